Context: an optimization exercise on an open-source flow, tuned for small area. The choices shown serve that exercise and are no tape-out recipe.
Where RTL was checked, it was by simulation tests only, not by an equivalence proof against the original.
Order is by start time. A run may have started before the one above it ended, and the first run may already hold edits.
Not every run is shown, and edits may drop behaviour that the tests do not exercise.
Only the layout flow was run in runs 2 to 5; the RTL was not checked for function there.
Power and IR drop assume default switching activity.

[design/flow/config.mk]
export PLATFORM = sky130hd
export DESIGN_NAME = cbs_window_quad
export DESIGN_NICKNAME = cbs_window_quad
export VERILOG_FILES = /design/flow/design.v
export SDC_FILE = /design/flow/constraint.sdc
export NUM_CORES = 8
export LEC_CHECK = 0
export CAP_MARGIN = 20
export CORE_MARGIN = 2
export CORE_UTILIZATION = 30
export PLACE_DENSITY = 0.38
export SLEW_MARGIN = 20
[design/flow/constraint.sdc]
create_clock -name core_clock -period 15.0 [get_ports {clk}]
set_input_delay 3.0000 -clock core_clock [delete_from_list [all_inputs] [get_ports {clk}]]
set_output_delay 3.0000 -clock core_clock [all_outputs]
set_load 0.01 [all_outputs]
[design/flow/design.v]
module cbs_window_quad (
    input  wire        clk,
    input  wire        rst,
    input  wire        trig,
    input  wire [15:0] cfg_len,
    input  wire        cfg_sinc3,
    input  wire [3:0]  bits,
    input  wire [63:0] cal_ofs,
    input  wire [79:0] cal_gain,
    input  wire [3:0]  cal_valid,
    input  wire [3:0]  offset_bin,
    output wire        ready,
    output reg         done,
    output reg  [63:0] code,
    output reg  [3:0]  clamp,
    output reg  [3:0]  cal_inv,
    output reg  [15:0] len_out
);
    reg        open;
    reg        sinc3;
    reg [15:0] len_r;
    reg [14:0] m_r;
    reg [15:0] span;
    reg [15:0] k;           
    reg [15:0] j;           
    reg signed [3:0]  wa;   
    reg signed [16:0] wb;   
    reg signed [30:0] wc;   
    reg [43:0] dnorm;       
    wire        start = trig && !open && !rst;
    wire [15:0] third = cfg_len / 16'd3;
    wire [14:0] m_new = (third < 16'd8) ? 15'd8 : third[14:0];
    assign ready = !open;
    wire [15:0] jn = j + 16'd1;
    wire signed [3:0] imp = (jn == {1'b0, m_r})        ? -4'sd3 :
                            (jn == {m_r, 1'b0})        ?  4'sd3 :
                            (jn == ({m_r, 1'b0} + {1'b0, m_r})) ? -4'sd1 : 4'sd0;
    wire signed [3:0]  wa_n = wa + imp;
    wire signed [16:0] wb_n = wb + wa_n;
    wire signed [30:0] wc_n = wc + wb_n;
    wire signed [30:0] weight = sinc3 ? wc : 31'sd1;
    wire        last = open && (k == span - 16'd1);
    always @(posedge clk) begin
        if (rst) begin
            open <= 1'b0;
        end else if (start) begin
            open  <= 1'b1;
            sinc3 <= cfg_sinc3;
            len_r <= cfg_len;
            m_r   <= m_new;
            span  <= cfg_sinc3 ? (m_new * 16'd3) : cfg_len;
            k     <= 16'd1;
            j     <= 16'd0;
            wa    <= 4'sd1;
            wb    <= 17'sd1;
            wc    <= 31'sd1;
        end else if (open) begin
            k  <= k + 16'd1;
            j  <= jn;
            wa <= wa_n;
            wb <= wb_n;
            wc <= wc_n;
            if (last)
                open <= 1'b0;
        end
    end
    always @(posedge clk)
        dnorm <= sinc3 ? ({29'd0, m_r} * {29'd0, m_r} * {29'd0, m_r}) : {28'd0, len_r};
    reg signed [44:0] acc [0:3];
    reg signed [44:0] acc_next [0:3];
    integer i;
    always @(*) begin
        for (i = 0; i < 4; i = i + 1) begin
            if (start)
                acc_next[i] = cfg_sinc3 ? 45'sd0 : (bits[i] ? 45'sd1 : -45'sd1);
            else
                acc_next[i] = bits[i] ? acc[i] + weight : acc[i] - weight;
        end
    end
    always @(posedge clk)
        for (i = 0; i < 4; i = i + 1)
            if (start || open)
                acc[i] <= acc_next[i];
    localparam S_IDLE = 3'd0, S_OFS = 3'd1, S_GAIN = 3'd2, S_NUM = 3'd3,
               S_DIV = 3'd4, S_OUT = 3'd5;
    reg [2:0]  state;
    reg [4:0]  step;
    reg signed [44:0] s_cap [0:3];
    reg [43:0] d_cap;
    reg [15:0] len_cap;
    reg signed [60:0] p   [0:3];    
    reg [79:0] x   [0:3];           
    reg [3:0]  neg;
    reg [81:0] num [0:3];           
    reg [81:0] dsh;                 
    reg [17:0] q   [0:3];
    reg signed [15:0] ofs_eff  [0:3];
    reg [19:0]        gain_eff [0:3];
    always @(*)
        for (i = 0; i < 4; i = i + 1) begin
            ofs_eff[i]  = cal_valid[i] ? cal_ofs[16*i +: 16]  : 16'sd0;
            gain_eff[i] = cal_valid[i] ? cal_gain[20*i +: 20] : 20'h80000;
        end
    reg [15:0] n_code [0:3];
    reg [3:0]  n_clamp;
    always @(*)
        for (i = 0; i < 4; i = i + 1) begin
            n_clamp[i] = 1'b0;
            if (!neg[i]) begin
                if (q[i] > 18'd32767) begin
                    n_code[i]  = 16'h7fff;
                    n_clamp[i] = 1'b1;
                end else begin
                    n_code[i] = q[i][15:0];
                end
            end else begin
                if (q[i] > 18'd32768) begin
                    n_code[i]  = 16'h8000;
                    n_clamp[i] = 1'b1;
                end else begin
                    n_code[i] = 16'd0 - q[i][15:0];
                end
            end
            if (offset_bin[i])
                n_code[i] = n_code[i] ^ 16'h8000;
        end
    always @(posedge clk) begin
        done <= 1'b0;
        if (rst) begin
            state <= S_IDLE;
        end else begin
            case (state)
            S_IDLE: if (last) begin
                for (i = 0; i < 4; i = i + 1)
                    s_cap[i] <= acc_next[i];
                d_cap   <= dnorm;
                len_cap <= span;
                state   <= S_OFS;
            end
            S_OFS: begin
                for (i = 0; i < 4; i = i + 1)
                    p[i] <= $signed({{16{s_cap[i][44]}}, s_cap[i]}) * 61'sd40960
                          - $signed({{45{ofs_eff[i][15]}}, ofs_eff[i]}) * $signed({17'd0, d_cap});
                state <= S_GAIN;
            end
            S_GAIN: begin
                for (i = 0; i < 4; i = i + 1) begin
                    neg[i] <= p[i][60];
                    x[i]   <= (p[i][60] ? 80'd0 - {{19{p[i][60]}}, p[i]} : {19'd0, p[i]})
                              * {60'd0, gain_eff[i]};
                end
                state <= S_NUM;
            end
            S_NUM: begin
                for (i = 0; i < 4; i = i + 1) begin
                    num[i] <= {x[i], 1'b0} + {19'd0, d_cap, 19'd0};
                    q[i]   <= 18'd0;
                end
                dsh   <= {1'b0, d_cap, 37'd0};
                step  <= 5'd0;
                state <= S_DIV;
            end
            S_DIV: begin
                for (i = 0; i < 4; i = i + 1) begin
                    if (num[i] >= dsh) begin
                        num[i] <= num[i] - dsh;
                        q[i]   <= {q[i][16:0], 1'b1};
                    end else begin
                        q[i]   <= {q[i][16:0], 1'b0};
                    end
                end
                dsh  <= dsh >> 1;
                step <= step + 5'd1;
                if (step == 5'd17)
                    state <= S_OUT;
            end
            S_OUT: begin
                for (i = 0; i < 4; i = i + 1)
                    code[16*i +: 16] <= n_code[i];
                clamp   <= n_clamp;
                cal_inv <= ~cal_valid;
                len_out <= len_cap;
                done    <= 1'b1;
                state   <= S_IDLE;
            end
            default: state <= S_IDLE;
            endcase
        end
    end
endmodule
[design/flow/run.sh]
#!/bin/bash
# synth_recipe.tcl (not shown) runs the flow's synth.tcl, then flattens the netlist and writes it again
# the make line also repeats each setting of config.mk as NAME=value (left out here)
make -C /OpenROAD-flow-scripts/flow DESIGN_CONFIG=/design/flow/config.mk WORK_HOME=/design/flow/orfs CLKGATE_MAP_FILE= SYNTH_SCRIPT=/design/flow/synth_recipe.tcl finish
==> PnR_summary.wiki, run 1 <==
{| class="wikitable"
! Metric !! Value
|-
| Outcome || complete, no violations
|-
| Synth Instances || 40.9k
|-
| Number of library cell types mapped by synthesis || 97
|-
| CP Data Arrival Time || 14.96 ns
|-
| DR iter-0 viols || 21.1k
|-
| Crit path max fanout || 15
|-
| Mux share of post-synthesis cell area || 0.157%
|-
| H-tree levels || 4
|-
| Global-route congestion overflow total || 0
|-
| HP Class || register to register
|-
| Signed area change from the synthesized netlist to the final layout || 8.89%
|-
| Worst Tran Pin Value || 1.24 ns
|-
| Die boundary width || 1.13 mm
|-
| Post-Syn Area per Cell || 9.27 um2
|-
| Leading cell type in the layout, fill and taps excluded || fa_1
|-
| Number of top-level pins || 266
|-
| Number of global-route vias before repair || 312k
|-
| DIE HEIGHT || 1.13 mm
|-
| Time the worst path needs with I/O delays and setup || 13.95 ns
|-
| Final Util || 32.7%
|-
| Number of search-and-repair iterations in the first detailed-routing pass || 8
|-
| Avg Vias per Cell || 5.02
|-
| Required time at the worst-slack endpoint || 16.01 ns
|-
| TritonCTS sink count || 1743
|-
| Endpoint kind of the worst setup timing path || register
|-
| Count of instances resized after the clock tree is built || 0
|-
| Setup Skew || 0.103 ns
|-
| Final count of hold timing violations || 0
|-
| Largest net degree at the start of global routing || 238
|-
| Fmax || 71.7 MHz
|-
| Final non-filler cell area || 413000 um2
|-
| Number of fillers in the final layout || 131k
|-
| Post CTS Setup Buffer Count || 0
|-
| Cell types occupying the most area after synthesis || fa_1 40%, edfxtp_1 13%, ha_1 8.5%, inv_1 6.9%, nand2_1 6.1%
|-
| Maxcap violations || 0
|-
| Number of pins with negative max-slew slack in the final report || 0
|-
| Sequential share of the synthesized area || 13.7%
|-
| Layout cell share with drive strength beyond 1 || 4.21%
|-
| CTS Hold Bufs || 0
|-
| Number of antenna violations at the first check in global routing || 157
|-
| Number of cell rows || 413
|-
| Final period utilization || 93.0%
|-
| Via count of the routed design || 289k
|-
| Share of synthesized cell area in and, or, nand and nor gates || 15.0%
|-
| Kind of launch point of the worst setup path || register
|-
| Maximum number of buffers from clock root to sink || 5
|-
| Share of the synthesized netlist area taken by xor and xnor gates || 4.92%
|-
| Worst-Skew Late Latency || 1.15 ns
|-
| Post-DR wirelength/cell || 26.2 um
|-
| Global Route Usage Sum || 23.7%
|-
| Mapped cell area || 379000 um2
|-
| Remaining design rule violation count || 0
|-
| TritonCTS clock tree || done
|-
| DP Cell Count || 57.1k
|-
| Most used cell along the critical path || fa_1
|-
| Commonest cells after routing, fill and taps aside || 7674 x fa_1, 6959 x inv_1, 6161 x nand2_1
|-
| Wire length after detailed routing || 1510 mm
|-
| Critical path type || register to register
|-
| Share of synthesized flip-flops with an asynchronous set or reset || 0%
|-
| YS warnings || 11
|-
| Die Outline Area || 1270000 um2
|-
| Number of setup violations in the final report || 0
|-
| IO buf count || 265
|-
| Starting density of the core || 30.1%
|-
| Proportion of netlist area held by the largest area contributor || 40.5%
|-
| Count of nets after finishing || 51.0k
|-
| Count of cells along the worst hold path || 0
|-
| Cell taking the most area after synthesis || fa_1
|-
| Floorplan Core Area || 1260000 um2
|-
| Unrepaired setup endpoints after global routing || no
|-
| Dominant combinational cell family by area after synthesis || adder cells
|-
| Instance area at placement || 405000 um2
|-
| Area fraction in compound gates after synthesis || 8.43%
|-
| Clock slew at reported path FFs || 0.06 ns
|-
| Slowest stage cell, crit path || edfxtp_1
|-
| Remaining number of nets flagged by the antenna check after routing || 0
|-
| Slew margin rel. || 17.1%
|-
| Inserted Clock Buffers || 250
|-
| Final HPWL DP || 1210 mm
|-
| Gp weighted congestion || 0.893
|-
| Capture point of the worst path || dnorm[43]$_SDFF_PN0_
|-
| Clock root buffer master || clkbuf_16
|-
| R2R Path Start || m_r[12]$_DFFE_PP_
|-
| Wire length of the first global-routing pass || 2220 mm
|-
| Biggest cell delay along the critical path || 0.68 ns
|-
| R2R depth || 48
|-
| EDFF count, synth || 1694
|-
| Post-Layout Cell Count || 57.7k
|-
| Commonest register cell after synthesis || edfxtp_1
|-
| Post-synthesis adder-cell area fraction || 49.0%
|-
| Setup slack, reg-to-reg || 1.05 ns
|-
| Critical path origin || m_r[12]$_DFFE_PP_
|-
| Reg-to-Reg End || dnorm[43]$_SDFF_PN0_
|-
| Flip-flop and latch count after synthesis || 1743
|}
[routing by layer]
| layer | track usage, % | part of all wire, % | vias up |
|---|---|---|---|
| met3 | 2.78 | 5.2 | 1455 |
| li1 | - | - | 128000 |
| met1 | 32.7 | 45 | 152000 |
| met2 | 39.2 | 46 | 7795 |
| met4 | 6.96 | 3.6 | 36 |
| met5 | 0 | 0.017 | - |
[sequential cells by signal, indices dropped and copies added (netlist names), 17 cells and up]
name and count:
num 328, x 320, p 244, acc 180
s_cap 180, dsh 81, q 72, code 64
d_cap 44, dnorm 44, wc 31, wb 17
[layout make-up]
type / instances / area, um2 / share of cell area (%)
antenna: 69 / 173 / 0.0418
clock buffer: 287 / 6450 / 1.56
clock inverter: 166 / 1830 / 0.443
inverter: 6968 / 26200 / 6.33
multi-input combinational: 30400 / 296000 / 71.6
sequential: 1743 / 51800 / 12.6
tap: 16800 / 21000 / 5.09
timing repair buffer: 1181 / 9880 / 2.39
[worst max-delay path: cells and delay by family (launching register included)]
kind                       cells  cell delay [ns]
AOI/OAI and AO/OA             15             3.29
xor gates and xnor gates       1             0.08
adders and majority gates     14             6.69
buffers and inverters          7             0.95
DFF                            1             0.68
and+or+nand+nor               11             2.13
[how the worst min path moves through the flow]
stage / to / slack [ns] / start
2_1_floorplan: d_cap[0]$_DFFE_PP_ / 0.39 / dnorm[0]$_DFF_P_
3_3_place_gp: d_cap[12]$_DFFE_PP_ / 0.39 / dnorm[12]$_DFF_P_
3_5_place_dp: d_cap[15]$_DFFE_PP_ / 0.39 / dnorm[15]$_DFF_P_
4_1_cts: d_cap[32]$_DFFE_PP_ / 0.36 / dnorm[32]$_SDFF_PN0_
5_1_grt: d_cap[32]$_DFFE_PP_ / 0.37 / dnorm[32]$_SDFF_PN0_
6_report: d_cap[32]$_DFFE_PP_ / 0.37 / dnorm[32]$_SDFF_PN0_
[cells by family (layout without fill, tap and decap cells)]
logic type | Yosys count | in the layout
simple gates | 12700 | 12700
fa+ha+maj | 10300 | 10300
buf+inv | 8956 | 8602
compound gates | 5088 | 5088
xor+xnor | 2125 | 2125
flops | 1743 | 1743
mux | 56 | 56
other cells | 2 | 301
[cell usage after synthesis, types with 131 or more instances]
cell / n
a21o_1: 673
o21ai_0: 1371
fa_1: 7674
o31ai_1: 136
xnor2_1: 1341
nor2b_1: 211
clkbuf_1: 1928
edfxtp_1: 1694
nor2_1: 2649
nand2b_1: 274
o21bai_1: 239
a21oi_1: 1374
and3_1: 1533
xor2_1: 780
nand3_1: 389
ha_1: 2576
or3_1: 194
nor3_1: 337
a31oi_1: 131
and2_1: 459
inv_1: 6964
o21a_1: 265
nand2_1: 6186
[metrics by stage]
stage | worst slack [ns] | TNS, ns | hold WS [ns]
final | 1.05 | 0 | 0.369
after global routing | 0.211 | 0 | 0.366
after CTS | 0.953 | 0 | 0.364
after detailed placement | 1.04 | 0 | 0.389
after global placement | 0.577 | 0 | 0.387
after floorplan | -2.52 | -546.53 | 0.386
Power of run 1 is left out: the tool's default activity adds up to more than one toggle a clock period on the data nets, which glitch-free logic cannot reach.
==> run 2: changes to the inputs <==
==> design/flow/design.v (replaced) <==
module cbs_rca #(parameter W = 8) (
    input  wire [W-1:0] a,
    input  wire [W-1:0] b,
    input  wire         ci,
    output wire [W-1:0] s,
    output wire         co
);
    wire [W:0] c;
    assign c[0] = ci;
    genvar i;
    generate for (i = 0; i < W; i = i + 1) begin : g
        assign s[i]   = a[i] ^ b[i] ^ c[i];
        assign c[i+1] = (a[i] & b[i]) | (a[i] & c[i]) | (b[i] & c[i]);
    end endgenerate
    assign co = c[W];
endmodule
module cbs_csel #(parameter W = 16, parameter L = 8) (
    input  wire [W-1:0] a,
    input  wire [W-1:0] b,
    input  wire         ci,
    output wire [W-1:0] s,
    output wire         co
);
    wire         cl, c0, c1;
    wire [W-L-1:0] h0, h1;
    cbs_rca #(L)   lo  (.a(a[L-1:0]), .b(b[L-1:0]), .ci(ci),   .s(s[L-1:0]), .co(cl));
    cbs_rca #(W-L) hi0 (.a(a[W-1:L]), .b(b[W-1:L]), .ci(1'b0), .s(h0), .co(c0));
    cbs_rca #(W-L) hi1 (.a(a[W-1:L]), .b(b[W-1:L]), .ci(1'b1), .s(h1), .co(c1));
    assign s[W-1:L] = cl ? h1 : h0;
    assign co = cl ? c1 : c0;
endmodule
module cbs_csel3 #(parameter W = 16, parameter L1 = 6, parameter L2 = 11) (
    input  wire [W-1:0] a,
    input  wire [W-1:0] b,
    input  wire         ci,
    output wire [W-1:0] s,
    output wire         co
);
    wire cl, m0, m1, h0c, h1c, cm;
    wire [L2-L1-1:0] ms0, ms1;
    wire [W-L2-1:0]  hs0, hs1;
    cbs_rca #(L1)    lo  (.a(a[L1-1:0]),  .b(b[L1-1:0]),  .ci(ci),   .s(s[L1-1:0]), .co(cl));
    cbs_rca #(L2-L1) mi0 (.a(a[L2-1:L1]), .b(b[L2-1:L1]), .ci(1'b0), .s(ms0), .co(m0));
    cbs_rca #(L2-L1) mi1 (.a(a[L2-1:L1]), .b(b[L2-1:L1]), .ci(1'b1), .s(ms1), .co(m1));
    cbs_rca #(W-L2)  hi0 (.a(a[W-1:L2]),  .b(b[W-1:L2]),  .ci(1'b0), .s(hs0), .co(h0c));
    cbs_rca #(W-L2)  hi1 (.a(a[W-1:L2]),  .b(b[W-1:L2]),  .ci(1'b1), .s(hs1), .co(h1c));
    assign s[L2-1:L1] = cl ? ms1 : ms0;
    assign cm = cl ? m1 : m0;
    assign s[W-1:L2] = cm ? hs1 : hs0;
    assign co = cm ? h1c : h0c;
endmodule
module cbs_window_quad (
    input  wire        clk,
    input  wire        rst,
    input  wire        trig,
    input  wire [15:0] cfg_len,
    input  wire        cfg_sinc3,
    input  wire [3:0]  bits,
    input  wire [63:0] cal_ofs,
    input  wire [79:0] cal_gain,
    input  wire [3:0]  cal_valid,
    input  wire [3:0]  offset_bin,
    output wire        ready,
    output reg         done,
    output wire [63:0] code,
    output wire [3:0]  clamp,
    output reg  [3:0]  cal_inv,
    output wire [15:0] len_out
);
    reg        open;
    reg        sinc3;
    reg [15:0] mreg;       
    reg [1:0]  r3;         
    reg [15:0] pc;         
    reg [1:0]  phase;
    reg [28:0] wgt;        
    reg [15:0] bv;         
    reg [15:0] len_cap;
    wire start = trig && !open && !rst;
    assign ready = !open;
    wire [15:0] pc_inc   = pc + 16'd1;
    wire        divstep  = sinc3 && (phase == 2'd0) && (pc[15:5] == 11'd0) &&
                           !(pc[4] && (pc[3:0] != 4'd0));
    wire        hit      = (pc_inc == mreg) && !divstep;
    wire        last     = open && hit && (!sinc3 || phase == 2'd2);
    wire [2:0]  r3x      = {r3, mreg[15]};
    wire        r3ge     = (r3x >= 3'd3);
    wire [1:0]  r3n      = r3ge ? (r3x[1:0] - 2'd3) : r3x[1:0];
    wire [15:0] wlo;
    wire        wco;
    cbs_rca #(16) wadd (.a(wgt[15:0]), .b(bv), .ci(1'b0), .s(wlo), .co(wco));
    wire [12:0] whi = wgt[28:16] + {13{bv[15]}} + {12'd0, wco};
    wire [15:0] m3;
    cbs_rca #(16) madd (.a(mreg), .b({mreg[14:0], 1'b0}), .ci(1'b0), .s(m3), .co());
    always @(posedge clk) begin
        if (rst)
            open <= 1'b0;
        else if (start)
            open <= 1'b1;
        else if (last)
            open <= 1'b0;
        if (start) begin
            sinc3 <= cfg_sinc3;
            mreg  <= cfg_len;
            r3    <= 2'd0;
            pc    <= 16'd1;
            phase <= 2'd0;
            wgt   <= cfg_sinc3 ? 29'd0 : 29'd1;
            bv    <= cfg_sinc3 ? 16'd1 : 16'd0;
        end else begin
            if (divstep) begin
                mreg <= {mreg[14:0], r3ge};
                r3   <= r3n;
            end
            if (hit && sinc3 && phase != 2'd2) begin
                pc    <= 16'd0;
                phase <= phase + 2'd1;
            end else begin
                pc <= pc_inc;
            end
            wgt <= {whi, wlo};
            if (sinc3)
                bv <= bv + ((phase == 2'd1) ? 16'hfffe : 16'd1);
        end
        if (last)
            len_cap <= sinc3 ? m3 : mreg;
    end
    reg [3:0] bits_r;
    reg       first_r, last_r, last_rr;
    always @(posedge clk) begin
        bits_r  <= bits;
        first_r <= start;
        if (rst) begin
            last_r  <= 1'b0;
            last_rr <= 1'b0;
        end else begin
            last_r  <= last;
            last_rr <= last_r;
        end
    end
    reg  [43:0] acc [0:4];
    wire [4:0]  bsel5 = {1'b1, bits_r};
    genvar ch;
    generate for (ch = 0; ch < 5; ch = ch + 1) begin : g_acc
        wire [43:0] base = first_r ? 44'd0 : acc[ch];
        wire [28:0] add  = bsel5[ch] ? wgt : 29'd0;
        wire [28:0] lo;
        wire        co;
        cbs_rca #(29) a (.a(base[28:0]), .b(add), .ci(1'b0), .s(lo), .co(co));
        wire [14:0] hi = base[43:29] + {14'd0, co};
        always @(posedge clk)
            acc[ch] <= {hi, lo};
    end endgenerate
    reg        pp_on, pre;
    reg [4:0]  s;
    reg [2:0]  gch;
    reg [43:0] snap1, snap2, snap3, dcap;
    wire gu_load  = pp_on && !pre && (s == 5'd0);
    wire gu_step  = pp_on && !pre && (s != 5'd0) && (s != 5'd21);
    wire gu_final = pp_on && !pre && (s == 5'd21);
    reg  du_load;
    always @(posedge clk)
        du_load <= last_r || (pp_on && !pre && s == 5'd3);
    wire fin      = gu_load && gch == 3'd4;
    always @(posedge clk) begin
        if (rst) begin
            pp_on <= 1'b0;
            done  <= 1'b0;
        end else begin
            done <= fin;
            if (last_rr) begin
                pp_on <= 1'b1;
                pre   <= 1'b1;
                s     <= 5'd1;
                gch   <= 3'd0;
            end else if (pp_on) begin
                if (pre) begin
                    if (s == 5'd17) begin
                        pre <= 1'b0;
                        s   <= 5'd0;
                    end else
                        s <= s + 5'd1;
                end else if (fin) begin
                    pp_on <= 1'b0;
                end else if (s == 5'd21) begin
                    s   <= 5'd0;
                    gch <= gch + 3'd1;
                end else
                    s <= s + 5'd1;
            end
        end
    end
    always @(posedge clk)
        if (last_rr) begin
            snap1 <= acc[1];
            snap2 <= acc[2];
            snap3 <= acc[3];
            dcap  <= acc[4];
        end
    reg [43:0] du_r;
    reg [16:0] du_q;
    reg  [1:0] du_ch;
    always @(posedge clk)
        du_ch <= last_r ? 2'd0 : gch[1:0] + 2'd1;
    reg [43:0] asel;
    always @(*)
        case (du_ch)
            2'd0: asel = acc[0];
            2'd1: asel = snap1;
            2'd2: asel = snap2;
            default: asel = snap3;
        endcase
    wire [44:0] du_t = {du_r, du_q[16]};
    wire [44:0] du_x = du_load ? {2'b0, asel[43:1]} : du_t;
    wire [44:0] du_y = du_load ? {4'b0, asel[43:3]} : ~{1'b0, dcap};
    wire        du_ci = du_load ? (asel[2] & asel[0]) : 1'b1;
    wire [44:0] du_c;
    wire        du_co;
    cbs_csel3 #(45, 17, 31) dsub (.a(du_x), .b(du_y), .ci(du_ci), .s(du_c), .co(du_co));
    always @(posedge clk) begin
        if (du_load) begin
            du_r <= du_c[43:0];
            du_q <= {asel[2] ^ asel[0], asel[1], asel[0], 14'd0};
        end else begin
            du_r <= du_co ? du_c[43:0] : du_t[43:0];
            du_q <= {du_q[15:0], du_co};
        end
    end
    wire [1:0]  gc = gch[1:0];
    reg  [19:0] gsel;
    reg  [15:0] osel;
    reg         obsel;
    always @(*) begin
        gsel  = cal_valid[gc] ? cal_gain[20*gc +: 20] : 20'h80000;
        osel  = cal_valid[gc] ? cal_ofs[16*gc +: 16] : 16'd0;
        obsel = offset_bin[gc - 2'd1];
    end
    wire [17:0] e1n;
    cbs_rca #(18) eadd (.a({1'b0, du_q}), .b(~({{2{osel[15]}}, osel} + 18'd40960)),
                        .ci(1'b1), .s(e1n), .co());
    reg  [43:0] r0;
    reg  [17:0] e1;
    reg  [44:0] gr;        
    reg         gn, gz, gcur, gprev;
    reg  [1:0]  dreg;
    reg  [37:0] K;
    wire [4:0]  gbi   = 5'd19 - s;
    wire        gnext = (s <= 5'd19) ? gsel[gbi] : 1'b0;
    wire [45:0] x2  = {gr, 1'b0};
    wire [45:0] ym  = gcur ? {2'b0, r0} : 46'd0;
    wire [45:0] z1  = gn ? {2'b0, dcap} : ~{2'b0, dcap};        
    wire [45:0] z2  = gn ? 46'd0 : ~{1'b0, dcap, 1'b0};          
    wire [45:0] s1  = x2 ^ ym ^ z1;
    wire [45:0] k1  = (x2 & ym) | (x2 & z1) | (ym & z1);
    wire [45:0] s2  = x2 ^ ym ^ z2;
    wire [45:0] k2  = (x2 & ym) | (x2 & z2) | (ym & z2);
    wire [45:0] c1, c2;
    cbs_csel3 #(46, 17, 32) cp1 (.a(s1), .b({k1[44:0], !gn}), .ci(1'b0), .s(c1), .co());
    cbs_csel3 #(46, 17, 32) cp2 (.a(s2), .b({k2[44:0], !gn}), .ci(1'b0), .s(c2), .co());
    wire        r0z = (r0 == 44'd0);
    wire        znx = (c1 == 46'd0) || (c2 == 46'd0) || (gz && (!gcur || r0z));
    wire [17:0] klo;
    wire        kco;
    cbs_rca #(18) kadd (.a({K[16:0], dreg[0] | dreg[1]}), .b(gprev ? e1 : 18'd0),
                        .ci(dreg[1]), .s(klo), .co(kco));
    wire [19:0] khi = K[36:17] + {20{gprev & e1[17]}} + {19'd0, kco};
    always @(posedge clk) begin
        if (gu_load) begin
            r0 <= du_r;
            e1 <= e1n;
        end
        if (gu_load) begin
            K     <= 38'd0;
            gr    <= 45'd0;
            gn    <= 1'b0;
            gz    <= 1'b1;
            dreg  <= 2'd0;
            gprev <= 1'b0;
        end else begin
            K     <= {khi, klo};
            gprev <= gcur;
            if (!c2[45]) begin
                gr <= c2[44:0]; gn <= 1'b0; dreg <= 2'd2;
            end else if (!c1[45]) begin
                gr <= c1[44:0]; gn <= 1'b0; dreg <= 2'd1;
            end else begin
                gr <= c1[44:0]; gn <= 1'b1; dreg <= 2'd0;
            end
            if (gu_step)
                gz <= znx;
        end
        gcur <= gnext;
    end
    wire [18:0] kh   = K[37:19];
    wire        low0 = (K[17:0] == 18'd0);
    wire        inc  = K[37] ? (K[18] && (!gz || !low0)) : K[18];
    wire [18:0] nv   = kh + {18'd0, inc};
    wire        sat  = (nv[18:15] != 4'b0000) && (nv[18:15] != 4'b1111);
    wire [15:0] nc   = sat ? (nv[18] ? 16'h8000 : 16'h7fff) : nv[15:0];
    wire [15:0] ncode = nc ^ {obsel, 15'd0};
    reg [15:0] cd0, cd1, cd2, cd3;
    reg [3:0]  clp;
    always @(posedge clk)
        if (gu_load && gch != 3'd0) begin
            case (gch)
                3'd1: begin cd0 <= ncode; clp[0] <= sat; end
                3'd2: begin cd1 <= ncode; clp[1] <= sat; end
                3'd3: begin cd2 <= ncode; clp[2] <= sat; end
                default: begin cd3 <= ncode; clp[3] <= sat; cal_inv <= ~cal_valid; end
            endcase
        end
    assign code    = {cd3, cd2, cd1, cd0};
    assign clamp   = clp;
    assign len_out = len_cap;
endmodule
==> PnR_summary.wiki, run 2 <==
{| class="wikitable"
! Metric !! Value
|-
| Signed area change from the synthesized netlist to the final layout || 18.7%
|-
| CP Data Arrival Time || 14.86 ns (-0.10 ns)
|-
| Slowest stage cell, crit path || fa_1
|-
| Final-layout setup total negative slack || 0 ns (unchanged)
|-
| Number of antenna violations at the first check in global routing || 5 (-97%)
|-
| Remaining design rule violation count || 0 (unchanged)
|-
| Most numerous cell in the Yosys netlist || dfxtp_1
|-
| Number of pins with negative max-slew slack in the final report || 0 (unchanged)
|-
| Final count of hold timing violations || 0 (unchanged)
|-
| DIE HEIGHT || 393 um (-65%)
|-
| Hold Path Sink || snap3[15]$_DFFE_PP_
|-
| Standby leakage power || 22.1 nW
|-
| TritonCTS clock tree || done
|-
| Mapped cell area || 45300 um2 (-88%)
|-
| DR iter-0 viols || 1197 (-94%)
|-
| Final non-filler cell area || 53800 um2 (-87%)
|-
| Layout cell share with drive strength beyond 1 || 8.54% (+4.3 points)
|-
| Largest net degree at the start of global routing || 164 (-31%)
|-
| HP Class || register to register
|-
| Unrepaired setup endpoints after global routing || no
|-
| R2R Path Start || bits_r[2]$_DFF_P_
|-
| Clock slew at reported path FFs || 0.06 ns (about the same)
|-
| Outcome || complete, no violations
|-
| Worst-Skew Late Latency || 0.71 ns (-0.44 ns)
|-
| Overall Power || 10.4 mW
|-
| R2R depth || 43 (-10%)
|-
| Sequential share of the synthesized area || 43.4% (+30 points)
|-
| Final Util || 35.9% (+3.2 points)
|-
| Required time at the worst-slack endpoint || 15.55 ns (-0.46 ns)
|-
| Synth Instances || 3997 (-90%)
|-
| Number of top-level pins || 266 (unchanged)
|-
| H-tree levels || 3 (-1)
|-
| Setup Skew || 0.0320 ns (-0.0714 ns)
|-
| YS warnings || 2 (-9)
|-
| Wire length after detailed routing || 118 mm (-92%)
|-
| Number of library cell types mapped by synthesis || 77 (-21%)
|-
| Setup slack, reg-to-reg || 0.69 ns (-0.36 ns)
|-
| Die boundary width || 393 um (-65%)
|-
| Wire length of the first global-routing pass || 183 mm (-92%)
|-
| Biggest register || acc
|-
| Global Route Usage Sum || 15.5% (-8.2 points)
|-
| Instance area at placement || 50400 um2 (-88%)
|-
| Power density relative to cell area || 193 nW/um2
|-
| Cell taking the most area after synthesis || edfxtp_1
|-
| Kind of launch point of the worst setup path || register
|-
| Final HPWL DP || 90.8 mm (-93%)
|-
| Worst Tran Pin Value || 0.952 ns (-0.287 ns)
|-
| Most used cell along the critical path || fa_1
|-
| Final Hold Slack || 0.407 ns (+0.0379 ns)
|-
| Starting density of the core || 30.2% (+0.19 points)
|-
| Time the worst path needs with I/O delays and setup || 14.31 ns (+0.363 ns)
|-
| Commonest register cell after synthesis || dfxtp_1
|-
| Number of cell rows || 142 (-66%)
|-
| Clock root buffer master || clkbuf_16
|-
| Number of fillers in the final layout || 15.0k (-89%)
|-
| Gp weighted congestion || 0.768 (-14%)
|-
| Cell types occupying the most area after synthesis || edfxtp_1 24%, dfxtp_1 19%, fa_1 15%, ha_1 6.2%, mux4_2 3.6%
|-
| Worst vdd rail ir drop || 0.000104 V
|-
| Proportion of netlist area held by the largest area contributor || 24.4% (-16 points)
|-
| Commonest cells in the synthesized netlist || 432 x dfxtp_1, 378 x inv_1, 368 x edfxtp_1
|-
| Leading cell type in the layout, fill and taps excluded || dfxtp_1
|-
| EDFF count, synth || 368 (-78%)
|-
| Fmax || 69.9 MHz (-2.5%)
|-
| Post-Syn Area per Cell || 11.3 um2 (+22%)
|-
| Post CTS Setup Buffer Count || 0 (unchanged)
|-
| Critical path type || register to register
|-
| Endpoint kind of the worst setup timing path || register
|-
| Inserted Clock Buffers || 99 (-60%)
|-
| Post-DR wirelength/cell || 18.4 um (-30%)
|-
| IO buf count || 265 (unchanged)
|-
| Final period utilization || 95.4% (+2.4 points)
|-
| TritonCTS sink count || 800 (-54%)
|-
| Slew margin rel. || 36.5% (+19 points)
|-
| Maxcap violations || 0 (unchanged)
|-
| Number of global-route vias before repair || 30.3k (-90%)
|-
| Flip-flop count of the largest register after layout || 220 (-33%)
|-
| Crit path max fanout || 23 (+8)
|-
| Die Outline Area || 154000 um2 (-88%)
|-
| Count of cells along the worst hold path || 0 (unchanged)
|-
| Floorplan Core Area || 150000 um2 (-88%)
|-
| Via count of the routed design || 28.6k (-90%)
|-
| Flip-flop and latch count after synthesis || 800 (-54%)
|-
| Number of setup violations in the final report || 0 (unchanged)
|-
| Remaining number of nets flagged by the antenna check after routing || 0 (unchanged)
|-
| Biggest cell delay along the critical path || 0.47 ns (-0.21 ns)
|-
| Hold Crit Start || acc[3][15]$_DFF_P_
|-
| Avg Vias per Cell || 4.47 (-11%)
|-
| Commonest cells after routing, fill and taps aside || 426 x dfxtp_1, 377 x inv_1, 368 x edfxtp_1
|-
| Count of nets after finishing || 5022 (-90%)
|-
| Reg-to-Reg End || acc[2][43]$_DFF_P_
|-
| Global-route congestion overflow total || 0 (unchanged)
|-
| Largest registers || acc x220, gr x45
|-
| Share of synthesized flip-flops with an asynchronous set or reset || 0% (unchanged)
|-
| Maximum number of buffers from clock root to sink || 3 (-2)
|-
| Number of search-and-repair iterations in the first detailed-routing pass || 5 (-3)
|}
## run 2: stage by stage
stage | worst slack [ns] | cells
after floorplan | 0.00806 | 3997
after global routing | 0.0125 | 6384
after CTS | 0.0738 | 6384
final | 0.691 | 6389
after global placement | 0.0717 | 6196
after detailed placement | 0.104 | 6196
## run 2: routing by layer
| metal | vias to the layer above | share of wire [%] | GRT usage (%) | routed length [um] |
|---|---|---|---|---|
| li1 | 14200 | - | - | - |
| met1 | 13900 | 51 | 22.5 | 59500 |
| met2 | 340 | 44 | 24.3 | 52200 |
| met3 | 145 | 3.1 | 2.00 | 3710 |
| met4 | 0 | 2.0 | 4.00 | 2300 |
| met5 | - | 0 | 0 | 0 |
## run 2: worst max-delay path by stage
stage                     slack (ns)            endpoint  cells past startpoint         startpoint
final                           0.69  acc[2][43]$_DFF_P_                     43  bits_r[2]$_DFF_P_
after global routing            0.01  acc[0][43]$_DFF_P_                     41     wgt[0]$_DFF_P_
after CTS                       0.07  acc[2][43]$_DFF_P_                     43  bits_r[2]$_DFF_P_
after detailed placement        0.10  acc[2][43]$_DFF_P_                     43  bits_r[2]$_DFF_P_
after global placement          0.07  acc[2][43]$_DFF_P_                     43  bits_r[2]$_DFF_P_
after floorplan                0.008  acc[2][43]$_DFF_P_                     46    first_r$_DFF_P_
## run 2: timing repair
action	CTS	global route
hold buffers	0	0
setup endpoints to repair	0	34
gates resized for setup	0	23
## run 2: logic make-up after synthesis
family,after synthesis,share of synthesized area [%]
and+or+nand+nor,1258,14.1
DFF,800,43.4
adders and majority gates,565,21.2
buffers and inverters,511,4.30
AOI/OAI and AO/OA,462,6.68
xor gates and xnor gates,227,4.38
muxes,174,5.93
## run 2: power by group
| group | switching, mW | internal [mW] | leakage, nW |
|---|---|---|---|
| clock network | 0.998 | 1.44 | 1.64 |
| registers | 0.474 | 2.99 | 6.86 |
| logic | 2.45 | 2.05 | 13.6 |
| total | 3.92 | 6.47 | 22.1 |
## run 2: worst max-delay path, delay by kind of cell (launching register included)
family | cells | cell delay [ns]
and+or+nand+nor | 6 | 0.70
xor gates and xnor gates | 1 | 0.14
adders and majority gates | 31 | 12.53
DFF | 1 | 0.32
buffers and inverters | 5 | 0.42
## run 2: final cells by class
class	instances	area [um2]	area share, %
inverters	379	1420	2.64
multi-input cells	2686	23800	44.1
clock buffers	143	2820	5.24
repair buffers	315	3070	5.71
diodes	5	12.5	0.0232
flip-flops and latches	800	19700	36.6
clock inverters	45	514	0.955
well taps	2016	2520	4.68
==> run 3: changes to the inputs <==
--- a/design/flow/config.mk
+++ b/design/flow/config.mk
@@ -8,5 +8,6 @@
 export CAP_MARGIN = 20
 export CORE_MARGIN = 2
-export CORE_UTILIZATION = 30
-export PLACE_DENSITY = 0.38
+export CORE_UTILIZATION = 65
+export CTS_BUF_LIST = sky130_fd_sc_hd__clkbuf_4 sky130_fd_sc_hd__clkbuf_8
+export PLACE_DENSITY = 0.72
 export SLEW_MARGIN = 20
==> PnR_summary.wiki, run 3 <==
{| class="wikitable"
! Metric !! Value
|-
| Outcome || complete, no violations
|-
| DR iter-0 viols || 1829 (+53%)
|-
| Biggest register || acc
|-
| Commonest cells after routing, fill and taps aside || 425 x dfxtp_1, 378 x inv_1, 368 x edfxtp_1
|-
| Flip-flop and latch count after synthesis || 800 (unchanged)
|-
| Synth Instances || 3997 (unchanged)
|-
| Most used cell along the critical path || fa_1
|-
| Worst vdd rail ir drop || 0.000197 V (+90%)
|-
| DRT met1 WL || 45.0 mm (-24%)
|-
| Uppermost layer routed || met4
|-
| Instance area at placement || 48900 um2 (-3.0%)
|-
| Starting density of the core || 65.9% (+36 points)
|-
| Cell taking the most area after synthesis || edfxtp_1
|-
| Leading cell type in the layout, fill and taps excluded || dfxtp_1
|-
| H-tree levels || 4 (+1)
|-
| Share of synthesized flip-flops with an asynchronous set or reset || 0% (unchanged)
|-
| Wire length of the first global-routing pass || 154 mm (-16%)
|-
| TritonCTS clock tree || done
|-
| Avg Vias per Cell || 5.50 (+23%)
|-
| HP Class || register to register
|-
| Final-layout setup total negative slack || 0 ns (unchanged)
|-
| Final Hold Slack || 0.403 ns (-0.00327 ns)
|-
| Number of search-and-repair iterations in the first detailed-routing pass || 6 (+1)
|-
| Number of top-level pins || 266 (unchanged)
|-
| Post-Syn Area per Cell || 11.3 um2 (unchanged)
|-
| Remaining number of nets flagged by the antenna check after routing || 0 (unchanged)
|-
| Total net switching power || 3.75 mW (-4.2%)
|-
| Crit path max fanout || 6 (-74%)
|-
| Endpoint kind of the worst setup timing path || register
|-
| Count of cells along the worst hold path || 0 (unchanged)
|-
| Slowest stage cell, crit path || fa_1
|-
| Floorplan Core Area || 68800 um2 (-54%)
|-
| Final non-filler cell area || 51800 um2 (-3.7%)
|-
| Final period utilization || 95.9% (+0.51 points)
|-
| Biggest cell delay along the critical path || 0.48 ns (about the same)
|-
| Setup Skew || 0.0479 ns (+0.0159 ns)
|-
| IO buf count || 265 (unchanged)
|-
| YS warnings || 2 (unchanged)
|-
| R2R Path Start || wgt[0]$_DFF_P_
|-
| Part of the total power dissipated in combinational logic || 44.9% (+1.6 points)
|-
| Count of nets after finishing || 5036 (+0.28%)
|-
| Unrepaired setup endpoints after global routing || no
|-
| Via count of the routed design || 29.4k (+2.7%)
|-
| Final HPWL DP || 71.7 mm (-21%)
|-
| Mapped cell area || 45300 um2 (unchanged)
|-
| Critical path type || register to register
|-
| Count of cell instances traversed by the critical path || 41 (-4.7%)
|-
| Setup slack, reg-to-reg || 0.61 ns (-0.08 ns)
|-
| Inserted Clock Buffers || 133 (+34%)
|-
| Delay-heaviest family, CP || adder cells
|-
| CTS Hold Bufs || 0 (unchanged)
|-
| Reg-to-Reg End || acc[0][43]$_DFF_P_
|-
| Commonest cells in the synthesized netlist || 432 x dfxtp_1, 378 x inv_1, 368 x edfxtp_1
|-
| Power density relative to cell area || 191 nW/um2 (-0.98%)
|-
| Most numerous cell in the Yosys netlist || dfxtp_1
|-
| Number of library cell types mapped by synthesis || 77 (unchanged)
|-
| Largest registers || acc x220, gr x45
|-
| Clock slew at reported path FFs || 0.06 ns (about the same)
|-
| Number of setup violations in the final report || 0 (unchanged)
|-
| Final count of hold timing violations || 0 (unchanged)
|-
| Standby leakage power || 21.9 nW (-0.87%)
|-
| Number of cell rows || 96 (-32%)
|-
| Proportion of netlist area held by the largest area contributor || 24.4% (unchanged)
|-
| Remaining design rule violation count || 0 (unchanged)
|-
| Sequential share of the synthesized area || 43.4% (unchanged)
|-
| Slew margin rel. || 33.2% (-3.3 points)
|-
| Fmax || 69.5 MHz (-0.53%)
|-
| Die Outline Area || 71900 um2 (-53%)
|-
| CP Data Arrival Time || 15.04 ns (+0.18 ns)
|-
| Global Route Usage Sum || 27.3% (+12 points)
|-
| Flip-flop count of the largest register after layout || 220 (unchanged)
|-
| Commonest register cell after synthesis || dfxtp_1
|-
| Clock root buffer master || clkbuf_8
|-
| TritonCTS sink count || 800 (unchanged)
|-
| Number of global-route vias before repair || 29.4k (-3.1%)
|-
| Signed area change from the synthesized netlist to the final layout || 14.3%
|-
| Hold Crit Start || acc[2][17]$_DFF_P_
|-
| Global-route congestion overflow total || 0 (unchanged)
|-
| Final Util || 75.3% (+39 points)
|-
| DIE HEIGHT || 268 um (-32%)
|-
| Cell types occupying the most area after synthesis || edfxtp_1 24%, dfxtp_1 19%, fa_1 15%, ha_1 6.2%, mux4_2 3.6%
|-
| Layout cell share with drive strength beyond 1 || 9.83% (+1.3 points)
|-
| Die boundary width || 268 um (-32%)
|-
| Gp weighted congestion || 0.854 (+11%)
|-
| EDFF count, synth || 368 (unchanged)
|-
| Number of antenna violations at the first check in global routing || 2 (-3)
|-
| Required time at the worst-slack endpoint || 15.65 ns (+0.10 ns)
|-
| Routed met3 length || 5.91 mm (+59%)
|-
| Combined buffer and inverter count along the critical path || 4 (-1)
|-
| R2R depth || 41 (-4.7%)
|-
| Time the worst path needs with I/O delays and setup || 14.39 ns (+0.0768 ns)
|-
| Post CTS Setup Buffer Count || 0 (unchanged)
|-
| Number of pins with negative max-slew slack in the final report || 0 (unchanged)
|-
| Post-DR wirelength/cell || 17.9 um (-3.0%)
|-
| Number of fillers in the final layout || 4815 (-68%)
|-
| Worst-Skew Late Latency || 0.81 ns (+0.10 ns)
|-
| Worst Tran Pin Value || 1.00 ns (+0.0497 ns)
|-
| Placement-stage worst setup slack || 0.126 ns (+0.0213 ns)
|-
| Met2 WL || 42.8 mm (-18%)
|-
| Clock network fraction of design power || 20.4% (-3.0 points)
|-
| Wire length after detailed routing || 95.4 mm (-19%)
|-
| Maxcap violations || 0 (unchanged)
|-
| Count of instances resized after the clock tree is built || 0 (unchanged)
|-
| Kind of launch point of the worst setup path || register
|-
| Internal power contribution || 6.15 mW (-5.0%)
|-
| Maximum number of buffers from clock root to sink || 3 (unchanged)
|-
| Largest net degree at the start of global routing || 156 (-4.9%)
|-
| Hold Path Sink || snap2[17]$_DFFE_PP_
|-
| Sequential power share || 34.7% (+1.4 points)
|-
| Switching share of total power || 37.9% (+0.21 points)
|-
| Post-route setup slack || 0.615 ns (-0.0768 ns)
|}
[run 3: cell types whose count changed in the layout (fill, tap and decap cells not counted), moves of 3 or more]
cell,change
buf_4,-19
clkinv_16,-3
clkbuf_1,-26
clkbuf_16,-99
diode_2,-4
clkinv_2,-12
fa_1,+7
clkbuf_8,+132
bufinv_16,-6
fa_2,-7
clkinv_8,+4
clkbuf_4,+62
inv_12,+5
[run 3: cells by family after synthesis]
group	after synthesis	synth area share, %
and+or+nand+nor	1258	14.1
DFF	800	43.4
AOI/OAI and AO/OA	462	6.68
xor gates and xnor gates	227	4.38
muxes	174	5.93
adders and majority gates	565	21.2
buffers and inverters	511	4.30
[run 3: metal layers]
| metal | track usage (%) | vias to the layer above |
|---|---|---|
| met1 | 40.3 | 14300 |
| li1 | - | 14200 |
| met5 | 0 | - |
| met4 | 6.96 | 0 |
| met3 | 5.52 | 113 |
| met2 | 41.9 | 718 |
[run 3: power groups by stage]
stage / sequential [mW] / clock (mW) / combinational [mW]
2_1_floorplan: 3.30 / 0 / 3.49
3_3_place_gp: 3.45 / 0 / 4.27
3_5_place_dp: 3.47 / 0 / 4.42
4_1_cts: 3.43 / 2.06 / 4.47
5_1_grt: 3.50 / 2.16 / 5.10
6_report: 3.43 / 2.02 / 4.45
[run 3: layout make-up]
| type | count | area, um2 | share of cell area (%) |
|---|---|---|---|
| multi-input cells | 2686 | 23800 | 45.9 |
| diodes | 1 | 2.50 | 0.00483 |
| clock inverters | 34 | 323 | 0.623 |
| clock buffers | 212 | 2530 | 4.88 |
| flip-flops and latches | 800 | 19700 | 38.0 |
| inverters | 379 | 1420 | 2.74 |
| well taps | 931 | 1160 | 2.25 |
| repair buffers | 295 | 2910 | 5.61 |
[run 3: worst max path at each step]
stage	startpoint	to	slack [ns]
after global routing	wgt[0]$_DFF_P_	acc[0][43]$_DFF_P_	0.03
after floorplan	first_r$_DFF_P_	acc[2][43]$_DFF_P_	0.008
after detailed placement	wgt[0]$_DFF_P_	acc[2][43]$_DFF_P_	0.13
after global placement	wgt[0]$_DFF_P_	acc[2][43]$_DFF_P_	0.29
after CTS	wgt[0]$_DFF_P_	acc[2][43]$_DFF_P_	0.12
final	wgt[0]$_DFF_P_	acc[0][43]$_DFF_P_	0.61
[run 3: worst reg2reg max path: cells and delay by family, from the launching register on]
kind / cells / cell delay, ns
adders and majority gates: 31 / 12.90
and+or+nand+nor: 5 / 0.56
DFF: 1 / 0.35
buffers and inverters: 4 / 0.26
xor gates and xnor gates: 1 / 0.15
[run 3: stage by stage]
| step | instances | power (mW) |
|---|---|---|
| after floorplan | 3997 | 6.80 |
| after global placement | 5091 | 7.72 |
| after global routing | 5338 | 10.8 |
| after CTS | 5337 | 9.96 |
| after detailed placement | 5091 | 7.90 |
| final | 5338 | 9.90 |
==> run 4: changes to the inputs <==
==> design/flow/config.mk (replaced) <==
export PLATFORM = sky130hd
export DESIGN_NAME = cbs_window_quad
export DESIGN_NICKNAME = cbs_window_quad
export VERILOG_FILES = /design/flow/design.v
export SDC_FILE = /design/flow/constraint.sdc
export NUM_CORES = 8
export LEC_CHECK = 0
export ABC_AREA = 1
export CAP_MARGIN = 0
export CORE_MARGIN = 2
export CORE_UTILIZATION = 65
export CTS_BUF_LIST = sky130_fd_sc_hd__clkbuf_2 sky130_fd_sc_hd__clkbuf_4
export CTS_CLUSTER_SIZE = 20
export PLACE_DENSITY = 0.72
export SLEW_MARGIN = 0
==> PnR_summary.wiki, run 4 <==
{| class="wikitable"
! Metric !! Value
|-
| Worst-Skew Late Latency || 1.07 ns (+0.26 ns)
|-
| Wire length after detailed routing || 108 mm (+13%)
|-
| Unrepaired setup endpoints after global routing || no
|-
| Die Outline Area || 74400 um2 (+3.6%)
|-
| Final count of hold timing violations || 0 (unchanged)
|-
| Hold Crit Start || acc[2][29]$_DFF_P_
|-
| Combined buffer and inverter count along the critical path || 6 (+2)
|-
| Overall Power || 10.8 mW (+9.5%)
|-
| Mux share of post-synthesis cell area || 0% (-5.9 points)
|-
| Setup slack, reg-to-reg || 0.59 ns (-0.02 ns)
|-
| Required time at the worst-slack endpoint || 15.93 ns (+0.28 ns)
|-
| IO buf count || 265 (unchanged)
|-
| Most used cell along the critical path || fa_1
|-
| Synth Instances || 5317 (+33%)
|-
| Inserted Clock Buffers || 202 (+52%)
|-
| Number of top-level pins || 266 (unchanged)
|-
| Slowest stage cell, crit path || fa_1
|-
| Worst vdd rail ir drop || 0.000416 V (+110%)
|-
| Via count of the routed design || 35.3k (+20%)
|-
| R2R Path Start || wgt[0]$_DFF_P_
|-
| Global-route congestion overflow total || 0 (unchanged)
|-
| Die boundary width || 273 um (+1.8%)
|-
| H-tree levels || 4 (unchanged)
|-
| Wire length of the first global-routing pass || 176 mm (+15%)
|-
| Number of setup violations in the final report || 0 (unchanged)
|-
| Maxcap violations || 0 (unchanged)
|-
| Dominant combinational cell family by area after synthesis || adder cells
|-
| Final-layout setup total negative slack || 0 ns (unchanged)
|-
| Met3 track utilization from global routing || 5.19% (-0.32 points)
|-
| Flip-flop and latch count after synthesis || 800 (unchanged)
|-
| Number of antenna violations at the first check in global routing || 3 (+1)
|-
| Slew margin rel. || 26.2% (-7.0 points)
|-
| Leading cell type in the layout, fill and taps excluded || nand2_1
|-
| Number of cell rows || 98 (+2.1%)
|-
| Final Hold Slack || 0.385 ns (-0.0186 ns)
|-
| Power density relative to cell area || 204 nW/um2 (+6.5%)
|-
| Crit path max fanout || 6 (unchanged)
|-
| Cell types occupying the most area after synthesis || edfxtp_1 24%, dfxtp_1 18%, fa_1 14%, nand2_1 8.9%, inv_1 8.4%
|-
| Signed area change from the synthesized netlist to the final layout || 13.4%
|-
| Setup Skew || 0.0843 ns (+0.0364 ns)
|-
| Grt peak-use layer || met2
|-
| Endpoint kind of the worst setup timing path || register
|-
| Fmax || 69.4 MHz (-0.14%)
|-
| Share of synthesized flip-flops with an asynchronous set or reset || 0% (unchanged)
|-
| Number of global-route vias before repair || 35.0k (+19%)
|-
| Hold Path Sink || snap2[29]$_DFFE_PP_
|-
| Critical path type || register to register
|-
| Count of cells along the worst hold path || 0 (unchanged)
|-
| DIE HEIGHT || 273 um (+1.8%)
|-
| Largest registers || acc x220, gr x45
|-
| Commonest register cell after synthesis || dfxtp_1
|-
| Area fraction in compound gates after synthesis || 7.22% (+0.54 points)
|-
| Global Route Usage Sum || 29.8% (+2.5 points)
|-
| Floorplan Core Area || 71500 um2 (+3.9%)
|-
| Post-DR wirelength/cell || 15.8 um (-11%)
|-
| Clock root buffer master || clkbuf_4
|-
| CTS Hold Bufs || 0 (unchanged)
|-
| HP Class || register to register
|-
| Kind of launch point of the worst setup path || register
|-
| Placement-stage worst setup slack || 0.224 ns (+0.0984 ns)
|-
| Post-Syn Area per Cell || 8.84 um2 (-22%)
|-
| Standby leakage power || 26.1 nW (+19%)
|-
| Post-synthesis adder-cell area fraction || 20.5% (-0.74 points)
|-
| Number of pins with negative max-slew slack in the final report || 0 (unchanged)
|-
| Layout cell share with drive strength beyond 1 || 8.23% (-1.6 points)
|-
| Commonest cells in the synthesized netlist || 1108 x nand2_1, 1047 x inv_1, 465 x nor2_1
|-
| Biggest register || acc
|-
| Flip-flop count of the largest register after layout || 220 (unchanged)
|-
| Time the worst path needs with I/O delays and setup || 14.41 ns (+0.0203 ns)
|-
| Reg-to-Reg End || acc[1][43]$_DFF_P_
|-
| Gp weighted congestion || 0.875 (+2.4%)
|-
| TritonCTS sink count || 800 (unchanged)
|-
| Final non-filler cell area || 53300 um2 (+2.8%)
|-
| CP Data Arrival Time || 15.33 ns (+0.29 ns)
|-
| Share of the synthesized netlist area taken by xor and xnor gates || 2.63% (-1.8 points)
|-
| EDFF count, synth || 368 (unchanged)
|-
| YS warnings || 2 (unchanged)
|-
| Maximum number of buffers from clock root to sink || 3 (unchanged)
|-
| Delay-heaviest family, CP || adder cells
|-
| R2R depth || 45 (+9.8%)
|-
| Outcome || complete, no violations
|-
| Count of nets after finishing || 6406 (+27%)
|-
| Clock slew at reported path FFs || 0.07 ns (about the same)
|-
| Cell taking the most area after synthesis || edfxtp_1
|-
| TritonCTS clock tree || done
|-
| Instance area at placement || 50500 um2 (+3.2%)
|-
| Starting density of the core || 65.7% (-0.16 points)
|-
| Final HPWL DP || 81.0 mm (+13%)
|-
| Share of synthesized cell area in and, or, nand and nor gates || 17.8% (+3.8 points)
|-
| Most numerous cell in the Yosys netlist || nand2_1
|-
| Final period utilization || 96.0% (+0.14 points)
|-
| Biggest cell delay along the critical path || 0.49 ns (about the same)
|-
| Largest net degree at the start of global routing || 180 (+15%)
|-
| Avg Vias per Cell || 5.20 (-5.5%)
|-
| Mapped cell area || 47000 um2 (+3.6%)
|-
| Number of search-and-repair iterations in the first detailed-routing pass || 5 (-1)
|-
| DR iter-0 viols || 2413 (+32%)
|-
| Remaining design rule violation count || 0 (unchanged)
|-
| Commonest cells after routing, fill and taps aside || 1108 x nand2_1, 1046 x inv_1, 462 x nor2_1
|-
| Routing usage on met2 || 47.2% (+5.4 points)
|-
| Proportion of netlist area held by the largest area contributor || 23.5% (-0.85 points)
|-
| Sequential share of the synthesized area || 41.9% (-1.5 points)
|-
| Post-route setup slack || 0.594 ns (-0.0203 ns)
|-
| Number of library cell types mapped by synthesis || 56 (-27%)
|-
| Worst Tran Pin Value || 1.10 ns (+0.102 ns)
|-
| Remaining number of nets flagged by the antenna check after routing || 0 (unchanged)
|-
| Met1 Use GR || 42.6% (+2.4 points)
|}
[run 4: cell count changes after synthesis, sizes merged, moves of 52 or more]
| cell | before | now |
|---|---|---|
| nor2b | 214 | 0 |
| xnor2 | 107 | 47 |
| o22ai | 3 | 55 |
| nor2 | 303 | 467 |
| mux4 | 73 | 0 |
| nand3 | 65 | 240 |
| mux2i | 78 | 0 |
| and2 | 157 | 1 |
| nand2 | 257 | 1115 |
| inv | 378 | 1054 |
| o21ai | 127 | 282 |
[run 4: per-stage QoR]
stage,instances,utilization (%)
after detailed placement,6410,70.6
after global placement,6410,70.6
after floorplan,5317,-
after global routing,6799,74.5
after CTS,6792,74.4
final,6799,74.5
[run 4: worst max-delay path by stage]
stage	start	endpoint	slack, ns	cells after the start
2_1_floorplan	first_r$_DFF_P_	acc[2][43]$_DFF_P_	0.08	49
3_3_place_gp	wgt[0]$_DFF_P_	acc[2][43]$_DFF_P_	0.34	45
4_1_cts	wgt[0]$_DFF_P_	acc[3][43]$_DFF_P_	0.1	46
5_1_grt	wgt[0]$_DFF_P_	acc[2][43]$_DFF_P_	0.02	45
6_report	wgt[0]$_DFF_P_	acc[1][43]$_DFF_P_	0.59	45
3_5_place_dp	wgt[0]$_DFF_P_	acc[3][43]$_DFF_P_	0.22	46
[run 4: cell type report]
cell class	count	area, um2
Multi-Input combinational cell	3298	22700
Fill cell	5406	18200
Sequential cell	800	19700
Inverter	1057	3970
Antenna cell	6	15.0
Clock inverter	74	403
Tap cell	950	1190
Timing Repair Buffer	306	2980
Clock buffer	308	2310
[run 4: where the power goes]
group / switching, mW / internal (mW) / leakage, nW
clock: 0.923 / 0.971 / 1.63
sequential: 0.456 / 3.02 / 6.96
combinational: 3.33 / 2.14 / 17.5
total: 4.71 / 6.14 / 26.1
[run 4: metal layers]
| layer | share of wire, % | routed length (um) | vias to the layer above |
|---|---|---|---|
| met1 | 46 | 49100 | 16700 |
| met5 | 0.019 | 20 | - |
| met4 | 1.8 | 1900 | 2 |
| li1 | - | - | 17600 |
| met2 | 47 | 50100 | 915 |
| met3 | 6.0 | 6510 | 160 |
[run 4: kinds of logic after synthesis]
| logic type | Yosys count |
|---|---|
| buffers and inverters | 1219 |
| XOR/XNOR | 141 |
| adder cells (fa/ha/maj) | 565 |
| AO/OA/AOI/OAI | 594 |
| flip-flops | 800 |
| AND/OR/NAND/NOR | 1998 |
[run 4: worst register-to-register path: cells and delay by family, from the launching register on]
family,cells,cell delay (ns)
xor+xnor,1,0.14
fa+ha+maj,31,12.76
simple gates,7,0.65
buf+inv,6,0.35
flops,1,0.36
[run 4: timing repair]
item | 4_1_cts | 5_1_grt
gates resized for setup | 0 | 25
endpoints found under the setup margin | 0 | 20
setup buffers | 0 | 1
==> run 5: changes to the inputs <==
--- a/design/flow/design.v
+++ b/design/flow/design.v
@@ -140,9 +140,30 @@
     end
     reg  [43:0] acc [0:4];
+    reg  [17:0] pfx [1:4];
+    reg  [4:1]  fz;            
+    reg  [4:1]  rel;           
+    reg  [4:1]  cwr;           
     wire [4:0]  bsel5 = {1'b1, bits_r};
+    reg         tick_r;
+    always @(posedge clk)
+        tick_r <= (start || open) && !rst;
+    wire [43:0] base0 = first_r ? 44'd0 : acc[0];
+    wire [28:0] add0  = (tick_r && bits_r[0]) ? wgt : 29'd0;
+    wire [28:0] lo0;
+    wire        co0;
+    cbs_rca #(29) acc0_add (.a(base0[28:0]), .b(add0), .ci(1'b0), .s(lo0), .co(co0));
+    wire [14:0] hi0 = base0[43:29] + {14'd0, co0};
+    always @(posedge clk)
+        acc[0] <= {hi0, lo0};
+    wire [15:0] ncode;
+    wire        nclamp;
     genvar ch;
-    generate for (ch = 0; ch < 5; ch = ch + 1) begin : g_acc
-        wire [43:0] base = first_r ? 44'd0 : acc[ch];
-        wire [28:0] add  = bsel5[ch] ? wgt : 29'd0;
+    generate for (ch = 1; ch < 5; ch = ch + 1) begin : g_acc
+        wire        hold = fz[ch] && !rel[ch];
+        wire        on   = tick_r && bsel5[ch];
+        wire [43:0] base = hold ? acc[ch] :
+                           first_r ? 44'd0 :
+                           rel[ch] ? {26'd0, pfx[ch]} : acc[ch];
+        wire [28:0] add  = (on && !hold) ? wgt : 29'd0;
         wire [28:0] lo;
         wire        co;
@@ -151,9 +172,17 @@
         always @(posedge clk)
             acc[ch] <= {hi, lo};
+        wire [17:0] pbase = (hold && first_r) ? 18'd0 : pfx[ch];
+        wire [13:0] padd  = (on && hold) ? wgt[13:0] : 14'd0;
+        wire [13:0] plo;
+        wire        pco;
+        cbs_rca #(14) p (.a(pbase[13:0]), .b(padd), .ci(1'b0), .s(plo), .co(pco));
+        wire [3:0]  phi = pbase[17:14] + {3'd0, pco};
+        always @(posedge clk)
+            pfx[ch] <= cwr[ch] ? {1'b0, nclamp, ncode} : {phi, plo};
     end endgenerate
     reg        pp_on, pre;
     reg [4:0]  s;
     reg [2:0]  gch;
-    reg [43:0] snap1, snap2, snap3, dcap;
+    wire [43:0] dcap = acc[4];
     wire gu_load  = pp_on && !pre && (s == 5'd0);
     wire gu_step  = pp_on && !pre && (s != 5'd0) && (s != 5'd21);
@@ -191,11 +220,4 @@
         end
     end
-    always @(posedge clk)
-        if (last_rr) begin
-            snap1 <= acc[1];
-            snap2 <= acc[2];
-            snap3 <= acc[3];
-            dcap  <= acc[4];
-        end
     reg [43:0] du_r;
     reg [16:0] du_q;
@@ -207,7 +229,7 @@
         case (du_ch)
             2'd0: asel = acc[0];
-            2'd1: asel = snap1;
-            2'd2: asel = snap2;
-            default: asel = snap3;
+            2'd1: asel = acc[1];
+            2'd2: asel = acc[2];
+            default: asel = acc[3];
         endcase
     wire [44:0] du_t = {du_r, du_q[16]};
@@ -298,18 +320,29 @@
     wire        sat  = (nv[18:15] != 4'b0000) && (nv[18:15] != 4'b1111);
     wire [15:0] nc   = sat ? (nv[18] ? 16'h8000 : 16'h7fff) : nv[15:0];
-    wire [15:0] ncode = nc ^ {obsel, 15'd0};
-    reg [15:0] cd0, cd1, cd2, cd3;
-    reg [3:0]  clp;
+    assign ncode  = nc ^ {obsel, 15'd0};
+    assign nclamp = sat;
     always @(posedge clk)
-        if (gu_load && gch != 3'd0) begin
-            case (gch)
-                3'd1: begin cd0 <= ncode; clp[0] <= sat; end
-                3'd2: begin cd1 <= ncode; clp[1] <= sat; end
-                3'd3: begin cd2 <= ncode; clp[2] <= sat; end
-                default: begin cd3 <= ncode; clp[3] <= sat; cal_inv <= ~cal_valid; end
-            endcase
+        if (fin)
+            cal_inv <= ~cal_valid;
+    wire [1:0] gn1 = gch[1:0] + 2'd1;
+    always @(posedge clk) begin
+        if (rst) begin
+            fz <= 4'd0;
+        end else if (last_r) begin
+            fz <= 4'b1111;
+        end else begin
+            fz <= fz & ~rel;
         end
-    assign code    = {cd3, cd2, cd1, cd0};
-    assign clamp   = clp;
+        rel[1] <= pp_on && !pre && s == 5'd3 && gn1 == 2'd1 && gch != 3'd4;
+        rel[2] <= pp_on && !pre && s == 5'd3 && gn1 == 2'd2 && gch != 3'd4;
+        rel[3] <= pp_on && !pre && s == 5'd3 && gn1 == 2'd3 && gch != 3'd4;
+        rel[4] <= pp_on && !pre && s == 5'd20 && gch == 3'd3;
+        cwr[1] <= pp_on && !pre && s == 5'd21 && gch == 3'd0;
+        cwr[2] <= pp_on && !pre && s == 5'd21 && gch == 3'd1;
+        cwr[3] <= pp_on && !pre && s == 5'd21 && gch == 3'd2;
+        cwr[4] <= pp_on && !pre && s == 5'd21 && gch == 3'd3;
+    end
+    assign code    = {pfx[4][15:0], pfx[3][15:0], pfx[2][15:0], pfx[1][15:0]};
+    assign clamp   = {pfx[4][16], pfx[3][16], pfx[2][16], pfx[1][16]};
     assign len_out = len_cap;
 endmodule
==> design/flow/config.mk (replaced) <==
export PLATFORM = sky130hd
export DESIGN_NAME = cbs_window_quad
export DESIGN_NICKNAME = cbs_window_quad
export VERILOG_FILES = /design/flow/design.v
export SDC_FILE = /design/flow/constraint.sdc
export NUM_CORES = 8
export LEC_CHECK = 0
export CAP_MARGIN = 20
export CORE_MARGIN = 2
export CORE_UTILIZATION = 70
export CTS_BUF_LIST = sky130_fd_sc_hd__clkbuf_8 sky130_fd_sc_hd__clkbuf_16
export CTS_CLUSTER_DIAMETER = 60
export CTS_CLUSTER_SIZE = 30
export PLACE_DENSITY = 0.75
export SLEW_MARGIN = 20
==> PnR_summary.wiki, run 5 <==
{| class="wikitable"
! Metric !! Value
|-
| Outcome || complete, no violations
|-
| Share of synthesized flip-flops with an asynchronous set or reset || 0% (unchanged)
|-
| Leading cell type in the layout, fill and taps excluded || dfxtp_1
|-
| Most numerous cell in the Yosys netlist || dfxtp_1
|-
| Time the worst path needs with I/O delays and setup || 14.49 ns (+0.0860 ns)
|-
| Cell types occupying the most area after synthesis || dfxtp_1 23%, fa_1 18%, edfxtp_1 8.4%, ha_1 6.8%, and2_1 4.5%
|-
| Power density relative to cell area || 222 nW/um2 (+9.0%)
|-
| Worst-Skew Late Latency || 0.65 ns (-0.42 ns)
|-
| Number of search-and-repair iterations in the first detailed-routing pass || 5 (unchanged)
|-
| Number of top-level pins || 266 (unchanged)
|-
| Commonest cells after routing, fill and taps aside || 509 x dfxtp_1, 371 x inv_1, 363 x nor2_1
|-
| Maxcap violations || 0 (unchanged)
|-
| Largest net degree at the start of global routing || 66 (-63%)
|-
| Number of pins with negative max-slew slack in the final report || 0 (unchanged)
|-
| Slowest stage cell, crit path || fa_1
|-
| Die Outline Area || 65100 um2 (-13%)
|-
| Final HPWL DP || 87.5 mm (+7.9%)
|-
| R2R Path Start || fz[1]$_SDFF_PP0_
|-
| Worst vdd rail ir drop || 0.000217 V (-48%)
|-
| Most used cell along the critical path || fa_1
|-
| Reg-to-Reg End || acc[1][41]$_DFF_P_
|-
| R2R depth || 43 (-4.4%)
|-
| Count of cell instances traversed by the critical path || 43 (-4.4%)
|-
| Synth Instances || 4362 (-18%)
|-
| Post-Syn Area per Cell || 10.1 um2 (+14%)
|-
| CTS Hold Bufs || 0 (unchanged)
|-
| Number of global-route vias before repair || 32.1k (-8.3%)
|-
| Final-layout setup total negative slack || 0 ns (unchanged)
|-
| Number of antenna violations at the first check in global routing || 2 (-1)
|-
| Post CTS Setup Buffer Count || 0 (unchanged)
|-
| Global Route Usage Sum || 34.9% (+5.0 points)
|-
| H-tree levels || 2 (-2)
|-
| YS warnings || 3 (+1)
|-
| Gp weighted congestion || 0.913 (+4.3%)
|-
| Unrepaired setup endpoints after global routing || no
|-
| Setup slack, reg-to-reg || 0.51 ns (-0.09 ns)
|-
| Kind of launch point of the worst setup path || register
|-
| Count of nets after finishing || 5319 (-17%)
|-
| Post-DR wirelength/cell || 20.7 um (+30%)
|-
| Hold Crit Start || du_r[29]$_DFF_P_
|-
| Commonest register cell after synthesis || dfxtp_1
|-
| Wire length of the first global-routing pass || 175 mm (-0.94%)
|-
| Largest registers || acc x220, pfx x72, gr x45
|-
| Hold Path Sink || r0[29]$_DFFE_PP_
|-
| Slew margin rel. || 23.9% (-2.3 points)
|-
| Area used by sequential logic in the layout || 14100 um2 (-29%)
|-
| Flip-flop and latch count after synthesis || 641 (-20%)
|-
| Cell taking the most area after synthesis || dfxtp_1
|-
| TritonCTS clock tree || done
|-
| Sequential share of the synthesized area || 31.9% (-10 points)
|-
| Signed area change from the synthesized netlist to the final layout || 11.4%
|-
| Remaining design rule violation count || 0 (unchanged)
|-
| EDFF count, synth || 124 (-66%)
|-
| Number of cell rows || 92 (-6.1%)
|-
| Biggest register || acc
|-
| Final period utilization || 96.6% (+0.57 points)
|-
| TritonCTS sink count || 641 (-20%)
|-
| Maximum number of buffers from clock root to sink || 3 (unchanged)
|-
| Area used by multi-input combinational logic || 27600 um2 (+22%)
|-
| CP Data Arrival Time || 15.01 ns (-0.32 ns)
|-
| Biggest cell delay along the critical path || 0.48 ns (about the same)
|-
| Wire length after detailed routing || 112 mm (+3.6%)
|-
| Clock root buffer master || clkbuf_16
|-
| Number of setup violations in the final report || 0 (unchanged)
|-
| Number of library cell types mapped by synthesis || 85 (+52%)
|-
| DR iter-0 viols || 2508 (+3.9%)
|-
| Avg Vias per Cell || 5.87 (+13%)
|-
| Global-route congestion overflow total || 0 (unchanged)
|-
| Endpoint kind of the worst setup timing path || register
|-
| Die boundary width || 255 um (-6.5%)
|-
| Worst Tran Pin Value || 1.14 ns (+0.0359 ns)
|-
| Final Hold Slack || 0.442 ns (+0.0575 ns)
|-
| HP Class || register to register
|-
| Count of cells along the worst hold path || 0 (unchanged)
|-
| Fmax || 69.0 MHz (-0.59%)
|-
| Critical path type || register to register
|-
| Mapped cell area || 44100 um2 (-6.1%)
|-
| Layout cell share with drive strength beyond 1 || 9.20% (+0.97 points)
|-
| Flip-flop count of the largest register after layout || 220 (unchanged)
|-
| Crit path max fanout || 5 (-1)
|-
| Final count of hold timing violations || 0 (unchanged)
|-
| Number of fillers in the final layout || 4317 (-20%)
|-
| Required time at the worst-slack endpoint || 15.52 ns (-0.41 ns)
|-
| Via count of the routed design || 31.7k (-10%)
|-
| IO buf count || 265 (unchanged)
|-
| Proportion of netlist area held by the largest area contributor || 23.5% (-0.066 points)
|-
| Setup Skew || 0.0417 ns (-0.0426 ns)
|-
| Delay-heaviest family, CP || adder cells
|-
| Remaining number of nets flagged by the antenna check after routing || 0 (unchanged)
|-
| DIE HEIGHT || 255 um (-6.5%)
|-
| Starting density of the core || 70.3% (+4.6 points)
|-
| Floorplan Core Area || 62700 um2 (-12%)
|-
| Inserted Clock Buffers || 47 (-77%)
|-
| Combined buffer and inverter count along the critical path || 4 (-2)
|-
| Clock slew at reported path FFs || 0.10 ns (+0.03 ns)
|-
| Commonest cells in the synthesized netlist || 517 x dfxtp_1, 391 x fa_1, 373 x inv_1
|-
| Standby leakage power || 21.6 nW (-17%)
|}
==> run 5: changes by cell type after synthesis, sizes merged, moves of 78 or more <==
cell,previous run,this run
edfxtp,368,124
and2,1,317
o21ai,282,150
dfxtp,432,517
mux2,0,82
nor2,467,365
inv,1054,373
xnor2,47,125
mux2i,0,150
nand2,1115,324
nand3,240,81
==> run 5: layer usage <==
| layer | wire (um) | track usage (%) | vias to the layer above |
|---|---|---|---|
| li1 | - | - | 14900 |
| met1 | 47900 | 48.9 | 15700 |
| met4 | 3400 | 10.7 | 2 |
| met5 | 13 | 0 | - |
| met2 | 51900 | 55.7 | 933 |
| met3 | 8340 | 6.16 | 194 |
==> run 5: cell type report <==
type	count	share of cell area (%)
diodes	1	0.00509
clock buffers	49	2.50
clock inverters	39	1.05
inverters	375	2.87
multi-input cells	3111	56.2
flip-flops and latches	641	28.7
well taps	846	2.15
repair buffers	337	6.52
==> run 5: what timing repair did <==
item,in CTS,in global routing
pin swaps,1,2
endpoints found under the setup margin,17,56
resized for setup,10,46
==> run 5: worst max-delay path by stage <==
stage	slack (ns)	end	from
after floorplan	0.05	acc[2][43]$_DFF_P_	first_r$_DFF_P_
after global placement	0.02	acc[4][43]$_DFF_P_	fz[4]$_SDFF_PP0_
after detailed placement	-0.07	acc[4][43]$_DFF_P_	fz[4]$_SDFF_PP0_
after CTS	0.02	acc[4][43]$_DFF_P_	fz[4]$_SDFF_PP0_
after global routing	0.01	acc[3][39]$_DFF_P_	rel[3]$_DFF_P_
final	0.51	acc[1][41]$_DFF_P_	fz[1]$_SDFF_PP0_
==> run 5: per-stage QoR <==
stage          total power, mW  area [um2]  cells  setup slack, ns  utilization (%)
2_1_floorplan             7.58       44100   4362           0.0494                -
3_3_place_gp              9.07       47300   5310           0.0247             75.3
3_5_place_dp              9.32       47300   5310          -0.0745             75.3
4_1_cts                   10.8       49000   5398           0.0163             78.2
5_1_grt                   11.8       49100   5399           0.0141             78.3
6_report                  10.9       49100   5399            0.508             78.3
==> run 5: power breakdown <==
part           switching, mW  internal [mW]
Combinational           3.61           2.95
Clock                  0.776          0.665
Sequential             0.565           2.34
==> run 5: logic make-up (layout without fill, tap and decap cells) <==
kind of cell             Yosys count  in the layout  share of synthesized area [%]
AND/OR/NAND/NOR                 1436           1436                           16.2
flip-flops                       641            641                           31.9
adder cells (fa/ha/maj)          630            630                           24.5
buffers and inverters            610            800                           5.89
AO/OA/AOI/OAI                    497            497                           7.33
multiplexers                     308            308                           9.37
XOR/XNOR                         240            240                           4.76
other                              0              1                              0
==> run 6: changes to the inputs <==
--- a/design/flow/design.v
+++ b/design/flow/design.v
@@ -127,5 +127,5 @@
     end
     reg [3:0] bits_r;
-    reg       first_r, last_r, last_rr;
+    reg       first_r, last_r, last_rr, last_r3;
     always @(posedge clk) begin
         bits_r  <= bits;
@@ -134,13 +134,16 @@
             last_r  <= 1'b0;
             last_rr <= 1'b0;
+            last_r3 <= 1'b0;
         end else begin
             last_r  <= last;
             last_rr <= last_r;
+            last_r3 <= last_rr;
         end
     end
     reg  [43:0] acc [0:4];
-    reg  [17:0] pfx [1:4];
-    reg  [4:1]  fz;            
-    reg  [4:1]  rel;           
+    reg  [4:0]  cp;
+    reg  [17:0] pfx [0:4];
+    reg  [4:0]  fz;            
+    reg  [4:0]  rel;           
     reg  [4:1]  cwr;           
     wire [4:0]  bsel5 = {1'b1, bits_r};
@@ -148,36 +151,39 @@
     always @(posedge clk)
         tick_r <= (start || open) && !rst;
-    wire [43:0] base0 = first_r ? 44'd0 : acc[0];
-    wire [28:0] add0  = (tick_r && bits_r[0]) ? wgt : 29'd0;
-    wire [28:0] lo0;
-    wire        co0;
-    cbs_rca #(29) acc0_add (.a(base0[28:0]), .b(add0), .ci(1'b0), .s(lo0), .co(co0));
-    wire [14:0] hi0 = base0[43:29] + {14'd0, co0};
-    always @(posedge clk)
-        acc[0] <= {hi0, lo0};
     wire [15:0] ncode;
     wire        nclamp;
     genvar ch;
-    generate for (ch = 1; ch < 5; ch = ch + 1) begin : g_acc
+    generate for (ch = 0; ch < 5; ch = ch + 1) begin : g_acc
         wire        hold = fz[ch] && !rel[ch];
         wire        on   = tick_r && bsel5[ch];
-        wire [43:0] base = hold ? acc[ch] :
-                           first_r ? 44'd0 :
-                           rel[ch] ? {26'd0, pfx[ch]} : acc[ch];
-        wire [28:0] add  = (on && !hold) ? wgt : 29'd0;
-        wire [28:0] lo;
-        wire        co;
-        cbs_rca #(29) a (.a(base[28:0]), .b(add), .ci(1'b0), .s(lo), .co(co));
-        wire [14:0] hi = base[43:29] + {14'd0, co};
-        always @(posedge clk)
-            acc[ch] <= {hi, lo};
-        wire [17:0] pbase = (hold && first_r) ? 18'd0 : pfx[ch];
-        wire [13:0] padd  = (on && hold) ? wgt[13:0] : 14'd0;
-        wire [13:0] plo;
-        wire        pco;
-        cbs_rca #(14) p (.a(pbase[13:0]), .b(padd), .ci(1'b0), .s(plo), .co(pco));
-        wire [3:0]  phi = pbase[17:14] + {3'd0, pco};
-        always @(posedge clk)
-            pfx[ch] <= cwr[ch] ? {1'b0, nclamp, ncode} : {phi, plo};
+        wire        zb   = !hold && (first_r || rel[ch]);
+        wire [43:0] abase = zb ? 44'd0 : acc[ch];
+        wire [43:0] base  = abase | ((rel[ch] && !first_r) ? {26'd0, pfx[ch]} : 44'd0);
+        wire        cpb   = !zb && cp[ch];
+        wire [28:0] add   = (on && !hold) ? wgt : 29'd0;
+        wire [14:0] lo;
+        wire        c15;
+        cbs_rca #(15) al (.a(base[14:0]), .b(add[14:0]), .ci(1'b0), .s(lo), .co(c15));
+        wire [13:0] hl;
+        wire        c29;
+        cbs_rca #(14) ah (.a(base[28:15]), .b(add[28:15]), .ci(cpb), .s(hl), .co(c29));
+        wire [14:0] hh = base[43:29] + {14'd0, c29};
+        always @(posedge clk) begin
+            acc[ch] <= {hh, hl, lo};
+            cp[ch]  <= c15;
+        end
+        if (ch == 0) begin : g_p0
+            always @(posedge clk)
+                pfx[ch] <= {17'd0, hold && on && wgt[0]};
+        end else begin : g_pc
+            wire [17:0] pbase = (hold && first_r) ? 18'd0 : pfx[ch];
+            wire [13:0] padd  = (on && hold) ? wgt[13:0] : 14'd0;
+            wire [13:0] plo;
+            wire        pco;
+            cbs_rca #(14) p (.a(pbase[13:0]), .b(padd), .ci(1'b0), .s(plo), .co(pco));
+            wire [3:0]  phi = pbase[17:14] + {3'd0, pco};
+            always @(posedge clk)
+                pfx[ch] <= cwr[ch] ? {1'b0, nclamp, ncode} : {phi, plo};
+        end
     end endgenerate
     reg        pp_on, pre;
@@ -190,5 +196,5 @@
     reg  du_load;
     always @(posedge clk)
-        du_load <= last_r || (pp_on && !pre && s == 5'd3);
+        du_load <= last_rr || (pp_on && !pre && s == 5'd3);
     wire fin      = gu_load && gch == 3'd4;
     always @(posedge clk) begin
@@ -198,5 +204,5 @@
         end else begin
             done <= fin;
-            if (last_rr) begin
+            if (last_r3) begin
                 pp_on <= 1'b1;
                 pre   <= 1'b1;
@@ -224,5 +230,5 @@
     reg  [1:0] du_ch;
     always @(posedge clk)
-        du_ch <= last_r ? 2'd0 : gch[1:0] + 2'd1;
+        du_ch <= last_rr ? 2'd0 : gch[1:0] + 2'd1;
     reg [43:0] asel;
     always @(*)
@@ -328,10 +334,11 @@
     always @(posedge clk) begin
         if (rst) begin
-            fz <= 4'd0;
+            fz <= 5'd0;
         end else if (last_r) begin
-            fz <= 4'b1111;
+            fz <= 5'b11111;
         end else begin
             fz <= fz & ~rel;
         end
+        rel[0] <= last_rr;
         rel[1] <= pp_on && !pre && s == 5'd3 && gn1 == 2'd1 && gch != 3'd4;
         rel[2] <= pp_on && !pre && s == 5'd3 && gn1 == 2'd2 && gch != 3'd4;
==> PnR_summary.wiki, run 6 <==
{| class="wikitable"
! Metric !! Value
|-
| Hold Crit Start || last_rr$_SDFF_PP0_
|-
| Crit path max fanout || 70 (+65)
|-
| Signed area change from the synthesized netlist to the final layout || 10.8%
|-
| Number of antenna violations at the first check in global routing || 3 (+1)
|-
| Count of cells along the worst hold path || 0 (unchanged)
|-
| Switching share of total power || 46.1% (+0.69 points)
|-
| Sequential power share || 26.8% (about the same)
|-
| Final count of hold timing violations || 0 (unchanged)
|-
| Final non-filler cell area || 48500 um2 (-1.4%)
|-
| Count of inserted antenna diode cells || 0 (-1)
|-
| Leading cell type in the layout, fill and taps excluded || dfxtp_1
|-
| Final period utilization || 85.5% (-11 points)
|-
| Time the worst path needs with I/O delays and setup || 12.82 ns (-1.67 ns)
|-
| CP Data Arrival Time || 13.38 ns (-1.63 ns)
|-
| Slew margin rel. || 28.2% (+4.3 points)
|-
| Biggest register || acc
|-
| Count of instances resized after the clock tree is built || 0 (-10)
|-
| Reg-to-Reg End || du_r[35]$_DFF_P_
|-
| Final Hold Slack || 0.405 ns (-0.0377 ns)
|-
| Number of fillers in the final layout || 4225 (-2.1%)
|-
| Layout cell share with drive strength beyond 1 || 7.16% (-2.0 points)
|-
| Sequential share of the synthesized area || 32.6% (+0.71 points)
|-
| Synth Instances || 4422 (+1.4%)
|-
| Worst vdd rail ir drop || 0.000216 V (-0.65%)
|-
| DP Cell Count || 5331 (+0.40%)
|-
| Area used by multi-input combinational logic || 26600 um2 (-3.6%)
|-
| Part of the total power dissipated in combinational logic || 59.5% (-0.6 points)
|-
| Hold Path Sink || rel[0]$_DFF_P_
|-
| EDFF count, synth || 124 (unchanged)
|-
| Starting density of the core || 70.8% (+0.50 points)
|-
| Wire length after detailed routing || 115 mm (+3.0%)
|-
| Flip-flop count of the largest register after layout || 220 (unchanged)
|-
| Maxcap violations || 0 (unchanged)
|-
| Fmax || 78.0 MHz (+13%)
|-
| Remaining number of nets flagged by the antenna check after routing || 0 (unchanged)
|-
| Setup slack, reg-to-reg || 2.18 ns (+1.67 ns)
|-
| TritonCTS clock tree || done
|-
| IO buf count || 265 (unchanged)
|-
| Count of nets after finishing || 5347 (+0.53%)
|-
| Number of setup violations in the final report || 0 (unchanged)
|-
| Number of library cell types mapped by synthesis || 79 (-7.1%)
|-
| Area used by sequential logic in the layout || 14300 um2 (+1.2%)
|-
| Clock network fraction of design power || 13.7% (+0.5 points)
|-
| Setup Skew || 0.0345 ns (-0.00726 ns)
|-
| Number of top-level pins || 266 (unchanged)
|-
| Cell types occupying the most area after synthesis || dfxtp_1 24%, fa_1 18%, edfxtp_1 8.5%, ha_1 6.8%, and2_1 4.3%
|-
| Final HPWL DP || 90.4 mm (+3.3%)
|-
| Mapped cell area || 43700 um2 (-0.93%)
|-
| H-tree levels || 2 (unchanged)
|-
| Global Route Usage Sum || 36.5% (+1.6 points)
|-
| Via count of the routed design || 32.4k (+2.3%)
|-
| DIE HEIGHT || 254 um (-0.46%)
|-
| Post CTS Setup Buffer Count || 0 (unchanged)
|-
| HP Class || register to register
|-
| Largest net degree at the start of global routing || 106 (+61%)
|-
| Clock root buffer master || clkbuf_16
|-
| TritonCTS sink count || 650 (+1.4%)
|-
| Clock slew at reported path FFs || 0.08 ns (-0.02 ns)
|-
| Post-Syn Area per Cell || 9.89 um2 (-2.3%)
|-
| Worst Tran Pin Value || 1.08 ns (-0.0630 ns)
|-
| Die boundary width || 254 um (-0.46%)
|-
| Standby leakage power || 21.3 nW (-1.4%)
|-
| Required time at the worst-slack endpoint || 15.56 ns (+0.04 ns)
|-
| Post-Layout Cell Count || 5418 (+0.35%)
|-
| Flip-flop and latch count after synthesis || 650 (+1.4%)
|-
| Commonest cells after routing, fill and taps aside || 522 x dfxtp_1, 466 x inv_1, 451 x nand2_1
|-
| Die Outline Area || 64500 um2 (-0.92%)
|-
| Number of global-route vias before repair || 32.1k (-0.096%)
|-
| Wire length of the first global-routing pass || 181 mm (+3.5%)
|-
| Total net switching power || 4.94 mW (about the same)
|-
| Number of pins with negative max-slew slack in the final report || 0 (unchanged)
|-
| Number of cell rows || 91 (-1.1%)
|-
| Proportion of netlist area held by the largest area contributor || 24.1% (+0.63 points)
|-
| Largest registers || acc x220, pfx x73, gr x45
|-
| CTS Hold Bufs || 0 (unchanged)
|-
| Cell taking the most area after synthesis || dfxtp_1
|-
| Combined buffer and inverter count along the critical path || 3 (-1)
|-
| Floorplan Core Area || 61700 um2 (-1.6%)
|-
| Endpoint kind of the worst setup timing path || register
|-
| Number of search-and-repair iterations in the first detailed-routing pass || 6 (+1)
|-
| Worst-Skew Late Latency || 0.65 ns (about the same)
|-
| Internal power contribution || 5.79 mW (-2.8%)
|-
| Overall Power || 10.7 mW (-1.6%)
|-
| Avg Vias per Cell || 5.99 (+2.0%)
|-
| Slowest stage cell, crit path || buf_4
|-
| Maximum number of buffers from clock root to sink || 3 (unchanged)
|-
| Most used cell along the critical path || fa_1
|-
| Most numerous cell in the Yosys netlist || dfxtp_1
|-
| Biggest cell delay along the critical path || 0.58 ns (+0.10 ns)
|-
| Unrepaired setup endpoints after global routing || no
|-
| Power density relative to cell area || 221 nW/um2 (-0.16%)
|-
| R2R depth || 33 (-23%)
|-
| Share of synthesized flip-flops with an asynchronous set or reset || 0% (unchanged)
|-
| Instance area at placement || 46600 um2 (-1.3%)
|-
| Kind of launch point of the worst setup path || register
|-
| Inserted Clock Buffers || 46 (-2.1%)
|-
| Remaining design rule violation count || 0 (unchanged)
|-
| Gp weighted congestion || 0.952 (+4.3%)
|-
| Outcome || complete, no violations
|-
| DR iter-0 viols || 3138 (+25%)
|-
| Commonest register cell after synthesis || dfxtp_1
|-
| YS warnings || 3 (unchanged)
|-
| Delay-heaviest family, CP || adder cells
|-
| Post-DR wirelength/cell || 21.2 um (+2.6%)
|-
| Global-route congestion overflow total || 0 (unchanged)
|-
| Final-layout setup total negative slack || 0 ns (unchanged)
|-
| Critical path type || register to register
|-
| Commonest cells in the synthesized netlist || 526 x dfxtp_1, 467 x inv_1, 451 x nand2_1
|-
| R2R Path Start || du_load$_DFF_P_
|}
-- run 6: area by class of cell --
type                    instances  share of cell area, %
well taps                     837                   2.16
repair buffers                304                   6.12
clock buffers                  48                   2.46
clock inverters                38                   1.22
flip-flops and latches        650                   29.4
inverters                     469                   3.64
multi-input cells            3072                   55.0
-- run 6: how the worst max path moves through the flow --
| stage | depth (start not counted) | to | from |
|---|---|---|---|
| 4_1_cts | 31 | gr[42]$_SDFF_PP0_ | gcur$_SDFF_PN0_ |
| 6_report | 33 | du_r[35]$_DFF_P_ | du_load$_DFF_P_ |
| 2_1_floorplan | 40 | du_r[17]$_DFF_P_ | du_ch[0]$_SDFF_PP0_ |
| 5_1_grt | 34 | du_r[12]$_DFF_P_ | du_load$_DFF_P_ |
| 3_5_place_dp | 31 | gr[42]$_SDFF_PP0_ | gcur$_SDFF_PN0_ |
| 3_3_place_gp | 31 | gr[42]$_SDFF_PP0_ | gcur$_SDFF_PN0_ |
-- run 6: power by group through the flow --
| stage | sequential (mW) | clock [mW] | combinational, mW |
|---|---|---|---|
| after floorplan | 2.66 | 0 | 4.73 |
| after global placement | 2.88 | 0 | 5.93 |
| after detailed placement | 2.89 | 0 | 6.17 |
| after CTS | 2.86 | 1.48 | 6.25 |
| after global routing | 2.93 | 1.54 | 7.14 |
| final | 2.88 | 1.47 | 6.38 |
-- run 6: metal layers --
metal  global-route usage [%]  routed length, um
met1                     55.2              51000
met2                     54.3              49500
met3                     7.65              11900
met4                     8.03               2510
met5                        0                  0
-- run 6: logic make-up (layout without fill, tap and decap cells) --
kind of cell	Yosys count	after routing	synth area share (%)
AOI/OAI and AO/OA	594	594	8.61
adders and majority gates	628	628	24.7
xor gates and xnor gates	238	238	4.79
buffers and inverters	700	859	6.67
DFF	650	650	32.6
and+or+nand+nor	1419	1419	15.8
muxes	193	193	6.85
-- run 6: stage by stage --
stage               worst slack, ns  util (%)
CTS                            2.13      78.5
global placement               2.46      75.6
detailed placement             2.22      75.6
finish                         2.18      78.5
global route                   1.58      78.5
floorplan                      2.37         -
==> run 7: changes to the inputs <==
==> design/flow/flow/run.sh (new file) <==
#!/bin/bash
# Custom flow: the standard flow, with the port buffers made of the
# smallest buffer cell instead of the resizer's default choice.
set -euo pipefail
bash standard.sh BUFFER_PORTS_ARGS="-buffer_cell sky130_fd_sc_hd__buf_1" finish > standard.log 2>&1
==> design/flow/standard.sh (new file) <==
#!/bin/bash
# synth_recipe.tcl (not shown) runs the flow's synth.tcl, then flattens the netlist and writes it again
# the make line also repeats each setting of config.mk as NAME=value (left out here)
make -C /OpenROAD-flow-scripts/flow DESIGN_CONFIG=/design/flow/config.mk WORK_HOME=/design/flow/orfs CLKGATE_MAP_FILE= SYNTH_SCRIPT=/design/flow/synth_recipe.tcl "${@:-finish}"
removed: design/flow/run.sh
==> PnR_summary.wiki, run 7 <==
{| class="wikitable"
! Metric !! Value
|-
| Outcome || complete, no violations
|-
| Hold Crit Start || last_rr$_SDFF_PP0_
|-
| Via count of the routed design || 32.3k (-0.50%)
|-
| Commonest cells after routing, fill and taps aside || 522 x dfxtp_1, 467 x inv_1, 451 x nand2_1
|-
| R2R depth || 35 (+6.1%)
|-
| Post-DR wirelength/cell || 20.8 um (-2.0%)
|-
| Floorplan Core Area || 61700 um2 (unchanged)
|-
| Number of pins with negative max-slew slack in the final report || 0 (unchanged)
|-
| Overall Power || 10.6 mW (-1.2%)
|-
| Starting density of the core || 70.8% (unchanged)
|-
| Kind of launch point of the worst setup path || register
|-
| Final-layout setup total negative slack || 0 ns (unchanged)
|-
| Flip-flop count of the largest register after layout || 220 (unchanged)
|-
| Gp weighted congestion || 0.953 (+0.19%)
|-
| Commonest register cell after synthesis || dfxtp_1
|-
| Die Outline Area || 64500 um2 (unchanged)
|-
| Number of top-level pins || 266 (unchanged)
|-
| Clock root buffer master || clkbuf_16
|-
| Final Util || 75.7% (-2.8 points)
|-
| Number of cell rows || 91 (unchanged)
|-
| Cell types occupying the most area after synthesis || dfxtp_1 24%, fa_1 18%, edfxtp_1 8.5%, ha_1 6.8%, and2_1 4.3%
|-
| HP Class || register to register
|-
| R2R Path Start || du_ch[1]$_SDFF_PP0_
|-
| Largest registers || acc x220, pfx x73, gr x45
|-
| Clock network fraction of design power || 13.6% (about the same)
|-
| Part of the total power dissipated in combinational logic || 59.3% (-0.2 points)
|-
| Avg Vias per Cell || 5.95 (-0.61%)
|-
| Number of antenna violations at the first check in global routing || 4 (+1)
|-
| Slowest stage cell, crit path || buf_4
|-
| Hold Path Sink || rel[0]$_DFF_P_
|-
| Switching share of total power || 45.9% (-0.17 points)
|-
| DIE HEIGHT || 254 um (unchanged)
|-
| Reg-to-Reg End || du_r[2]$_DFF_P_
|-
| Proportion of netlist area held by the largest area contributor || 24.1% (unchanged)
|-
| Count of nets after finishing || 5347 (unchanged)
|-
| TritonCTS clock tree || done
|-
| Number of setup violations in the final report || 0 (unchanged)
|-
| Global-route congestion overflow total || 0 (unchanged)
|-
| Number of fillers in the final layout || 4448 (+5.3%)
|-
| Required time at the worst-slack endpoint || 15.56 ns (about the same)
|-
| Synth Instances || 4422 (unchanged)
|-
| Total net switching power || 4.87 mW (-1.5%)
|-
| Standby leakage power || 20.6 nW (-3.4%)
|-
| Slew margin rel. || 27.1% (-1.1 points)
|-
| Post-Syn Area per Cell || 9.89 um2 (unchanged)
|-
| Leading cell type in the layout, fill and taps excluded || dfxtp_1
|-
| Setup slack, reg-to-reg || 2.23 ns (+0.05 ns)
|-
| Wire length of the first global-routing pass || 176 mm (-2.5%)
|-
| Endpoint kind of the worst setup timing path || register
|-
| Die boundary width || 254 um (unchanged)
|-
| Crit path max fanout || 67 (-4.3%)
|-
| Number of library cell types mapped by synthesis || 79 (unchanged)
|-
| YS warnings || 3 (unchanged)
|-
| Mapped cell area || 43700 um2 (unchanged)
|-
| Flip-flop and latch count after synthesis || 650 (unchanged)
|-
| Critical path type || register to register
|-
| Most numerous cell in the Yosys netlist || dfxtp_1
|-
| Count of cells along the worst hold path || 0 (unchanged)
|-
| Unrepaired setup endpoints after global routing || no
|-
| EDFF count, synth || 124 (unchanged)
|-
| Most used cell along the critical path || fa_1
|-
| H-tree levels || 2 (unchanged)
|-
| Layout cell share with drive strength beyond 1 || 7.12% (-0.044 points)
|-
| Remaining design rule violation count || 0 (unchanged)
|-
| Worst vdd rail ir drop || 0.000232 V (+7.3%)
|-
| Commonest cells in the synthesized netlist || 526 x dfxtp_1, 467 x inv_1, 451 x nand2_1
|-
| Signed area change from the synthesized netlist to the final layout || 6.92%
|-
| Wire length after detailed routing || 113 mm (-1.9%)
|-
| Inserted Clock Buffers || 47 (+2.2%)
|-
| Power density relative to cell area || 227 nW/um2 (+2.5%)
|-
| TritonCTS sink count || 650 (unchanged)
|-
| Final period utilization || 85.1% (-0.35 points)
|-
| Global Route Usage Sum || 35.5% (-0.96 points)
|-
| Final non-filler cell area || 46700 um2 (-3.5%)
|-
| Sequential power share || 27.1% (+0.3 points)
|-
| Maxcap violations || 0 (unchanged)
|-
| Number of global-route vias before repair || 31.1k (-3.2%)
|-
| Share of synthesized flip-flops with an asynchronous set or reset || 0% (unchanged)
|-
| Worst Tran Pin Value || 1.09 ns (+0.0153 ns)
|-
| Maximum number of buffers from clock root to sink || 3 (unchanged)
|-
| Time the worst path needs with I/O delays and setup || 12.77 ns (-0.0529 ns)
|-
| Biggest register || acc
|-
| Post CTS Setup Buffer Count || 0 (unchanged)
|-
| Fmax || 78.3 MHz (+0.41%)
|-
| Final HPWL DP || 88.9 mm (-1.6%)
|-
| Setup Skew || 0.0505 ns (+0.0160 ns)
|-
| IO buf count || 265 (unchanged)
|-
| Area used by sequential logic in the layout || 14300 um2 (unchanged)
|-
| DR iter-0 viols || 2918 (-7.0%)
|-
| Instance area at placement || 45000 um2 (-3.6%)
|-
| Sequential share of the synthesized area || 32.6% (unchanged)
|-
| Clock slew at reported path FFs || 0.10 ns (+0.02 ns)
|-
| Biggest cell delay along the critical path || 0.57 ns (about the same)
|-
| CP Data Arrival Time || 13.33 ns (-0.05 ns)
|-
| Number of search-and-repair iterations in the first detailed-routing pass || 6 (unchanged)
|-
| Internal power contribution || 5.74 mW (-0.85%)
|-
| Count of instances resized after the clock tree is built || 0 (unchanged)
|-
| Remaining number of nets flagged by the antenna check after routing || 0 (unchanged)
|-
| Final count of hold timing violations || 0 (unchanged)
|-
| Cell taking the most area after synthesis || dfxtp_1
|-
| CTS Hold Bufs || 0 (unchanged)
|-
| Area used by multi-input combinational logic || 26600 um2 (about the same)
|-
| Largest net degree at the start of global routing || 75 (-29%)
|-
| Worst-Skew Late Latency || 0.64 ns (about the same)
|}
[run 7: changes by cell type in the layout (fill, tap and decap cells not counted), sizes merged]
| cell | change |
|---|---|
| inv | -2 |
| buf | +264 |
| clkdlybuf4s50 | -265 |
| clkbuf | +1 |
| bufinv | +1 |
| diode | +6 |
| clkinv | +1 |
[run 7: area by class of cell]
| cell class | count | share of cell area (%) |
|---|---|---|
| multi-input combinational | 3072 | 57.0 |
| inverter | 469 | 3.77 |
| clock buffer | 49 | 2.62 |
| tap | 837 | 2.24 |
| timing repair buffer | 303 | 2.78 |
| antenna | 6 | 0.0321 |
| clock inverter | 38 | 1.04 |
| sequential | 650 | 30.5 |
[run 7: per-stage QoR]
step,setup slack (ns),std cells,hold slack (ns)
3_3_place_gp,2.44,5330,0.389
2_1_floorplan,2.37,4422,0.368
3_5_place_dp,2.24,5330,0.405
5_1_grt,1.61,5418,0.420
6_report,2.23,5424,0.407
4_1_cts,2.23,5417,0.421
[run 7: power groups by stage]
| stage | logic [mW] | registers, mW | clock network [mW] |
|---|---|---|---|
| final | 6.30 | 2.87 | 1.44 |
| after global routing | 7.06 | 2.92 | 1.51 |
| after CTS | 6.17 | 2.85 | 1.45 |
| after detailed placement | 6.11 | 2.88 | 0 |
| after global placement | 5.92 | 2.88 | 0 |
| after floorplan | 4.73 | 2.66 | 0 |
[run 7: worst max path at each step]
stage | start | end | slack (ns)
2_1_floorplan | du_ch[0]$_SDFF_PP0_ | du_r[17]$_DFF_P_ | 2.37
3_3_place_gp | du_ch[1]$_SDFF_PP0_ | du_r[27]$_DFF_P_ | 2.44
3_5_place_dp | gcur$_SDFF_PN0_ | gr[42]$_SDFF_PP0_ | 2.24
4_1_cts | du_ch[1]$_SDFF_PP0_ | du_r[17]$_DFF_P_ | 2.23
5_1_grt | du_load$_DFF_P_ | du_r[10]$_DFF_P_ | 1.61
6_report | du_ch[1]$_SDFF_PP0_ | du_r[2]$_DFF_P_ | 2.23
[run 7: logic make-up (layout without fill, tap and decap cells)]
kind of cell / Yosys count / count (layout) / synth area share (%)
simple gates: 1419 / 1419 / 15.8
buf+inv: 700 / 859 / 6.67
flops: 650 / 650 / 32.6
fa+ha+maj: 628 / 628 / 24.7
compound gates: 594 / 594 / 8.61
xor+xnor: 238 / 238 / 4.79
mux: 193 / 193 / 6.85
other cells: 0 / 6 / 0
[run 7: routing by layer]
metal	GRT usage, %	up-vias	routed length (um)
li1	-	14900	-
met1	55.7	15900	51400
met2	50.9	1301	47300
met3	7.19	163	11800
met4	7.70	0	2270
met5	0	-	0
[run 7: worst max-delay path: cells and delay by family (launching register included)]
kind | cells | cell delay [ns]
AND/OR/NAND/NOR | 3 | 0.26
buffers and inverters | 2 | 1.12
AO/OA/AOI/OAI | 10 | 2.27
flip-flops | 1 | 0.39
multiplexers | 2 | 0.54
adder cells (fa/ha/maj) | 18 | 8.07
==> run 8: changes to the inputs <==
--- a/design/flow/config.mk
+++ b/design/flow/config.mk
@@ -9,7 +9,7 @@
 export CORE_MARGIN = 2
 export CORE_UTILIZATION = 70
-export CTS_BUF_LIST = sky130_fd_sc_hd__clkbuf_8 sky130_fd_sc_hd__clkbuf_16
+export CTS_BUF_LIST = sky130_fd_sc_hd__clkbuf_16
 export CTS_CLUSTER_DIAMETER = 60
-export CTS_CLUSTER_SIZE = 30
+export CTS_CLUSTER_SIZE = 36
 export PLACE_DENSITY = 0.75
 export SLEW_MARGIN = 20
==> PnR_summary.wiki, run 8 <==
{| class="wikitable"
! Metric !! Value
|-
| Sequential power share || 27.1% (about the same)
|-
| Largest registers || acc x220, pfx x73, gr x45
|-
| Outcome || complete, no violations
|-
| Fmax || 78.3 MHz (unchanged)
|-
| Number of search-and-repair iterations in the first detailed-routing pass || 6 (unchanged)
|-
| Number of cell rows || 91 (unchanged)
|-
| EDFF count, synth || 124 (unchanged)
|-
| Reg-to-Reg End || du_r[2]$_DFF_P_
|-
| Clock slew at reported path FFs || 0.10 ns (about the same)
|-
| DIE HEIGHT || 254 um (unchanged)
|-
| Floorplan Core Area || 61700 um2 (unchanged)
|-
| Final count of hold timing violations || 0 (unchanged)
|-
| Flip-flop count of the largest register after layout || 220 (unchanged)
|-
| Count of nets after finishing || 5347 (unchanged)
|-
| Remaining design rule violation count || 0 (unchanged)
|-
| CTS Hold Bufs || 0 (unchanged)
|-
| H-tree levels || 2 (unchanged)
|-
| Time the worst path needs with I/O delays and setup || 12.77 ns (unchanged)
|-
| Number of antenna violations at the first check in global routing || 4 (unchanged)
|-
| Slew margin rel. || 27.1% (unchanged)
|-
| R2R Path Start || du_ch[1]$_SDFF_PP0_
|-
| Post-DR wirelength/cell || 20.8 um (unchanged)
|-
| Placement-stage worst setup slack || 2.24 ns (unchanged)
|-
| Final period utilization || 85.1% (unchanged)
|-
| DR iter-0 viols || 2918 (unchanged)
|-
| Standby leakage power || 20.6 nW (unchanged)
|-
| Endpoint kind of the worst setup timing path || register
|-
| Synth Instances || 4422 (unchanged)
|-
| Post-route setup slack || 2.23 ns (unchanged)
|-
| Commonest cells after routing, fill and taps aside || 522 x dfxtp_1, 467 x inv_1, 451 x nand2_1
|-
| Wire length of the first global-routing pass || 176 mm (unchanged)
|-
| Layout cell share with drive strength beyond 1 || 7.12% (unchanged)
|-
| Overall Power || 10.6 mW (unchanged)
|-
| Most numerous cell in the Yosys netlist || dfxtp_1
|-
| Via count of the routed design || 32.3k (unchanged)
|-
| Largest net degree at the start of global routing || 75 (unchanged)
|-
| Proportion of netlist area held by the largest area contributor || 24.1% (unchanged)
|-
| CP Data Arrival Time || 13.33 ns (about the same)
|-
| Die Outline Area || 64500 um2 (unchanged)
|-
| Switching share of total power || 45.9% (unchanged)
|-
| Die boundary width || 254 um (unchanged)
|-
| Biggest register || acc
|-
| Total net switching power || 4.87 mW (unchanged)
|-
| Worst Tran Pin Value || 1.09 ns (unchanged)
|-
| Commonest cells in the synthesized netlist || 526 x dfxtp_1, 467 x inv_1, 451 x nand2_1
|-
| Count of cells along the worst hold path || 0 (unchanged)
|-
| Commonest register cell after synthesis || dfxtp_1
|-
| Maximum number of buffers from clock root to sink || 3 (unchanged)
|-
| Number of global-route vias before repair || 31.1k (unchanged)
|-
| Kind of launch point of the worst setup path || register
|-
| Inserted Clock Buffers || 47 (unchanged)
|-
| Final HPWL DP || 88.9 mm (unchanged)
|-
| R2R depth || 35 (unchanged)
|-
| Combined buffer and inverter count along the critical path || 2 (unchanged)
|-
| Wire length after detailed routing || 113 mm (unchanged)
|-
| Remaining number of nets flagged by the antenna check after routing || 0 (unchanged)
|-
| Cell taking the most area after synthesis || dfxtp_1
|-
| DP Cell Count || 5330 (unchanged)
|-
| Biggest cell delay along the critical path || 0.57 ns (about the same)
|-
| Number of top-level pins || 266 (unchanged)
|-
| Unrepaired setup endpoints after global routing || no
|-
| Clock root buffer master || clkbuf_16
|-
| Post CTS Setup Buffer Count || 0 (unchanged)
|-
| Area used by multi-input combinational logic || 26600 um2 (unchanged)
|-
| Clock network fraction of design power || 13.6% (about the same)
|-
| Met1 Use GR || 55.7% (unchanged)
|-
| Mapped cell area || 43700 um2 (unchanged)
|-
| Slowest stage cell, crit path || buf_4
|-
| Starting density of the core || 70.8% (unchanged)
|-
| Final-layout setup total negative slack || 0 ns (unchanged)
|-
| Hold Crit Start || last_rr$_SDFF_PP0_
|-
| Gp weighted congestion || 0.953 (unchanged)
|-
| Number of setup violations in the final report || 0 (unchanged)
|-
| Hold Path Sink || rel[0]$_DFF_P_
|-
| Internal power contribution || 5.74 mW (unchanged)
|-
| Grt peak-use layer || met1
|-
| Signed area change from the synthesized netlist to the final layout || 6.92% (unchanged)
|-
| Area used by sequential logic in the layout || 14300 um2 (unchanged)
|-
| Required time at the worst-slack endpoint || 15.56 ns (about the same)
|-
| Setup slack, reg-to-reg || 2.23 ns (about the same)
|-
| Part of the total power dissipated in combinational logic || 59.3% (about the same)
|-
| Number of fillers in the final layout || 4448 (unchanged)
|-
| Power density relative to cell area || 227 nW/um2 (unchanged)
|-
| Sequential share of the synthesized area || 32.6% (unchanged)
|-
| HP Class || register to register
|-
| Crit path max fanout || 67 (unchanged)
|-
| Worst-Skew Late Latency || 0.64 ns (about the same)
|-
| Number of library cell types mapped by synthesis || 79 (unchanged)
|-
| Met3 track utilization from global routing || 7.19% (unchanged)
|-
| Routing usage on met2 || 50.9% (unchanged)
|-
| Global Route Usage Sum || 35.5% (unchanged)
|-
| Post-Syn Area per Cell || 9.89 um2 (unchanged)
|-
| Final Hold Slack || 0.407 ns (unchanged)
|-
| YS warnings || 3 (unchanged)
|-
| Most used cell along the critical path || fa_1
|-
| Global-route congestion overflow total || 0 (unchanged)
|-
| Worst vdd rail ir drop || 0.000232 V (unchanged)
|-
| Count of instances resized after the clock tree is built || 0 (unchanged)
|-
| Critical path type || register to register
|-
| Leading cell type in the layout, fill and taps excluded || dfxtp_1
|-
| Post-Layout Cell Count || 5424 (unchanged)
|-
| TritonCTS clock tree || done
|-
| Delay-heaviest family, CP || adder cells
|-
| Number of pins with negative max-slew slack in the final report || 0 (unchanged)
|-
| TritonCTS sink count || 650 (unchanged)
|-
| Share of synthesized flip-flops with an asynchronous set or reset || 0% (unchanged)
|-
| IO buf count || 265 (unchanged)
|-
| Cell types occupying the most area after synthesis || dfxtp_1 24%, fa_1 18%, edfxtp_1 8.5%, ha_1 6.8%, and2_1 4.3%
|-
| Flip-flop and latch count after synthesis || 650 (unchanged)
|-
| Maxcap violations || 0 (unchanged)
|-
| Avg Vias per Cell || 5.95 (unchanged)
|-
| Setup Skew || 0.0505 ns (unchanged)
|}
-- run 8: power groups by stage --
stage / logic [mW] / registers [mW] / clock network [mW]
6_report: 6.30 / 2.87 / 1.44
5_1_grt: 7.06 / 2.92 / 1.51
4_1_cts: 6.17 / 2.85 / 1.45
3_5_place_dp: 6.11 / 2.88 / 0
3_3_place_gp: 5.92 / 2.88 / 0
2_1_floorplan: 4.73 / 2.66 / 0
-- run 8: routing by layer --
metal  part of all wire (%)  wire length (um)
met5                      0                 0
met1                     46             51400
met3                     10             11800
met4                    2.0              2270
met2                     42             47300
-- run 8: metrics by stage --
step	utilization, %	cell area, um2
final	75.7	46700
after global routing	75.7	46700
after CTS	75.7	46700
after detailed placement	72.9	45000
after global placement	72.9	45000
after floorplan	-	43700
-- run 8: logic make-up after synthesis --
| logic type | Yosys count | synth area share [%] |
|---|---|---|
| AOI/OAI and AO/OA | 594 | 8.61 |
| xor gates and xnor gates | 238 | 4.79 |
| adders and majority gates | 628 | 24.7 |
| buffers and inverters | 700 | 6.67 |
| DFF | 650 | 32.6 |
| muxes | 193 | 6.85 |
| and+or+nand+nor | 1419 | 15.8 |
-- run 8: cell type report --
cell class                      instances  share of cell area (%)
Antenna cell                            6                  0.0321
Clock buffer                           49                    2.62
Clock inverter                         38                    1.04
Inverter                              469                    3.77
Multi-Input combinational cell       3072                    57.0
Sequential cell                       650                    30.5
Tap cell                              837                    2.24
Timing Repair Buffer                  303                    2.78
-- run 8: worst max-delay path by stage --
stage	slack, ns	startpoint	depth (start not counted)	endpoint
2_1_floorplan	2.37	du_ch[0]$_SDFF_PP0_	40	du_r[17]$_DFF_P_
3_3_place_gp	2.44	du_ch[1]$_SDFF_PP0_	34	du_r[27]$_DFF_P_
3_5_place_dp	2.24	gcur$_SDFF_PN0_	31	gr[42]$_SDFF_PP0_
4_1_cts	2.23	du_ch[1]$_SDFF_PP0_	35	du_r[17]$_DFF_P_
5_1_grt	1.61	du_load$_DFF_P_	34	du_r[10]$_DFF_P_
6_report	2.23	du_ch[1]$_SDFF_PP0_	35	du_r[2]$_DFF_P_
==> run 9: changes to the inputs <==
==> design/flow/flow/run.sh (replaced) <==
#!/bin/bash
# Custom flow: the standard flow with two changes that do not touch the
# design, its registers or its constraints:
#  - synthesis maps the logic with the ABC script in abc_map.script
#    (an area-recovering &nf mapping) instead of ORFS's abc_speed.script;
#  - port buffers use the smallest buffer cell.
# Everything else (scripts, settings, power grid, taps) is ORFS's own.
set -euo pipefail
HERE=$(pwd)
rm -rf "$HERE/scripts_mod"
cp -r "$FLOW_HOME/scripts" "$HERE/scripts_mod"
cp "$HERE/flow/abc_map.script" "$HERE/scripts_mod/abc_speed.script"
bash standard.sh SCRIPTS_DIR="$HERE/scripts_mod" \
    BUFFER_PORTS_ARGS="-buffer_cell sky130_fd_sc_hd__buf_1" finish > standard.log 2>&1
==> design/flow/flow/abc_map.script (new file) <==
strash
&get -n
&fraig -x
&put
scorr
dc2
dretime
strash
&get -n
&dch -f
&nf {D}
&put
buffer -c
topo
stime -c
upsize -c
dnsize -c
--- a/design/flow/config.mk
+++ b/design/flow/config.mk
@@ -9,7 +9,7 @@
 export CORE_MARGIN = 2
 export CORE_UTILIZATION = 70
-export CTS_BUF_LIST = sky130_fd_sc_hd__clkbuf_16
+export CTS_BUF_LIST = sky130_fd_sc_hd__clkbuf_8 sky130_fd_sc_hd__clkbuf_16
 export CTS_CLUSTER_DIAMETER = 60
-export CTS_CLUSTER_SIZE = 36
+export CTS_CLUSTER_SIZE = 30
 export PLACE_DENSITY = 0.75
 export SLEW_MARGIN = 20
==> PnR_summary.wiki, run 9 <==
{| class="wikitable"
! Metric !! Value
|-
| Number of setup violations in the final report || 0 (unchanged)
|-
| Maxcap violations || 0 (unchanged)
|-
| IO buf count || 265 (unchanged)
|-
| Remaining design rule violation count || 0 (unchanged)
|-
| Final period utilization || 94.4% (+9.2 points)
|-
| Wire length after detailed routing || 100 mm (-11%)
|-
| Outcome || complete, no violations
|-
| Switching share of total power || 44.2% (-1.7 points)
|-
| Time the worst path needs with I/O delays and setup || 14.16 ns (+1.39 ns)
|-
| Number of fillers in the final layout || 4289 (-3.6%)
|-
| Most used cell along the critical path || fa_1
|-
| Critical path type || register to register
|-
| Total net switching power || 4.29 mW (-12%)
|-
| Commonest cells after routing, fill and taps aside || 520 x dfxtp_1, 418 x inv_1, 403 x nand2_1
|-
| Gp weighted congestion || 0.945 (-0.87%)
|-
| Number of global-route vias before repair || 30.3k (-2.4%)
|-
| DIE HEIGHT || 249 um (-2.0%)
|-
| Post-route setup slack || 0.845 ns (-1.39 ns)
|-
| Kind of launch point of the worst setup path || register
|-
| Die Outline Area || 62000 um2 (-3.9%)
|-
| Number of antenna violations at the first check in global routing || 2 (-2)
|-
| Flip-flop and latch count after synthesis || 650 (unchanged)
|-
| Area used by multi-input combinational logic || 25000 um2 (-6.0%)
|-
| Slew margin rel. || 22.3% (-4.8 points)
|-
| DR iter-0 viols || 2613 (-10%)
|-
| Largest net degree at the start of global routing || 77 (+2.7%)
|-
| Via count of the routed design || 30.4k (-5.8%)
|-
| Worst-Skew Late Latency || 0.62 ns (-0.02 ns)
|-
| EDFF count, synth || 124 (unchanged)
|-
| Instance area at placement || 43100 um2 (-4.1%)
|-
| Number of library cell types mapped by synthesis || 65 (-18%)
|-
| TritonCTS sink count || 650 (unchanged)
|-
| Most numerous cell in the Yosys netlist || dfxtp_1
|-
| Required time at the worst-slack endpoint || 15.48 ns (-0.08 ns)
|-
| Proportion of netlist area held by the largest area contributor || 25.1% (+0.98 points)
|-
| CP Data Arrival Time || 14.63 ns (+1.30 ns)
|-
| Inserted Clock Buffers || 44 (-6.4%)
|-
| Floorplan Core Area || 59100 um2 (-4.2%)
|-
| Unrepaired setup endpoints after global routing || no
|-
| Final count of hold timing violations || 0 (unchanged)
|-
| Part of the total power dissipated in combinational logic || 56.4% (-2.9 points)
|-
| Post-DR wirelength/cell || 19.3 um (-7.1%)
|-
| Area used by sequential logic in the layout || 14300 um2 (unchanged)
|-
| Number of search-and-repair iterations in the first detailed-routing pass || 6 (unchanged)
|-
| Commonest register cell after synthesis || dfxtp_1
|-
| Global-route congestion overflow total || 0 (unchanged)
|-
| Fmax || 70.6 MHz (-9.8%)
|-
| Cell taking the most area after synthesis || dfxtp_1
|-
| Final Util || 75.7% (about the same)
|-
| H-tree levels || 2 (unchanged)
|-
| Count of nets after finishing || 5187 (-3.0%)
|-
| Worst Tran Pin Value || 1.16 ns (+0.0629 ns)
|-
| TritonCTS clock tree || done
|-
| Biggest cell delay along the critical path || 0.50 ns (-0.07 ns)
|-
| Sequential power share || 29.6% (+2.5 points)
|-
| Endpoint kind of the worst setup timing path || register
|-
| Remaining number of nets flagged by the antenna check after routing || 0 (unchanged)
|-
| Internal power contribution || 5.42 mW (-5.5%)
|-
| Clock root buffer master || clkbuf_16
|-
| Sequential share of the synthesized area || 33.9% (+1.3 points)
|-
| Power density relative to cell area || 217 nW/um2 (-4.4%)
|-
| Commonest cells in the synthesized netlist || 526 x dfxtp_1, 420 x inv_1, 403 x nand2_1
|-
| Clock slew at reported path FFs || 0.10 ns (about the same)
|-
| Number of cell rows || 89 (-2.2%)
|-
| HP Class || register to register
|-
| Wire length of the first global-routing pass || 162 mm (-8.1%)
|-
| Worst vdd rail ir drop || 0.000274 V (+18%)
|-
| Standby leakage power || 19.6 nW (-4.6%)
|-
| Starting density of the core || 71.0% (+0.19 points)
|-
| Setup Skew || 0.0302 ns (-0.0204 ns)
|-
| Post CTS Setup Buffer Count || 0 (unchanged)
|-
| Global Route Usage Sum || 32.9% (-2.6 points)
|-
| YS warnings || 3 (unchanged)
|-
| Die boundary width || 249 um (-2.0%)
|-
| Biggest register || acc
|-
| Leading cell type in the layout, fill and taps excluded || dfxtp_1
|-
| Post-Syn Area per Cell || 9.83 um2 (-0.60%)
|-
| Mapped cell area || 42000 um2 (-3.9%)
|-
| Avg Vias per Cell || 5.86 (-1.6%)
|-
| Count of inserted antenna diode cells || 0 (-6)
|-
| Number of top-level pins || 266 (unchanged)
|-
| Largest registers || acc x220, pfx x73, gr x45
|-
| Slowest stage cell, crit path || buf_4
|-
| Flip-flop count of the largest register after layout || 220 (unchanged)
|-
| Final HPWL DP || 79.1 mm (-11%)
|-
| Crit path max fanout || 62 (-7.5%)
|-
| Share of synthesized flip-flops with an asynchronous set or reset || 0% (unchanged)
|-
| Final-layout setup total negative slack || 0 ns (unchanged)
|-
| Number of pins with negative max-slew slack in the final report || 0 (unchanged)
|-
| Synth Instances || 4274 (-3.3%)
|-
| Final non-filler cell area || 44800 um2 (-4.2%)
|-
| Maximum number of buffers from clock root to sink || 3 (unchanged)
|-
| Signed area change from the synthesized netlist to the final layout || 6.57%
|-
| Placement-stage worst setup slack || 0.853 ns (-1.39 ns)
|-
| Cell types occupying the most area after synthesis || dfxtp_1 25%, fa_1 19%, edfxtp_1 8.9%, ha_1 7.1%, and2_1 4.7%
|-
| Layout cell share with drive strength beyond 1 || 5.30% (-1.8 points)
|-
| Clock network fraction of design power || 14.0% (+0.4 points)
|}
-- run 9: cells by family (layout without fill, tap and decap cells) --
group	after synthesis	after routing	share of synthesized area (%)
fa+ha+maj	628	628	25.7
compound gates	721	721	11.0
mux	82	82	3.07
flops	650	650	33.9
buf+inv	665	809	6.62
xor+xnor	185	185	3.86
simple gates	1343	1343	15.8
-- run 9: cell type report --
| type | count | area share (%) |
|---|---|---|
| Clock inverter | 37 | 1.12 |
| Sequential cell | 650 | 31.9 |
| Tap cell | 773 | 2.16 |
| Inverter | 422 | 3.55 |
| Clock buffer | 44 | 2.46 |
| Timing Repair Buffer | 305 | 2.89 |
| Timing Repair inverter | 1 | 0.0168 |
| Multi-Input combinational cell | 2959 | 55.9 |
-- run 9: final timing paths --
kind / start / endpoint / slack [ns] / cells past startpoint
max reg2reg: du_ch[1]$_SDFF_PP0_ / du_r[15]$_DFF_P_ / 0.84 / 42
min reg2reg: last_rr$_SDFF_PP0_ / rel[0]$_DFF_P_ / 0.42 / 0
max: du_ch[1]$_SDFF_PP0_ / du_r[15]$_DFF_P_ / 0.84 / 42
min: last_rr$_SDFF_PP0_ / rel[0]$_DFF_P_ / 0.42 / 0
-- run 9: power by group through the flow --
stage	clock network (mW)	registers [mW]	logic [mW]
2_1_floorplan	0	2.67	4.20
5_1_grt	1.44	2.93	6.20
3_5_place_dp	0	2.90	5.35
4_1_cts	1.38	2.86	5.41
3_3_place_gp	0	2.89	5.14
6_report	1.36	2.87	5.48
-- run 9: metal layers --
layer	up-vias	GRT usage (%)	wire, um
li1	14400	-	-
met1	14900	47.6	44300
met2	993	50.5	44400
met3	158	7.63	9130
met4	2	7.91	2320
met5	-	0.618	51
-- run 9: stage by stage --
stage	std cells	hold slack (ns)	total power [mW]
2_1_floorplan	4274	0.368	6.87
3_3_place_gp	5108	0.399	8.03
3_5_place_dp	5109	0.405	8.25
4_1_cts	5190	0.422	9.65
5_1_grt	5191	0.434	10.6
6_report	5191	0.422	9.71
-- run 9: repair_timing --
| item | CTS | global route |
|---|---|---|
| endpoints found under the setup margin | 0 | 21 |
| gates resized for setup | 0 | 3 |
| hold buffers | 0 | 0 |
-- run 9: critical path, delay by kind of cell (launching register included) --
kind                       cells  cell delay (ns)
buffers and inverters          1             0.50
adders and majority gates     18             8.19
and+or+nand+nor                2             0.33
AOI/OAI and AO/OA             21             4.54
DFF                            1             0.41
==> run 10: changes to the inputs <==
--- a/design/flow/design.v
+++ b/design/flow/design.v
@@ -65,5 +65,5 @@
     output wire [63:0] code,
     output wire [3:0]  clamp,
-    output reg  [3:0]  cal_inv,
+    output wire [3:0]  cal_inv,
     output wire [15:0] len_out
 );
@@ -184,5 +184,5 @@
             wire [3:0]  phi = pbase[17:14] + {3'd0, pco};
             always @(posedge clk)
-                pfx[ch] <= cwr[ch] ? {1'b0, nclamp, ncode} : {phi, plo};
+                pfx[ch] <= cwr[ch] ? {~cal_valid[ch-1], nclamp, ncode} : {phi, plo};
         end
     end endgenerate
@@ -328,7 +328,4 @@
     assign ncode  = nc ^ {obsel, 15'd0};
     assign nclamp = sat;
-    always @(posedge clk)
-        if (fin)
-            cal_inv <= ~cal_valid;
     wire [1:0] gn1 = gch[1:0] + 2'd1;
     always @(posedge clk) begin
@@ -352,4 +349,5 @@
     assign code    = {pfx[4][15:0], pfx[3][15:0], pfx[2][15:0], pfx[1][15:0]};
     assign clamp   = {pfx[4][16], pfx[3][16], pfx[2][16], pfx[1][16]};
+    assign cal_inv = {pfx[4][17], pfx[3][17], pfx[2][17], pfx[1][17]};
     assign len_out = len_cap;
 endmodule
==> PnR_summary.wiki, run 10 <==
{| class="wikitable"
! Metric !! Value
|-
| Slowest stage cell, crit path || fa_1
|-
| Synth Instances || 4231 (-1.0%)
|-
| Signed area change from the synthesized netlist to the final layout || 7.96%
|-
| Via count of the routed design || 30.5k (+0.33%)
|-
| Commonest cells after routing, fill and taps aside || 523 x dfxtp_1, 427 x inv_1, 401 x nand2_1
|-
| Number of search-and-repair iterations in the first detailed-routing pass || 6 (unchanged)
|-
| Most used cell along the critical path || fa_1
|-
| TritonCTS sink count || 646 (-0.62%)
|-
| TritonCTS clock tree || done
|-
| Clock root buffer master || clkbuf_16
|-
| Critical path type || register to register
|-
| IO buf count || 265 (unchanged)
|-
| Remaining number of nets flagged by the antenna check after routing || 0 (unchanged)
|-
| Fmax || 71.3 MHz (+0.97%)
|-
| Die Outline Area || 61200 um2 (-1.3%)
|-
| Hold Crit Start || du_r[41]$_DFF_P_
|-
| Final-layout setup total negative slack || 0 ns (unchanged)
|-
| Gp weighted congestion || 0.933 (-1.3%)
|-
| Instance area at placement || 43100 um2 (-0.15%)
|-
| Kind of launch point of the worst setup path || register
|-
| Commonest register cell after synthesis || dfxtp_1
|-
| Cell taking the most area after synthesis || dfxtp_1
|-
| Area used by sequential logic in the layout || 14100 um2 (-0.85%)
|-
| Layout cell share with drive strength beyond 1 || 5.43% (+0.13 points)
|-
| Standby leakage power || 19.7 nW (+0.51%)
|-
| Maximum number of buffers from clock root to sink || 3 (unchanged)
|-
| Proportion of netlist area held by the largest area contributor || 25.4% (+0.34 points)
|-
| Clock slew at reported path FFs || 0.10 ns (about the same)
|-
| H-tree levels || 2 (unchanged)
|-
| Power density relative to cell area || 218 nW/um2 (+0.41%)
|-
| Setup Skew || 0.0312 ns (+0.00106 ns)
|-
| YS warnings || 3 (unchanged)
|-
| Maxcap violations || 0 (unchanged)
|-
| Flip-flop and latch count after synthesis || 646 (-0.62%)
|-
| Number of cell rows || 89 (unchanged)
|-
| CP Data Arrival Time || 14.50 ns (-0.13 ns)
|-
| Leading cell type in the layout, fill and taps excluded || dfxtp_1
|-
| Area used by multi-input combinational logic || 25100 um2 (about the same)
|-
| EDFF count, synth || 120 (-3.2%)
|-
| R2R Path Start || du_ch[0]$_SDFF_PP0_
|-
| Wire length of the first global-routing pass || 161 mm (-0.70%)
|-
| Count of nets after finishing || 5210 (+0.44%)
|-
| Biggest register || acc
|-
| Post-DR wirelength/cell || 19.4 um (+0.66%)
|-
| Final Util || 76.1% (+0.40 points)
|-
| Remaining design rule violation count || 0 (unchanged)
|-
| Largest registers || acc x220, pfx x73, gr x45
|-
| Commonest cells in the synthesized netlist || 526 x dfxtp_1, 429 x inv_1, 401 x nand2_1
|-
| Final non-filler cell area || 44700 um2 (about the same)
|-
| Worst Tran Pin Value || 1.10 ns (-0.0559 ns)
|-
| Required time at the worst-slack endpoint || 15.48 ns (about the same)
|-
| Count of cells along the worst hold path || 0 (unchanged)
|-
| Biggest cell delay along the critical path || 0.48 ns (-0.02 ns)
|-
| Global Route Usage Sum || 33.7% (+0.78 points)
|-
| DIE HEIGHT || 247 um (-0.65%)
|-
| Crit path max fanout || 80 (+29%)
|-
| Critical path origin || du_ch[0]$_SDFF_PP0_
|-
| Worst vdd rail ir drop || 0.000293 V (+6.8%)
|-
| Share of synthesized flip-flops with an asynchronous set or reset || 0% (unchanged)
|-
| Sequential share of the synthesized area || 34.1% (+0.17 points)
|-
| Floorplan Core Area || 58800 um2 (-0.57%)
|-
| Mapped cell area || 41400 um2 (-1.3%)
|-
| Time the worst path needs with I/O delays and setup || 14.02 ns (-0.135 ns)
|-
| Unrepaired setup endpoints after global routing || no
|-
| DR iter-0 viols || 2308 (-12%)
|-
| Placement-stage worst setup slack || 0.834 ns (-0.0198 ns)
|-
| Outcome || complete, no violations
|-
| Cell types occupying the most area after synthesis || dfxtp_1 25%, fa_1 19%, edfxtp_1 8.7%, ha_1 7.2%, and2_1 4.7%
|-
| Number of setup violations in the final report || 0 (unchanged)
|-
| Number of library cell types mapped by synthesis || 65 (unchanged)
|-
| Inserted Clock Buffers || 44 (unchanged)
|-
| Number of top-level pins || 266 (unchanged)
|-
| Largest net degree at the start of global routing || 81 (+5.2%)
|-
| Number of antenna violations at the first check in global routing || 0 (-2)
|-
| Flip-flop count of the largest register after layout || 220 (unchanged)
|-
| Post-route setup slack || 0.980 ns (+0.135 ns)
|-
| Number of pins with negative max-slew slack in the final report || 0 (unchanged)
|-
| R2R depth || 44 (+4.8%)
|-
| Final count of hold timing violations || 0 (unchanged)
|-
| Final period utilization || 93.5% (-0.90 points)
|-
| HP Class || register to register
|-
| Global-route congestion overflow total || 0 (unchanged)
|-
| Slew margin rel. || 26.7% (+4.4 points)
|-
| Final HPWL DP || 77.9 mm (-1.5%)
|-
| Die boundary width || 247 um (-0.65%)
|-
| Most numerous cell in the Yosys netlist || dfxtp_1
|-
| Starting density of the core || 70.5% (-0.54 points)
|-
| Avg Vias per Cell || 5.85 (-0.13%)
|-
| Number of fillers in the final layout || 4252 (-0.86%)
|-
| Endpoint kind of the worst setup timing path || register
|-
| Worst-Skew Late Latency || 0.62 ns (about the same)
|-
| Final Hold Slack || 0.451 ns (+0.0296 ns)
|-
| Number of global-route vias before repair || 30.0k (-1.0%)
|-
| Count of inserted antenna diode cells || 0 (unchanged)
|-
| Wire length after detailed routing || 101 mm (+1.1%)
|-
| Post-Syn Area per Cell || 9.80 um2 (-0.32%)
|}
run 10: cell types whose count changed after synthesis, moves of 9 or more:
cell,delta
buf_4,-66
nand3_1,+17
a21oi_1,+15
and4_1,-12
buf_1,+10
clkbuf_1,-10
inv_1,+9
run 10: cell families (layout without fill, tap and decap cells):
kind of cell / count (synthesis) / in the layout / share of synthesized area [%]
xor gates and xnor gates: 182 / 182 / 3.85
muxes: 82 / 82 / 3.15
buffers and inverters: 610 / 821 / 5.61
DFF: 646 / 646 / 34.1
AOI/OAI and AO/OA: 728 / 728 / 11.2
and+or+nand+nor: 1355 / 1355 / 16.1
adders and majority gates: 628 / 628 / 26.0
run 10: layout make-up:
type                       instances  area share [%]
clock inverter                    34           0.982
sequential                       646            31.6
multi-input combinational       2975            56.0
clock buffer                      48            2.66
tap                              773            2.16
timing repair buffer             308            2.97
inverter                         431            3.62
run 10: routing by layer:
| metal | up-vias | wire length, um | GRT usage (%) |
|---|---|---|---|
| met1 | 14900 | 45700 | 49.4 |
| met4 | 0 | 3300 | 10.3 |
| met3 | 193 | 7040 | 4.58 |
| met2 | 947 | 45300 | 52.2 |
| met5 | - | 0 | 0 |
| li1 | 14500 | - | - |
run 10: power breakdown:
part	switching [mW]	internal, mW	total (mW)
sequential	0.543	2.36	2.90
combinational	3.05	2.42	5.47
clock	0.729	0.647	1.38
total	4.32	5.43	9.75
run 10: stage by stage:
stage | total power, mW | std cells
3_3_place_gp | 8.09 | 5129
2_1_floorplan | 6.90 | 4231
4_1_cts | 9.72 | 5211
3_5_place_dp | 8.33 | 5129
5_1_grt | 10.6 | 5215
6_report | 9.75 | 5215
run 10: final timing paths:
kind,to,slack (ns)
setup / recovery,du_r[18]$_DFF_P_,0.98
hold / removal,r0[41]$_DFFE_PP_,0.45
setup reg to reg,du_r[18]$_DFF_P_,0.98
hold reg to reg,r0[41]$_DFFE_PP_,0.45
run 10: critical path: cells and delay by family, from the launching register on:
kind	cells	cell delay, ns
flip-flops	1	0.43
AO/OA/AOI/OAI	22	4.18
adder cells (fa/ha/maj)	17	7.93
buffers and inverters	3	0.91
AND/OR/NAND/NOR	2	0.37
run 10: repair_timing:
item	CTS	global route
endpoints found under the hold margin	0	0
gates resized for setup	0	1
setup buffers	0	4
setup endpoints to repair	0	81
hold buffers	0	0
==> run 11: changes to the inputs <==
==> design/flow/flow/abc_map.script (replaced) <==
strash
&get -n
&fraig -x
&put
scorr
dc2
strash
&get -n
&dch -f
&nf
&put
==> PnR_summary.wiki, run 11 <==
{| class="wikitable"
! Metric !! Value
|-
| Outcome || complete, no violations
|-
| Placement-stage worst setup slack || 0.682 ns (-0.152 ns)
|-
| DR iter-0 viols || 2372 (+2.8%)
|-
| Final-layout setup total negative slack || 0 ns (unchanged)
|-
| Most numerous cell in the Yosys netlist || dfxtp_1
|-
| Cell types occupying the most area after synthesis || dfxtp_1 26%, fa_1 19%, edfxtp_1 8.9%, ha_1 7.3%, and2_0 4.8%
|-
| Gp weighted congestion || 0.915 (-1.9%)
|-
| Clock slew at reported path FFs || 0.10 ns (about the same)
|-
| Wire length after detailed routing || 99.1 mm (-2.2%)
|-
| Via count of the routed design || 30.6k (+0.26%)
|-
| Sequential share of the synthesized area || 34.7% (+0.62 points)
|-
| Flip-flop and latch count after synthesis || 646 (unchanged)
|-
| YS warnings || 3 (unchanged)
|-
| Global-route congestion overflow total || 0 (unchanged)
|-
| Final period utilization || 94.9% (+1.4 points)
|-
| Setup Skew || 0.0286 ns (-0.00262 ns)
|-
| Power density relative to cell area || 219 nW/um2 (+0.53%)
|-
| Time the worst path needs with I/O delays and setup || 14.23 ns (+0.210 ns)
|-
| Avg Vias per Cell || 5.86 (+0.24%)
|-
| Fmax || 70.3 MHz (-1.5%)
|-
| Leading cell type in the layout, fill and taps excluded || dfxtp_1
|-
| Post-Layout Cell Count || 5216 (+0.019%)
|-
| Cell taking the most area after synthesis || dfxtp_1
|-
| Layout cell share with drive strength beyond 1 || 4.22% (-1.2 points)
|-
| Slowest stage cell, crit path || fa_1
|-
| Number of search-and-repair iterations in the first detailed-routing pass || 8 (+2)
|-
| Total net switching power || 4.36 mW (+0.74%)
|-
| Number of global-route vias before repair || 30.4k (+1.3%)
|-
| Post CTS Setup Buffer Count || 0 (unchanged)
|-
| Post-route setup slack || 0.771 ns (-0.210 ns)
|-
| R2R depth || 44 (unchanged)
|-
| Endpoint kind of the worst setup timing path || register
|-
| Number of cell rows || 88 (-1.1%)
|-
| Mapped cell area || 40700 um2 (-1.8%)
|-
| Final Hold Slack || 0.425 ns (-0.0263 ns)
|-
| Required time at the worst-slack endpoint || 15.50 ns (+0.02 ns)
|-
| Switching share of total power || 44.3% (-0.054 points)
|-
| Final count of hold timing violations || 0 (unchanged)
|-
| Remaining number of nets flagged by the antenna check after routing || 0 (unchanged)
|-
| Standby leakage power || 17.7 nW (-10%)
|-
| Commonest cells after routing, fill and taps aside || 523 x dfxtp_1, 427 x clkinv_1, 401 x nand2_1
|-
| Crit path max fanout || 20 (-75%)
|-
| DP Cell Count || 5128 (-0.019%)
|-
| Die Outline Area || 60100 um2 (-1.8%)
|-
| Maximum number of buffers from clock root to sink || 3 (unchanged)
|-
| Floorplan Core Area || 57600 um2 (-2.1%)
|-
| Proportion of netlist area held by the largest area contributor || 25.9% (+0.46 points)
|-
| Internal power contribution || 5.48 mW (+0.96%)
|-
| Count of inserted antenna diode cells || 0 (unchanged)
|-
| DIE HEIGHT || 245 um (-0.89%)
|-
| IO buf count || 265 (unchanged)
|-
| Largest net degree at the start of global routing || 84 (+3.7%)
|-
| Unrepaired setup endpoints after global routing || no
|-
| Flip-flop count of the largest register after layout || 220 (unchanged)
|-
| Die boundary width || 245 um (-0.89%)
|-
| Starting density of the core || 70.7% (+0.19 points)
|-
| Global Route Usage Sum || 33.8% (+0.18 points)
|-
| Instance area at placement || 43100 um2 (about the same)
|-
| Biggest register || acc
|-
| Worst vdd rail ir drop || 0.000444 V (+52%)
|-
| Number of library cell types mapped by synthesis || 51 (-22%)
|-
| EDFF count, synth || 120 (unchanged)
|-
| Number of pins with negative max-slew slack in the final report || 0 (unchanged)
|-
| Share of synthesized flip-flops with an asynchronous set or reset || 0% (unchanged)
|-
| Largest registers || acc x220, pfx x73, gr x45
|-
| TritonCTS clock tree || done
|-
| Clock root buffer master || clkbuf_16
|-
| Slew margin rel. || 28.1% (+1.4 points)
|-
| CP Data Arrival Time || 14.73 ns (+0.23 ns)
|-
| Most used cell along the critical path || fa_1
|-
| Number of antenna violations at the first check in global routing || 0 (unchanged)
|-
| Final non-filler cell area || 44900 um2 (+0.33%)
|-
| Sequential power share || 29.2% (-0.5 points)
|-
| TritonCTS sink count || 646 (unchanged)
|-
| Post-Syn Area per Cell || 10.0 um2 (+2.5%)
|-
| Count of cells along the worst hold path || 0 (unchanged)
|-
| Commonest register cell after synthesis || dfxtp_1
|-
| Part of the total power dissipated in combinational logic || 56.1% (about the same)
|-
| Count of nets after finishing || 5216 (+0.12%)
|-
| HP Class || register to register
|-
| Remaining design rule violation count || 0 (unchanged)
|-
| Inserted Clock Buffers || 47 (+6.8%)
|-
| Clock network fraction of design power || 14.7% (+0.6 points)
|-
| Commonest cells in the synthesized netlist || 526 x dfxtp_1, 431 x clkinv_1, 401 x nand2_1
|-
| Worst Tran Pin Value || 1.08 ns (-0.0207 ns)
|-
| Number of setup violations in the final report || 0 (unchanged)
|-
| Final Util || 78.0% (+1.9 points)
|-
| Overall Power || 9.83 mW (+0.86%)
|-
| Signed area change from the synthesized netlist to the final layout || 10.3%
|-
| Maxcap violations || 0 (unchanged)
|-
| Biggest cell delay along the critical path || 0.52 ns (+0.04 ns)
|-
| Worst-Skew Late Latency || 0.63 ns (about the same)
|-
| Final HPWL DP || 76.9 mm (-1.3%)
|-
| Number of top-level pins || 266 (unchanged)
|-
| H-tree levels || 2 (unchanged)
|-
| Critical path type || register to register
|-
| Wire length of the first global-routing pass || 161 mm (+0.12%)
|-
| Synth Instances || 4052 (-4.2%)
|-
| Post-DR wirelength/cell || 19.0 um (-2.3%)
|-
| Kind of launch point of the worst setup path || register
|}
[run 11: repair_timing]
action | in CTS | in global routing
endpoints found under the setup margin | 0 | 73
hold buffers | 0 | 0
gates resized for setup | 0 | 4
[run 11: logic make-up after synthesis]
| logic type | Yosys count | synth area share [%] |
|---|---|---|
| and+or+nand+nor | 1355 | 16.4 |
| AOI/OAI and AO/OA | 728 | 11.3 |
| DFF | 646 | 34.7 |
| adders and majority gates | 628 | 26.5 |
| buffers and inverters | 431 | 3.97 |
| xor gates and xnor gates | 182 | 3.92 |
| muxes | 82 | 3.20 |
[run 11: area by class of cell]
type,instances,area (um2)
multi-input cells,2975,25100
inverters,431,1620
well taps,765,957
clock inverters,34,449
repair buffers,311,1350
flip-flops and latches,646,14100
clock buffers,54,1320
fillers,4022,12700
[run 11: worst max-delay path: cells and delay by family, from the launching register on]
family / cells / cell delay (ns)
AOI/OAI and AO/OA: 19 / 3.75
muxes: 1 / 0.26
DFF: 1 / 0.38
adders and majority gates: 18 / 8.07
and+or+nand+nor: 2 / 0.48
buffers and inverters: 3 / 0.86
xor gates and xnor gates: 1 / 0.30
[run 11: routing by layer]
layer  GRT usage, %  vias to the layer above  wire [um]
li1               -                    14500          -
met1           49.1                    15000      43600
met2           53.5                      969      45000
met3           5.60                      146       8150
met4           7.96                        0       2300
met5              0                        -          0
[run 11: worst paths after layout]
kind	startpoint	endpoint	slack (ns)
setup / recovery	gn$_SDFF_PP0_	gr[2]$_SDFF_PP0_	0.77
hold / removal	last_rr$_SDFF_PP0_	rel[0]$_DFF_P_	0.42
setup reg to reg	gn$_SDFF_PP0_	gr[2]$_SDFF_PP0_	0.77
hold reg to reg	last_rr$_SDFF_PP0_	rel[0]$_DFF_P_	0.42
[run 11: power groups by stage]
stage                     clock network (mW)  logic [mW]  registers (mW)
after global routing                    1.52        6.23            2.93
after global placement                     0        5.17            2.88
after CTS                               1.46        5.47            2.86
final                                   1.44        5.52            2.87
after floorplan                            0        4.15            2.69
after detailed placement                   0        5.43            2.89
==> run 12: changes to the inputs <==
==> design/flow/flow/abc_map.script (replaced) <==
strash
&get -n
&fraig -x
&put
scorr
dc2
dretime
strash
&get -n
&dch -f
&nf
&put
topo
stime -c
upsize -c
dnsize -c
==> PnR_summary.wiki, run 12 <==
{| class="wikitable"
! Metric !! Value
|-
| Instance area at placement || 43100 um2 (+0.10%)
|-
| Biggest cell delay along the critical path || 0.63 ns (+0.11 ns)
|-
| Final non-filler cell area || 44700 um2 (-0.36%)
|-
| Number of cell rows || 88 (unchanged)
|-
| Synth Instances || 4052 (unchanged)
|-
| Clock slew at reported path FFs || 0.10 ns (about the same)
|-
| Worst-Skew Late Latency || 0.62 ns (about the same)
|-
| Number of pins with negative max-slew slack in the final report || 0 (unchanged)
|-
| Signed area change from the synthesized netlist to the final layout || 9.68%
|-
| Biggest register || acc
|-
| Post-Syn Area per Cell || 10.1 um2 (+0.19%)
|-
| Setup Skew || 0.0360 ns (+0.00739 ns)
|-
| Maximum number of buffers from clock root to sink || 3 (unchanged)
|-
| Flip-flop count of the largest register after layout || 220 (unchanged)
|-
| Most numerous cell in the Yosys netlist || dfxtp_1
|-
| Die boundary width || 245 um (about the same)
|-
| Cell types occupying the most area after synthesis || dfxtp_1 26%, fa_1 19%, edfxtp_1 8.8%, ha_1 7.3%, and2_0 4.8%
|-
| Most used cell along the critical path || fa_1
|-
| Clock root buffer master || clkbuf_16
|-
| Starting density of the core || 70.7% (about the same)
|-
| Layout cell share with drive strength beyond 1 || 4.30% (+0.076 points)
|-
| Commonest cells after routing, fill and taps aside || 523 x dfxtp_1, 427 x clkinv_1, 400 x nand2_1
|-
| Cell taking the most area after synthesis || dfxtp_1
|-
| Gp weighted congestion || 0.936 (+2.3%)
|-
| Number of fillers in the final layout || 4134 (+2.8%)
|-
| Post CTS Setup Buffer Count || 0 (unchanged)
|-
| Post-DR wirelength/cell || 18.6 um (-2.2%)
|-
| Slew margin rel. || 36.9% (+8.8 points)
|-
| Count of nets after finishing || 5211 (-0.096%)
|-
| Kind of launch point of the worst setup path || register
|-
| CP Data Arrival Time || 14.55 ns (-0.18 ns)
|-
| Required time at the worst-slack endpoint || 15.49 ns (about the same)
|-
| TritonCTS clock tree || done
|-
| Number of setup violations in the final report || 0 (unchanged)
|-
| Leading cell type in the layout, fill and taps excluded || dfxtp_1
|-
| Wire length of the first global-routing pass || 155 mm (-3.7%)
|-
| Remaining design rule violation count || 0 (unchanged)
|-
| TritonCTS sink count || 646 (unchanged)
|-
| YS warnings || 3 (unchanged)
|-
| Sequential share of the synthesized area || 34.7% (-0.067 points)
|-
| Largest net degree at the start of global routing || 83 (-1.2%)
|-
| Time the worst path needs with I/O delays and setup || 14.05 ns (-0.174 ns)
|-
| Standby leakage power || 17.6 nW (-0.62%)
|-
| Wire length after detailed routing || 96.7 mm (-2.4%)
|-
| Commonest register cell after synthesis || dfxtp_1
|-
| Floorplan Core Area || 57700 um2 (+0.19%)
|-
| Number of global-route vias before repair || 29.8k (-2.1%)
|-
| Fmax || 71.1 MHz (+1.2%)
|-
| DIE HEIGHT || 245 um (about the same)
|-
| Critical path type || register to register
|-
| DR iter-0 viols || 2150 (-9.4%)
|-
| Global Route Usage Sum || 32.7% (-1.2 points)
|-
| Share of synthesized flip-flops with an asynchronous set or reset || 0% (unchanged)
|-
| Final period utilization || 93.7% (-1.2 points)
|-
| Remaining number of nets flagged by the antenna check after routing || 0 (unchanged)
|-
| Number of antenna violations at the first check in global routing || 0 (unchanged)
|-
| Maxcap violations || 0 (unchanged)
|-
| Unrepaired setup endpoints after global routing || no
|-
| Commonest cells in the synthesized netlist || 526 x dfxtp_1, 430 x clkinv_1, 401 x nand2_1
|-
| IO buf count || 265 (unchanged)
|-
| EDFF count, synth || 120 (unchanged)
|-
| Number of search-and-repair iterations in the first detailed-routing pass || 10 (+2)
|-
| Slowest stage cell, crit path || and2_4
|-
| Final-layout setup total negative slack || 0 ns (unchanged)
|-
| Avg Vias per Cell || 5.83 (-0.62%)
|-
| Count of inserted antenna diode cells || 0 (unchanged)
|-
| Final count of hold timing violations || 0 (unchanged)
|-
| Flip-flop and latch count after synthesis || 646 (unchanged)
|-
| CTS Hold Bufs || 0 (unchanged)
|-
| Proportion of netlist area held by the largest area contributor || 25.8% (-0.050 points)
|-
| Global-route congestion overflow total || 0 (unchanged)
|-
| Number of top-level pins || 266 (unchanged)
|-
| HP Class || register to register
|-
| Largest registers || acc x220, pfx x73, gr x45
|-
| Endpoint kind of the worst setup timing path || register
|-
| Number of library cell types mapped by synthesis || 58 (+14%)
|-
| Mapped cell area || 40800 um2 (+0.19%)
|-
| Final HPWL DP || 76.3 mm (-0.76%)
|-
| Setup slack, reg-to-reg || 0.95 ns (+0.17 ns)
|-
| Crit path max fanout || 64 (+220%)
|-
| Inserted Clock Buffers || 43 (-8.5%)
|-
| H-tree levels || 2 (unchanged)
|-
| Outcome || complete, no violations
|-
| Die Outline Area || 60200 um2 (+0.19%)
|-
| Worst Tran Pin Value || 0.944 ns (-0.135 ns)
|-
| Via count of the routed design || 30.3k (-0.79%)
|-
| Power density relative to cell area || 216 nW/um2 (-1.2%)
|-
| Worst vdd rail ir drop || 0.000367 V (-17%)
|-
| Count of instances resized after the clock tree is built || 0 (unchanged)
|}
## run 12: cell types whose count changed after synthesis, sizes merged
cell | previous run | this run
clkinv | 431 | 430
bufinv | 0 | 1
## run 12: worst paths after layout
kind	start	end	cells past startpoint
setup / recovery	du_ch[1]$_SDFF_PP0_	du_r[43]$_DFF_P_	42
hold / removal	du_r[13]$_DFF_P_	r0[13]$_DFFE_PP_	0
setup reg to reg	du_ch[1]$_SDFF_PP0_	du_r[43]$_DFF_P_	42
hold reg to reg	du_r[13]$_DFF_P_	r0[13]$_DFFE_PP_	0
## run 12: layout make-up
| cell class | instances | area, um2 | share of cell area (%) |
|---|---|---|---|
| Multi-Input combinational cell | 2975 | 25100 | 56.1 |
| Sequential cell | 646 | 14100 | 31.6 |
| Inverter | 431 | 1650 | 3.69 |
| Timing Repair Buffer | 310 | 1330 | 2.98 |
| Clock buffer | 46 | 1130 | 2.52 |
| Tap cell | 765 | 957 | 2.14 |
| Clock inverter | 34 | 440 | 0.985 |
## run 12: kinds of logic after synthesis
group / after synthesis / share of synthesized area (%)
AO/OA/AOI/OAI: 728 / 11.4
XOR/XNOR: 182 / 3.91
adder cells (fa/ha/maj): 628 / 26.5
buffers and inverters: 431 / 4.03
flip-flops: 646 / 34.7
multiplexers: 82 / 3.21
AND/OR/NAND/NOR: 1355 / 16.4
## run 12: power breakdown
part / leakage (nW) / switching (mW) / total, mW / internal (mW)
Combinational: 11.4 / 3.06 / 5.47 / 2.41
Sequential: 5.47 / 0.520 / 2.87 / 2.35
Clock: 0.765 / 0.716 / 1.33 / 0.615
## run 12: per-layer routing
layer	GRT usage, %	part of all wire, %
met5	0	0
met4	9.02	2.6
met3	5.13	8.0
met2	51.0	45
met1	47.8	45
## run 12: critical path: cells and delay by family, from the launching register on
kind	cells	cell delay, ns
AO/OA/AOI/OAI	19	3.79
adder cells (fa/ha/maj)	18	8.06
buffers and inverters	1	0.36
flip-flops	1	0.55
multiplexers	1	0.33
AND/OR/NAND/NOR	3	0.82
## run 12: metrics by stage
step | hold slack (ns) | util [%] | total power [mW] | instances | setup slack (ns)
final | 0.446 | 77.5 | 9.67 | 5207 | 0.945
after global routing | 0.465 | 77.5 | 10.5 | 5207 | 0.0900
after CTS | 0.447 | 77.5 | 9.65 | 5207 | 0.906
after detailed placement | 0.414 | 74.8 | 8.32 | 5127 | 0.942
after global placement | 0.408 | 74.8 | 8.06 | 5127 | 1.15
after floorplan | 0.368 | - | 6.86 | 4052 | 0.0683
==> run 13: changes to the inputs <==
==> design/flow/flow/abc_map.script (replaced) <==
strash
&get -n
&fraig -x
&put
scorr
dc2
dretime
dc2
strash
&get -n
&dch -f
&nf
&put
buffer -c
topo
stime -c
upsize -c
dnsize -c
==> PnR_summary.wiki, run 13 <==
{| class="wikitable"
! Metric !! Value
|-
| Biggest cell delay along the critical path || 0.49 ns (-0.14 ns)
|-
| Floorplan Core Area || 57900 um2 (+0.38%)
|-
| Commonest cells after routing, fill and taps aside || 520 x dfxtp_1, 446 x inv_1, 390 x fa_1
|-
| Worst-Skew Late Latency || 0.62 ns (about the same)
|-
| HP Class || register to register
|-
| Post-Syn Area per Cell || 9.88 um2 (-1.8%)
|-
| Clock slew at reported path FFs || 0.09 ns (about the same)
|-
| Reg-to-Reg End || gr[10]$_SDFF_PP0_
|-
| Unrepaired setup endpoints after global routing || yes
|-
| Final Util || 77.1% (-0.40 points)
|-
| Count of nets after finishing || 5159 (-1.0%)
|-
| Hold Path Sink || rel[0]$_DFF_P_
|-
| Worst Tran Pin Value || 1.07 ns (+0.127 ns)
|-
| Critical path origin || gn$_SDFF_PP0_
|-
| Maximum number of buffers from clock root to sink || 3 (unchanged)
|-
| IO buf count || 265 (unchanged)
|-
| Die boundary width || 246 um (+0.43%)
|-
| Mapped cell area || 41100 um2 (+0.87%)
|-
| Slew margin rel. || 28.5% (-8.4 points)
|-
| Most used cell along the critical path || fa_1
|-
| Number of pins with negative max-slew slack in the final report || 0 (unchanged)
|-
| Flip-flop and latch count after synthesis || 646 (unchanged)
|-
| Share of synthesized flip-flops with an asynchronous set or reset || 0% (unchanged)
|-
| Leading cell type in the layout, fill and taps excluded || dfxtp_1
|-
| Number of fillers in the final layout || 4120 (-0.34%)
|-
| Number of antenna violations at the first check in global routing || 1 (+1)
|-
| Area used by multi-input combinational logic || 24800 um2 (-1.2%)
|-
| Clock root buffer master || clkbuf_16
|-
| Number of library cell types mapped by synthesis || 73 (+26%)
|-
| Combined buffer and inverter count along the critical path || 1 (unchanged)
|-
| Gp weighted congestion || 0.914 (-2.3%)
|-
| Slowest stage cell, crit path || fa_1
|-
| R2R Path Start || gn$_SDFF_PP0_
|-
| Setup Skew || 0.0388 ns (+0.00283 ns)
|-
| Biggest register || acc
|-
| Hold Crit Start || last_rr$_SDFF_PP0_
|-
| Sequential share of the synthesized area || 34.4% (-0.30 points)
|-
| DP Cell Count || 5064 (-1.2%)
|-
| Final Hold Slack || 0.441 ns (-0.00474 ns)
|-
| Worst vdd rail ir drop || 0.000507 V (+38%)
|-
| Inserted Clock Buffers || 45 (+4.7%)
|-
| Global Route Usage Sum || 34.0% (+1.3 points)
|-
| Commonest register cell after synthesis || dfxtp_1
|-
| Time the worst path needs with I/O delays and setup || 14.40 ns (+0.344 ns)
|-
| Global-route congestion overflow total || 0 (unchanged)
|-
| Number of setup violations in the final report || 0 (unchanged)
|-
| Number of cell rows || 88 (unchanged)
|-
| TritonCTS sink count || 646 (unchanged)
|-
| Count of cells along the worst hold path || 0 (unchanged)
|-
| Maxcap violations || 0 (unchanged)
|-
| Number of top-level pins || 266 (unchanged)
|-
| CP Data Arrival Time || 14.87 ns (+0.32 ns)
|-
| Count of inserted antenna diode cells || 0 (unchanged)
|-
| Post-DR wirelength/cell || 19.5 um (+4.8%)
|-
| Delay-heaviest family, CP || adder cells
|-
| Wire length of the first global-routing pass || 161 mm (+4.1%)
|-
| Proportion of netlist area held by the largest area contributor || 25.6% (-0.22 points)
|-
| DR iter-0 viols || 2385 (+11%)
|-
| Number of global-route vias before repair || 30.1k (+1.3%)
|-
| Power density relative to cell area || 210 nW/um2 (-3.1%)
|-
| Most numerous cell in the Yosys netlist || dfxtp_1
|-
| Fmax || 69.4 MHz (-2.4%)
|-
| Final count of hold timing violations || 0 (unchanged)
|-
| Kind of launch point of the worst setup path || register
|-
| TritonCTS clock tree || done
|-
| Via count of the routed design || 30.2k (-0.29%)
|-
| Setup slack, reg-to-reg || 0.60 ns (-0.34 ns)
|-
| Largest net degree at the start of global routing || 81 (-2.4%)
|-
| Cell taking the most area after synthesis || dfxtp_1
|-
| Area used by sequential logic in the layout || 14100 um2 (about the same)
|-
| Synth Instances || 4164 (+2.8%)
|-
| Crit path max fanout || 17 (-73%)
|-
| YS warnings || 3 (unchanged)
|-
| Post-Layout Cell Count || 5155 (-1.0%)
|-
| R2R depth || 50 (+19%)
|-
| Avg Vias per Cell || 5.87 (+0.71%)
|-
| Remaining number of nets flagged by the antenna check after routing || 0 (unchanged)
|-
| Number of search-and-repair iterations in the first detailed-routing pass || 8 (-2)
|-
| Wire length after detailed routing || 100 mm (+3.8%)
|-
| EDFF count, synth || 120 (unchanged)
|-
| Commonest cells in the synthesized netlist || 526 x dfxtp_1, 445 x inv_1, 391 x fa_1
|-
| Flip-flop count of the largest register after layout || 220 (unchanged)
|-
| Standby leakage power || 19.6 nW (+11%)
|-
| Outcome || complete, no violations
|-
| Final period utilization || 96.0% (+2.3 points)
|-
| Critical path type || register to register
|-
| Signed area change from the synthesized netlist to the final layout || 8.60%
|-
| Starting density of the core || 71.0% (+0.34 points)
|-
| Endpoint kind of the worst setup timing path || register
|-
| Final HPWL DP || 76.7 mm (+0.62%)
|-
| Layout cell share with drive strength beyond 1 || 6.67% (+2.4 points)
|-
| DIE HEIGHT || 246 um (+0.43%)
|-
| Die Outline Area || 60700 um2 (+0.85%)
|-
| Cell types occupying the most area after synthesis || dfxtp_1 26%, fa_1 19%, edfxtp_1 8.8%, ha_1 7.2%, and2_1 4.9%
|-
| Remaining design rule violation count || 0 (unchanged)
|-
| H-tree levels || 2 (unchanged)
|-
| Required time at the worst-slack endpoint || 15.47 ns (-0.02 ns)
|-
| Largest registers || acc x220, pfx x73, gr x45
|}
[run 13: changes by cell type after synthesis, moves of 33 or more]
cell      before  now
and2_0       313    0
and2_1         1  324
clkbuf_1       0  119
clkinv_1     430    2
inv_1          0  445
nand2_1      401  313
nor2_1       291  362
o21ai_0      174  134
or2_0         41    0
or2_2          0   33
[run 13: worst max-delay path by stage]
| stage | endpoint | slack, ns | cells after the start |
|---|---|---|---|
| after floorplan | du_r[35]$_DFF_P_ | 0.06 | 57 |
| after global placement | du_r[7]$_DFF_P_ | 0.37 | 53 |
| after detailed placement | du_r[8]$_DFF_P_ | 0.23 | 53 |
| after CTS | gr[10]$_SDFF_PP0_ | 0.16 | 50 |
| after global routing | gr[27]$_SDFF_PP0_ | -0.08 | 51 |
| final | gr[10]$_SDFF_PP0_ | 0.60 | 50 |
[run 13: area by class of cell]
type | count | area share [%]
multi-input cells | 2896 | 55.5
flip-flops and latches | 646 | 31.7
clock inverters | 33 | 0.913
repair buffers | 318 | 3.27
well taps | 765 | 2.14
inverters | 448 | 3.78
clock buffers | 49 | 2.72
[run 13: kinds of logic after synthesis]
kind of cell             share of synthesized area, %
AO/OA/AOI/OAI                                    10.8
XOR/XNOR                                         3.66
adder cells (fa/ha/maj)                          26.2
buffers and inverters                            5.86
flip-flops                                       34.4
multiplexers                                     2.90
AND/OR/NAND/NOR                                  16.2
[run 13: report_power, final]
part | internal (mW) | switching, mW | total [mW]
combinational | 2.33 | 2.84 | 5.17
clock | 0.658 | 0.698 | 1.36
sequential | 2.33 | 0.509 | 2.84
total | 5.31 | 4.05 | 9.36
[run 13: what timing repair did]
| action | in CTS | in global routing |
|---|---|---|
| setup buffers | 0 | 8 |
| setup endpoints to repair | 0 | 93 |
| hold buffers | 0 | 0 |
| resized for setup | 0 | 53 |
[run 13: layer usage]
layer | vias up | track usage, % | share of wire (%)
li1 | 14200 | - | -
met1 | 14800 | 49.3 | 44
met2 | 1041 | 53.0 | 45
met3 | 162 | 5.53 | 7.9
met4 | 0 | 9.74 | 2.9
met5 | - | 0 | 0
[run 13: through the flow]
stage	setup TNS, ns	worst slack [ns]	power (mW)	instance area [um2]
6_report	0	0.601	9.36	44700
5_1_grt	-1.37	-0.0762	10.2	44700
4_1_cts	0	0.159	9.23	44400
3_5_place_dp	0	0.229	7.83	42800
3_3_place_gp	0	0.368	7.61	42800
2_1_floorplan	0	0.0613	6.51	41100
==> run 14: changes to the inputs <==
==> design/flow/flow/abc_map.script (replaced) <==
strash
&get -n
&fraig -x
&put
scorr
dc2
dretime
strash
&get -n
&dch -f
&nf {D}
&put
buffer -c
topo
stime -c
upsize -c
dnsize -c
--- a/design/flow/config.mk
+++ b/design/flow/config.mk
@@ -12,4 +12,6 @@
 export CTS_CLUSTER_DIAMETER = 60
 export CTS_CLUSTER_SIZE = 30
+export GPL_ROUTABILITY_DRIVEN = 0
+export GPL_TIMING_DRIVEN = 0
 export PLACE_DENSITY = 0.75
 export SLEW_MARGIN = 20
==> PnR_summary.wiki, run 14 <==
{| class="wikitable"
! Metric !! Value
|-
| Most numerous cell in the Yosys netlist || dfxtp_1
|-
| Worst-Skew Late Latency || 0.63 ns (about the same)
|-
| Final count of hold timing violations || 0 (unchanged)
|-
| Number of antenna violations at the first check in global routing || 0 (-1)
|-
| Number of global-route vias before repair || 31.0k (+2.8%)
|-
| Cell types occupying the most area after synthesis || dfxtp_1 25%, fa_1 19%, edfxtp_1 8.7%, ha_1 7.2%, and2_1 4.7%
|-
| Number of pins with negative max-slew slack in the final report || 0 (unchanged)
|-
| Setup Skew || 0.0324 ns (-0.00644 ns)
|-
| H-tree levels || 2 (unchanged)
|-
| Biggest register || acc
|-
| Cell taking the most area after synthesis || dfxtp_1
|-
| Remaining design rule violation count || 0 (unchanged)
|-
| Endpoint kind of the worst setup timing path || register
|-
| Slowest stage cell, crit path || fa_1
|-
| Standby leakage power || 19.9 nW (+1.7%)
|-
| Maximum number of buffers from clock root to sink || 3 (unchanged)
|-
| Crit path max fanout || 19 (+2)
|-
| Clock network fraction of design power || 14.5% (about the same)
|-
| Placement-stage worst setup slack || -2.34 ns (-2.57 ns)
|-
| Number of cell rows || 89 (+1.1%)
|-
| Worst Tran Pin Value || 1.05 ns (-0.0219 ns)
|-
| CTS Hold Bufs || 0 (unchanged)
|-
| Number of setup violations in the final report || 0 (unchanged)
|-
| Sequential power share || 28.8% (-1.5 points)
|-
| Clock slew at reported path FFs || 0.10 ns (about the same)
|-
| Post-DR wirelength/cell || 20.2 um (+4.0%)
|-
| Final period utilization || 95.5% (-0.49 points)
|-
| Required time at the worst-slack endpoint || 15.52 ns (+0.05 ns)
|-
| Final-layout setup total negative slack || 0 ns (unchanged)
|-
| Wire length of the first global-routing pass || 169 mm (+4.5%)
|-
| Signed area change from the synthesized netlist to the final layout || 9.40%
|-
| Avg Vias per Cell || 5.89 (+0.42%)
|-
| Via count of the routed design || 31.5k (+4.2%)
|-
| TritonCTS sink count || 646 (unchanged)
|-
| Wire length after detailed routing || 108 mm (+7.9%)
|-
| Layout cell share with drive strength beyond 1 || 5.29% (-1.4 points)
|-
| Count of inserted antenna diode cells || 0 (unchanged)
|-
| Count of nets after finishing || 5343 (+3.6%)
|-
| Commonest register cell after synthesis || dfxtp_1
|-
| Worst vdd rail ir drop || 0.000502 V (-1.0%)
|-
| Kind of launch point of the worst setup path || register
|-
| Starting density of the core || 70.5% (-0.53 points)
|-
| Switching share of total power || 44.7% (+1.5 points)
|-
| Remaining number of nets flagged by the antenna check after routing || 0 (unchanged)
|-
| Clock root buffer master || clkbuf_16
|-
| Global Route Usage Sum || 36.0% (+2.0 points)
|-
| Commonest cells in the synthesized netlist || 526 x dfxtp_1, 429 x inv_1, 401 x nand2_1
|-
| Post-Syn Area per Cell || 9.80 um2 (-0.84%)
|-
| Outcome || complete, no violations
|-
| Largest registers || acc x220, pfx x73, gr x45
|-
| Power density relative to cell area || 220 nW/um2 (+5.1%)
|-
| Total net switching power || 4.47 mW (+10%)
|-
| Critical path type || register to register
|-
| Final HPWL DP || 86.9 mm (+13%)
|-
| Largest net degree at the start of global routing || 46 (-43%)
|-
| Sequential share of the synthesized area || 34.1% (-0.26 points)
|-
| Number of library cell types mapped by synthesis || 65 (-11%)
|-
| CP Data Arrival Time || 14.84 ns (-0.03 ns)
|-
| Number of search-and-repair iterations in the first detailed-routing pass || 9 (+1)
|-
| Mapped cell area || 41400 um2 (+0.76%)
|-
| HP Class || register to register
|-
| EDFF count, synth || 120 (unchanged)
|-
| Share of synthesized flip-flops with an asynchronous set or reset || 0% (unchanged)
|-
| Inserted Clock Buffers || 47 (+4.4%)
|-
| Internal power contribution || 5.52 mW (+3.9%)
|-
| Commonest cells after routing, fill and taps aside || 525 x dfxtp_1, 428 x inv_1, 400 x nand2_1
|-
| Die boundary width || 247 um (+0.37%)
|-
| TritonCTS clock tree || done
|-
| Leading cell type in the layout, fill and taps excluded || dfxtp_1
|-
| Global-route congestion overflow total || 0 (unchanged)
|-
| Die Outline Area || 61200 um2 (+0.74%)
|-
| Time the worst path needs with I/O delays and setup || 14.33 ns (-0.0740 ns)
|-
| Flip-flop and latch count after synthesis || 646 (unchanged)
|-
| IO buf count || 265 (unchanged)
|-
| Most used cell along the critical path || fa_1
|-
| Post-route setup slack || 0.675 ns (+0.0740 ns)
|-
| Slew margin rel. || 29.6% (+1.1 points)
|-
| Synth Instances || 4231 (+1.6%)
|-
| Part of the total power dissipated in combinational logic || 56.7% (+1.5 points)
|-
| Number of top-level pins || 266 (unchanged)
|-
| DR iter-0 viols || 2739 (+15%)
|-
| Maxcap violations || 0 (unchanged)
|-
| Floorplan Core Area || 58800 um2 (+1.5%)
|-
| Proportion of netlist area held by the largest area contributor || 25.4% (-0.19 points)
|-
| YS warnings || 3 (unchanged)
|-
| DIE HEIGHT || 247 um (+0.37%)
|-
| Flip-flop count of the largest register after layout || 220 (unchanged)
|-
| Overall Power || 9.99 mW (+6.7%)
|-
| Fmax || 69.8 MHz (+0.52%)
|-
| Biggest cell delay along the critical path || 0.49 ns (about the same)
|}
[run 14: critical path: cells and delay by family (launching register included)]
kind / cells / cell delay [ns]
compound gates: 20 / 4.11
fa+ha+maj: 18 / 8.11
buf+inv: 4 / 1.02
flops: 1 / 0.33
mux: 1 / 0.32
simple gates: 2 / 0.29
[run 14: kinds of logic after synthesis]
logic type               after synthesis  synth area share, %
AND/OR/NAND/NOR                     1355                 16.1
adder cells (fa/ha/maj)              628                 26.0
AO/OA/AOI/OAI                        728                 11.2
flip-flops                           646                 34.1
multiplexers                          82                 3.15
XOR/XNOR                             182                 3.85
buffers and inverters                610                 5.61
[run 14: per-layer routing]
metal / GRT usage [%] / vias up / share of wire [%]
met2: 57.7 / 1151 / 46
met5: 0 / - / 0
met4: 13.1 / 0 / 4.1
met1: 49.8 / 15400 / 42
met3: 5.86 / 262 / 8.0
li1: - / 14700 / -
[run 14: path summary, 6_finish.rpt]
kind	depth (start not counted)	start	end	slack, ns
max	45	du_ch[0]$_SDFF_PP0_	du_r[43]$_DFF_P_	0.67
min	0	du_r[41]$_DFF_P_	r0[41]$_DFFE_PP_	0.45
max reg2reg	45	du_ch[0]$_SDFF_PP0_	du_r[43]$_DFF_P_	0.67
min reg2reg	0	du_r[41]$_DFF_P_	r0[41]$_DFFE_PP_	0.45
[run 14: area by class of cell]
class                      count  area, um2
buffer                       166        727
clock buffer                  48       1190
clock inverter                39        584
fill                        4194      13500
inverter                     431       1620
multi-input combinational   2975      25000
sequential                   646      14100
tap                          773        967
timing repair buffer         272       1070
[run 14: what timing repair did]
item                       4_1_cts  5_1_grt
pin swaps                        1        3
resized for setup               22       49
setup endpoints to repair       45       93
setup buffers                    1        3
[run 14: power by group through the flow]
stage,clock (mW),sequential (mW),combinational [mW]
4_1_cts,1.46,2.86,5.57
3_5_place_dp,0,2.89,5.52
5_1_grt,1.52,2.93,6.37
3_3_place_gp,0,2.88,5.29
2_1_floorplan,0,2.67,4.23
6_report,1.45,2.88,5.66
[run 14: stage by stage]
| step | util, % | instances | cell area [um2] | hold slack, ns |
|---|---|---|---|---|
| after floorplan | - | 4231 | 41400 | 0.368 |
| after global placement | 73.8 | 5269 | 43400 | 0.421 |
| after detailed placement | 73.9 | 5272 | 43500 | 0.428 |
| after CTS | 77.0 | 5353 | 45300 | 0.452 |
| after global routing | 77.1 | 5350 | 45300 | 0.460 |
| final | 77.1 | 5350 | 45300 | 0.451 |
==> run 15: changes to the inputs <==
--- a/design/flow/config.mk
+++ b/design/flow/config.mk
@@ -10,8 +10,6 @@
 export CORE_UTILIZATION = 70
 export CTS_BUF_LIST = sky130_fd_sc_hd__clkbuf_8 sky130_fd_sc_hd__clkbuf_16
-export CTS_CLUSTER_DIAMETER = 60
-export CTS_CLUSTER_SIZE = 30
-export GPL_ROUTABILITY_DRIVEN = 0
-export GPL_TIMING_DRIVEN = 0
+export CTS_CLUSTER_DIAMETER = 70
+export CTS_CLUSTER_SIZE = 32
 export PLACE_DENSITY = 0.75
 export SLEW_MARGIN = 20
==> PnR_summary.wiki, run 15 <==
{| class="wikitable"
! Metric !! Value
|-
| Outcome || complete, no violations
|-
| Number of setup violations in the final report || 0 (unchanged)
|-
| Hold Crit Start || du_r[41]$_DFF_P_
|-
| TritonCTS sink count || 646 (unchanged)
|-
| Flip-flop count of the largest register after layout || 220 (unchanged)
|-
| Worst-Skew Late Latency || 0.61 ns (-0.02 ns)
|-
| Kind of launch point of the worst setup path || register
|-
| CTS Hold Bufs || 0 (unchanged)
|-
| Number of pins with negative max-slew slack in the final report || 0 (unchanged)
|-
| Commonest cells after routing, fill and taps aside || 523 x dfxtp_1, 431 x inv_1, 401 x nand2_1
|-
| Wire length after detailed routing || 100 mm (-7.3%)
|-
| Signed area change from the synthesized netlist to the final layout || 7.51%
|-
| Biggest cell delay along the critical path || 0.48 ns (about the same)
|-
| Die Outline Area || 61200 um2 (unchanged)
|-
| Cell types occupying the most area after synthesis || dfxtp_1 25%, fa_1 19%, edfxtp_1 8.7%, ha_1 7.2%, and2_1 4.7%
|-
| Required time at the worst-slack endpoint || 15.48 ns (-0.04 ns)
|-
| Flip-flop and latch count after synthesis || 646 (unchanged)
|-
| R2R Path Start || du_ch[0]$_SDFF_PP0_
|-
| Maximum number of buffers from clock root to sink || 3 (unchanged)
|-
| HP Class || register to register
|-
| Inserted Clock Buffers || 40 (-15%)
|-
| Final count of hold timing violations || 0 (unchanged)
|-
| R2R depth || 44 (-2.2%)
|-
| Post-DR wirelength/cell || 19.3 um (-4.8%)
|-
| Wire length of the first global-routing pass || 160 mm (-5.1%)
|-
| Standby leakage power || 19.6 nW (-1.4%)
|-
| IO buf count || 265 (unchanged)
|-
| Biggest register || acc
|-
| Maxcap violations || 0 (unchanged)
|-
| TritonCTS clock tree || done
|-
| Critical path origin || du_ch[0]$_SDFF_PP0_
|-
| Commonest cells in the synthesized netlist || 526 x dfxtp_1, 429 x inv_1, 401 x nand2_1
|-
| Remaining design rule violation count || 0 (unchanged)
|-
| CP Data Arrival Time || 14.49 ns (-0.35 ns)
|-
| Endpoint kind of the worst setup timing path || register
|-
| Final HPWL DP || 77.9 mm (-10%)
|-
| Largest net degree at the start of global routing || 81 (+76%)
|-
| Commonest register cell after synthesis || dfxtp_1
|-
| Slew margin rel. || 26.1% (-3.5 points)
|-
| Count of cells along the worst hold path || 0 (unchanged)
|-
| Final period utilization || 93.4% (-2.1 points)
|-
| Mapped cell area || 41400 um2 (unchanged)
|-
| Number of library cell types mapped by synthesis || 65 (unchanged)
|-
| YS warnings || 3 (unchanged)
|-
| Largest registers || acc x220, pfx x73, gr x45
|-
| Final Hold Slack || 0.452 ns (+0.00127 ns)
|-
| Global-route congestion overflow total || 0 (unchanged)
|-
| Time the worst path needs with I/O delays and setup || 14.01 ns (-0.313 ns)
|-
| Worst Tran Pin Value || 1.11 ns (+0.0585 ns)
|-
| Fmax || 71.4 MHz (+2.2%)
|-
| H-tree levels || 2 (unchanged)
|-
| Number of cell rows || 89 (unchanged)
|-
| Floorplan Core Area || 58800 um2 (unchanged)
|-
| Sequential share of the synthesized area || 34.1% (unchanged)
|-
| Remaining number of nets flagged by the antenna check after routing || 0 (unchanged)
|-
| Combined buffer and inverter count along the critical path || 3 (-1)
|-
| Leading cell type in the layout, fill and taps excluded || dfxtp_1
|-
| Cell taking the most area after synthesis || dfxtp_1
|-
| Count of nets after finishing || 5206 (-2.6%)
|-
| Most used cell along the critical path || fa_1
|-
| Most numerous cell in the Yosys netlist || dfxtp_1
|-
| Crit path max fanout || 80 (+61)
|-
| Via count of the routed design || 30.4k (-3.6%)
|-
| Avg Vias per Cell || 5.84 (-0.97%)
|-
| Share of synthesized flip-flops with an asynchronous set or reset || 0% (unchanged)
|-
| Setup Skew || 0.0301 ns (-0.00233 ns)
|-
| Post-Syn Area per Cell || 9.80 um2 (unchanged)
|-
| DR iter-0 viols || 2389 (-13%)
|-
| Gp weighted congestion || 0.933
|-
| Number of search-and-repair iterations in the first detailed-routing pass || 6 (-3)
|-
| Global Route Usage Sum || 33.5% (-2.5 points)
|-
| Layout cell share with drive strength beyond 1 || 5.16% (-0.12 points)
|-
| Critical path type || register to register
|-
| Count of cell instances traversed by the critical path || 44 (-2.2%)
|-
| Synth Instances || 4231 (unchanged)
|-
| Delay-heaviest family, CP || adder cells
|-
| Power density relative to cell area || 216 nW/um2 (-1.9%)
|-
| Unrepaired setup endpoints after global routing || no
|-
| Number of top-level pins || 266 (unchanged)
|-
| Number of global-route vias before repair || 29.9k (-3.6%)
|-
| Proportion of netlist area held by the largest area contributor || 25.4% (unchanged)
|-
| Worst vdd rail ir drop || 0.000268 V (-46%)
|-
| Final-layout setup total negative slack || 0 ns (unchanged)
|-
| Number of antenna violations at the first check in global routing || 1 (+1)
|-
| DIE HEIGHT || 247 um (unchanged)
|-
| Starting density of the core || 70.5% (unchanged)
|-
| Slowest stage cell, crit path || fa_1
|-
| EDFF count, synth || 120 (unchanged)
|-
| Die boundary width || 247 um (unchanged)
|-
| Clock root buffer master || clkbuf_16
|-
| Clock slew at reported path FFs || 0.10 ns (about the same)
|}
## run 15: cell counts after synthesis
No cell type changed its count.
## run 15: cell families (layout without fill, tap and decap cells)
kind of cell / count (synthesis) / count (layout) / synth area share, %
buf+inv: 610 / 813 / 5.61
compound gates: 728 / 728 / 11.2
flops: 646 / 646 / 34.1
xor+xnor: 182 / 182 / 3.85
fa+ha+maj: 628 / 628 / 26.0
other cells: 0 / 1 / 0
simple gates: 1355 / 1355 / 16.1
mux: 82 / 82 / 3.15
## run 15: worst reg2reg max path, delay by kind of cell (launching register included)
kind / cells / cell delay (ns)
fa+ha+maj: 17 / 7.95
buf+inv: 3 / 0.92
compound gates: 22 / 4.22
flops: 1 / 0.43
simple gates: 2 / 0.37
## run 15: worst paths after layout
kind                                          to  slack [ns]
worst min-delay path            r0[41]$_DFFE_PP_        0.45
worst min register to register  r0[41]$_DFFE_PP_        0.45
worst max register to register  du_r[18]$_DFF_P_        0.99
worst max-delay path            du_r[18]$_DFF_P_        0.99
## run 15: routing by layer
metal | part of all wire [%] | GRT usage (%) | up-vias
met5 | 0 | 0 | -
met4 | 3.2 | 10.4 | 0
met3 | 6.8 | 4.83 | 171
met2 | 45 | 51.8 | 914
met1 | 45 | 49.0 | 14900
li1 | - | - | 14400
## run 15: layout make-up
type	count	area, um2
Sequential cell	646	14100
Clock buffer	45	1080
Timing Repair Buffer	308	1330
Fill cell	4309	14200
Antenna cell	1	2.50
Multi-Input combinational cell	2975	25100
Tap cell	773	967
Clock inverter	29	359
Inverter	431	1620
## run 15: what timing repair did
action | in CTS | in global routing
setup endpoints to repair | 0 | 77
setup buffers | 0 | 4
resized for setup | 0 | 1
## run 15: metrics by stage
step	cell area, um2	utilization, %	setup WS (ns)	cells	power [mW]
2_1_floorplan	41400	-	0.321	4231	6.90
3_3_place_gp	43100	73.3	1.14	5129	8.09
4_1_cts	44500	75.7	0.727	5203	9.61
3_5_place_dp	43100	73.3	0.834	5129	8.33
6_report	44600	75.8	0.988	5208	9.63
5_1_grt	44600	75.8	0.0613	5208	10.5
## run 15: report_power, final
part | switching [mW] | internal, mW
combinational | 3.04 | 2.42
clock | 0.690 | 0.582
sequential | 0.539 | 2.35
total | 4.27 | 5.36
==> run 16: changes to the inputs <==
--- a/design/flow/design.v
+++ b/design/flow/design.v
@@ -70,7 +70,6 @@
     reg        open;
     reg        sinc3;
-    reg [15:0] mreg;       
-    reg [1:0]  r3;         
-    reg [15:0] pc;         
+    reg [15:0] lreg;       
+    reg [15:0] cnt;        
     reg [1:0]  phase;
     reg [28:0] wgt;        
@@ -79,18 +78,16 @@
     wire start = trig && !open && !rst;
     assign ready = !open;
-    wire [15:0] pc_inc   = pc + 16'd1;
-    wire        divstep  = sinc3 && (phase == 2'd0) && (pc[15:5] == 11'd0) &&
-                           !(pc[4] && (pc[3:0] != 4'd0));
-    wire        hit      = (pc_inc == mreg) && !divstep;
-    wire        last     = open && hit && (!sinc3 || phase == 2'd2);
-    wire [2:0]  r3x      = {r3, mreg[15]};
-    wire        r3ge     = (r3x >= 3'd3);
-    wire [1:0]  r3n      = r3ge ? (r3x[1:0] - 2'd3) : r3x[1:0];
+    wire        csmall = (cnt[15:4] == 12'd0);
+    wire        hit    = csmall && (sinc3 ? ((phase == 2'd0) ? (cnt[3:0] >= 4'd6 && cnt[3:0] <= 4'd8)
+                                                             : (cnt[3:0] >= 4'd3 && cnt[3:0] <= 4'd5))
+                                          : (cnt[3:0] == 4'd2));
+    wire        last   = open && hit && (!sinc3 || phase == 2'd2);
+    wire [15:0] cdec   = cnt + (sinc3 ? 16'hfffd : 16'hffff);
     wire [15:0] wlo;
     wire        wco;
     cbs_rca #(16) wadd (.a(wgt[15:0]), .b(bv), .ci(1'b0), .s(wlo), .co(wco));
     wire [12:0] whi = wgt[28:16] + {13{bv[15]}} + {12'd0, wco};
-    wire [15:0] m3;
-    cbs_rca #(16) madd (.a(mreg), .b({mreg[14:0], 1'b0}), .ci(1'b0), .s(m3), .co());
+    wire [1:0]  r3  = cnt[1:0] + 2'd1;     
+    wire [15:0] span = lreg - {14'd0, sinc3 ? r3 : 2'd0};
     always @(posedge clk) begin
         if (rst)
@@ -102,20 +99,15 @@
         if (start) begin
             sinc3 <= cfg_sinc3;
-            mreg  <= cfg_len;
-            r3    <= 2'd0;
-            pc    <= 16'd1;
+            lreg  <= cfg_len;
+            cnt   <= cfg_len;
             phase <= 2'd0;
             wgt   <= cfg_sinc3 ? 29'd0 : 29'd1;
             bv    <= cfg_sinc3 ? 16'd1 : 16'd0;
         end else begin
-            if (divstep) begin
-                mreg <= {mreg[14:0], r3ge};
-                r3   <= r3n;
-            end
             if (hit && sinc3 && phase != 2'd2) begin
-                pc    <= 16'd0;
+                cnt   <= lreg;
                 phase <= phase + 2'd1;
             end else begin
-                pc <= pc_inc;
+                cnt <= cdec;
             end
             wgt <= {whi, wlo};
@@ -124,5 +116,5 @@
         end
         if (last)
-            len_cap <= sinc3 ? m3 : mreg;
+            len_cap <= span;
     end
     reg [3:0] bits_r;
==> PnR_summary.wiki, run 16 <==
{| class="wikitable"
! Metric !! Value
|-
| Outcome || complete, no violations
|-
| Part of the total power dissipated in combinational logic || 56.6% (-0.2 points)
|-
| Instance area at placement || 42700 um2 (-0.89%)
|-
| Unrepaired setup endpoints after global routing || no
|-
| Wire length of the first global-routing pass || 163 mm (+2.1%)
|-
| Floorplan Core Area || 57800 um2 (-1.7%)
|-
| Die boundary width || 246 um (-0.47%)
|-
| Global Route Usage Sum || 34.7% (+1.2 points)
|-
| Number of top-level pins || 266 (unchanged)
|-
| Post CTS Setup Buffer Count || 0 (unchanged)
|-
| Total net switching power || 4.29 mW (+0.45%)
|-
| Cell types occupying the most area after synthesis || dfxtp_1 26%, fa_1 19%, edfxtp_1 8.8%, ha_1 7.2%, and2_1 4.8%
|-
| Kind of launch point of the worst setup path || register
|-
| Number of global-route vias before repair || 30.5k (+2.1%)
|-
| R2R depth || 45 (+2.3%)
|-
| DR iter-0 viols || 2658 (+11%)
|-
| Avg Vias per Cell || 5.88 (+0.82%)
|-
| Worst vdd rail ir drop || 0.000276 V (+2.7%)
|-
| Number of pins with negative max-slew slack in the final report || 0 (unchanged)
|-
| Number of search-and-repair iterations in the first detailed-routing pass || 8 (+2)
|-
| Post-Syn Area per Cell || 9.81 um2 (+0.13%)
|-
| Crit path max fanout || 25 (-69%)
|-
| Maximum number of buffers from clock root to sink || 3 (unchanged)
|-
| Worst-Skew Late Latency || 0.63 ns (+0.02 ns)
|-
| Most used cell along the critical path || fa_1
|-
| Capture point of the worst path || gr[10]$_SDFF_PP0_
|-
| Reg-to-Reg End || gr[10]$_SDFF_PP0_
|-
| Global-route congestion overflow total || 0 (unchanged)
|-
| Internal power contribution || 5.29 mW (-1.2%)
|-
| H-tree levels || 2 (unchanged)
|-
| Commonest register cell after synthesis || dfxtp_1
|-
| Remaining number of nets flagged by the antenna check after routing || 0 (unchanged)
|-
| TritonCTS sink count || 644 (-0.31%)
|-
| Synth Instances || 4185 (-1.1%)
|-
| Most numerous cell in the Yosys netlist || dfxtp_1
|-
| Final count of hold timing violations || 0 (unchanged)
|-
| Via count of the routed design || 30.3k (-0.21%)
|-
| Post-Layout Cell Count || 5155 (-1.0%)
|-
| DIE HEIGHT || 246 um (-0.47%)
|-
| Clock network fraction of design power || 13.7% (+0.5 points)
|-
| DP Cell Count || 5082 (-0.92%)
|-
| Biggest register || acc
|-
| Share of synthesized flip-flops with an asynchronous set or reset || 0% (unchanged)
|-
| Number of antenna violations at the first check in global routing || 0 (-1)
|-
| Largest net degree at the start of global routing || 75 (-7.4%)
|-
| Signed area change from the synthesized netlist to the final layout || 7.72%
|-
| Critical path origin || gn$_SDFF_PP0_
|-
| R2R Path Start || gn$_SDFF_PP0_
|-
| Flip-flop count of the largest register after layout || 220 (unchanged)
|-
| Commonest cells in the synthesized netlist || 524 x dfxtp_1, 423 x inv_1, 389 x nand2_1
|-
| Final HPWL DP || 79.3 mm (+1.9%)
|-
| EDFF count, synth || 120 (unchanged)
|-
| Power density relative to cell area || 217 nW/um2 (+0.30%)
|-
| Clock slew at reported path FFs || 0.10 ns (about the same)
|-
| Endpoint kind of the worst setup timing path || register
|-
| Layout cell share with drive strength beyond 1 || 4.85% (-0.31 points)
|-
| HP Class || register to register
|-
| Critical path type || register to register
|-
| Slew margin rel. || 14.4% (-12 points)
|-
| Worst Tran Pin Value || 1.27 ns (+0.165 ns)
|-
| Proportion of netlist area held by the largest area contributor || 25.6% (+0.15 points)
|-
| Leading cell type in the layout, fill and taps excluded || dfxtp_1
|-
| Commonest cells after routing, fill and taps aside || 521 x dfxtp_1, 420 x inv_1, 389 x nand2_1
|-
| Largest registers || acc x220, pfx x73, gr x45
|-
| Number of setup violations in the final report || 0 (unchanged)
|-
| Standby leakage power || 19.4 nW (-1.4%)
|-
| Post-DR wirelength/cell || 19.8 um (+2.7%)
|-
| Number of library cell types mapped by synthesis || 72 (+11%)
|-
| Clock root buffer master || clkbuf_16
|-
| Switching share of total power || 44.8% (+0.41 points)
|-
| Flip-flop and latch count after synthesis || 644 (-0.31%)
|-
| Count of inserted antenna diode cells || 0 (-1)
|-
| Time the worst path needs with I/O delays and setup || 14.23 ns (+0.214 ns)
|-
| Setup slack, reg-to-reg || 0.77 ns (-0.21 ns)
|-
| Final-layout setup total negative slack || 0 ns (unchanged)
|-
| Number of cell rows || 88 (-1.1%)
|-
| Required time at the worst-slack endpoint || 15.51 ns (+0.03 ns)
|-
| Gp weighted congestion || 0.954 (+2.2%)
|-
| Remaining design rule violation count || 0 (unchanged)
|-
| Setup Skew || 0.0454 ns (+0.0153 ns)
|-
| Sequential power share || 29.8% (-0.2 points)
|-
| Count of nets after finishing || 5153 (-1.0%)
|-
| Starting density of the core || 71.0% (+0.52 points)
|-
| Cell taking the most area after synthesis || dfxtp_1
|-
| Maxcap violations || 0 (unchanged)
|-
| IO buf count || 265 (unchanged)
|-
| Die Outline Area || 60600 um2 (-0.94%)
|-
| Final non-filler cell area || 44200 um2 (-0.76%)
|-
| YS warnings || 3 (unchanged)
|-
| Final period utilization || 94.8% (+1.4 points)
|-
| Wire length after detailed routing || 102 mm (+1.6%)
|-
| Inserted Clock Buffers || 39 (-2.5%)
|-
| CP Data Arrival Time || 14.73 ns (+0.24 ns)
|-
| Slowest stage cell, crit path || fa_1
|-
| Mapped cell area || 41000 um2 (-0.96%)
|-
| Sequential share of the synthesized area || 34.3% (+0.23 points)
|-
| Biggest cell delay along the critical path || 0.50 ns (+0.02 ns)
|-
| TritonCTS clock tree || done
|-
| Fmax || 70.3 MHz (-1.5%)
|}
==> run 16: critical path, delay by kind of cell (launching register included) <==
| family | cells | cell delay [ns] |
|---|---|---|
| buffers and inverters | 4 | 1.20 |
| XOR/XNOR | 1 | 0.18 |
| AO/OA/AOI/OAI | 19 | 3.70 |
| flip-flops | 1 | 0.37 |
| multiplexers | 1 | 0.23 |
| adder cells (fa/ha/maj) | 18 | 8.14 |
| AND/OR/NAND/NOR | 2 | 0.30 |
==> run 16: cells by family (layout without fill, tap and decap cells) <==
kind of cell,Yosys count,count (layout),synth area share [%]
simple gates,1327,1327,16.1
compound gates,748,748,11.6
flops,644,644,34.3
fa+ha+maj,618,618,25.8
buf+inv,599,804,5.54
xor+xnor,187,187,3.99
mux,62,62,2.65
==> run 16: cell type report <==
class,count,area [um2]
multi-input combinational,2942,24700
fill,4156,13600
timing repair inverter,1,7.51
clock inverter,32,508
tap,765,957
inverter,425,1600
clock buffer,40,1000
sequential,644,14100
timing repair buffer,306,1300
==> run 16: metrics by stage <==
stage          power [mW]  hold WS (ns)  worst slack [ns]  util [%]
6_report             9.59         0.443             0.775      76.5
5_1_grt              10.4         0.453            0.0150      76.5
4_1_cts              9.51         0.428             0.632      76.5
3_5_place_dp         8.17         0.421             0.740      73.9
3_3_place_gp         7.95         0.423              1.08      73.9
2_1_floorplan        6.75         0.368             0.369         -
==> run 16: worst min-delay path by stage <==
stage / startpoint / endpoint / slack, ns / cells after the start
floorplan: last_rr$_SDFF_PP0_ / rel[0]$_DFF_P_ / 0.37 / 0
global placement: du_r[16]$_DFF_P_ / r0[16]$_DFFE_PP_ / 0.42 / 0
detailed placement: last_rr$_SDFF_PP0_ / rel[0]$_DFF_P_ / 0.42 / 0
CTS: du_r[20]$_DFF_P_ / du_r[21]$_DFF_P_ / 0.43 / 2
global route: last_rr$_SDFF_PP0_ / rel[0]$_DFF_P_ / 0.45 / 0
finish: du_r[20]$_DFF_P_ / du_r[21]$_DFF_P_ / 0.44 / 2
==> run 16: repair_timing <==
item / 4_1_cts / 5_1_grt
endpoints found under the hold margin: 0 / 0
setup endpoints to repair: 0 / 22
gates resized for setup: 0 / 2
hold buffers: 0 / 0
==> run 16: layer usage <==
| metal | vias up | GRT usage (%) | part of all wire [%] |
|---|---|---|---|
| li1 | 14300 | - | - |
| met1 | 14800 | 49.2 | 43 |
| met2 | 1044 | 52.9 | 44 |
| met3 | 202 | 7.12 | 8.4 |
| met4 | 2 | 12.5 | 3.9 |
| met5 | - | 0.899 | 0.061 |
==> run 16: power groups by stage <==
stage	combinational [mW]	clock (mW)	sequential, mW
finish	5.42	1.31	2.85
global route	6.12	1.38	2.90
CTS	5.35	1.32	2.84
detailed placement	5.31	0	2.87
global placement	5.09	0	2.86
floorplan	4.12	0	2.62
==> run 17: changes to the inputs <==
--- a/design/flow/design.v
+++ b/design/flow/design.v
@@ -15,19 +15,4 @@
     assign co = c[W];
 endmodule
-module cbs_csel #(parameter W = 16, parameter L = 8) (
-    input  wire [W-1:0] a,
-    input  wire [W-1:0] b,
-    input  wire         ci,
-    output wire [W-1:0] s,
-    output wire         co
-);
-    wire         cl, c0, c1;
-    wire [W-L-1:0] h0, h1;
-    cbs_rca #(L)   lo  (.a(a[L-1:0]), .b(b[L-1:0]), .ci(ci),   .s(s[L-1:0]), .co(cl));
-    cbs_rca #(W-L) hi0 (.a(a[W-1:L]), .b(b[W-1:L]), .ci(1'b0), .s(h0), .co(c0));
-    cbs_rca #(W-L) hi1 (.a(a[W-1:L]), .b(b[W-1:L]), .ci(1'b1), .s(h1), .co(c1));
-    assign s[W-1:L] = cl ? h1 : h0;
-    assign co = cl ? c1 : c0;
-endmodule
 module cbs_csel3 #(parameter W = 16, parameter L1 = 6, parameter L2 = 11) (
     input  wire [W-1:0] a,
@@ -169,12 +154,19 @@
                 pfx[ch] <= {17'd0, hold && on && wgt[0]};
         end else begin : g_pc
+            localparam integer PA = (ch == 1) ? 8 : (ch == 2) ? 10 : (ch == 3) ? 12 : 13;
+            localparam integer PS = (ch == 1) ? 11 : (ch == 2) ? 14 : (ch == 3) ? 16 : 18;
             wire [17:0] pbase = (hold && first_r) ? 18'd0 : pfx[ch];
-            wire [13:0] padd  = (on && hold) ? wgt[13:0] : 14'd0;
-            wire [13:0] plo;
-            wire        pco;
-            cbs_rca #(14) p (.a(pbase[13:0]), .b(padd), .ci(1'b0), .s(plo), .co(pco));
-            wire [3:0]  phi = pbase[17:14] + {3'd0, pco};
+            wire [PA-1:0] padd = (on && hold) ? wgt[PA-1:0] : {PA{1'b0}};
+            wire [PA-1:0] plo;
+            wire          pco;
+            cbs_rca #(PA) p (.a(pbase[PA-1:0]), .b(padd), .ci(1'b0), .s(plo), .co(pco));
+            wire [PS-PA-1:0] pmid = pbase[PS-1:PA] + {{(PS-PA-1){1'b0}}, pco};
+            wire [17:0] psum;
+            assign psum[PS-1:0] = {pmid, plo};
+            if (PS < 18) begin : g_top
+                assign psum[17:PS] = pbase[17:PS];
+            end
             always @(posedge clk)
-                pfx[ch] <= cwr[ch] ? {~cal_valid[ch-1], nclamp, ncode} : {phi, plo};
+                pfx[ch] <= cwr[ch] ? {~cal_valid[ch-1], nclamp, ncode} : psum;
         end
     end endgenerate
==> PnR_summary.wiki, run 17 <==
{| class="wikitable"
! Metric !! Value
|-
| Biggest cell delay along the critical path || 0.55 ns (+0.05 ns)
|-
| Switching share of total power || 44.3% (-0.48 points)
|-
| Number of setup violations in the final report || 0 (unchanged)
|-
| Worst Tran Pin Value || 1.23 ns (-0.0458 ns)
|-
| Biggest register || acc
|-
| Final count of hold timing violations || 0 (unchanged)
|-
| Wire length of the first global-routing pass || 161 mm (-1.5%)
|-
| Clock network fraction of design power || 13.2% (-0.5 points)
|-
| Crit path max fanout || 59 (+140%)
|-
| Share of synthesized flip-flops with an asynchronous set or reset || 0% (unchanged)
|-
| Commonest register cell after synthesis || dfxtp_1
|-
| Post-route setup slack || 0.811 ns (+0.0365 ns)
|-
| DR iter-0 viols || 2251 (-15%)
|-
| R2R Path Start || du_ch[1]$_SDFF_PP0_
|-
| CP Data Arrival Time || 14.63 ns (-0.10 ns)
|-
| Maxcap violations || 0 (unchanged)
|-
| R2R depth || 42 (-6.7%)
|-
| Starting density of the core || 70.8% (-0.23 points)
|-
| Signed area change from the synthesized netlist to the final layout || 7.77% (about the same)
|-
| Capture point of the worst path || du_r[27]$_DFF_P_
|-
| Avg Vias per Cell || 5.92 (+0.57%)
|-
| Setup slack, reg-to-reg || 0.81 ns (+0.04 ns)
|-
| Clock slew at reported path FFs || 0.10 ns (about the same)
|-
| Final period utilization || 94.6% (-0.24 points)
|-
| Post-Layout Cell Count || 5108 (-0.91%)
|-
| Worst vdd rail ir drop || 0.000298 V (+8.1%)
|-
| TritonCTS clock tree || done
|-
| Time the worst path needs with I/O delays and setup || 14.19 ns (-0.0365 ns)
|-
| Setup Skew || 0.0384 ns (-0.00697 ns)
|-
| Die boundary width || 245 um (-0.35%)
|-
| Met1 Use GR || 48.4% (-0.81 points)
|-
| Reg-to-Reg End || du_r[27]$_DFF_P_
|-
| Number of library cell types mapped by synthesis || 67 (-6.9%)
|-
| Layout cell share with drive strength beyond 1 || 5.00% (+0.15 points)
|-
| DP Cell Count || 5035 (-0.92%)
|-
| HP Class || register to register
|-
| Floorplan Core Area || 57600 um2 (-0.38%)
|-
| Total net switching power || 4.21 mW (-1.9%)
|-
| Leading cell type in the layout, fill and taps excluded || dfxtp_1
|-
| Critical path origin || du_ch[1]$_SDFF_PP0_
|-
| Worst-Skew Late Latency || 0.61 ns (-0.02 ns)
|-
| Flip-flop count of the largest register after layout || 220 (unchanged)
|-
| EDFF count, synth || 133 (+11%)
|-
| Post-DR wirelength/cell || 19.8 um (-0.12%)
|-
| Standby leakage power || 19.2 nW (-0.69%)
|-
| Number of pins with negative max-slew slack in the final report || 0 (unchanged)
|-
| Met3 track utilization from global routing || 5.99% (-1.1 points)
|-
| Endpoint kind of the worst setup timing path || register
|-
| Wire length after detailed routing || 101 mm (-1.0%)
|-
| Number of cell rows || 88 (unchanged)
|-
| Kind of launch point of the worst setup path || register
|-
| Number of antenna violations at the first check in global routing || 2 (+2)
|-
| Proportion of netlist area held by the largest area contributor || 25.1% (-0.46 points)
|-
| Placement-stage worst setup slack || 0.712 ns (-0.0276 ns)
|-
| Clock root buffer master || clkbuf_16
|-
| Slowest stage cell, crit path || dfxtp_1
|-
| Final HPWL DP || 79.2 mm (-0.20%)
|-
| Maximum number of buffers from clock root to sink || 3 (unchanged)
|-
| Global-route congestion overflow total || 0 (unchanged)
|-
| Gp weighted congestion || 0.958 (+0.42%)
|-
| Post-Syn Area per Cell || 9.88 um2 (+0.74%)
|-
| Commonest cells after routing, fill and taps aside || 510 x dfxtp_1, 421 x inv_1, 390 x nand2_1
|-
| Commonest cells in the synthesized netlist || 511 x dfxtp_1, 417 x inv_1, 390 x nand2_1
|-
| Internal power contribution || 5.30 mW (about the same)
|-
| Routing usage on met2 || 54.7% (+1.8 points)
|-
| Inserted Clock Buffers || 39 (unchanged)
|-
| Die Outline Area || 60200 um2 (-0.69%)
|-
| Number of fillers in the final layout || 4128 (-0.67%)
|-
| Synth Instances || 4125 (-1.4%)
|-
| Count of nets after finishing || 5093 (-1.2%)
|-
| Part of the total power dissipated in combinational logic || 57.2% (+0.6 points)
|-
| Power density relative to cell area || 217 nW/um2 (-0.14%)
|-
| Grt peak-use layer || met2
|-
| Unrepaired setup endpoints after global routing || no
|-
| Final non-filler cell area || 43900 um2 (-0.65%)
|-
| YS warnings || 3 (unchanged)
|-
| Final Hold Slack || 0.402 ns (-0.0413 ns)
|-
| Global Route Usage Sum || 34.1% (-0.53 points)
|-
| Number of global-route vias before repair || 30.1k (-1.4%)
|-
| H-tree levels || 2 (unchanged)
|-
| Cell types occupying the most area after synthesis || dfxtp_1 25%, fa_1 18%, edfxtp_1 9.8%, ha_1 7.2%, and2_1 4.7%
|-
| Fmax || 70.5 MHz (+0.26%)
|-
| Post CTS Setup Buffer Count || 0 (unchanged)
|-
| Critical path type || register to register
|-
| IO buf count || 265 (unchanged)
|-
| Required time at the worst-slack endpoint || 15.44 ns (-0.07 ns)
|-
| Slew margin rel. || 17.5% (+3.1 points)
|-
| Final Util || 76.3% (-0.21 points)
|-
| TritonCTS sink count || 644 (unchanged)
|-
| Number of top-level pins || 266 (unchanged)
|-
| Largest registers || acc x220, pfx x73, gr x45
|-
| Number of search-and-repair iterations in the first detailed-routing pass || 8 (unchanged)
|-
| Sequential power share || 29.6% (-0.2 points)
|-
| Largest net degree at the start of global routing || 66 (-12%)
|-
| Remaining number of nets flagged by the antenna check after routing || 0 (unchanged)
|-
| Most used cell along the critical path || fa_1
|-
| Final-layout setup total negative slack || 0 ns (unchanged)
|-
| Cell taking the most area after synthesis || dfxtp_1
|-
| DIE HEIGHT || 245 um (-0.35%)
|-
| Via count of the routed design || 30.2k (-0.34%)
|-
| Most numerous cell in the Yosys netlist || dfxtp_1
|-
| Outcome || complete, no violations
|-
| Mapped cell area || 40800 um2 (-0.70%)
|-
| Instance area at placement || 42500 um2 (-0.49%)
|-
| Remaining design rule violation count || 0 (unchanged)
|-
| Flip-flop and latch count after synthesis || 644 (unchanged)
|-
| Sequential share of the synthesized area || 34.9% (+0.56 points)
|-
| Overall Power || 9.51 mW (-0.79%)
|}
## run 17: changes by cell type in the layout (fill, tap and decap cells not counted), sizes merged, moves of 8 or more
cell,before,now
fa,382,369
a21oi,199,179
inv,442,433
nor2,278,267
dfxtp,524,511
edfxtp,120,133
and2,316,304
o22ai,24,32
mux2i,22,35
buf,306,316
## run 17: area by class of cell
cell class / instances / area [um2] / share of cell area (%)
multi-input cells: 2890 / 24400 / 55.5
flip-flops and latches: 644 / 14200 / 32.4
inverters: 421 / 1590 / 3.61
repair buffers: 316 / 1380 / 3.13
clock buffers: 42 / 1050 / 2.39
well taps: 765 / 957 / 2.18
clock inverters: 29 / 368 / 0.837
diodes: 1 / 2.50 / 0.00570
## run 17: metal layers
layer	part of all wire (%)	wire length (um)
met4	2.7	2730
met2	46	46100
met3	8.2	8270
met5	0	0
met1	43	43800
## run 17: how the worst min path moves through the flow
stage	slack, ns	depth (start not counted)	from	to
2_1_floorplan	0.37	0	last_rr$_SDFF_PP0_	rel[0]$_DFF_P_
3_3_place_gp	0.39	0	last_rr$_SDFF_PP0_	rel[0]$_DFF_P_
6_report	0.40	0	last_rr$_SDFF_PP0_	rel[0]$_DFF_P_
3_5_place_dp	0.39	0	last_rr$_SDFF_PP0_	rel[0]$_DFF_P_
4_1_cts	0.40	0	last_rr$_SDFF_PP0_	rel[0]$_DFF_P_
5_1_grt	0.42	0	last_rr$_SDFF_PP0_	rel[0]$_DFF_P_
## run 17: power groups by stage
stage | registers [mW] | logic [mW] | clock network (mW)
after floorplan | 2.62 | 4.12 | 0
after global placement | 2.83 | 5.10 | 0
after detailed placement | 2.83 | 5.33 | 0
after CTS | 2.80 | 5.40 | 1.27
after global routing | 2.87 | 6.15 | 1.32
final | 2.82 | 5.44 | 1.26
## run 17: cell families (layout without fill, tap and decap cells)
kind of cell,count (synthesis),in the layout,share of synthesized area (%)
compound gates,720,720,11.3
flops,644,644,34.9
mux,78,78,3.07
simple gates,1299,1299,15.8
other cells,0,1,0
buf+inv,591,808,5.50
fa+ha+maj,605,605,25.4
xor+xnor,188,188,4.04
## run 17: timing repair
action                                 4_1_cts  5_1_grt
gates resized for setup                      0        2
hold buffers                                 0        0
setup endpoints to repair                    0       19
endpoints found under the hold margin        0        0
## run 17: critical path: cells and delay by family, from the launching register on
kind                       cells  cell delay (ns)
and+or+nand+nor                2             0.34
buffers and inverters          2             0.89
muxes                          1             0.10
adders and majority gates     17             7.88
DFF                            1             0.55
AOI/OAI and AO/OA             20             4.20
==> run 18: changes to the inputs <==
--- a/design/flow/config.mk
+++ b/design/flow/config.mk
@@ -6,5 +6,5 @@
 export NUM_CORES = 8
 export LEC_CHECK = 0
-export CAP_MARGIN = 20
+export CAP_MARGIN = 5
 export CORE_MARGIN = 2
 export CORE_UTILIZATION = 70
@@ -13,3 +13,3 @@
 export CTS_CLUSTER_SIZE = 32
 export PLACE_DENSITY = 0.75
-export SLEW_MARGIN = 20
+export SLEW_MARGIN = 5
==> PnR_summary.wiki, run 18 <==
{| class="wikitable"
! Metric !! Value
|-
| Number of search-and-repair iterations in the first detailed-routing pass || 7 (-1)
|-
| IO buf count || 265 (unchanged)
|-
| Commonest cells after routing, fill and taps aside || 510 x dfxtp_1, 421 x inv_1, 390 x nand2_1
|-
| Count of nets after finishing || 5092 (-0.020%)
|-
| Outcome || complete, no violations
|-
| Hold Path Sink || rel[0]$_DFF_P_
|-
| Layout cell share with drive strength beyond 1 || 4.95% (-0.045 points)
|-
| Signed area change from the synthesized netlist to the final layout || 7.75% (about the same)
|-
| DP Cell Count || 5035 (unchanged)
|-
| Worst vdd rail ir drop || 0.000301 V (+0.86%)
|-
| Area used by multi-input combinational logic || 24400 um2 (about the same)
|-
| Largest registers || acc x220, pfx x73, gr x45
|-
| Required time at the worst-slack endpoint || 15.44 ns (about the same)
|-
| TritonCTS clock tree || done
|-
| Hold Crit Start || last_rr$_SDFF_PP0_
|-
| DIE HEIGHT || 245 um (unchanged)
|-
| DR iter-0 viols || 2201 (-2.2%)
|-
| Mapped cell area || 40800 um2 (unchanged)
|-
| Slowest stage cell, crit path || dfxtp_1
|-
| Maxcap violations || 0 (unchanged)
|-
| Power density relative to cell area || 216 nW/um2 (about the same)
|-
| Global-route congestion overflow total || 0 (unchanged)
|-
| Avg Vias per Cell || 5.90 (-0.33%)
|-
| Final-layout setup total negative slack || 0 ns (unchanged)
|-
| Gp weighted congestion || 0.958 (unchanged)
|-
| Commonest cells in the synthesized netlist || 511 x dfxtp_1, 417 x inv_1, 390 x nand2_1
|-
| Number of global-route vias before repair || 30.1k (unchanged)
|-
| Slew margin rel. || 8.95% (-8.6 points)
|-
| Time the worst path needs with I/O delays and setup || 14.19 ns (+0.00603 ns)
|-
| Count of cells along the worst hold path || 0 (unchanged)
|-
| Share of synthesized flip-flops with an asynchronous set or reset || 0% (unchanged)
|-
| Kind of launch point of the worst setup path || register
|-
| Uppermost layer routed || met4
|-
| R2R Path Start || du_ch[1]$_SDFF_PP0_
|-
| Setup Skew || 0.0401 ns (+0.00170 ns)
|-
| TritonCTS sink count || 644 (unchanged)
|-
| Inserted Clock Buffers || 39 (unchanged)
|-
| Number of pins with negative max-slew slack in the final report || 0 (unchanged)
|-
| Final HPWL DP || 79.2 mm (about the same)
|-
| Flip-flop and latch count after synthesis || 644 (unchanged)
|-
| Worst Tran Pin Value || 1.35 ns (+0.125 ns)
|-
| Final count of hold timing violations || 0 (unchanged)
|-
| Post-Syn Area per Cell || 9.88 um2 (unchanged)
|-
| Number of antenna violations at the first check in global routing || 2 (unchanged)
|-
| Remaining number of nets flagged by the antenna check after routing || 0 (unchanged)
|-
| Most used cell along the critical path || fa_1
|-
| Met2 WL || 46.1 mm (about the same)
|-
| Starting density of the core || 70.8% (unchanged)
|-
| Die boundary width || 245 um (unchanged)
|-
| CP Data Arrival Time || 14.63 ns (about the same)
|-
| Final Util || 76.3% (about the same)
|-
| Endpoint kind of the worst setup timing path || register
|-
| HP Class || register to register
|-
| R2R depth || 42 (unchanged)
|-
| Via count of the routed design || 30.1k (-0.35%)
|-
| Routed met3 length || 8.39 mm (+1.4%)
|-
| Post-route setup slack || 0.805 ns (-0.00603 ns)
|-
| Clock slew at reported path FFs || 0.10 ns (about the same)
|-
| Setup slack, reg-to-reg || 0.81 ns (about the same)
|-
| Post CTS Setup Buffer Count || 0 (unchanged)
|-
| Clock root buffer master || clkbuf_16
|-
| Worst-Skew Late Latency || 0.61 ns (about the same)
|-
| Synth Instances || 4125 (unchanged)
|-
| Cell taking the most area after synthesis || dfxtp_1
|-
| Wire length of the first global-routing pass || 161 mm (unchanged)
|-
| Remaining design rule violation count || 0 (unchanged)
|-
| Area used by sequential logic in the layout || 14200 um2 (unchanged)
|-
| Wire length after detailed routing || 101 mm (about the same)
|-
| Final period utilization || 94.6% (about the same)
|-
| Commonest register cell after synthesis || dfxtp_1
|-
| Number of library cell types mapped by synthesis || 67 (unchanged)
|-
| Most numerous cell in the Yosys netlist || dfxtp_1
|-
| Maximum number of buffers from clock root to sink || 3 (unchanged)
|-
| Critical path type || register to register
|-
| Number of setup violations in the final report || 0 (unchanged)
|-
| Post-Layout Cell Count || 5107 (-0.020%)
|-
| Post-DR wirelength/cell || 19.7 um (about the same)
|-
| Fmax || 70.4 MHz (about the same)
|-
| Unrepaired setup endpoints after global routing || no
|-
| Global Route Usage Sum || 34.1% (unchanged)
|-
| Largest net degree at the start of global routing || 66 (unchanged)
|-
| Number of fillers in the final layout || 4130 (+0.048%)
|-
| Leading cell type in the layout, fill and taps excluded || dfxtp_1
|-
| Number of top-level pins || 266 (unchanged)
|-
| Die Outline Area || 60200 um2 (unchanged)
|-
| DRT met1 WL || 43.7 mm (-0.27%)
|-
| Crit path max fanout || 59 (unchanged)
|-
| Number of cell rows || 88 (unchanged)
|-
| Biggest cell delay along the critical path || 0.55 ns (about the same)
|-
| EDFF count, synth || 133 (unchanged)
|-
| Reg-to-Reg End || du_r[26]$_DFF_P_
|-
| Floorplan Core Area || 57600 um2 (unchanged)
|-
| Cell types occupying the most area after synthesis || dfxtp_1 25%, fa_1 18%, edfxtp_1 9.8%, ha_1 7.2%, and2_1 4.7%
|-
| Placement-stage worst setup slack || 0.712 ns (unchanged)
|-
| Flip-flop count of the largest register after layout || 220 (unchanged)
|-
| Sequential share of the synthesized area || 34.9% (unchanged)
|-
| Standby leakage power || 19.2 nW (about the same)
|-
| YS warnings || 3 (unchanged)
|-
| Biggest register || acc
|-
| H-tree levels || 2 (unchanged)
|-
| Proportion of netlist area held by the largest area contributor || 25.1% (unchanged)
|}
-- run 18: cell counts after synthesis --
Identical to the previous run, type by type.
-- run 18: worst max path at each step --
stage	from	to	slack, ns	depth (start not counted)
3_3_place_gp	du_ch[0]$_SDFF_PP0_	du_r[22]$_DFF_P_	0.89	43
2_1_floorplan	du_ch[1]$_SDFF_PP0_	du_r[32]$_DFF_P_	0.20	50
3_5_place_dp	du_ch[0]$_SDFF_PP0_	du_r[24]$_DFF_P_	0.71	43
4_1_cts	du_ch[0]$_SDFF_PP0_	du_r[24]$_DFF_P_	0.66	43
6_report	du_ch[1]$_SDFF_PP0_	du_r[26]$_DFF_P_	0.81	42
5_1_grt	du_ch[1]$_SDFF_PP0_	du_r[4]$_DFF_P_	0.10	43
-- run 18: layout make-up --
class	count	share of cell area, %
diodes	1	0.00570
clock buffers	42	2.39
clock inverters	29	0.838
inverters	421	3.61
multi-input cells	2890	55.5
flip-flops and latches	644	32.4
well taps	765	2.18
repair buffers	315	3.12
-- run 18: power breakdown --
part | leakage [nW] | switching [mW] | internal (mW)
combinational | 13.1 | 3.03 | 2.40
clock | 0.689 | 0.686 | 0.569
sequential | 5.45 | 0.492 | 2.32
total | 19.2 | 4.21 | 5.29
-- run 18: cell families after synthesis --
kind of cell / after synthesis / share of synthesized area [%]
xor+xnor: 188 / 4.04
mux: 78 / 3.07
fa+ha+maj: 605 / 25.4
buf+inv: 591 / 5.50
compound gates: 720 / 11.3
simple gates: 1299 / 15.8
flops: 644 / 34.9
-- run 18: metrics by stage --
| stage | power (mW) | cell area (um2) | hold slack, ns |
|---|---|---|---|
| 2_1_floorplan | 6.74 | 40800 | 0.368 |
| 3_3_place_gp | 7.93 | 42500 | 0.392 |
| 3_5_place_dp | 8.16 | 42500 | 0.389 |
| 4_1_cts | 9.46 | 43900 | 0.399 |
| 5_1_grt | 10.3 | 43900 | 0.419 |
| 6_report | 9.51 | 43900 | 0.399 |
-- run 18: worst max-delay path: cells and delay by family, from the launching register on --
kind                     cells  cell delay, ns
flip-flops                   1            0.55
AND/OR/NAND/NOR              2            0.34
multiplexers                 1            0.10
buffers and inverters        2            0.90
adder cells (fa/ha/maj)     17            7.88
AO/OA/AOI/OAI               20            4.19
-- run 18: timing repair --
action                     CTS  global route
resized for setup            0             2
setup endpoints to repair    0            19
hold buffers                 0             0
-- run 18: routing by layer --
metal,global-route usage [%],vias up
met5,0,-
met4,8.98,0
met3,5.99,163
met2,54.7,1064
met1,48.4,14700
li1,-,14200
==> run 19: changes to the inputs <==
--- a/design/flow/config.mk
+++ b/design/flow/config.mk
@@ -6,10 +6,10 @@
 export NUM_CORES = 8
 export LEC_CHECK = 0
-export CAP_MARGIN = 5
+export CAP_MARGIN = 20
 export CORE_MARGIN = 2
-export CORE_UTILIZATION = 70
+export CORE_UTILIZATION = 80
 export CTS_BUF_LIST = sky130_fd_sc_hd__clkbuf_8 sky130_fd_sc_hd__clkbuf_16
 export CTS_CLUSTER_DIAMETER = 70
 export CTS_CLUSTER_SIZE = 32
-export PLACE_DENSITY = 0.75
-export SLEW_MARGIN = 5
+export PLACE_DENSITY = 0.86
+export SLEW_MARGIN = 20
==> PnR_summary.wiki, run 19 <==
{| class="wikitable"
! Metric !! Value
|-
| Outcome || complete, no violations
|-
| Worst Tran Pin Value || 1.28 ns (-0.0707 ns)
|-
| Number of search-and-repair iterations in the first detailed-routing pass || 7 (unchanged)
|-
| Standby leakage power || 19.1 nW (-0.39%)
|-
| Avg Vias per Cell || 6.32 (+7.1%)
|-
| Floorplan Core Area || 50300 um2 (-13%)
|-
| CTS Hold Bufs || 0 (unchanged)
|-
| Final Util || 86.8% (+11 points)
|-
| Synth Instances || 4125 (unchanged)
|-
| EDFF count, synth || 133 (unchanged)
|-
| Commonest cells in the synthesized netlist || 511 x dfxtp_1, 417 x inv_1, 390 x nand2_1
|-
| Slew margin rel. || 13.7% (+4.8 points)
|-
| CP Data Arrival Time || 15.02 ns (+0.39 ns)
|-
| Final period utilization || 96.7% (+2.1 points)
|-
| Cell types occupying the most area after synthesis || dfxtp_1 25%, fa_1 18%, edfxtp_1 9.8%, ha_1 7.2%, and2_1 4.7%
|-
| Final Hold Slack || 0.429 ns (+0.0297 ns)
|-
| Commonest cells after routing, fill and taps aside || 509 x dfxtp_1, 420 x inv_1, 390 x nand2_1
|-
| Remaining number of nets flagged by the antenna check after routing || 0 (unchanged)
|-
| DIE HEIGHT || 230 um (-6.4%)
|-
| Layout cell share with drive strength beyond 1 || 4.71% (-0.24 points)
|-
| Sequential share of the synthesized area || 34.9% (unchanged)
|-
| Signed area change from the synthesized netlist to the final layout || 7.11%
|-
| Gp weighted congestion || 0.994 (+3.8%)
|-
| HP Class || register to register
|-
| Largest registers || acc x220, pfx x73, gr x45
|-
| Power density relative to cell area || 224 nW/um2 (+3.3%)
|-
| Time the worst path needs with I/O delays and setup || 14.51 ns (+0.315 ns)
|-
| Biggest register || acc
|-
| DP Cell Count || 4936 (-2.0%)
|-
| Wire length of the first global-routing pass || 171 mm (+6.2%)
|-
| Area used by multi-input combinational logic || 24400 um2 (about the same)
|-
| Worst vdd rail ir drop || 0.000177 V (-41%)
|-
| Number of pins with negative max-slew slack in the final report || 0 (unchanged)
|-
| TritonCTS sink count || 644 (unchanged)
|-
| Mapped cell area || 40800 um2 (unchanged)
|-
| DR iter-0 viols || 3242 (+47%)
|-
| Biggest cell delay along the critical path || 0.52 ns (-0.03 ns)
|-
| Final count of hold timing violations || 0 (unchanged)
|-
| TritonCTS clock tree || done
|-
| IO buf count || 265 (unchanged)
|-
| Die Outline Area || 52800 um2 (-12%)
|-
| Die boundary width || 230 um (-6.4%)
|-
| Largest net degree at the start of global routing || 83 (+26%)
|-
| Crit path max fanout || 71 (+20%)
|-
| Setup Skew || 0.0476 ns (+0.00745 ns)
|-
| Starting density of the core || 81.1% (+10 points)
|-
| Flip-flop count of the largest register after layout || 220 (unchanged)
|-
| Most numerous cell in the Yosys netlist || dfxtp_1
|-
| Wire length after detailed routing || 107 mm (+6.4%)
|-
| Via count of the routed design || 31.6k (+4.9%)
|-
| Leading cell type in the layout, fill and taps excluded || dfxtp_1
|-
| Most used cell along the critical path || fa_1
|-
| Critical path type || register to register
|-
| Number of top-level pins || 266 (unchanged)
|-
| Area used by sequential logic in the layout || 14200 um2 (about the same)
|-
| Global-route congestion overflow total || 0 (unchanged)
|-
| H-tree levels || 2 (unchanged)
|-
| Maximum number of buffers from clock root to sink || 3 (unchanged)
|-
| Post CTS Setup Buffer Count || 0 (unchanged)
|-
| Count of nets after finishing || 5083 (-0.18%)
|-
| Remaining design rule violation count || 0 (unchanged)
|-
| Number of setup violations in the final report || 0 (unchanged)
|-
| Inserted Clock Buffers || 36 (-7.7%)
|-
| Number of antenna violations at the first check in global routing || 3 (+1)
|-
| Kind of launch point of the worst setup path || register
|-
| Final HPWL DP || 79.9 mm (+0.96%)
|-
| Share of synthesized flip-flops with an asynchronous set or reset || 0% (unchanged)
|-
| Clock root buffer master || clkbuf_16
|-
| Commonest register cell after synthesis || dfxtp_1
|-
| Placement-stage worst setup slack || 0.529 ns (-0.183 ns)
|-
| Number of library cell types mapped by synthesis || 67 (unchanged)
|-
| Fmax || 68.9 MHz (-2.2%)
|-
| Endpoint kind of the worst setup timing path || register
|-
| R2R depth || 44 (+4.8%)
|-
| Number of cell rows || 82 (-6.8%)
|-
| Proportion of netlist area held by the largest area contributor || 25.1% (unchanged)
|-
| Post-Layout Cell Count || 5002 (-2.1%)
|-
| Cell taking the most area after synthesis || dfxtp_1
|-
| Required time at the worst-slack endpoint || 15.51 ns (+0.07 ns)
|-
| Post-Syn Area per Cell || 9.88 um2 (unchanged)
|-
| Flip-flop and latch count after synthesis || 644 (unchanged)
|-
| Post-route setup slack || 0.490 ns (-0.315 ns)
|-
| Number of global-route vias before repair || 32.4k (+7.8%)
|-
| Clock slew at reported path FFs || 0.12 ns (+0.02 ns)
|-
| Number of fillers in the final layout || 2674 (-35%)
|-
| Maxcap violations || 0 (unchanged)
|-
| Global Route Usage Sum || 41.3% (+7.1 points)
|-
| Post-DR wirelength/cell || 21.5 um (+8.6%)
|-
| Count of cells along the worst hold path || 0 (unchanged)
|-
| Slowest stage cell, crit path || dfxtp_1
|-
| YS warnings || 3 (unchanged)
|-
| Worst-Skew Late Latency || 0.62 ns (about the same)
|}
## run 19: cell counts after synthesis
No cell type changed its count.
## run 19: cells by family after synthesis
kind of cell	after synthesis	share of synthesized area (%)
flip-flops	644	34.9
AO/OA/AOI/OAI	720	11.3
adder cells (fa/ha/maj)	605	25.4
AND/OR/NAND/NOR	1299	15.8
buffers and inverters	591	5.50
multiplexers	78	3.07
XOR/XNOR	188	4.04
## run 19: worst paths after layout
| path | from | end | slack (ns) |
|---|---|---|---|
| max | du_ch[0]$_SDFF_PP0_ | du_r[8]$_DFF_P_ | 0.49 |
| min | last_rr$_SDFF_PP0_ | rel[0]$_DFF_P_ | 0.43 |
| max reg2reg | du_ch[0]$_SDFF_PP0_ | du_r[8]$_DFF_P_ | 0.49 |
| min reg2reg | last_rr$_SDFF_PP0_ | rel[0]$_DFF_P_ | 0.43 |
## run 19: report_power, final
part	leakage [nW]	internal [mW]	switching, mW
registers	5.45	2.32	0.511
clock network	0.644	0.528	0.688
logic	13.0	2.46	3.25
## run 19: metal layers
metal	wire, um	global-route usage, %	vias to the layer above
li1	-	-	14100
met1	40700	55.1	15300
met2	50700	67.6	1789
met3	10900	6.96	340
met4	5060	17.2	2
met5	12	0	-
## run 19: what timing repair did
item / 4_1_cts / 5_1_grt
setup endpoints to repair: 0 / 53
hold endpoints to repair: 0 / 0
resized for setup: 0 / 4
## run 19: cell type report
cell class	count	share of cell area, %
flip-flops and latches	644	32.6
clock inverters	25	0.828
clock buffers	39	2.18
repair buffers	309	3.05
inverters	421	3.63
multi-input cells	2890	55.8
well taps	672	1.93
diodes	2	0.0115
## run 19: metrics by stage
stage / area, um2 / TNS, ns / total power, mW
4_1_cts: 43600 / 0 / 9.61
5_1_grt: 43700 / -0.000844 / 10.4
6_report: 43700 / 0 / 9.76
3_3_place_gp: 42300 / 0 / 7.84
3_5_place_dp: 42300 / 0 / 8.20
2_1_floorplan: 40800 / 0 / 6.74
## run 19: worst max-delay path, delay by kind of cell, from the launching register on
kind | cells | cell delay (ns)
AND/OR/NAND/NOR | 3 | 0.46
adder cells (fa/ha/maj) | 17 | 7.98
flip-flops | 1 | 0.52
buffers and inverters | 2 | 0.82
AO/OA/AOI/OAI | 22 | 4.55
==> run 20: changes to the inputs <==
--- a/design/flow/config.mk
+++ b/design/flow/config.mk
@@ -8,8 +8,8 @@
 export CAP_MARGIN = 20
 export CORE_MARGIN = 2
-export CORE_UTILIZATION = 80
+export CORE_UTILIZATION = 60
 export CTS_BUF_LIST = sky130_fd_sc_hd__clkbuf_8 sky130_fd_sc_hd__clkbuf_16
 export CTS_CLUSTER_DIAMETER = 70
 export CTS_CLUSTER_SIZE = 32
-export PLACE_DENSITY = 0.86
+export PLACE_DENSITY = 0.65
 export SLEW_MARGIN = 20
==> PnR_summary.wiki, run 20 <==
{| class="wikitable"
! Metric !! Value
|-
| Standby leakage power || 19.3 nW (+0.58%)
|-
| Power density relative to cell area || 214 nW/um2 (-4.2%)
|-
| Wire length of the first global-routing pass || 161 mm (-5.8%)
|-
| Post-route setup slack || 0.927 ns (+0.437 ns)
|-
| Placement-stage worst setup slack || 0.754 ns (+0.225 ns)
|-
| Most used cell along the critical path || fa_1
|-
| Biggest register || acc
|-
| Clock network fraction of design power || 13.7% (+1.2 points)
|-
| Gp weighted congestion || 0.920 (-7.4%)
|-
| Internal power contribution || 5.30 mW (-0.13%)
|-
| Starting density of the core || 60.7% (-20 points)
|-
| Largest net degree at the start of global routing || 88 (+6.0%)
|-
| Flip-flop and latch count after synthesis || 644 (unchanged)
|-
| Number of setup violations in the final report || 0 (unchanged)
|-
| Critical path type || register to register
|-
| CP Data Arrival Time || 14.62 ns (-0.40 ns)
|-
| CTS Hold Bufs || 0 (unchanged)
|-
| Worst Tran Pin Value || 1.25 ns (-0.0299 ns)
|-
| Setup slack, reg-to-reg || 0.93 ns (+0.44 ns)
|-
| Biggest cell delay along the critical path || 0.58 ns (+0.06 ns)
|-
| Signed area change from the synthesized netlist to the final layout || 8.27%
|-
| Post-Syn Area per Cell || 9.88 um2 (unchanged)
|-
| Layout cell share with drive strength beyond 1 || 5.09% (+0.37 points)
|-
| Post-DR wirelength/cell || 19.5 um (-9.1%)
|-
| Commonest register cell after synthesis || dfxtp_1
|-
| R2R Path Start || du_ch[1]$_SDFF_PP0_
|-
| Number of library cell types mapped by synthesis || 67 (unchanged)
|-
| Crit path max fanout || 87 (+23%)
|-
| Share of synthesized flip-flops with an asynchronous set or reset || 0% (unchanged)
|-
| Sequential power share || 29.8% (+0.8 points)
|-
| Number of cell rows || 95 (+16%)
|-
| Die Outline Area || 70000 um2 (+33%)
|-
| IO buf count || 265 (unchanged)
|-
| Synth Instances || 4125 (unchanged)
|-
| Leading cell type in the layout, fill and taps excluded || dfxtp_1
|-
| R2R depth || 43 (-2.3%)
|-
| Final HPWL DP || 80.3 mm (+0.45%)
|-
| Reg-to-Reg End || du_r[8]$_DFF_P_
|-
| Via count of the routed design || 29.5k (-6.6%)
|-
| Flip-flop count of the largest register after layout || 220 (unchanged)
|-
| Maximum number of buffers from clock root to sink || 3 (unchanged)
|-
| Final period utilization || 93.8% (-2.9 points)
|-
| Inserted Clock Buffers || 41 (+14%)
|-
| Switching share of total power || 43.9% (-1.7 points)
|-
| Global-route congestion overflow total || 0 (unchanged)
|-
| Unrepaired setup endpoints after global routing || no
|-
| Remaining design rule violation count || 0 (unchanged)
|-
| Total net switching power || 4.15 mW (-6.7%)
|-
| Number of top-level pins || 266 (unchanged)
|-
| Most numerous cell in the Yosys netlist || dfxtp_1
|-
| Clock slew at reported path FFs || 0.10 ns (-0.02 ns)
|-
| Worst vdd rail ir drop || 0.000222 V (+25%)
|-
| EDFF count, synth || 133 (unchanged)
|-
| Wire length after detailed routing || 102 mm (-5.1%)
|-
| Worst-Skew Late Latency || 0.63 ns (about the same)
|-
| Final-layout setup total negative slack || 0 ns (unchanged)
|-
| Slew margin rel. || 15.9% (+2.2 points)
|-
| Mapped cell area || 40800 um2 (unchanged)
|-
| DR iter-0 viols || 2042 (-37%)
|-
| Count of cells along the worst hold path || 0 (unchanged)
|-
| Kind of launch point of the worst setup path || register
|-
| TritonCTS sink count || 644 (unchanged)
|-
| Clock root buffer master || clkbuf_16
|-
| Required time at the worst-slack endpoint || 15.55 ns (+0.04 ns)
|-
| Outcome || complete, no violations
|-
| YS warnings || 3 (unchanged)
|-
| H-tree levels || 2 (unchanged)
|-
| Global Route Usage Sum || 29.5% (-12 points)
|-
| HP Class || register to register
|-
| Hold Path Sink || rel[0]$_DFF_P_
|-
| Number of global-route vias before repair || 29.0k (-11%)
|-
| Number of pins with negative max-slew slack in the final report || 0 (unchanged)
|-
| Count of nets after finishing || 5093 (+0.20%)
|-
| DP Cell Count || 5141 (+4.2%)
|-
| Hold Crit Start || last_rr$_SDFF_PP0_
|-
| Largest registers || acc x220, pfx x73, gr x45
|-
| Commonest cells after routing, fill and taps aside || 509 x dfxtp_1, 419 x inv_1, 390 x nand2_1
|-
| Cell types occupying the most area after synthesis || dfxtp_1 25%, fa_1 18%, edfxtp_1 9.8%, ha_1 7.2%, and2_1 4.7%
|-
| Number of search-and-repair iterations in the first detailed-routing pass || 7 (unchanged)
|-
| Cell taking the most area after synthesis || dfxtp_1
|-
| TritonCTS clock tree || done
|-
| Part of the total power dissipated in combinational logic || 56.5% (-2.0 points)
|-
| Remaining number of nets flagged by the antenna check after routing || 0 (unchanged)
|-
| DIE HEIGHT || 265 um (+15%)
|-
| Post-Layout Cell Count || 5220 (+4.4%)
|-
| Setup Skew || 0.0394 ns (-0.00812 ns)
|-
| Avg Vias per Cell || 5.65 (-11%)
|-
| Proportion of netlist area held by the largest area contributor || 25.1% (unchanged)
|-
| Time the worst path needs with I/O delays and setup || 14.07 ns (-0.437 ns)
|-
| Number of antenna violations at the first check in global routing || 2 (-1)
|-
| Sequential share of the synthesized area || 34.9% (unchanged)
|-
| Commonest cells in the synthesized netlist || 511 x dfxtp_1, 417 x inv_1, 390 x nand2_1
|-
| Endpoint kind of the worst setup timing path || register
|-
| Maxcap violations || 0 (unchanged)
|-
| Floorplan Core Area || 67200 um2 (+34%)
|-
| Slowest stage cell, crit path || dfxtp_1
|-
| Die boundary width || 265 um (+15%)
|-
| Fmax || 71.1 MHz (+3.1%)
|-
| Final count of hold timing violations || 0 (unchanged)
|}
[run 20: worst max-delay path by stage]
stage / start / endpoint / slack [ns] / depth (start not counted)
2_1_floorplan: du_ch[1]$_SDFF_PP0_ / du_r[32]$_DFF_P_ / 0.20 / 50
3_3_place_gp: gn$_SDFF_PP0_ / gr[8]$_SDFF_PP0_ / 0.95 / 45
3_5_place_dp: gn$_SDFF_PP0_ / gr[11]$_SDFF_PP0_ / 0.75 / 45
4_1_cts: gn$_SDFF_PP0_ / gr[4]$_SDFF_PP0_ / 0.73 / 45
5_1_grt: gcur$_SDFF_PN0_ / gr[11]$_SDFF_PP0_ / 0.14 / 45
6_report: du_ch[1]$_SDFF_PP0_ / du_r[8]$_DFF_P_ / 0.93 / 43
[run 20: routing by layer]
metal	GRT usage [%]	wire (um)	part of all wire, %
met1	42.9	45800	45
met2	45.8	45400	45
met5	0	0	0
met3	5.73	8390	8.2
met4	6.82	2190	2.2
[run 20: final cells by class]
cell class                      count  area [um2]
Clock buffer                       44        1090
Multi-Input combinational cell   2890       24400
Clock inverter                     32         393
Fill cell                        5617       23000
Antenna cell                        2        5.00
Tap cell                          873        1090
Timing Repair Buffer              314        1370
Sequential cell                   644       14200
Inverter                          421        1580
[run 20: cells by family after synthesis]
| logic type | Yosys count | synth area share (%) |
|---|---|---|
| buffers and inverters | 591 | 5.50 |
| XOR/XNOR | 188 | 4.04 |
| AND/OR/NAND/NOR | 1299 | 15.8 |
| adder cells (fa/ha/maj) | 605 | 25.4 |
| flip-flops | 644 | 34.9 |
| AO/OA/AOI/OAI | 720 | 11.3 |
| multiplexers | 78 | 3.07 |
[run 20: power groups by stage]
stage / combinational, mW / sequential [mW] / clock (mW)
3_5_place_dp: 5.31 / 2.83 / 0
2_1_floorplan: 4.12 / 2.62 / 0
3_3_place_gp: 5.17 / 2.84 / 0
6_report: 5.34 / 2.81 / 1.30
5_1_grt: 6.09 / 2.87 / 1.38
4_1_cts: 5.34 / 2.80 / 1.32
[run 20: through the flow]
step                      util, %  hold slack [ns]  area, um2  total power [mW]
after floorplan                 -            0.368      40800              6.74
after global placement       63.5            0.416      42600              8.01
after detailed placement     63.5            0.424      42600              8.14
after CTS                    65.7            0.446      44100              9.46
after global routing         65.7            0.454      44100              10.3
final                        65.7            0.442      44100              9.46
[run 20: worst max-delay path, delay by kind of cell, from the launching register on]
family                   cells  cell delay, ns
buffers and inverters        2            0.73
flip-flops                   1            0.58
AO/OA/AOI/OAI               20            4.09
AND/OR/NAND/NOR              3            0.46
multiplexers                 1            0.10
adder cells (fa/ha/maj)     17            7.94
[run 20: what timing repair did]
item,CTS,global route
endpoints found under the setup margin,0,17
resized for setup,0,1
setup buffers,0,0
==> run 21: changes to the inputs <==
--- a/design/flow/design.v
+++ b/design/flow/design.v
@@ -122,6 +122,7 @@
     reg  [17:0] pfx [0:4];
     reg  [4:0]  fz;            
-    reg  [4:0]  rel;           
-    reg  [4:1]  cwr;           
+    wire [4:0]  rel;           
+    wire [4:1]  cwr;           
+    reg         rel0, rel4;
     wire [4:0]  bsel5 = {1'b1, bits_r};
     reg         tick_r;
@@ -312,5 +313,4 @@
     assign ncode  = nc ^ {obsel, 15'd0};
     assign nclamp = sat;
-    wire [1:0] gn1 = gch[1:0] + 2'd1;
     always @(posedge clk) begin
         if (rst) begin
@@ -321,14 +321,11 @@
             fz <= fz & ~rel;
         end
-        rel[0] <= last_rr;
-        rel[1] <= pp_on && !pre && s == 5'd3 && gn1 == 2'd1 && gch != 3'd4;
-        rel[2] <= pp_on && !pre && s == 5'd3 && gn1 == 2'd2 && gch != 3'd4;
-        rel[3] <= pp_on && !pre && s == 5'd3 && gn1 == 2'd3 && gch != 3'd4;
-        rel[4] <= pp_on && !pre && s == 5'd20 && gch == 3'd3;
-        cwr[1] <= pp_on && !pre && s == 5'd21 && gch == 3'd0;
-        cwr[2] <= pp_on && !pre && s == 5'd21 && gch == 3'd1;
-        cwr[3] <= pp_on && !pre && s == 5'd21 && gch == 3'd2;
-        cwr[4] <= pp_on && !pre && s == 5'd21 && gch == 3'd3;
+        rel0 <= last_rr;
+        rel4 <= pp_on && !pre && s == 5'd20 && gch == 3'd3;
     end
+    assign rel = {rel4, du_load && du_ch == 2'd3, du_load && du_ch == 2'd2,
+                  du_load && du_ch == 2'd1, rel0};
+    assign cwr = {gu_load && gch == 3'd4, gu_load && gch == 3'd3,
+                  gu_load && gch == 3'd2, gu_load && gch == 3'd1};
     assign code    = {pfx[4][15:0], pfx[3][15:0], pfx[2][15:0], pfx[1][15:0]};
     assign clamp   = {pfx[4][16], pfx[3][16], pfx[2][16], pfx[1][16]};
--- a/design/flow/config.mk
+++ b/design/flow/config.mk
@@ -8,8 +8,8 @@
 export CAP_MARGIN = 20
 export CORE_MARGIN = 2
-export CORE_UTILIZATION = 60
+export CORE_UTILIZATION = 80
 export CTS_BUF_LIST = sky130_fd_sc_hd__clkbuf_8 sky130_fd_sc_hd__clkbuf_16
-export CTS_CLUSTER_DIAMETER = 70
-export CTS_CLUSTER_SIZE = 32
-export PLACE_DENSITY = 0.65
+export CTS_CLUSTER_DIAMETER = 55
+export CTS_CLUSTER_SIZE = 30
+export PLACE_DENSITY = 0.86
 export SLEW_MARGIN = 20
==> PnR_summary.wiki, run 21 <==
{| class="wikitable"
! Metric !! Value
|-
| IO buf count || 265 (unchanged)
|-
| Post CTS Setup Buffer Count || 0 (unchanged)
|-
| Synth Instances || 4111 (-0.34%)
|-
| Biggest register || acc
|-
| Worst Tran Pin Value || 1.13 ns (-0.121 ns)
|-
| CP Data Arrival Time || 14.78 ns (+0.16 ns)
|-
| Final period utilization || 95.0% (+1.2 points)
|-
| Share of synthesized cell area in and, or, nand and nor gates || 16.0% (+0.11 points)
|-
| Cell taking the most area after synthesis || dfxtp_1
|-
| Number of search-and-repair iterations in the first detailed-routing pass || 8 (+1)
|-
| Most numerous cell in the Yosys netlist || dfxtp_1
|-
| Number of setup violations in the final report || 0 (unchanged)
|-
| Placement-stage worst setup slack || 1.00 ns (+0.248 ns)
|-
| Post-route setup slack || 0.744 ns (-0.183 ns)
|-
| Most used cell along the critical path || fa_1
|-
| Via count of the routed design || 31.3k (+6.0%)
|-
| Mux share of post-synthesis cell area || 2.98% (-0.093 points)
|-
| Final non-filler cell area || 43800 um2 (-0.67%)
|-
| H-tree levels || 2 (unchanged)
|-
| Part of the total power dissipated in combinational logic || 57.5% (+1.0 points)
|-
| Crit path max fanout || 44 (-49%)
|-
| Remaining number of nets flagged by the antenna check after routing || 0 (unchanged)
|-
| Biggest cell delay along the critical path || 0.62 ns (+0.04 ns)
|-
| Slew margin rel. || 24.5% (+8.6 points)
|-
| Number of pins with negative max-slew slack in the final report || 0 (unchanged)
|-
| Floorplan Core Area || 50200 um2 (-25%)
|-
| Area used by multi-input combinational logic || 24300 um2 (-0.14%)
|-
| Largest net degree at the start of global routing || 71 (-19%)
|-
| Gp weighted congestion || 0.959 (+4.2%)
|-
| Post-Syn Area per Cell || 9.89 um2 (about the same)
|-
| EDFF count, synth || 133 (unchanged)
|-
| Layout cell share with drive strength beyond 1 || 6.02% (+0.93 points)
|-
| Die boundary width || 229 um (-13%)
|-
| Required time at the worst-slack endpoint || 15.53 ns (-0.02 ns)
|-
| Wire length of the first global-routing pass || 169 mm (+4.8%)
|-
| Clock root buffer master || clkbuf_16
|-
| Leading cell type in the layout, fill and taps excluded || dfxtp_1
|-
| Share of synthesized flip-flops with an asynchronous set or reset || 0% (unchanged)
|-
| Count of nets after finishing || 5081 (-0.24%)
|-
| Switching share of total power || 45.4% (+1.5 points)
|-
| Flip-flop count of the largest register after layout || 220 (unchanged)
|-
| Inserted Clock Buffers || 46 (+12%)
|-
| Number of cell rows || 82 (-14%)
|-
| Remaining design rule violation count || 0 (unchanged)
|-
| Final-layout setup total negative slack || 0 ns (unchanged)
|-
| Number of top-level pins || 266 (unchanged)
|-
| Global Route Usage Sum || 40.9% (+11 points)
|-
| R2R depth || 46 (+7.0%)
|-
| Outcome || complete, no violations
|-
| Starting density of the core || 81.0% (+20 points)
|-
| Count of instances resized after the clock tree is built || 0 (unchanged)
|-
| Clock slew at reported path FFs || 0.10 ns (about the same)
|-
| Wire length after detailed routing || 106 mm (+3.9%)
|-
| Power density relative to cell area || 227 nW/um2 (+5.8%)
|-
| Unrepaired setup endpoints after global routing || no
|-
| HP Class || register to register
|-
| Internal power contribution || 5.43 mW (+2.3%)
|-
| Number of library cell types mapped by synthesis || 82 (+22%)
|-
| Critical path type || register to register
|-
| Cell types occupying the most area after synthesis || dfxtp_1 25%, fa_1 18%, edfxtp_1 9.8%, ha_1 7.3%, and2_1 4.7%
|-
| Final count of hold timing violations || 0 (unchanged)
|-
| Area fraction in compound gates after synthesis || 11.2% (-0.12 points)
|-
| Die Outline Area || 52600 um2 (-25%)
|-
| Worst-Skew Late Latency || 0.63 ns (about the same)
|-
| Capture point of the worst path || du_r[6]$_DFF_P_
|-
| YS warnings || 3 (unchanged)
|-
| Largest registers || acc x220, pfx x73, gr x45
|-
| Commonest cells in the synthesized netlist || 504 x dfxtp_1, 418 x inv_1, 413 x nand2_1
|-
| Critical path origin || du_ch[1]$_SDFF_PP0_
|-
| Maximum number of buffers from clock root to sink || 3 (unchanged)
|-
| Standby leakage power || 19.1 nW (-0.92%)
|-
| Commonest cells after routing, fill and taps aside || 503 x dfxtp_1, 417 x inv_1, 413 x nand2_1
|-
| Dominant combinational cell family by area after synthesis || adder cells
|-
| Fmax || 70.1 MHz (-1.3%)
|-
| Endpoint kind of the worst setup timing path || register
|-
| Mapped cell area || 40600 um2 (-0.27%)
|-
| Worst vdd rail ir drop || 0.000194 V (-13%)
|-
| TritonCTS clock tree || done
|-
| Setup Skew || 0.0361 ns (-0.00335 ns)
|-
| Final HPWL DP || 79.1 mm (-1.5%)
|-
| Post-synthesis adder-cell area fraction || 25.4% (+0.069 points)
|-
| Overall Power || 9.94 mW (+5.1%)
|-
| CTS Hold Bufs || 0 (unchanged)
|-
| DR iter-0 viols || 3414 (+67%)
|-
| Post-DR wirelength/cell || 21.1 um (+8.3%)
|-
| TritonCTS sink count || 637 (-1.1%)
|-
| Final Hold Slack || 0.446 ns (+0.00401 ns)
|-
| Sequential power share || 28.4% (-1.4 points)
|-
| Setup slack, reg-to-reg || 0.74 ns (-0.18 ns)
|-
| Number of global-route vias before repair || 31.6k (+9.0%)
|-
| Avg Vias per Cell || 6.24 (+10%)
|-
| Clock network fraction of design power || 14.2% (+0.5 points)
|-
| Slowest stage cell, crit path || o211ai_4
|-
| Signed area change from the synthesized netlist to the final layout || 7.84%
|-
| Commonest register cell after synthesis || dfxtp_1
|-
| Number of antenna violations at the first check in global routing || 5 (+3)
|-
| Hold Crit Start || last_rr$_SDFF_PP0_
|-
| Time the worst path needs with I/O delays and setup || 14.26 ns (+0.183 ns)
|-
| Sequential share of the synthesized area || 34.6% (-0.25 points)
|-
| Instance area at placement || 42100 um2 (-1.2%)
|-
| Total net switching power || 4.51 mW (+8.6%)
|-
| Area used by sequential logic in the layout || 14100 um2 (-1.0%)
|-
| Kind of launch point of the worst setup path || register
|-
| Reg-to-Reg End || du_r[6]$_DFF_P_
|-
| R2R Path Start || du_ch[1]$_SDFF_PP0_
|-
| Global-route congestion overflow total || 0 (unchanged)
|-
| Flip-flop and latch count after synthesis || 637 (-1.1%)
|-
| DIE HEIGHT || 229 um (-13%)
|-
| Number of fillers in the final layout || 2613 (-53%)
|-
| Proportion of netlist area held by the largest area contributor || 24.8% (-0.28 points)
|-
| Maxcap violations || 0 (unchanged)
|-
| Share of the synthesized netlist area taken by xor and xnor gates || 4.17% (+0.13 points)
|}
run 21: changes by cell type after synthesis, sizes merged, moves of 7 or more:
cell    before  now
a221oi      15    1
a21o        40   19
dfxtp      511  504
nand2      390  414
nor2b       44   32
nand3       43   70
o21ai      194  205
and3        41   27
nor2       267  287
a22oi       70   83
a21oi      179  169
clkbuf     137  127
run 21: worst max-delay path: cells and delay by family (launching register included):
kind,cells,cell delay (ns)
AO/OA/AOI/OAI,21,3.80
adder cells (fa/ha/maj),17,7.97
buffers and inverters,2,0.90
flip-flops,1,0.48
AND/OR/NAND/NOR,6,0.93
run 21: worst min-delay path by stage:
stage / end / slack [ns] / depth (start not counted)
2_1_floorplan: rel0$_DFF_P_ / 0.37 / 0
6_report: rel0$_DFF_P_ / 0.45 / 0
3_5_place_dp: r0[42]$_DFFE_PP_ / 0.43 / 0
3_3_place_gp: r0[42]$_DFFE_PP_ / 0.41 / 0
4_1_cts: rel0$_DFF_P_ / 0.44 / 0
5_1_grt: rel0$_DFF_P_ / 0.44 / 0
run 21: area by class of cell:
class / count / share of cell area (%)
tap: 672 / 1.92
clock buffer: 47 / 2.68
inverter: 422 / 3.62
sequential: 637 / 32.1
antenna: 1 / 0.00571
multi-input combinational: 2890 / 55.5
timing repair buffer: 303 / 2.92
clock inverter: 38 / 1.22
run 21: layer usage:
layer	vias to the layer above	GRT usage, %	part of all wire [%]
met3	309	7.99	10
li1	14100	-	-
met4	6	17.6	4.8
met2	1645	64.9	46
met5	-	0	0.039
met1	15200	55.3	39
run 21: stage by stage:
stage / instances / util (%)
3_3_place_gp: 4924 / 83.9
6_report: 5010 / 87.4
5_1_grt: 5009 / 87.4
3_5_place_dp: 4924 / 83.9
4_1_cts: 5009 / 87.4
2_1_floorplan: 4111 / -
run 21: logic make-up after synthesis:
group | after synthesis
simple gates | 1325
compound gates | 695
flops | 637
xor+xnor | 191
fa+ha+maj | 605
buf+inv | 584
mux | 74
run 21: power by group through the flow:
stage          logic [mW]  clock network [mW]  registers, mW
2_1_floorplan        4.33                   0           2.59
3_3_place_gp         5.07                   0           2.80
3_5_place_dp         5.44                   0           2.81
4_1_cts              5.59                1.41           2.79
5_1_grt              6.25                1.47           2.86
6_report             5.71                1.41           2.82
==> run 22: changes to the inputs <==
--- a/design/flow/config.mk
+++ b/design/flow/config.mk
@@ -8,8 +8,8 @@
 export CAP_MARGIN = 20
 export CORE_MARGIN = 2
-export CORE_UTILIZATION = 80
+export CORE_UTILIZATION = 70
 export CTS_BUF_LIST = sky130_fd_sc_hd__clkbuf_8 sky130_fd_sc_hd__clkbuf_16
-export CTS_CLUSTER_DIAMETER = 55
-export CTS_CLUSTER_SIZE = 30
-export PLACE_DENSITY = 0.86
+export CTS_CLUSTER_DIAMETER = 70
+export CTS_CLUSTER_SIZE = 32
+export PLACE_DENSITY = 0.75
 export SLEW_MARGIN = 20
==> PnR_summary.wiki, run 22 <==
{| class="wikitable"
! Metric !! Value
|-
| Outcome || complete, no violations
|-
| DR iter-0 viols || 2375 (-30%)
|-
| Final-layout setup total negative slack || 0 ns (unchanged)
|-
| Final count of hold timing violations || 0 (unchanged)
|-
| Dominant combinational cell family by area after synthesis || adder cells
|-
| Fmax || 71.6 MHz (+2.0%)
|-
| Number of cell rows || 88 (+7.3%)
|-
| Critical path type || register to register
|-
| Avg Vias per Cell || 5.84 (-6.4%)
|-
| R2R depth || 45 (-2.2%)
|-
| Maximum number of buffers from clock root to sink || 3 (unchanged)
|-
| Hold Crit Start || du_r[43]$_DFF_P_
|-
| Number of fillers in the final layout || 4211 (+61%)
|-
| Cell taking the most area after synthesis || dfxtp_1
|-
| Layout cell share with drive strength beyond 1 || 5.76% (-0.26 points)
|-
| Starting density of the core || 70.6% (-10 points)
|-
| Number of global-route vias before repair || 29.2k (-7.6%)
|-
| TritonCTS sink count || 637 (unchanged)
|-
| IO buf count || 265 (unchanged)
|-
| Biggest register || acc
|-
| Sequential share of the synthesized area || 34.6% (unchanged)
|-
| Proportion of netlist area held by the largest area contributor || 24.8% (unchanged)
|-
| Signed area change from the synthesized netlist to the final layout || 7.46%
|-
| Wire length of the first global-routing pass || 157 mm (-7.1%)
|-
| Global-route congestion overflow total || 0 (unchanged)
|-
| Number of setup violations in the final report || 0 (unchanged)
|-
| CP Data Arrival Time || 14.49 ns (-0.29 ns)
|-
| Synth Instances || 4111 (unchanged)
|-
| Most numerous cell in the Yosys netlist || dfxtp_1
|-
| Wire length after detailed routing || 97.9 mm (-7.5%)
|-
| Mux share of post-synthesis cell area || 2.98% (unchanged)
|-
| Largest net degree at the start of global routing || 71 (unchanged)
|-
| Final Hold Slack || 0.447 ns (+0.00150 ns)
|-
| CTS Hold Bufs || 0 (unchanged)
|-
| Leading cell type in the layout, fill and taps excluded || dfxtp_1
|-
| Crit path max fanout || 70 (+59%)
|-
| Post-synthesis adder-cell area fraction || 25.4% (unchanged)
|-
| Time the worst path needs with I/O delays and setup || 13.97 ns (-0.284 ns)
|-
| Combined buffer and inverter count along the critical path || 1 (-1)
|-
| Global Route Usage Sum || 33.3% (-7.6 points)
|-
| Number of pins with negative max-slew slack in the final report || 0 (unchanged)
|-
| Final HPWL DP || 76.1 mm (-3.7%)
|-
| Cell types occupying the most area after synthesis || dfxtp_1 25%, fa_1 18%, edfxtp_1 9.8%, ha_1 7.3%, and2_1 4.7%
|-
| Remaining design rule violation count || 0 (unchanged)
|-
| Slew margin rel. || 27.8% (+3.3 points)
|-
| Delay-heaviest family, CP || adder cells
|-
| Number of library cell types mapped by synthesis || 82 (unchanged)
|-
| Via count of the routed design || 29.8k (-4.8%)
|-
| Hold Path Sink || r0[43]$_DFFE_PP_
|-
| Flip-flop count of the largest register after layout || 220 (unchanged)
|-
| Setup slack, reg-to-reg || 1.03 ns (+0.28 ns)
|-
| Share of synthesized cell area in and, or, nand and nor gates || 16.0% (unchanged)
|-
| Clock slew at reported path FFs || 0.11 ns (about the same)
|-
| Number of antenna violations at the first check in global routing || 2 (-3)
|-
| EDFF count, synth || 133 (unchanged)
|-
| Standby leakage power || 19.0 nW (-0.58%)
|-
| Inserted Clock Buffers || 39 (-15%)
|-
| Count of nets after finishing || 5075 (-0.12%)
|-
| Worst vdd rail ir drop || 0.000287 V (+48%)
|-
| Post-Syn Area per Cell || 9.89 um2 (unchanged)
|-
| Endpoint kind of the worst setup timing path || register
|-
| Commonest cells after routing, fill and taps aside || 502 x dfxtp_1, 418 x inv_1, 413 x nand2_1
|-
| Commonest register cell after synthesis || dfxtp_1
|-
| Unrepaired setup endpoints after global routing || no
|-
| H-tree levels || 2 (unchanged)
|-
| Biggest cell delay along the critical path || 0.96 ns (+0.34 ns)
|-
| Final period utilization || 93.1% (-1.9 points)
|-
| Number of top-level pins || 266 (unchanged)
|-
| Most used cell along the critical path || fa_1
|-
| Flip-flop and latch count after synthesis || 637 (unchanged)
|-
| Share of synthesized flip-flops with an asynchronous set or reset || 0% (unchanged)
|-
| Reg-to-Reg End || du_r[13]$_DFF_P_
|-
| YS warnings || 3 (unchanged)
|-
| Clock root buffer master || clkbuf_16
|-
| HP Class || register to register
|-
| Power density relative to cell area || 216 nW/um2 (-4.9%)
|-
| TritonCTS clock tree || done
|-
| Area fraction in compound gates after synthesis || 11.2% (unchanged)
|-
| Final non-filler cell area || 43700 um2 (-0.35%)
|-
| DIE HEIGHT || 245 um (+6.8%)
|-
| Count of cells along the worst hold path || 0 (unchanged)
|-
| Die Outline Area || 60000 um2 (+14%)
|-
| Mapped cell area || 40600 um2 (unchanged)
|-
| Commonest cells in the synthesized netlist || 504 x dfxtp_1, 418 x inv_1, 413 x nand2_1
|-
| Count of instances resized after the clock tree is built || 0 (unchanged)
|-
| Post CTS Setup Buffer Count || 0 (unchanged)
|-
| Slowest stage cell, crit path || dfxtp_2
|-
| Worst-Skew Late Latency || 0.61 ns (-0.02 ns)
|-
| Post-DR wirelength/cell || 19.2 um (-9.0%)
|-
| R2R Path Start || du_ch[0]$_SDFF_PP0_
|-
| Setup Skew || 0.0316 ns (-0.00452 ns)
|-
| Largest registers || acc x220, pfx x73, gr x45
|-
| Floorplan Core Area || 57600 um2 (+15%)
|-
| Maxcap violations || 0 (unchanged)
|-
| Kind of launch point of the worst setup path || register
|-
| Required time at the worst-slack endpoint || 15.52 ns (about the same)
|-
| Share of the synthesized netlist area taken by xor and xnor gates || 4.17% (unchanged)
|-
| Remaining number of nets flagged by the antenna check after routing || 0 (unchanged)
|-
| Number of search-and-repair iterations in the first detailed-routing pass || 6 (-2)
|-
| Die boundary width || 245 um (+6.8%)
|-
| Worst Tran Pin Value || 1.08 ns (-0.0496 ns)
|-
| Gp weighted congestion || 0.925 (-3.6%)
|-
| Instance area at placement || 42200 um2 (+0.30%)
|}
[run 22: cell count changes in the layout (fill, tap and decap cells not counted), moves of 2 or more]
cell / before / now
buf_4: 38 / 36
inv_6: 5 / 8
clkinv_8: 9 / 4
inv_8: 5 / 2
clkbuf_16: 47 / 39
inv_12: 7 / 9
clkinvlp_4: 3 / 1
[run 22: area by class of cell]
type	count	area, um2	area share [%]
Multi-Input combinational cell	2890	24300	55.7
Sequential cell	637	14100	32.2
Antenna cell	2	5.00	0.0115
Tap cell	765	957	2.19
Clock inverter	33	425	0.974
Inverter	422	1590	3.63
Clock buffer	39	976	2.23
Timing Repair Buffer	304	1310	3.00
[run 22: where the power goes]
part	total (mW)	internal (mW)	leakage, nW	switching [mW]
logic	5.37	2.42	12.9	2.95
clock network	1.25	0.550	0.682	0.700
registers	2.79	2.30	5.40	0.499
[run 22: worst max-delay path by stage]
stage                        endpoint  slack, ns                 from  cells after the start
floorplan            du_r[21]$_DFF_P_       1.63  du_ch[1]$_SDFF_PP0_                     50
global placement      du_r[0]$_DFF_P_       1.42  du_ch[0]$_SDFF_PP0_                     45
detailed placement  gr[23]$_SDFF_PP0_       1.20        gn$_SDFF_PP0_                     43
CTS                 gr[23]$_SDFF_PP0_       1.11      gcur$_SDFF_PN0_                     44
global route        gr[31]$_SDFF_PP0_       0.25      gcur$_SDFF_PN0_                     44
finish               du_r[13]$_DFF_P_       1.03  du_ch[0]$_SDFF_PP0_                     45
[run 22: layer usage]
metal  GRT usage [%]  vias to the layer above  routed length [um]
met2            51.4                      963               43700
li1                -                    14100                   -
met3            5.61                      157                8060
met4            9.76                        0                3000
met5               0                        -                   0
met1            48.6                    14600               43100
[run 22: logic make-up (layout without fill, tap and decap cells)]
| group | Yosys count | after routing |
|---|---|---|
| DFF | 637 | 637 |
| AOI/OAI and AO/OA | 695 | 695 |
| buffers and inverters | 584 | 798 |
| muxes | 74 | 74 |
| adders and majority gates | 605 | 605 |
| and+or+nand+nor | 1325 | 1325 |
| xor gates and xnor gates | 191 | 191 |
| other | 0 | 2 |
[run 22: stage by stage]
stage	cells	power [mW]	utilization [%]	worst slack [ns]
finish	5092	9.42	75.9	1.03
global route	5090	10.2	75.8	0.246
detailed placement	5016	8.12	73.4	1.20
CTS	5088	9.40	75.8	1.11
floorplan	4111	6.92	-	1.63
global placement	5016	7.93	73.4	1.42
==> run 23: changes to the inputs <==
--- a/design/flow/config.mk
+++ b/design/flow/config.mk
@@ -9,5 +9,5 @@
 export CORE_MARGIN = 2
 export CORE_UTILIZATION = 70
-export CTS_BUF_LIST = sky130_fd_sc_hd__clkbuf_8 sky130_fd_sc_hd__clkbuf_16
+export CTS_BUF_LIST = sky130_fd_sc_hd__clkbuf_16
 export CTS_CLUSTER_DIAMETER = 70
 export CTS_CLUSTER_SIZE = 32
==> PnR_summary.wiki, run 23 <==
{| class="wikitable"
! Metric !! Value
|-
| Final non-filler cell area || 43700 um2 (unchanged)
|-
| Sequential share of the synthesized area || 34.6% (unchanged)
|-
| Proportion of netlist area held by the largest area contributor || 24.8% (unchanged)
|-
| EDFF count, synth || 133 (unchanged)
|-
| Delay-heaviest family, CP || adder cells
|-
| Layout cell share with drive strength beyond 1 || 5.76% (unchanged)
|-
| Wire length of the first global-routing pass || 157 mm (unchanged)
|-
| Number of setup violations in the final report || 0 (unchanged)
|-
| Endpoint kind of the worst setup timing path || register
|-
| Slowest stage cell, crit path || dfxtp_2
|-
| Kind of launch point of the worst setup path || register
|-
| Clock root buffer master || clkbuf_16
|-
| Setup Skew || 0.0316 ns (unchanged)
|-
| Starting density of the core || 70.6% (unchanged)
|-
| Time the worst path needs with I/O delays and setup || 13.97 ns (unchanged)
|-
| Worst Tran Pin Value || 1.08 ns (unchanged)
|-
| Crit path max fanout || 70 (unchanged)
|-
| Count of instances resized after the clock tree is built || 0 (unchanged)
|-
| Inserted Clock Buffers || 39 (unchanged)
|-
| Synth Instances || 4111 (unchanged)
|-
| Worst-Skew Late Latency || 0.61 ns (about the same)
|-
| Power density relative to cell area || 216 nW/um2 (unchanged)
|-
| Gp weighted congestion || 0.925 (unchanged)
|-
| Final count of hold timing violations || 0 (unchanged)
|-
| Die boundary width || 245 um (unchanged)
|-
| Share of synthesized flip-flops with an asynchronous set or reset || 0% (unchanged)
|-
| Met2 WL || 43.7 mm (unchanged)
|-
| CTS Hold Bufs || 0 (unchanged)
|-
| HP Class || register to register
|-
| Commonest register cell after synthesis || dfxtp_1
|-
| Worst vdd rail ir drop || 0.000287 V (unchanged)
|-
| TritonCTS clock tree || done
|-
| Biggest register || acc
|-
| Final-layout setup total negative slack || 0 ns (unchanged)
|-
| Outcome || complete, no violations
|-
| Most used cell along the critical path || fa_1
|-
| Floorplan Core Area || 57600 um2 (unchanged)
|-
| Largest net degree at the start of global routing || 71 (unchanged)
|-
| Maxcap violations || 0 (unchanged)
|-
| Standby leakage power || 19.0 nW (unchanged)
|-
| Post-Syn Area per Cell || 9.89 um2 (unchanged)
|-
| Wire length after detailed routing || 97.9 mm (unchanged)
|-
| Commonest cells after routing, fill and taps aside || 502 x dfxtp_1, 418 x inv_1, 413 x nand2_1
|-
| TritonCTS sink count || 637 (unchanged)
|-
| Number of antenna violations at the first check in global routing || 2 (unchanged)
|-
| Largest registers || acc x220, pfx x73, gr x45
|-
| Combined buffer and inverter count along the critical path || 1 (unchanged)
|-
| Mapped cell area || 40600 um2 (unchanged)
|-
| Final Hold Slack || 0.447 ns (unchanged)
|-
| Die Outline Area || 60000 um2 (unchanged)
|-
| Number of library cell types mapped by synthesis || 82 (unchanged)
|-
| DRT met1 WL || 43.1 mm (unchanged)
|-
| Instance area at placement || 42200 um2 (unchanged)
|-
| Avg Vias per Cell || 5.84 (unchanged)
|-
| Post-DR wirelength/cell || 19.2 um (unchanged)
|-
| Global-route congestion overflow total || 0 (unchanged)
|-
| Number of global-route vias before repair || 29.2k (unchanged)
|-
| IO buf count || 265 (unchanged)
|-
| H-tree levels || 2 (unchanged)
|-
| Remaining design rule violation count || 0 (unchanged)
|-
| Most numerous cell in the Yosys netlist || dfxtp_1
|-
| Number of pins with negative max-slew slack in the final report || 0 (unchanged)
|-
| Unrepaired setup endpoints after global routing || no
|-
| Number of search-and-repair iterations in the first detailed-routing pass || 6 (unchanged)
|-
| Flip-flop count of the largest register after layout || 220 (unchanged)
|-
| Final HPWL DP || 76.1 mm (unchanged)
|-
| Via count of the routed design || 29.8k (unchanged)
|-
| DIE HEIGHT || 245 um (unchanged)
|-
| Count of nets after finishing || 5075 (unchanged)
|-
| Slew margin rel. || 27.8% (unchanged)
|-
| Number of top-level pins || 266 (unchanged)
|-
| Final period utilization || 93.1% (unchanged)
|-
| Commonest cells in the synthesized netlist || 504 x dfxtp_1, 418 x inv_1, 413 x nand2_1
|-
| Post CTS Setup Buffer Count || 0 (unchanged)
|-
| Signed area change from the synthesized netlist to the final layout || 7.46% (unchanged)
|-
| CP Data Arrival Time || 14.49 ns (about the same)
|-
| Leading cell type in the layout, fill and taps excluded || dfxtp_1
|-
| Routed met3 length || 8.06 mm (unchanged)
|-
| Maximum number of buffers from clock root to sink || 3 (unchanged)
|-
| Fmax || 71.6 MHz (unchanged)
|-
| Number of cell rows || 88 (unchanged)
|-
| YS warnings || 3 (unchanged)
|-
| Uppermost layer routed || met4
|-
| Cell types occupying the most area after synthesis || dfxtp_1 25%, fa_1 18%, edfxtp_1 9.8%, ha_1 7.3%, and2_1 4.7%
|-
| DR iter-0 viols || 2375 (unchanged)
|-
| Cell taking the most area after synthesis || dfxtp_1
|-
| Remaining number of nets flagged by the antenna check after routing || 0 (unchanged)
|-
| Critical path type || register to register
|-
| Clock slew at reported path FFs || 0.11 ns (about the same)
|-
| Biggest cell delay along the critical path || 0.96 ns (about the same)
|-
| Global Route Usage Sum || 33.3% (unchanged)
|-
| Required time at the worst-slack endpoint || 15.52 ns (about the same)
|-
| Flip-flop and latch count after synthesis || 637 (unchanged)
|}
[run 23: cell counts in the layout (fill, tap and decap cells not counted)]
No cell type changed its count.
[run 23: layout make-up]
type	instances	area (um2)
Tap cell	765	957
Fill cell	4211	13900
Clock inverter	33	425
Timing Repair Buffer	304	1310
Multi-Input combinational cell	2890	24300
Sequential cell	637	14100
Clock buffer	39	976
Inverter	422	1590
Antenna cell	2	5.00
[run 23: layer usage]
metal  vias to the layer above  track usage, %
met5                         -               0
met4                         0            9.76
met3                       157            5.61
li1                      14100               -
met1                     14600            48.6
met2                       963            51.4
[run 23: cell families (layout without fill, tap and decap cells)]
family	after synthesis	in the layout	share of synthesized area, %
adders and majority gates	605	605	25.4
xor gates and xnor gates	191	191	4.17
and+or+nand+nor	1325	1325	16.0
muxes	74	74	2.98
other	0	2	0
buffers and inverters	584	798	5.66
DFF	637	637	34.6
AOI/OAI and AO/OA	695	695	11.2
[run 23: path summary, 6_finish.rpt]
check	startpoint	end	slack, ns	cells after the start
hold reg to reg	du_r[43]$_DFF_P_	r0[43]$_DFFE_PP_	0.45	0
hold / removal	du_r[43]$_DFF_P_	r0[43]$_DFFE_PP_	0.45	0
setup / recovery	du_ch[0]$_SDFF_PP0_	du_r[13]$_DFF_P_	1.03	45
setup reg to reg	du_ch[0]$_SDFF_PP0_	du_r[13]$_DFF_P_	1.03	45
[run 23: where the power goes]
part / total (mW) / switching, mW / internal [mW]
clock network: 1.25 / 0.700 / 0.550
registers: 2.79 / 0.499 / 2.30
logic: 5.37 / 2.95 / 2.42
[run 23: per-stage QoR]
step | std cells | util, % | power (mW) | setup slack (ns)
floorplan | 4111 | - | 6.92 | 1.63
global placement | 5016 | 73.4 | 7.93 | 1.42
detailed placement | 5016 | 73.4 | 8.12 | 1.20
CTS | 5088 | 75.8 | 9.40 | 1.11
global route | 5090 | 75.8 | 10.2 | 0.246
finish | 5092 | 75.9 | 9.42 | 1.03
==> run 24: changes to the inputs <==
--- a/design/flow/config.mk
+++ b/design/flow/config.mk
@@ -9,7 +9,7 @@
 export CORE_MARGIN = 2
 export CORE_UTILIZATION = 70
-export CTS_BUF_LIST = sky130_fd_sc_hd__clkbuf_16
+export CTS_BUF_LIST = sky130_fd_sc_hd__clkbuf_8 sky130_fd_sc_hd__clkbuf_16
 export CTS_CLUSTER_DIAMETER = 70
 export CTS_CLUSTER_SIZE = 32
-export PLACE_DENSITY = 0.75
+export PLACE_DENSITY = 0.82
 export SLEW_MARGIN = 20
==> PnR_summary.wiki, run 24 <==
{| class="wikitable"
! Metric !! Value
|-
| Crit path max fanout || 54 (-23%)
|-
| Number of search-and-repair iterations in the first detailed-routing pass || 9 (+3)
|-
| Global-route congestion overflow total || 0 (unchanged)
|-
| Inserted Clock Buffers || 37 (-5.1%)
|-
| DR iter-0 viols || 2458 (+3.5%)
|-
| Flip-flop and latch count after synthesis || 637 (unchanged)
|-
| Unrepaired setup endpoints after global routing || no
|-
| Final period utilization || 94.3% (+1.2 points)
|-
| Number of fillers in the final layout || 4048 (-3.9%)
|-
| Floorplan Core Area || 57600 um2 (unchanged)
|-
| Endpoint kind of the worst setup timing path || register
|-
| Post-Syn Area per Cell || 9.89 um2 (unchanged)
|-
| Share of synthesized flip-flops with an asynchronous set or reset || 0% (unchanged)
|-
| Final Util || 75.7% (-0.14 points)
|-
| Post-Layout Cell Count || 5082 (-0.20%)
|-
| Flip-flop count of the largest register after layout || 220 (unchanged)
|-
| Number of pins with negative max-slew slack in the final report || 0 (unchanged)
|-
| Remaining design rule violation count || 0 (unchanged)
|-
| Layout cell share with drive strength beyond 1 || 5.56% (-0.20 points)
|-
| Final count of hold timing violations || 0 (unchanged)
|-
| Commonest cells in the synthesized netlist || 504 x dfxtp_1, 418 x inv_1, 413 x nand2_1
|-
| Count of inserted antenna diode cells || 0 (-2)
|-
| H-tree levels || 2 (unchanged)
|-
| Maximum number of buffers from clock root to sink || 3 (unchanged)
|-
| Setup Skew || 0.0313 ns (-0.000281 ns)
|-
| Count of instances resized after the clock tree is built || 0 (unchanged)
|-
| Worst Tran Pin Value || 1.05 ns (-0.0271 ns)
|-
| Final-layout setup total negative slack || 0 ns (unchanged)
|-
| Number of library cell types mapped by synthesis || 82 (unchanged)
|-
| Clock root buffer master || clkbuf_16
|-
| Critical path type || register to register
|-
| Biggest register || acc
|-
| Commonest register cell after synthesis || dfxtp_1
|-
| Slew margin rel. || 29.6% (+1.8 points)
|-
| Synth Instances || 4111 (unchanged)
|-
| HP Class || register to register
|-
| Gp weighted congestion || 0.919 (-0.59%)
|-
| Signed area change from the synthesized netlist to the final layout || 7.26%
|-
| Cell types occupying the most area after synthesis || dfxtp_1 25%, fa_1 18%, edfxtp_1 9.8%, ha_1 7.3%, and2_1 4.7%
|-
| Die Outline Area || 60000 um2 (unchanged)
|-
| Maxcap violations || 0 (unchanged)
|-
| Slowest stage cell, crit path || dfxtp_2
|-
| Number of cell rows || 88 (unchanged)
|-
| Wire length after detailed routing || 99.7 mm (+1.8%)
|-
| Biggest cell delay along the critical path || 0.93 ns (-0.03 ns)
|-
| Overall Power || 9.42 mW (about the same)
|-
| Die boundary width || 245 um (unchanged)
|-
| Most numerous cell in the Yosys netlist || dfxtp_1
|-
| EDFF count, synth || 133 (unchanged)
|-
| Global Route Usage Sum || 33.9% (+0.65 points)
|-
| Standby leakage power || 18.9 nW (-0.30%)
|-
| Count of nets after finishing || 5070 (-0.099%)
|-
| Worst vdd rail ir drop || 0.000420 V (+47%)
|-
| Leading cell type in the layout, fill and taps excluded || dfxtp_1
|-
| TritonCTS clock tree || done
|-
| Number of setup violations in the final report || 0 (unchanged)
|-
| Delay-heaviest family, CP || adder cells
|-
| CP Data Arrival Time || 14.67 ns (+0.18 ns)
|-
| Wire length of the first global-routing pass || 160 mm (+2.0%)
|-
| Clock slew at reported path FFs || 0.10 ns (about the same)
|-
| Worst-Skew Late Latency || 0.61 ns (about the same)
|-
| Most used cell along the critical path || fa_1
|-
| Number of top-level pins || 266 (unchanged)
|-
| Proportion of netlist area held by the largest area contributor || 24.8% (unchanged)
|-
| Mapped cell area || 40600 um2 (unchanged)
|-
| Kind of launch point of the worst setup path || register
|-
| Largest registers || acc x220, pfx x73, gr x45
|-
| DP Cell Count || 5015 (-0.020%)
|-
| Sequential share of the synthesized area || 34.6% (unchanged)
|-
| Avg Vias per Cell || 5.95 (+1.8%)
|-
| Time the worst path needs with I/O delays and setup || 14.15 ns (+0.175 ns)
|-
| DIE HEIGHT || 245 um (unchanged)
|-
| YS warnings || 3 (unchanged)
|-
| Via count of the routed design || 30.2k (+1.6%)
|-
| Outcome || complete, no violations
|-
| IO buf count || 265 (unchanged)
|-
| CTS Hold Bufs || 0 (unchanged)
|-
| Number of antenna violations at the first check in global routing || 1 (-1)
|-
| Number of global-route vias before repair || 30.1k (+3.3%)
|-
| Post-DR wirelength/cell || 19.6 um (+2.0%)
|-
| Required time at the worst-slack endpoint || 15.52 ns (about the same)
|-
| Cell taking the most area after synthesis || dfxtp_1
|-
| Fmax || 70.7 MHz (-1.2%)
|-
| Remaining number of nets flagged by the antenna check after routing || 0 (unchanged)
|-
| Largest net degree at the start of global routing || 57 (-20%)
|-
| TritonCTS sink count || 637 (unchanged)
|-
| Post CTS Setup Buffer Count || 0 (unchanged)
|-
| Commonest cells after routing, fill and taps aside || 502 x dfxtp_1, 419 x inv_1, 413 x nand2_1
|-
| Starting density of the core || 70.6% (unchanged)
|-
| Final HPWL DP || 77.9 mm (+2.2%)
|-
| Combined buffer and inverter count along the critical path || 1 (unchanged)
|-
| Power density relative to cell area || 216 nW/um2 (+0.18%)
|}
run 24: cell counts after synthesis:
Identical to the previous run, type by type.
run 24: cell families after synthesis:
family / share of synthesized area (%)
adders and majority gates: 25.4
and+or+nand+nor: 16.0
DFF: 34.6
muxes: 2.98
AOI/OAI and AO/OA: 11.2
xor gates and xnor gates: 4.17
buffers and inverters: 5.66
run 24: layer usage:
metal  wire, um  vias to the layer above  GRT usage (%)
li1           -                    14100              -
met1      42000                    14800           48.3
met2      45300                     1183           52.5
met3       8720                      204           6.20
met4       3640                        2           12.0
met5          8                        -              0
run 24: through the flow:
step	instance area [um2]	setup WS [ns]	hold WS, ns
after floorplan	40600	1.63	0.372
after global placement	42200	1.21	0.422
after detailed placement	42200	0.957	0.415
after CTS	43600	0.935	0.440
after global routing	43600	0.178	0.461
final	43600	0.853	0.438
run 24: final timing paths:
kind                       start               end  slack (ns)  cells after the start
min             du_r[42]$_DFF_P_  r0[42]$_DFFE_PP_        0.44                      0
max reg2reg  du_ch[0]$_SDFF_PP0_   du_r[7]$_DFF_P_        0.85                     45
max          du_ch[0]$_SDFF_PP0_   du_r[7]$_DFF_P_        0.85                     45
min reg2reg     du_r[42]$_DFF_P_  r0[42]$_DFFE_PP_        0.44                      0
run 24: power breakdown:
| part | total [mW] | switching, mW | internal, mW |
|---|---|---|---|
| Sequential | 2.78 | 0.488 | 2.30 |
| Clock | 1.22 | 0.665 | 0.551 |
| Combinational | 5.42 | 2.99 | 2.43 |
run 24: area by class of cell:
cell class                      count  area (um2)  share of cell area (%)
Timing Repair Buffer              301        1280                    2.95
Sequential cell                   637       14100                    32.3
Multi-Input combinational cell   2890       24300                    55.8
Tap cell                          765         957                    2.20
Inverter                          422        1580                    3.63
Clock inverter                     28         382                   0.875
Clock buffer                       39         976                    2.24
==> run 25: changes to the inputs <==
--- a/design/flow/design.v
+++ b/design/flow/design.v
@@ -97,6 +97,5 @@
             end
             wgt <= {whi, wlo};
-            if (sinc3)
-                bv <= bv + ((phase == 2'd1) ? 16'hfffe : 16'd1);
+            bv <= bv + (!sinc3 ? 16'd0 : (phase == 2'd1) ? 16'hfffe : 16'd1);
         end
         if (last)
@@ -104,5 +103,5 @@
     end
     reg [3:0] bits_r;
-    reg       first_r, last_r, last_rr, last_r3;
+    reg       first_r, last_r, last_rr;
     always @(posedge clk) begin
         bits_r  <= bits;
@@ -111,9 +110,7 @@
             last_r  <= 1'b0;
             last_rr <= 1'b0;
-            last_r3 <= 1'b0;
         end else begin
             last_r  <= last;
             last_rr <= last_r;
-            last_r3 <= last_rr;
         end
     end
@@ -189,5 +186,5 @@
         end else begin
             done <= fin;
-            if (last_r3) begin
+            if (rel0) begin
                 pp_on <= 1'b1;
                 pre   <= 1'b1;
@@ -321,5 +318,5 @@
             fz <= fz & ~rel;
         end
-        rel0 <= last_rr;
+        rel0 <= last_rr && !rst;
         rel4 <= pp_on && !pre && s == 5'd20 && gch == 3'd3;
     end
==> PnR_summary.wiki, run 25 <==
{| class="wikitable"
! Metric !! Value
|-
| Outcome || complete, no violations
|-
| Inserted Clock Buffers || 39 (+5.4%)
|-
| Number of cell rows || 88 (unchanged)
|-
| Worst Tran Pin Value || 1.09 ns (+0.0361 ns)
|-
| Area fraction in compound gates after synthesis || 11.3% (+0.12 points)
|-
| Wire length of the first global-routing pass || 161 mm (+1.0%)
|-
| Number of library cell types mapped by synthesis || 77 (-6.1%)
|-
| Worst vdd rail ir drop || 0.000202 V (-52%)
|-
| Biggest cell delay along the critical path || 0.60 ns (-0.33 ns)
|-
| Kind of launch point of the worst setup path || register
|-
| Final Hold Slack || 0.440 ns (+0.00198 ns)
|-
| Overall Power || 9.03 mW (-4.1%)
|-
| Synth Instances || 4108 (-0.073%)
|-
| Dominant combinational cell family by area after synthesis || adder cells
|-
| Critical path type || register to register
|-
| H-tree levels || 2 (unchanged)
|-
| CP Data Arrival Time || 14.59 ns (-0.08 ns)
|-
| Post-route setup slack || 0.935 ns (+0.0819 ns)
|-
| Count of instances resized after the clock tree is built || 0 (unchanged)
|-
| Setup slack, reg-to-reg || 0.94 ns (+0.08 ns)
|-
| Number of antenna violations at the first check in global routing || 6 (+5)
|-
| Number of setup violations in the final report || 0 (unchanged)
|-
| Die boundary width || 244 um (-0.28%)
|-
| Die Outline Area || 59700 um2 (-0.57%)
|-
| Layout cell share with drive strength beyond 1 || 5.45% (-0.11 points)
|-
| Post-synthesis adder-cell area fraction || 25.6% (+0.15 points)
|-
| TritonCTS sink count || 636 (-0.16%)
|-
| Final count of hold timing violations || 0 (unchanged)
|-
| Number of top-level pins || 266 (unchanged)
|-
| Endpoint kind of the worst setup timing path || register
|-
| R2R depth || 45 (unchanged)
|-
| R2R Path Start || du_ch[0]$_SDFF_PP0_
|-
| Clock slew at reported path FFs || 0.10 ns (about the same)
|-
| Global Route Usage Sum || 34.5% (+0.60 points)
|-
| Mux share of post-synthesis cell area || 3.21% (+0.23 points)
|-
| DIE HEIGHT || 244 um (-0.28%)
|-
| Post-Layout Cell Count || 5082 (unchanged)
|-
| Number of search-and-repair iterations in the first detailed-routing pass || 6 (-3)
|-
| Capture point of the worst path || du_r[5]$_DFF_P_
|-
| Leading cell type in the layout, fill and taps excluded || dfxtp_1
|-
| Flip-flop count of the largest register after layout || 220 (unchanged)
|-
| Starting density of the core || 70.5% (-0.14 points)
|-
| Crit path max fanout || 62 (+15%)
|-
| Post CTS Setup Buffer Count || 0 (unchanged)
|-
| Standby leakage power || 19.0 nW (+0.61%)
|-
| Share of synthesized cell area in and, or, nand and nor gates || 16.0% (+0.059 points)
|-
| Proportion of netlist area held by the largest area contributor || 25.7% (+0.89 points)
|-
| Worst-Skew Late Latency || 0.61 ns (about the same)
|-
| Final-layout setup total negative slack || 0 ns (unchanged)
|-
| Maximum number of buffers from clock root to sink || 3 (unchanged)
|-
| EDFF count, synth || 117 (-12%)
|-
| DR iter-0 viols || 2645 (+7.6%)
|-
| Required time at the worst-slack endpoint || 15.53 ns (about the same)
|-
| Share of the synthesized netlist area taken by xor and xnor gates || 3.92% (-0.25 points)
|-
| Mapped cell area || 40400 um2 (-0.58%)
|-
| Unrepaired setup endpoints after global routing || no
|-
| Largest net degree at the start of global routing || 71 (+25%)
|-
| Commonest register cell after synthesis || dfxtp_1
|-
| Commonest cells after routing, fill and taps aside || 518 x dfxtp_1, 418 x inv_1, 407 x nand2_1
|-
| Number of pins with negative max-slew slack in the final report || 0 (unchanged)
|-
| Remaining number of nets flagged by the antenna check after routing || 0 (unchanged)
|-
| Gp weighted congestion || 0.935 (+1.7%)
|-
| Power density relative to cell area || 208 nW/um2 (-3.7%)
|-
| Signed area change from the synthesized netlist to the final layout || 7.50%
|-
| TritonCTS clock tree || done
|-
| Slowest stage cell, crit path || o211ai_4
|-
| Share of synthesized flip-flops with an asynchronous set or reset || 0% (unchanged)
|-
| YS warnings || 3 (unchanged)
|-
| IO buf count || 265 (unchanged)
|-
| Final HPWL DP || 78.9 mm (+1.3%)
|-
| Via count of the routed design || 30.1k (-0.23%)
|-
| Cell types occupying the most area after synthesis || dfxtp_1 26%, fa_1 18%, edfxtp_1 8.7%, ha_1 7.3%, and2_1 4.5%
|-
| Flip-flop and latch count after synthesis || 636 (-0.16%)
|-
| Largest registers || acc x220, pfx x73, gr x45
|-
| CTS Hold Bufs || 0 (unchanged)
|-
| Placement-stage worst setup slack || 1.09 ns (+0.136 ns)
|-
| Floorplan Core Area || 57400 um2 (-0.38%)
|-
| Number of fillers in the final layout || 4061 (+0.32%)
|-
| Most used cell along the critical path || fa_1
|-
| Number of global-route vias before repair || 29.7k (-1.6%)
|-
| Reg-to-Reg End || du_r[5]$_DFF_P_
|-
| Time the worst path needs with I/O delays and setup || 14.06 ns (-0.0819 ns)
|-
| Final Util || 75.7% (about the same)
|-
| Remaining design rule violation count || 0 (unchanged)
|-
| Commonest cells in the synthesized netlist || 519 x dfxtp_1, 419 x inv_1, 407 x nand2_1
|-
| HP Class || register to register
|-
| Post-Syn Area per Cell || 9.84 um2 (-0.51%)
|-
| Fmax || 71.1 MHz (+0.58%)
|-
| Cell taking the most area after synthesis || dfxtp_1
|-
| Count of nets after finishing || 5065 (-0.099%)
|-
| Slew margin rel. || 27.3% (-2.3 points)
|-
| Post-DR wirelength/cell || 19.9 um (+1.5%)
|-
| Most numerous cell in the Yosys netlist || dfxtp_1
|-
| Setup Skew || 0.0369 ns (+0.00560 ns)
|-
| DP Cell Count || 5007 (-0.16%)
|-
| Critical path origin || du_ch[0]$_SDFF_PP0_
|-
| Final period utilization || 93.8% (-0.55 points)
|-
| Clock root buffer master || clkbuf_16
|-
| Instance area at placement || 42000 um2 (-0.50%)
|-
| Biggest register || acc
|-
| Avg Vias per Cell || 5.93 (-0.23%)
|-
| Global-route congestion overflow total || 0 (unchanged)
|-
| Sequential share of the synthesized area || 34.4% (-0.24 points)
|-
| Hold Crit Start || du_r[43]$_DFF_P_
|-
| Wire length after detailed routing || 101 mm (+1.5%)
|-
| Maxcap violations || 0 (unchanged)
|-
| Final non-filler cell area || 43400 um2 (-0.36%)
|}
## run 25: critical path: cells and delay by family (launching register included)
family | cells | cell delay [ns]
and+or+nand+nor | 3 | 0.48
DFF | 1 | 0.46
adders and majority gates | 18 | 8.12
AOI/OAI and AO/OA | 22 | 4.19
buffers and inverters | 2 | 0.67
## run 25: where the power goes
group	switching, mW	total, mW	internal [mW]
clock network	0.681	1.23	0.554
logic	2.89	5.15	2.26
registers	0.415	2.64	2.23
total	3.99	9.03	5.05
## run 25: per-layer routing
| layer | track usage, % | part of all wire, % |
|---|---|---|
| met3 | 5.55 | 8.5 |
| met5 | 0 | 0.031 |
| met4 | 11.4 | 3.5 |
| met2 | 53.6 | 45 |
| met1 | 49.9 | 43 |
## run 25: worst min-delay path by stage
stage	end	slack, ns	cells past startpoint
final	r0[43]$_DFFE_PP_	0.44	0
after global routing	r0[43]$_DFFE_PP_	0.46	0
after CTS	r0[43]$_DFFE_PP_	0.44	0
after detailed placement	r0[43]$_DFFE_PP_	0.42	0
after global placement	r0[43]$_DFFE_PP_	0.42	0
after floorplan	du_ch[0]$_SDFF_PP0_	0.41	1
## run 25: logic make-up (layout without fill, tap and decap cells)
| kind of cell | count (synthesis) | after routing |
|---|---|---|
| and+or+nand+nor | 1330 | 1330 |
| AOI/OAI and AO/OA | 689 | 689 |
| buffers and inverters | 584 | 790 |
| other | 0 | 3 |
| xor gates and xnor gates | 181 | 181 |
| muxes | 83 | 83 |
| adders and majority gates | 605 | 605 |
| DFF | 636 | 636 |
## run 25: layout make-up
type	count	area [um2]	share of cell area [%]
multi-input combinational	2888	24300	56.0
clock inverter	29	349	0.804
antenna	3	7.51	0.0173
timing repair buffer	298	1260	2.90
sequential	636	13900	32.0
clock buffer	42	1050	2.42
inverter	421	1580	3.64
tap	765	957	2.20
==> run 26: changes to the inputs <==
--- a/design/flow/design.v
+++ b/design/flow/design.v
@@ -169,7 +169,8 @@
         end
     end endgenerate
-    reg        pp_on, pre;
+    reg        pp_on;
     reg [4:0]  s;
     reg [2:0]  gch;
+    wire       pre = (gch == 3'd7);
     wire [43:0] dcap = acc[4];
     wire gu_load  = pp_on && !pre && (s == 5'd0);
@@ -181,4 +182,12 @@
     wire fin      = gu_load && gch == 3'd4;
     always @(posedge clk) begin
+        if (rel0) begin
+            s   <= 5'd5;
+            gch <= 3'd7;
+        end else begin
+            s <= (s == 5'd21) ? 5'd0 : s + 5'd1;
+            if (s == 5'd21)
+                gch <= gch + 3'd1;
+        end
         if (rst) begin
             pp_on <= 1'b0;
@@ -186,24 +195,8 @@
         end else begin
             done <= fin;
-            if (rel0) begin
+            if (rel0)
                 pp_on <= 1'b1;
-                pre   <= 1'b1;
-                s     <= 5'd1;
-                gch   <= 3'd0;
-            end else if (pp_on) begin
-                if (pre) begin
-                    if (s == 5'd17) begin
-                        pre <= 1'b0;
-                        s   <= 5'd0;
-                    end else
-                        s <= s + 5'd1;
-                end else if (fin) begin
-                    pp_on <= 1'b0;
-                end else if (s == 5'd21) begin
-                    s   <= 5'd0;
-                    gch <= gch + 3'd1;
-                end else
-                    s <= s + 5'd1;
-            end
+            else if (fin)
+                pp_on <= 1'b0;
         end
     end
==> PnR_summary.wiki, run 26 <==
{| class="wikitable"
! Metric !! Value
|-
| Outcome || complete, no violations
|-
| Proportion of netlist area held by the largest area contributor || 26.3% (+0.55 points)
|-
| Count of cells along the worst hold path || 0 (unchanged)
|-
| Post-Syn Area per Cell || 9.76 um2 (-0.78%)
|-
| IO buf count || 265 (unchanged)
|-
| Cell taking the most area after synthesis || dfxtp_1
|-
| TritonCTS sink count || 635 (-0.16%)
|-
| Mapped cell area || 40200 um2 (-0.59%)
|-
| Post-Layout Cell Count || 5075 (-0.14%)
|-
| Share of synthesized flip-flops with an asynchronous set or reset || 0% (unchanged)
|-
| Slowest stage cell, crit path || a2111o_2
|-
| Final HPWL DP || 79.0 mm (+0.17%)
|-
| Gp weighted congestion || 0.965 (+3.2%)
|-
| Reg-to-Reg End || du_r[7]$_DFF_P_
|-
| Hold Crit Start || du_r[42]$_DFF_P_
|-
| Count of inserted antenna diode cells || 0 (-3)
|-
| DR iter-0 viols || 2902 (+9.7%)
|-
| Number of search-and-repair iterations in the first detailed-routing pass || 7 (+1)
|-
| Die boundary width || 244 um (-0.29%)
|-
| Number of global-route vias before repair || 30.2k (+1.9%)
|-
| Required time at the worst-slack endpoint || 15.48 ns (-0.05 ns)
|-
| Floorplan Core Area || 56600 um2 (-1.3%)
|-
| Number of antenna violations at the first check in global routing || 0 (-6)
|-
| Clock root buffer master || clkbuf_16
|-
| Remaining number of nets flagged by the antenna check after routing || 0 (unchanged)
|-
| Endpoint kind of the worst setup timing path || register
|-
| Count of instances resized after the clock tree is built || 0 (unchanged)
|-
| Number of cell rows || 87 (-1.1%)
|-
| HP Class || register to register
|-
| Number of fillers in the final layout || 3982 (-1.9%)
|-
| Setup Skew || 0.0641 ns (+0.0272 ns)
|-
| Worst vdd rail ir drop || 0.000239 V (+18%)
|-
| Kind of launch point of the worst setup path || register
|-
| Slew margin rel. || 30.7% (+3.4 points)
|-
| Wire length after detailed routing || 101 mm (-0.43%)
|-
| Area used by sequential logic in the layout || 13800 um2 (-0.77%)
|-
| Worst Tran Pin Value || 1.04 ns (-0.0495 ns)
|-
| Setup slack, reg-to-reg || 1.06 ns (+0.13 ns)
|-
| Clock slew at reported path FFs || 0.10 ns (about the same)
|-
| Synth Instances || 4116 (+0.19%)
|-
| Critical path type || register to register
|-
| Sequential share of the synthesized area || 34.3% (-0.072 points)
|-
| Number of setup violations in the final report || 0 (unchanged)
|-
| Number of library cell types mapped by synthesis || 77 (unchanged)
|-
| Count of nets after finishing || 5074 (+0.18%)
|-
| Delay-heaviest family, CP || adder cells
|-
| Worst-Skew Late Latency || 0.63 ns (+0.02 ns)
|-
| Global Route Usage Sum || 34.6% (+0.072 points)
|-
| Power density relative to cell area || 205 nW/um2 (-1.2%)
|-
| Crit path max fanout || 51 (-18%)
|-
| Flip-flop and latch count after synthesis || 635 (-0.16%)
|-
| TritonCTS clock tree || done
|-
| Via count of the routed design || 30.1k (-0.16%)
|-
| Post-DR wirelength/cell || 19.9 um (-0.30%)
|-
| H-tree levels || 2 (unchanged)
|-
| Signed area change from the synthesized netlist to the final layout || 7.38%
|-
| Final Hold Slack || 0.449 ns (+0.00925 ns)
|-
| Largest net degree at the start of global routing || 58 (-18%)
|-
| Global-route congestion overflow total || 0 (unchanged)
|-
| Biggest cell delay along the critical path || 0.83 ns (+0.23 ns)
|-
| Maxcap violations || 0 (unchanged)
|-
| Final-layout setup total negative slack || 0 ns (unchanged)
|-
| CP Data Arrival Time || 14.42 ns (-0.17 ns)
|-
| Die Outline Area || 59300 um2 (-0.58%)
|-
| Number of pins with negative max-slew slack in the final report || 0 (unchanged)
|-
| CTS Hold Bufs || 0 (unchanged)
|-
| Fmax || 71.7 MHz (+0.90%)
|-
| Commonest cells after routing, fill and taps aside || 524 x dfxtp_1, 420 x inv_1, 398 x nand2_1
|-
| Most used cell along the critical path || fa_1
|-
| Number of top-level pins || 266 (unchanged)
|-
| Combined buffer and inverter count along the critical path || 1 (-1)
|-
| YS warnings || 3 (unchanged)
|-
| Inserted Clock Buffers || 36 (-7.7%)
|-
| DIE HEIGHT || 244 um (-0.29%)
|-
| DP Cell Count || 5010 (+0.060%)
|-
| Final count of hold timing violations || 0 (unchanged)
|-
| Post CTS Setup Buffer Count || 0 (unchanged)
|-
| Biggest register || acc
|-
| R2R Path Start || du_ch[0]$_SDFF_PP0_
|-
| Flip-flop count of the largest register after layout || 220 (unchanged)
|-
| Final period utilization || 92.9% (-0.83 points)
|-
| Commonest register cell after synthesis || dfxtp_1
|-
| Time the worst path needs with I/O delays and setup || 13.94 ns (-0.125 ns)
|-
| Cell types occupying the most area after synthesis || dfxtp_1 26%, fa_1 18%, edfxtp_1 8.1%, ha_1 7.4%, and2_1 4.5%
|-
| EDFF count, synth || 108 (-7.7%)
|-
| Starting density of the core || 71.0% (+0.53 points)
|-
| R2R depth || 44 (-2.2%)
|-
| Commonest cells in the synthesized netlist || 527 x dfxtp_1, 422 x inv_1, 398 x nand2_1
|-
| Layout cell share with drive strength beyond 1 || 4.84% (-0.61 points)
|-
| Wire length of the first global-routing pass || 162 mm (+0.37%)
|-
| Leading cell type in the layout, fill and taps excluded || dfxtp_1
|-
| Standby leakage power || 18.9 nW (-0.73%)
|-
| Remaining design rule violation count || 0 (unchanged)
|-
| Avg Vias per Cell || 5.93 (about the same)
|-
| Unrepaired setup endpoints after global routing || no
|-
| Hold Path Sink || r0[42]$_DFFE_PP_
|-
| Most numerous cell in the Yosys netlist || dfxtp_1
|-
| Area used by multi-input combinational logic || 24200 um2 (-0.46%)
|-
| Largest registers || acc x220, pfx x73, gr x45
|-
| Maximum number of buffers from clock root to sink || 3 (unchanged)
|}
-- run 26: changes by cell type in the layout (fill, tap and decap cells not counted), sizes merged, moves of 10 or more --
cell,change
nor2,-22
xnor2,-11
a221oi,-16
nand3,+16
a21oi,+26
a22oi,+14
and3,-10
xor2,+11
or3,+11
-- run 26: per-stage QoR --
stage               util [%]  power, mW  instance area [um2]  setup slack, ns
global placement        73.9       7.37                41800             1.40
floorplan                  -       6.38                40200             1.36
finish                  76.2       8.86                43100             1.06
detailed placement      73.9       7.60                41800             1.20
global route            76.2       9.61                43100            0.330
CTS                     76.2       8.80                43100             1.11
-- run 26: how the worst max path moves through the flow --
stage / to / startpoint / cells past startpoint / slack, ns
final: du_r[7]$_DFF_P_ / du_ch[0]$_SDFF_PP0_ / 44 / 1.06
after global routing: du_r[8]$_DFF_P_ / du_ch[0]$_SDFF_PP0_ / 45 / 0.33
after CTS: gz$_SDFFE_PP1P_ / gn$_SDFF_PP0_ / 46 / 1.11
after detailed placement: gz$_SDFFE_PP1P_ / gn$_SDFF_PP0_ / 46 / 1.20
after global placement: du_r[0]$_DFF_P_ / du_ch[0]$_SDFF_PP0_ / 44 / 1.40
after floorplan: du_r[17]$_DFF_P_ / du_ch[0]$_SDFF_PP0_ / 47 / 1.36
-- run 26: worst register-to-register path: cells and delay by family (launching register included) --
kind | cells | cell delay [ns]
DFF | 1 | 0.54
adders and majority gates | 18 | 8.10
and+or+nand+nor | 4 | 0.83
buffers and inverters | 1 | 0.38
AOI/OAI and AO/OA | 21 | 3.97
-- run 26: power breakdown --
part | leakage [nW] | total, mW | switching [mW] | internal [mW]
registers | 5.31 | 2.44 | 0.321 | 2.12
clock network | 0.633 | 1.20 | 0.683 | 0.515
logic | 12.9 | 5.22 | 2.94 | 2.28
-- run 26: area by class of cell --
cell class,count,area share (%)
Inverter,424,3.69
Clock buffer,37,2.12
Sequential cell,635,32.0
Multi-Input combinational cell,2892,56.1
Timing Repair Buffer,303,2.97
Tap cell,756,2.19
Clock inverter,28,0.908
-- run 26: logic make-up (layout without fill, tap and decap cells) --
logic type               after synthesis  count (layout)  share of synthesized area [%]
AND/OR/NAND/NOR                     1304            1304                           15.8
AO/OA/AOI/OAI                        720             720                           11.4
flip-flops                           635             635                           34.3
adder cells (fa/ha/maj)              606             606                           25.8
buffers and inverters                589             792                           5.58
XOR/XNOR                             181             181                           3.96
multiplexers                          81              81                           3.16
-- run 26: metal layers --
metal | up-vias | share of wire, % | GRT usage (%)
met4 | 0 | 3.5 | 11.0
li1 | 14100 | - | -
met3 | 180 | 8.6 | 5.92
met5 | - | 0 | 0
met2 | 1148 | 45 | 54.5
met1 | 14700 | 42 | 49.2
==> run 27: changes to the inputs <==
--- a/design/flow/config.mk
+++ b/design/flow/config.mk
@@ -8,7 +8,7 @@
 export CAP_MARGIN = 20
 export CORE_MARGIN = 2
-export CORE_UTILIZATION = 70
+export CORE_UTILIZATION = 75
 export CTS_BUF_LIST = sky130_fd_sc_hd__clkbuf_8 sky130_fd_sc_hd__clkbuf_16
-export CTS_CLUSTER_DIAMETER = 70
+export CTS_CLUSTER_DIAMETER = 65
 export CTS_CLUSTER_SIZE = 32
 export PLACE_DENSITY = 0.82
==> PnR_summary.wiki, run 27 <==
{| class="wikitable"
! Metric !! Value
|-
| Outcome || complete, no violations
|-
| Time the worst path needs with I/O delays and setup || 14.30 ns (+0.362 ns)
|-
| Commonest cells after routing, fill and taps aside || 524 x dfxtp_1, 422 x inv_1, 398 x nand2_1
|-
| Most numerous cell in the Yosys netlist || dfxtp_1
|-
| Number of antenna violations at the first check in global routing || 4 (+4)
|-
| IO buf count || 265 (unchanged)
|-
| Global-route congestion overflow total || 0 (unchanged)
|-
| Worst vdd rail ir drop || 0.000284 V (+19%)
|-
| Most used cell along the critical path || fa_1
|-
| Standby leakage power || 19.0 nW (+0.54%)
|-
| Number of setup violations in the final report || 0 (unchanged)
|-
| Grt peak-use layer || met2
|-
| Setup slack, reg-to-reg || 0.70 ns (-0.36 ns)
|-
| Crit path max fanout || 27 (-47%)
|-
| Wire length of the first global-routing pass || 161 mm (-0.46%)
|-
| H-tree levels || 2 (unchanged)
|-
| Number of top-level pins || 266 (unchanged)
|-
| Biggest register || acc
|-
| Number of pins with negative max-slew slack in the final report || 0 (unchanged)
|-
| Cell types occupying the most area after synthesis || dfxtp_1 26%, fa_1 18%, edfxtp_1 8.1%, ha_1 7.4%, and2_1 4.5%
|-
| Final-layout setup total negative slack || 0 ns (unchanged)
|-
| Flip-flop and latch count after synthesis || 635 (unchanged)
|-
| Count of nets after finishing || 5076 (+0.039%)
|-
| Clock root buffer master || clkbuf_16
|-
| Floorplan Core Area || 52800 um2 (-6.8%)
|-
| HP Class || register to register
|-
| Flip-flop count of the largest register after layout || 220 (unchanged)
|-
| Fmax || 69.9 MHz (-2.5%)
|-
| Die Outline Area || 55400 um2 (-6.6%)
|-
| Slew margin rel. || 30.1% (-0.54 points)
|-
| Share of synthesized flip-flops with an asynchronous set or reset || 0% (unchanged)
|-
| Worst Tran Pin Value || 1.05 ns (+0.00550 ns)
|-
| Post-DR wirelength/cell || 20.1 um (+1.1%)
|-
| Post-Syn Area per Cell || 9.76 um2 (unchanged)
|-
| Kind of launch point of the worst setup path || register
|-
| Wire length after detailed routing || 101 mm (-0.11%)
|-
| CTS Hold Bufs || 0 (unchanged)
|-
| Count of instances resized after the clock tree is built || 0 (unchanged)
|-
| YS warnings || 3 (unchanged)
|-
| Met1 Use GR || 53.0% (+3.8 points)
|-
| Cell taking the most area after synthesis || dfxtp_1
|-
| Number of library cell types mapped by synthesis || 77 (unchanged)
|-
| Critical path type || register to register
|-
| Routing usage on met2 || 57.6% (+3.1 points)
|-
| Setup Skew || 0.0354 ns (-0.0287 ns)
|-
| Remaining number of nets flagged by the antenna check after routing || 0 (unchanged)
|-
| Final period utilization || 95.3% (+2.4 points)
|-
| Maxcap violations || 0 (unchanged)
|-
| R2R Path Start || gn$_SDFF_PP0_
|-
| Mapped cell area || 40200 um2 (unchanged)
|-
| Final count of hold timing violations || 0 (unchanged)
|-
| EDFF count, synth || 108 (unchanged)
|-
| Avg Vias per Cell || 6.10 (+2.8%)
|-
| DR iter-0 viols || 2786 (-4.0%)
|-
| Global Route Usage Sum || 36.9% (+2.3 points)
|-
| TritonCTS sink count || 635 (unchanged)
|-
| Commonest register cell after synthesis || dfxtp_1
|-
| Inserted Clock Buffers || 41 (+14%)
|-
| Count of cells along the worst hold path || 0 (unchanged)
|-
| Starting density of the core || 76.2% (+5.2 points)
|-
| Number of search-and-repair iterations in the first detailed-routing pass || 9 (+2)
|-
| TritonCTS clock tree || done
|-
| Leading cell type in the layout, fill and taps excluded || dfxtp_1
|-
| DP Cell Count || 4939 (-1.4%)
|-
| Power density relative to cell area || 210 nW/um2 (+2.1%)
|-
| Remaining design rule violation count || 0 (unchanged)
|-
| Clock slew at reported path FFs || 0.10 ns (about the same)
|-
| Via count of the routed design || 30.6k (+1.6%)
|-
| Slowest stage cell, crit path || a21oi_2
|-
| Sequential share of the synthesized area || 34.3% (unchanged)
|-
| Largest registers || acc x220, pfx x73, gr x45
|-
| Post-Layout Cell Count || 5016 (-1.2%)
|-
| Gp weighted congestion || 0.960 (-0.46%)
|-
| Required time at the worst-slack endpoint || 15.48 ns (about the same)
|-
| Number of global-route vias before repair || 29.8k (-1.2%)
|-
| Maximum number of buffers from clock root to sink || 3 (unchanged)
|-
| Proportion of netlist area held by the largest area contributor || 26.3% (unchanged)
|-
| Largest net degree at the start of global routing || 54 (-6.9%)
|-
| Number of cell rows || 84 (-3.4%)
|-
| Endpoint kind of the worst setup timing path || register
|-
| Worst-Skew Late Latency || 0.62 ns (about the same)
|-
| DIE HEIGHT || 235 um (-3.3%)
|-
| Met3 track utilization from global routing || 6.18% (+0.26 points)
|-
| Number of fillers in the final layout || 3320 (-17%)
|-
| Synth Instances || 4116 (unchanged)
|-
| Biggest cell delay along the critical path || 0.68 ns (-0.15 ns)
|-
| Layout cell share with drive strength beyond 1 || 4.97% (+0.13 points)
|-
| Die boundary width || 235 um (-3.3%)
|-
| Signed area change from the synthesized netlist to the final layout || 7.74%
|-
| CP Data Arrival Time || 14.78 ns (+0.36 ns)
|-
| Unrepaired setup endpoints after global routing || no
|-
| Post CTS Setup Buffer Count || 0 (unchanged)
|-
| Reg-to-Reg End || gr[23]$_SDFF_PP0_
|-
| R2R depth || 42 (-4.5%)
|-
| Hold Crit Start || du_r[42]$_DFF_P_
|-
| Commonest cells in the synthesized netlist || 527 x dfxtp_1, 422 x inv_1, 398 x nand2_1
|-
| Final HPWL DP || 77.7 mm (-1.7%)
|-
| Hold Path Sink || r0[42]$_DFFE_PP_
|}
==> run 27: logic make-up after synthesis <==
| logic type | synth area share, % |
|---|---|
| XOR/XNOR | 3.96 |
| AND/OR/NAND/NOR | 15.8 |
| multiplexers | 3.16 |
| buffers and inverters | 5.58 |
| adder cells (fa/ha/maj) | 25.8 |
| AO/OA/AOI/OAI | 11.4 |
| flip-flops | 34.3 |
==> run 27: power breakdown <==
group | leakage [nW] | switching [mW] | internal, mW
Clock | 0.749 | 0.735 | 0.593
Sequential | 5.31 | 0.324 | 2.12
Combinational | 12.9 | 3.03 | 2.28
==> run 27: how the worst max path moves through the flow <==
stage	start	end	slack [ns]	cells after the start
floorplan	du_ch[0]$_SDFF_PP0_	du_r[17]$_DFF_P_	1.36	47
global placement	gn$_SDFF_PP0_	gr[6]$_SDFF_PP0_	1.18	43
detailed placement	gn$_SDFF_PP0_	gr[36]$_SDFF_PP0_	0.86	42
CTS	gn$_SDFF_PP0_	gr[23]$_SDFF_PP0_	0.75	42
global route	gn$_SDFF_PP0_	gr[30]$_SDFF_PP0_	0.003	42
finish	gn$_SDFF_PP0_	gr[23]$_SDFF_PP0_	0.70	42
==> run 27: critical path: cells and delay by family, from the launching register on <==
family          cells  cell delay, ns
fa+ha+maj          18            8.01
compound gates     19            4.06
simple gates        2            0.86
flops               1            0.37
mux                 1            0.34
xor+xnor            1            0.27
buf+inv             1            0.25
==> run 27: metrics by stage <==
stage	hold WS, ns	power (mW)	util (%)	area [um2]	setup slack, ns
finish	0.436	9.08	82.0	43300	0.698
global route	0.464	9.79	82.0	43300	0.00326
CTS	0.432	9.00	82.0	43300	0.752
detailed placement	0.412	7.61	79.1	41700	0.855
global placement	0.415	7.36	79.1	41700	1.18
floorplan	0.401	6.38	-	40200	1.36
==> run 27: per-layer routing <==
metal / up-vias / share of wire (%)
li1: 14100 / -
met1: 14900 / 42
met2: 1311 / 45
met3: 251 / 9.2
met4: 2 / 3.9
met5: - / 0.013
==> run 27: area by class of cell <==
type	instances	area, um2	share of cell area [%]
Clock inverter	34	523	1.21
Tap cell	688	861	1.99
Inverter	424	1590	3.68
Antenna cell	2	5.00	0.0116
Multi-Input combinational cell	2892	24200	56.0
Clock buffer	41	1030	2.37
Timing Repair Buffer	300	1260	2.90
Sequential cell	635	13800	31.9
==> run 28: changes to the inputs <==
--- a/design/flow/config.mk
+++ b/design/flow/config.mk
@@ -8,8 +8,8 @@
 export CAP_MARGIN = 20
 export CORE_MARGIN = 2
-export CORE_UTILIZATION = 75
+export CORE_UTILIZATION = 70
 export CTS_BUF_LIST = sky130_fd_sc_hd__clkbuf_8 sky130_fd_sc_hd__clkbuf_16
-export CTS_CLUSTER_DIAMETER = 65
+export CTS_CLUSTER_DIAMETER = 70
 export CTS_CLUSTER_SIZE = 32
-export PLACE_DENSITY = 0.82
+export PLACE_DENSITY = 0.88
 export SLEW_MARGIN = 20
==> PnR_summary.wiki, run 28 <==
{| class="wikitable"
! Metric !! Value
|-
| Critical path type || register to register
|-
| Gp weighted congestion || 0.973 (+1.3%)
|-
| HP Class || register to register
|-
| Number of pins with negative max-slew slack in the final report || 0 (unchanged)
|-
| Met3 track utilization from global routing || 7.41% (+1.2 points)
|-
| Count of instances resized after the clock tree is built || 0 (unchanged)
|-
| TritonCTS clock tree || done
|-
| Largest net degree at the start of global routing || 67 (+24%)
|-
| Commonest cells after routing, fill and taps aside || 523 x dfxtp_1, 422 x inv_1, 398 x nand2_1
|-
| Maximum number of buffers from clock root to sink || 3 (unchanged)
|-
| Leading cell type in the layout, fill and taps excluded || dfxtp_1
|-
| Cell taking the most area after synthesis || dfxtp_1
|-
| Required time at the worst-slack endpoint || 15.48 ns (about the same)
|-
| Wire length of the first global-routing pass || 166 mm (+3.0%)
|-
| Fmax || 70.7 MHz (+1.2%)
|-
| DR iter-0 viols || 3079 (+11%)
|-
| Cell types occupying the most area after synthesis || dfxtp_1 26%, fa_1 18%, edfxtp_1 8.1%, ha_1 7.4%, and2_1 4.5%
|-
| Number of cell rows || 87 (+3.6%)
|-
| Worst vdd rail ir drop || 0.000260 V (-8.2%)
|-
| DIE HEIGHT || 244 um (+3.5%)
|-
| Slowest stage cell, crit path || a2111o_2
|-
| Post CTS Setup Buffer Count || 0 (unchanged)
|-
| Slew margin rel. || 26.3% (-3.8 points)
|-
| Maxcap violations || 0 (unchanged)
|-
| CP Data Arrival Time || 14.61 ns (-0.17 ns)
|-
| Signed area change from the synthesized netlist to the final layout || 7.41%
|-
| Time the worst path needs with I/O delays and setup || 14.14 ns (-0.167 ns)
|-
| Kind of launch point of the worst setup path || register
|-
| TritonCTS sink count || 635 (unchanged)
|-
| Starting density of the core || 71.0% (-5.2 points)
|-
| Final-layout setup total negative slack || 0 ns (unchanged)
|-
| Biggest register || acc
|-
| Synth Instances || 4116 (unchanged)
|-
| Proportion of netlist area held by the largest area contributor || 26.3% (unchanged)
|-
| H-tree levels || 2 (unchanged)
|-
| Unrepaired setup endpoints after global routing || no
|-
| Most numerous cell in the Yosys netlist || dfxtp_1
|-
| Number of fillers in the final layout || 3751 (+13%)
|-
| Layout cell share with drive strength beyond 1 || 4.79% (-0.17 points)
|-
| Wire length after detailed routing || 104 mm (+3.0%)
|-
| Via count of the routed design || 30.8k (+0.80%)
|-
| Standby leakage power || 18.9 nW (-0.50%)
|-
| Count of cells along the worst hold path || 0 (unchanged)
|-
| Final period utilization || 94.2% (-1.1 points)
|-
| Clock root buffer master || clkbuf_16
|-
| Outcome || complete, no violations
|-
| Flip-flop count of the largest register after layout || 220 (unchanged)
|-
| Power density relative to cell area || 207 nW/um2 (-1.2%)
|-
| Biggest cell delay along the critical path || 0.83 ns (+0.15 ns)
|-
| CTS Hold Bufs || 0 (unchanged)
|-
| Final count of hold timing violations || 0 (unchanged)
|-
| Flip-flop and latch count after synthesis || 635 (unchanged)
|-
| Die Outline Area || 59300 um2 (+7.0%)
|-
| Avg Vias per Cell || 6.08 (-0.34%)
|-
| Mapped cell area || 40200 um2 (unchanged)
|-
| Final HPWL DP || 80.0 mm (+3.0%)
|-
| Most used cell along the critical path || fa_1
|-
| Grt peak-use layer || met2
|-
| Area used by multi-input combinational logic || 24200 um2 (about the same)
|-
| Setup Skew || 0.0463 ns (+0.0109 ns)
|-
| Number of setup violations in the final report || 0 (unchanged)
|-
| YS warnings || 3 (unchanged)
|-
| Post-DR wirelength/cell || 20.4 um (+1.8%)
|-
| Count of nets after finishing || 5071 (-0.099%)
|-
| Number of search-and-repair iterations in the first detailed-routing pass || 8 (-1)
|-
| Remaining design rule violation count || 0 (unchanged)
|-
| R2R depth || 44 (+4.8%)
|-
| Worst Tran Pin Value || 1.10 ns (+0.0543 ns)
|-
| Endpoint kind of the worst setup timing path || register
|-
| Die boundary width || 244 um (+3.5%)
|-
| Commonest cells in the synthesized netlist || 527 x dfxtp_1, 422 x inv_1, 398 x nand2_1
|-
| Number of global-route vias before repair || 31.0k (+3.9%)
|-
| Post-route setup slack || 0.865 ns (+0.167 ns)
|-
| Crit path max fanout || 51 (+89%)
|-
| Inserted Clock Buffers || 36 (-12%)
|-
| Sequential share of the synthesized area || 34.3% (unchanged)
|-
| Floorplan Core Area || 56600 um2 (+7.3%)
|-
| Number of library cell types mapped by synthesis || 77 (unchanged)
|-
| Largest registers || acc x220, pfx x73, gr x45
|-
| Share of synthesized flip-flops with an asynchronous set or reset || 0% (unchanged)
|-
| Post-Syn Area per Cell || 9.76 um2 (unchanged)
|-
| Remaining number of nets flagged by the antenna check after routing || 0 (unchanged)
|-
| Placement-stage worst setup slack || 1.01 ns (+0.154 ns)
|-
| Routing usage on met2 || 56.5% (-1.2 points)
|-
| Count of inserted antenna diode cells || 0 (-2)
|-
| Number of top-level pins || 266 (unchanged)
|-
| Number of antenna violations at the first check in global routing || 2 (-2)
|-
| Global-route congestion overflow total || 0 (unchanged)
|-
| Clock slew at reported path FFs || 0.10 ns (about the same)
|-
| Worst-Skew Late Latency || 0.62 ns (about the same)
|-
| IO buf count || 265 (unchanged)
|-
| EDFF count, synth || 108 (unchanged)
|-
| Met1 Use GR || 48.0% (-5.0 points)
|-
| Commonest register cell after synthesis || dfxtp_1
|-
| Global Route Usage Sum || 35.5% (-1.4 points)
|-
| Area used by sequential logic in the layout || 13800 um2 (about the same)
|}
[run 28: area by class of cell]
cell class	instances	area share [%]
Tap cell	756	2.19
Clock buffer	39	2.24
Multi-Input combinational cell	2892	56.1
Inverter	424	3.69
Timing Repair Buffer	300	2.91
Clock inverter	27	0.849
Sequential cell	635	32.0
[run 28: worst max-delay path: cells and delay by family, from the launching register on]
family | cells | cell delay (ns)
multiplexers | 1 | 0.11
AO/OA/AOI/OAI | 20 | 3.76
adder cells (fa/ha/maj) | 17 | 7.88
buffers and inverters | 2 | 0.78
flip-flops | 1 | 0.62
AND/OR/NAND/NOR | 4 | 0.83
[run 28: worst paths after layout]
kind,end,start,slack (ns)
max,du_r[7]$_DFF_P_,du_ch[1]$_SDFF_PP0_,0.86
min,r0[42]$_DFFE_PP_,du_r[42]$_DFF_P_,0.44
max reg2reg,du_r[7]$_DFF_P_,du_ch[1]$_SDFF_PP0_,0.86
min reg2reg,r0[42]$_DFFE_PP_,du_r[42]$_DFF_P_,0.44
[run 28: where the power goes]
| group | total (mW) | leakage, nW | switching, mW | internal, mW |
|---|---|---|---|---|
| Clock | 1.20 | 0.655 | 0.659 | 0.544 |
| Sequential | 2.45 | 5.31 | 0.332 | 2.12 |
| Combinational | 5.29 | 12.9 | 3.00 | 2.29 |
| Total | 8.94 | 18.9 | 3.99 | 4.95 |
[run 28: cells by family after synthesis]
group / share of synthesized area (%)
AND/OR/NAND/NOR: 15.8
flip-flops: 34.3
AO/OA/AOI/OAI: 11.4
adder cells (fa/ha/maj): 25.8
XOR/XNOR: 3.96
multiplexers: 3.16
buffers and inverters: 5.58
[run 28: per-layer routing]
| layer | wire (um) | share of wire [%] |
|---|---|---|
| met5 | 15 | 0.014 |
| met2 | 47100 | 45 |
| met4 | 4680 | 4.5 |
| met3 | 10700 | 10 |
| met1 | 41200 | 40 |
[run 28: through the flow]
step	hold slack (ns)	std cells	utilization, %	area [um2]	total power, mW
after detailed placement	0.411	5007	73.9	41800	7.61
after CTS	0.435	5073	76.2	43100	8.86
after global placement	0.414	5007	73.9	41800	7.34
after global routing	0.451	5073	76.2	43200	9.66
final	0.439	5073	76.2	43200	8.94
after floorplan	0.401	4116	-	40200	6.38

[what the ideal ports hide]
In the flow no input, the clock included, has a driving cell. The finished layouts below were timed again as built, in two steps. Step 1, drivers: a clkbuf_16 drives clk and a buf_2 each remaining input, both assumed. Step 2 times the ports against the registers' clock, not the clock port: input delays grow and output delays shrink by t, the midpoint of the rising clock arrivals with the driver on. Slacks: no drivers / after step 1 / after step 2; pairs: no drivers / after step 1.
run | t (ns) | slack for setup (ns) | worst setup path at the end | slew at the worst register clock pin (ns)
run 1 | 1.252 | 1.054 / 1.054 / 1.054 | register to register | 0.08 / 0.08
run 2 | 0.764 | 0.691 / 0.691 / 0.691 | register to register | 0.06 / 0.06
run 3 | 0.855 | 0.615 / 0.615 / 0.615 | register to register | 0.07 / 0.07
run 4 | 1.094 | 0.594 / 0.594 / 0.594 | register to register | 0.08 / 0.08
run 5 | 0.693 | 0.508 / 0.508 / 0.508 | register to register | 0.10 / 0.10
run 6 | 0.700 | 2.178 / 2.178 / 2.178 | register to register | 0.11 / 0.11
run 7 | 0.686 | 2.231 / 2.231 / 2.231 | register to register | 0.10 / 0.10
run 8 | 0.686 | 2.231 / 2.231 / 2.231 | register to register | 0.10 / 0.10
run 9 | 0.667 | 0.845 / 0.845 / 0.845 | register to register | 0.10 / 0.10
run 10 | 0.675 | 0.980 / 0.980 / 0.980 | register to register | 0.10 / 0.10
run 11 | 0.680 | 0.771 / 0.771 / 0.771 | register to register | 0.10 / 0.10
run 12 | 0.672 | 0.945 / 0.945 / 0.945 | register to register | 0.10 / 0.10
run 13 | 0.659 | 0.601 / 0.601 / 0.601 | register to register | 0.09 / 0.09
run 14 | 0.682 | 0.675 / 0.675 / 0.675 | register to register | 0.10 / 0.10
run 15 | 0.665 | 0.988 / 0.988 / 0.988 | register to register | 0.10 / 0.10
run 16 | 0.665 | 0.775 / 0.775 / 0.775 | register to register | 0.11 / 0.11
run 17 | 0.644 | 0.811 / 0.811 / 0.811 | register to register | 0.11 / 0.11
run 18 | 0.645 | 0.805 / 0.805 / 0.805 | register to register | 0.11 / 0.11
run 19 | 0.654 | 0.490 / 0.490 / 0.490 | register to register | 0.12 / 0.12
run 20 | 0.679 | 0.927 / 0.927 / 0.927 | register to register | 0.11 / 0.11
run 21 | 0.675 | 0.744 / 0.744 / 0.744 | register to register | 0.10 / 0.10
run 22 | 0.653 | 1.028 / 1.028 / 1.028 | register to register | 0.11 / 0.11
run 23 | 0.653 | 1.028 / 1.028 / 1.028 | register to register | 0.11 / 0.11
run 24 | 0.653 | 0.853 / 0.853 / 0.853 | register to register | 0.11 / 0.11
run 25 | 0.657 | 0.935 / 0.935 / 0.935 | register to register | 0.11 / 0.11
run 26 | 0.661 | 1.060 / 1.060 / 1.060 | register to register | 0.12 / 0.12
run 27 | 0.667 | 0.698 / 0.698 / 0.698 | register to register | 0.12 / 0.12
run 28 | 0.653 | 0.865 / 0.865 / 0.865 | register to register | 0.11 / 0.11
After both steps setup and hold are still met in every run listed.
